Context: an optimization exercise on an open-source flow, tuned for small area, a short achievable clock period and few clock cycles. The choices shown serve that exercise and are no tape-out recipe.
RTL that was checked went through simulation tests only; none was proved equivalent to the original.
Runs are listed by start time; runs that overlapped did not see each other's results, and the first one shown may already differ from the original design.
Some runs may be left out. An edit can pass the tests and still lose a function that they never use.
Function not checked in runs 2 to 4, 14 to 18, 22, 27, 32 and 37: the RTL went through the layout flow alone.
Power and IR drop assume default switching activity.

==> design.v <==
module roller_dec (
    input  wire        clk,
    input  wire        rst,          
    input  wire        start,        
    input  wire [1:0]  bucket,       
    output wire        idle,
    output reg         done,         
    output reg  [1:0]  status,       
    input  wire        in_valid,
    input  wire [7:0]  in_data,
    output wire        in_ready,
    output wire        wr_en,
    output wire [11:0] wr_addr,
    output wire [7:0]  wr_data,
    output wire        rd_en,
    output wire [11:0] rd_addr,
    input  wire [7:0]  rd_data       
);
    localparam [1:0] ST_OK       = 2'd0,
                     ST_BAD_CODE = 2'd1,
                     ST_BAD_DIST = 2'd2,
                     ST_OVERRUN  = 2'd3;
    localparam [3:0] S_IDLE  = 4'd0,
                     S_HDR   = 4'd1,    
                     S_TOK   = 4'd2,    
                     S_ARG   = 4'd3,    
                     S_EXEC  = 4'd4,    
                     S_LIT   = 4'd5,    
                     S_MRD   = 4'd6,    
                     S_MWR   = 4'd7,    
                     S_FILL  = 4'd8,    
                     S_RAW   = 4'd9;    
    reg [3:0]  state;
    reg [1:0]  code;        
    reg [1:0]  hcnt;        
    reg        hdr_bad;     
    reg [7:0]  tl_lo;       
    reg [11:0] rem;         
    reg [12:0] p;           
    reg [7:0]  t;           
    reg [1:0]  acnt;        
    reg [7:0]  a0, a1;      
    reg [12:0] cnt;         
    reg [12:0] mdist;        
    assign idle     = (state == S_IDLE);
    assign wr_en    = ((state == S_LIT || state == S_RAW) && in_valid) ||
                      (state == S_MWR) || (state == S_FILL);
    assign wr_addr  = p[11:0];
    assign wr_data  = (state == S_MWR)  ? rd_data :
                      (state == S_FILL) ? a1 : in_data;
    assign rd_en    = (state == S_MRD);
    assign rd_addr  = p[11:0] - mdist[11:0];
    assign in_ready = (state == S_HDR) || (state == S_LIT) || (state == S_RAW) ||
                      (state == S_ARG) || (state == S_TOK && rem != 12'd0 && p != 13'd4096);
    wire [1:0]  nargs    = (t[7:6] == 2'b10) ? 2'd1 : (t[7:4] == 4'hC) ? 2'd3 : 2'd2;
    wire [11:0] tl_full  = {in_data[3:0], tl_lo};
    wire        tl_hi_ok = (in_data[7:4] == 4'd0);
    wire [12:0] tl_max   = {code, 10'd0} + 13'd1020;    
    wire [7:0]  lit_len  = {1'b0, in_data[6:0]} + 8'd1;
    wire [12:0] d_val    = {1'b0, t[3:0], a0} + 13'd1;
    wire [12:0] ls_val   = {11'd0, t[5:4]} + 13'd3;
    wire [16:0] ll_val   = {1'b0, in_data, a1} + 17'd7;
    wire [12:0] fl_val   = {1'b0, t[3:0], a0} + 13'd1;
    task automatic end_block(input [1:0] st);
        begin
            done   <= 1'b1;
            status <= st;
            state  <= S_IDLE;
        end
    endtask
    always @(posedge clk) begin
        if (rst) begin
            state   <= S_IDLE;
            done    <= 1'b0;
            status  <= ST_OK;
            code    <= 2'd0;
            hcnt    <= 2'd0;
            hdr_bad <= 1'b0;
            tl_lo   <= 8'd0;
            rem     <= 12'd0;
            p       <= 13'd0;
            t       <= 8'd0;
            acnt    <= 2'd0;
            a0      <= 8'd0;
            a1      <= 8'd0;
            cnt     <= 13'd0;
            mdist    <= 13'd0;
        end else begin
            done  <= 1'b0;
            case (state)
                S_IDLE: begin
                    if (start) begin
                        code    <= bucket;
                        p       <= 13'd0;
                        hcnt    <= 2'd0;
                        hdr_bad <= 1'b0;
                        cnt     <= 13'd4096;
                        state   <= (bucket == 2'd3) ? S_RAW : S_HDR;
                    end
                end
                S_RAW: begin
                    if (in_valid) begin
                        p       <= p + 13'd1;
                        cnt     <= cnt - 13'd1;
                        if (cnt == 13'd1)
                            end_block(ST_OK);
                    end
                end
                S_HDR: begin
                    if (in_valid) begin
                        hcnt <= hcnt + 2'd1;
                        case (hcnt)
                            2'd0: if (in_data != 8'h01) hdr_bad <= 1'b1;
                            2'd1: if (in_data != {6'd0, code}) hdr_bad <= 1'b1;
                            2'd2: tl_lo <= in_data;
                            2'd3: begin
                                if (hdr_bad || !tl_hi_ok || tl_full == 12'd0 ||
                                    {1'b0, tl_full} > tl_max) begin
                                    end_block(ST_BAD_CODE);
                                end else begin
                                    rem   <= tl_full;
                                    state <= S_TOK;
                                end
                            end
                        endcase
                    end
                end
                S_TOK: begin
                    if (rem == 12'd0) begin
                        end_block((p == 13'd4096) ? ST_OK : ST_BAD_CODE);
                    end else if (p == 13'd4096) begin
                        end_block(ST_OVERRUN);
                    end else if (in_valid) begin
                        t    <= in_data;
                        rem  <= rem - 12'd1;
                        acnt <= 2'd0;
                        if (in_data >= 8'hE0) begin
                            end_block(ST_BAD_CODE);
                        end else if (!in_data[7]) begin
                            if ({4'd0, lit_len} > rem - 12'd1)
                                end_block(ST_BAD_CODE);
                            else if (p + {5'd0, lit_len} > 13'd4096)
                                end_block(ST_OVERRUN);
                            else begin
                                cnt   <= {5'd0, lit_len};
                                state <= S_LIT;
                            end
                        end else begin
                            if (in_data[7:6] == 2'b10) begin
                                if (rem - 12'd1 < 12'd1) end_block(ST_BAD_CODE);
                                else state <= S_ARG;
                            end else if (in_data[7:4] == 4'hC) begin
                                if (rem - 12'd1 < 12'd3) end_block(ST_BAD_CODE);
                                else state <= S_ARG;
                            end else begin
                                if (rem - 12'd1 < 12'd2) end_block(ST_BAD_CODE);
                                else state <= S_ARG;
                            end
                        end
                    end
                end
                S_ARG: begin
                    if (in_valid) begin
                        rem  <= rem - 12'd1;
                        acnt <= acnt + 2'd1;
                        if (acnt == 2'd0) a0 <= in_data;
                        if (acnt == 2'd1) a1 <= in_data;
                        if (acnt + 2'd1 == nargs) begin
                            state <= S_EXEC;
                            if (t[7:6] == 2'b10) begin
                                mdist <= {1'b0, t[3:0], in_data} + 13'd1;
                                cnt  <= ls_val;
                            end else if (t[7:4] == 4'hC) begin
                                mdist <= d_val;
                                cnt  <= (ll_val > 17'd4096) ? 13'd4097 : ll_val[12:0];
                            end else begin
                                cnt  <= fl_val;
                                a1   <= in_data;    
                            end
                        end
                    end
                end
                S_EXEC: begin
                    if (t[7:6] != 2'b11 || t[7:4] == 4'hC) begin
                        if (mdist > p)
                            end_block(ST_BAD_DIST);
                        else if (p + cnt > 13'd4096)
                            end_block(ST_OVERRUN);
                        else
                            state <= S_MRD;
                    end else begin
                        if (p + cnt > 13'd4096)
                            end_block(ST_OVERRUN);
                        else
                            state <= S_FILL;
                    end
                end
                S_LIT: begin
                    if (in_valid) begin
                        p       <= p + 13'd1;
                        rem     <= rem - 12'd1;
                        cnt     <= cnt - 13'd1;
                        if (cnt == 13'd1)
                            state <= S_TOK;
                    end
                end
                S_MRD: begin
                    state   <= S_MWR;
                end
                S_MWR: begin
                    p       <= p + 13'd1;
                    cnt     <= cnt - 13'd1;
                    state   <= (cnt == 13'd1) ? S_TOK : S_MRD;
                end
                S_FILL: begin
                    p       <= p + 13'd1;
                    cnt     <= cnt - 13'd1;
                    if (cnt == 13'd1)
                        state <= S_TOK;
                end
                default: state <= S_IDLE;
            endcase
        end
    end
endmodule
==> run.sh <==
#!/bin/bash
# synth_recipe.tcl (not shown) runs the flow's synth.tcl, then flattens the netlist and writes it again
# the make line also repeats each setting of config.mk as NAME=value (left out here)
make -C /OpenROAD-flow-scripts/flow DESIGN_CONFIG=/design/flow/config.mk WORK_HOME=/design/flow/orfs CLKGATE_MAP_FILE= SYNTH_SCRIPT=/design/flow/synth_recipe.tcl finish
==> config.mk <==
export PLATFORM = sky130hd
export DESIGN_NAME = roller_dec
export DESIGN_NICKNAME = roller_dec
export VERILOG_FILES = /design/flow/design.v
export SDC_FILE = /design/flow/constraint.sdc
export NUM_CORES = 4
export LEC_CHECK = 0
export CAP_MARGIN = 20
export CORE_MARGIN = 2
export CORE_UTILIZATION = 40
export SLEW_MARGIN = 20
==> constraint.sdc <==
create_clock -name core_clock -period 5.5 [get_ports {clk}]
set_input_delay 1.1000 -clock core_clock [delete_from_list [all_inputs] [get_ports {clk}]]
set_output_delay 1.1000 -clock core_clock [all_outputs]
set_load 0.01 [all_outputs]
==> flow_summary.json, run 1 <==
{
  "critical-path-max-stage-delay_ns": 0.59,
  "multi_input_area_um2": 6150,
  "rsz0062_at_grt": "no",
  "overflow": 0,
  "synth_flop_cell": "dfxtp_1",
  "yosysWarningCount": 1,
  "dr_total_vias": 8547,
  "period_minus_slack_ns": 5.082,
  "synth_cell_types": 75,
  "initial_core_util_pct": 40.90,
  "slew_headroom_pct": 40.05,
  "critPathLaunchType": "primary input",
  "cts_inserted_buffers": 9,
  "p_leak_nw": 3.660,
  "maxCapViolCount": 0,
  "rows": 53,
  "firstDrtPassIters": 6,
  "cp_slowest_cell": "clkdlybuf4s50_1",
  "hold_viol": 0,
  "clkPwrFrac_pct": 28.5,
  "cts_tree": "built",
  "coreArea_um2": 21090,
  "finalSetupViolations": 0,
  "required_ns": 5.79,
  "synth_common_cells": "134 x nor2_1, 105 x nand2_1, 104 x a21oi_1",
  "synth_most_common_cell": "nor2_1",
  "cts.sinks": 97,
  "fin_setup_tns_ns": 0,
  "status": "no timing/DRC/antenna violations",
  "synth_edf_count": 0,
  "worst-path-max-fanout": 8,
  "ir_drop_mv": 0.1524,
  "crit_path_end_kind": "flop",
  "dpl.hpwl_mm": 21.21,
  "power.total_mw": 2.153,
  "syn_avg_cell_area_um2": 7.404,
  "clk_pin_slew_ns": 0.07,
  "nets": 1304,
  "die_x_um": 150.9,
  "synth_top_area_share_pct": 22.51,
  "finalMaxSlewViolations": 0,
  "ys_seq_area_share_pct": 22.51,
  "grt_usage_pct": 24.53,
  "synth_cells": 1165,
  "wl_mm": 27.60,
  "async_flop_share_pct": 0,
  "drt_iter0_markers": 805,
  "via_per_inst": 5.763,
  "worstMarginPinSlew_ns": 0.8993,
  "grt_pass1_vias": 7841,
  "timing.hold.ws_ns": 0.4574,
  "path_buf_inv": 2,
  "fin_crit_sh_pct": 92.41,
  "antenna_found_initial": 0,
  "antenna_cells": 0,
  "drive_gt1_share_pct": 6.954,
  "yosys.area.top_type": "dfxtp_1",
  "drcViolationCount": 0,
  "layout.area.seq_um2": 1942,
  "clk_latency_ns": 0.36,
  "grt_pass1_wl_mm": 43.50,
  "min_path_type": "reg2reg",
  "n_fill_cell": 2144,
  "ys_top_cells_by_area": "dfxtp_1 23%, ha_1 11%, a21oi_1 6.0%",
  "power_frac_comb_pct": 34.8,
  "hold_buffers": 0,
  "grt_max_degree": 43,
  "p_sw_mw": 0.7930,
  "cp.arrival_ns": 5.37,
  "swShare_pct": 36.83,
  "die_area_um2": 22760,
  "io_buffers": 60,
  "power_frac_seq_pct": 36.6,
  "synth-seq-cells": 97,
  "finClkSkew_ns": 0.006937,
  "antenna_left": 0,
  "wl_per_cell_um": 18.61,
  "cts-root-buf": "clkbuf_16",
  "synth_fp_nets": 1266,
  "cts_buffer_depth": 2,
  "p_int_mw": 1.360,
  "area_growth_pct": 13.43,
  "fmax_mhz": 196.8,
  "synth_area_um2": 8626,
  "cts_max_level": 3,
  "critical_path_class": "in2reg",
  "worstPathCellList": "clkdlybuf4s50_1 -> ha_1 -> and3_1 -> and3_1 -> xnor2_1 -> inv_1 -> ha_1 -> a21o_1 -> a21oi_1 -> o211ai_1 -> nor4_1 -> o211ai_1 -> a211oi_1 -> o21ai_2 -> or3_1 -> o21ai_0",
  "power_density_nw_per_um2": 220.1,
  "io_pins": 61,
  "gp_congestion": 0.9812,
  "fp.dieH_um": 150.9,
  "cts_resized": 0,
  "post_cts_buffers": 0,
  "critPathTopFamily": "compound AO/OA/AOI/OAI gates"
}
==> registers in the layout, indices dropped and copies added (netlist names), 8 cells and up <==
signal,cells
cnt,13
mdist,13
rem,12
p,13
a1,8
t,8
a0,8
tl_lo,8
==> cells in the final DEF (no fill, tap or decap), drive strengths merged, types with 34 or more instances in the layout <==
master | netlist | layout
a21oi | 104 | 104
nand2 | 106 | 106
o21ai | 59 | 59
clkdlybuf4s50 | 0 | 59
buf | 22 | 34
xnor2 | 51 | 51
nor3 | 35 | 35
ha | 76 | 76
nand3 | 52 | 52
inv | 59 | 62
nor2 | 135 | 135
dfxtp | 97 | 97
==> per-layer routing <==
layer | wire (um) | track usage (%) | up-vias
met5 | 0 | 0 | -
met4 | 577 | 6.589 | 0
met3 | 1220 | 2.861 | 38
met2 | 12420 | 39.11 | 236
met1 | 13380 | 35.10 | 4029
li1 | - | - | 4244
==> power by group through the flow <==
stage	registers, mW	clock network [mW]	logic [mW]
floorplan	0.774	0	0.513
global placement	0.803	0	0.737
detailed placement	0.804	0	0.739
CTS	0.787	0.627	0.743
global route	0.795	0.654	0.826
finish	0.788	0.615	0.750
==> stage by stage <==
step | area [um^2] | util, % | instances | setup WS, ns
after floorplan | 8626 | - | 1165 | 1.019
after global placement | 9505 | 45.08 | 1467 | 0.2590
after detailed placement | 9505 | 45.08 | 1467 | 0.1778
after CTS | 9782 | 46.39 | 1483 | 0.4701
after global routing | 9784 | 46.40 | 1483 | 0.1531
final | 9784 | 46.40 | 1483 | 0.4176
==> tightest hold or removal path, cell delays in order, from the launching register on <==
cell	delay [ns]
dfxtp_1	0.31
nand2_1	0.05
a21oi_1	0.05
==> kinds of logic (layout without fill, tap and decap cells) <==
| logic type | Yosys count | after routing | synth area share [%] |
|---|---|---|---|
| buf+inv | 127 | 170 | 6.223 |
| xor+xnor | 72 | 72 | 7.311 |
| mux | 30 | 30 | 3.525 |
| compound gates | 304 | 304 | 23.01 |
| simple gates | 456 | 456 | 25.70 |
| flops | 97 | 97 | 22.51 |
| fa+ha+maj | 79 | 79 | 11.72 |
==> path summary, 6_finish.rpt <==
kind / start / endpoint / slack, ns / depth (start not counted)
worst max-delay path: in_data[0] / cnt[0]$_SDFFE_PP0P_ / 0.42 / 16
worst min-delay path: t[4]$_SDFFE_PP0P_ / t[4]$_SDFFE_PP0P_ / 0.46 / 2
worst max register to register: p[0]$_SDFFE_PP0P_ / state[3]$_SDFFE_PP0P_ / 1.47 / 12
worst min register to register: t[4]$_SDFFE_PP0P_ / t[4]$_SDFFE_PP0P_ / 0.46 / 2
==> layout make-up <==
class / count / area share [%]
sequential: 97 / 19.85
multi-input combinational: 941 / 62.85
timing repair buffer: 93 / 8.619
inverter: 61 / 2.340
clock buffer: 9 / 2.302
clock inverter: 7 / 0.5243
tap: 275 / 3.517
Testbench counts, summed over its fixed seeds: cycles 1,270,364.
==> run 2: changes to the inputs <==
==> design.v (replaced) <==
module roller_dec (
    input  wire        clk,
    input  wire        rst,          
    input  wire        start,        
    input  wire [1:0]  bucket,       
    output wire        idle,
    output reg         done,         
    output reg  [1:0]  status,       
    input  wire        in_valid,
    input  wire [7:0]  in_data,
    output wire        in_ready,
    output wire        wr_en,
    output wire [11:0] wr_addr,
    output wire [7:0]  wr_data,
    output wire        rd_en,
    output wire [11:0] rd_addr,
    input  wire [7:0]  rd_data       
);
    localparam [1:0] ST_OK       = 2'd0,
                     ST_BAD_CODE = 2'd1,
                     ST_BAD_DIST = 2'd2,
                     ST_OVERRUN  = 2'd3;
    localparam [3:0] S_IDLE = 4'd0,
                     S_H0   = 4'd1,     
                     S_H1   = 4'd2,     
                     S_H2   = 4'd3,     
                     S_H3   = 4'd4,     
                     S_TOK  = 4'd5,     
                     S_A1   = 4'd6,     
                     S_A2   = 4'd7,     
                     S_A3   = 4'd8,     
                     S_MCHK = 4'd9,     
                     S_RUN  = 4'd10,    
                     S_LIT  = 4'd11;    
    localparam [1:0] K_SHORT = 2'd0, K_LONG = 2'd1, K_FILL = 2'd2;
    reg [3:0]  state;
    reg [1:0]  kind;        
    reg [1:0]  code;        
    reg [11:0] rem;         
    reg [12:0] p;           
    reg [12:0] cnt;         
    reg [11:0] dd;          
    assign idle = (state == S_IDLE);
    wire run_fill = (kind == K_FILL);
    wire [13:0] rsum = {1'b0, p} + {2'b11, ~dd} + {13'd0, state == S_RUN};
    assign wr_en    = (state == S_LIT && in_valid) || (state == S_RUN);
    assign wr_addr  = p[11:0];
    assign wr_data  = (state == S_RUN) ? (run_fill ? dd[7:0] : rd_data) : in_data;
    assign rd_en    = (state == S_MCHK) || (state == S_RUN && !run_fill && dd != 12'd0);
    assign rd_addr  = rsum[11:0];
    assign in_ready = (state != S_IDLE) && (state != S_MCHK) && (state != S_RUN);
    wire [11:0] rem_dec = rem - 12'd1;
    wire [12:0] cnt_dec = cnt - 13'd1;
    wire        cnt_end = (cnt == 13'd0);
    wire        ovr     = p[12] || cnt[12] || (cnt[11:0] > ~p[11:0]);
    wire [6:0]  n       = in_data[6:0];
    wire        lit_ovr = ({5'd0, n} > ~p[11:0]);
    wire        lit_bad = ({5'd0, n} >= rem_dec);
    wire [11:0] tl      = {in_data[3:0], rem[7:0]};
    wire        tl_bad  = (in_data[7:4] != 4'd0) || (tl == 12'd0) ||
                          (tl[11:10] > code) ||
                          (tl[11:10] == code && tl[9:2] == 8'hFF && tl[1:0] != 2'd0);
    wire [8:0]  lo6     = {1'b0, in_data} + 9'd6;
    wire [4:0]  hi_sum  = {1'b0, in_data[3:0]} + {4'd0, cnt[8]};
    task automatic finish(input [1:0] st);
        begin
            done   <= 1'b1;
            status <= st;
            state  <= S_IDLE;
        end
    endtask
    always @(posedge clk) begin
        if (rst) begin
            state <= S_IDLE;
            done  <= 1'b0;
        end else begin
            done <= 1'b0;
            case (state)
                S_IDLE: begin
                    if (start) begin
                        code <= bucket;
                        p    <= 13'd0;
                        if (bucket == 2'd3) begin
                            cnt   <= 13'd4095;
                            rem   <= 12'd0;
                            state <= S_LIT;
                        end else begin
                            state <= S_H0;
                        end
                    end
                end
                S_H0: if (in_valid) begin
                    if (in_data != 8'h01) finish(ST_BAD_CODE);
                    else state <= S_H1;
                end
                S_H1: if (in_valid) begin
                    if (in_data != {6'd0, code}) finish(ST_BAD_CODE);
                    else state <= S_H2;
                end
                S_H2: if (in_valid) begin
                    rem[7:0] <= in_data;
                    state    <= S_H3;
                end
                S_H3: if (in_valid) begin
                    rem <= tl;
                    if (tl_bad) finish(ST_BAD_CODE);
                    else state <= S_TOK;
                end
                S_TOK: begin
                    if (rem == 12'd0) begin
                        finish(p[12] ? ST_OK : ST_BAD_CODE);
                    end else if (p[12]) begin
                        finish(ST_OVERRUN);
                    end else if (in_valid) begin
                        rem <= rem_dec;
                        if (!in_data[7]) begin
                            cnt <= {6'd0, n};
                            if (lit_bad) finish(ST_BAD_CODE);
                            else if (lit_ovr) finish(ST_OVERRUN);
                            else state <= S_LIT;
                        end else if (in_data[6] == 1'b0) begin
                            kind      <= K_SHORT;
                            dd[11:8]  <= in_data[3:0];
                            cnt       <= {10'd0, {1'b0, in_data[5:4]} + 3'd2};
                            if (rem_dec == 12'd0) finish(ST_BAD_CODE);
                            else state <= S_A1;
                        end else if (in_data[5:4] == 2'b00) begin
                            kind      <= K_LONG;
                            dd[11:8]  <= in_data[3:0];
                            if (rem_dec < 12'd3) finish(ST_BAD_CODE);
                            else state <= S_A1;
                        end else if (in_data[5:4] == 2'b01) begin
                            kind      <= K_FILL;
                            cnt[12:8] <= {1'b0, in_data[3:0]};
                            if (rem_dec < 12'd2) finish(ST_BAD_CODE);
                            else state <= S_A1;
                        end else begin
                            finish(ST_BAD_CODE);
                        end
                    end
                end
                S_A1: if (in_valid) begin
                    rem <= rem_dec;
                    if (run_fill) cnt[7:0] <= in_data;
                    else          dd[7:0]  <= in_data;
                    state <= (kind == K_SHORT) ? S_MCHK : S_A2;
                end
                S_A2: if (in_valid) begin
                    rem <= rem_dec;
                    if (run_fill) begin
                        dd[7:0] <= in_data;
                        if (ovr) finish(ST_OVERRUN);
                        else state <= S_RUN;
                    end else begin
                        cnt[8:0] <= lo6;
                        state    <= S_A3;
                    end
                end
                S_A3: if (in_valid) begin
                    rem <= rem_dec;
                    cnt[12:8] <= (in_data[7:4] != 4'd0) ? 5'h1F : hi_sum;
                    state <= S_MCHK;
                end
                S_MCHK: begin
                    if (rsum[13]) finish(ST_BAD_DIST);
                    else if (ovr) finish(ST_OVERRUN);
                    else state <= S_RUN;
                end
                S_RUN: begin
                    p   <= p + 13'd1;
                    cnt <= cnt_dec;
                    if (cnt_end) state <= S_TOK;
                end
                S_LIT: if (in_valid) begin
                    p   <= p + 13'd1;
                    rem <= rem_dec;
                    cnt <= cnt_dec;
                    if (cnt_end) state <= S_TOK;
                end
                default: state <= S_IDLE;
            endcase
        end
    end
endmodule
==> run 2 against run 1 <==
  * Combinational power up 47%
  * Largest power group is now combinational cells
  * Utilization up 0.68 points
  * Sequential share of layout area rose by 6.5 points
  * Still clean
==> flow_summary.json, run 2 <==
{
  "status": "no timing/DRC/antenna violations",
  "post-place-ws_ns": 0.7590,
  "grt_usage_pct": 23.15,
  "syn_avg_cell_area_um2": 8.212,
  "p_int_mw": 1.419,
  "synth_top_area_share_pct": 28.97,
  "r2r_start": "state[3]$_SDFFE_PP0P_",
  "rows": 44,
  "setup_ws_ns": 0.3918,
  "die_x_um": 124.5,
  "grt_pass1_vias": 5304,
  "rrSetupSlack_ns": 2.08,
  "grt_pass1_wl_mm": 28.39,
  "reg2reg_to": "state[3]$_SDFFE_PP0P_",
  "grt_max_degree": 34,
  "fin_crit_sh_pct": 92.88,
  "wl_mm": 17.98,
  "cp.arrival_ns": 4.01,
  "synth_most_common_cell": "nand2_1",
  "synth_cell_types": 76,
  "synth-seq-cells": 61,
  "required_ns": 4.40,
  "period_minus_slack_ns": 5.108,
  "power_frac_comb_pct": 45.5,
  "fin_setup_tns_ns": 0,
  "final_util_pct": 47.08,
  "cts_buffer_depth": 2,
  "firstDrtPassIters": 5,
  "async_flop_share_pct": 0,
  "swShare_pct": 41.14,
  "fmax_mhz": 195.8,
  "coreArea_um2": 14370,
  "yosysWarningCount": 1,
  "finalSetupViolations": 0,
  "clk_latency_ns": 0.35,
  "die_area_um2": 15490,
  "cts_tree": "built",
  "cts.sinks": 61,
  "finClkSkew_ns": 0.006350,
  "fin_area_um2": 6765,
  "drive_gt1_share_pct": 6.846,
  "wl_per_cell_um": 19.36,
  "io_pins": 61,
  "dr_total_vias": 5498,
  "fp.dieH_um": 124.5,
  "clkPwrFrac_pct": 23.2,
  "synth_area_um2": 5806,
  "synth_edf_count": 56,
  "drcViolationCount": 0,
  "yosys.area.top_type": "edfxtp_1",
  "dp_cells": 914,
  "synth_cells": 707,
  "critPathLaunchType": "flop",
  "p_leak_nw": 2.428,
  "power_density_nw_per_um2": 356.3,
  "crit_path_end_kind": "output port",
  "final_cell_mix": "88 x nand2_1, 72 x nor2_1, 60 x clkdlybuf4s50_1, 56 x edfxtp_1, 49 x o21ai_0",
  "cts_inserted_buffers": 9,
  "placed_cell_area_um2": 6477,
  "ys_seq_area_share_pct": 30.69,
  "cts_max_level": 3,
  "antenna_cells": 0,
  "post_cts_buffers": 0,
  "cp-endpoint": "rd_addr[10]",
  "overflow": 0,
  "ys_top_cells_by_area": "edfxtp_1 29%, ha_1 10%, nand2_1 5.7%",
  "min_path_type": "reg2reg",
  "drt_iter0_markers": 652,
  "rsz0062_at_grt": "no",
  "hold_viol": 0,
  "antenna_left": 0,
  "timing.hold.ws_ns": 0.6630,
  "synth_common_cells": "88 x nand2_1, 72 x nor2_1, 56 x edfxtp_1",
  "antenna_found_initial": 0,
  "reg_top3": "cnt (13), p (13)",
  "initial_core_util_pct": 40.40,
  "synth_fp_nets": 778,
  "reg2reg_depth": 11,
  "dpl.hpwl_mm": 13.29,
  "critical_path_class": "reg2out",
  "io_buffers": 60,
  "ir_drop_mv": 0.2221,
  "power_frac_seq_pct": 31.3,
  "power.total_mw": 2.411,
  "worstMarginPinSlew_ns": 1.009,
  "hold_buffers": 0,
  "crit_path_start": "state[3]$_SDFFE_PP0P_",
  "slew_headroom_pct": 32.02,
  "mostFrequentLayoutCell": "nand2_1",
  "clk_pin_slew_ns": 0.05,
  "instances_no_fill": 929,
  "nets": 812,
  "via_per_inst": 5.918,
  "worst-path-max-fanout": 18,
  "synth_flop_cell": "edfxtp_1",
  "finalMaxSlewViolations": 0,
  "cts_resized": 0,
  "cts-root-buf": "clkbuf_16",
  "p_sw_mw": 0.9918,
  "gp_congestion": 0.9447,
  "area_growth_pct": 16.53,
  "maxCapViolCount": 0
}
[run 2: worst max-delay path, stage by stage (launching register included)]
cell and delay, ns:
dfxtp_1 0.65, nand2b_1 0.29, nor2_1 0.33, fa_1 0.26, inv_1 0.06, fa_1 0.40
nor2b_1 0.11, o21ai_0 0.10, a21boi_0 0.30, o21a_1 0.15, nor2_1 0.06, o21a_1 0.22
mux2i_1 0.12, nand3_1 0.07, clkdlybuf4s50_1 0.53
[run 2: final cells by class]
| cell class | count | area, um^2 |
|---|---|---|
| Clock inverter | 6 | 55.05 |
| Inverter | 37 | 138.9 |
| Tap cell | 184 | 230.2 |
| Sequential cell | 61 | 1782 |
| Clock buffer | 9 | 225.2 |
| Timing Repair Buffer | 73 | 698.2 |
| Multi-Input combinational cell | 559 | 3636 |
| Fill cell | 1385 | 7604 |
[run 2: power by group through the flow]
stage | registers [mW] | logic, mW | clock network [mW]
3_5_place_dp | 0.763 | 1.07 | 0
2_1_floorplan | 0.691 | 0.785 | 0
3_3_place_gp | 0.757 | 1.06 | 0
4_1_cts | 0.754 | 1.08 | 0.563
6_report | 0.755 | 1.10 | 0.558
5_1_grt | 0.767 | 1.21 | 0.580
[run 2: worst min-delay path by stage]
stage                              startpoint             endpoint  slack (ns)  depth (start not counted)
after detailed placement  status[0]$_DFFE_PP_  status[0]$_DFFE_PP_        0.66                          2
after global placement    status[1]$_DFFE_PP_  status[1]$_DFFE_PP_        0.65                          2
after CTS                 status[1]$_DFFE_PP_  status[1]$_DFFE_PP_        0.68                          2
after global routing      status[1]$_DFFE_PP_  status[1]$_DFFE_PP_        0.68                          2
final                     status[1]$_DFFE_PP_  status[1]$_DFFE_PP_        0.66                          2
after floorplan             rem[11]$_DFFE_PP_    rem[11]$_DFFE_PP_        0.63                          2
[run 2: layer usage]
metal  track usage [%]  routed length [um]
met5                 0                   0
met4             9.187                 426
met3             3.909                 953
met2             36.42                8107
met1             31.73                8496
[run 2: kinds of logic (layout without fill, tap and decap cells)]
kind of cell	after synthesis	count (layout)	synth area share (%)
AND/OR/NAND/NOR	289	289	24.57
AO/OA/AOI/OAI	174	174	19.83
buffers and inverters	87	125	6.961
flip-flops	61	61	30.69
adder cells (fa/ha/maj)	49	49	10.82
XOR/XNOR	45	45	6.789
multiplexers	2	2	0.3448
==> run 3: changes to the inputs <==
--- a/config.mk
+++ b/config.mk
@@ -7,2 +7,3 @@
 export LEC_CHECK = 0
+export ABC_CLOCK_PERIOD_IN_PS = 3000
 export CAP_MARGIN = 20
@@ -10,2 +11,3 @@
 export CORE_UTILIZATION = 40
+export SETUP_SLACK_MARGIN = 2.5
 export SLEW_MARGIN = 20
==> run 3 against run 2 <==
  * Clock-buffer cell count increased by 2
  * Synthesized cell count unchanged
  * Worst setup slack improved by 1.2 ns
  * First-iteration DRC count decreased by 19%
  * Synthesized area unchanged
  * Maximum frequency increased by 31%
  * Routed wire length increased by 7.8%
  * Sequential share of layout area decreased by 1.8 points
  * Highest routed layer unchanged
==> flow_summary.json, run 3 <==
{
  "synth_edf_count": 56,
  "gp_congestion": 0.9640,
  "antenna_left": 0,
  "rows": 44,
  "status": "no timing/DRC/antenna violations",
  "grt_usage_pct": 24.39,
  "drcViolationCount": 0,
  "io_buffers": 60,
  "drive_gt1_share_pct": 21.66,
  "via_per_inst": 6.055,
  "min_from": "cnt[0]$_DFFE_PP_",
  "synth-seq-cells": 61,
  "worstMarginPinSlew_ns": 0.7065,
  "muxShareOfSynthArea_pct": 0.3448,
  "hold_depth": 1,
  "yosys.area_share.simple_pct": 24.57,
  "critPathLaunchType": "flop",
  "dr_total_vias": 5867,
  "wl_mm": 19.38,
  "synth_cells": 707,
  "cts_inserted_buffers": 9,
  "r2r_start": "p[0]$_SDFFCE_PP0P_",
  "mostFrequentLayoutCell": "nand2_1",
  "power_density_nw_per_um2": 345.2,
  "slew_headroom_pct": 52.58,
  "cts_max_level": 3,
  "antenna_cells": 0,
  "finalSetupViolations": 0,
  "final_util_pct": 50.81,
  "synth_common_cells": "88 x nand2_1, 72 x nor2_1, 56 x edfxtp_1",
  "synth_fp_nets": 778,
  "finClkSkew_ns": 0.01002,
  "synth_area_um2": 5806,
  "overflow": 0,
  "hold_viol": 0,
  "cts_buffer_depth": 2,
  "async_flop_share_pct": 0,
  "yosys.area.top_type": "edfxtp_1",
  "area_growth_pct": 25.75,
  "fin_crit_sh_pct": 70.83,
  "reg2reg_to": "state[3]$_SDFFE_PP0P_",
  "finalMaxSlewViolations": 0,
  "antenna_found_initial": 0,
  "clk_pin_slew_ns": 0.05,
  "cp.arrival_ns": 2.80,
  "n_fill_cell": 1376,
  "ir_drop_mv": 0.2155,
  "required_ns": 4.40,
  "synth_top_area_share_pct": 28.97,
  "die_area_um2": 15490,
  "cts.sinks": 61,
  "cp_slowest_cell": "dfxtp_4",
  "grt_pass1_wl_mm": 29.98,
  "worstPathCellList": "nand2b_4 -> nor2_4 -> fa_2 -> inv_2 -> fa_2 -> nor2b_1 -> o21ai_1 -> a21boi_1 -> o21a_1 -> nor2_2 -> o21a_1 -> mux2i_1 -> nand3_1 -> buf_2",
  "fmax_mhz": 256.7,
  "cts-root-buf": "clkbuf_16",
  "critical-path-max-stage-delay_ns": 0.34,
  "grt_max_degree": 34,
  "fp.dieH_um": 124.5,
  "io_pins": 61,
  "maxCapViolCount": 0,
  "rsz0062_at_grt": "yes",
  "period_minus_slack_ns": 3.896,
  "p_leak_nw": 2.712,
  "synth-compound-area-share_pct": 19.83,
  "synth_xor_area_share_pct": 6.789,
  "syn_avg_cell_area_um2": 8.212,
  "dpl.hpwl_mm": 13.34,
  "crit_path_end_kind": "output port",
  "cts_tree": "built",
  "ys_top_cells_by_area": "edfxtp_1 29%, ha_1 10%, nand2_1 5.7%",
  "critical_path_class": "reg2out",
  "clk_latency_ns": 0.34,
  "coreArea_um2": 14370,
  "final_cell_mix": "86 x nand2_1, 67 x nor2_1, 56 x edfxtp_1",
  "synth_cell_types": 76,
  "synth_comb_area_leader": "simple AND/OR/NAND/NOR gates",
  "wl_per_cell_um": 20.00,
  "nets": 851,
  "drt_iter0_markers": 526,
  "worst-path-max-fanout": 2,
  "rrSetupSlack_ns": 2.38,
  "yosys.area_share.adder_pct": 10.82,
  "hold_end": "cnt[0]$_DFFE_PP_",
  "firstDrtPassIters": 6,
  "synth_flop_cell": "edfxtp_1",
  "reg2reg_depth": 14,
  "yosysWarningCount": 1,
  "ys_seq_area_share_pct": 30.69,
  "synth_most_common_cell": "nand2_1",
  "reg_top3": "cnt (13), p (13)",
  "die_x_um": 124.5,
  "fin_setup_tns_ns": 0,
  "initial_core_util_pct": 40.40,
  "grt_pass1_vias": 5542,
  "min_path_type": "reg2reg"
}
## run 3: cell count changes in the layout (fill, tap and decap cells not counted), moves of 4 or more
cell,previous run,this run
dlygate4sd2_1,0,14
nor2_1,72,67
buf_6,0,12
buf_2,0,21
a21oi_1,29,25
clkdlybuf4s50_1,60,20
inv_2,1,5
o21ai_0,49,44
buf_4,13,44
inv_1,36,31
dfxtp_1,5,1
## run 3: how the worst max path moves through the flow
stage,startpoint,end,slack [ns],depth (start not counted)
after floorplan,state[3]$_SDFFE_PP0P_,rd_addr[10],1.91,16
after global placement,state[3]$_SDFFE_PP0P_,rd_addr[10],0.92,14
after detailed placement,state[3]$_SDFFE_PP0P_,rd_addr[10],0.80,14
after CTS,state[2]$_SDFFE_PP0P_,rd_addr[10],1.47,14
after global routing,state[2]$_SDFFE_PP0P_,rd_addr[10],1.43,14
final,state[2]$_SDFFE_PP0P_,rd_addr[10],1.60,14
## run 3: cell type report
| cell class | count | area (um^2) | share of cell area [%] |
|---|---|---|---|
| Tap cell | 184 | 230.2 | 3.153 |
| Timing Repair Buffer | 112 | 913.4 | 12.51 |
| Clock inverter | 5 | 27.53 | 0.3770 |
| Sequential cell | 61 | 1794 | 24.58 |
| Multi-Input combinational cell | 559 | 3961 | 54.26 |
| Clock buffer | 11 | 232.7 | 3.188 |
| Inverter | 37 | 141.4 | 1.937 |
## run 3: cell families after synthesis
family | after synthesis
compound gates | 174
xor+xnor | 45
fa+ha+maj | 49
buf+inv | 87
flops | 61
mux | 2
simple gates | 289
## run 3: critical path, delay by kind of cell, from the launching register on
kind	cells	cell delay, ns
AO/OA/AOI/OAI	4	0.64
adder cells (fa/ha/maj)	2	0.58
AND/OR/NAND/NOR	5	0.56
flip-flops	1	0.34
buffers and inverters	2	0.18
multiplexers	1	0.16
## run 3: per-layer routing
layer / share of wire, % / vias to the layer above / GRT usage (%)
met5: 0 / - / 0
li1: - / 2714 / -
met2: 46 / 294 / 37.96
met4: 3.4 / 0 / 11.63
met3: 7.2 / 51 / 3.694
met1: 43 / 2808 / 33.24
## run 3: where the power goes
| part | switching, mW | internal [mW] | leakage, nW |
|---|---|---|---|
| clock network | 0.209 | 0.301 | 0.129 |
| logic | 0.744 | 0.521 | 2.04 |
| registers | 0.116 | 0.629 | 0.538 |
| total | 1.07 | 1.45 | 2.71 |
## run 3: through the flow
step	area [um^2]	hold slack [ns]	setup slack, ns	total power, mW	std cells
CTS	7073	0.6752	1.469	2.445	954
detailed placement	6477	0.6629	0.7988	1.842	907
global placement	6465	0.6491	0.9179	1.809	907
floorplan	5883	0.6291	1.906	1.499	707
global route	7301	0.6984	1.434	2.665	969
finish	7301	0.6736	1.604	2.520	969
## run 3: timing repair
item	4_1_cts	5_1_grt
pin swaps	35	32
hold buffers	0	0
setup buffers	31	15
resized for setup	184	28
endpoints found under the setup margin	66	39
==> run 4: changes to the inputs <==
--- a/config.mk
+++ b/config.mk
@@ -7,3 +7,3 @@
 export LEC_CHECK = 0
-export ABC_CLOCK_PERIOD_IN_PS = 3000
+export ABC_AREA = 1
 export CAP_MARGIN = 20
@@ -11,3 +11,3 @@
 export CORE_UTILIZATION = 40
-export SETUP_SLACK_MARGIN = 2.5
+export SETUP_SLACK_MARGIN = 2.0
 export SLEW_MARGIN = 20
==> run 4 against run 3 <==
  * Critical path type unchanged
  * Largest cell class unchanged
  * Design area is 4.0% lower
  * Combinational power is 22% lower
  * Global-route usage is 3.3 points higher
  * Still clean on timing, DRC and antenna
==> flow_summary.json, run 4 <==
{
  "initial_core_util_pct": 41.03,
  "cts_tree": "built",
  "coreArea_um2": 13880,
  "hold_viol": 0,
  "clk_latency_ns": 0.35,
  "critical-path-max-stage-delay_ns": 0.41,
  "crit_path_end_kind": "output port",
  "die_x_um": 123.3,
  "ys_seq_area_share_pct": 31.28,
  "gp_congestion": 0.9458,
  "synth_edf_count": 56,
  "critPathTopFamily": "simple AND/OR/NAND/NOR gates",
  "cts-root-buf": "clkbuf_16",
  "grt_pass1_vias": 5666,
  "synth_common_cells": "158 x nand2_1, 131 x inv_1, 84 x nor2_1",
  "cts_buffer_depth": 2,
  "maxCapViolCount": 0,
  "status": "no timing/DRC/antenna violations",
  "instances_no_fill": 1061,
  "required_ns": 4.40,
  "antenna_left": 0,
  "wl_mm": 20.48,
  "grt_pass1_wl_mm": 31.04,
  "reg_top3": "cnt (13), p (13)",
  "io_pins": 61,
  "cp_common_cell": "nand2_1",
  "yosysWarningCount": 1,
  "fin_crit_sh_pct": 71.78,
  "area_growth_pct": 23.02,
  "mostFrequentLayoutCell": "nand2_1",
  "drcViolationCount": 0,
  "globalRoute.busiestLayer": "met2",
  "fp.dieH_um": 123.3,
  "ys_top_cells_by_area": "edfxtp_1 30%, nand2_1 10%, ha_1 10%",
  "yosys.area.top_type": "edfxtp_1",
  "multi_input_area_um2": 3364,
  "slew_headroom_pct": 41.42,
  "fmax_mhz": 253.3,
  "period_minus_slack_ns": 3.948,
  "antenna_found_initial": 0,
  "firstDrtPassIters": 6,
  "finalSetupViolations": 0,
  "critical_path_class": "reg2out",
  "setup_ws_ns": 1.552,
  "synth_flop_cell": "edfxtp_1",
  "worst-path-max-fanout": 7,
  "worstPathCellList": "nand2_4 -> nor2_4 -> fa_2 -> inv_2 -> fa_2 -> o21ai_4 -> nand2_1 -> nand2_1 -> nand2_1 -> nand2_2 -> a21oi_2 -> o21bai_1 -> nand2_1 -> nand2_1 -> nand2_1 -> nand2_2 -> xor2_2 -> buf_2",
  "cp_slowest_cell": "dfxtp_2",
  "min_path_type": "reg2reg",
  "ir_drop_mv": 0.1738,
  "drt_iter0_markers": 658,
  "io_buffers": 60,
  "drive_gt1_share_pct": 13.28,
  "use_met1_pct": 35.58,
  "gr-usage-met3_pct": 4.244,
  "grt_use_met2_pct": 45.91,
  "fin_setup_tns_ns": 0,
  "grt_max_degree": 20,
  "grt_usage_pct": 27.73,
  "cts.sinks": 61,
  "via_per_inst": 5.640,
  "cp.arrival_ns": 2.85,
  "layout.area.seq_um2": 1787,
  "finClkSkew_ns": 0.01153,
  "synth_fp_nets": 870,
  "rsz0062_at_grt": "yes",
  "post-place-ws_ns": 1.247,
  "synth_most_common_cell": "nand2_1",
  "power_density_nw_per_um2": 327.9,
  "dr_total_vias": 5984,
  "async_flop_share_pct": 0,
  "p_leak_nw": 3.029,
  "synth_cell_types": 45,
  "cts_inserted_buffers": 9,
  "finalMaxSlewViolations": 0,
  "wl_per_cell_um": 19.31,
  "synth_top_area_share_pct": 29.53,
  "hold_buffers": 0,
  "rows": 43,
  "worstMarginPinSlew_ns": 0.8707,
  "dpl.hpwl_mm": 15.87,
  "syn_avg_cell_area_um2": 7.128,
  "n_fill_cell": 1383,
  "synth-seq-cells": 61,
  "path_buf_inv": 2,
  "final_cell_mix": "152 x nand2_1, 124 x inv_1, 81 x nor2_1, 56 x edfxtp_1, 46 x a21oi_1",
  "nets": 947,
  "dp_cells": 1024,
  "synth_cells": 799,
  "clk_pin_slew_ns": 0.05,
  "synth_area_um2": 5695,
  "cts_max_level": 3,
  "antenna_cells": 0,
  "die_area_um2": 15210,
  "critPathLaunchType": "flop",
  "overflow": 0
}
==> run 4: cell types whose count changed after synthesis, sizes merged, moves of 10 or more <==
cell    previous run  this run
and3              10         0
nand3             20        45
nor2b             10         0
a21oi             30        48
nand2             89       160
inv               37       138
o21ai             58        47
nand2b            15         0
nor2              73        94
clkbuf            24         4
nand4             10        22
xnor2             28         2
buf               26        16
a31oi             16         6
==> run 4: per-layer routing <==
| layer | wire (um) | part of all wire, % | up-vias |
|---|---|---|---|
| li1 | - | - | 2864 |
| met2 | 9746 | 48 | 295 |
| met1 | 8593 | 42 | 2777 |
| met5 | 0 | 0 | - |
| met3 | 1479 | 7.2 | 48 |
| met4 | 663 | 3.2 | 0 |
==> run 4: worst paths after layout <==
kind | start | to | slack, ns | depth (start not counted)
max | state[1]$_SDFFE_PP0P_ | rd_addr[10] | 1.55 | 18
min | state[2]$_SDFFE_PP0P_ | state[2]$_SDFFE_PP0P_ | 0.50 | 2
max reg2reg | state[1]$_SDFFE_PP0P_ | cnt[1]$_DFFE_PP_ | 2.45 | 9
min reg2reg | state[2]$_SDFFE_PP0P_ | state[2]$_SDFFE_PP0P_ | 0.50 | 2
==> run 4: per-stage QoR <==
stage	hold slack, ns	utilization, %	total power [mW]	cell area [um^2]
4_1_cts	0.5000	50.27	2.290	6978
5_1_grt	0.5200	50.48	2.437	7007
6_report	0.5002	50.48	2.297	7007
3_3_place_gp	0.4838	46.57	1.615	6464
2_1_floorplan	0.4648	-	1.266	5728
3_5_place_dp	0.4874	46.67	1.627	6479
==> run 4: tightest hold or removal path, cell delays in order, from the launching register on <==
cell and delay, ns:
dfxtp_2 0.34, nand2_1 0.06, a21oi_1 0.06
==> run 4: kinds of logic (layout without fill, tap and decap cells) <==
logic type,after synthesis,after routing,synth area share [%]
AO/OA/AOI/OAI,150,150,15.71
flip-flops,61,61,31.28
adder cells (fa/ha/maj),49,49,11.03
AND/OR/NAND/NOR,360,360,27.86
XOR/XNOR,16,16,2.461
buffers and inverters,163,245,11.66
==> run 4: report_power, final <==
group	leakage [nW]	switching (mW)	internal (mW)
clock network	0.154	0.228	0.398
registers	0.531	0.0811	0.597
logic	2.34	0.604	0.389
==> run 4: repair_timing <==
| action | in CTS | in global routing |
|---|---|---|
| gates resized for setup | 75 | 24 |
| hold endpoints to repair | 0 | 0 |
| setup buffers | 17 | 4 |
| setup endpoints to repair | 23 | 23 |
| pin swaps | 16 | 13 |
==> run 4: area by class of cell <==
class	count	share of cell area [%]
Clock buffer	9	3.214
Multi-Input combinational cell	575	48.02
Clock inverter	7	1.393
Tap cell	180	3.214
Inverter	143	7.929
Timing Repair Buffer	86	10.73
Sequential cell	61	25.50
==> run 5: changes to the inputs <==
==> design.v (replaced) <==
module roller_dec (
    input  wire        clk,
    input  wire        rst,          
    input  wire        start,        
    input  wire [1:0]  bucket,       
    output wire        idle,
    output reg         done,         
    output reg  [1:0]  status,       
    input  wire        in_valid,
    input  wire [7:0]  in_data,
    output wire        in_ready,
    output wire        wr_en,
    output wire [11:0] wr_addr,
    output wire [7:0]  wr_data,
    output wire        rd_en,
    output wire [11:0] rd_addr,
    input  wire [7:0]  rd_data       
);
    localparam [1:0] ST_OK       = 2'd0,
                     ST_BAD_CODE = 2'd1,
                     ST_BAD_DIST = 2'd2,
                     ST_OVERRUN  = 2'd3;
    reg s_idle;     
    reg s_h0;       
    reg s_h1;       
    reg s_h2;       
    reg s_h3;       
    reg s_tok;      
    reg s_a1;       
    reg s_a2;       
    reg s_a3;       
    reg s_mchk;     
    reg s_run;      
    reg s_lit;      
    reg        k_fill;      
    reg        k_long;      
    reg        bdist;       
    reg        d1;          
    reg [1:0]  code;        
    reg [11:0] rem;         
    reg [12:0] p;           
    reg [12:0] cnt;         
    reg [11:0] rp;          
    assign idle     = s_idle;
    assign wr_en    = s_run || (s_lit && in_valid);
    assign wr_addr  = p[11:0];
    assign wr_data  = s_run ? (k_fill ? rp[7:0] : rd_data) : in_data;
    assign rd_en    = !(s_run && d1);
    assign rd_addr  = rp;
    assign in_ready = !(s_idle || s_mchk || s_run);
    wire [11:0] rem_dec = rem - 12'd1;
    wire [12:0] cnt_dec = cnt - 13'd1;
    wire        cnt_end = (cnt == 13'd0);
    wire        rem_end = (rem == 12'd0);
    wire        ovr     = p[12] || cnt[12] || (cnt[11:0] > ~p[11:0]);
    wire [7:0]  t       = in_data;
    wire        t_lit   = !t[7];
    wire        t_short = t[7:6] == 2'b10;
    wire        t_long  = t[7:4] == 4'hC;
    wire        t_fill  = t[7:4] == 4'hD;
    wire [6:0]  n       = t[6:0];
    wire        lit_bad = ({5'd0, n} >= rem_dec);
    wire        lit_ovr = ({5'd0, n} > ~p[11:0]);
    wire        arg_bad = t_short ? (rem < 12'd2) : t_long ? (rem < 12'd4) : (rem < 12'd3);
    wire [11:0] tl      = {in_data[3:0], rem[7:0]};
    wire        tl_bad  = (in_data[7:4] != 4'd0) || (tl == 12'd0) ||
                          (tl[11:10] > code) ||
                          (tl[11:10] == code && tl[9:2] == 8'hFF && tl[1:0] != 2'd0);
    wire [11:0] dval    = {rp[11:8], in_data};
    wire [13:0] rsum    = {1'b0, p} + {2'b11, ~dval};
    wire [8:0]  lo6     = {1'b0, in_data} + 9'd6;
    wire [4:0]  hi_sum  = {1'b0, in_data[3:0]} + {4'd0, cnt[8]};
    reg        fin;
    reg [1:0]  fst;
    reg        n_idle, n_h0, n_h1, n_h2, n_h3, n_tok, n_a1, n_a2, n_a3, n_mchk, n_run, n_lit;
    always @(*) begin
        fin = 1'b0;
        fst = ST_OK;
        n_idle = 1'b0; n_h0 = 1'b0; n_h1 = 1'b0; n_h2 = 1'b0; n_h3 = 1'b0; n_tok = 1'b0;
        n_a1 = 1'b0; n_a2 = 1'b0; n_a3 = 1'b0; n_mchk = 1'b0; n_run = 1'b0; n_lit = 1'b0;
        if (s_idle) begin
            if (!start)              n_idle = 1'b1;
            else if (bucket == 2'd3) n_lit  = 1'b1;
            else                     n_h0   = 1'b1;
        end
        if (s_h0) begin
            if (!in_valid)              n_h0 = 1'b1;
            else if (in_data != 8'h01)  begin fin = 1'b1; fst = ST_BAD_CODE; end
            else                        n_h1 = 1'b1;
        end
        if (s_h1) begin
            if (!in_valid)                      n_h1 = 1'b1;
            else if (in_data != {6'd0, code})   begin fin = 1'b1; fst = ST_BAD_CODE; end
            else                                n_h2 = 1'b1;
        end
        if (s_h2) begin
            if (!in_valid) n_h2 = 1'b1;
            else           n_h3 = 1'b1;
        end
        if (s_h3) begin
            if (!in_valid)   n_h3 = 1'b1;
            else if (tl_bad) begin fin = 1'b1; fst = ST_BAD_CODE; end
            else             n_tok = 1'b1;
        end
        if (s_tok) begin
            if (rem_end)                  begin fin = 1'b1; fst = p[12] ? ST_OK : ST_BAD_CODE; end
            else if (p[12])               begin fin = 1'b1; fst = ST_OVERRUN; end
            else if (!in_valid)           n_tok = 1'b1;
            else if (t_lit) begin
                if (lit_bad)              begin fin = 1'b1; fst = ST_BAD_CODE; end
                else if (lit_ovr)         begin fin = 1'b1; fst = ST_OVERRUN; end
                else                      n_lit = 1'b1;
            end
            else if (!(t_short || t_long || t_fill) || arg_bad)
                                          begin fin = 1'b1; fst = ST_BAD_CODE; end
            else                          n_a1 = 1'b1;
        end
        if (s_a1) begin
            if (!in_valid)                n_a1 = 1'b1;
            else if (k_fill || k_long)    n_a2 = 1'b1;
            else                          n_mchk = 1'b1;
        end
        if (s_a2) begin
            if (!in_valid)                n_a2 = 1'b1;
            else if (!k_fill)             n_a3 = 1'b1;
            else if (ovr)                 begin fin = 1'b1; fst = ST_OVERRUN; end
            else                          n_run = 1'b1;
        end
        if (s_a3) begin
            if (!in_valid)                n_a3 = 1'b1;
            else                          n_mchk = 1'b1;
        end
        if (s_mchk) begin
            if (bdist)                    begin fin = 1'b1; fst = ST_BAD_DIST; end
            else if (ovr)                 begin fin = 1'b1; fst = ST_OVERRUN; end
            else                          n_run = 1'b1;
        end
        if (s_run) begin
            if (cnt_end)                  n_tok = 1'b1;
            else                          n_run = 1'b1;
        end
        if (s_lit) begin
            if (in_valid && cnt_end)      n_tok = 1'b1;
            else                          n_lit = 1'b1;
        end
        if (fin) n_idle = 1'b1;
    end
    always @(posedge clk) begin
        if (rst) begin
            s_idle <= 1'b1;
            s_h0 <= 1'b0; s_h1 <= 1'b0; s_h2 <= 1'b0; s_h3 <= 1'b0; s_tok <= 1'b0;
            s_a1 <= 1'b0; s_a2 <= 1'b0; s_a3 <= 1'b0; s_mchk <= 1'b0; s_run <= 1'b0; s_lit <= 1'b0;
            done   <= 1'b0;
        end else begin
            s_idle <= n_idle; s_h0 <= n_h0; s_h1 <= n_h1; s_h2 <= n_h2; s_h3 <= n_h3; s_tok <= n_tok;
            s_a1 <= n_a1; s_a2 <= n_a2; s_a3 <= n_a3; s_mchk <= n_mchk; s_run <= n_run; s_lit <= n_lit;
            done   <= fin;
        end
    end
    always @(posedge clk) begin
        if (fin) status <= fst;
        if (s_idle && start) begin
            code <= bucket;
            p    <= 13'd0;
            cnt  <= 13'd4095;
            rem  <= 12'd0;
        end
        if (wr_en) p <= p + 13'd1;
        if (in_valid) begin
            if (s_h2) rem[7:0] <= in_data;
            if (s_h3) rem <= tl;
            if (s_tok || s_a1 || s_a2 || s_a3 || s_lit) rem <= rem_dec;
        end
        if (s_tok && in_valid) begin
            k_fill   <= t[6] & t[4];
            k_long   <= t[6] & ~t[4];
            rp[11:8] <= t[3:0];
            cnt[7:0] <= t[7] ? {5'd0, {1'b0, t[5:4]} + 3'd2} : {1'b0, n};
            cnt[12:8] <= (t[7:6] == 2'b11) ? {1'b0, t[3:0]} : 5'd0;
        end
        if (s_a1 && in_valid) begin
            if (k_fill) begin
                cnt[7:0] <= in_data;
            end else begin
                rp    <= rsum[11:0];
                bdist <= rsum[13];
                d1    <= (dval == 12'd0);
            end
        end
        if (s_a2 && in_valid) begin
            if (k_fill) rp[7:0] <= in_data;
            else        cnt[8:0] <= lo6;
        end
        if (s_a3 && in_valid)
            cnt[12:8] <= (in_data[7:4] != 4'd0) ? 5'h1F : hi_sum;
        if (s_mchk || (s_run && !k_fill)) rp <= rp + 12'd1;
        if (s_run || (s_lit && in_valid)) cnt <= cnt_dec;
    end
endmodule
--- a/config.mk
+++ b/config.mk
@@ -7,3 +7,3 @@
 export LEC_CHECK = 0
-export ABC_AREA = 1
+export ABC_CLOCK_PERIOD_IN_PS = 2700
 export CAP_MARGIN = 20
@@ -11,3 +11,3 @@
 export CORE_UTILIZATION = 40
-export SETUP_SLACK_MARGIN = 2.0
+export SETUP_SLACK_MARGIN = 2.8
 export SLEW_MARGIN = 20
==> run 5 against run 4 <==
  * Global-route usage down 2.8 points
  * Cell count fell by 6.1%
  * Clock-buffer cell count rose by 4
  * Largest cell class unchanged
  * Highest routed layer unchanged
==> flow_summary.json, run 5 <==
{
  "status": "no timing/DRC/antenna violations",
  "crit_path_end_kind": "flop",
  "drive_gt1_share_pct": 20.20,
  "fp.dieH_um": 124.7,
  "drt_iter0_markers": 707,
  "dpl.hpwl_mm": 13.34,
  "worst-path-max-fanout": 4,
  "rows": 44,
  "p_sw_mw": 0.5598,
  "ys_top_cells_by_area": "edfxtp_1 17%, dfxtp_1 13%, ha_1 11%",
  "final_cell_mix": "74 x nand2_1, 67 x a21oi_1, 59 x nor2_1, 48 x o21ai_0, 47 x buf_4",
  "synth_most_common_cell": "nand2_1",
  "cts_tree": "built",
  "fin_setup_tns_ns": 0,
  "worstMarginPinSlew_ns": 1.001,
  "synth_cells": 726,
  "instances_no_fill": 996,
  "hold_buffers": 0,
  "critPathLaunchType": "flop",
  "rrSetupSlack_ns": 2.66,
  "via_per_inst": 5.973,
  "cp_common_cell": "or3_4",
  "wl_per_cell_um": 19.97,
  "gp_congestion": 0.9207,
  "power_frac_seq_pct": 35.5,
  "clk_pin_slew_ns": 0.07,
  "antenna_left": 0,
  "antenna_cells": 0,
  "synth_fp_nets": 798,
  "slew_headroom_pct": 33.25,
  "ys_seq_area_share_pct": 30.06,
  "finalMaxSlewViolations": 0,
  "critical_path_class": "reg2reg",
  "cts_buffer_depth": 2,
  "synth_flop_cell": "dfxtp_1",
  "cts_max_level": 3,
  "io_pins": 61,
  "dr_total_vias": 5949,
  "power_frac_comb_pct": 30.7,
  "grt_pass1_vias": 5694,
  "die_x_um": 124.7,
  "synth_area_um2": 5828,
  "required_ns": 5.57,
  "nets": 879,
  "async_flop_share_pct": 0,
  "cp-endpoint": "status[0]$_DFFE_PP_",
  "critical-path-max-stage-delay_ns": 0.44,
  "initial_core_util_pct": 40.56,
  "ir_drop_mv": 0.1633,
  "swShare_pct": 31.84,
  "io_buffers": 60,
  "cts.sinks": 71,
  "min_path_type": "reg2reg",
  "area_growth_pct": 29.97,
  "mostFrequentLayoutCell": "nand2_1",
  "synth-seq-cells": 71,
  "yosysWarningCount": 1,
  "grt_pass1_wl_mm": 31.06,
  "hold_viol": 0,
  "n_fill_cell": 1339,
  "finalSetupViolations": 0,
  "crit_path_start": "rem[2]$_DFFE_PP_",
  "drcViolationCount": 0,
  "coreArea_um2": 14370,
  "hold_depth": 2,
  "antenna_found_initial": 0,
  "synth_edf_count": 33,
  "fin_crit_sh_pct": 51.67,
  "synth_common_cells": "79 x nand2_1, 69 x a21oi_1, 64 x nor2_1",
  "synth_top_area_share_pct": 17.00,
  "cp_slowest_cell": "edfxtp_1",
  "firstDrtPassIters": 6,
  "clkPwrFrac_pct": 33.8,
  "fmax_mhz": 351.9,
  "syn_avg_cell_area_um2": 8.028,
  "clk_latency_ns": 0.36,
  "reg2reg_to": "status[0]$_DFFE_PP_",
  "maxCapViolCount": 0,
  "power_density_nw_per_um2": 232.1,
  "overflow": 0,
  "die_area_um2": 15550,
  "reg2reg_depth": 10,
  "reg_top3": "cnt (13), p (13)",
  "grt_usage_pct": 24.97,
  "p_leak_nw": 2.995,
  "synth_cell_types": 68,
  "period_minus_slack_ns": 2.842,
  "final_util_pct": 52.72,
  "yosys.area.top_type": "edfxtp_1",
  "wl_mm": 19.90,
  "cp.arrival_ns": 2.91,
  "finClkSkew_ns": 0.01309,
  "cts-root-buf": "clkbuf_16",
  "p_int_mw": 1.199,
  "rsz0062_at_grt": "yes",
  "dp_cells": 929,
  "worstPathCellList": "or3_4 -> nand2b_4 -> xor2_4 -> ha_4 -> o21ai_1 -> or2b_4 -> a31oi_4 -> or3_4 -> a41o_1 -> nand2_2",
  "grt_max_degree": 34,
  "r2r_start": "rem[2]$_DFFE_PP_",
  "cts_inserted_buffers": 9
}
[run 5: cell count changes after synthesis, sizes merged, moves of 20 or more]
cell / before / now
nor2: 94 / 64
nand3: 45 / 25
inv: 138 / 29
xnor2: 2 / 29
edfxtp: 56 / 33
dfxtp: 5 / 38
a21oi: 48 / 69
clkbuf: 4 / 30
nand2: 160 / 79
[run 5: kinds of logic (layout without fill, tap and decap cells)]
family / count (synthesis) / after routing / synth area share [%]
flops: 71 / 71 / 30.06
xor+xnor: 49 / 49 / 7.364
fa+ha+maj: 50 / 50 / 10.86
buf+inv: 79 / 165 / 6.999
simple gates: 259 / 259 / 21.15
mux: 9 / 9 / 1.546
compound gates: 209 / 209 / 22.03
[run 5: metal layers]
metal | vias up | routed length, um | GRT usage, %
li1 | 2801 | - | -
met4 | 0 | 352 | 8.262
met2 | 285 | 9154 | 38.51
met1 | 2836 | 8594 | 34.44
met5 | - | 0 | 0
met3 | 27 | 1794 | 5.842
[run 5: repair_timing]
action,CTS,global route
cloned,1,1
setup buffers,34,15
pin swaps,29,15
resized for setup,163,44
setup endpoints to repair,74,35
[run 5: metrics by stage]
stage / setup slack [ns] / hold slack [ns] / area, um^2 / total power [mW]
2_1_floorplan: 2.380 / 0.4515 / 5971 / 0.9245
3_3_place_gp: 1.389 / 0.4628 / 6525 / 1.042
3_5_place_dp: 1.350 / 0.4732 / 6525 / 1.049
4_1_cts: 2.646 / 0.4830 / 7229 / 1.704
5_1_grt: 2.614 / 0.5093 / 7575 / 1.831
6_report: 2.658 / 0.4896 / 7575 / 1.758
[run 5: layout make-up]
type / count / area, um^2 / area share [%]
Inverter: 31 / 142.6 / 1.883
Clock buffer: 13 / 281.5 / 3.717
Tap cell: 184 / 230.2 / 3.039
Multi-Input combinational cell: 576 / 4018 / 53.04
Timing Repair Buffer: 118 / 1132 / 14.95
Clock inverter: 3 / 15.01 / 0.1982
Sequential cell: 71 / 1755 / 23.17
[run 5: power groups by stage]
stage | clock, mW | combinational (mW) | sequential (mW)
after floorplan | 0 | 0.298 | 0.626
after global placement | 0 | 0.397 | 0.645
after detailed placement | 0 | 0.403 | 0.646
after CTS | 0.600 | 0.480 | 0.624
after global routing | 0.621 | 0.581 | 0.628
final | 0.595 | 0.540 | 0.624
[run 5: worst max-delay path, delay by kind of cell, from the launching register on]
kind	cells	cell delay, ns
simple gates	5	1.28
flops	1	0.44
compound gates	3	0.40
fa+ha+maj	1	0.28
xor+xnor	1	0.17
[run 5: worst min-delay path by stage]
stage / from / end / slack [ns]
after floorplan: s_h1$_SDFF_PP0_ / s_h1$_SDFF_PP0_ / 0.45
after global placement: s_h1$_SDFF_PP0_ / s_h1$_SDFF_PP0_ / 0.46
after detailed placement: s_h1$_SDFF_PP0_ / s_h1$_SDFF_PP0_ / 0.47
after CTS: s_h1$_SDFF_PP0_ / s_h1$_SDFF_PP0_ / 0.48
after global routing: s_h1$_SDFF_PP0_ / s_h1$_SDFF_PP0_ / 0.51
final: s_h1$_SDFF_PP0_ / s_h1$_SDFF_PP0_ / 0.49
Testbench counts for the RTL of run 5, summed over its fixed seeds: cycles 801,453.
==> run 6: changes to the inputs <==
--- a/config.mk
+++ b/config.mk
@@ -7,3 +7,3 @@
 export LEC_CHECK = 0
-export ABC_CLOCK_PERIOD_IN_PS = 2700
+export ABC_AREA = 1
 export CAP_MARGIN = 20
==> run 6 against run 5 <==
  * Die area up 1.8%
  * Sequential share of layout area is 0.92 points higher
  * Combinational power down 21%
  * Register-to-register slack gained 0.37 ns
  * First-iteration DRC count grew 5.9%
  * Maximum frequency grew 4.3%
  * Non-clock buffer count decreased by 36
  * Critical path depth fell by 5
  * Total power is 7.4% lower
  * Clock-buffer cell count fell by 1
  * Utilization down 2.6 points
  * Synthesized cell count increased by 18%
  * Highest routed layer unchanged
==> flow_summary.json, run 6 <==
{
  "critPathLaunchType": "primary input",
  "cts_buffer_depth": 2,
  "ys_seq_area_share_pct": 29.50,
  "cts_max_level": 3,
  "timing.hold.ws_ns": 0.4867,
  "antenna_left": 0,
  "dpl.hpwl_mm": 14.02,
  "yosys.area.top_type": "edfxtp_1",
  "async_flop_share_pct": 0,
  "worst-path-max-fanout": 2,
  "grt_pass1_wl_mm": 30.28,
  "io_pins": 61,
  "cts-root-buf": "clkbuf_16",
  "drt_iter0_markers": 749,
  "min_path_type": "reg2reg",
  "dr_total_vias": 6157,
  "ys_top_cells_by_area": "edfxtp_1 17%, dfxtp_1 13%, ha_1 10%",
  "die_area_um2": 15830,
  "grt_usage_pct": 24.49,
  "synth_most_common_cell": "nand2_1",
  "rrSetupSlack_ns": 3.03,
  "grt_max_degree": 22,
  "cts.sinks": 71,
  "synth_cells": 854,
  "initial_core_util_pct": 40.85,
  "fp.dieH_um": 125.8,
  "finalSetupViolations": 0,
  "syn_avg_cell_area_um2": 6.952,
  "final_cell_mix": "153 x nand2_1, 95 x inv_1, 86 x nor2_1, 74 x a21oi_1, 71 x o21ai_0",
  "die_x_um": 125.8,
  "crit_path_end_kind": "output port",
  "power_density_nw_per_um2": 223.4,
  "wl_per_cell_um": 17.92,
  "synth_common_cells": "157 x nand2_1, 102 x inv_1, 86 x nor2_1",
  "clk_latency_ns": 0.35,
  "synth-seq-cells": 71,
  "p_leak_nw": 3.140,
  "io_buffers": 60,
  "drive_gt1_share_pct": 12.98,
  "nets": 984,
  "cts_tree": "built",
  "critical-path-max-stage-delay_ns": 0.16,
  "required_ns": 4.40,
  "instances_no_fill": 1101,
  "worstMarginPinSlew_ns": 0.7083,
  "grt_pass1_vias": 5478,
  "power.total_mw": 1.628,
  "reg_top3": "cnt (13), p (13)",
  "cts_inserted_buffers": 9,
  "yosysWarningCount": 1,
  "overflow": 0,
  "synth_cell_types": 45,
  "period_minus_slack_ns": 2.724,
  "dp_cells": 1067,
  "clk_pin_slew_ns": 0.06,
  "drcViolationCount": 0,
  "path_buf_inv": 4,
  "synth_area_um2": 5937,
  "worstPathCellList": "buf_6 -> buf_8 -> clkinv_8 -> o22ai_2 -> buf_2",
  "finClkSkew_ns": 0.009632,
  "fin_setup_tns_ns": 0,
  "firstDrtPassIters": 5,
  "coreArea_um2": 14530,
  "ir_drop_mv": 0.1894,
  "mostFrequentLayoutCell": "nand2_1",
  "rsz0062_at_grt": "yes",
  "antenna_found_initial": 0,
  "maxCapViolCount": 0,
  "via_per_inst": 5.592,
  "finalMaxSlewViolations": 0,
  "cp.arrival_ns": 1.62,
  "synth_top_area_share_pct": 16.69,
  "status": "no timing/DRC/antenna violations",
  "critPathTopFamily": "buffers and inverters",
  "fmax_mhz": 367.1,
  "synth_flop_cell": "dfxtp_1",
  "setup_ws_ns": 2.776,
  "rows": 44,
  "critical_path_class": "in2out",
  "post-place-ws_ns": 1.360,
  "antenna_cells": 0,
  "slew_headroom_pct": 52.43,
  "synth_fp_nets": 926,
  "synth_edf_count": 33,
  "gp_congestion": 0.9243,
  "area_growth_pct": 22.70,
  "cp_slowest_cell": "buf_2",
  "fin_crit_sh_pct": 49.52,
  "hold_viol": 0,
  "wl_mm": 19.73
}
[run 6: stage by stage]
stage	utilization, %	cell area, um^2
after floorplan	-	6030
after global placement	45.90	6671
after detailed placement	45.90	6671
after CTS	49.04	7127
after global routing	50.12	7284
final	50.12	7284
[run 6: worst min-delay path, delay by kind of cell (launching register included)]
family / cells / cell delay [ns]
flip-flops: 1 / 0.32
AND/OR/NAND/NOR: 1 / 0.07
AO/OA/AOI/OAI: 1 / 0.05
[run 6: path summary, 6_finish.rpt]
check,from,end,cells past startpoint
max reg2reg,rem[1]$_DFFE_PP_,status[1]$_DFFE_PP_,18
max,in_data[3],wr_data[3],5
min reg2reg,flop,flop,2
min,flop,flop,2
[run 6: cell type report]
class,instances,area (um^2)
Clock inverter,4,26.28
Inverter,111,498.0
Sequential cell,71,1755
Timing Repair inverter,1,5.005
Multi-Input combinational cell,636,3716
Fill cell,1493,7249
Timing Repair Buffer,82,795.8
Clock buffer,12,257.7
Tap cell,184,230.2
[run 6: kinds of logic (layout without fill, tap and decap cells)]
group                      after synthesis  count (layout)  share of synthesized area [%]
AOI/OAI and AO/OA                      213             213                          20.23
xor gates and xnor gates                24              24                          3.541
adders and majority gates               50              50                          10.66
buffers and inverters                  147             210                          10.56
DFF                                     71              71                          29.50
and+or+nand+nor                        349             349                          25.50
[run 6: where the power goes]
part           switching, mW  internal [mW]  total [mW]
Clock                  0.244          0.334       0.578
Combinational          0.254          0.175       0.428
Sequential            0.0408          0.581       0.622
[run 6: metal layers]
layer	track usage [%]	vias to the layer above	wire, um
li1	-	3040	-
met1	35.30	2819	9116
met2	36.41	266	8588
met3	5.140	32	1588
met4	8.403	0	438
met5	0	-	0
[run 6: timing repair]
| action | in CTS | in global routing |
|---|---|---|
| hold buffers | 0 | 0 |
| cloned | 1 | 1 |
| setup buffers | 11 | 5 |
| pin swaps | 16 | 7 |
| resized for setup | 166 | 34 |
| endpoints found under the setup margin | 73 | 28 |
==> run 7: changes to the inputs <==
--- a/config.mk
+++ b/config.mk
@@ -11,3 +11,3 @@
 export CORE_UTILIZATION = 40
-export SETUP_SLACK_MARGIN = 2.8
+export SETUP_SLACK_MARGIN = 3.1
 export SLEW_MARGIN = 20
==> run 7 against run 6 <==
  * Still clean on timing, DRC and antenna
  * Clock-buffer cell count unchanged
  * Flip-flop and latch count unchanged
  * Sequential share of layout area down 3.3 points
  * Cell count is 6.4% higher
  * Non-clock buffer count grew 70
  * Clock power is about 20% higher
  * Largest power group is now the clock network
  * Highest routed layer unchanged
==> flow_summary.json, run 7 <==
{
  "nets": 1054,
  "worstMarginPinSlew_ns": 0.5738,
  "cp_slowest_cell": "a21oi_4",
  "antenna_found_initial": 0,
  "layout.area.seq_um2": 1768,
  "cts_tree": "built",
  "required_ns": 4.40,
  "final_cell_mix": "141 x nand2_1, 88 x inv_1, 79 x nor2_1, 78 x buf_4, 66 x a21oi_1",
  "clk_pin_slew_ns": 0.06,
  "die_area_um2": 15830,
  "slew_headroom_pct": 61.63,
  "ys_seq_area_share_pct": 29.50,
  "synth_area_um2": 5937,
  "die_x_um": 125.8,
  "grt_pass1_vias": 6248,
  "period_minus_slack_ns": 2.756,
  "synth_flop_cell": "dfxtp_1",
  "synth-compound-area-share_pct": 20.23,
  "initial_core_util_pct": 40.85,
  "antenna_cells": 0,
  "hold_viol": 0,
  "synth_cell_types": 45,
  "grt_max_degree": 21,
  "critPathLaunchType": "primary input",
  "cts_max_level": 3,
  "wl_mm": 22.91,
  "synth_common_cells": "157 x nand2_1, 102 x inv_1, 86 x nor2_1",
  "synth_most_common_cell": "nand2_1",
  "final_util_pct": 58.62,
  "cts_buffer_depth": 2,
  "timing.hold.ws_ns": 0.4815,
  "dpl.hpwl_mm": 15.14,
  "rows": 44,
  "drive_gt1_share_pct": 27.36,
  "dr_total_vias": 6691,
  "syn_avg_cell_area_um2": 6.952,
  "fmax_mhz": 362.8,
  "firstDrtPassIters": 6,
  "yosys.area_share.adder_pct": 10.66,
  "cts_inserted_buffers": 9,
  "io_buffers": 60,
  "synth-seq-cells": 71,
  "maxCapViolCount": 0,
  "finalSetupViolations": 0,
  "drt_iter0_markers": 665,
  "status": "no timing/DRC/antenna violations",
  "p_leak_nw": 3.755,
  "synth_fp_nets": 926,
  "ir_drop_mv": 0.1295,
  "cts.sinks": 71,
  "clk_latency_ns": 0.35,
  "placed_cell_area_um2": 6975,
  "instances_no_fill": 1171,
  "cts-root-buf": "clkbuf_16",
  "async_flop_share_pct": 0,
  "cp.arrival_ns": 1.66,
  "synth_cells": 854,
  "mostFrequentLayoutCell": "nand2_1",
  "muxShareOfSynthArea_pct": 0,
  "crit_path_end_kind": "output port",
  "finalMaxSlewViolations": 0,
  "synth_xor_area_share_pct": 3.541,
  "synth_top_area_share_pct": 16.69,
  "rsz0062_at_grt": "yes",
  "fin_area_um2": 8519,
  "power_density_nw_per_um2": 216.2,
  "cp_common_cell": "buf_6",
  "synth_edf_count": 33,
  "finClkSkew_ns": 0.004087,
  "fin_crit_sh_pct": 50.12,
  "ys_top_cells_by_area": "edfxtp_1 17%, dfxtp_1 13%, ha_1 10%",
  "critical-path-max-stage-delay_ns": 0.17,
  "worst-path-max-fanout": 2,
  "grt_pass1_wl_mm": 34.68,
  "worstPathCellList": "buf_6 -> buf_6 -> a21oi_4 -> inv_6 -> buf_6",
  "gp_congestion": 0.9385,
  "area_growth_pct": 43.50,
  "yosys.area.top_type": "edfxtp_1",
  "via_per_inst": 5.714,
  "n_fill_cell": 1341,
  "yosys.area_share.simple_pct": 25.50,
  "drcViolationCount": 0,
  "fin_setup_tns_ns": 0,
  "overflow": 0,
  "yosysWarningCount": 1,
  "min_path_type": "reg2reg",
  "io_pins": 61,
  "multi_input_area_um2": 4185,
  "wl_per_cell_um": 19.57,
  "coreArea_um2": 14530,
  "antenna_left": 0,
  "critical_path_class": "in2out",
  "grt_usage_pct": 28.27,
  "dp_cells": 1069,
  "reg_top3": "cnt (13), p (13)",
  "fp.dieH_um": 125.8,
  "synth_comb_area_leader": "simple AND/OR/NAND/NOR gates"
}
[run 7: cell types whose count changed in the layout (fill, tap and decap cells not counted), moves of 8 or more]
cell             before  now
clkdlybuf4s50_1      34   16
dfxtp_2               0   10
buf_4                16   78
o21ai_0              71   55
nand2_2               7   15
nand2_1             153  141
buf_6                 4   14
dfxtp_1              37   27
a21oi_1              74   66
nand3_1              43   35
dlymetal6s2s_1        0   11
[run 7: kinds of logic after synthesis]
| family | after synthesis |
|---|---|
| adder cells (fa/ha/maj) | 50 |
| XOR/XNOR | 24 |
| AND/OR/NAND/NOR | 349 |
| flip-flops | 71 |
| buffers and inverters | 147 |
| AO/OA/AOI/OAI | 213 |
[run 7: through the flow]
stage / power [mW] / setup WS, ns
5_1_grt: 1.923 / 2.730
6_report: 1.842 / 2.744
4_1_cts: 1.803 / 2.748
2_1_floorplan: 0.9158 / 2.833
3_3_place_gp: 1.043 / 1.381
3_5_place_dp: 1.051 / 1.306
[run 7: layout make-up]
type / instances / share of cell area (%)
flip-flops and latches: 71 / 20.75
inverters: 111 / 6.462
clock inverters: 4 / 0.8812
well taps: 184 / 2.702
multi-input cells: 636 / 49.13
clock buffers: 12 / 3.143
repair buffers: 152 / 16.89
repair inverters: 1 / 0.04406
[run 7: worst paths after layout]
path / from / to / depth (start not counted) / slack (ns)
setup reg to reg: rem[0]$_DFFE_PP_ / status[0]$_DFFE_PP_ / 18 / 2.95
hold reg to reg: flop / flop / 2 / 0.48
hold / removal: flop / flop / 2 / 0.48
setup / recovery: in_valid / wr_en / 5 / 2.74
[run 7: report_power, final]
part | internal (mW) | leakage [nW] | switching (mW) | total [mW]
combinational | 0.226 | 2.94 | 0.311 | 0.536
sequential | 0.581 | 0.642 | 0.0330 | 0.614
clock | 0.439 | 0.168 | 0.252 | 0.691
total | 1.25 | 3.76 | 0.596 | 1.84
[run 7: per-layer routing]
metal,vias to the layer above,global-route usage (%),part of all wire (%)
met5,-,0,0
li1,3170,-,-
met4,0,11.57,3.4
met3,57,6.160,8.6
met2,339,43.18,44
met1,3125,38.89,44
[run 7: critical path, delay by kind of cell]
| family | cells | cell delay [ns] |
|---|---|---|
| AO/OA/AOI/OAI | 1 | 0.17 |
| buffers and inverters | 4 | 0.38 |
[run 7: timing repair]
item | CTS | global route
pin swaps | 28 | 25
setup buffers | 66 | 19
gates cloned | 1 | 0
endpoints found under the setup margin | 98 | 53
hold buffers | 0 | 0
gates resized for setup | 235 | 69
==> run 8: changes to the inputs <==
--- a/config.mk
+++ b/config.mk
@@ -11,3 +11,3 @@
 export CORE_UTILIZATION = 40
-export SETUP_SLACK_MARGIN = 3.1
+export SETUP_SLACK_MARGIN = 3.4
 export SLEW_MARGIN = 20
==> run 8 against run 7 <==
  * Global-route usage increased by 0.26 points
  * Via count up 3.1%
  * Die area is the same
  * Clock power down 11%
  * Largest cell class unchanged
  * Largest power group is now registers
  * Critical endpoint is now wr_data[0]
  * Sequential share of layout area fell by 0.82 points
  * Combinational power is 6.7% higher
  * Still clean on timing, DRC and antenna
  * Non-clock buffer count grew 26
  * First-iteration DRC count is 1.2% lower
  * Design area is 4.9% higher
  * Cell count is 2.2% higher
==> flow_summary.json, run 8 <==
{
  "period_minus_slack_ns": 2.732,
  "required_ns": 4.40,
  "p_leak_nw": 3.868,
  "crit_path_start": "in_data[0]",
  "finalSetupViolations": 0,
  "worstMarginPinSlew_ns": 0.5704,
  "maxCapViolCount": 0,
  "nets": 1080,
  "fin_setup_tns_ns": 0,
  "reg_top3": "cnt (13), p (13)",
  "drcViolationCount": 0,
  "antenna_left": 0,
  "ys_top_cells_by_area": "edfxtp_1 17%, dfxtp_1 13%, ha_1 10%",
  "firstDrtPassIters": 5,
  "grt_pass1_vias": 6354,
  "finClkSkew_ns": 0.006334,
  "critical-path-max-stage-delay_ns": 0.15,
  "grt_usage_pct": 28.53,
  "worstPathCellList": "buf_6 -> buf_8 -> inv_12 -> o22ai_4 -> buf_2",
  "cp_slowest_cell": "buf_2",
  "fin_area_um2": 8937,
  "cts-root-buf": "clkbuf_16",
  "hold_depth": 2,
  "critPathTopFamily": "buffers and inverters",
  "dr_total_vias": 6897,
  "ys_seq_area_share_pct": 29.50,
  "critPathLaunchType": "primary input",
  "rows": 44,
  "final_cell_mix": "133 x nand2_1, 85 x inv_1, 78 x buf_4, 75 x nor2_1, 61 x a21oi_1",
  "via_per_inst": 5.762,
  "status": "no timing/DRC/antenna violations",
  "instances_no_fill": 1197,
  "grt_pass1_wl_mm": 35.02,
  "clk_pin_slew_ns": 0.06,
  "die_area_um2": 15830,
  "hold_buffers": 0,
  "io_buffers": 60,
  "mostFrequentLayoutCell": "nand2_1",
  "final_util_pct": 61.49,
  "drive_gt1_share_pct": 35.74,
  "worst-path-max-fanout": 2,
  "synth_fp_nets": 926,
  "power_density_nw_per_um2": 201.3,
  "wl_mm": 23.56,
  "slew_headroom_pct": 61.85,
  "initial_core_util_pct": 40.85,
  "cp.arrival_ns": 1.63,
  "yosysWarningCount": 1,
  "finalMaxSlewViolations": 0,
  "synth_cells": 854,
  "overflow": 0,
  "area_growth_pct": 50.54,
  "wl_per_cell_um": 19.69,
  "cts_max_level": 3,
  "fp.dieH_um": 125.8,
  "antenna_found_initial": 0,
  "dp_cells": 1068,
  "io_pins": 61,
  "multi_input_area_um2": 4373,
  "rsz0062_at_grt": "yes",
  "ir_drop_mv": 0.1620,
  "cts_tree": "built",
  "synth_top_area_share_pct": 16.69,
  "path_buf_inv": 4,
  "cts_buffer_depth": 2,
  "cts.sinks": 71,
  "dpl.hpwl_mm": 15.44,
  "syn_avg_cell_area_um2": 6.952,
  "yosys.area.top_type": "edfxtp_1",
  "placed_cell_area_um2": 7041,
  "synth_cell_types": 45,
  "coreArea_um2": 14530,
  "critical_path_class": "in2out",
  "r2r_start": "rem[1]$_DFFE_PP_",
  "async_flop_share_pct": 0,
  "synth-seq-cells": 71,
  "fin_crit_sh_pct": 49.67,
  "cp.depth": 5,
  "min_path_type": "reg2reg",
  "antenna_cells": 0,
  "layout.area.seq_um2": 1782,
  "gp_congestion": 0.9331,
  "grt_max_degree": 21,
  "synth_most_common_cell": "nand2_1",
  "clk_latency_ns": 0.35,
  "synth_common_cells": "157 x nand2_1, 102 x inv_1, 86 x nor2_1",
  "die_x_um": 125.8,
  "synth_area_um2": 5937,
  "synth_edf_count": 33,
  "crit_path_end_kind": "output port",
  "hold_viol": 0,
  "reg2reg_depth": 18,
  "cts_inserted_buffers": 9,
  "fmax_mhz": 366.1,
  "n_fill_cell": 1304,
  "synth_flop_cell": "dfxtp_1",
  "drt_iter0_markers": 657
}
[run 8: tightest hold or removal path: cells and delay by family (launching register included)]
kind / cells / cell delay, ns
DFF: 1 / 0.32
and+or+nand+nor: 1 / 0.06
AOI/OAI and AO/OA: 1 / 0.05
[run 8: per-stage QoR]
| step | worst slack (ns) | hold slack [ns] | power (mW) |
|---|---|---|---|
| 5_1_grt | 2.760 | 0.5146 | 1.874 |
| 4_1_cts | 2.778 | 0.4774 | 1.737 |
| 2_1_floorplan | 2.833 | 0.4512 | 0.9232 |
| 6_report | 2.768 | 0.4784 | 1.799 |
| 3_3_place_gp | 1.368 | 0.4682 | 1.050 |
| 3_5_place_dp | 1.304 | 0.4678 | 1.058 |
[run 8: timing repair]
item | 4_1_cts | 5_1_grt
endpoints found under the hold margin | 0 | 0
setup buffers | 84 | 28
endpoints found under the setup margin | 140 | 88
resized for setup | 342 | 129
pin swaps | 36 | 62
cloned | 1 | 0
[run 8: kinds of logic (layout without fill, tap and decap cells)]
logic type / Yosys count / in the layout / share of synthesized area [%]
xor+xnor: 24 / 24 / 3.541
simple gates: 349 / 349 / 25.50
buf+inv: 147 / 306 / 10.56
flops: 71 / 71 / 29.50
fa+ha+maj: 50 / 50 / 10.66
compound gates: 213 / 213 / 20.23
[run 8: worst paths after layout]
check,to,slack [ns]
worst min-delay path,flop,0.48
worst min register to register,flop,0.48
worst max register to register,status[1]$_DFFE_PP_,2.98
worst max-delay path,wr_data[0],2.77
[run 8: power by group]
| group | switching [mW] | total [mW] | internal [mW] |
|---|---|---|---|
| clock | 0.248 | 0.612 | 0.364 |
| sequential | 0.0345 | 0.615 | 0.580 |
| combinational | 0.326 | 0.572 | 0.246 |
| total | 0.609 | 1.80 | 1.19 |
[run 8: layout make-up]
type	count	area share, %
repair inverters	1	0.04200
clock inverters	5	0.6300
inverters	111	6.188
well taps	184	2.576
clock buffers	11	2.716
repair buffers	178	18.98
multi-input cells	636	48.93
flip-flops and latches	71	19.94
[run 8: per-layer routing]
metal	GRT usage, %	routed length (um)	part of all wire [%]	vias up
li1	-	-	-	3229
met2	43.50	10530	45	351
met5	0	0	0	-
met1	39.85	10400	44	3262
met4	11.25	772	3.3	0
met3	5.692	1863	7.9	55
==> run 9: changes to the inputs <==
--- a/config.mk
+++ b/config.mk
@@ -11,3 +11,6 @@
 export CORE_UTILIZATION = 40
-export SETUP_SLACK_MARGIN = 3.4
+export CTS_BUF_LIST = sky130_fd_sc_hd__clkbuf_8
+export CTS_CLUSTER_DIAMETER = 100
+export CTS_CLUSTER_SIZE = 30
+export SETUP_SLACK_MARGIN = 2.8
 export SLEW_MARGIN = 20
==> run 9 against run 8 <==
  * Still clean on timing, DRC and antenna
  * Clock skew grew 0.0097 ns
  * Utilization down 12 points
  * Via count fell by 10%
  * First-iteration DRC count increased by 8.8%
  * Critical path depth unchanged
  * Register-to-register slack improved by 0.04 ns
  * Global-route usage down 4.0 points
  * Flip-flop and latch count unchanged
==> flow_summary.json, run 9 <==
{
  "clk_pin_slew_ns": 0.09,
  "via_per_inst": 5.558,
  "final_cell_mix": "154 x nand2_1, 97 x inv_1, 85 x nor2_1, 75 x a21oi_1, 72 x o21ai_0",
  "grt_pass1_vias": 5477,
  "reg_top3": "cnt (13), p (13)",
  "finClkSkew_ns": 0.01599,
  "hold_buffers": 0,
  "async_flop_share_pct": 0,
  "grt_usage_pct": 24.57,
  "antenna_cells": 0,
  "required_ns": 4.40,
  "cts_max_level": 3,
  "cts.sinks": 71,
  "synth_common_cells": "157 x nand2_1, 102 x inv_1, 86 x nor2_1",
  "drt_iter0_markers": 715,
  "synth-seq-cells": 71,
  "synth_area_um2": 5937,
  "drive_gt1_share_pct": 13.66,
  "crit_path_end_kind": "output port",
  "fin_setup_tns_ns": 0,
  "ir_drop_mv": 0.1317,
  "io_pins": 61,
  "coreArea_um2": 14530,
  "instances_no_fill": 1114,
  "gp_congestion": 0.9243,
  "fmax_mhz": 367.5,
  "firstDrtPassIters": 6,
  "io_buffers": 60,
  "rsz0062_at_grt": "yes",
  "maxCapViolCount": 0,
  "synth_edf_count": 33,
  "cp.arrival_ns": 1.62,
  "syn_avg_cell_area_um2": 6.952,
  "wl_per_cell_um": 17.88,
  "finalMaxSlewViolations": 0,
  "cts_inserted_buffers": 9,
  "synth_most_common_cell": "nand2_1",
  "grt_pass1_wl_mm": 30.37,
  "die_area_um2": 15830,
  "yosys.area.top_type": "edfxtp_1",
  "critical_path_class": "in2out",
  "synth_flop_cell": "dfxtp_1",
  "clk_latency_ns": 0.38,
  "initial_core_util_pct": 40.85,
  "antenna_left": 0,
  "cts_buffer_depth": 2,
  "synth_top_area_share_pct": 16.69,
  "fp.dieH_um": 125.8,
  "p_leak_nw": 3.175,
  "ys_top_cells_by_area": "edfxtp_1 17%, dfxtp_1 13%, ha_1 10%",
  "grt_max_degree": 22,
  "wl_mm": 19.91,
  "status": "no timing/DRC/antenna violations",
  "dr_total_vias": 6192,
  "rows": 44,
  "slew_headroom_pct": 50.22,
  "overflow": 0,
  "ys_seq_area_share_pct": 29.50,
  "worst-path-max-fanout": 2,
  "synth_cells": 854,
  "cts_tree": "built",
  "finalSetupViolations": 0,
  "cts-root-buf": "clkbuf_8",
  "power_density_nw_per_um2": 205.3,
  "nets": 997,
  "die_x_um": 125.8,
  "drcViolationCount": 0,
  "min_path_type": "reg2reg",
  "dp_cells": 1067,
  "area_growth_pct": 22.00,
  "mostFrequentLayoutCell": "nand2_1",
  "hold_viol": 0,
  "synth_cell_types": 45,
  "worstMarginPinSlew_ns": 0.7412,
  "dpl.hpwl_mm": 14.02,
  "period_minus_slack_ns": 2.721,
  "antenna_found_initial": 0,
  "critPathLaunchType": "primary input",
  "synth_fp_nets": 926,
  "fin_crit_sh_pct": 49.47,
  "yosysWarningCount": 1
}
## run 9: layer usage
| metal | wire [um] | vias up | share of wire [%] | global-route usage (%) |
|---|---|---|---|---|
| met3 | 1832 | 27 | 9.2 | 6.330 |
| met4 | 514 | 0 | 2.6 | 7.692 |
| met1 | 9090 | 2808 | 46 | 35.47 |
| met5 | 0 | - | 0 | 0 |
| met2 | 8477 | 297 | 43 | 35.93 |
| li1 | - | 3060 | - | - |
## run 9: cell families (layout without fill, tap and decap cells)
| group | count (synthesis) | in the layout | share of synthesized area, % |
|---|---|---|---|
| and+or+nand+nor | 349 | 349 | 25.50 |
| AOI/OAI and AO/OA | 213 | 213 | 20.23 |
| buffers and inverters | 147 | 223 | 10.56 |
| DFF | 71 | 71 | 29.50 |
| adders and majority gates | 50 | 50 | 10.66 |
| xor gates and xnor gates | 24 | 24 | 3.541 |
## run 9: layout make-up
cell class,count,area (um^2)
Inverter,111,495.5
Timing Repair Buffer,95,887.1
Clock buffer,9,123.9
Fill cell,1511,7291
Timing Repair inverter,1,5.005
Sequential cell,71,1755
Multi-Input combinational cell,636,3682
Clock inverter,7,63.81
Tap cell,184,230.2
## run 9: per-stage QoR
| step | area [um^2] | hold WS, ns | setup WS (ns) | power [mW] | utilization, % |
|---|---|---|---|---|---|
| final | 7243 | 0.4913 | 2.779 | 1.487 | 49.84 |
| after global routing | 7243 | 0.5227 | 2.758 | 1.569 | 49.84 |
| after CTS | 7048 | 0.4914 | 2.740 | 1.471 | 48.49 |
| after detailed placement | 6671 | 0.4789 | 1.360 | 1.022 | 45.90 |
| after global placement | 6671 | 0.4679 | 1.423 | 1.022 | 45.90 |
| after floorplan | 6030 | 0.4512 | 2.804 | 0.8913 | - |
## run 9: power by group
part / internal [mW] / total (mW) / switching, mW
registers: 0.580 / 0.616 / 0.0363
logic: 0.179 / 0.439 / 0.259
clock network: 0.207 / 0.433 / 0.226
## run 9: timing repair
action	CTS	global route
setup buffers	13	16
gates resized for setup	168	24
setup endpoints to repair	69	29
pin swaps	17	5
gates cloned	1	1
## run 9: final timing paths
check / to / slack (ns) / depth (start not counted) / from
setup reg to reg: status[1]$_DFFE_PP_ / 3.02 / 16 / rem[4]$_DFFE_PP_
hold / removal: s_a1$_SDFF_PP0_ / 0.49 / 2 / s_a1$_SDFF_PP0_
hold reg to reg: s_a1$_SDFF_PP0_ / 0.49 / 2 / s_a1$_SDFF_PP0_
setup / recovery: wr_en / 2.78 / 5 / in_valid
## run 9: critical path, cell delays in order
cell and delay, ns:
buf_12 0.11, a21oi_4 0.14, buf_8 0.13, inv_4 0.03
buf_6 0.10
==> run 10: changes to the inputs <==
==> flow/run.sh (new file) <==
#!/bin/bash
# Standard layout with two changes: a stronger area-oriented ABC mapping
# script (registers are untouched: abc only remaps combinational logic), and
# the smallest buffer on the ports.
set -e
rm -rf scripts_mod
cp -r "$FLOW_HOME/scripts" scripts_mod
cp flow/abc_area.script scripts_mod/abc_area.script
export SCRIPTS_DIR="$PWD/scripts_mod"
export BUFFER_PORTS_ARGS="-buffer_cell sky130_fd_sc_hd__buf_1"
bash standard.sh > standard.log 2>&1
==> flow/abc_area.script (new file) <==
&get -n
&st
&syn2
&dch -f
&nf -a
&st
&dch -f
&nf -a
&put
topo
==> standard.sh (new file) <==
#!/bin/bash
# synth_recipe.tcl (not shown) runs the flow's synth.tcl, then flattens the netlist and writes it again
# the make line also repeats each setting of config.mk as NAME=value (left out here)
make -C /OpenROAD-flow-scripts/flow DESIGN_CONFIG=/design/flow/config.mk WORK_HOME=/design/flow/orfs CLKGATE_MAP_FILE= SYNTH_SCRIPT=/design/flow/synth_recipe.tcl "${@:-finish}"
removed: run.sh
==> run 10 against run 9 <==
  * Critical path type unchanged
  * Hold slack gained 0.0011 ns
  * First-iteration DRC count shrank 3.4%
  * Largest power group unchanged
  * Total power grew 4.0%
  * Flip-flop and latch count is the same
  * Non-clock buffer count grew 46
  * Via count shrank 3.2%
==> flow_summary.json, run 10 <==
{
  "grt_max_degree": 25,
  "fp.dieH_um": 120.6,
  "io_pins": 61,
  "cts_inserted_buffers": 9,
  "drt_iter0_markers": 691,
  "instances_no_fill": 989,
  "antenna_cells": 0,
  "wl_per_cell_um": 20.51,
  "coreArea_um2": 13240,
  "synth_area_um2": 5435,
  "rows": 42,
  "dp_cells": 897,
  "synth_fp_nets": 738,
  "grt_use_met2_pct": 43.26,
  "ys_top_cells_by_area": "edfxtp_1 18%, dfxtp_1 14%, ha_1 11%",
  "nets": 880,
  "synth_edf_count": 33,
  "grt_pass1_vias": 5588,
  "cp.arrival_ns": 1.84,
  "cts-root-buf": "clkbuf_8",
  "via_per_inst": 6.058,
  "synth_cell_types": 49,
  "slew_headroom_pct": 41.99,
  "die_x_um": 120.6,
  "timing.hold.ws_ns": 0.4924,
  "synth_top_area_share_pct": 18.23,
  "wl_mm": 20.28,
  "cts.sinks": 71,
  "yosysWarningCount": 1,
  "synth_xor_area_share_pct": 4.834,
  "worstMarginPinSlew_ns": 0.8684,
  "grt_usage_pct": 28.29,
  "fin_setup_tns_ns": 0,
  "gp_congestion": 0.9356,
  "p_leak_nw": 2.851,
  "worst-path-max-fanout": 3,
  "reg_top3": "cnt (13), p (13)",
  "hold_viol": 0,
  "yosys.area.top_type": "edfxtp_1",
  "multi_input_area_um2": 3869,
  "maxCapViolCount": 0,
  "cts_buffer_depth": 2,
  "hold_buffers": 0,
  "required_ns": 4.40,
  "critical_path_class": "in2out",
  "period_minus_slack_ns": 2.941,
  "area_growth_pct": 33.84,
  "io_buffers": 60,
  "synth_flop_cell": "dfxtp_1",
  "globalRoute.busiestLayer": "met2",
  "min_path_type": "reg2reg",
  "finalSetupViolations": 0,
  "antenna_found_initial": 0,
  "grt_pass1_wl_mm": 31.46,
  "firstDrtPassIters": 6,
  "post-place-ws_ns": 1.670,
  "synth-seq-cells": 71,
  "final_util_pct": 54.93,
  "synth_comb_area_leader": "compound AO/OA/AOI/OAI gates",
  "n_fill_cell": 1227,
  "dr_total_vias": 5991,
  "yosys.area_share.adder_pct": 11.65,
  "clk_latency_ns": 0.38,
  "layout.area.seq_um2": 1755,
  "synth_cells": 666,
  "dpl.hpwl_mm": 13.53,
  "critPathLaunchType": "primary input",
  "async_flop_share_pct": 0,
  "ys_seq_area_share_pct": 32.23,
  "yosys.area_share.simple_pct": 20.72,
  "synth_common_cells": "85 x a21oi_1, 60 x nor2_1, 59 x o21ai_0",
  "fmax_mhz": 340.0,
  "gr-usage-met3_pct": 4.151,
  "rsz0062_at_grt": "yes",
  "crit_path_end_kind": "output port",
  "clk_pin_slew_ns": 0.09,
  "mostFrequentLayoutCell": "a21oi_1",
  "synth_most_common_cell": "a21oi_1",
  "use_met1_pct": 40.27,
  "muxShareOfSynthArea_pct": 0.5525,
  "ir_drop_mv": 0.1110,
  "synth-compound-area-share_pct": 26.22,
  "finClkSkew_ns": 0.01483,
  "overflow": 0,
  "fin_crit_sh_pct": 53.47,
  "status": "no timing/DRC/antenna violations",
  "initial_core_util_pct": 41.04,
  "finalMaxSlewViolations": 0,
  "power_density_nw_per_um2": 212.5,
  "syn_avg_cell_area_um2": 8.161,
  "antenna_left": 0,
  "cts_max_level": 3,
  "die_area_um2": 14540,
  "drcViolationCount": 0,
  "drive_gt1_share_pct": 22.39,
  "cts_tree": "built",
  "setup_ws_ns": 2.559,
  "final_cell_mix": "77 x a21oi_1, 73 x buf_4, 53 x nor2_1, 51 x nand2_1, 49 x o21ai_0"
}
-- run 10: cell count changes after synthesis, sizes merged, moves of 25 or more --
cell	delta
inv	-106
o21ai	-25
clkinv	+26
nand3	-26
nand2	-105
nor2	-34
-- run 10: critical path, cell delays in order --
cell	delay, ns
buf_6	0.09
buf_12	0.13
buf_4	0.13
buf_6	0.13
nor2_4	0.08
a21oi_2	0.04
buf_2	0.14
-- run 10: what timing repair did --
action,4_1_cts,5_1_grt
endpoints found under the setup margin,39,34
gates cloned,2,0
pin swaps,29,17
setup buffers,37,37
gates resized for setup,83,38
-- run 10: where the power goes --
part | total (mW) | internal (mW) | switching (mW)
Combinational | 0.475 | 0.213 | 0.262
Sequential | 0.627 | 0.581 | 0.0466
Clock | 0.444 | 0.210 | 0.234
-- run 10: logic make-up (layout without fill, tap and decap cells) --
logic type                 count (synthesis)  in the layout
and+or+nand+nor                          232            232
xor gates and xnor gates                  30             30
adders and majority gates                 50             50
buffers and inverters                     43            189
AOI/OAI and AO/OA                        237            238
DFF                                       71             71
muxes                                      3              3
-- run 10: routing by layer --
metal  vias to the layer above  part of all wire [%]
met1                      2828                    43
met4                         0                   2.6
met3                        38                   9.0
met5                         -                     0
met2                       315                    45
li1                       2810                     -
-- run 10: final cells by class --
class                   instances  share of cell area [%]
repair buffers                141                   13.76
inverters                      31                   3.148
flip-flops and latches         71                   24.13
clock inverters                 7                  0.9804
multi-input cells             553                   53.18
repair inverters                1                 0.06880
clock buffers                   9                   1.703
well taps                     176                   3.027
-- run 10: worst paths after layout --
path | cells past startpoint | end | slack [ns] | from
worst max-delay path | 7 | wr_data[0] | 2.56 | in_data[0]
worst min-delay path | 2 | s_h1$_SDFF_PP0_ | 0.49 | s_h1$_SDFF_PP0_
worst max register to register | 12 | status[0]$_DFFE_PP_ | 2.73 | rem[1]$_DFFE_PP_
worst min register to register | 2 | s_h1$_SDFF_PP0_ | 0.49 | s_h1$_SDFF_PP0_
-- run 10: metrics by stage --
stage,instance area [um^2],power [mW]
after floorplan,5664,0.8803
after global placement,6072,0.9895
after detailed placement,6072,1.000
after CTS,6865,1.507
after global routing,7274,1.616
final,7274,1.546
==> run 11: changes to the inputs <==
--- a/config.mk
+++ b/config.mk
@@ -14,3 +14,3 @@
 export CTS_CLUSTER_SIZE = 30
-export SETUP_SLACK_MARGIN = 2.8
+export SETUP_SLACK_MARGIN = 2.6
 export SLEW_MARGIN = 20
==> run 11 against run 10 <==
  * Critical endpoint is now rp[8]$_DFF_P_
  * Combinational power down 5.3%
  * Die area stayed put
  * Via count decreased by 0.25%
  * Still clean
==> flow_summary.json, run 11 <==
{
  "synth_top_area_share_pct": 18.23,
  "grt_max_degree": 25,
  "drive_gt1_share_pct": 17.53,
  "maxCapViolCount": 0,
  "drcViolationCount": 0,
  "fin_setup_tns_ns": 0,
  "cp-endpoint": "rp[8]$_DFF_P_",
  "antenna_found_initial": 0,
  "synth_flop_cell": "dfxtp_1",
  "worst-path-max-fanout": 4,
  "hold_buffers": 0,
  "fin_crit_sh_pct": 55.14,
  "status": "no timing/DRC/antenna violations",
  "coreArea_um2": 13240,
  "clk_pin_slew_ns": 0.08,
  "power_density_nw_per_um2": 226.7,
  "p_leak_nw": 2.672,
  "finClkSkew_ns": 0.01274,
  "dp_cells": 896,
  "async_flop_share_pct": 0,
  "synth_most_common_cell": "a21oi_1",
  "cts_max_level": 3,
  "synth_common_cells": "85 x a21oi_1, 60 x nor2_1, 59 x o21ai_0",
  "reg2reg_to": "status[0]$_DFFE_PP_",
  "synth_edf_count": 33,
  "rrSetupSlack_ns": 2.66,
  "cp.arrival_ns": 3.27,
  "hold_viol": 0,
  "yosys.area.top_type": "edfxtp_1",
  "syn_avg_cell_area_um2": 8.161,
  "synth_area_um2": 5435,
  "reg2reg_depth": 12,
  "drt_iter0_markers": 528,
  "die_area_um2": 14540,
  "crit_path_end_kind": "flop",
  "die_x_um": 120.6,
  "rows": 42,
  "wl_mm": 20.22,
  "instances_no_fill": 963,
  "ys_top_cells_by_area": "edfxtp_1 18%, dfxtp_1 14%, ha_1 11%",
  "antenna_left": 0,
  "mostFrequentLayoutCell": "a21oi_1",
  "finalSetupViolations": 0,
  "slew_headroom_pct": 40.46,
  "synth_fp_nets": 738,
  "post-place-ws_ns": 1.679,
  "nets": 854,
  "dpl.hpwl_mm": 13.72,
  "dr_total_vias": 5976,
  "synth-seq-cells": 71,
  "yosysWarningCount": 1,
  "rsz0062_at_grt": "yes",
  "min_path_type": "reg2reg",
  "fmax_mhz": 329.7,
  "grt_pass1_vias": 5401,
  "grt_usage_pct": 27.61,
  "io_buffers": 60,
  "setup_ws_ns": 2.467,
  "cts_inserted_buffers": 9,
  "ir_drop_mv": 0.1661,
  "via_per_inst": 6.206,
  "grt_pass1_wl_mm": 30.66,
  "period_minus_slack_ns": 3.033,
  "cts_buffer_depth": 2,
  "critPathLaunchType": "primary input",
  "clk_latency_ns": 0.38,
  "reg_top3": "cnt (13), p (13)",
  "r2r_start": "rem[2]$_DFFE_PP_",
  "critical_path_class": "in2reg",
  "required_ns": 5.73,
  "timing.hold.ws_ns": 0.4899,
  "gp_congestion": 0.9572,
  "worstMarginPinSlew_ns": 0.8912,
  "firstDrtPassIters": 5,
  "io_pins": 61,
  "crit_path_start": "in_data[0]",
  "synth_cell_types": 49,
  "final_cell_mix": "78 x a21oi_1, 57 x nor2_1, 53 x nand2_1, 51 x o21ai_0, 49 x buf_1",
  "initial_core_util_pct": 41.04,
  "overflow": 0,
  "area_growth_pct": 27.23,
  "synth_cells": 666,
  "wl_per_cell_um": 20.99,
  "ys_seq_area_share_pct": 32.23,
  "power.total_mw": 1.568,
  "cts.sinks": 71,
  "antenna_cells": 0,
  "fp.dieH_um": 120.6,
  "finalMaxSlewViolations": 0,
  "cts-root-buf": "clkbuf_8",
  "cts_tree": "built",
  "min_from": "s_h1$_SDFF_PP0_"
}
[run 11: kinds of logic after synthesis]
group / after synthesis / synth area share, %
multiplexers: 3 / 0.5525
buffers and inverters: 43 / 3.798
adder cells (fa/ha/maj): 50 / 11.65
AND/OR/NAND/NOR: 232 / 20.72
flip-flops: 71 / 32.23
XOR/XNOR: 30 / 4.834
AO/OA/AOI/OAI: 237 / 26.22
[run 11: area by class of cell]
class                           instances  area, um^2
Clock buffer                            9       123.9
Multi-Input combinational cell        553        3775
Timing Repair inverter                  1       5.005
Timing Repair Buffer                  115       748.2
Clock inverter                          7       96.34
Tap cell                              176       220.2
Inverter                               31       191.4
Sequential cell                        71        1755
Fill cell                            1293        6327
[run 11: power by group]
group | total [mW] | switching (mW) | internal [mW]
clock | 0.486 | 0.229 | 0.257
combinational | 0.450 | 0.250 | 0.200
sequential | 0.632 | 0.0512 | 0.581
[run 11: timing repair]
| item | CTS | global route |
|---|---|---|
| setup buffers | 24 | 25 |
| gates cloned | 2 | 0 |
| pin swaps | 15 | 23 |
| resized for setup | 43 | 37 |
| endpoints found under the setup margin | 26 | 27 |
[run 11: worst max-delay path, cell delays in order]
cell and delay (ns):
buf_6 0.07, buf_6 0.11, clkinv_8 0.06, ha_4 0.17, fa_2 0.39, a21o_1 0.20, a21oi_2 0.17, o21ai_1 0.09
a21o_1 0.23, a31oi_4 0.21, xor2_1 0.21, nand2_1 0.08, nand3_1 0.09, o21ai_1 0.07
[run 11: how the worst min path moves through the flow]
stage / endpoint / slack [ns] / cells after the start
final: s_h1$_SDFF_PP0_ / 0.49 / 2
after detailed placement: s_h2$_SDFF_PP0_ / 0.48 / 2
after floorplan: s_h2$_SDFF_PP0_ / 0.44 / 2
after CTS: s_h1$_SDFF_PP0_ / 0.49 / 2
after global routing: s_h1$_SDFF_PP0_ / 0.50 / 2
after global placement: s_h1$_SDFF_PP0_ / 0.47 / 2
[run 11: per-layer routing]
layer	vias to the layer above	track usage, %	share of wire, %
met5	-	0	0
met4	0	10.47	2.6
met3	38	6.179	8.4
met2	295	42.34	45
met1	2875	37.86	44
li1	2768	-	-
[run 11: stage by stage]
step	util [%]	area, um^2
5_1_grt	52.22	6915
6_report	52.22	6915
3_3_place_gp	45.36	6007
4_1_cts	49.76	6590
2_1_floorplan	-	5607
3_5_place_dp	45.36	6007
==> run 12: changes to the inputs <==
==> flow/run.sh (replaced) <==
#!/bin/bash
# Standard layout, with the smallest buffer on the ports.
export BUFFER_PORTS_ARGS="-buffer_cell sky130_fd_sc_hd__buf_1"
bash standard.sh > standard.log 2>&1
--- a/config.mk
+++ b/config.mk
@@ -14,3 +14,3 @@
 export CTS_CLUSTER_SIZE = 30
-export SETUP_SLACK_MARGIN = 2.6
+export SETUP_SLACK_MARGIN = 2.5
 export SLEW_MARGIN = 20
removed: flow/abc_area.script
==> run 12 against run 11 <==
  * Still clean
  * Non-clock buffer count shrank 38
  * Global-route usage shrank 2.3 points
  * Die area grew 8.9%
  * Clock power is essentially flat
  * Sequential share of layout area grew 1.1 points
  * Combinational power shrank 17%
  * Critical path depth shrank 10
  * Largest cell class unchanged
==> flow_summary.json, run 12 <==
{
  "coreArea_um2": 14530,
  "dpl.hpwl_mm": 14.38,
  "period_minus_slack_ns": 2.970,
  "final_cell_mix": "157 x nand2_1, 100 x inv_1, 85 x nor2_1, 83 x o21ai_0, 75 x a21oi_1",
  "gp_congestion": 0.8985,
  "cts_max_level": 3,
  "synth-seq-cells": 71,
  "post-place-ws_ns": 1.703,
  "wl_mm": 19.94,
  "instances_no_fill": 1096,
  "synth_edf_count": 33,
  "grt_pass1_vias": 5609,
  "cts-root-buf": "clkbuf_8",
  "clk_latency_ns": 0.39,
  "mostFrequentLayoutCell": "nand2_1",
  "final_util_pct": 45.55,
  "fin_setup_tns_ns": 0,
  "timing.hold.ws_ns": 0.4833,
  "nets": 979,
  "synth_fp_nets": 926,
  "die_area_um2": 15830,
  "cts_buffer_depth": 2,
  "synth_cells": 854,
  "fin_crit_sh_pct": 53.99,
  "initial_core_util_pct": 40.85,
  "rows": 44,
  "dp_cells": 1066,
  "firstDrtPassIters": 6,
  "cts_inserted_buffers": 9,
  "async_flop_share_pct": 0,
  "rrSetupSlack_ns": 2.92,
  "maxCapViolCount": 0,
  "drive_gt1_share_pct": 8.004,
  "antenna_left": 0,
  "synth_cell_types": 45,
  "synth_area_um2": 5937,
  "clk_pin_slew_ns": 0.08,
  "reg_top3": "cnt (13), p (13)",
  "cp.arrival_ns": 1.87,
  "synth_common_cells": "157 x nand2_1, 102 x inv_1, 86 x nor2_1",
  "syn_avg_cell_area_um2": 6.952,
  "ir_drop_mv": 0.1334,
  "drt_iter0_markers": 661,
  "overflow": 0,
  "n_fill_cell": 1544,
  "critPathLaunchType": "primary input",
  "fmax_mhz": 336.8,
  "hold_buffers": 0,
  "wl_per_cell_um": 18.19,
  "io_buffers": 60,
  "cts.sinks": 71,
  "ys_top_cells_by_area": "edfxtp_1 17%, dfxtp_1 13%, ha_1 10%",
  "slew_headroom_pct": 43.15,
  "dr_total_vias": 6164,
  "finClkSkew_ns": 0.01938,
  "cts_tree": "built",
  "crit_path_end_kind": "output port",
  "multi_input_area_um2": 3572,
  "rsz0062_at_grt": "no",
  "hold_viol": 0,
  "drcViolationCount": 0,
  "status": "no timing/DRC/antenna violations",
  "power_density_nw_per_um2": 224.0,
  "die_x_um": 125.8,
  "required_ns": 4.40,
  "synth_flop_cell": "dfxtp_1",
  "antenna_cells": 0,
  "p_leak_nw": 2.873,
  "antenna_found_initial": 0,
  "yosys.area.top_type": "edfxtp_1",
  "area_growth_pct": 11.51,
  "layout.area.seq_um2": 1753,
  "synth_most_common_cell": "nand2_1",
  "grt_usage_pct": 25.33,
  "grt_max_degree": 22,
  "worst-path-max-fanout": 12,
  "fp.dieH_um": 125.8,
  "yosysWarningCount": 1,
  "setup_ws_ns": 2.530,
  "worstMarginPinSlew_ns": 0.8496,
  "via_per_inst": 5.624,
  "min_path_type": "reg2reg",
  "io_pins": 61,
  "synth_top_area_share_pct": 16.69,
  "finalMaxSlewViolations": 0,
  "finalSetupViolations": 0,
  "ys_seq_area_share_pct": 29.50,
  "critical_path_class": "in2out",
  "grt_pass1_wl_mm": 31.43
}
## run 12: cell types whose count changed after synthesis, moves of 16 or more
cell      delta
inv_1      +102
nand2b_1    -16
o21ai_0     +24
xnor2_1     -16
nor2_1      +26
nand2_1    +102
clkbuf_1    +16
nand3_1     +25
clkinv_1    -26
## run 12: report_power, final
| group | leakage (nW) | internal, mW | switching, mW |
|---|---|---|---|
| Clock | 0.116 | 0.263 | 0.226 |
| Sequential | 0.642 | 0.580 | 0.0426 |
| Combinational | 2.11 | 0.132 | 0.240 |
## run 12: routing by layer
| metal | global-route usage (%) | up-vias | share of wire, % |
|---|---|---|---|
| li1 | - | 3018 | - |
| met1 | 35.47 | 2872 | 45 |
| met2 | 39.65 | 240 | 45 |
| met3 | 4.588 | 34 | 7.2 |
| met4 | 8.274 | 0 | 2.4 |
| met5 | 0 | - | 0 |
## run 12: worst paths after layout
check,from,to,depth (start not counted)
max,in_data[1],wr_data[1],4
max reg2reg,rem[0]$_DFFE_PP_,status[1]$_DFFE_PP_,18
min reg2reg,flop,flop,2
min,flop,flop,2
## run 12: area by class of cell
| type | count | area share (%) |
|---|---|---|
| timing repair inverter | 1 | 0.07560 |
| clock buffer | 10 | 2.079 |
| sequential | 71 | 26.48 |
| inverter | 111 | 6.842 |
| timing repair buffer | 77 | 5.935 |
| clock inverter | 6 | 1.153 |
| tap | 184 | 3.478 |
| multi-input combinational | 636 | 53.96 |
## run 12: cell families after synthesis
logic type	Yosys count	synth area share, %
buffers and inverters	147	10.56
AOI/OAI and AO/OA	213	20.23
xor gates and xnor gates	24	3.541
adders and majority gates	50	10.66
and+or+nand+nor	349	25.50
DFF	71	29.50
## run 12: critical path, cell delays in order
cell,delay [ns]
buf_4,0.19
inv_2,0.17
o22ai_1,0.23
buf_1,0.17
## run 12: per-stage QoR
stage,area (um^2),power (mW)
2_1_floorplan,5937,0.8836
3_3_place_gp,6212,0.9894
3_5_place_dp,6212,0.9863
4_1_cts,6581,1.482
5_1_grt,6620,1.560
6_report,6620,1.483
## run 12: repair_timing
item	4_1_cts	5_1_grt
pin swaps	1	0
gates resized for setup	29	8
cloned	2	0
setup endpoints to repair	26	14
setup buffers	9	3
==> run 13: changes to the inputs <==
--- a/config.mk
+++ b/config.mk
@@ -14,3 +14,3 @@
 export CTS_CLUSTER_SIZE = 30
-export SETUP_SLACK_MARGIN = 2.5
+export SETUP_SLACK_MARGIN = 2.65
 export SLEW_MARGIN = 20
==> run 13 against run 12 <==
  * Still clean
  * Clock-buffer cell count did not move
  * Clock power barely moved
  * Die area is the same
  * Synthesized area did not move
  * Non-clock buffer count increased by 5
  * Global-route usage barely moved
==> flow_summary.json, run 13 <==
{
  "setup_ws_ns": 2.569,
  "finClkSkew_ns": 0.01832,
  "rrSetupSlack_ns": 2.93,
  "finalSetupViolations": 0,
  "synth_edf_count": 33,
  "io_buffers": 60,
  "io_pins": 61,
  "drt_iter0_markers": 635,
  "fp.dieH_um": 125.8,
  "syn_avg_cell_area_um2": 6.952,
  "cts-root-buf": "clkbuf_8",
  "initial_core_util_pct": 40.85,
  "critical_path_class": "in2out",
  "final_cell_mix": "156 x nand2_1, 99 x inv_1, 84 x nor2_1, 83 x o21ai_0, 75 x a21oi_1",
  "cts_buffer_depth": 2,
  "clk_latency_ns": 0.40,
  "synth_fp_nets": 926,
  "p_leak_nw": 2.921,
  "power.total_mw": 1.494,
  "synth_flop_cell": "dfxtp_1",
  "reg2reg_to": "status[0]$_DFFE_PP_",
  "cts_max_level": 3,
  "drive_gt1_share_pct": 9.924,
  "synth_common_cells": "157 x nand2_1, 102 x inv_1, 86 x nor2_1",
  "die_x_um": 125.8,
  "mostFrequentLayoutCell": "nand2_1",
  "dpl.hpwl_mm": 14.38,
  "async_flop_share_pct": 0,
  "hold_buffers": 0,
  "synth_top_area_share_pct": 16.69,
  "via_per_inst": 5.569,
  "wl_mm": 19.94,
  "firstDrtPassIters": 6,
  "r2r_start": "rem[0]$_DFFE_PP_",
  "antenna_left": 0,
  "nets": 984,
  "synth_most_common_cell": "nand2_1",
  "die_area_um2": 15830,
  "finalMaxSlewViolations": 0,
  "ys_seq_area_share_pct": 29.50,
  "synth_area_um2": 5937,
  "instances_no_fill": 1101,
  "crit_path_end_kind": "output port",
  "reg2reg_depth": 18,
  "antenna_cells": 0,
  "antenna_found_initial": 0,
  "grt_max_degree": 22,
  "synth-seq-cells": 71,
  "hold_viol": 0,
  "drcViolationCount": 0,
  "synth_cell_types": 45,
  "critPathLaunchType": "primary input",
  "period_minus_slack_ns": 2.931,
  "dr_total_vias": 6131,
  "cts.sinks": 71,
  "required_ns": 4.40,
  "rsz0062_at_grt": "yes",
  "worstMarginPinSlew_ns": 0.7103,
  "coreArea_um2": 14530,
  "hold_depth": 2,
  "grt_usage_pct": 25.33,
  "maxCapViolCount": 0,
  "yosysWarningCount": 1,
  "cts_inserted_buffers": 9,
  "grt_pass1_wl_mm": 31.48,
  "reg_top3": "cnt (13), p (13)",
  "final_util_pct": 46.34,
  "synth_cells": 854,
  "cp.arrival_ns": 1.83,
  "slew_headroom_pct": 52.53,
  "fin_setup_tns_ns": 0,
  "overflow": 0,
  "min_path_type": "reg2reg",
  "wl_per_cell_um": 18.11,
  "fin_crit_sh_pct": 53.28,
  "cts_tree": "built",
  "clk_pin_slew_ns": 0.08,
  "area_growth_pct": 13.45,
  "dp_cells": 1066,
  "fmax_mhz": 341.2,
  "ir_drop_mv": 0.1339,
  "power_density_nw_per_um2": 221.9,
  "post-place-ws_ns": 1.703,
  "grt_pass1_vias": 5614,
  "rows": 44,
  "ys_top_cells_by_area": "edfxtp_1 17%, dfxtp_1 13%, ha_1 10%",
  "status": "no timing/DRC/antenna violations",
  "worst-path-max-fanout": 2,
  "yosys.area.top_type": "edfxtp_1",
  "gp_congestion": 0.8985
}
run 13: cell counts after synthesis:
No cell type changed its count.
run 13: worst max-delay path by stage:
stage | startpoint | depth (start not counted) | endpoint | slack (ns)
finish | in_valid | 6 | wr_en | 2.57
global route | in_valid | 6 | wr_en | 2.54
CTS | in_valid | 6 | wr_en | 2.54
detailed placement | in_data[2] | 11 | rp[9]$_DFF_P_ | 1.70
global placement | in_data[5] | 14 | status[1]$_DFFE_PP_ | 1.79
floorplan | in_data[2] | 10 | rp[9]$_DFF_P_ | 2.67
run 13: layout make-up:
type                            instances  area [um^2]
Fill cell                            1540         7799
Multi-Input combinational cell        636         3596
Sequential cell                        71         1753
Timing Repair Buffer                   82        475.5
Inverter                              111        461.7
Tap cell                              184        230.2
Clock buffer                           10        137.6
Clock inverter                          6        76.32
Timing Repair inverter                  1        5.005
run 13: cells by family after synthesis:
| kind of cell | count (synthesis) | share of synthesized area (%) |
|---|---|---|
| buffers and inverters | 147 | 10.56 |
| XOR/XNOR | 24 | 3.541 |
| adder cells (fa/ha/maj) | 50 | 10.66 |
| AO/OA/AOI/OAI | 213 | 20.23 |
| AND/OR/NAND/NOR | 349 | 25.50 |
| flip-flops | 71 | 29.50 |
run 13: timing repair:
item	in CTS	in global routing
endpoints found under the setup margin	29	17
resized for setup	46	14
pin swaps	1	2
setup buffers	12	5
gates cloned	2	0
run 13: metrics by stage:
stage,hold slack [ns],area (um^2)
after global placement,0.4729,6212
after global routing,0.5116,6735
final,0.4861,6735
after CTS,0.4853,6648
after floorplan,0.4512,5937
after detailed placement,0.4736,6212
run 13: critical path, stage by stage:
cell	delay (ns)
buf_6	0.09
buf_6	0.12
a21oi_4	0.15
buf_8	0.13
clkinvlp_4	0.10
buf_6	0.13
run 13: power by group:
part / switching [mW] / internal [mW] / leakage, nW
sequential: 0.0428 / 0.580 / 0.642
clock: 0.226 / 0.262 / 0.116
combinational: 0.242 / 0.141 / 2.16
total: 0.511 / 0.983 / 2.92
run 13: metal layers:
| metal | up-vias | track usage [%] | wire length (um) |
|---|---|---|---|
| met5 | - | 0 | 0 |
| met2 | 229 | 39.49 | 8991 |
| li1 | 3035 | - | - |
| met3 | 30 | 4.121 | 1356 |
| met1 | 2837 | 35.81 | 9175 |
| met4 | 0 | 8.533 | 420 |
==> run 14: changes to the inputs <==
--- a/design.v
+++ b/design.v
@@ -54,3 +54,13 @@
     wire        rem_end = (rem == 12'd0);
-    wire        ovr     = p[12] || cnt[12] || (cnt[11:0] > ~p[11:0]);
+    function automatic gt12(input [11:0] a, input [11:0] b);
+        integer i;
+        reg g;
+        begin
+            g = 1'b0;
+            for (i = 0; i < 12; i = i + 1)
+                g = (a[i] & ~b[i]) | (~(a[i] ^ b[i]) & g);
+            gt12 = g;
+        end
+    endfunction
+    wire        ovr     = p[12] || cnt[12] || gt12(cnt[11:0], ~p[11:0]);
     wire [7:0]  t       = in_data;
@@ -61,8 +71,10 @@
     wire [6:0]  n       = t[6:0];
-    wire        lit_bad = ({5'd0, n} >= rem_dec);
-    wire        lit_ovr = ({5'd0, n} > ~p[11:0]);
-    wire        arg_bad = t_short ? (rem < 12'd2) : t_long ? (rem < 12'd4) : (rem < 12'd3);
+    wire        lit_bad = !gt12(rem_dec, {5'd0, n});
+    wire        lit_ovr = gt12({5'd0, n}, ~p[11:0]);
+    wire        rem_lt4 = (rem[11:2] == 10'd0);
+    wire        arg_bad = t_short ? (rem_lt4 && !rem[1]) :
+                          t_long  ? rem_lt4 : (rem_lt4 && !(rem[1] && rem[0]));
     wire [11:0] tl      = {in_data[3:0], rem[7:0]};
     wire        tl_bad  = (in_data[7:4] != 4'd0) || (tl == 12'd0) ||
-                          (tl[11:10] > code) ||
+                          gt12({10'd0, tl[11:10]}, {10'd0, code}) ||
                           (tl[11:10] == code && tl[9:2] == 8'hFF && tl[1:0] != 2'd0);
--- a/config.mk
+++ b/config.mk
@@ -14,3 +14,3 @@
 export CTS_CLUSTER_SIZE = 30
-export SETUP_SLACK_MARGIN = 2.65
+export SETUP_SLACK_MARGIN = 2.8
 export SLEW_MARGIN = 20
==> run 14 against run 13 <==
  * Utilization rose by 2.8 points
  * Design area rose by 4.8%
  * Via count shrank 3.4%
  * Sequential share of layout area is 1.2 points lower
  * Register-to-register slack got worse by 0.07 ns
  * Hold slack worse by 0.0013 ns
  * Largest power group unchanged
==> flow_summary.json, run 14 <==
{
  "status": "no timing/DRC/antenna violations",
  "cts_tree": "built",
  "synth_edf_count": 33,
  "wl_mm": 18.79,
  "nets": 960,
  "finalMaxSlewViolations": 0,
  "via_per_inst": 5.491,
  "power_density_nw_per_um2": 262.6,
  "critPathLaunchType": "primary input",
  "clkPwrFrac_pct": 23.9,
  "cp_common_cell": "buf_12",
  "grt_pass1_vias": 5601,
  "finClkSkew_ns": 0.009795,
  "p_sw_mw": 0.7291,
  "drive_gt1_share_pct": 15.64,
  "grt_pass1_wl_mm": 30.20,
  "synth_cells": 819,
  "cts_inserted_buffers": 9,
  "synth_cell_types": 52,
  "initial_core_util_pct": 40.58,
  "synth-seq-cells": 71,
  "power_frac_seq_pct": 39.7,
  "cts_buffer_depth": 2,
  "grt_usage_pct": 24.41,
  "rows": 44,
  "coreArea_um2": 14370,
  "ys_seq_area_share_pct": 30.04,
  "clk_pin_slew_ns": 0.08,
  "io_buffers": 60,
  "synth_common_cells": "137 x nand2_1, 96 x inv_1, 77 x nor2_1",
  "antenna_cells": 0,
  "die_x_um": 124.7,
  "ys_top_cells_by_area": "edfxtp_1 17%, dfxtp_1 13%, ha_1 10%",
  "area_growth_pct": 21.03,
  "dr_total_vias": 5925,
  "maxCapViolCount": 0,
  "rsz0062_at_grt": "yes",
  "required_ns": 4.40,
  "clk_latency_ns": 0.38,
  "hold_buffers": 0,
  "antenna_left": 0,
  "worstPathCellList": "buf_12 -> a21oi_4 -> buf_12 -> inv_16 -> buf_6",
  "synth_fp_nets": 889,
  "fin_setup_tns_ns": 0,
  "finalSetupViolations": 0,
  "grt_max_degree": 22,
  "power.total_mw": 1.853,
  "dpl.hpwl_mm": 13.48,
  "critical_path_class": "in2out",
  "overflow": 0,
  "synth_top_area_share_pct": 17.00,
  "slew_headroom_pct": 48.17,
  "fmax_mhz": 359.7,
  "min_path_type": "reg2reg",
  "crit_path_end_kind": "output port",
  "critical-path-max-stage-delay_ns": 0.15,
  "swShare_pct": 39.35,
  "cts_max_level": 3,
  "synth_area_um2": 5831,
  "p_leak_nw": 3.079,
  "hold_viol": 0,
  "worst-path-max-fanout": 17,
  "worstMarginPinSlew_ns": 0.7704,
  "wl_per_cell_um": 17.42,
  "yosysWarningCount": 1,
  "cts-root-buf": "clkbuf_8",
  "power_frac_comb_pct": 36.5,
  "mostFrequentLayoutCell": "nand2_1",
  "gp_congestion": 0.9085,
  "p_int_mw": 1.124,
  "ir_drop_mv": 0.1687,
  "fp.dieH_um": 124.7,
  "drt_iter0_markers": 500,
  "n_fill_cell": 1469,
  "antenna_found_initial": 0,
  "reg_top3": "cnt (13), p (13)",
  "firstDrtPassIters": 5,
  "yosys.area.top_type": "edfxtp_1",
  "cts.sinks": 71,
  "instances_no_fill": 1079,
  "syn_avg_cell_area_um2": 7.119,
  "synth_most_common_cell": "nand2_1",
  "fin_crit_sh_pct": 50.54,
  "dp_cells": 1033,
  "cp_slowest_cell": "a21oi_4",
  "period_minus_slack_ns": 2.780,
  "cp.arrival_ns": 1.68,
  "io_pins": 61,
  "drcViolationCount": 0,
  "timing.hold.ws_ns": 0.4848,
  "synth_flop_cell": "dfxtp_1",
  "die_area_um2": 15560,
  "async_flop_share_pct": 0,
  "final_cell_mix": "135 x nand2_1, 94 x inv_1, 76 x nor2_1, 66 x o21ai_0, 60 x a21oi_1"
}
[run 14: changes by cell type after synthesis, sizes merged, moves of 4 or more]
cell    before  now
buf         20   16
nor2        94   84
o21ai       84   80
a21oi       76   69
a21o         0    4
nand2      160  147
nor3        29   25
o211ai       7   11
a31oi        6   10
[run 14: layout make-up]
type	instances	area, um^2	area share [%]
timing repair buffer	95	691.9	9.805
multi-input combinational	604	3680	52.15
tap	184	230.2	3.262
clock inverter	6	60.06	0.8511
inverter	109	504.2	7.145
sequential	71	1753	24.84
clock buffer	10	137.6	1.950
[run 14: repair_timing]
item	in CTS	in global routing
setup buffers	15	14
resized for setup	82	33
pin swaps	6	14
gates cloned	1	0
endpoints found under the setup margin	35	26
[run 14: cell families after synthesis]
logic type / share of synthesized area [%]
compound gates: 21.03
xor+xnor: 3.734
fa+ha+maj: 10.43
buf+inv: 10.36
flops: 30.04
simple gates: 24.40
[run 14: path summary, 6_finish.rpt]
kind / startpoint / to / slack, ns / cells past startpoint
hold / removal: s_h0$_SDFF_PP0_ / s_h0$_SDFF_PP0_ / 0.48 / 2
setup / recovery: in_valid / wr_en / 2.72 / 5
setup reg to reg: rem[0]$_DFFE_PP_ / status[0]$_DFFE_PP_ / 2.86 / 20
hold reg to reg: s_h0$_SDFF_PP0_ / s_h0$_SDFF_PP0_ / 0.48 / 2
[run 14: power by group through the flow]
stage,clock network (mW),logic (mW),registers (mW)
floorplan,0,0.444,0.731
global placement,0,0.597,0.751
detailed placement,0,0.598,0.750
CTS,0.449,0.639,0.736
global route,0.471,0.766,0.749
finish,0.442,0.676,0.735
[run 14: worst max-delay path: cells and delay by family]
kind,cells,cell delay (ns)
buf+inv,4,0.41
compound gates,1,0.15
[run 14: routing by layer]
| metal | share of wire, % | up-vias | GRT usage (%) | wire length (um) |
|---|---|---|---|---|
| met5 | 0 | - | 0 | 0 |
| met4 | 2.5 | 0 | 8.328 | 461 |
| met3 | 5.3 | 27 | 4.983 | 987 |
| met2 | 47 | 172 | 39.34 | 8884 |
| met1 | 45 | 2775 | 32.57 | 8457 |
| li1 | - | 2951 | - | - |
[run 14: per-stage QoR]
step                      area, um^2  setup WS [ns]  util (%)
after global routing            7057          2.602     49.11
final                           7057          2.720     49.11
after floorplan                 5969          2.428         -
after detailed placement        6230          1.822     43.36
after global placement          6230          1.827     43.36
after CTS                       6818          2.729     47.45
==> run 15: changes to the inputs <==
--- a/design.v
+++ b/design.v
@@ -32,4 +32,8 @@
     reg s_mchk;     
+    reg s_mpre;     
     reg s_run;      
     reg s_lit;      
+    reg [7:0]  ib;          
+    reg        iv;          
+    reg [7:0]  rdr;         
     reg        k_fill;      
@@ -38,2 +42,4 @@
     reg        d1;          
+    reg        slow;        
+    reg [1:0]  ph;          
     reg [1:0]  code;        
@@ -43,9 +49,13 @@
     reg [11:0] rp;          
+    wire takes   = s_h0 || s_h1 || s_h2 || s_h3 || s_tok || s_a1 || s_a2 || s_a3 || s_lit;
+    wire v       = iv;
+    wire take    = iv && takes;
+    wire run_wr  = s_run && (!slow || ph == 2'd2);
     assign idle     = s_idle;
-    assign wr_en    = s_run || (s_lit && in_valid);
+    assign wr_en    = run_wr || (s_lit && iv);
     assign wr_addr  = p[11:0];
-    assign wr_data  = s_run ? (k_fill ? rp[7:0] : rd_data) : in_data;
-    assign rd_en    = !(s_run && d1);
+    assign wr_data  = s_run ? (k_fill ? rp[7:0] : rdr) : ib;
+    assign rd_en    = !s_idle && !(d1 && (s_mpre || s_run));
     assign rd_addr  = rp;
-    assign in_ready = !(s_idle || s_mchk || s_run);
+    assign in_ready = !s_idle && (!iv || takes);
     wire [11:0] rem_dec = rem - 12'd1;
@@ -65,3 +75,3 @@
     wire        ovr     = p[12] || cnt[12] || gt12(cnt[11:0], ~p[11:0]);
-    wire [7:0]  t       = in_data;
+    wire [7:0]  t       = ib;
     wire        t_lit   = !t[7];
@@ -76,13 +86,13 @@
                           t_long  ? rem_lt4 : (rem_lt4 && !(rem[1] && rem[0]));
-    wire [11:0] tl      = {in_data[3:0], rem[7:0]};
-    wire        tl_bad  = (in_data[7:4] != 4'd0) || (tl == 12'd0) ||
+    wire [11:0] tl      = {ib[3:0], rem[7:0]};
+    wire        tl_bad  = (ib[7:4] != 4'd0) || (tl == 12'd0) ||
                           gt12({10'd0, tl[11:10]}, {10'd0, code}) ||
                           (tl[11:10] == code && tl[9:2] == 8'hFF && tl[1:0] != 2'd0);
-    wire [11:0] dval    = {rp[11:8], in_data};
+    wire [11:0] dval    = {rp[11:8], ib};
     wire [13:0] rsum    = {1'b0, p} + {2'b11, ~dval};
-    wire [8:0]  lo6     = {1'b0, in_data} + 9'd6;
-    wire [4:0]  hi_sum  = {1'b0, in_data[3:0]} + {4'd0, cnt[8]};
+    wire [8:0]  lo6     = {1'b0, ib} + 9'd6;
+    wire [4:0]  hi_sum  = {1'b0, ib[3:0]} + {4'd0, cnt[8]};
     reg        fin;
     reg [1:0]  fst;
-    reg        n_idle, n_h0, n_h1, n_h2, n_h3, n_tok, n_a1, n_a2, n_a3, n_mchk, n_run, n_lit;
+    reg        n_idle, n_h0, n_h1, n_h2, n_h3, n_tok, n_a1, n_a2, n_a3, n_mchk, n_mpre, n_run, n_lit;
     always @(*) begin
@@ -91,3 +101,4 @@
         n_idle = 1'b0; n_h0 = 1'b0; n_h1 = 1'b0; n_h2 = 1'b0; n_h3 = 1'b0; n_tok = 1'b0;
-        n_a1 = 1'b0; n_a2 = 1'b0; n_a3 = 1'b0; n_mchk = 1'b0; n_run = 1'b0; n_lit = 1'b0;
+        n_a1 = 1'b0; n_a2 = 1'b0; n_a3 = 1'b0; n_mchk = 1'b0; n_mpre = 1'b0; n_run = 1'b0;
+        n_lit = 1'b0;
         if (s_idle) begin
@@ -98,4 +109,4 @@
         if (s_h0) begin
-            if (!in_valid)              n_h0 = 1'b1;
-            else if (in_data != 8'h01)  begin fin = 1'b1; fst = ST_BAD_CODE; end
+            if (!v)                     n_h0 = 1'b1;
+            else if (ib != 8'h01)       begin fin = 1'b1; fst = ST_BAD_CODE; end
             else                        n_h1 = 1'b1;
@@ -103,12 +114,12 @@
         if (s_h1) begin
-            if (!in_valid)                      n_h1 = 1'b1;
-            else if (in_data != {6'd0, code})   begin fin = 1'b1; fst = ST_BAD_CODE; end
-            else                                n_h2 = 1'b1;
+            if (!v)                     n_h1 = 1'b1;
+            else if (ib != {6'd0, code}) begin fin = 1'b1; fst = ST_BAD_CODE; end
+            else                        n_h2 = 1'b1;
         end
         if (s_h2) begin
-            if (!in_valid) n_h2 = 1'b1;
-            else           n_h3 = 1'b1;
+            if (!v) n_h2 = 1'b1;
+            else    n_h3 = 1'b1;
         end
         if (s_h3) begin
-            if (!in_valid)   n_h3 = 1'b1;
+            if (!v)          n_h3 = 1'b1;
             else if (tl_bad) begin fin = 1'b1; fst = ST_BAD_CODE; end
@@ -119,3 +130,3 @@
             else if (p[12])               begin fin = 1'b1; fst = ST_OVERRUN; end
-            else if (!in_valid)           n_tok = 1'b1;
+            else if (!v)                  n_tok = 1'b1;
             else if (t_lit) begin
@@ -130,3 +141,3 @@
         if (s_a1) begin
-            if (!in_valid)                n_a1 = 1'b1;
+            if (!v)                       n_a1 = 1'b1;
             else if (k_fill || k_long)    n_a2 = 1'b1;
@@ -135,3 +146,3 @@
         if (s_a2) begin
-            if (!in_valid)                n_a2 = 1'b1;
+            if (!v)                       n_a2 = 1'b1;
             else if (!k_fill)             n_a3 = 1'b1;
@@ -141,3 +152,3 @@
         if (s_a3) begin
-            if (!in_valid)                n_a3 = 1'b1;
+            if (!v)                       n_a3 = 1'b1;
             else                          n_mchk = 1'b1;
@@ -147,10 +158,12 @@
             else if (ovr)                 begin fin = 1'b1; fst = ST_OVERRUN; end
+            else if (slow)                n_run = 1'b1;
+            else                          n_mpre = 1'b1;
+        end
+        if (s_mpre)                       n_run = 1'b1;
+        if (s_run) begin
+            if (run_wr && cnt_end)        n_tok = 1'b1;
             else                          n_run = 1'b1;
         end
-        if (s_run) begin
-            if (cnt_end)                  n_tok = 1'b1;
-            else                          n_run = 1'b1;
-        end
         if (s_lit) begin
-            if (in_valid && cnt_end)      n_tok = 1'b1;
+            if (v && cnt_end)             n_tok = 1'b1;
             else                          n_lit = 1'b1;
@@ -163,3 +176,4 @@
             s_h0 <= 1'b0; s_h1 <= 1'b0; s_h2 <= 1'b0; s_h3 <= 1'b0; s_tok <= 1'b0;
-            s_a1 <= 1'b0; s_a2 <= 1'b0; s_a3 <= 1'b0; s_mchk <= 1'b0; s_run <= 1'b0; s_lit <= 1'b0;
+            s_a1 <= 1'b0; s_a2 <= 1'b0; s_a3 <= 1'b0; s_mchk <= 1'b0; s_mpre <= 1'b0;
+            s_run <= 1'b0; s_lit <= 1'b0;
             done   <= 1'b0;
@@ -167,3 +181,4 @@
             s_idle <= n_idle; s_h0 <= n_h0; s_h1 <= n_h1; s_h2 <= n_h2; s_h3 <= n_h3; s_tok <= n_tok;
-            s_a1 <= n_a1; s_a2 <= n_a2; s_a3 <= n_a3; s_mchk <= n_mchk; s_run <= n_run; s_lit <= n_lit;
+            s_a1 <= n_a1; s_a2 <= n_a2; s_a3 <= n_a3; s_mchk <= n_mchk; s_mpre <= n_mpre;
+            s_run <= n_run; s_lit <= n_lit;
             done   <= fin;
@@ -172,3 +187,10 @@
     always @(posedge clk) begin
-        if (fin) status <= fst;
+        status <= fst;
+        rdr    <= rd_data;
+        if (in_valid && in_ready) begin
+            ib <= in_data;
+            iv <= 1'b1;
+        end else if (take || s_idle) begin
+            iv <= 1'b0;
+        end
         if (s_idle && start) begin
@@ -180,4 +202,4 @@
         if (wr_en) p <= p + 13'd1;
-        if (in_valid) begin
-            if (s_h2) rem[7:0] <= in_data;
+        if (v) begin
+            if (s_h2) rem[7:0] <= ib;
             if (s_h3) rem <= tl;
@@ -185,26 +207,32 @@
         end
-        if (s_tok && in_valid) begin
-            k_fill   <= t[6] & t[4];
-            k_long   <= t[6] & ~t[4];
-            rp[11:8] <= t[3:0];
-            cnt[7:0] <= t[7] ? {5'd0, {1'b0, t[5:4]} + 3'd2} : {1'b0, n};
+        if (s_tok && v) begin
+            k_fill    <= t[6] & t[4];
+            k_long    <= t[6] & ~t[4];
+            rp[11:8]  <= t[3:0];
+            cnt[7:0]  <= t[7] ? {5'd0, {1'b0, t[5:4]} + 3'd2} : {1'b0, n};
             cnt[12:8] <= (t[7:6] == 2'b11) ? {1'b0, t[3:0]} : 5'd0;
         end
-        if (s_a1 && in_valid) begin
+        if (s_a1 && v) begin
             if (k_fill) begin
-                cnt[7:0] <= in_data;
+                cnt[7:0] <= ib;
             end else begin
                 rp    <= rsum[11:0];
-                bdist <= rsum[13];
-                d1    <= (dval == 12'd0);
             end
         end
-        if (s_a2 && in_valid) begin
-            if (k_fill) rp[7:0] <= in_data;
+        if (s_a1) begin
+            bdist <= rsum[13];
+            d1    <= (dval == 12'd0);
+            slow  <= (dval == 12'd1);
+        end
+        if (s_a2 && v) begin
+            if (k_fill) rp[7:0] <= ib;
             else        cnt[8:0] <= lo6;
         end
-        if (s_a3 && in_valid)
-            cnt[12:8] <= (in_data[7:4] != 4'd0) ? 5'h1F : hi_sum;
-        if (s_mchk || (s_run && !k_fill)) rp <= rp + 12'd1;
-        if (s_run || (s_lit && in_valid)) cnt <= cnt_dec;
+        if (s_a3 && v)
+            cnt[12:8] <= (ib[7:4] != 4'd0) ? 5'h1F : hi_sum;
+        if (s_mchk || s_mpre || (s_run && !k_fill && (!slow || ph == 2'd0)))
+            rp <= rp + 12'd1;
+        if (s_mchk)     ph <= 2'd1;
+        else if (s_run) ph <= (ph == 2'd2) ? 2'd0 : ph + 2'd1;
+        if (run_wr || (s_lit && v)) cnt <= cnt_dec;
     end
--- a/config.mk
+++ b/config.mk
@@ -14,3 +14,3 @@
 export CTS_CLUSTER_SIZE = 30
-export SETUP_SLACK_MARGIN = 2.8
+export SETUP_SLACK_MARGIN = 3.0
 export SLEW_MARGIN = 20
==> run 15 against run 14 <==
  * Cell count up 10%
  * Critical path depth grew 2
  * Synthesized cell count rose by 4.5%
  * Non-clock buffer count rose by 45
  * Sequential power rose by 21%
  * Combinational power rose by 15%
  * Synthesized area grew 11%
  * Design area up 12%
  * Clock power increased by 4%
  * Critical endpoint unchanged
  * Largest power group unchanged
==> flow_summary.json, run 15 <==
{
  "nets": 1039,
  "antenna_left": 0,
  "critical_path_class": "reg2out",
  "grt_pass1_wl_mm": 31.24,
  "slew_headroom_pct": 56.15,
  "gp_congestion": 0.8918,
  "initial_core_util_pct": 40.75,
  "clk_latency_ns": 0.39,
  "synth_flop_cell": "dfxtp_1",
  "die_x_um": 131.0,
  "rows": 46,
  "cts_inserted_buffers": 9,
  "finalSetupViolations": 0,
  "power_frac_seq_pct": 42.0,
  "wl_mm": 20.47,
  "reg_top3": "cnt (13), p (13)",
  "coreArea_um2": 15830,
  "overflow": 0,
  "maxCapViolCount": 0,
  "grt_max_degree": 23,
  "worst-path-max-fanout": 2,
  "status": "no timing/DRC/antenna violations",
  "swShare_pct": 38.99,
  "hold_buffers": 0,
  "p_leak_nw": 3.440,
  "antenna_cells": 0,
  "layout.area.seq_um2": 2257,
  "synth_common_cells": "125 x nand2_1, 121 x inv_1, 93 x nor2_1",
  "synth_cell_types": 52,
  "drt_iter0_markers": 555,
  "ir_drop_mv": 0.1271,
  "critPathLaunchType": "flop",
  "finalMaxSlewViolations": 0,
  "synth_edf_count": 40,
  "p_sw_mw": 0.8299,
  "finClkSkew_ns": 0.01391,
  "async_flop_share_pct": 0,
  "multi_input_area_um2": 3742,
  "fin_setup_tns_ns": 0,
  "period_minus_slack_ns": 2.600,
  "io_pins": 61,
  "yosys.area.top_type": "edfxtp_1",
  "p_int_mw": 1.299,
  "final_cell_mix": "122 x nand2_1, 112 x inv_1, 87 x nor2_1, 70 x buf_4, 58 x o21ai_0",
  "power_density_nw_per_um2": 270.0,
  "dpl.hpwl_mm": 13.85,
  "ys_seq_area_share_pct": 34.76,
  "wl_per_cell_um": 17.21,
  "clk_pin_slew_ns": 0.11,
  "firstDrtPassIters": 6,
  "area_growth_pct": 22.23,
  "grt_usage_pct": 23.83,
  "reg2reg_depth": 16,
  "grt_pass1_vias": 5725,
  "dr_total_vias": 6388,
  "synth_area_um2": 6450,
  "cts_tree": "built",
  "cp.arrival_ns": 1.50,
  "power_frac_comb_pct": 36.5,
  "mostFrequentLayoutCell": "nand2_1",
  "min_path_type": "reg2reg",
  "synth_most_common_cell": "nand2_1",
  "cts_buffer_depth": 2,
  "hold_depth": 1,
  "clkPwrFrac_pct": 21.6,
  "cts-root-buf": "clkbuf_8",
  "synth_fp_nets": 926,
  "syn_avg_cell_area_um2": 7.535,
  "cts.sinks": 92,
  "power.total_mw": 2.129,
  "cts_max_level": 3,
  "crit_path_end_kind": "output port",
  "yosysWarningCount": 1,
  "worstMarginPinSlew_ns": 0.6517,
  "io_buffers": 60,
  "fmax_mhz": 384.7,
  "drive_gt1_share_pct": 19.30,
  "synth_cells": 856,
  "rsz0062_at_grt": "yes",
  "fin_crit_sh_pct": 47.26,
  "ys_top_cells_by_area": "edfxtp_1 19%, dfxtp_1 16%, ha_1 9.1%",
  "antenna_found_initial": 0,
  "hold_viol": 0,
  "drcViolationCount": 0,
  "fp.dieH_um": 131.0,
  "n_fill_cell": 1563,
  "synth_top_area_share_pct": 18.62,
  "die_area_um2": 17160,
  "via_per_inst": 5.368,
  "synth-seq-cells": 92,
  "required_ns": 4.40
}
==> run 15: repair_timing <==
action | 4_1_cts | 5_1_grt
setup buffers | 55 | 19
resized for setup | 58 | 52
gates cloned | 1 | 0
pin swaps | 15 | 30
endpoints found under the setup margin | 35 | 26
==> run 15: layer usage <==
metal	part of all wire, %	GRT usage, %	vias up
met5	0	0	-
met4	2.8	9.449	0
met3	6.4	3.176	37
met2	47	38.52	252
met1	44	32.31	2981
li1	-	-	3118
==> run 15: kinds of logic after synthesis <==
family / synth area share, %
xor+xnor: 4.481
buf+inv: 11.06
compound gates: 18.74
simple gates: 21.53
fa+ha+maj: 9.428
flops: 34.76
==> run 15: worst paths after layout <==
| path | startpoint | endpoint | slack (ns) |
|---|---|---|---|
| max | slow$_DFFE_PP_ | wr_en | 2.90 |
| max reg2reg | rem[3]$_DFFE_PP_ | done$_SDFF_PP0_ | 2.97 |
| min | s_mchk$_SDFF_PP0_ | ph[1]$_SDFFE_PP0P_ | 0.47 |
| min reg2reg | s_mchk$_SDFF_PP0_ | ph[1]$_SDFFE_PP0P_ | 0.47 |
==> run 15: final cells by class <==
class | instances | share of cell area, %
Inverter | 131 | 6.681
Multi-Input combinational cell | 595 | 47.47
Tap cell | 216 | 3.428
Timing Repair Buffer | 140 | 11.49
Clock inverter | 7 | 0.7300
Clock buffer | 9 | 1.571
Sequential cell | 92 | 28.63
==> run 15: metrics by stage <==
step	hold WS [ns]	area (um^2)	setup WS [ns]	cells	util, %
floorplan	0.4183	6455	3.014	856	-
global placement	0.4334	6769	2.533	1099	42.77
detailed placement	0.4346	6769	2.489	1099	42.77
CTS	0.4648	7542	2.873	1171	47.65
global route	0.5144	7884	2.831	1190	49.81
finish	0.4712	7884	2.900	1190	49.81
==> run 15: power by group through the flow <==
| stage | combinational (mW) | clock [mW] | sequential [mW] |
|---|---|---|---|
| final | 0.776 | 0.459 | 0.893 |
| after global routing | 0.879 | 0.493 | 0.906 |
| after CTS | 0.700 | 0.466 | 0.889 |
| after detailed placement | 0.628 | 0 | 0.915 |
| after global placement | 0.625 | 0 | 0.914 |
| after floorplan | 0.497 | 0 | 0.886 |
==> run 15: critical path: stages (launching register included) <==
cell      delay, ns
edfxtp_1       0.37
inv_2          0.05
a21oi_2        0.13
nor2_2         0.06
a21oi_2        0.18
buf_12         0.15
clkinv_8       0.05
buf_6          0.11
==> run 16: changes to the inputs <==
--- a/config.mk
+++ b/config.mk
@@ -14,3 +14,3 @@
 export CTS_CLUSTER_SIZE = 30
-export SETUP_SLACK_MARGIN = 3.0
+export SETUP_SLACK_MARGIN = 3.2
 export SLEW_MARGIN = 20
==> run 16 against run 15 <==
  * Total power up 3.7%
  * Combinational power grew 8.5%
  * Synthesized area unchanged
  * Synthesized cell count stayed put
  * Clock-buffer cell count unchanged
  * Routed wire length rose by 8.3%
  * Die area unchanged
  * Sequential share of layout area decreased by 1.8 points
  * Critical path type unchanged
  * Largest power group unchanged
==> flow_summary.json, run 16 <==
{
  "status": "no timing/DRC/antenna violations",
  "antenna_cells": 0,
  "cts_max_level": 3,
  "maxCapViolCount": 0,
  "grt_usage_pct": 25.53,
  "crit_path_end_kind": "output port",
  "clk_latency_ns": 0.40,
  "finClkSkew_ns": 0.01802,
  "critical_path_class": "reg2out",
  "fp.dieH_um": 131.0,
  "period_minus_slack_ns": 2.682,
  "synth_common_cells": "125 x nand2_1, 121 x inv_1, 93 x nor2_1",
  "cts_inserted_buffers": 9,
  "yosysWarningCount": 1,
  "antenna_found_initial": 0,
  "hold_viol": 0,
  "post-place-ws_ns": 2.569,
  "fmax_mhz": 372.8,
  "n_fill_cell": 1490,
  "rrSetupSlack_ns": 2.85,
  "synth_fp_nets": 926,
  "wl_mm": 22.17,
  "die_x_um": 131.0,
  "reg2reg_to": "ib[7]$_DFFE_PP_",
  "cp_slowest_cell": "dfxtp_4",
  "worst-path-max-fanout": 2,
  "critical-path-max-stage-delay_ns": 0.37,
  "setup_ws_ns": 2.818,
  "io_pins": 61,
  "p_leak_nw": 3.688,
  "finalMaxSlewViolations": 0,
  "synth_top_area_share_pct": 18.62,
  "overflow": 0,
  "power_density_nw_per_um2": 262.2,
  "synth_most_common_cell": "nand2_1",
  "rows": 46,
  "final_util_pct": 53.23,
  "wl_per_cell_um": 18.20,
  "firstDrtPassIters": 5,
  "cts-root-buf": "clkbuf_8",
  "ys_seq_area_share_pct": 34.76,
  "rsz0062_at_grt": "yes",
  "reg2reg_depth": 15,
  "synth_flop_cell": "dfxtp_1",
  "reg_top3": "cnt (13), p (13)",
  "min_from": "slow$_DFFE_PP_",
  "cts.sinks": 92,
  "dpl.hpwl_mm": 14.08,
  "cts_buffer_depth": 2,
  "syn_avg_cell_area_um2": 7.535,
  "coreArea_um2": 15830,
  "grt_pass1_wl_mm": 33.13,
  "slew_headroom_pct": 45.72,
  "worstMarginPinSlew_ns": 0.8080,
  "path_buf_inv": 2,
  "synth_cell_types": 52,
  "critPathTopFamily": "simple AND/OR/NAND/NOR gates",
  "drcViolationCount": 0,
  "min_path_type": "reg2reg",
  "drive_gt1_share_pct": 25.35,
  "worstPathCellList": "nor3_4 -> and2_4 -> nand4_1 -> inv_1 -> nor2_1 -> clkbuf_2",
  "gp_congestion": 0.8875,
  "finalSetupViolations": 0,
  "synth_edf_count": 40,
  "hold_depth": 1,
  "fin_setup_tns_ns": 0,
  "dr_total_vias": 6708,
  "drt_iter0_markers": 686,
  "r2r_start": "iv$_SDFFE_PP1P_",
  "hold_end": "s_mpre$_SDFF_PP0_",
  "power.total_mw": 2.208,
  "ir_drop_mv": 0.1216,
  "synth_area_um2": 6450,
  "antenna_left": 0,
  "required_ns": 4.40,
  "critPathLaunchType": "flop",
  "area_growth_pct": 30.61,
  "yosys.area.top_type": "edfxtp_1",
  "grt_max_degree": 23,
  "ys_top_cells_by_area": "edfxtp_1 19%, dfxtp_1 16%, ha_1 9.1%",
  "clk_pin_slew_ns": 0.11,
  "initial_core_util_pct": 40.75,
  "async_flop_share_pct": 0,
  "synth-seq-cells": 92,
  "fin_crit_sh_pct": 48.77,
  "io_buffers": 60,
  "via_per_inst": 5.507,
  "mostFrequentLayoutCell": "nand2_1",
  "nets": 1067,
  "cts_tree": "built",
  "die_area_um2": 17160,
  "synth_cells": 856,
  "grt_pass1_vias": 6112,
  "cp.arrival_ns": 1.58,
  "final_cell_mix": "119 x nand2_1, 107 x inv_1, 82 x nor2_1, 76 x buf_4, 57 x o21ai_0"
}
## run 16: cell counts after synthesis
No cell type changed its count.
## run 16: kinds of logic after synthesis
family                     after synthesis  share of synthesized area (%)
buffers and inverters                  169                          11.06
DFF                                     92                          34.76
AOI/OAI and AO/OA                      202                          18.74
xor gates and xnor gates                33                          4.481
adders and majority gates               48                          9.428
and+or+nand+nor                        312                          21.53
## run 16: area by class of cell
cell class | instances | area (um^2) | share of cell area, %
clock inverter | 7 | 76.32 | 0.9060
timing repair inverter | 1 | 7.507 | 0.08911
multi-input combinational | 595 | 3911 | 46.43
tap | 216 | 270.3 | 3.208
timing repair buffer | 167 | 1237 | 14.69
inverter | 131 | 539.3 | 6.401
sequential | 92 | 2258 | 26.81
clock buffer | 9 | 123.9 | 1.470
## run 16: how the worst max path moves through the flow
stage | start | end | slack [ns] | depth (start not counted)
2_1_floorplan | ib[1]$_DFFE_PP_ | rp[11]$_DFF_P_ | 3.11 | 17
3_3_place_gp | ib[0]$_DFFE_PP_ | rp[10]$_DFF_P_ | 2.60 | 13
3_5_place_dp | ib[0]$_DFFE_PP_ | rp[11]$_DFF_P_ | 2.57 | 17
4_1_cts | slow$_DFFE_PP_ | wr_en | 2.87 | 7
5_1_grt | s_a1$_SDFF_PP0_ | in_ready | 2.75 | 6
6_report | s_a1$_SDFF_PP0_ | in_ready | 2.82 | 6
## run 16: per-layer routing
metal	vias to the layer above	track usage, %	part of all wire [%]
met3	64	4.072	7.1
met2	303	41.91	46
met1	3154	33.13	42
li1	3187	-	-
met4	0	11.51	4.7
met5	-	0	0
## run 16: where the power goes
group          internal (mW)  switching (mW)
sequential             0.792          0.0991
clock                  0.181           0.296
combinational          0.363           0.479
## run 16: timing repair
action                                  in CTS  in global routing
endpoints found under the setup margin      46                 53
gates resized for setup                     81                 91
cloned                                       3                  0
setup buffers                               79                 22
pin swaps                                   22                 44
hold buffers                                 0                  0
## run 16: metrics by stage
stage / hold WS (ns) / cell area, um^2 / std cells
CTS: 0.4724 / 7925 / 1196
floorplan: 0.4183 / 6509 / 856
global route: 0.4965 / 8424 / 1218
global placement: 0.4279 / 6808 / 1098
detailed placement: 0.4361 / 6808 / 1098
finish: 0.4785 / 8424 / 1218
==> run 17: changes to the inputs <==
--- a/design.v
+++ b/design.v
@@ -34,2 +34,6 @@
     reg s_run;      
+    reg s_r0;       
+    reg s_r1;       
+    reg s_r2;       
+    reg tk;         
     reg s_lit;      
@@ -43,3 +47,2 @@
     reg        slow;        
-    reg [1:0]  ph;          
     reg [1:0]  code;        
@@ -49,6 +52,5 @@
     reg [11:0] rp;          
-    wire takes   = s_h0 || s_h1 || s_h2 || s_h3 || s_tok || s_a1 || s_a2 || s_a3 || s_lit;
     wire v       = iv;
-    wire take    = iv && takes;
-    wire run_wr  = s_run && (!slow || ph == 2'd2);
+    wire take    = iv && tk;
+    wire run_wr  = s_run || s_r2;
     assign idle     = s_idle;
@@ -56,6 +58,6 @@
     assign wr_addr  = p[11:0];
-    assign wr_data  = s_run ? (k_fill ? rp[7:0] : rdr) : ib;
+    assign wr_data  = s_lit ? ib : (k_fill ? rp[7:0] : rdr);
     assign rd_en    = !s_idle && !(d1 && (s_mpre || s_run));
     assign rd_addr  = rp;
-    assign in_ready = !s_idle && (!iv || takes);
+    assign in_ready = tk || (!iv && !s_idle);
     wire [11:0] rem_dec = rem - 12'd1;
@@ -97,2 +99,3 @@
     reg        n_idle, n_h0, n_h1, n_h2, n_h3, n_tok, n_a1, n_a2, n_a3, n_mchk, n_mpre, n_run, n_lit;
+    reg        n_r0, n_r1, n_r2;
     always @(*) begin
@@ -102,3 +105,3 @@
         n_a1 = 1'b0; n_a2 = 1'b0; n_a3 = 1'b0; n_mchk = 1'b0; n_mpre = 1'b0; n_run = 1'b0;
-        n_lit = 1'b0;
+        n_lit = 1'b0; n_r0 = 1'b0; n_r1 = 1'b0; n_r2 = 1'b0;
         if (s_idle) begin
@@ -158,3 +161,3 @@
             else if (ovr)                 begin fin = 1'b1; fst = ST_OVERRUN; end
-            else if (slow)                n_run = 1'b1;
+            else if (slow)                n_r1 = 1'b1;
             else                          n_mpre = 1'b1;
@@ -163,4 +166,10 @@
         if (s_run) begin
-            if (run_wr && cnt_end)        n_tok = 1'b1;
+            if (cnt_end)                  n_tok = 1'b1;
             else                          n_run = 1'b1;
+        end
+        if (s_r0)                         n_r1 = 1'b1;
+        if (s_r1)                         n_r2 = 1'b1;
+        if (s_r2) begin
+            if (cnt_end)                  n_tok = 1'b1;
+            else                          n_r0 = 1'b1;
         end
@@ -177,3 +186,4 @@
             s_a1 <= 1'b0; s_a2 <= 1'b0; s_a3 <= 1'b0; s_mchk <= 1'b0; s_mpre <= 1'b0;
-            s_run <= 1'b0; s_lit <= 1'b0;
+            s_run <= 1'b0; s_lit <= 1'b0; s_r0 <= 1'b0; s_r1 <= 1'b0; s_r2 <= 1'b0;
+            tk     <= 1'b0;
             done   <= 1'b0;
@@ -182,3 +192,4 @@
             s_a1 <= n_a1; s_a2 <= n_a2; s_a3 <= n_a3; s_mchk <= n_mchk; s_mpre <= n_mpre;
-            s_run <= n_run; s_lit <= n_lit;
+            s_run <= n_run; s_lit <= n_lit; s_r0 <= n_r0; s_r1 <= n_r1; s_r2 <= n_r2;
+            tk     <= n_h0 || n_h1 || n_h2 || n_h3 || n_tok || n_a1 || n_a2 || n_a3 || n_lit;
             done   <= fin;
@@ -189,9 +200,8 @@
         rdr    <= rd_data;
-        if (in_valid && in_ready) begin
+        if (in_ready) begin
             ib <= in_data;
-            iv <= 1'b1;
-        end else if (take || s_idle) begin
-            iv <= 1'b0;
+            iv <= in_valid;
         end
         if (s_idle && start) begin
+            iv   <= 1'b0;
             code <= bucket;
@@ -232,6 +242,4 @@
             cnt[12:8] <= (ib[7:4] != 4'd0) ? 5'h1F : hi_sum;
-        if (s_mchk || s_mpre || (s_run && !k_fill && (!slow || ph == 2'd0)))
+        if (s_mchk || s_mpre || s_r0 || (s_run && !k_fill))
             rp <= rp + 12'd1;
-        if (s_mchk)     ph <= 2'd1;
-        else if (s_run) ph <= (ph == 2'd2) ? 2'd0 : ph + 2'd1;
         if (run_wr || (s_lit && v)) cnt <= cnt_dec;
--- a/config.mk
+++ b/config.mk
@@ -14,3 +14,3 @@
 export CTS_CLUSTER_SIZE = 30
-export SETUP_SLACK_MARGIN = 3.2
+export SETUP_SLACK_MARGIN = 3.0
 export SLEW_MARGIN = 20
==> run 17 against run 16 <==
  * Flip-flop and latch count up 2
  * Still clean
  * Die area down 0.60%
  * Clock-buffer cell count unchanged
  * Cell count down 4.0%
  * Synthesized cell count down 0.58%
  * Critical path type unchanged
  * Sequential power down 3.4%
==> flow_summary.json, run 17 <==
{
  "fin_area_um2": 7777,
  "async_flop_share_pct": 0,
  "hold_viol": 0,
  "reg2reg_depth": 18,
  "synth_most_common_cell": "nand2_1",
  "finClkSkew_ns": 0.02203,
  "drcViolationCount": 0,
  "die_area_um2": 17050,
  "clkPwrFrac_pct": 22.3,
  "fmax_mhz": 360.9,
  "grt_max_degree": 26,
  "swShare_pct": 39.12,
  "synth_fp_nets": 921,
  "final_cell_mix": "121 x nand2_1, 101 x inv_1, 73 x nor2_1, 65 x a21oi_1, 59 x buf_4",
  "synth-seq-cells": 94,
  "io_buffers": 60,
  "period_minus_slack_ns": 2.771,
  "initial_core_util_pct": 40.65,
  "power_density_nw_per_um2": 265.8,
  "required_ns": 4.40,
  "maxCapViolCount": 0,
  "cts_max_level": 3,
  "setup_ws_ns": 2.729,
  "critPathTopFamily": "flip-flops",
  "nets": 1018,
  "synth_edf_count": 40,
  "synth_top_area_share_pct": 18.74,
  "synth_cell_types": 52,
  "n_fill_cell": 1592,
  "synth_common_cells": "132 x nand2_1, 111 x inv_1, 80 x nor2_1",
  "yosys.area.top_type": "edfxtp_1",
  "placed_cell_area_um2": 6729,
  "drive_gt1_share_pct": 19.83,
  "finalMaxSlewViolations": 0,
  "wl_per_cell_um": 17.63,
  "cp.arrival_ns": 1.67,
  "worstMarginPinSlew_ns": 0.9645,
  "cts_buffer_depth": 2,
  "dpl.hpwl_mm": 14.19,
  "syn_avg_cell_area_um2": 7.532,
  "rrSetupSlack_ns": 2.92,
  "rsz0062_at_grt": "yes",
  "yosysWarningCount": 1,
  "ys_top_cells_by_area": "edfxtp_1 19%, dfxtp_1 17%, ha_1 9.2%",
  "firstDrtPassIters": 5,
  "dr_total_vias": 6357,
  "critical-path-max-stage-delay_ns": 0.48,
  "drt_iter0_markers": 729,
  "coreArea_um2": 15770,
  "path_buf_inv": 2,
  "critical_path_class": "reg2out",
  "power_frac_comb_pct": 36.0,
  "fin_crit_sh_pct": 50.38,
  "cts_inserted_buffers": 9,
  "cts_tree": "built",
  "overflow": 0,
  "cts.sinks": 94,
  "grt_pass1_vias": 5580,
  "rows": 46,
  "die_x_um": 130.6,
  "finalSetupViolations": 0,
  "synth_cells": 851,
  "antenna_found_initial": 0,
  "timing.hold.ws_ns": 0.4158,
  "reg_top3": "cnt (13), p (13)",
  "worstPathCellList": "clkinvlp_4 -> o21ai_2 -> a21oi_4 -> a21oi_2 -> buf_2",
  "p_leak_nw": 3.323,
  "clk_pin_slew_ns": 0.12,
  "synth_flop_cell": "dfxtp_1",
  "status": "no timing/DRC/antenna violations",
  "critPathLaunchType": "flop",
  "wl_mm": 20.61,
  "area_growth_pct": 21.34,
  "clk_latency_ns": 0.42,
  "hold_depth": 2,
  "antenna_left": 0,
  "grt_usage_pct": 23.97,
  "hold_buffers": 0,
  "post-place-ws_ns": 2.166,
  "ys_seq_area_share_pct": 35.60,
  "worst-path-max-fanout": 6,
  "p_int_mw": 1.259,
  "via_per_inst": 5.438,
  "grt_pass1_wl_mm": 30.80,
  "fp.dieH_um": 130.6,
  "power_frac_seq_pct": 41.6,
  "slew_headroom_pct": 35.20,
  "cts-root-buf": "clkbuf_8",
  "cp_slowest_cell": "edfxtp_1",
  "crit_path_end_kind": "output port",
  "ir_drop_mv": 0.1179,
  "min_path_type": "reg2reg",
  "gp_congestion": 0.9127,
  "cp.depth": 5,
  "antenna_cells": 0,
  "io_pins": 61,
  "p_sw_mw": 0.8088,
  "synth_area_um2": 6410,
  "fin_setup_tns_ns": 0,
  "mostFrequentLayoutCell": "nand2_1"
}
[run 17: cells by family after synthesis]
group	Yosys count	synth area share, %
and+or+nand+nor	311	21.49
AOI/OAI and AO/OA	203	18.35
buffers and inverters	163	10.70
DFF	94	35.60
adders and majority gates	48	9.487
xor gates and xnor gates	32	4.372
[run 17: layer usage]
metal  global-route usage [%]  up-vias  share of wire, %
li1                         -     3080                 -
met1                    32.56     2989                43
met2                    38.73      256                47
met3                    3.664       32               7.7
met4                    8.886        0               2.5
met5                        0        -                 0
[run 17: worst register-to-register path: cells and delay by family, from the launching register on]
kind | cells | cell delay (ns)
and+or+nand+nor | 12 | 1.19
xor gates and xnor gates | 1 | 0.16
adders and majority gates | 1 | 0.18
buffers and inverters | 2 | 0.14
DFF | 1 | 0.52
AOI/OAI and AO/OA | 2 | 0.34
[run 17: repair_timing]
action                                  4_1_cts  5_1_grt
endpoints found under the setup margin       67       25
pin swaps                                    19       41
gates cloned                                  1        0
gates resized for setup                      61       61
setup buffers                                29       31
[run 17: worst paths after layout]
check              startpoint                end
max reg2reg  rem[2]$_DFFE_PP_  status[0]$_DFF_P_
min reg2reg   s_r1$_SDFF_PP0_    s_r2$_SDFF_PP0_
max          k_fill$_DFFE_PP_         wr_data[0]
min           s_r1$_SDFF_PP0_    s_r2$_SDFF_PP0_
[run 17: power by group through the flow]
stage | logic [mW] | registers [mW] | clock network (mW)
2_1_floorplan | 0.437 | 0.861 | 0
3_3_place_gp | 0.556 | 0.891 | 0
3_5_place_dp | 0.558 | 0.893 | 0
4_1_cts | 0.633 | 0.865 | 0.470
5_1_grt | 0.828 | 0.869 | 0.490
6_report | 0.745 | 0.861 | 0.462
[run 17: area by class of cell]
type                       count  area [um^2]  share of cell area [%]
clock inverter                 7        56.30                  0.7239
timing repair buffer         125        753.2                   9.685
sequential                    94         2290                   29.44
multi-input combinational    594         3785                   48.66
timing repair inverter         1        7.507                 0.09653
tap                          216        270.3                   3.475
inverter                     123        491.7                   6.322
clock buffer                   9        123.9                   1.593
[run 17: metrics by stage]
stage                     power (mW)  cells  utilization [%]
final                          2.067   1169            49.32
after global routing           2.187   1169            49.32
after CTS                      1.968   1138            46.16
after detailed placement       1.451   1092            42.67
after global placement         1.447   1092            42.67
after floorplan                1.298    851                -
==> run 18: changes to the inputs <==
--- a/config.mk
+++ b/config.mk
@@ -14,3 +14,3 @@
 export CTS_CLUSTER_SIZE = 30
-export SETUP_SLACK_MARGIN = 3.0
+export SETUP_SLACK_MARGIN = 3.2
 export SLEW_MARGIN = 20
==> run 18 against run 17 <==
  * Die area unchanged
  * Combinational power rose by 6.0%
  * Register-to-register slack got worse by 0.05 ns
  * Synthesized cell count is the same
  * Cell count rose by 1.8%
  * Total power grew 5.0%
  * Critical path depth unchanged
  * Global-route usage rose by 0.34 points
  * Worst setup slack better by 0.015 ns
==> flow_summary.json, run 18 <==
{
  "p_sw_mw": 0.8324,
  "p_leak_nw": 3.464,
  "fin_area_um2": 8055,
  "die_area_um2": 17050,
  "synth_common_cells": "132 x nand2_1, 111 x inv_1, 80 x nor2_1",
  "wl_mm": 20.82,
  "worstMarginPinSlew_ns": 0.9472,
  "p_int_mw": 1.339,
  "swShare_pct": 38.34,
  "path_buf_inv": 3,
  "fin_setup_tns_ns": 0,
  "critical_path_class": "reg2out",
  "critPathLaunchType": "flop",
  "cts_tree": "built",
  "yosys.area.top_type": "edfxtp_1",
  "dpl.hpwl_mm": 13.73,
  "status": "no timing/DRC/antenna violations",
  "ys_seq_area_share_pct": 35.60,
  "synth_flop_cell": "dfxtp_1",
  "grt_pass1_vias": 5754,
  "via_per_inst": 5.413,
  "ys_top_cells_by_area": "edfxtp_1 19%, dfxtp_1 17%, ha_1 9.2%",
  "gp_congestion": 0.9082,
  "initial_core_util_pct": 40.65,
  "drt_iter0_markers": 602,
  "hold_buffers": 0,
  "cp.arrival_ns": 1.66,
  "fin_crit_sh_pct": 50.10,
  "ir_drop_mv": 0.1206,
  "post-place-ws_ns": 2.258,
  "nets": 1039,
  "antenna_cells": 0,
  "worst-path-max-fanout": 6,
  "cts.sinks": 94,
  "cp_slowest_cell": "edfxtp_1",
  "dr_total_vias": 6441,
  "overflow": 0,
  "finalMaxSlewViolations": 0,
  "syn_avg_cell_area_um2": 7.532,
  "firstDrtPassIters": 5,
  "rsz0062_at_grt": "yes",
  "synth_edf_count": 40,
  "mostFrequentLayoutCell": "nand2_1",
  "maxCapViolCount": 0,
  "power_density_nw_per_um2": 269.5,
  "power_frac_comb_pct": 36.4,
  "n_fill_cell": 1552,
  "clk_pin_slew_ns": 0.11,
  "antenna_found_initial": 0,
  "hold_viol": 0,
  "min_path_type": "reg2reg",
  "power_frac_seq_pct": 39.5,
  "power.total_mw": 2.171,
  "critical-path-max-stage-delay_ns": 0.50,
  "die_x_um": 130.6,
  "synth_cell_types": 52,
  "grt_usage_pct": 24.31,
  "crit_path_end_kind": "output port",
  "cts_max_level": 3,
  "final_cell_mix": "123 x nand2_1, 101 x inv_1, 71 x buf_4, 69 x nor2_1, 60 x a21oi_1",
  "rows": 46,
  "cts_buffer_depth": 2,
  "worstPathCellList": "clkinvlp_4 -> buf_4 -> a21oi_2 -> a21oi_2 -> buf_2",
  "cp_common_cell": "a21oi_2",
  "synth_cells": 851,
  "finalSetupViolations": 0,
  "synth_fp_nets": 921,
  "area_growth_pct": 25.67,
  "required_ns": 4.40,
  "synth_area_um2": 6410,
  "slew_headroom_pct": 36.86,
  "synth_top_area_share_pct": 18.74,
  "reg_top3": "cnt (13), p (13)",
  "io_buffers": 60,
  "cts_inserted_buffers": 9,
  "yosysWarningCount": 1,
  "wl_per_cell_um": 17.49,
  "coreArea_um2": 15770,
  "setup_ws_ns": 2.744,
  "synth-seq-cells": 94,
  "drcViolationCount": 0,
  "critPathTopFamily": "buffers and inverters",
  "cts-root-buf": "clkbuf_8",
  "io_pins": 61,
  "grt_pass1_wl_mm": 31.57,
  "period_minus_slack_ns": 2.756,
  "drive_gt1_share_pct": 23.31,
  "clkPwrFrac_pct": 24.1,
  "placed_cell_area_um2": 6764,
  "fmax_mhz": 362.9,
  "antenna_left": 0,
  "fp.dieH_um": 130.6,
  "finClkSkew_ns": 0.01767,
  "async_flop_share_pct": 0,
  "grt_max_degree": 22,
  "synth_most_common_cell": "nand2_1",
  "clk_latency_ns": 0.41
}
run 18: cell counts after synthesis:
Identical to the previous run, type by type.
run 18: path summary, 6_finish.rpt:
kind                                    startpoint               to  slack [ns]  cells past startpoint
worst max-delay path              k_fill$_DFFE_PP_       wr_data[1]        2.74                      5
worst min-delay path               s_r1$_SDFF_PP0_  s_r2$_SDFF_PP0_        0.41                      2
worst max register to register  p[1]$_SDFFCE_PP0P_  bdist$_DFFE_PP_        2.87                     15
worst min register to register     s_r1$_SDFF_PP0_  s_r2$_SDFF_PP0_        0.41                      2
run 18: power groups by stage:
stage | Clock [mW] | Sequential [mW] | Combinational (mW)
detailed placement | 0 | 0.895 | 0.567
CTS | 0.530 | 0.863 | 0.698
finish | 0.523 | 0.858 | 0.790
floorplan | 0 | 0.862 | 0.445
global route | 0.555 | 0.865 | 0.869
global placement | 0 | 0.894 | 0.565
run 18: metrics by stage:
| step | hold WS [ns] | instances | utilization, % |
|---|---|---|---|
| 6_report | 0.4110 | 1190 | 51.08 |
| 5_1_grt | 0.4450 | 1190 | 51.08 |
| 4_1_cts | 0.4174 | 1166 | 48.40 |
| 3_5_place_dp | 0.4062 | 1092 | 42.89 |
| 3_3_place_gp | 0.3936 | 1092 | 42.89 |
| 2_1_floorplan | 0.3883 | 851 | - |
run 18: kinds of logic (layout without fill, tap and decap cells):
| family | count (synthesis) | in the layout | share of synthesized area [%] |
|---|---|---|---|
| simple gates | 311 | 311 | 21.49 |
| compound gates | 203 | 203 | 18.35 |
| buf+inv | 163 | 286 | 10.70 |
| flops | 94 | 94 | 35.60 |
| fa+ha+maj | 48 | 48 | 9.487 |
| xor+xnor | 32 | 32 | 4.372 |
run 18: cell type report:
| class | instances | area [um^2] | share of cell area, % |
|---|---|---|---|
| sequential | 94 | 2293 | 28.47 |
| inverter | 123 | 498.0 | 6.182 |
| tap | 216 | 270.3 | 3.355 |
| clock buffer | 9 | 123.9 | 1.538 |
| timing repair buffer | 146 | 984.7 | 12.22 |
| clock inverter | 7 | 87.58 | 1.087 |
| timing repair inverter | 1 | 7.507 | 0.09320 |
| multi-input combinational | 594 | 3790 | 47.05 |
run 18: worst register-to-register path: stages (launching register included):
cell,delay [ns]
edfxtp_1,0.56
buf_6,0.20
ha_4,0.21
a21oi_2,0.12
nor2_1,0.06
nor2_2,0.16
o21ai_2,0.09
a21boi_1,0.18
nor2_1,0.09
o21ai_1,0.13
nand2_1,0.08
nand2_1,0.06
nand2_1,0.05
a21oi_1,0.11
inv_1,0.09
a211oi_2,0.27
run 18: per-layer routing:
| metal | part of all wire, % | vias up | global-route usage, % |
|---|---|---|---|
| met3 | 6.4 | 46 | 4.112 |
| met1 | 44 | 3040 | 32.50 |
| li1 | - | 3108 | - |
| met2 | 46 | 247 | 39.55 |
| met4 | 3.4 | 0 | 9.199 |
| met5 | 0 | - | 0 |
run 18: what timing repair did:
item,in CTS,in global routing
gates resized for setup,64,69
setup endpoints to repair,94,56
endpoints found under the hold margin,0,0
setup buffers,57,24
pin swaps,30,29
gates cloned,1,0
==> run 19: changes to the inputs <==
==> design.v: back to that of run 5 <==
--- a/config.mk
+++ b/config.mk
@@ -12,5 +12,5 @@
 export CTS_BUF_LIST = sky130_fd_sc_hd__clkbuf_8
-export CTS_CLUSTER_DIAMETER = 100
-export CTS_CLUSTER_SIZE = 30
-export SETUP_SLACK_MARGIN = 3.2
+export CTS_CLUSTER_DIAMETER = 200
+export CTS_CLUSTER_SIZE = 50
+export SETUP_SLACK_MARGIN = 2.8
 export SLEW_MARGIN = 20
==> run 19 against run 18 <==
  * Largest cell class unchanged
  * Sequential power is 27% lower
  * Register-to-register slack better by 0.16 ns
  * Highest routed layer unchanged
  * Sequential share of layout area is 3.2 points lower
  * Die area is 7.2% lower
  * Non-clock buffer count is 63 lower
  * Clock power is 19% lower
==> flow_summary.json, run 19 <==
{
  "status": "no timing/DRC/antenna violations",
  "die_x_um": 125.8,
  "synth_edf_count": 33,
  "timing.hold.ws_ns": 0.4919,
  "grt_pass1_vias": 5437,
  "synth_fp_nets": 926,
  "antenna_cells": 0,
  "dr_total_vias": 6122,
  "wl_per_cell_um": 17.61,
  "finalMaxSlewViolations": 0,
  "power.total_mw": 1.444,
  "worstMarginPinSlew_ns": 0.6841,
  "drive_gt1_share_pct": 11.45,
  "via_per_inst": 5.560,
  "critPathLaunchType": "primary input",
  "p_int_mw": 0.9371,
  "io_buffers": 60,
  "initial_core_util_pct": 40.85,
  "clk_pin_slew_ns": 0.10,
  "period_minus_slack_ns": 2.760,
  "fin_crit_sh_pct": 50.19,
  "fp.dieH_um": 125.8,
  "coreArea_um2": 14530,
  "rows": 44,
  "syn_avg_cell_area_um2": 6.952,
  "drt_iter0_markers": 516,
  "min_path_type": "reg2reg",
  "instances_no_fill": 1101,
  "area_growth_pct": 16.63,
  "ir_drop_mv": 0.1232,
  "cp.arrival_ns": 1.66,
  "slew_headroom_pct": 54.22,
  "maxCapViolCount": 0,
  "worst-path-max-fanout": 11,
  "firstDrtPassIters": 5,
  "required_ns": 4.40,
  "yosys.area.top_type": "edfxtp_1",
  "power_frac_seq_pct": 43.1,
  "async_flop_share_pct": 0,
  "nets": 984,
  "ys_seq_area_share_pct": 29.50,
  "antenna_found_initial": 0,
  "use_met1_pct": 35.14,
  "cts_max_level": 3,
  "hold_viol": 0,
  "dp_cells": 1066,
  "grt_pass1_wl_mm": 30.23,
  "cts-root-buf": "clkbuf_8",
  "cts_buffer_depth": 2,
  "reg2reg_to": "status[0]$_DFFE_PP_",
  "rsz0062_at_grt": "yes",
  "p_leak_nw": 2.991,
  "cts_tree": "built",
  "dpl.hpwl_mm": 13.81,
  "critical_path_class": "in2out",
  "gr-usage-met3_pct": 5.395,
  "ys_top_cells_by_area": "edfxtp_1 17%, dfxtp_1 13%, ha_1 10%",
  "synth_flop_cell": "dfxtp_1",
  "drcViolationCount": 0,
  "n_fill_cell": 1503,
  "fmax_mhz": 362.3,
  "rrSetupSlack_ns": 3.03,
  "synth_cells": 854,
  "synth_top_area_share_pct": 16.69,
  "finalSetupViolations": 0,
  "power_frac_comb_pct": 27.5,
  "clk_latency_ns": 0.38,
  "wl_mm": 19.39,
  "gp_congestion": 0.9016,
  "reg2reg_depth": 19,
  "crit_path_end_kind": "output port",
  "mostFrequentLayoutCell": "nand2_1",
  "overflow": 0,
  "yosysWarningCount": 1,
  "fin_setup_tns_ns": 0,
  "synth_most_common_cell": "nand2_1",
  "cts.sinks": 71,
  "synth-seq-cells": 71,
  "synth_cell_types": 45,
  "synth_common_cells": "157 x nand2_1, 102 x inv_1, 86 x nor2_1",
  "antenna_left": 0,
  "clkPwrFrac_pct": 29.4,
  "swShare_pct": 35.13,
  "p_sw_mw": 0.5074,
  "hold_depth": 2,
  "io_pins": 61,
  "finClkSkew_ns": 0.02183,
  "r2r_start": "rem[2]$_DFFE_PP_",
  "synth_area_um2": 5937,
  "power_density_nw_per_um2": 208.6,
  "final_cell_mix": "155 x nand2_1, 98 x inv_1, 86 x nor2_1, 78 x o21ai_0, 73 x a21oi_1",
  "reg_top3": "cnt (13), p (13)",
  "die_area_um2": 15830,
  "grt_max_degree": 22,
  "cts_inserted_buffers": 9,
  "globalRoute.busiestLayer": "met2",
  "grt_usage_pct": 24.34,
  "grt_use_met2_pct": 37.74
}
## run 19: power groups by stage
| stage | Clock, mW | Combinational [mW] | Sequential (mW) |
|---|---|---|---|
| CTS | 0.436 | 0.384 | 0.622 |
| global route | 0.460 | 0.444 | 0.627 |
| global placement | 0 | 0.358 | 0.634 |
| floorplan | 0 | 0.270 | 0.621 |
| finish | 0.424 | 0.398 | 0.623 |
| detailed placement | 0 | 0.358 | 0.634 |
## run 19: layer usage
metal,wire [um],vias to the layer above
met1,8998,2850
met4,239,0
met5,0,-
met2,8722,224
li1,-,3029
met3,1426,19
## run 19: repair_timing
action,4_1_cts,5_1_grt
pin swaps,2,3
setup buffers,9,8
cloned,1,1
resized for setup,74,22
hold buffers,0,0
endpoints found under the setup margin,37,22
## run 19: how the worst max path moves through the flow
stage / endpoint / depth (start not counted) / startpoint / slack, ns
after global routing: wr_data[5] / 4 / rd_data[5] / 2.74
after CTS: wr_data[3] / 5 / in_data[3] / 2.73
after detailed placement: status[0]$_DFFE_PP_ / 14 / in_data[5] / 1.85
after floorplan: wr_en / 4 / in_valid / 2.80
final: wr_data[6] / 4 / in_data[6] / 2.74
after global placement: status[1]$_DFFE_PP_ / 14 / in_data[5] / 1.93
## run 19: worst max-delay path: stages
cell and delay (ns):
buf_12 0.12, inv_4 0.08, o22ai_1 0.19, buf_2 0.16
## run 19: area by class of cell
type / count / area, um^2 / share of cell area, %
clock buffer: 9 / 123.9 / 1.789
clock inverter: 7 / 58.81 / 0.8493
inverter: 111 / 500.5 / 7.228
multi-input combinational: 636 / 3679 / 53.13
sequential: 71 / 1753 / 25.32
tap: 184 / 230.2 / 3.325
timing repair buffer: 83 / 579.3 / 8.366
## run 19: through the flow
| stage | worst slack, ns | cell area, um^2 | utilization, % |
|---|---|---|---|
| after floorplan | 2.804 | 6030 | - |
| after global placement | 1.928 | 6289 | 43.27 |
| after detailed placement | 1.852 | 6289 | 43.27 |
| after CTS | 2.734 | 6777 | 46.63 |
| after global routing | 2.743 | 6924 | 47.64 |
| final | 2.740 | 6924 | 47.64 |
## run 19: kinds of logic after synthesis
| group | after synthesis | share of synthesized area [%] |
|---|---|---|
| and+or+nand+nor | 349 | 25.50 |
| AOI/OAI and AO/OA | 213 | 20.23 |
| buffers and inverters | 147 | 10.56 |
| DFF | 71 | 29.50 |
| adders and majority gates | 50 | 10.66 |
| xor gates and xnor gates | 24 | 3.541 |
Testbench counts for the RTL of run 19, summed over its fixed seeds: cycles 801,453.
==> run 20: changes to the inputs <==
--- a/config.mk
+++ b/config.mk
@@ -10,6 +10,6 @@
 export CORE_MARGIN = 2
-export CORE_UTILIZATION = 40
+export CORE_UTILIZATION = 65
 export CTS_BUF_LIST = sky130_fd_sc_hd__clkbuf_8
-export CTS_CLUSTER_DIAMETER = 200
-export CTS_CLUSTER_SIZE = 50
+export CTS_CLUSTER_DIAMETER = 100
+export CTS_CLUSTER_SIZE = 30
 export SETUP_SLACK_MARGIN = 2.8
==> run 20 against run 19 <==
  * Routed wire length down 0.40%
  * Die area down 37%
  * Clock skew up 0.00053 ns
  * Flip-flop and latch count unchanged
  * Largest power group unchanged
  * Still clean on timing, DRC and antenna
  * Critical endpoint is now status[0]$_DFFE_PP_
  * Hold slack better by 0.013 ns
  * Critical path type is now in2reg
  * Total power up 2.7%
==> flow_summary.json, run 20 <==
{
  "status": "no timing/DRC/antenna violations",
  "finClkSkew_ns": 0.02236,
  "drive_gt1_share_pct": 13.03,
  "instances_no_fill": 1029,
  "synth_edf_count": 33,
  "yosys.area_share.simple_pct": 25.50,
  "grt_usage_pct": 38.21,
  "yosys.area.top_type": "edfxtp_1",
  "yosys.area_share.adder_pct": 10.66,
  "drcViolationCount": 0,
  "muxShareOfSynthArea_pct": 0,
  "clk_pin_slew_ns": 0.09,
  "synth_common_cells": "157 x nand2_1, 102 x inv_1, 86 x nor2_1",
  "worstMarginPinSlew_ns": 0.7564,
  "grt_pass1_wl_mm": 29.36,
  "p_leak_nw": 3.031,
  "synth-compound-area-share_pct": 20.23,
  "syn_avg_cell_area_um2": 6.952,
  "rows": 34,
  "crit_path_start": "in_data[3]",
  "cp-endpoint": "status[0]$_DFFE_PP_",
  "synth_comb_area_leader": "simple AND/OR/NAND/NOR gates",
  "power.total_mw": 1.484,
  "cp.arrival_ns": 2.83,
  "dr_total_vias": 6559,
  "wl_mm": 19.31,
  "coreArea_um2": 8806,
  "synth_most_common_cell": "nand2_1",
  "worst-path-max-fanout": 8,
  "clkPwrFrac_pct": 29.4,
  "maxCapViolCount": 0,
  "synth_xor_area_share_pct": 3.541,
  "hold_depth": 2,
  "critical_path_class": "in2reg",
  "power_frac_comb_pct": 28.7,
  "die_x_um": 99.57,
  "fin_crit_sh_pct": 50.02,
  "gp_congestion": 1.000,
  "synth_cell_types": 45,
  "fmax_mhz": 363.5,
  "power_density_nw_per_um2": 214.4,
  "final_util_pct": 78.60,
  "yosysWarningCount": 1,
  "rsz0062_at_grt": "yes",
  "hold_viol": 0,
  "initial_core_util_pct": 67.42,
  "cts_inserted_buffers": 9,
  "placed_cell_area_um2": 6193,
  "synth_cells": 854,
  "ys_top_cells_by_area": "edfxtp_1 17%, dfxtp_1 13%, ha_1 10%",
  "final_cell_mix": "151 x nand2_1, 97 x inv_1, 86 x nor2_1, 78 x o21ai_0, 72 x a21oi_1",
  "nets": 988,
  "synth_area_um2": 5937,
  "cts.sinks": 71,
  "wl_per_cell_um": 18.76,
  "period_minus_slack_ns": 2.751,
  "swShare_pct": 35.72,
  "finalSetupViolations": 0,
  "io_buffers": 60,
  "cts_tree": "built",
  "antenna_cells": 0,
  "synth_fp_nets": 926,
  "reg2reg_to": "status[0]$_DFFE_PP_",
  "reg2reg_depth": 18,
  "grt_max_degree": 22,
  "fin_setup_tns_ns": 0,
  "p_sw_mw": 0.5301,
  "ir_drop_mv": 0.1606,
  "io_pins": 61,
  "required_ns": 5.58,
  "grt_pass1_vias": 5792,
  "drt_iter0_markers": 813,
  "antenna_found_initial": 0,
  "cts_max_level": 3,
  "cts-root-buf": "clkbuf_8",
  "p_int_mw": 0.9541,
  "die_area_um2": 9914,
  "antenna_left": 0,
  "min_path_type": "reg2reg",
  "critPathLaunchType": "primary input",
  "fp.dieH_um": 99.57,
  "async_flop_share_pct": 0,
  "r2r_start": "rem[0]$_DFFE_PP_",
  "rrSetupSlack_ns": 3.03,
  "via_per_inst": 6.374,
  "synth_flop_cell": "dfxtp_1",
  "clk_latency_ns": 0.36,
  "power_frac_seq_pct": 41.9,
  "ys_seq_area_share_pct": 29.50,
  "dp_cells": 990,
  "overflow": 0,
  "mostFrequentLayoutCell": "nand2_1",
  "slew_headroom_pct": 49.38,
  "crit_path_end_kind": "flop",
  "synth-seq-cells": 71,
  "synth_top_area_share_pct": 16.69,
  "fin_area_um2": 6922,
  "reg_top3": "cnt (13), p (13)",
  "area_growth_pct": 16.59,
  "dpl.hpwl_mm": 13.57,
  "finalMaxSlewViolations": 0,
  "hold_buffers": 0,
  "firstDrtPassIters": 6,
  "cts_buffer_depth": 2
}
-- run 20: critical path: stages --
cell and delay [ns]:
buf_1 0.08, buf_6 0.13, buf_8 0.15, ha_1 0.30, nand2_1 0.10, nor3b_1 0.20
nand3_1 0.14, nand4_1 0.15, nand2_1 0.08, nand2_1 0.09, nor2_1 0.04, nand2_1 0.09
nand2_1 0.06, nand2_2 0.11
-- run 20: per-stage QoR --
| step | hold slack [ns] | worst slack, ns |
|---|---|---|
| 2_1_floorplan | 0.4512 | 2.804 |
| 4_1_cts | 0.4871 | 2.782 |
| 3_3_place_gp | 0.4691 | 2.028 |
| 5_1_grt | 0.5335 | 2.664 |
| 3_5_place_dp | 0.4751 | 1.934 |
| 6_report | 0.5052 | 2.749 |
-- run 20: power by group through the flow --
stage | Clock (mW) | Combinational, mW | Sequential [mW]
3_3_place_gp | 0 | 0.349 | 0.631
5_1_grt | 0.451 | 0.467 | 0.625
6_report | 0.437 | 0.426 | 0.621
4_1_cts | 0.435 | 0.383 | 0.620
3_5_place_dp | 0 | 0.358 | 0.632
2_1_floorplan | 0 | 0.270 | 0.621
-- run 20: how the worst min path moves through the flow --
stage / to / slack [ns] / startpoint
2_1_floorplan: s_h0$_SDFF_PP0_ / 0.45 / s_h0$_SDFF_PP0_
3_5_place_dp: flop / 0.48 / flop
4_1_cts: s_a2$_SDFF_PP0_ / 0.49 / s_a2$_SDFF_PP0_
3_3_place_gp: flop / 0.47 / flop
6_report: s_a2$_SDFF_PP0_ / 0.51 / s_a2$_SDFF_PP0_
5_1_grt: s_a2$_SDFF_PP0_ / 0.53 / s_a2$_SDFF_PP0_
-- run 20: what timing repair did --
action,4_1_cts,5_1_grt
setup buffers,10,12
cloned,1,0
endpoints found under the hold margin,0,0
endpoints found under the setup margin,34,23
pin swaps,2,3
gates resized for setup,72,37
-- run 20: area by class of cell --
class                      instances  area (um^2)
multi-input combinational        636         3752
tap                              108        135.1
fill                             642         1884
inverter                         111        488.0
timing repair buffer              87        596.8
clock inverter                     7        72.57
clock buffer                       9        123.9
sequential                        71         1753
-- run 20: per-layer routing --
metal	global-route usage (%)	up-vias	wire [um]
met5	0	-	0
met4	17.39	0	781
met3	8.363	86	2565
met2	57.12	501	8284
met1	53.08	2930	7677
li1	-	3042	-
-- run 20: cells by family (layout without fill, tap and decap cells) --
| family | Yosys count | in the layout |
|---|---|---|
| AND/OR/NAND/NOR | 349 | 349 |
| AO/OA/AOI/OAI | 213 | 213 |
| buffers and inverters | 147 | 214 |
| flip-flops | 71 | 71 |
| adder cells (fa/ha/maj) | 50 | 50 |
| XOR/XNOR | 24 | 24 |
==> run 21: changes to the inputs <==
==> flow/run.sh (replaced) <==
#!/bin/bash
# Standard layout, with the smallest buffer on the ports and a clock tree
# built without dummy loads.
export BUFFER_PORTS_ARGS="-buffer_cell sky130_fd_sc_hd__buf_1"
export CTS_ARGS="-sink_clustering_enable -repair_clock_nets -sink_clustering_size 30 -sink_clustering_max_diameter 100 -buf_list sky130_fd_sc_hd__clkbuf_8 -dont_use_dummy_load"
bash standard.sh > standard.log 2>&1
==> run 21 against run 20 <==
  * Register-to-register slack lost 0.02 ns
  * Combinational power shrank 0.9%
  * Clock power shrank 24%
  * Hold slack got worse by 0.0067 ns
  * Non-clock buffer count increased by 1
  * Clock-buffer cell count unchanged
  * Largest power group unchanged
  * Flip-flop and latch count did not move
  * Critical endpoint is now wr_data[3]
==> flow_summary.json, run 21 <==
{
  "crit_path_start": "in_data[3]",
  "p_leak_nw": 2.994,
  "cts_inserted_buffers": 9,
  "reg_top3": "cnt (13), p (13)",
  "yosys.area.top_type": "edfxtp_1",
  "wl_per_cell_um": 18.65,
  "hold_end": "s_a2$_SDFF_PP0_",
  "synth-seq-cells": 71,
  "overflow": 0,
  "power_density_nw_per_um2": 201.1,
  "synth_fp_nets": 926,
  "rrSetupSlack_ns": 3.01,
  "maxCapViolCount": 0,
  "fin_crit_sh_pct": 49.70,
  "finalMaxSlewViolations": 0,
  "fin_setup_tns_ns": 0,
  "clk_latency_ns": 0.37,
  "gp_congestion": 1.000,
  "crit_path_end_kind": "output port",
  "required_ns": 4.40,
  "cts_max_level": 3,
  "wl_mm": 19.08,
  "synth_cell_types": 45,
  "drt_iter0_markers": 672,
  "reg2reg_to": "status[0]$_DFFE_PP_",
  "hold_buffers": 0,
  "grt_usage_pct": 37.75,
  "grt_pass1_wl_mm": 29.05,
  "synth_flop_cell": "dfxtp_1",
  "finClkSkew_ns": 0.03741,
  "multi_input_area_um2": 3729,
  "synth_edf_count": 33,
  "post-place-ws_ns": 1.934,
  "cts-root-buf": "clkbuf_8",
  "dpl.hpwl_mm": 13.57,
  "min_path_type": "reg2reg",
  "area_growth_pct": 15.13,
  "finalSetupViolations": 0,
  "yosysWarningCount": 1,
  "synth_common_cells": "157 x nand2_1, 102 x inv_1, 86 x nor2_1",
  "reg2reg_depth": 10,
  "r2r_start": "p[6]$_SDFFCE_PP0P_",
  "rsz0062_at_grt": "yes",
  "fmax_mhz": 365.8,
  "hold_depth": 2,
  "async_flop_share_pct": 0,
  "worst-path-max-fanout": 3,
  "fp.dieH_um": 99.57,
  "ir_drop_mv": 0.1346,
  "firstDrtPassIters": 5,
  "nets": 989,
  "antenna_cells": 0,
  "synth_area_um2": 5937,
  "rows": 34,
  "clk_pin_slew_ns": 0.07,
  "n_fill_cell": 655,
  "io_buffers": 60,
  "antenna_found_initial": 0,
  "die_area_um2": 9914,
  "antenna_left": 0,
  "layout.area.seq_um2": 1753,
  "setup_ws_ns": 2.767,
  "grt_pass1_vias": 5744,
  "final_cell_mix": "151 x nand2_1, 96 x inv_1, 85 x nor2_1, 78 x o21ai_0, 72 x a21oi_1",
  "drcViolationCount": 0,
  "dr_total_vias": 6464,
  "synth_top_area_share_pct": 16.69,
  "cts_buffer_depth": 2,
  "initial_core_util_pct": 67.42,
  "io_pins": 61,
  "grt_max_degree": 22,
  "period_minus_slack_ns": 2.733,
  "cts_tree": "built",
  "critPathLaunchType": "primary input",
  "ys_seq_area_share_pct": 29.50,
  "synth_cells": 854,
  "drive_gt1_share_pct": 12.46,
  "cts.sinks": 71,
  "die_x_um": 99.57,
  "ys_top_cells_by_area": "edfxtp_1 17%, dfxtp_1 13%, ha_1 10%",
  "hold_viol": 0,
  "slew_headroom_pct": 49.88,
  "cp.arrival_ns": 1.63,
  "mostFrequentLayoutCell": "nand2_1",
  "coreArea_um2": 8806,
  "critical_path_class": "in2out",
  "status": "no timing/DRC/antenna violations",
  "min_from": "s_a2$_SDFF_PP0_",
  "synth_most_common_cell": "nand2_1",
  "via_per_inst": 6.319,
  "syn_avg_cell_area_um2": 6.952,
  "worstMarginPinSlew_ns": 0.7491
}
## run 21: power by group
group	leakage, nW	total [mW]	internal (mW)	switching (mW)
clock	0.0647	0.331	0.146	0.185
combinational	2.29	0.422	0.162	0.259
sequential	0.642	0.622	0.581	0.0409
## run 21: worst max path at each step
stage                                to  slack (ns)  cells after the start
floorplan                         wr_en        2.80                      4
global placement    status[0]$_DFFE_PP_        2.03                     14
detailed placement  status[0]$_DFFE_PP_        1.93                     14
CTS                          wr_data[3]        2.78                      5
global route                 wr_data[1]        2.74                      4
finish                       wr_data[3]        2.77                      5
## run 21: kinds of logic (layout without fill, tap and decap cells)
group / count (synthesis) / in the layout / share of synthesized area [%]
simple gates: 349 / 349 / 25.50
compound gates: 213 / 213 / 20.23
buf+inv: 147 / 208 / 10.56
flops: 71 / 71 / 29.50
fa+ha+maj: 50 / 50 / 10.66
xor+xnor: 24 / 24 / 3.541
## run 21: layout make-up
cell class / instances / area share, %
multi-input cells: 636 / 54.55
flip-flops and latches: 71 / 25.65
repair buffers: 88 / 8.915
inverters: 111 / 7.102
well taps: 108 / 1.977
clock buffers: 9 / 1.812
## run 21: worst max-delay path: stages
cell and delay (ns):
buf_1 0.09, buf_6 0.13, clkinv_8 0.05, o22ai_4 0.14, buf_6 0.12
## run 21: routing by layer
metal,vias to the layer above,GRT usage (%),part of all wire (%)
li1,3047,-,-
met1,2885,52.32,41
met2,462,56.60,43
met3,70,8.503,12
met4,0,16.75,3.7
met5,-,0,0
## run 21: metrics by stage
step / utilization [%] / hold WS (ns) / cell area, um^2 / power (mW) / std cells
after CTS: 75.28 / 0.4857 / 6629 / 1.333 / 1011
after floorplan: - / 0.4512 / 6030 / 0.8913 / 854
after global routing: 77.62 / 0.5421 / 6835 / 1.435 / 1023
after detailed placement: 70.33 / 0.4751 / 6193 / 0.9896 / 990
final: 77.62 / 0.4985 / 6835 / 1.375 / 1023
after global placement: 70.33 / 0.4691 / 6193 / 0.9802 / 990
## run 21: timing repair
item / in CTS / in global routing
endpoints found under the setup margin: 35 / 23
hold endpoints to repair: 0 / 0
resized for setup: 73 / 33
setup buffers: 11 / 12
pin swaps: 2 / 7
gates cloned: 1 / 0
==> run 22: changes to the inputs <==
--- a/design.v
+++ b/design.v
@@ -38,3 +38,2 @@
     reg        d1;          
-    reg [1:0]  code;        
     reg [11:0] rem;         
@@ -54,3 +53,13 @@
     wire        rem_end = (rem == 12'd0);
-    wire        ovr     = p[12] || cnt[12] || (cnt[11:0] > ~p[11:0]);
+    function automatic gt12(input [11:0] a, input [11:0] b);
+        integer i;
+        reg g;
+        begin
+            g = 1'b0;
+            for (i = 0; i < 12; i = i + 1)
+                g = (a[i] & ~b[i]) | (~(a[i] ^ b[i]) & g);
+            gt12 = g;
+        end
+    endfunction
+    wire        ovr     = p[12] || cnt[12] || gt12(cnt[11:0], ~p[11:0]);
     wire [7:0]  t       = in_data;
@@ -61,9 +70,11 @@
     wire [6:0]  n       = t[6:0];
-    wire        lit_bad = ({5'd0, n} >= rem_dec);
-    wire        lit_ovr = ({5'd0, n} > ~p[11:0]);
-    wire        arg_bad = t_short ? (rem < 12'd2) : t_long ? (rem < 12'd4) : (rem < 12'd3);
+    wire        lit_bad = !gt12(rem_dec, {5'd0, n});
+    wire        lit_ovr = gt12({5'd0, n}, ~p[11:0]);
+    wire        rem_lt4 = (rem[11:2] == 10'd0);
+    wire        arg_bad = t_short ? (rem_lt4 && !rem[1]) :
+                          t_long  ? rem_lt4 : (rem_lt4 && !(rem[1] && rem[0]));
     wire [11:0] tl      = {in_data[3:0], rem[7:0]};
     wire        tl_bad  = (in_data[7:4] != 4'd0) || (tl == 12'd0) ||
-                          (tl[11:10] > code) ||
-                          (tl[11:10] == code && tl[9:2] == 8'hFF && tl[1:0] != 2'd0);
+                          gt12({10'd0, tl[11:10]}, {10'd0, cnt[1:0]}) ||
+                          (tl[11:10] == cnt[1:0] && tl[9:2] == 8'hFF && tl[1:0] != 2'd0);
     wire [11:0] dval    = {rp[11:8], in_data};
@@ -92,3 +103,3 @@
             if (!in_valid)                      n_h1 = 1'b1;
-            else if (in_data != {6'd0, code})   begin fin = 1'b1; fst = ST_BAD_CODE; end
+            else if (in_data != {6'd0, cnt[1:0]})   begin fin = 1'b1; fst = ST_BAD_CODE; end
             else                                n_h2 = 1'b1;
@@ -160,7 +171,6 @@
     always @(posedge clk) begin
-        if (fin) status <= fst;
+        status <= fst;     
         if (s_idle && start) begin
-            code <= bucket;
             p    <= 13'd0;
-            cnt  <= 13'd4095;
+            cnt  <= {1'b0, {10{bucket == 2'd3}}, bucket};
             rem  <= 12'd0;
==> flow/run.sh (replaced) <==
#!/bin/bash
# Standard layout, with the smallest buffer on the ports.
export BUFFER_PORTS_ARGS="-buffer_cell sky130_fd_sc_hd__buf_1"
bash standard.sh > standard.log 2>&1
--- a/config.mk
+++ b/config.mk
@@ -10,3 +10,3 @@
 export CORE_MARGIN = 2
-export CORE_UTILIZATION = 65
+export CORE_UTILIZATION = 40
 export CTS_BUF_LIST = sky130_fd_sc_hd__clkbuf_8
==> run 22 against run 21 <==
  * Maximum frequency decreased by 3.7%
  * Synthesized cell count decreased by 2.3%
  * Design area increased by 5.3%
  * Still clean on timing, DRC and antenna
  * Critical endpoint is now wr_data[2]
  * Cell count increased by 8.5%
  * Non-clock buffer count increased by 27
  * Synthesized area decreased by 2.9%
  * Largest power group is now combinational cells
  * Critical path depth unchanged
  * Worst setup slack got worse by 0.10 ns
  * Flip-flop and latch count decreased by 2
  * Routed wire length increased by 3.0%
  * First-iteration DRC count increased by 24%
  * Hold slack got worse by 0.023 ns
==> flow_summary.json, run 22 <==
{
  "yosys.area_share.simple_pct": 25.15,
  "synth_xor_area_share_pct": 3.950,
  "p_leak_nw": 3.132,
  "cts-root-buf": "clkbuf_8",
  "ys_top_cells_by_area": "edfxtp_1 15%, dfxtp_1 14%, ha_1 10%",
  "synth_cells": 834,
  "fmax_mhz": 352.3,
  "nets": 995,
  "dpl.hpwl_mm": 13.62,
  "fin_crit_sh_pct": 51.60,
  "synth-compound-area-share_pct": 19.97,
  "io_pins": 61,
  "muxShareOfSynthArea_pct": 0,
  "grt_pass1_vias": 5574,
  "cp_slowest_cell": "buf_1",
  "finalMaxSlewViolations": 0,
  "fp.dieH_um": 124.1,
  "crit_path_end_kind": "output port",
  "synth_area_um2": 5766,
  "synth_common_cells": "155 x nand2_1, 107 x inv_1, 82 x nor2_1",
  "coreArea_um2": 13990,
  "final_cell_mix": "143 x nand2_1, 98 x inv_1, 80 x nor2_1, 58 x a21oi_1, 55 x o21ai_0",
  "rows": 43,
  "clk_pin_slew_ns": 0.07,
  "wl_per_cell_um": 17.70,
  "cts_buffer_depth": 2,
  "antenna_left": 0,
  "drt_iter0_markers": 834,
  "grt_pass1_wl_mm": 30.69,
  "worstMarginPinSlew_ns": 0.9532,
  "cts_tree": "built",
  "finalSetupViolations": 0,
  "required_ns": 4.40,
  "worst-path-max-fanout": 4,
  "globalRoute.busiestLayer": "met2",
  "synth-seq-cells": 69,
  "maxCapViolCount": 0,
  "fin_area_um2": 7196,
  "period_minus_slack_ns": 2.838,
  "wl_mm": 19.64,
  "synth_cell_types": 50,
  "min_path_type": "reg2reg",
  "yosys.area.top_type": "edfxtp_1",
  "worstPathCellList": "buf_12 -> clkinv_8 -> buf_4 -> o22ai_1 -> buf_1",
  "gp_congestion": 0.9243,
  "via_per_inst": 5.572,
  "area_growth_pct": 24.80,
  "synth_edf_count": 29,
  "critical_path_class": "in2out",
  "reg_top3": "cnt (13), p (13)",
  "synth_top_area_share_pct": 15.10,
  "yosysWarningCount": 1,
  "synth_comb_area_leader": "simple AND/OR/NAND/NOR gates",
  "cts_max_level": 3,
  "io_buffers": 60,
  "finClkSkew_ns": 0.01551,
  "async_flop_share_pct": 0,
  "drcViolationCount": 0,
  "power_density_nw_per_um2": 273.8,
  "cts_inserted_buffers": 9,
  "firstDrtPassIters": 5,
  "grt_use_met2_pct": 41.56,
  "overflow": 0,
  "drive_gt1_share_pct": 19.03,
  "initial_core_util_pct": 41.22,
  "status": "no timing/DRC/antenna violations",
  "antenna_cells": 0,
  "die_x_um": 124.1,
  "synth_flop_cell": "dfxtp_1",
  "cts.sinks": 69,
  "dr_total_vias": 6185,
  "antenna_found_initial": 0,
  "final_util_pct": 51.44,
  "mostFrequentLayoutCell": "nand2_1",
  "synth_fp_nets": 904,
  "ir_drop_mv": 0.1496,
  "synth_most_common_cell": "nand2_1",
  "rsz0062_at_grt": "yes",
  "die_area_um2": 15390,
  "fin_setup_tns_ns": 0,
  "placed_cell_area_um2": 6168,
  "critPathLaunchType": "primary input",
  "yosys.area_share.adder_pct": 10.55,
  "grt_usage_pct": 26.52,
  "use_met1_pct": 37.12,
  "clk_latency_ns": 0.39,
  "ys_seq_area_share_pct": 28.99,
  "cp.arrival_ns": 1.74,
  "gr-usage-met3_pct": 4.212,
  "slew_headroom_pct": 36.22,
  "syn_avg_cell_area_um2": 6.913,
  "critical-path-max-stage-delay_ns": 0.17,
  "hold_viol": 0,
  "grt_max_degree": 23,
  "hold_buffers": 0
}
==> run 22: cell count changes after synthesis, sizes merged, moves of 5 or more <==
cell / previous run / this run
xnor2: 6 / 11
o21ai: 84 / 72
a21oi: 76 / 64
nor2: 94 / 89
inv: 106 / 118
o211ai: 7 / 15
==> run 22: cell type report <==
class	instances	area [um^2]
Clock buffer	12	165.2
Clock inverter	4	45.04
Fill cell	1422	6793
Inverter	123	550.5
Multi-Input combinational cell	606	3729
Sequential cell	69	1675
Tap cell	180	225.2
Timing Repair Buffer	115	802.0
Timing Repair inverter	1	3.754
==> run 22: worst max-delay path, delay by kind of cell <==
| family | cells | cell delay, ns |
|---|---|---|
| buffers and inverters | 4 | 0.46 |
| AOI/OAI and AO/OA | 1 | 0.16 |
==> run 22: path summary, 6_finish.rpt <==
check,start,to,slack (ns),depth (start not counted)
max reg2reg,rem[1]$_DFFE_PP_,done$_SDFF_PP0_,2.86,22
max,in_data[2],wr_data[2],2.66,5
min reg2reg,s_h1$_SDFF_PP0_,s_h2$_SDFF_PP0_,0.48,2
min,s_h1$_SDFF_PP0_,s_h2$_SDFF_PP0_,0.48,2
==> run 22: repair_timing <==
action                                  CTS  global route
gates resized for setup                  69            62
endpoints found under the setup margin   32            24
pin swaps                                11            44
setup buffers                            24            28
cloned                                    3             0
==> run 22: metrics by stage <==
step	power [mW]	hold slack [ns]	worst slack [ns]	std cells
after floorplan	1.219	0.4487	2.550	834
after global placement	1.386	0.4700	1.782	1039
after detailed placement	1.390	0.4692	1.750	1039
after CTS	1.892	0.4783	2.707	1082
after global routing	2.112	0.5040	2.488	1110
final	1.970	0.4759	2.662	1110
==> run 22: layer usage <==
| metal | routed length [um] | part of all wire (%) | vias to the layer above |
|---|---|---|---|
| li1 | - | - | 2996 |
| met1 | 9019 | 46 | 2906 |
| met2 | 8896 | 45 | 249 |
| met3 | 1355 | 6.9 | 34 |
| met4 | 372 | 1.9 | 0 |
| met5 | 0 | 0 | - |
==> run 22: report_power, final <==
part	total (mW)	internal, mW	switching [mW]	leakage (nW)
Combinational	0.768	0.328	0.440	2.39
Clock	0.466	0.245	0.221	0.114
Sequential	0.737	0.617	0.120	0.630
Total	1.97	1.19	0.780	3.13
==> run 22: logic make-up (layout without fill, tap and decap cells) <==
kind of cell    after synthesis  after routing
fa+ha+maj                    48             48
compound gates              198            199
xor+xnor                     26             26
simple gates                333            333
buf+inv                     160            255
flops                        69             69
==> run 23: changes to the inputs <==
--- a/design.v
+++ b/design.v
@@ -38,2 +38,3 @@
     reg        d1;          
+    reg [1:0]  code;        
     reg [11:0] rem;         
@@ -53,13 +54,3 @@
     wire        rem_end = (rem == 12'd0);
-    function automatic gt12(input [11:0] a, input [11:0] b);
-        integer i;
-        reg g;
-        begin
-            g = 1'b0;
-            for (i = 0; i < 12; i = i + 1)
-                g = (a[i] & ~b[i]) | (~(a[i] ^ b[i]) & g);
-            gt12 = g;
-        end
-    endfunction
-    wire        ovr     = p[12] || cnt[12] || gt12(cnt[11:0], ~p[11:0]);
+    wire        ovr     = p[12] || cnt[12] || (cnt[11:0] > ~p[11:0]);
     wire [7:0]  t       = in_data;
@@ -70,11 +61,9 @@
     wire [6:0]  n       = t[6:0];
-    wire        lit_bad = !gt12(rem_dec, {5'd0, n});
-    wire        lit_ovr = gt12({5'd0, n}, ~p[11:0]);
-    wire        rem_lt4 = (rem[11:2] == 10'd0);
-    wire        arg_bad = t_short ? (rem_lt4 && !rem[1]) :
-                          t_long  ? rem_lt4 : (rem_lt4 && !(rem[1] && rem[0]));
+    wire        lit_bad = ({5'd0, n} >= rem_dec);
+    wire        lit_ovr = ({5'd0, n} > ~p[11:0]);
+    wire        arg_bad = t_short ? (rem < 12'd2) : t_long ? (rem < 12'd4) : (rem < 12'd3);
     wire [11:0] tl      = {in_data[3:0], rem[7:0]};
     wire        tl_bad  = (in_data[7:4] != 4'd0) || (tl == 12'd0) ||
-                          gt12({10'd0, tl[11:10]}, {10'd0, cnt[1:0]}) ||
-                          (tl[11:10] == cnt[1:0] && tl[9:2] == 8'hFF && tl[1:0] != 2'd0);
+                          (tl[11:10] > code) ||
+                          (tl[11:10] == code && tl[9:2] == 8'hFF && tl[1:0] != 2'd0);
     wire [11:0] dval    = {rp[11:8], in_data};
@@ -103,3 +92,3 @@
             if (!in_valid)                      n_h1 = 1'b1;
-            else if (in_data != {6'd0, cnt[1:0]})   begin fin = 1'b1; fst = ST_BAD_CODE; end
+            else if (in_data != {6'd0, code})   begin fin = 1'b1; fst = ST_BAD_CODE; end
             else                                n_h2 = 1'b1;
@@ -171,6 +160,7 @@
     always @(posedge clk) begin
-        status <= fst;     
+        if (fin) status <= fst;
         if (s_idle && start) begin
+            code <= bucket;
             p    <= 13'd0;
-            cnt  <= {1'b0, {10{bucket == 2'd3}}, bucket};
+            cnt  <= 13'd4095;
             rem  <= 12'd0;
==> run 23 against run 22 <==
  * Still clean on timing, DRC and antenna
  * Clock skew rose by 0.0063 ns
  * Design area fell by 3.8%
  * Cell count fell by 0.81%
  * Die area rose by 2.9%
  * Maximum frequency rose by 2.8%
  * Clock-buffer cell count fell by 3
  * Clock power fell by 9.0%
  * Sequential power fell by 15%
  * Hold slack improved by 0.016 ns
  * Register-to-register slack improved by 0.17 ns
  * Synthesized area rose by 3.0%
  * Largest cell class unchanged
  * Highest routed layer unchanged
==> flow_summary.json, run 23 <==
{
  "p_int_mw": 0.9371,
  "mostFrequentLayoutCell": "nand2_1",
  "critical_path_class": "in2out",
  "fin_area_um2": 6924,
  "syn_avg_cell_area_um2": 6.952,
  "hold_viol": 0,
  "multi_input_area_um2": 3679,
  "drcViolationCount": 0,
  "synth_flop_cell": "dfxtp_1",
  "critPathTopFamily": "buffers and inverters",
  "final_util_pct": 47.64,
  "synth_edf_count": 33,
  "dr_total_vias": 6122,
  "via_per_inst": 5.560,
  "power_density_nw_per_um2": 208.6,
  "p_sw_mw": 0.5074,
  "cp.arrival_ns": 1.66,
  "synth_cell_types": 45,
  "p_leak_nw": 2.991,
  "coreArea_um2": 14530,
  "power_frac_comb_pct": 27.5,
  "clk_latency_ns": 0.38,
  "wl_mm": 19.39,
  "ir_drop_mv": 0.1232,
  "cts_inserted_buffers": 9,
  "grt_pass1_vias": 5437,
  "critPathLaunchType": "primary input",
  "swShare_pct": 35.13,
  "fmax_mhz": 362.3,
  "placed_cell_area_um2": 6289,
  "rows": 44,
  "antenna_left": 0,
  "drive_gt1_share_pct": 11.45,
  "area_growth_pct": 16.63,
  "critical-path-max-stage-delay_ns": 0.19,
  "antenna_found_initial": 0,
  "synth_area_um2": 5937,
  "cts_buffer_depth": 2,
  "firstDrtPassIters": 5,
  "fin_setup_tns_ns": 0,
  "n_fill_cell": 1503,
  "timing.hold.ws_ns": 0.4919,
  "async_flop_share_pct": 0,
  "layout.area.seq_um2": 1753,
  "cp_slowest_cell": "o22ai_1",
  "cts_tree": "built",
  "io_buffers": 60,
  "finClkSkew_ns": 0.02183,
  "yosys.area.top_type": "edfxtp_1",
  "grt_max_degree": 22,
  "worstPathCellList": "buf_12 -> inv_4 -> o22ai_1 -> buf_2",
  "cts_max_level": 3,
  "overflow": 0,
  "synth_fp_nets": 926,
  "finalMaxSlewViolations": 0,
  "nets": 984,
  "synth_cells": 854,
  "io_pins": 61,
  "die_x_um": 125.8,
  "slew_headroom_pct": 54.22,
  "cts.sinks": 71,
  "wl_per_cell_um": 17.61,
  "final_cell_mix": "155 x nand2_1, 98 x inv_1, 86 x nor2_1, 78 x o21ai_0, 73 x a21oi_1",
  "grt_usage_pct": 24.34,
  "worst-path-max-fanout": 11,
  "maxCapViolCount": 0,
  "yosysWarningCount": 1,
  "initial_core_util_pct": 40.85,
  "synth_top_area_share_pct": 16.69,
  "synth-seq-cells": 71,
  "synth_common_cells": "157 x nand2_1, 102 x inv_1, 86 x nor2_1",
  "required_ns": 4.40,
  "drt_iter0_markers": 516,
  "crit_path_end_kind": "output port",
  "antenna_cells": 0,
  "min_path_type": "reg2reg",
  "gp_congestion": 0.9016,
  "rsz0062_at_grt": "yes",
  "die_area_um2": 15830,
  "power_frac_seq_pct": 43.1,
  "grt_pass1_wl_mm": 30.23,
  "finalSetupViolations": 0,
  "clkPwrFrac_pct": 29.4,
  "reg_top3": "cnt (13), p (13)",
  "hold_buffers": 0,
  "cts-root-buf": "clkbuf_8",
  "worstMarginPinSlew_ns": 0.6841,
  "dpl.hpwl_mm": 13.81,
  "fp.dieH_um": 125.8,
  "fin_crit_sh_pct": 50.19,
  "synth_most_common_cell": "nand2_1",
  "ys_seq_area_share_pct": 29.50,
  "clk_pin_slew_ns": 0.10,
  "path_buf_inv": 3,
  "status": "no timing/DRC/antenna violations",
  "period_minus_slack_ns": 2.760,
  "ys_top_cells_by_area": "edfxtp_1 17%, dfxtp_1 13%, ha_1 10%"
}
-- run 23: cell types whose count changed after synthesis, moves of 6 or more --
cell,before,now
inv_2,10,4
o21ai_0,67,83
o211ai_1,15,7
a21oi_1,64,76
-- run 23: power by group through the flow --
stage | clock network, mW | registers, mW | logic [mW]
after floorplan | 0 | 0.621 | 0.270
after global placement | 0 | 0.634 | 0.358
after global routing | 0.460 | 0.627 | 0.444
final | 0.424 | 0.623 | 0.398
after detailed placement | 0 | 0.634 | 0.358
after CTS | 0.436 | 0.622 | 0.384
-- run 23: repair_timing --
item,in CTS,in global routing
setup buffers,9,8
pin swaps,2,3
gates resized for setup,74,22
setup endpoints to repair,37,22
cloned,1,1
-- run 23: tightest hold or removal path, delay by kind of cell, from the launching register on --
family,cells,cell delay [ns]
compound gates,1,0.05
simple gates,1,0.07
flops,1,0.34
-- run 23: layout make-up --
| cell class | count | area share (%) |
|---|---|---|
| clock buffers | 9 | 1.789 |
| clock inverters | 7 | 0.8493 |
| inverters | 111 | 7.228 |
| multi-input cells | 636 | 53.13 |
| flip-flops and latches | 71 | 25.32 |
| well taps | 184 | 3.325 |
| repair buffers | 83 | 8.366 |
-- run 23: cell families after synthesis --
kind of cell               count (synthesis)  share of synthesized area [%]
DFF                                       71                          29.50
adders and majority gates                 50                          10.66
buffers and inverters                    147                          10.56
xor gates and xnor gates                  24                          3.541
AOI/OAI and AO/OA                        213                          20.23
and+or+nand+nor                          349                          25.50
-- run 23: final timing paths --
path                     from  cells after the start             endpoint  slack (ns)
min                      flop                      2                 flop        0.49
min reg2reg              flop                      2                 flop        0.49
max                in_data[6]                      4           wr_data[6]        2.74
max reg2reg  rem[2]$_DFFE_PP_                     19  status[0]$_DFFE_PP_        3.03
-- run 23: metal layers --
metal	GRT usage, %	vias up	wire, um
li1	-	3029	-
met1	35.14	2850	8998
met2	37.74	224	8722
met3	5.395	19	1426
met4	4.654	0	239
met5	0	-	0
-- run 23: per-stage QoR --
| stage | total power, mW | setup WS [ns] | std cells |
|---|---|---|---|
| global placement | 0.9916 | 1.928 | 1066 |
| detailed placement | 0.9920 | 1.852 | 1066 |
| CTS | 1.442 | 2.734 | 1092 |
| finish | 1.444 | 2.740 | 1101 |
| floorplan | 0.8913 | 2.804 | 854 |
| global route | 1.531 | 2.743 | 1101 |
Testbench counts for the RTL of run 23, summed over its fixed seeds: cycles 801,453.
==> run 24: changes to the inputs <==
--- a/config.mk
+++ b/config.mk
@@ -16 +16,2 @@
 export SLEW_MARGIN = 20
+export TNS_END_PERCENT = 5
==> run 24 against run 23 <==
  * Non-clock buffer count shrank 5
  * Die area is the same
  * Synthesized area is the same
  * Clock power grew 6.6%
  * Via count shrank 0.31%
  * Sequential share of layout area grew 0.74 points
  * Utilization shrank 1.4 points
  * Maximum frequency shrank 6.6%
  * First-iteration DRC count shrank 2.3%
  * Global-route usage grew 0.46 points
  * Largest cell class unchanged
  * Largest power group unchanged
==> flow_summary.json, run 24 <==
{
  "status": "no timing/DRC/antenna violations",
  "synth_top_area_share_pct": 16.69,
  "nets": 980,
  "power_density_nw_per_um2": 216.2,
  "synth_common_cells": "157 x nand2_1, 102 x inv_1, 86 x nor2_1",
  "use_met1_pct": 35.54,
  "globalRoute.busiestLayer": "met2",
  "cts_inserted_buffers": 9,
  "yosys.area_share.simple_pct": 25.50,
  "cts.sinks": 71,
  "synth_cells": 854,
  "final_cell_mix": "157 x nand2_1, 99 x inv_1, 86 x nor2_1, 83 x o21ai_0, 75 x a21oi_1",
  "synth-seq-cells": 71,
  "power.total_mw": 1.455,
  "synth_comb_area_leader": "simple AND/OR/NAND/NOR gates",
  "finalMaxSlewViolations": 0,
  "dr_total_vias": 6103,
  "cts-root-buf": "clkbuf_8",
  "via_per_inst": 5.563,
  "clkPwrFrac_pct": 31.1,
  "io_buffers": 60,
  "worst-path-max-fanout": 2,
  "drcViolationCount": 0,
  "yosys.area.top_type": "edfxtp_1",
  "grt_use_met2_pct": 39.08,
  "worstMarginPinSlew_ns": 0.7410,
  "cp.arrival_ns": 1.86,
  "p_sw_mw": 0.5051,
  "drt_iter0_markers": 504,
  "overflow": 0,
  "muxShareOfSynthArea_pct": 0,
  "grt_max_degree": 22,
  "synth_most_common_cell": "nand2_1",
  "power_frac_comb_pct": 26.2,
  "syn_avg_cell_area_um2": 6.952,
  "fmax_mhz": 338.3,
  "wl_per_cell_um": 17.59,
  "die_area_um2": 15830,
  "min_path_type": "reg2reg",
  "ys_seq_area_share_pct": 29.50,
  "grt_pass1_wl_mm": 31.05,
  "critPathLaunchType": "primary input",
  "final_util_pct": 46.29,
  "timing.hold.ws_ns": 0.4888,
  "rows": 44,
  "fin_crit_sh_pct": 53.75,
  "grt_usage_pct": 24.80,
  "synth_fp_nets": 926,
  "crit_path_end_kind": "output port",
  "hold_viol": 0,
  "clk_pin_slew_ns": 0.09,
  "synth_edf_count": 33,
  "yosys.area_share.adder_pct": 10.66,
  "clk_latency_ns": 0.38,
  "maxCapViolCount": 0,
  "ys_top_cells_by_area": "edfxtp_1 17%, dfxtp_1 13%, ha_1 10%",
  "ir_drop_mv": 0.1231,
  "swShare_pct": 34.73,
  "cts_buffer_depth": 2,
  "synth_flop_cell": "dfxtp_1",
  "antenna_cells": 0,
  "grt_pass1_vias": 5676,
  "async_flop_share_pct": 0,
  "period_minus_slack_ns": 2.956,
  "initial_core_util_pct": 40.85,
  "finClkSkew_ns": 0.01544,
  "cts_tree": "built",
  "fin_setup_tns_ns": 0,
  "n_fill_cell": 1583,
  "mostFrequentLayoutCell": "nand2_1",
  "fp.dieH_um": 125.8,
  "p_int_mw": 0.9495,
  "wl_mm": 19.30,
  "io_pins": 61,
  "power_frac_seq_pct": 42.7,
  "antenna_left": 0,
  "synth_xor_area_share_pct": 3.541,
  "rsz0062_at_grt": "yes",
  "firstDrtPassIters": 5,
  "antenna_found_initial": 0,
  "reg_top3": "cnt (13), p (13)",
  "gr-usage-met3_pct": 3.993,
  "cts_max_level": 3,
  "slew_headroom_pct": 50.42,
  "critical_path_class": "in2out",
  "coreArea_um2": 14530,
  "hold_buffers": 0,
  "p_leak_nw": 2.894,
  "setup_ws_ns": 2.544,
  "dpl.hpwl_mm": 13.85,
  "area_growth_pct": 13.32,
  "drive_gt1_share_pct": 8.872,
  "gp_congestion": 0.9426,
  "post-place-ws_ns": 1.707,
  "yosysWarningCount": 1,
  "synth_cell_types": 45,
  "die_x_um": 125.8,
  "synth_area_um2": 5937,
  "synth-compound-area-share_pct": 20.23,
  "required_ns": 4.40,
  "finalSetupViolations": 0
}
-- run 24: cell counts after synthesis --
No cell type changed its count.
-- run 24: repair_timing --
| action | in CTS | in global routing |
|---|---|---|
| resized for setup | 33 | 3 |
| setup endpoints to repair | 34 | 34 |
| setup buffers | 9 | 4 |
| pin swaps | 1 | 0 |
| cloned | 2 | 0 |
-- run 24: final timing paths --
check	from	endpoint	slack (ns)	cells past startpoint
max	in_valid	wr_en	2.54	6
min	flop	flop	0.49	2
max reg2reg	p[6]$_SDFFCE_PP0P_	status[0]$_DFFE_PP_	2.86	10
min reg2reg	flop	flop	0.49	2
-- run 24: logic make-up (layout without fill, tap and decap cells) --
logic type | after synthesis | count (layout)
compound gates | 213 | 213
xor+xnor | 24 | 24
fa+ha+maj | 50 | 50
buf+inv | 147 | 206
flops | 71 | 71
simple gates | 349 | 349
-- run 24: critical path, cell delays in order --
cell and delay (ns):
buf_1 0.08, buf_6 0.12, a21oi_4 0.15, buf_8 0.14, clkinvlp_4 0.12, buf_6 0.14
-- run 24: layer usage --
metal | wire (um) | share of wire (%)
met1 | 9327 | 48
met2 | 8549 | 44
met3 | 1148 | 5.9
met4 | 272 | 1.4
met5 | 0 | 0
-- run 24: cell type report --
type | count | area [um^2] | share of cell area, %
clock buffer | 11 | 151.4 | 2.250
multi-input combinational | 636 | 3638 | 54.08
tap | 184 | 230.2 | 3.422
timing repair inverter | 1 | 5.005 | 0.07439
sequential | 71 | 1753 | 26.06
timing repair buffer | 78 | 431.7 | 6.416
inverter | 111 | 469.2 | 6.974
clock inverter | 5 | 48.80 | 0.7253
-- run 24: power groups by stage --
stage          Clock, mW  Combinational, mW  Sequential, mW
2_1_floorplan          0              0.269           0.621
3_3_place_gp           0              0.359           0.634
3_5_place_dp           0              0.359           0.633
4_1_cts            0.460              0.376           0.621
5_1_grt            0.480              0.429           0.626
6_report           0.452              0.381           0.622
-- run 24: through the flow --
step | instances | cell area, um^2
final | 1097 | 6728
after detailed placement | 1066 | 6286
after CTS | 1093 | 6689
after global routing | 1097 | 6728
after floorplan | 854 | 6023
after global placement | 1066 | 6286
==> run 25: changes to the inputs <==
==> flow/run.sh (replaced) <==
#!/bin/bash
# Standard layout with three changes: an ABC mapping script of our own
# (flow/abc_area.script; registers are untouched, abc only remaps the
# combinational logic), the smallest buffer on the ports, and a clock tree
# built without dummy loads.
set -e
rm -rf scripts_mod
cp -r "$FLOW_HOME/scripts" scripts_mod
cp flow/abc_area.script scripts_mod/abc_area.script
export SCRIPTS_DIR="$PWD/scripts_mod"
export BUFFER_PORTS_ARGS="-buffer_cell sky130_fd_sc_hd__buf_1"
export CTS_ARGS="-sink_clustering_enable -repair_clock_nets -sink_clustering_size 30 -sink_clustering_max_diameter 100 -buf_list sky130_fd_sc_hd__clkbuf_8 -dont_use_dummy_load"
bash standard.sh > standard.log 2>&1
==> flow/abc_area.script (new file) <==
strash
dch
map -D 2000
topo
stime -c
--- a/config.mk
+++ b/config.mk
@@ -16,2 +16 @@
 export SLEW_MARGIN = 20
-export TNS_END_PERCENT = 5
==> run 25 against run 24 <==
  * Clock-buffer cell count down 2
  * Via count up 1.9%
  * Die area is 6.1% lower
  * Utilization grew 8.2 points
  * Clock skew increased by 0.0097 ns
  * Maximum frequency decreased by 2.3%
  * Total power increased by 11%
  * Worst setup slack worse by 0.071 ns
  * Critical endpoint is now wr_data[3]
  * Highest routed layer unchanged
==> flow_summary.json, run 25 <==
{
  "status": "no timing/DRC/antenna violations",
  "synth_area_um2": 5564,
  "finalMaxSlewViolations": 0,
  "power_frac_comb_pct": 36.6,
  "critical-path-max-stage-delay_ns": 0.16,
  "rsz0062_at_grt": "yes",
  "cts_inserted_buffers": 9,
  "die_area_um2": 14870,
  "via_per_inst": 5.914,
  "wl_per_cell_um": 20.21,
  "p_sw_mw": 0.6090,
  "worstMarginPinSlew_ns": 0.6965,
  "io_buffers": 60,
  "post-place-ws_ns": 1.413,
  "period_minus_slack_ns": 3.027,
  "synth_most_common_cell": "clkinv_1",
  "grt_pass1_wl_mm": 32.64,
  "grt_usage_pct": 29.18,
  "ir_drop_mv": 0.1224,
  "rows": 43,
  "yosysWarningCount": 1,
  "crit_path_end_kind": "output port",
  "worstPathCellList": "buf_1 -> buf_6 -> clkinv_8 -> buf_6 -> buf_6 -> o22ai_2 -> buf_2",
  "fin_area_um2": 7477,
  "critPathLaunchType": "primary input",
  "fp.dieH_um": 121.9,
  "synth-seq-cells": 71,
  "ys_top_cells_by_area": "edfxtp_1 18%, dfxtp_1 14%, ha_1 11%",
  "synth_cells": 748,
  "reg_top3": "cnt (13), p (13)",
  "drive_gt1_share_pct": 22.16,
  "required_ns": 4.40,
  "ys_seq_area_share_pct": 31.48,
  "antenna_left": 0,
  "p_int_mw": 1.000,
  "clkPwrFrac_pct": 21.6,
  "muxShareOfSynthArea_pct": 0,
  "drt_iter0_markers": 526,
  "synth_top_area_share_pct": 17.81,
  "grt_max_degree": 25,
  "initial_core_util_pct": 40.56,
  "yosys.area.top_type": "edfxtp_1",
  "critical_path_class": "in2out",
  "wl_mm": 21.24,
  "cts_buffer_depth": 2,
  "yosys.area_share.adder_pct": 11.38,
  "power.total_mw": 1.609,
  "p_leak_nw": 2.795,
  "grt_pass1_vias": 5871,
  "finalSetupViolations": 0,
  "timing.hold.ws_ns": 0.4821,
  "maxCapViolCount": 0,
  "placed_cell_area_um2": 6201,
  "cp_common_cell": "buf_6",
  "fmax_mhz": 330.4,
  "cp_slowest_cell": "buf_6",
  "nets": 945,
  "area_growth_pct": 34.38,
  "synth-compound-area-share_pct": 23.93,
  "clk_pin_slew_ns": 0.08,
  "overflow": 0,
  "final_cell_mix": "81 x nor2_1, 80 x clkinv_1, 75 x a21oi_1, 71 x nand2_1, 55 x o21ai_0",
  "gp_congestion": 0.9040,
  "power_density_nw_per_um2": 215.2,
  "clk_latency_ns": 0.39,
  "antenna_cells": 0,
  "synth_cell_types": 42,
  "syn_avg_cell_area_um2": 7.439,
  "slew_headroom_pct": 53.57,
  "synth_fp_nets": 820,
  "finClkSkew_ns": 0.02514,
  "setup_ws_ns": 2.473,
  "antenna_found_initial": 0,
  "cts_tree": "built",
  "swShare_pct": 37.85,
  "io_pins": 61,
  "yosys.area_share.simple_pct": 20.46,
  "cts-root-buf": "clkbuf_8",
  "async_flop_share_pct": 0,
  "synth_common_cells": "102 x clkinv_1, 96 x nor2_1, 80 x a21oi_1",
  "power_frac_seq_pct": 41.8,
  "cp.arrival_ns": 1.93,
  "cts_max_level": 3,
  "synth_edf_count": 33,
  "drcViolationCount": 0,
  "hold_viol": 0,
  "coreArea_um2": 13720,
  "synth_xor_area_share_pct": 4.250,
  "fin_crit_sh_pct": 55.04,
  "cts.sinks": 71,
  "firstDrtPassIters": 5,
  "die_x_um": 121.9,
  "fin_setup_tns_ns": 0,
  "min_path_type": "reg2reg",
  "dr_total_vias": 6216,
  "mostFrequentLayoutCell": "nor2_1",
  "worst-path-max-fanout": 3,
  "dpl.hpwl_mm": 14.37,
  "synth_comb_area_leader": "compound AO/OA/AOI/OAI gates",
  "synth_flop_cell": "dfxtp_1"
}
==> run 25: cell count changes in the layout (fill, tap and decap cells not counted), moves of 13 or more <==
| cell | previous run | this run |
|---|---|---|
| inv_1 | 99 | 0 |
| nand2_1 | 157 | 71 |
| clkinv_1 | 0 | 80 |
| buf_4 | 20 | 50 |
| o21ai_0 | 83 | 55 |
| nand3_1 | 43 | 27 |
| buf_6 | 3 | 16 |
==> run 25: worst paths after layout <==
path                    start  slack [ns]                end  cells after the start
max reg2reg  rem[0]$_DFFE_PP_        2.56  s_idle$_SDFF_PP1_                     18
min reg2reg   s_a1$_SDFF_PP0_        0.48    s_a1$_SDFF_PP0_                      2
min           s_a1$_SDFF_PP0_        0.48    s_a1$_SDFF_PP0_                      2
max                in_data[3]        2.47         wr_data[3]                      7
==> run 25: final cells by class <==
cell class | count | area (um^2)
clock buffer | 9 | 123.9
fill | 1295 | 6242
inverter | 102 | 546.8
multi-input combinational | 563 | 3834
sequential | 71 | 1755
tap | 180 | 225.2
timing repair buffer | 126 | 992.2
==> run 25: metal layers <==
metal	up-vias	global-route usage, %	share of wire [%]
li1	2921	-	-
met1	2989	37.22	41
met2	264	49.02	49
met3	42	5.618	7.0
met4	0	10.70	2.7
met5	-	0	0
==> run 25: logic make-up (layout without fill, tap and decap cells) <==
group                      after synthesis  in the layout
buffers and inverters                  114            237
DFF                                     71             71
adders and majority gates               50             50
and+or+nand+nor                        262            262
xor gates and xnor gates                27             27
AOI/OAI and AO/OA                      224            224
==> run 25: worst max-delay path, delay by kind of cell <==
kind,cells,cell delay [ns]
compound gates,1,0.13
buf+inv,6,0.70
==> run 25: power by group through the flow <==
stage	Combinational, mW	Sequential [mW]	Clock, mW
finish	0.589	0.673	0.348
detailed placement	0.449	0.679	0
floorplan	0.315	0.665	0
CTS	0.527	0.670	0.350
global route	0.644	0.679	0.371
global placement	0.442	0.677	0
==> run 25: metrics by stage <==
| stage | util [%] | cells |
|---|---|---|
| after global routing | 54.50 | 1051 |
| after floorplan | - | 748 |
| final | 54.50 | 1051 |
| after global placement | 45.20 | 985 |
| after CTS | 51.63 | 1033 |
| after detailed placement | 45.20 | 985 |
==> run 25: what timing repair did <==
item                       in CTS  in global routing
setup endpoints to repair      57                 48
pin swaps                      14                 30
resized for setup             103                 71
hold endpoints to repair        0                  0
cloned                          1                  0
hold buffers                    0                  0
setup buffers                  38                 18
==> run 26: changes to the inputs <==
==> flow/abc_area.script (replaced) <==
strash
dch
map -D 2000
topo
stime -c
buffer -c
upsize -c
dnsize -c
==> run 26 against run 25 <==
  * Still clean on timing, DRC and antenna
  * Sequential power fell by 0.6%
  * Design area down 3.8%
  * Worst setup slack improved by 0.045 ns
  * Clock-buffer cell count unchanged
  * Utilization is 2.9 points lower
  * Highest routed layer unchanged
==> flow_summary.json, run 26 <==
{
  "synth_fp_nets": 845,
  "final_util_pct": 51.61,
  "fp.dieH_um": 123.6,
  "wl_mm": 19.53,
  "power_frac_comb_pct": 35.5,
  "post-place-ws_ns": 1.181,
  "async_flop_share_pct": 0,
  "ir_drop_mv": 0.1097,
  "fmax_mhz": 335.4,
  "cts_tree": "built",
  "mostFrequentLayoutCell": "nor2_1",
  "critical-path-max-stage-delay_ns": 0.25,
  "grt_max_degree": 22,
  "antenna_found_initial": 0,
  "synth_most_common_cell": "inv_1",
  "hold_viol": 0,
  "synth_edf_count": 33,
  "clk_pin_slew_ns": 0.08,
  "wl_per_cell_um": 18.63,
  "finalSetupViolations": 0,
  "power_frac_seq_pct": 42.8,
  "overflow": 0,
  "critical_path_class": "in2reg",
  "cts_inserted_buffers": 9,
  "cts-root-buf": "clkbuf_8",
  "die_area_um2": 15280,
  "synth_cell_types": 55,
  "crit_path_end_kind": "flop",
  "drt_iter0_markers": 581,
  "reg_top3": "cnt (13), p (13)",
  "gp_congestion": 0.9034,
  "slew_headroom_pct": 54.15,
  "ys_seq_area_share_pct": 30.61,
  "dp_cells": 985,
  "finClkSkew_ns": 0.02607,
  "status": "no timing/DRC/antenna violations",
  "yosysWarningCount": 1,
  "p_sw_mw": 0.5797,
  "io_buffers": 60,
  "n_fill_cell": 1322,
  "period_minus_slack_ns": 2.982,
  "die_x_um": 123.6,
  "coreArea_um2": 13930,
  "synth_cells": 773,
  "required_ns": 5.59,
  "antenna_cells": 0,
  "worstMarginPinSlew_ns": 0.6878,
  "ys_top_cells_by_area": "edfxtp_1 17%, dfxtp_1 13%, ha_1 11%",
  "cts_max_level": 3,
  "cts_buffer_depth": 2,
  "layout.area.seq_um2": 1752,
  "firstDrtPassIters": 5,
  "worstPathCellList": "buf_1 -> buf_6 -> clkinv_8 -> ha_4 -> nor2_4 -> nor2_2 -> o31ai_2 -> a21oi_1 -> o21bai_1 -> a21oi_2 -> a311oi_2 -> inv_1 -> nand2_1 -> a31oi_1 -> nor2_1 -> nor3_2 -> inv_2",
  "multi_input_area_um2": 3711,
  "fin_setup_tns_ns": 0,
  "synth_flop_cell": "dfxtp_1",
  "grt_pass1_wl_mm": 30.26,
  "clk_latency_ns": 0.36,
  "grt_pass1_vias": 5617,
  "swShare_pct": 37.11,
  "synth_top_area_share_pct": 17.32,
  "setup_ws_ns": 2.518,
  "critPathTopFamily": "compound AO/OA/AOI/OAI gates",
  "p_leak_nw": 2.912,
  "via_per_inst": 5.765,
  "drcViolationCount": 0,
  "fin_crit_sh_pct": 54.21,
  "rsz0062_at_grt": "yes",
  "critPathLaunchType": "primary input",
  "path_buf_inv": 5,
  "io_pins": 61,
  "synth_common_cells": "96 x inv_1, 95 x nor2_1, 79 x a21oi_1",
  "cts.sinks": 71,
  "rows": 43,
  "dpl.hpwl_mm": 13.65,
  "dr_total_vias": 6042,
  "syn_avg_cell_area_um2": 7.404,
  "synth-seq-cells": 71,
  "nets": 942,
  "final_cell_mix": "87 x nor2_1, 85 x inv_1, 75 x a21oi_1, 72 x nand2_1, 54 x buf_4",
  "area_growth_pct": 25.67,
  "finalMaxSlewViolations": 0,
  "instances_no_fill": 1048,
  "cp_slowest_cell": "a311oi_2",
  "initial_core_util_pct": 41.07,
  "worst-path-max-fanout": 4,
  "synth_area_um2": 5723,
  "rrSetupSlack_ns": 2.69,
  "power_density_nw_per_um2": 217.2,
  "cp.arrival_ns": 3.07,
  "min_path_type": "reg2reg",
  "clkPwrFrac_pct": 21.7,
  "antenna_left": 0,
  "drive_gt1_share_pct": 18.89,
  "p_int_mw": 0.9824,
  "yosys.area.top_type": "edfxtp_1",
  "power.total_mw": 1.562,
  "grt_usage_pct": 26.15,
  "maxCapViolCount": 0
}
## run 26: final cells by class
class                   instances  share of cell area [%]
well taps                     180                   3.132
clock buffers                   9                   1.722
inverters                     102                   6.715
repair buffers                122                   12.40
flip-flops and latches         71                   24.36
repair inverters                1                 0.06959
multi-input cells             563                   51.60
## run 26: worst min-delay path, stage by stage (launching register included)
cell and delay [ns]:
dfxtp_1 0.31, nand2_1 0.06, a21oi_1 0.06
## run 26: stage by stage
stage / area, um^2 / hold WS (ns)
after floorplan: 5941 / 0.4453
after global placement: 6175 / 0.4565
after detailed placement: 6175 / 0.4641
after CTS: 6980 / 0.4741
after global routing: 7192 / 0.4959
final: 7192 / 0.4709
## run 26: what timing repair did
| action | 4_1_cts | 5_1_grt |
|---|---|---|
| pin swaps | 21 | 8 |
| resized for setup | 99 | 28 |
| setup buffers | 38 | 14 |
| endpoints found under the setup margin | 51 | 34 |
| hold buffers | 0 | 0 |
| gates cloned | 2 | 0 |
## run 26: final timing paths
kind	to	start	cells past startpoint
worst max-delay path	status[1]$_DFFE_PP_	in_data[1]	17
worst min-delay path	s_a1$_SDFF_PP0_	s_a1$_SDFF_PP0_	2
worst max register to register	s_idle$_SDFF_PP1_	rem[0]$_DFFE_PP_	17
worst min register to register	s_a1$_SDFF_PP0_	s_a1$_SDFF_PP0_	2
## run 26: cell families (layout without fill, tap and decap cells)
group / Yosys count / count (layout) / synth area share, %
adder cells (fa/ha/maj): 50 / 50 / 11.06
buffers and inverters: 139 / 234 / 10.19
XOR/XNOR: 27 / 27 / 4.132
AND/OR/NAND/NOR: 262 / 262 / 20.66
flip-flops: 71 / 71 / 30.61
AO/OA/AOI/OAI: 224 / 224 / 23.35
## run 26: power groups by stage
| stage | Sequential [mW] | Combinational (mW) | Clock [mW] |
|---|---|---|---|
| 2_1_floorplan | 0.664 | 0.330 | 0 |
| 3_3_place_gp | 0.678 | 0.430 | 0 |
| 3_5_place_dp | 0.680 | 0.437 | 0 |
| 4_1_cts | 0.669 | 0.518 | 0.346 |
| 5_1_grt | 0.675 | 0.610 | 0.363 |
| 6_report | 0.669 | 0.554 | 0.339 |
## run 26: routing by layer
layer	up-vias	GRT usage (%)	part of all wire, %
met5	-	0	0
met4	0	8.168	2.1
met3	36	3.388	5.3
met2	207	43.37	47
met1	2892	35.42	45
li1	2907	-	-
==> run 27: changes to the inputs <==
--- a/design.v
+++ b/design.v
@@ -38,3 +38,2 @@
     reg        d1;          
-    reg [1:0]  code;        
     reg [11:0] rem;         
@@ -54,3 +53,13 @@
     wire        rem_end = (rem == 12'd0);
-    wire        ovr     = p[12] || cnt[12] || (cnt[11:0] > ~p[11:0]);
+    function automatic gt12(input [11:0] a, input [11:0] b);
+        integer i;
+        reg g;
+        begin
+            g = 1'b0;
+            for (i = 0; i < 12; i = i + 1)
+                g = (a[i] & ~b[i]) | (~(a[i] ^ b[i]) & g);
+            gt12 = g;
+        end
+    endfunction
+    wire        ovr     = p[12] || cnt[12] || gt12(cnt[11:0], ~p[11:0]);
     wire [7:0]  t       = in_data;
@@ -61,9 +70,11 @@
     wire [6:0]  n       = t[6:0];
-    wire        lit_bad = ({5'd0, n} >= rem_dec);
-    wire        lit_ovr = ({5'd0, n} > ~p[11:0]);
-    wire        arg_bad = t_short ? (rem < 12'd2) : t_long ? (rem < 12'd4) : (rem < 12'd3);
+    wire        lit_bad = !gt12(rem_dec, {5'd0, n});
+    wire        lit_ovr = gt12({5'd0, n}, ~p[11:0]);
+    wire        rem_lt4 = (rem[11:2] == 10'd0);
+    wire        arg_bad = t_short ? (rem_lt4 && !rem[1]) :
+                          t_long  ? rem_lt4 : (rem_lt4 && !(rem[1] && rem[0]));
     wire [11:0] tl      = {in_data[3:0], rem[7:0]};
     wire        tl_bad  = (in_data[7:4] != 4'd0) || (tl == 12'd0) ||
-                          (tl[11:10] > code) ||
-                          (tl[11:10] == code && tl[9:2] == 8'hFF && tl[1:0] != 2'd0);
+                          gt12({10'd0, tl[11:10]}, {10'd0, cnt[1:0]}) ||
+                          (tl[11:10] == cnt[1:0] && tl[9:2] == 8'hFF && tl[1:0] != 2'd0);
     wire [11:0] dval    = {rp[11:8], in_data};
@@ -92,3 +103,3 @@
             if (!in_valid)                      n_h1 = 1'b1;
-            else if (in_data != {6'd0, code})   begin fin = 1'b1; fst = ST_BAD_CODE; end
+            else if (in_data != {6'd0, cnt[1:0]})   begin fin = 1'b1; fst = ST_BAD_CODE; end
             else                                n_h2 = 1'b1;
@@ -160,7 +171,6 @@
     always @(posedge clk) begin
-        if (fin) status <= fst;
+        status <= fst;     
         if (s_idle && start) begin
-            code <= bucket;
             p    <= 13'd0;
-            cnt  <= 13'd4095;
+            cnt  <= {1'b0, {10{bucket == 2'd3}}, bucket};
             rem  <= 12'd0;
==> flow/run.sh (replaced) <==
#!/bin/bash
# Standard layout, with the smallest buffer on the ports and a clock tree
# built without dummy loads.
export BUFFER_PORTS_ARGS="-buffer_cell sky130_fd_sc_hd__buf_1"
export CTS_ARGS="-sink_clustering_enable -repair_clock_nets -sink_clustering_size 30 -sink_clustering_max_diameter 100 -buf_list sky130_fd_sc_hd__clkbuf_8 -dont_use_dummy_load"
bash standard.sh > standard.log 2>&1
removed: flow/abc_area.script
==> run 27 against run 26 <==
  * Flip-flop and latch count fell by 2
  * Maximum frequency rose by 5.7%
  * Clock-buffer cell count did not move
  * Clock skew fell by 0.010 ns
  * Utilization fell by 1.2 points
  * Register-to-register slack improved by 0.21 ns
  * Die area rose by 0.71%
  * Synthesized area rose by 0.74%
  * Global-route usage rose by 0.22 points
  * Worst setup slack improved by 0.16 ns
  * Sequential share of layout area fell by 0.61 points
  * Total power rose by 17%
==> flow_summary.json, run 27 <==
{
  "status": "no timing/DRC/antenna violations",
  "timing.hold.ws_ns": 0.4756,
  "ys_seq_area_share_pct": 28.99,
  "io_buffers": 60,
  "initial_core_util_pct": 41.22,
  "synth_cell_types": 50,
  "rsz0062_at_grt": "yes",
  "final_cell_mix": "146 x nand2_1, 97 x inv_1, 79 x nor2_1, 59 x a21oi_1, 56 x o21ai_0",
  "async_flop_share_pct": 0,
  "fin_crit_sh_pct": 51.28,
  "maxCapViolCount": 0,
  "cp.arrival_ns": 3.09,
  "coreArea_um2": 13990,
  "synth_flop_cell": "dfxtp_1",
  "dpl.hpwl_mm": 13.62,
  "drive_gt1_share_pct": 17.79,
  "finClkSkew_ns": 0.01580,
  "nets": 994,
  "rows": 43,
  "overflow": 0,
  "worst-path-max-fanout": 4,
  "cts_buffer_depth": 2,
  "period_minus_slack_ns": 2.821,
  "syn_avg_cell_area_um2": 6.913,
  "final_util_pct": 50.44,
  "worstMarginPinSlew_ns": 0.6856,
  "fmax_mhz": 354.5,
  "gp_congestion": 0.9243,
  "critical_path_class": "in2reg",
  "fin_setup_tns_ns": 0,
  "power_density_nw_per_um2": 259.7,
  "die_area_um2": 15390,
  "critPathLaunchType": "primary input",
  "synth_common_cells": "155 x nand2_1, 107 x inv_1, 82 x nor2_1",
  "antenna_left": 0,
  "synth_area_um2": 5766,
  "clk_pin_slew_ns": 0.07,
  "hold_buffers": 0,
  "yosysWarningCount": 1,
  "wl_per_cell_um": 17.71,
  "crit_path_end_kind": "flop",
  "grt_usage_pct": 26.37,
  "synth_fp_nets": 904,
  "mostFrequentLayoutCell": "nand2_1",
  "firstDrtPassIters": 7,
  "synth_cells": 834,
  "power.total_mw": 1.832,
  "synth-seq-cells": 69,
  "n_fill_cell": 1434,
  "ys_top_cells_by_area": "edfxtp_1 15%, dfxtp_1 14%, ha_1 10%",
  "clk_latency_ns": 0.38,
  "yosys.area.top_type": "edfxtp_1",
  "slew_headroom_pct": 54.29,
  "min_path_type": "reg2reg",
  "cts_max_level": 3,
  "synth_most_common_cell": "nand2_1",
  "required_ns": 5.77,
  "grt_max_degree": 23,
  "drcViolationCount": 0,
  "reg_top3": "cnt (13), p (13)",
  "io_pins": 61,
  "fp.dieH_um": 124.1,
  "antenna_found_initial": 0,
  "grt_pass1_vias": 5582,
  "area_growth_pct": 22.37,
  "wl_mm": 19.52,
  "antenna_cells": 0,
  "synth_top_area_share_pct": 15.10,
  "grt_pass1_wl_mm": 30.63,
  "cts_inserted_buffers": 9,
  "finalMaxSlewViolations": 0,
  "cts_tree": "built",
  "via_per_inst": 5.576,
  "cts-root-buf": "clkbuf_8",
  "dr_total_vias": 6145,
  "drt_iter0_markers": 780,
  "finalSetupViolations": 0,
  "ir_drop_mv": 0.1541,
  "cts.sinks": 69,
  "synth_edf_count": 29,
  "die_x_um": 124.1,
  "p_leak_nw": 3.072,
  "hold_viol": 0
}
## run 27: cell types whose count changed after synthesis, moves of 5 or more
cell,before,now
a221oi_1,9,2
nor2_1,95,82
o211ai_1,8,15
nand3_1,31,38
nand4_1,11,6
nand2_1,76,155
a22oi_1,7,1
inv_2,2,10
inv_1,96,107
a21oi_1,79,64
## run 27: final timing paths
path                                     endpoint              from  cells after the start  slack, ns
worst min-delay path              s_h1$_SDFF_PP0_   s_h0$_SDFF_PP0_                      2       0.48
worst min register to register    s_h1$_SDFF_PP0_   s_h0$_SDFF_PP0_                      2       0.48
worst max register to register  s_idle$_SDFF_PP1_  rem[1]$_DFFE_PP_                     22       2.90
worst max-delay path               rp[11]$_DFF_P_        in_data[4]                     22       2.68
## run 27: final cells by class
type / instances / area [um^2] / share of cell area (%)
clock buffers: 9 / 123.9 / 1.756
inverters: 123 / 545.5 / 7.732
multi-input cells: 606 / 3687 / 52.26
flip-flops and latches: 69 / 1675 / 23.75
well taps: 180 / 225.2 / 3.192
repair buffers: 114 / 794.5 / 11.26
repair inverters: 1 / 3.754 / 0.05320
## run 27: routing by layer
layer / part of all wire [%] / vias to the layer above / track usage, %
li1: - / 2993 / -
met1: 46 / 2880 / 36.83
met2: 46 / 240 / 41.46
met3: 6.5 / 32 / 4.441
met4: 1.8 / 0 / 8.287
met5: 0 / - / 0
## run 27: critical path: stages
cell	delay (ns)
buf_12	0.09
clkinv_8	0.05
ha_4	0.29
nand2_4	0.06
nor3_4	0.18
nand2_1	0.07
o211ai_1	0.13
nand2_1	0.11
nand2_2	0.10
a21oi_4	0.05
nor2_1	0.10
o21ai_1	0.08
nand2_1	0.10
nand2_1	0.07
inv_2	0.06
nand2_1	0.04
nand2_1	0.07
nand2_1	0.06
inv_2	0.05
nor2_1	0.04
nor2_1	0.08
o21ai_1	0.08
## run 27: repair_timing
action | CTS | global route
gates resized for setup | 70 | 51
endpoints found under the setup margin | 32 | 19
pin swaps | 12 | 43
setup buffers | 25 | 26
cloned | 3 | 0
## run 27: power breakdown
group          switching (mW)  internal, mW  total, mW
clock                   0.199         0.146      0.345
combinational           0.431         0.320      0.751
sequential              0.118         0.617      0.736
total                   0.748          1.08       1.83
## run 27: kinds of logic (layout without fill, tap and decap cells)
group	count (synthesis)	count (layout)	share of synthesized area (%)
simple gates	333	333	25.15
compound gates	198	199	19.97
buf+inv	160	247	11.39
flops	69	69	28.99
fa+ha+maj	48	48	10.55
xor+xnor	26	26	3.950
## run 27: metrics by stage
stage	area (um^2)	setup WS, ns	cells
floorplan	5973	2.550	834
CTS	6695	2.707	1076
global placement	6168	1.782	1039
global route	7056	2.473	1102
detailed placement	6168	1.750	1039
finish	7056	2.679	1102
==> run 28: changes to the inputs <==
--- a/design.v
+++ b/design.v
@@ -38,2 +38,3 @@
     reg        d1;          
+    reg [1:0]  code;        
     reg [11:0] rem;         
@@ -53,13 +54,3 @@
     wire        rem_end = (rem == 12'd0);
-    function automatic gt12(input [11:0] a, input [11:0] b);
-        integer i;
-        reg g;
-        begin
-            g = 1'b0;
-            for (i = 0; i < 12; i = i + 1)
-                g = (a[i] & ~b[i]) | (~(a[i] ^ b[i]) & g);
-            gt12 = g;
-        end
-    endfunction
-    wire        ovr     = p[12] || cnt[12] || gt12(cnt[11:0], ~p[11:0]);
+    wire        ovr     = p[12] || cnt[12] || (cnt[11:0] > ~p[11:0]);
     wire [7:0]  t       = in_data;
@@ -70,11 +61,9 @@
     wire [6:0]  n       = t[6:0];
-    wire        lit_bad = !gt12(rem_dec, {5'd0, n});
-    wire        lit_ovr = gt12({5'd0, n}, ~p[11:0]);
-    wire        rem_lt4 = (rem[11:2] == 10'd0);
-    wire        arg_bad = t_short ? (rem_lt4 && !rem[1]) :
-                          t_long  ? rem_lt4 : (rem_lt4 && !(rem[1] && rem[0]));
+    wire        lit_bad = ({5'd0, n} >= rem_dec);
+    wire        lit_ovr = ({5'd0, n} > ~p[11:0]);
+    wire        arg_bad = t_short ? (rem < 12'd2) : t_long ? (rem < 12'd4) : (rem < 12'd3);
     wire [11:0] tl      = {in_data[3:0], rem[7:0]};
     wire        tl_bad  = (in_data[7:4] != 4'd0) || (tl == 12'd0) ||
-                          gt12({10'd0, tl[11:10]}, {10'd0, cnt[1:0]}) ||
-                          (tl[11:10] == cnt[1:0] && tl[9:2] == 8'hFF && tl[1:0] != 2'd0);
+                          (tl[11:10] > code) ||
+                          (tl[11:10] == code && tl[9:2] == 8'hFF && tl[1:0] != 2'd0);
     wire [11:0] dval    = {rp[11:8], in_data};
@@ -103,3 +92,3 @@
             if (!in_valid)                      n_h1 = 1'b1;
-            else if (in_data != {6'd0, cnt[1:0]})   begin fin = 1'b1; fst = ST_BAD_CODE; end
+            else if (in_data != {6'd0, code})   begin fin = 1'b1; fst = ST_BAD_CODE; end
             else                                n_h2 = 1'b1;
@@ -171,6 +160,7 @@
     always @(posedge clk) begin
-        status <= fst;     
+        if (fin) status <= fst;
         if (s_idle && start) begin
+            code <= bucket;
             p    <= 13'd0;
-            cnt  <= {1'b0, {10{bucket == 2'd3}}, bucket};
+            cnt  <= 13'd4095;
             rem  <= 12'd0;
--- a/config.mk
+++ b/config.mk
@@ -14,3 +14,3 @@
 export CTS_CLUSTER_SIZE = 30
-export SETUP_SLACK_MARGIN = 2.8
+export SETUP_SLACK_MARGIN = 2.9
 export SLEW_MARGIN = 20
==> run 28 against run 27 <==
  * Largest cell class unchanged
  * Flip-flop and latch count rose by 2
  * Non-clock buffer count fell by 5
  * Total power fell by 23%
  * Combinational power fell by 42%
  * Via count rose by 2.4%
  * Critical endpoint is now wr_en
==> flow_summary.json, run 28 <==
{
  "status": "no timing/DRC/antenna violations",
  "yosysWarningCount": 1,
  "drive_gt1_share_pct": 17.06,
  "required_ns": 4.40,
  "io_pins": 61,
  "finalSetupViolations": 0,
  "p_sw_mw": 0.5088,
  "clk_pin_slew_ns": 0.08,
  "hold_viol": 0,
  "p_leak_nw": 3.095,
  "cts_inserted_buffers": 9,
  "critPathLaunchType": "primary input",
  "grt_max_degree": 20,
  "cts_tree": "built",
  "power.total_mw": 1.407,
  "synth-compound-area-share_pct": 20.23,
  "fp.dieH_um": 125.8,
  "p_int_mw": 0.8977,
  "synth_top_area_share_pct": 16.69,
  "placed_cell_area_um2": 6386,
  "synth_comb_area_leader": "simple AND/OR/NAND/NOR gates",
  "synth_cell_types": 45,
  "cp.arrival_ns": 1.71,
  "antenna_left": 0,
  "mostFrequentLayoutCell": "nand2_1",
  "multi_input_area_um2": 3875,
  "drt_iter0_markers": 535,
  "synth_fp_nets": 926,
  "dr_total_vias": 6290,
  "hold_buffers": 0,
  "yosys.area.top_type": "edfxtp_1",
  "gp_congestion": 0.9148,
  "synth_area_um2": 5937,
  "instances_no_fill": 1122,
  "dpl.hpwl_mm": 13.79,
  "period_minus_slack_ns": 2.808,
  "crit_path_start": "in_valid",
  "reg2reg_depth": 18,
  "grt_pass1_wl_mm": 31.81,
  "synth_flop_cell": "dfxtp_1",
  "wl_mm": 20.58,
  "area_growth_pct": 21.81,
  "clk_latency_ns": 0.38,
  "cts.sinks": 71,
  "finClkSkew_ns": 0.02380,
  "synth_common_cells": "157 x nand2_1, 102 x inv_1, 86 x nor2_1",
  "reg_top3": "cnt (13), p (13)",
  "rows": 44,
  "rsz0062_at_grt": "yes",
  "synth_most_common_cell": "nand2_1",
  "finalMaxSlewViolations": 0,
  "fin_setup_tns_ns": 0,
  "cts-root-buf": "clkbuf_8",
  "coreArea_um2": 14530,
  "worstMarginPinSlew_ns": 0.6362,
  "critical_path_class": "in2out",
  "layout.area.seq_um2": 1753,
  "ir_drop_mv": 0.09765,
  "antenna_found_initial": 0,
  "clkPwrFrac_pct": 24.6,
  "power_frac_comb_pct": 31.1,
  "overflow": 0,
  "power_frac_seq_pct": 44.3,
  "dp_cells": 1069,
  "grt_pass1_vias": 5670,
  "die_area_um2": 15830,
  "worst-path-max-fanout": 2,
  "cp-endpoint": "wr_en",
  "n_fill_cell": 1510,
  "io_buffers": 60,
  "muxShareOfSynthArea_pct": 0,
  "fin_crit_sh_pct": 51.06,
  "wl_per_cell_um": 18.34,
  "synth_xor_area_share_pct": 3.541,
  "firstDrtPassIters": 6,
  "reg2reg_to": "status[0]$_DFFE_PP_",
  "slew_headroom_pct": 57.58,
  "cts_max_level": 3,
  "grt_usage_pct": 25.83,
  "fin_area_um2": 7232,
  "syn_avg_cell_area_um2": 6.952,
  "cts_buffer_depth": 2,
  "swShare_pct": 36.17,
  "final_cell_mix": "148 x nand2_1, 92 x inv_1, 82 x nor2_1, 69 x o21ai_0, 68 x a21oi_1",
  "crit_path_end_kind": "output port",
  "drcViolationCount": 0,
  "maxCapViolCount": 0,
  "min_path_type": "reg2reg",
  "antenna_cells": 0,
  "power_density_nw_per_um2": 194.5,
  "yosys.area_share.simple_pct": 25.50,
  "async_flop_share_pct": 0,
  "synth_edf_count": 33,
  "nets": 1012,
  "ys_top_cells_by_area": "edfxtp_1 17%, dfxtp_1 13%, ha_1 10%",
  "r2r_start": "rem[1]$_DFFE_PP_",
  "initial_core_util_pct": 40.85,
  "via_per_inst": 5.606,
  "die_x_um": 125.8,
  "synth-seq-cells": 71,
  "yosys.area_share.adder_pct": 10.66,
  "fmax_mhz": 356.1,
  "rrSetupSlack_ns": 3.07,
  "ys_seq_area_share_pct": 29.50,
  "synth_cells": 854,
  "timing.hold.ws_ns": 0.4868
}
-- run 28: changes by cell type after synthesis, moves of 5 or more --
cell	before	now
a21oi_1	64	76
inv_1	107	102
inv_2	10	4
nand3_1	38	43
nand4_1	6	11
o211ai_1	15	7
o21ai_0	67	83
xnor2_1	11	6
-- run 28: routing by layer --
| layer | vias up | GRT usage [%] | routed length [um] |
|---|---|---|---|
| met1 | 2864 | 36.93 | 9097 |
| met4 | 0 | 10.41 | 677 |
| met2 | 309 | 38.25 | 8912 |
| met5 | - | 0 | 0 |
| met3 | 46 | 5.140 | 1893 |
| li1 | 3071 | - | - |
-- run 28: cell families after synthesis --
family / after synthesis
AND/OR/NAND/NOR: 349
buffers and inverters: 147
XOR/XNOR: 24
flip-flops: 71
AO/OA/AOI/OAI: 213
adder cells (fa/ha/maj): 50
-- run 28: how the worst min path moves through the flow --
stage | depth (start not counted) | end
after CTS | 2 | flop
after global routing | 2 | s_a1$_SDFF_PP0_
after detailed placement | 2 | flop
after floorplan | 2 | s_h0$_SDFF_PP0_
after global placement | 2 | flop
final | 2 | flop
-- run 28: worst max-delay path, stage by stage --
cell     delay (ns)
buf_1          0.08
buf_6          0.12
a21oi_4        0.22
inv_6          0.06
buf_6          0.12
-- run 28: per-stage QoR --
stage | setup slack (ns) | utilization (%)
2_1_floorplan | 2.833 | -
3_3_place_gp | 1.996 | 43.94
3_5_place_dp | 1.939 | 43.94
4_1_cts | 2.700 | 48.05
5_1_grt | 2.676 | 49.76
6_report | 2.692 | 49.76
-- run 28: area by class of cell --
class / instances / area share, %
Clock buffer: 9 / 1.713
Tap cell: 184 / 3.183
Inverter: 111 / 7.180
Sequential cell: 71 / 24.24
Timing Repair Buffer: 109 / 10.05
Multi-Input combinational cell: 637 / 53.58
Timing Repair inverter: 1 / 0.05190
-- run 28: what timing repair did --
action / CTS / global route
pin swaps: 20 / 25
setup buffers: 29 / 13
setup endpoints to repair: 34 / 37
gates resized for setup: 78 / 48
cloned: 2 / 0
-- run 28: power groups by stage --
stage / clock [mW] / sequential (mW) / combinational [mW]
5_1_grt: 0.369 / 0.628 / 0.487
3_3_place_gp: 0 / 0.634 / 0.364
2_1_floorplan: 0 / 0.622 / 0.277
3_5_place_dp: 0 / 0.634 / 0.364
4_1_cts: 0.353 / 0.622 / 0.403
6_report: 0.346 / 0.624 / 0.437
Testbench counts for the RTL of run 28, summed over its fixed seeds: cycles 801,453.
==> run 29: changes to the inputs <==
--- a/config.mk
+++ b/config.mk
@@ -14,3 +14,4 @@
 export CTS_CLUSTER_SIZE = 30
-export SETUP_SLACK_MARGIN = 2.9
+export GPL_TIMING_DRIVEN = 0
+export SETUP_SLACK_MARGIN = 2.8
 export SLEW_MARGIN = 20
==> run 29 against run 28 <==
  * Critical endpoint unchanged
  * Hold slack got worse by 0.00053 ns
  * Largest cell class unchanged
  * Flip-flop and latch count stayed put
  * Global-route usage is 0.17 points lower
  * Design area up 0.33%
  * Clock-buffer cell count unchanged
  * Maximum frequency fell by 3.5%
  * Still clean on timing, DRC and antenna
  * Sequential share of layout area fell by 0.097 points
  * Clock power barely moved
==> flow_summary.json, run 29 <==
{
  "drcViolationCount": 0,
  "placed_cell_area_um2": 6481,
  "power_density_nw_per_um2": 193.2,
  "cts_inserted_buffers": 9,
  "die_area_um2": 15830,
  "cts_max_level": 3,
  "status": "no timing/DRC/antenna violations",
  "drt_iter0_markers": 649,
  "min_path_type": "reg2reg",
  "grt_pass1_vias": 5944,
  "rsz0062_at_grt": "yes",
  "worstMarginPinSlew_ns": 0.6414,
  "via_per_inst": 5.541,
  "ys_seq_area_share_pct": 29.50,
  "antenna_cells": 0,
  "period_minus_slack_ns": 2.910,
  "fin_crit_sh_pct": 52.91,
  "p_leak_nw": 3.199,
  "reg2reg_depth": 18,
  "slew_headroom_pct": 57.24,
  "cp.arrival_ns": 1.81,
  "r2r_start": "rem[0]$_DFFE_PP_",
  "grt_usage_pct": 25.67,
  "nets": 1035,
  "wl_mm": 20.02,
  "synth_cell_types": 45,
  "io_pins": 61,
  "fmax_mhz": 343.6,
  "clk_latency_ns": 0.38,
  "rrSetupSlack_ns": 3.02,
  "power.total_mw": 1.402,
  "yosysWarningCount": 1,
  "io_buffers": 59,
  "syn_avg_cell_area_um2": 6.952,
  "finalMaxSlewViolations": 0,
  "synth_most_common_cell": "nand2_1",
  "crit_path_end_kind": "output port",
  "synth_cells": 854,
  "die_x_um": 125.8,
  "rows": 44,
  "clk_pin_slew_ns": 0.09,
  "area_growth_pct": 22.21,
  "dpl.hpwl_mm": 14.39,
  "synth_top_area_share_pct": 16.69,
  "synth_fp_nets": 926,
  "cts_buffer_depth": 2,
  "min_from": "s_a2$_SDFF_PP0_",
  "critPathLaunchType": "primary input",
  "reg2reg_to": "status[1]$_DFFE_PP_",
  "wl_per_cell_um": 17.49,
  "final_cell_mix": "154 x nand2_1, 95 x inv_1, 84 x nor2_1, 76 x o21ai_0, 74 x a21oi_1",
  "finalSetupViolations": 0,
  "post-place-ws_ns": 1.550,
  "cts.sinks": 71,
  "synth-seq-cells": 71,
  "initial_core_util_pct": 40.85,
  "synth_area_um2": 5937,
  "reg_top3": "cnt (13), p (13)",
  "ir_drop_mv": 0.1112,
  "cp-endpoint": "wr_en",
  "maxCapViolCount": 0,
  "antenna_left": 0,
  "synth_common_cells": "157 x nand2_1, 102 x inv_1, 86 x nor2_1",
  "mostFrequentLayoutCell": "nand2_1",
  "synth_edf_count": 33,
  "crit_path_start": "in_valid",
  "worst-path-max-fanout": 3,
  "grt_pass1_wl_mm": 31.78,
  "overflow": 0,
  "yosys.area.top_type": "edfxtp_1",
  "required_ns": 4.40,
  "setup_ws_ns": 2.590,
  "cts_tree": "built",
  "firstDrtPassIters": 5,
  "gp_congestion": 0.9170,
  "grt_max_degree": 14,
  "fin_setup_tns_ns": 0,
  "hold_viol": 0,
  "ys_top_cells_by_area": "edfxtp_1 17%, dfxtp_1 13%, ha_1 10%",
  "fp.dieH_um": 125.8,
  "critical_path_class": "in2out",
  "drive_gt1_share_pct": 15.19,
  "coreArea_um2": 14530,
  "synth_flop_cell": "dfxtp_1",
  "async_flop_share_pct": 0,
  "fin_area_um2": 7256,
  "dr_total_vias": 6344,
  "finClkSkew_ns": 0.02090,
  "antenna_found_initial": 0,
  "cts-root-buf": "clkbuf_8"
}
## run 29: cell counts after synthesis
Identical to the previous run, type by type.
## run 29: through the flow
| stage | std cells | hold slack, ns | util, % |
|---|---|---|---|
| global route | 1145 | 0.5100 | 49.92 |
| floorplan | 854 | 0.4512 | - |
| global placement | 1097 | 0.4735 | 44.59 |
| finish | 1145 | 0.4863 | 49.92 |
| CTS | 1128 | 0.4893 | 48.32 |
| detailed placement | 1097 | 0.4764 | 44.59 |
## run 29: cell type report
| cell class | count | area [um^2] |
|---|---|---|
| tap | 184 | 230.2 |
| inverter | 111 | 491.7 |
| sequential | 71 | 1752 |
| fill | 1517 | 7278 |
| timing repair buffer | 98 | 653.1 |
| buffer | 36 | 282.8 |
| clock buffer | 9 | 123.9 |
| multi-input combinational | 636 | 3722 |
## run 29: worst max-delay path: stages
cell,delay [ns]
buf_8,0.10
buf_6,0.11
a21oi_4,0.17
inv_2,0.07
clkbuf_16,0.15
buf_6,0.11
## run 29: where the power goes
part           internal, mW  leakage (nW)  switching [mW]
logic                 0.176          2.49           0.260
registers             0.581         0.642          0.0410
clock network         0.146        0.0647           0.198
## run 29: per-layer routing
layer | vias to the layer above | part of all wire [%] | global-route usage [%]
met5 | - | 0 | 0
met4 | 0 | 2.8 | 8.662
met3 | 40 | 8.0 | 4.588
met2 | 268 | 44 | 39.30
met1 | 2906 | 46 | 36.64
li1 | 3130 | - | -
## run 29: logic make-up (layout without fill, tap and decap cells)
| kind of cell | after synthesis | after routing | synth area share, % |
|---|---|---|---|
| flops | 71 | 71 | 29.50 |
| compound gates | 213 | 213 | 20.23 |
| simple gates | 349 | 349 | 25.50 |
| xor+xnor | 24 | 24 | 3.541 |
| buf+inv | 147 | 254 | 10.56 |
| fa+ha+maj | 50 | 50 | 10.66 |
## run 29: timing repair
action / in CTS / in global routing
setup buffers: 22 / 17
endpoints found under the setup margin: 46 / 21
hold endpoints to repair: 0 / 0
gates resized for setup: 79 / 38
cloned: 0 / 0
hold buffers: 0 / 0
pin swaps: 5 / 9
## run 29: how the worst min path moves through the flow
stage | endpoint | slack, ns | cells past startpoint
6_report | s_a2$_SDFF_PP0_ | 0.49 | 2
5_1_grt | s_a2$_SDFF_PP0_ | 0.51 | 2
4_1_cts | s_a2$_SDFF_PP0_ | 0.49 | 2
3_5_place_dp | s_a2$_SDFF_PP0_ | 0.48 | 2
3_3_place_gp | s_a2$_SDFF_PP0_ | 0.47 | 2
2_1_floorplan | s_h0$_SDFF_PP0_ | 0.45 | 2
==> run 30: changes to the inputs <==
--- a/config.mk
+++ b/config.mk
@@ -14,4 +14,3 @@
 export CTS_CLUSTER_SIZE = 30
-export GPL_TIMING_DRIVEN = 0
-export SETUP_SLACK_MARGIN = 2.8
+export SETUP_SLACK_MARGIN = 2.75
 export SLEW_MARGIN = 20
==> run 30 against run 29 <==
  * Still clean
  * Critical path depth is 2 lower
  * Non-clock buffer count is 46 lower
  * Combinational power is 8.5% lower
  * Utilization is 2.8 points lower
  * Routed wire length is 3.8% lower
  * Hold slack worse by 0.0011 ns
  * Largest power group unchanged
==> flow_summary.json, run 30 <==
{
  "clkPwrFrac_pct": 25.0,
  "min_path_type": "reg2reg",
  "cts_inserted_buffers": 9,
  "grt_usage_pct": 24.70,
  "ys_seq_area_share_pct": 29.50,
  "crit_path_end_kind": "output port",
  "fp.dieH_um": 125.8,
  "antenna_left": 0,
  "firstDrtPassIters": 5,
  "cts.sinks": 71,
  "final_util_pct": 47.16,
  "setup_ws_ns": 2.746,
  "synth_area_um2": 5937,
  "async_flop_share_pct": 0,
  "die_x_um": 125.8,
  "synth_common_cells": "157 x nand2_1, 102 x inv_1, 86 x nor2_1",
  "multi_input_area_um2": 3679,
  "overflow": 0,
  "power_frac_seq_pct": 45.7,
  "instances_no_fill": 1099,
  "cts-root-buf": "clkbuf_8",
  "swShare_pct": 35.43,
  "grt_max_degree": 22,
  "io_buffers": 60,
  "dpl.hpwl_mm": 13.79,
  "period_minus_slack_ns": 2.754,
  "synth_top_area_share_pct": 16.69,
  "fmax_mhz": 363.1,
  "status": "no timing/DRC/antenna violations",
  "synth_most_common_cell": "nand2_1",
  "synth_edf_count": 33,
  "required_ns": 4.40,
  "post-place-ws_ns": 1.634,
  "maxCapViolCount": 0,
  "slew_headroom_pct": 54.93,
  "antenna_cells": 0,
  "finalSetupViolations": 0,
  "synth_cells": 854,
  "ir_drop_mv": 0.1292,
  "drive_gt1_share_pct": 11.37,
  "wl_per_cell_um": 17.53,
  "wl_mm": 19.27,
  "grt_pass1_vias": 5581,
  "drt_iter0_markers": 557,
  "gp_congestion": 0.8915,
  "cts_buffer_depth": 2,
  "via_per_inst": 5.572,
  "coreArea_um2": 14530,
  "cts_max_level": 3,
  "nets": 989,
  "rows": 44,
  "synth_fp_nets": 926,
  "clk_latency_ns": 0.38,
  "final_cell_mix": "155 x nand2_1, 95 x inv_1, 85 x nor2_1, 78 x o21ai_0, 75 x a21oi_1",
  "critical_path_class": "in2out",
  "p_sw_mw": 0.4824,
  "hold_viol": 0,
  "cts_tree": "built",
  "n_fill_cell": 1521,
  "grt_pass1_wl_mm": 30.79,
  "area_growth_pct": 15.45,
  "drcViolationCount": 0,
  "mostFrequentLayoutCell": "nand2_1",
  "yosys.area.top_type": "edfxtp_1",
  "clk_pin_slew_ns": 0.08,
  "synth_flop_cell": "dfxtp_1",
  "power_frac_comb_pct": 29.3,
  "p_leak_nw": 2.956,
  "fin_crit_sh_pct": 50.08,
  "hold_buffers": 0,
  "dr_total_vias": 6124,
  "worstMarginPinSlew_ns": 0.6760,
  "fin_setup_tns_ns": 0,
  "worst-path-max-fanout": 1,
  "die_area_um2": 15830,
  "reg_top3": "cnt (13), p (13)",
  "yosysWarningCount": 1,
  "cp.arrival_ns": 1.65,
  "dp_cells": 1067,
  "finClkSkew_ns": 0.02581,
  "critPathLaunchType": "primary input",
  "syn_avg_cell_area_um2": 6.952,
  "finalMaxSlewViolations": 0,
  "initial_core_util_pct": 40.85,
  "synth-seq-cells": 71,
  "layout.area.seq_um2": 1753,
  "synth_cell_types": 45,
  "antenna_found_initial": 0,
  "p_int_mw": 0.8790,
  "power_density_nw_per_um2": 198.6,
  "rsz0062_at_grt": "yes",
  "ys_top_cells_by_area": "edfxtp_1 17%, dfxtp_1 13%, ha_1 10%",
  "io_pins": 61,
  "power.total_mw": 1.361
}
[run 30: per-layer routing]
| layer | track usage (%) | vias up | part of all wire, % |
|---|---|---|---|
| li1 | - | 3038 | - |
| met1 | 36.46 | 2839 | 47 |
| met2 | 36.79 | 223 | 44 |
| met3 | 4.333 | 24 | 6.8 |
| met4 | 7.563 | 0 | 1.9 |
| met5 | 0 | - | 0 |
[run 30: through the flow]
| step | hold slack [ns] | instance area, um^2 |
|---|---|---|
| 6_report | 0.4851 | 6854 |
| 3_3_place_gp | 0.4739 | 6281 |
| 2_1_floorplan | 0.4512 | 6000 |
| 5_1_grt | 0.5042 | 6854 |
| 3_5_place_dp | 0.4744 | 6281 |
| 4_1_cts | 0.4862 | 6751 |
[run 30: worst paths after layout]
kind	start	end	slack (ns)	cells past startpoint
min reg2reg	s_a2$_SDFF_PP0_	s_a2$_SDFF_PP0_	0.49	2
max	rd_data[5]	wr_data[5]	2.75	4
max reg2reg	rem[0]$_DFFE_PP_	status[1]$_DFFE_PP_	3.04	18
min	s_a2$_SDFF_PP0_	s_a2$_SDFF_PP0_	0.49	2
[run 30: power by group through the flow]
stage                     logic, mW  registers (mW)  clock network, mW
after floorplan               0.268           0.621                  0
after global routing          0.449           0.626              0.363
after global placement        0.359           0.633                  0
final                         0.399           0.622              0.341
after CTS                     0.386           0.621              0.350
after detailed placement      0.358           0.633                  0
[run 30: repair_timing]
action                                  CTS  global route
pin swaps                                 4             4
cloned                                    1             0
resized for setup                        72            19
setup buffers                            14             8
endpoints found under the setup margin   37            22
[run 30: worst max-delay path: stages]
cell and delay (ns):
buf_1 0.06, o21ai_0 0.23, o22ai_2 0.11, buf_2 0.16
[run 30: cells by family after synthesis]
kind of cell             Yosys count  share of synthesized area, %
AND/OR/NAND/NOR                  349                         25.50
AO/OA/AOI/OAI                    213                         20.23
buffers and inverters            147                         10.56
flip-flops                        71                         29.50
adder cells (fa/ha/maj)           50                         10.66
XOR/XNOR                          24                         3.541
[run 30: area by class of cell]
type	count	share of cell area, %
clock buffers	9	1.807
inverters	111	7.083
multi-input cells	636	53.67
flip-flops and latches	71	25.58
well taps	184	3.359
repair buffers	88	8.507
==> run 31: changes to the inputs <==
--- a/flow/run.sh
+++ b/flow/run.sh
@@ -1,4 +1,18 @@
 #!/bin/bash
-# Standard layout, with the smallest buffer on the ports and a clock tree
-# built without dummy loads.
+# Standard layout with three changes: the smallest buffer on the ports, a
+# clock tree built without dummy loads, and ORFS's power recovery (downsizing
+# cells off the critical paths) run with the same setup margin as the repair.
+set -e
+rm -rf scripts_mod
+cp -r "$FLOW_HOME/scripts" scripts_mod
+python3 - <<'PY'
+f = 'scripts_mod/util.tcl'
+s = open(f).read()
+a = '  append_env_var additional_args RECOVER_POWER -recover_power 1\n'
+assert a in s
+s = s.replace(a, a + '  append_env_var additional_args SETUP_SLACK_MARGIN -setup_margin 1\n')
+open(f, 'w').write(s)
+PY
+export SCRIPTS_DIR="$PWD/scripts_mod"
+export RECOVER_POWER=100
 export BUFFER_PORTS_ARGS="-buffer_cell sky130_fd_sc_hd__buf_1"
--- a/config.mk
+++ b/config.mk
@@ -14,3 +14,3 @@
 export CTS_CLUSTER_SIZE = 30
-export SETUP_SLACK_MARGIN = 2.75
+export SETUP_SLACK_MARGIN = 2.8
 export SLEW_MARGIN = 20
==> run 31 against run 30 <==
  * Now fails the layout checks on capacitance limit, slew limit
  * Via count is 0.36% lower
  * Total power decreased by 0.17%
  * Hold slack improved by 0.0086 ns
  * Register-to-register slack lost 0.46 ns
  * Design area decreased by 2.0%
  * Clock power is 2% higher
  * Synthesized cell count unchanged
  * Synthesized area unchanged
  * Cell count fell by 0.55%
  * Sequential power about the same
==> flow_summary.json, run 31 <==
{
  "nets": 983,
  "gp_congestion": 0.9016,
  "synth_most_common_cell": "nand2_1",
  "status": "complete, but fails checks",
  "reg2reg_to": "rem[6]$_DFFE_PP_",
  "critPathLaunchType": "primary input",
  "min_from": "s_a1$_SDFF_PP0_",
  "synth_area_um2": 5937,
  "grt_max_degree": 22,
  "clk_pin_slew_ns": 0.09,
  "r2r_start": "s_tok$_SDFF_PP0_",
  "cp.arrival_ns": 2.68,
  "overflow": 0,
  "worstMarginPinSlew_ns": 1.864,
  "critical_path_class": "in2out",
  "grt_pass1_vias": 5420,
  "dr_total_vias": 6102,
  "finalMaxSlewViolations": 9,
  "yosys.area_share.simple_pct": 25.50,
  "hold_buffers": 0,
  "path_buf_inv": 3,
  "fmax_mhz": 264.3,
  "synth_top_area_share_pct": 16.69,
  "cts-root-buf": "clkbuf_8",
  "async_flop_share_pct": 0,
  "coreArea_um2": 14530,
  "antenna_left": 0,
  "rrSetupSlack_ns": 2.58,
  "grt_pass1_wl_mm": 30.22,
  "via_per_inst": 5.583,
  "synth_fp_nets": 926,
  "reg_top3": "cnt (13), p (13)",
  "initial_core_util_pct": 40.85,
  "final_util_pct": 46.20,
  "ys_top_cells_by_area": "edfxtp_1 17%, dfxtp_1 13%, ha_1 10%",
  "maxCapViolCount": 1,
  "rows": 44,
  "worst-path-max-fanout": 11,
  "n_fill_cell": 1526,
  "finalSetupViolations": 0,
  "syn_avg_cell_area_um2": 6.952,
  "grt_usage_pct": 24.32,
  "period_minus_slack_ns": 3.784,
  "synth_cell_types": 45,
  "yosys.area_share.adder_pct": 10.66,
  "clk_latency_ns": 0.38,
  "cts_tree": "built",
  "io_buffers": 60,
  "synth_comb_area_leader": "simple AND/OR/NAND/NOR gates",
  "ys_seq_area_share_pct": 29.50,
  "crit_path_end_kind": "output port",
  "ir_drop_mv": 0.1237,
  "area_growth_pct": 13.11,
  "cts_max_level": 3,
  "fin_setup_tns_ns": 0,
  "synth_cells": 854,
  "power.total_mw": 1.359,
  "dpl.hpwl_mm": 13.81,
  "io_pins": 61,
  "hold_viol": 0,
  "cts.sinks": 71,
  "synth_edf_count": 33,
  "drcViolationCount": 0,
  "failed_checks": "capacitance limit, slew limit",
  "final_cell_mix": "159 x nand2_1, 97 x inv_1, 89 x nor2_1, 80 x o21ai_0, 75 x a21oi_1",
  "die_area_um2": 15830,
  "antenna_cells": 0,
  "synth_common_cells": "157 x nand2_1, 102 x inv_1, 86 x nor2_1",
  "fin_crit_sh_pct": 68.80,
  "mostFrequentLayoutCell": "nand2_1",
  "wl_per_cell_um": 17.69,
  "finClkSkew_ns": 0.02971,
  "rsz0062_at_grt": "yes",
  "synth-compound-area-share_pct": 20.23,
  "cp.depth": 4,
  "antenna_found_initial": 0,
  "required_ns": 4.40,
  "hold_depth": 2,
  "synth_xor_area_share_pct": 3.541,
  "critical-path-max-stage-delay_ns": 0.57,
  "drt_iter0_markers": 638,
  "worstPathCellList": "clkbuf_1 -> clkinvlp_2 -> o22ai_1 -> clkbuf_1",
  "p_leak_nw": 2.871,
  "cts_inserted_buffers": 9,
  "power_density_nw_per_um2": 202.4,
  "min_path_type": "reg2reg",
  "muxShareOfSynthArea_pct": 0,
  "fp.dieH_um": 125.8,
  "yosysWarningCount": 1,
  "wl_mm": 19.34,
  "hold_end": "s_a1$_SDFF_PP0_",
  "critPathTopFamily": "buffers and inverters",
  "cp_slowest_cell": "clkinvlp_2",
  "yosys.area.top_type": "edfxtp_1",
  "synth_flop_cell": "dfxtp_1",
  "slew_headroom_pct": -25.44,
  "cp_common_cell": "clkbuf_1",
  "cts_buffer_depth": 2,
  "drive_gt1_share_pct": 7.701,
  "firstDrtPassIters": 5,
  "die_x_um": 125.8,
  "reg2reg_depth": 10,
  "synth-seq-cells": 71
}
run 31: cell counts after synthesis:
No cell type changed its count.
run 31: timing repair:
| action | CTS | global route |
|---|---|---|
| resized for setup | 74 | 25 |
| cloned | 1 | 1 |
| endpoints found under the setup margin | 37 | 22 |
| setup buffers | 9 | 7 |
| pin swaps | 2 | 4 |
run 31: stage by stage:
step	hold slack (ns)	std cells	setup WS [ns]	cell area [um^2]
detailed placement	0.4782	1066	1.852	6289
finish	0.4938	1093	1.716	6715
global placement	0.4740	1066	1.928	6289
floorplan	0.4512	854	2.804	6030
CTS	0.4910	1085	2.734	6718
global route	0.5050	1093	1.603	6715
run 31: power by group:
part / switching (mW) / internal (mW) / total, mW
logic: 0.244 / 0.146 / 0.390
registers: 0.0421 / 0.581 / 0.623
clock network: 0.200 / 0.146 / 0.347
run 31: logic make-up after synthesis:
kind of cell | Yosys count
AND/OR/NAND/NOR | 349
AO/OA/AOI/OAI | 213
buffers and inverters | 147
flip-flops | 71
adder cells (fa/ha/maj) | 50
XOR/XNOR | 24
run 31: worst reg2reg max path, stage by stage, from the launching register on:
cell,delay (ns)
dfxtp_1,0.36
nor3_1,0.22
nand2_1,0.07
nor2_1,0.54
inv_1,0.37
nand2_1,0.24
inv_1,0.16
nor2_1,0.39
o21ai_0,0.16
o31ai_1,0.10
a21oi_1,0.08
run 31: worst max path at each step:
| stage | from | to |
|---|---|---|
| after floorplan | in_valid | wr_en |
| after global placement | in_data[5] | status[1]$_DFFE_PP_ |
| after detailed placement | in_data[5] | status[0]$_DFFE_PP_ |
| after CTS | in_data[3] | wr_data[3] |
| after global routing | in_data[6] | done$_SDFF_PP0_ |
| final | in_data[6] | wr_data[6] |
run 31: per-layer routing:
layer  GRT usage [%]  part of all wire (%)  vias up
met5               0                     0        -
met4           4.783                   1.2        0
met3           5.650                   6.5       15
met2           37.74                    45      225
met1           34.88                    47     2841
li1                -                     -     3021
run 31: area by class of cell:
class	count	area, um^2	share of cell area (%)
Multi-Input combinational cell	636	3608	53.74
Sequential cell	71	1752	26.09
Timing Repair Buffer	82	505.5	7.527
Inverter	111	495.5	7.378
Tap cell	184	230.2	3.428
Clock buffer	9	123.9	1.845
==> run 32: changes to the inputs <==
--- a/design.v
+++ b/design.v
@@ -38,3 +38,2 @@
     reg        d1;          
-    reg [1:0]  code;        
     reg [11:0] rem;         
@@ -66,4 +65,4 @@
     wire        tl_bad  = (in_data[7:4] != 4'd0) || (tl == 12'd0) ||
-                          (tl[11:10] > code) ||
-                          (tl[11:10] == code && tl[9:2] == 8'hFF && tl[1:0] != 2'd0);
+                          (tl[11:10] > cnt[1:0]) ||
+                          (tl[11:10] == cnt[1:0] && tl[9:2] == 8'hFF && tl[1:0] != 2'd0);
     wire [11:0] dval    = {rp[11:8], in_data};
@@ -92,3 +91,3 @@
             if (!in_valid)                      n_h1 = 1'b1;
-            else if (in_data != {6'd0, code})   begin fin = 1'b1; fst = ST_BAD_CODE; end
+            else if (in_data != {6'd0, cnt[1:0]})   begin fin = 1'b1; fst = ST_BAD_CODE; end
             else                                n_h2 = 1'b1;
@@ -160,7 +159,6 @@
     always @(posedge clk) begin
-        if (fin) status <= fst;
+        status <= fst;     
         if (s_idle && start) begin
-            code <= bucket;
             p    <= 13'd0;
-            cnt  <= 13'd4095;
+            cnt  <= {1'b0, {10{bucket == 2'd3}}, bucket};
             rem  <= 12'd0;
==> flow/run.sh (replaced) <==
#!/bin/bash
# Standard layout, with the smallest buffer on the ports and a clock tree
# built without dummy loads.
export BUFFER_PORTS_ARGS="-buffer_cell sky130_fd_sc_hd__buf_1"
export CTS_ARGS="-sink_clustering_enable -repair_clock_nets -sink_clustering_size 30 -sink_clustering_max_diameter 100 -buf_list sky130_fd_sc_hd__clkbuf_8 -dont_use_dummy_load"
bash standard.sh > standard.log 2>&1
==> run 32 against run 31 <==
  * Now clean on timing, DRC and antenna
  * Sequential power increased by 2%
  * Cell count rose by 1.1%
  * Die area is 0.61% higher
  * First-iteration DRC count fell by 17%
  * Clock skew barely moved
  * Synthesized cell count is 0.70% higher
  * Total power up 8.2%
  * Non-clock buffer count is 9 higher
  * Routed wire length rose by 6.7%
  * Clock power is 1% lower
  * Design area rose by 1.6%
  * Largest cell class unchanged
==> flow_summary.json, run 32 <==
{
  "cts-root-buf": "clkbuf_8",
  "crit_path_start": "in_data[1]",
  "power_density_nw_per_um2": 215.5,
  "nets": 995,
  "synth_fp_nets": 932,
  "rrSetupSlack_ns": 3.02,
  "fin_setup_tns_ns": 0,
  "critPathLaunchType": "primary input",
  "synth_most_common_cell": "nand2_1",
  "period_minus_slack_ns": 2.866,
  "dpl.hpwl_mm": 14.44,
  "initial_core_util_pct": 40.95,
  "clk_pin_slew_ns": 0.07,
  "synth_cells": 860,
  "yosys.area.top_type": "edfxtp_1",
  "cts.sinks": 69,
  "hold_viol": 0,
  "final_cell_mix": "146 x nand2_1, 97 x nor2_1, 86 x inv_1, 80 x o21ai_0, 59 x a21oi_1",
  "reg2reg_to": "done$_SDFF_PP0_",
  "post-place-ws_ns": 1.968,
  "cp-endpoint": "wr_data[1]",
  "crit_path_end_kind": "output port",
  "fmax_mhz": 348.9,
  "via_per_inst": 5.623,
  "power.total_mw": 1.471,
  "antenna_cells": 0,
  "fin_crit_sh_pct": 52.11,
  "grt_usage_pct": 26.19,
  "finClkSkew_ns": 0.02999,
  "die_x_um": 126.2,
  "placed_cell_area_um2": 6314,
  "cts_inserted_buffers": 9,
  "clkPwrFrac_pct": 23.2,
  "die_area_um2": 15930,
  "gp_congestion": 0.9783,
  "fin_area_um2": 6824,
  "yosysWarningCount": 1,
  "io_buffers": 60,
  "coreArea_um2": 14590,
  "ir_drop_mv": 0.1122,
  "power_frac_comb_pct": 33.6,
  "rows": 44,
  "synth_common_cells": "147 x nand2_1, 98 x nor2_1, 88 x inv_1",
  "grt_pass1_wl_mm": 32.29,
  "cts_tree": "built",
  "worstMarginPinSlew_ns": 0.7781,
  "overflow": 0,
  "fp.dieH_um": 126.2,
  "swShare_pct": 38.61,
  "p_leak_nw": 2.934,
  "critical_path_class": "in2out",
  "antenna_left": 0,
  "required_ns": 4.40,
  "cts_buffer_depth": 2,
  "syn_avg_cell_area_um2": 6.947,
  "power_frac_seq_pct": 43.2,
  "synth_top_area_share_pct": 14.58,
  "maxCapViolCount": 0,
  "slew_headroom_pct": 47.93,
  "firstDrtPassIters": 5,
  "synth-seq-cells": 69,
  "async_flop_share_pct": 0,
  "antenna_found_initial": 0,
  "ys_seq_area_share_pct": 27.98,
  "drt_iter0_markers": 530,
  "r2r_start": "rem[0]$_DFFE_PP_",
  "p_int_mw": 0.9029,
  "n_fill_cell": 1531,
  "rsz0062_at_grt": "yes",
  "setup_ws_ns": 2.634,
  "grt_pass1_vias": 5769,
  "grt_max_degree": 23,
  "status": "no timing/DRC/antenna violations",
  "finalSetupViolations": 0,
  "reg2reg_depth": 20,
  "wl_mm": 20.64,
  "clk_latency_ns": 0.39,
  "min_path_type": "reg2reg",
  "synth_flop_cell": "dfxtp_1",
  "drcViolationCount": 0,
  "synth_area_um2": 5974,
  "finalMaxSlewViolations": 0,
  "dr_total_vias": 6213,
  "synth_cell_types": 56,
  "ys_top_cells_by_area": "edfxtp_1 15%, dfxtp_1 13%, ha_1 10%",
  "reg_top3": "cnt (13), p (13)",
  "worst-path-max-fanout": 2,
  "drive_gt1_share_pct": 12.92,
  "cts_max_level": 3,
  "p_sw_mw": 0.5679,
  "cp.arrival_ns": 1.77,
  "wl_per_cell_um": 18.68,
  "synth_edf_count": 29,
  "io_pins": 61,
  "mostFrequentLayoutCell": "nand2_1",
  "area_growth_pct": 14.22
}
## run 32: worst min-delay path by stage
stage / cells after the start / end / slack (ns) / startpoint
2_1_floorplan: 1 / cnt[0]$_DFF_P_ / 0.46 / cnt[0]$_DFF_P_
3_3_place_gp: 2 / s_a3$_SDFF_PP0_ / 0.48 / s_a3$_SDFF_PP0_
3_5_place_dp: 2 / s_a2$_SDFF_PP0_ / 0.48 / s_a2$_SDFF_PP0_
4_1_cts: 2 / s_a2$_SDFF_PP0_ / 0.49 / s_a2$_SDFF_PP0_
5_1_grt: 2 / s_a2$_SDFF_PP0_ / 0.52 / s_a2$_SDFF_PP0_
6_report: 2 / s_a2$_SDFF_PP0_ / 0.49 / s_a2$_SDFF_PP0_
## run 32: power groups by stage
| stage | registers (mW) | clock network, mW | logic (mW) |
|---|---|---|---|
| 2_1_floorplan | 0.624 | 0 | 0.344 |
| 3_3_place_gp | 0.644 | 0 | 0.457 |
| 3_5_place_dp | 0.644 | 0 | 0.456 |
| 4_1_cts | 0.633 | 0.346 | 0.482 |
| 5_1_grt | 0.642 | 0.366 | 0.559 |
| 6_report | 0.635 | 0.342 | 0.494 |
## run 32: per-layer routing
metal  vias to the layer above  GRT usage [%]  share of wire [%]
met4                         0          10.15                3.4
met3                        54          5.013                6.7
met2                       242          41.08                 45
li1                       3053              -                  -
met5                         -              0                  0
met1                      2864          35.67                 45
## run 32: worst max-delay path: stages
cell and delay (ns):
buf_1 0.09, buf_6 0.12, clkinvlp_4 0.12, o22ai_2 0.18
buf_2 0.16
## run 32: cell families after synthesis
logic type               after synthesis  synth area share, %
AND/OR/NAND/NOR                      345                25.28
AO/OA/AOI/OAI                        223                21.93
buffers and inverters                149                10.70
flip-flops                            69                27.98
adder cells (fa/ha/maj)               50                10.60
XOR/XNOR                              24                3.518
## run 32: what timing repair did
| item | 4_1_cts | 5_1_grt |
|---|---|---|
| pin swaps | 4 | 4 |
| setup endpoints to repair | 24 | 25 |
| resized for setup | 50 | 17 |
| setup buffers | 17 | 7 |
| gates cloned | 2 | 0 |
| hold buffers | 0 | 0 |
## run 32: cell type report
| class | instances | area, um^2 | share of cell area [%] |
|---|---|---|---|
| Sequential cell | 69 | 1673 | 24.51 |
| Timing Repair inverter | 1 | 3.754 | 0.05501 |
| Inverter | 108 | 462.9 | 6.784 |
| Multi-Input combinational cell | 643 | 3787 | 55.50 |
| Timing Repair Buffer | 91 | 543.0 | 7.957 |
| Tap cell | 184 | 230.2 | 3.374 |
| Clock buffer | 9 | 123.9 | 1.815 |
## run 32: metrics by stage
stage | cells | hold WS (ns) | util (%)
after CTS | 1098 | 0.4915 | 45.98
after global routing | 1105 | 0.5158 | 46.78
after global placement | 1070 | 0.4763 | 43.28
after detailed placement | 1070 | 0.4813 | 43.28
after floorplan | 860 | 0.4554 | -
final | 1105 | 0.4881 | 46.78
==> run 33: changes to the inputs <==
--- a/design.v
+++ b/design.v
@@ -38,2 +38,3 @@
     reg        d1;          
+    reg [1:0]  code;        
     reg [11:0] rem;         
@@ -65,4 +66,4 @@
     wire        tl_bad  = (in_data[7:4] != 4'd0) || (tl == 12'd0) ||
-                          (tl[11:10] > cnt[1:0]) ||
-                          (tl[11:10] == cnt[1:0] && tl[9:2] == 8'hFF && tl[1:0] != 2'd0);
+                          (tl[11:10] > code) ||
+                          (tl[11:10] == code && tl[9:2] == 8'hFF && tl[1:0] != 2'd0);
     wire [11:0] dval    = {rp[11:8], in_data};
@@ -91,3 +92,3 @@
             if (!in_valid)                      n_h1 = 1'b1;
-            else if (in_data != {6'd0, cnt[1:0]})   begin fin = 1'b1; fst = ST_BAD_CODE; end
+            else if (in_data != {6'd0, code})   begin fin = 1'b1; fst = ST_BAD_CODE; end
             else                                n_h2 = 1'b1;
@@ -159,6 +160,7 @@
     always @(posedge clk) begin
-        status <= fst;     
+        if (fin) status <= fst;
         if (s_idle && start) begin
+            code <= bucket;
             p    <= 13'd0;
-            cnt  <= {1'b0, {10{bucket == 2'd3}}, bucket};
+            cnt  <= 13'd4095;
             rem  <= 12'd0;
==> run 33 against run 32 <==
  * Combinational power down 19%
  * Worst setup slack improved by 0.11 ns
  * Utilization up 0.46 points
  * Flip-flop and latch count up 2
  * Synthesized cell count shrank 0.70%
  * Cell count shrank 1.1%
  * Design area grew 0.61%
  * Clock power is 2% higher
  * Clock skew decreased by 0.00099 ns
  * Largest cell class unchanged
  * Maximum frequency is 4.1% higher
==> flow_summary.json, run 33 <==
{
  "coreArea_um2": 14530,
  "worstMarginPinSlew_ns": 0.7213,
  "grt_pass1_wl_mm": 30.22,
  "yosysWarningCount": 1,
  "maxCapViolCount": 0,
  "synth-seq-cells": 71,
  "rows": 44,
  "fmax_mhz": 363.1,
  "overflow": 0,
  "synth_flop_cell": "dfxtp_1",
  "dr_total_vias": 6109,
  "syn_avg_cell_area_um2": 6.952,
  "worst-path-max-fanout": 11,
  "synth_area_um2": 5937,
  "min_path_type": "reg2reg",
  "io_buffers": 60,
  "cp.arrival_ns": 1.65,
  "ys_seq_area_share_pct": 29.50,
  "cp_slowest_cell": "o22ai_1",
  "finalSetupViolations": 0,
  "slew_headroom_pct": 51.73,
  "cts.sinks": 71,
  "synth_fp_nets": 926,
  "crit_path_end_kind": "output port",
  "cts_inserted_buffers": 9,
  "synth_most_common_cell": "nand2_1",
  "initial_core_util_pct": 40.85,
  "synth_common_cells": "157 x nand2_1, 102 x inv_1, 86 x nor2_1",
  "status": "no timing/DRC/antenna violations",
  "firstDrtPassIters": 5,
  "synth_cell_types": 45,
  "cts_buffer_depth": 2,
  "required_ns": 4.40,
  "cts_tree": "built",
  "drt_iter0_markers": 555,
  "power_density_nw_per_um2": 199.6,
  "power.total_mw": 1.370,
  "layout.area.seq_um2": 1753,
  "fp.dieH_um": 125.8,
  "grt_max_degree": 22,
  "synth_top_area_share_pct": 16.69,
  "die_area_um2": 15830,
  "instances_no_fill": 1093,
  "antenna_cells": 0,
  "synth_edf_count": 33,
  "multi_input_area_um2": 3675,
  "hold_viol": 0,
  "wl_per_cell_um": 17.74,
  "n_fill_cell": 1497,
  "gp_congestion": 0.9016,
  "drcViolationCount": 0,
  "use_met1_pct": 34.88,
  "grt_usage_pct": 24.32,
  "clk_latency_ns": 0.38,
  "drive_gt1_share_pct": 11.00,
  "globalRoute.busiestLayer": "met2",
  "gr-usage-met3_pct": 5.650,
  "critical-path-max-stage-delay_ns": 0.18,
  "yosys.area.top_type": "edfxtp_1",
  "antenna_found_initial": 0,
  "p_leak_nw": 2.949,
  "critPathLaunchType": "primary input",
  "clk_pin_slew_ns": 0.09,
  "area_growth_pct": 15.64,
  "finClkSkew_ns": 0.02900,
  "cts-root-buf": "clkbuf_8",
  "io_pins": 61,
  "nets": 983,
  "synth_cells": 854,
  "rsz0062_at_grt": "yes",
  "worstPathCellList": "buf_12 -> inv_4 -> o22ai_1 -> buf_2",
  "grt_pass1_vias": 5420,
  "critical_path_class": "in2out",
  "ir_drop_mv": 0.1239,
  "dp_cells": 1066,
  "final_cell_mix": "155 x nand2_1, 94 x inv_1, 86 x nor2_1, 77 x o21ai_0, 74 x a21oi_1",
  "via_per_inst": 5.589,
  "period_minus_slack_ns": 2.754,
  "grt_use_met2_pct": 37.74,
  "finalMaxSlewViolations": 0,
  "antenna_left": 0,
  "die_x_um": 125.8,
  "fin_setup_tns_ns": 0,
  "async_flop_share_pct": 0,
  "hold_buffers": 0,
  "dpl.hpwl_mm": 13.81,
  "mostFrequentLayoutCell": "nand2_1",
  "ys_top_cells_by_area": "edfxtp_1 17%, dfxtp_1 13%, ha_1 10%",
  "wl_mm": 19.39,
  "reg_top3": "cnt (13), p (13)",
  "cts_max_level": 3,
  "fin_crit_sh_pct": 50.07
}
run 33: cell types whose count changed in the layout (fill, tap and decap cells not counted), moves of 8 or more:
cell and delta:
nor3_1 +8, a21oi_1 +15, inv_1 +8, buf_4 -10, nand2_1 +9, nor2_1 -11
run 33: path summary, 6_finish.rpt:
kind,cells past startpoint,slack (ns),startpoint,to
setup / recovery,4,2.75,in_data[6],wr_data[6]
hold / removal,2,0.49,flop,flop
setup reg to reg,19,3.03,rem[2]$_DFFE_PP_,status[0]$_DFFE_PP_
hold reg to reg,2,0.49,flop,flop
run 33: per-layer routing:
metal	routed length (um)	part of all wire (%)	up-vias
met5	0	0	-
met1	9066	47	2859
li1	-	-	3018
met3	1370	7.1	17
met2	8720	45	215
met4	235	1.2	0
run 33: kinds of logic after synthesis:
group	Yosys count	synth area share (%)
adders and majority gates	50	10.66
xor gates and xnor gates	24	3.541
buffers and inverters	147	10.56
AOI/OAI and AO/OA	213	20.23
DFF	71	29.50
and+or+nand+nor	349	25.50
run 33: critical path, delay by kind of cell:
kind                   cells  cell delay, ns
buffers and inverters      3            0.36
AO/OA/AOI/OAI              1            0.18
run 33: final cells by class:
cell class | count | area share [%]
clock buffers | 9 | 1.804
inverters | 111 | 7.290
multi-input cells | 636 | 53.53
flip-flops and latches | 71 | 25.53
well taps | 184 | 3.353
repair buffers | 82 | 8.493
run 33: metrics by stage:
stage	cell area [um^2]	utilization, %	hold slack [ns]	setup WS [ns]
5_1_grt	6865	47.24	0.5050	2.731
4_1_cts	6718	46.22	0.4910	2.734
3_3_place_gp	6289	43.27	0.4740	1.928
2_1_floorplan	6030	-	0.4512	2.804
3_5_place_dp	6289	43.27	0.4782	1.852
6_report	6865	47.24	0.4914	2.746
run 33: repair_timing:
action,4_1_cts,5_1_grt
pin swaps,2,4
cloned,1,1
gates resized for setup,74,25
setup buffers,9,7
endpoints found under the setup margin,37,22
run 33: where the power goes:
group          total (mW)  switching, mW  internal, mW
Sequential          0.623         0.0425         0.581
Clock               0.348          0.202         0.146
Combinational       0.399          0.245         0.153
Total                1.37          0.490         0.881
Testbench counts for the RTL of run 33, summed over its fixed seeds: cycles 801,453.
==> run 34: changes to the inputs <==
--- a/config.mk
+++ b/config.mk
@@ -10,3 +10,3 @@
 export CORE_MARGIN = 2
-export CORE_UTILIZATION = 40
+export CORE_UTILIZATION = 50
 export CTS_BUF_LIST = sky130_fd_sc_hd__clkbuf_8
==> run 34 against run 33 <==
  * Flip-flop and latch count did not move
  * Synthesized cell count stayed put
  * Critical endpoint is now wr_data[3]
  * Critical path depth is 1 higher
  * Synthesized area did not move
  * Worst setup slack better by 0.013 ns
==> flow_summary.json, run 34 <==
{
  "status": "no timing/DRC/antenna violations",
  "ys_top_cells_by_area": "edfxtp_1 17%, dfxtp_1 13%, ha_1 10%",
  "instances_no_fill": 1054,
  "io_buffers": 60,
  "grt_pass1_wl_mm": 31.57,
  "hold_depth": 2,
  "die_x_um": 113.0,
  "fp.dieH_um": 113.0,
  "antenna_cells": 0,
  "io_pins": 61,
  "drive_gt1_share_pct": 10.98,
  "synth-seq-cells": 71,
  "required_ns": 4.40,
  "synth_common_cells": "157 x nand2_1, 102 x inv_1, 86 x nor2_1",
  "fin_crit_sh_pct": 49.84,
  "antenna_found_initial": 0,
  "cts_tree": "built",
  "power_density_nw_per_um2": 201.9,
  "dpl.hpwl_mm": 14.45,
  "syn_avg_cell_area_um2": 6.952,
  "rsz0062_at_grt": "yes",
  "wl_per_cell_um": 19.26,
  "yosys.area.top_type": "edfxtp_1",
  "setup_ws_ns": 2.759,
  "wl_mm": 20.30,
  "synth_most_common_cell": "nand2_1",
  "cp.arrival_ns": 1.64,
  "finClkSkew_ns": 0.02498,
  "worst-path-max-fanout": 2,
  "post-place-ws_ns": 1.585,
  "power_frac_comb_pct": 29.9,
  "period_minus_slack_ns": 2.741,
  "reg2reg_depth": 20,
  "synth_flop_cell": "dfxtp_1",
  "drt_iter0_markers": 581,
  "grt_pass1_vias": 5975,
  "p_int_mw": 0.8810,
  "clk_pin_slew_ns": 0.08,
  "crit_path_end_kind": "output port",
  "die_area_um2": 12760,
  "area_growth_pct": 14.56,
  "cts_buffer_depth": 2,
  "synth_fp_nets": 926,
  "gp_congestion": 0.9303,
  "cp_slowest_cell": "buf_6",
  "p_leak_nw": 2.962,
  "antenna_left": 0,
  "min_path_type": "reg2reg",
  "overflow": 0,
  "reg_top3": "cnt (13), p (13)",
  "ir_drop_mv": 0.1649,
  "clkPwrFrac_pct": 24.8,
  "cts-root-buf": "clkbuf_8",
  "synth_edf_count": 33,
  "via_per_inst": 5.959,
  "swShare_pct": 35.85,
  "synth_area_um2": 5937,
  "reg2reg_to": "done$_SDFF_PP0_",
  "cts_inserted_buffers": 9,
  "nets": 985,
  "p_sw_mw": 0.4924,
  "final_cell_mix": "156 x nand2_1, 98 x inv_1, 85 x nor2_1, 75 x o21ai_0, 74 x a21oi_1",
  "cp.depth": 5,
  "coreArea_um2": 11520,
  "fin_setup_tns_ns": 0,
  "drcViolationCount": 0,
  "finalMaxSlewViolations": 0,
  "firstDrtPassIters": 17,
  "cts_max_level": 3,
  "cts.sinks": 71,
  "grt_usage_pct": 31.95,
  "critical-path-max-stage-delay_ns": 0.14,
  "critical_path_class": "in2out",
  "critPathLaunchType": "primary input",
  "clk_latency_ns": 0.37,
  "dp_cells": 1025,
  "initial_core_util_pct": 51.55,
  "hold_buffers": 0,
  "worstPathCellList": "buf_1 -> buf_6 -> clkinv_8 -> o22ai_2 -> buf_2",
  "mostFrequentLayoutCell": "nand2_1",
  "critPathTopFamily": "buffers and inverters",
  "yosysWarningCount": 1,
  "dr_total_vias": 6281,
  "finalSetupViolations": 0,
  "synth_top_area_share_pct": 16.69,
  "rrSetupSlack_ns": 2.89,
  "async_flop_share_pct": 0,
  "r2r_start": "rem[1]$_DFFE_PP_",
  "fmax_mhz": 364.8,
  "grt_max_degree": 22,
  "worstMarginPinSlew_ns": 0.7787,
  "power_frac_seq_pct": 45.4,
  "synth_cell_types": 45,
  "hold_viol": 0,
  "synth_cells": 854,
  "maxCapViolCount": 0,
  "power.total_mw": 1.373,
  "ys_seq_area_share_pct": 29.50,
  "min_from": "s_a2$_SDFF_PP0_",
  "rows": 39,
  "path_buf_inv": 4,
  "slew_headroom_pct": 47.90,
  "hold_end": "s_a2$_SDFF_PP0_"
}
[run 34: cell counts after synthesis]
No cell type changed its count.
[run 34: final cells by class]
class                   count  area [um^2]
multi-input cells         636         3686
flip-flops and latches     71         1755
repair buffers             84        561.8
inverters                 111        495.5
clock buffers               9        123.9
well taps                 143        178.9
fillers                  1109         4715
[run 34: power by group through the flow]
stage	clock network [mW]	logic (mW)	registers (mW)
floorplan	0	0.270	0.621
global placement	0	0.360	0.633
detailed placement	0	0.364	0.634
CTS	0.343	0.391	0.623
global route	0.361	0.456	0.627
finish	0.340	0.410	0.623
[run 34: how the worst max path moves through the flow]
stage,start,end
CTS,in_data[3],wr_data[3]
floorplan,in_valid,wr_en
global placement,in_data[5],status[1]$_DFFE_PP_
detailed placement,in_data[5],status[0]$_DFFE_PP_
global route,in_data[3],status[0]$_DFFE_PP_
finish,in_data[3],wr_data[3]
[run 34: kinds of logic (layout without fill, tap and decap cells)]
kind of cell,count (synthesis),in the layout,share of synthesized area [%]
xor gates and xnor gates,24,24,3.541
AOI/OAI and AO/OA,213,213,20.23
buffers and inverters,147,204,10.56
DFF,71,71,29.50
and+or+nand+nor,349,349,25.50
adders and majority gates,50,50,10.66
[run 34: timing repair]
action,CTS,global route
setup endpoints to repair,39,23
setup buffers,10,9
pin swaps,2,3
gates resized for setup,72,24
cloned,1,0
[run 34: stage by stage]
step                hold WS [ns]  util (%)  instance area [um^2]
global route              0.5239     59.06                  6802
detailed placement        0.4811     54.16                  6237
floorplan                 0.4512         -                  6030
finish                    0.4932     59.06                  6802
CTS                       0.4930     57.93                  6671
global placement          0.4757     54.16                  6237
[run 34: worst min-delay path: stages, from the launching register on]
cell and delay [ns]:
dfxtp_1 0.33, nand2_1 0.06, a21oi_1 0.06
[run 34: routing by layer]
| layer | track usage [%] | wire (um) | vias to the layer above |
|---|---|---|---|
| met1 | 44.25 | 8610 | 2884 |
| li1 | - | - | 3019 |
| met2 | 49.52 | 9139 | 325 |
| met3 | 4.392 | 1768 | 53 |
| met4 | 15.20 | 780 | 0 |
| met5 | 0 | 0 | - |
==> run 35: changes to the inputs <==
==> flow/run.sh (replaced) <==
#!/bin/bash
# Standard layout with the smallest buffer on the ports, a clock tree built
# without dummy loads, and timing repair limited to sizing and pin swaps.
export BUFFER_PORTS_ARGS="-buffer_cell sky130_fd_sc_hd__buf_1"
export CTS_ARGS="-sink_clustering_enable -repair_clock_nets -sink_clustering_size 30 -sink_clustering_max_diameter 100 -buf_list sky130_fd_sc_hd__clkbuf_8 -dont_use_dummy_load"
export SETUP_MOVE_SEQUENCE="unbuffer,sizeup,swap"
bash standard.sh > standard.log 2>&1
--- a/config.mk
+++ b/config.mk
@@ -10,3 +10,3 @@
 export CORE_MARGIN = 2
-export CORE_UTILIZATION = 50
+export CORE_UTILIZATION = 40
 export CTS_BUF_LIST = sky130_fd_sc_hd__clkbuf_8
==> run 35 against run 34 <==
  * Still clean on timing, DRC and antenna
  * Clock-buffer cell count stayed put
  * Clock skew is 0.0010 ns higher
  * First-iteration DRC count is 1.7% lower
  * Critical endpoint is now wr_data[5]
==> flow_summary.json, run 35 <==
{
  "antenna_found_initial": 0,
  "nets": 965,
  "ys_top_cells_by_area": "edfxtp_1 17%, dfxtp_1 13%, ha_1 10%",
  "cts_inserted_buffers": 9,
  "min_path_type": "reg2reg",
  "overflow": 0,
  "status": "no timing/DRC/antenna violations",
  "mostFrequentLayoutCell": "nand2_1",
  "die_area_um2": 15830,
  "synth_common_cells": "157 x nand2_1, 102 x inv_1, 86 x nor2_1",
  "fin_setup_tns_ns": 0,
  "drt_iter0_markers": 571,
  "maxCapViolCount": 0,
  "dr_total_vias": 6013,
  "layout.area.seq_um2": 1753,
  "synth_top_area_share_pct": 16.69,
  "syn_avg_cell_area_um2": 6.952,
  "grt_pass1_vias": 5326,
  "grt_usage_pct": 23.55,
  "finClkSkew_ns": 0.02602,
  "synth_xor_area_share_pct": 3.541,
  "initial_core_util_pct": 40.85,
  "p_leak_nw": 2.787,
  "yosys.area.top_type": "edfxtp_1",
  "ys_seq_area_share_pct": 29.50,
  "io_buffers": 60,
  "cts_tree": "built",
  "worstMarginPinSlew_ns": 0.7210,
  "cts_buffer_depth": 2,
  "crit_path_end_kind": "output port",
  "rrSetupSlack_ns": 3.03,
  "fp.dieH_um": 125.8,
  "gp_congestion": 0.9016,
  "grt_max_degree": 22,
  "placed_cell_area_um2": 6289,
  "clk_pin_slew_ns": 0.09,
  "yosys.area_share.simple_pct": 25.50,
  "critPathLaunchType": "flop",
  "async_flop_share_pct": 0,
  "synth_cell_types": 45,
  "synth-compound-area-share_pct": 20.23,
  "rsz0062_at_grt": "yes",
  "area_growth_pct": 10.07,
  "drcViolationCount": 0,
  "io_pins": 61,
  "rows": 44,
  "synth_comb_area_leader": "simple AND/OR/NAND/NOR gates",
  "timing.hold.ws_ns": 0.4898,
  "critical_path_class": "reg2out",
  "reg_top3": "cnt (13), p (13)",
  "slew_headroom_pct": 51.76,
  "synth_fp_nets": 926,
  "cts.sinks": 71,
  "antenna_left": 0,
  "wl_mm": 18.55,
  "antenna_cells": 0,
  "final_util_pct": 44.96,
  "synth_cells": 854,
  "muxShareOfSynthArea_pct": 0,
  "synth-seq-cells": 71,
  "required_ns": 4.40,
  "clk_latency_ns": 0.38,
  "cts_max_level": 3,
  "cp.arrival_ns": 1.87,
  "multi_input_area_um2": 3659,
  "n_fill_cell": 1539,
  "cts-root-buf": "clkbuf_8",
  "firstDrtPassIters": 5,
  "ir_drop_mv": 0.1233,
  "dpl.hpwl_mm": 13.81,
  "synth_most_common_cell": "nand2_1",
  "fmax_mhz": 336.7,
  "synth_edf_count": 33,
  "synth_flop_cell": "dfxtp_1",
  "coreArea_um2": 14530,
  "via_per_inst": 5.593,
  "power_density_nw_per_um2": 205.6,
  "period_minus_slack_ns": 2.970,
  "finalMaxSlewViolations": 0,
  "grt_pass1_wl_mm": 29.46,
  "drive_gt1_share_pct": 7.969,
  "yosysWarningCount": 1,
  "worst-path-max-fanout": 14,
  "final_cell_mix": "155 x nand2_1, 95 x inv_1, 86 x nor2_1, 80 x o21ai_0, 74 x a21oi_1",
  "fin_area_um2": 6535,
  "synth_area_um2": 5937,
  "wl_per_cell_um": 17.25,
  "hold_viol": 0,
  "die_x_um": 125.8,
  "fin_crit_sh_pct": 54.01,
  "finalSetupViolations": 0,
  "yosys.area_share.adder_pct": 10.66
}
-- run 35: path summary, 6_finish.rpt --
path / startpoint / endpoint / depth (start not counted)
worst max-delay path: k_fill$_DFFE_PP_ / wr_data[5] / 4
worst min register to register: s_a1$_SDFF_PP0_ / s_a1$_SDFF_PP0_ / 2
worst min-delay path: s_a1$_SDFF_PP0_ / s_a1$_SDFF_PP0_ / 2
worst max register to register: k_fill$_DFFE_PP_ / rp[7]$_DFF_P_ / 6
-- run 35: kinds of logic (layout without fill, tap and decap cells) --
family | count (synthesis) | count (layout)
and+or+nand+nor | 349 | 349
AOI/OAI and AO/OA | 213 | 213
buffers and inverters | 147 | 184
DFF | 71 | 71
adders and majority gates | 50 | 50
xor gates and xnor gates | 24 | 24
-- run 35: worst max-delay path, cell delays in order (launching register included) --
cell and delay (ns):
edfxtp_1 0.61, inv_1 0.43, nor2_1 0.09, o22ai_1 0.18, buf_1 0.18
-- run 35: repair_timing --
item,CTS,global route
hold buffers,0,0
setup buffers,0,0
pin swaps,1,4
cloned,0,0
gates resized for setup,33,15
endpoints found under the setup margin,37,18
-- run 35: routing by layer --
layer	up-vias	global-route usage [%]	wire (um)
met4	0	4.783	170
met1	2807	34.79	8923
met2	207	36.06	8237
li1	2988	-	-
met5	-	0	0
met3	11	4.376	1218
-- run 35: through the flow --
step	total power, mW	worst slack, ns	cells
finish	1.343	2.530	1075
global route	1.426	2.413	1075
CTS	1.345	2.526	1075
detailed placement	0.9920	1.852	1066
global placement	0.9916	1.928	1066
floorplan	0.8913	2.804	854
-- run 35: final cells by class --
cell class                      count  share of cell area (%)
Inverter                          111                   7.027
Sequential cell                    71                   26.82
Clock buffer                        9                   1.895
Timing Repair Buffer               64                   4.748
Multi-Input combinational cell    636                   55.98
Tap cell                          184                   3.523
-- run 35: where the power goes --
group	internal (mW)	leakage, nW	switching (mW)	total, mW
combinational	0.137	2.08	0.238	0.375
sequential	0.581	0.642	0.0423	0.623
clock	0.146	0.0647	0.199	0.346
total	0.864	2.79	0.480	1.34
==> run 36: changes to the inputs <==
==> flow/run.sh (replaced) <==
#!/bin/bash
# Standard layout with the smallest buffer on the ports, a clock tree built
# without dummy loads, and timing repair without gate cloning or load splitting.
export BUFFER_PORTS_ARGS="-buffer_cell sky130_fd_sc_hd__buf_1"
export CTS_ARGS="-sink_clustering_enable -repair_clock_nets -sink_clustering_size 30 -sink_clustering_max_diameter 100 -buf_list sky130_fd_sc_hd__clkbuf_8 -dont_use_dummy_load"
export SETUP_MOVE_SEQUENCE="unbuffer,sizeup,swap,buffer"
bash standard.sh > standard.log 2>&1
==> run 36 against run 35 <==
  * Critical endpoint is now wr_en
  * Maximum frequency rose by 6.6%
  * Cell count up 1.0%
  * Routed wire length up 2.7%
  * Critical path depth grew 1
  * Highest routed layer unchanged
  * Clock skew is 0.0029 ns higher
  * Design area grew 4.1%
  * Flip-flop and latch count stayed put
  * Largest power group unchanged
  * Clock-buffer cell count unchanged
  * Total power is 1.7% higher
==> flow_summary.json, run 36 <==
{
  "required_ns": 4.40,
  "antenna_found_initial": 0,
  "synth_common_cells": "157 x nand2_1, 102 x inv_1, 86 x nor2_1",
  "p_int_mw": 0.8774,
  "power_density_nw_per_um2": 200.9,
  "worst-path-max-fanout": 21,
  "area_growth_pct": 14.60,
  "swShare_pct": 35.80,
  "grt_pass1_wl_mm": 29.97,
  "hold_viol": 0,
  "die_x_um": 125.8,
  "io_pins": 61,
  "grt_pass1_vias": 5406,
  "hold_buffers": 0,
  "synth-seq-cells": 71,
  "placed_cell_area_um2": 6289,
  "wl_per_cell_um": 17.53,
  "ir_drop_mv": 0.1234,
  "n_fill_cell": 1504,
  "slew_headroom_pct": 52.51,
  "rsz0062_at_grt": "yes",
  "synth_most_common_cell": "nand2_1",
  "cp_common_cell": "buf_12",
  "hold_depth": 2,
  "final_cell_mix": "154 x nand2_1, 94 x inv_1, 86 x nor2_1, 78 x o21ai_0, 74 x a21oi_1",
  "critPathLaunchType": "primary input",
  "synth_top_area_share_pct": 16.69,
  "worstMarginPinSlew_ns": 0.7097,
  "reg2reg_depth": 19,
  "synth_cell_types": 45,
  "firstDrtPassIters": 5,
  "met1_length_mm": 9.173,
  "fmax_mhz": 358.9,
  "min_path_type": "reg2reg",
  "power_frac_seq_pct": 45.6,
  "antenna_cells": 0,
  "drt_iter0_markers": 580,
  "synth_area_um2": 5937,
  "rows": 44,
  "overflow": 0,
  "cts_max_level": 3,
  "ys_top_cells_by_area": "edfxtp_1 17%, dfxtp_1 13%, ha_1 10%",
  "clkPwrFrac_pct": 25.5,
  "yosysWarningCount": 1,
  "async_flop_share_pct": 0,
  "synth_cells": 854,
  "dr_total_vias": 6022,
  "status": "no timing/DRC/antenna violations",
  "route.met3.wl_mm": 1.064,
  "drcViolationCount": 0,
  "fin_setup_tns_ns": 0,
  "synth_edf_count": 33,
  "gp_congestion": 0.9016,
  "finalMaxSlewViolations": 0,
  "worstPathCellList": "buf_12 -> a21oi_4 -> buf_12 -> inv_4 -> buf_6",
  "via_per_inst": 5.545,
  "p_sw_mw": 0.4893,
  "coreArea_um2": 14530,
  "finClkSkew_ns": 0.02894,
  "cts_inserted_buffers": 9,
  "cts.sinks": 71,
  "cts_tree": "built",
  "power_frac_comb_pct": 28.9,
  "cts_buffer_depth": 2,
  "dpl.hpwl_mm": 13.81,
  "cts-root-buf": "clkbuf_8",
  "wl_mm": 19.04,
  "fin_crit_sh_pct": 50.65,
  "mostFrequentLayoutCell": "nand2_1",
  "initial_core_util_pct": 40.85,
  "grt_max_degree": 22,
  "clk_pin_slew_ns": 0.09,
  "yosys.area.top_type": "edfxtp_1",
  "antenna_left": 0,
  "crit_path_end_kind": "output port",
  "finalSetupViolations": 0,
  "cp.arrival_ns": 1.69,
  "nets": 976,
  "period_minus_slack_ns": 2.786,
  "reg_top3": "cnt (13), p (13)",
  "maxCapViolCount": 0,
  "synth_flop_cell": "dfxtp_1",
  "synth_fp_nets": 926,
  "ys_seq_area_share_pct": 29.50,
  "routed.top_layer": "met4",
  "io_buffers": 60,
  "critical_path_class": "in2out",
  "syn_avg_cell_area_um2": 6.952,
  "drive_gt1_share_pct": 10.42,
  "power.total_mw": 1.367,
  "grt_usage_pct": 24.07,
  "route.met2.wl_mm": 8.519,
  "p_leak_nw": 2.915,
  "fp.dieH_um": 125.8,
  "clk_latency_ns": 0.38,
  "fin_area_um2": 6804,
  "critical-path-max-stage-delay_ns": 0.18,
  "cp_slowest_cell": "buf_12",
  "die_area_um2": 15830
}
[run 36: stage by stage]
step	instances	worst slack [ns]	utilization [%]	hold slack [ns]
floorplan	854	2.804	-	0.4512
global placement	1066	1.928	43.27	0.4740
detailed placement	1066	1.852	43.27	0.4782
CTS	1082	2.720	46.12	0.4910
global route	1086	2.695	46.81	0.5050
finish	1086	2.714	46.81	0.4936
[run 36: area by class of cell]
| type | count | area, um^2 | area share [%] |
|---|---|---|---|
| multi-input combinational | 636 | 3677 | 54.05 |
| sequential | 71 | 1753 | 25.76 |
| timing repair buffer | 75 | 519.2 | 7.631 |
| inverter | 111 | 500.5 | 7.356 |
| tap | 184 | 230.2 | 3.384 |
| clock buffer | 9 | 123.9 | 1.821 |
[run 36: cells by family after synthesis]
group	Yosys count	share of synthesized area, %
xor+xnor	24	3.541
fa+ha+maj	50	10.66
compound gates	213	20.23
flops	71	29.50
simple gates	349	25.50
buf+inv	147	10.56
[run 36: worst max-delay path: cells and delay by family]
| family | cells | cell delay [ns] |
|---|---|---|
| buffers and inverters | 4 | 0.44 |
| AO/OA/AOI/OAI | 1 | 0.14 |
[run 36: path summary, 6_finish.rpt]
kind,startpoint,endpoint,slack (ns)
hold / removal,s_a1$_SDFF_PP0_,s_a1$_SDFF_PP0_,0.49
setup / recovery,in_valid,wr_en,2.71
hold reg to reg,s_a1$_SDFF_PP0_,s_a1$_SDFF_PP0_,0.49
setup reg to reg,rem[2]$_DFFE_PP_,status[0]$_DFFE_PP_,3.01
[run 36: timing repair]
| action | 4_1_cts | 5_1_grt |
|---|---|---|
| endpoints found under the setup margin | 37 | 22 |
| gates resized for setup | 75 | 25 |
| setup buffers | 7 | 4 |
| pin swaps | 2 | 5 |
[run 36: metal layers]
| metal | GRT usage, % | up-vias |
|---|---|---|
| met1 | 34.51 | 2816 |
| met2 | 37.23 | 176 |
| met3 | 5.395 | 19 |
| li1 | - | 3011 |
| met4 | 5.301 | 0 |
| met5 | 0 | - |
[run 36: power groups by stage]
stage	clock (mW)	combinational, mW	sequential (mW)
5_1_grt	0.378	0.441	0.627
3_3_place_gp	0	0.358	0.634
4_1_cts	0.355	0.383	0.622
2_1_floorplan	0	0.270	0.621
6_report	0.348	0.395	0.623
3_5_place_dp	0	0.358	0.634
==> run 37: changes to the inputs <==
--- a/design.v
+++ b/design.v
@@ -32,2 +32,3 @@
     reg s_mchk;     
+    reg s_mrd;      
     reg s_run;      
@@ -36,3 +37,2 @@
     reg        k_long;      
-    reg        bdist;       
     reg        d1;          
@@ -49,3 +49,3 @@
     assign rd_addr  = rp;
-    assign in_ready = !(s_idle || s_mchk || s_run);
+    assign in_ready = !(s_idle || s_mchk || s_mrd || s_run);
     wire [11:0] rem_dec = rem - 12'd1;
@@ -69,3 +69,3 @@
     wire [11:0] dval    = {rp[11:8], in_data};
-    wire [13:0] rsum    = {1'b0, p} + {2'b11, ~dval};
+    wire [13:0] rsum    = {1'b0, p} + {2'b11, ~rp};
     wire [8:0]  lo6     = {1'b0, in_data} + 9'd6;
@@ -74,3 +74,3 @@
     reg [1:0]  fst;
-    reg        n_idle, n_h0, n_h1, n_h2, n_h3, n_tok, n_a1, n_a2, n_a3, n_mchk, n_run, n_lit;
+    reg        n_idle, n_h0, n_h1, n_h2, n_h3, n_tok, n_a1, n_a2, n_a3, n_mchk, n_mrd, n_run, n_lit;
     always @(*) begin
@@ -79,3 +79,3 @@
         n_idle = 1'b0; n_h0 = 1'b0; n_h1 = 1'b0; n_h2 = 1'b0; n_h3 = 1'b0; n_tok = 1'b0;
-        n_a1 = 1'b0; n_a2 = 1'b0; n_a3 = 1'b0; n_mchk = 1'b0; n_run = 1'b0; n_lit = 1'b0;
+        n_a1 = 1'b0; n_a2 = 1'b0; n_a3 = 1'b0; n_mchk = 1'b0; n_mrd = 1'b0; n_run = 1'b0; n_lit = 1'b0;
         if (s_idle) begin
@@ -133,6 +133,7 @@
         if (s_mchk) begin
-            if (bdist)                    begin fin = 1'b1; fst = ST_BAD_DIST; end
+            if (rsum[13])                 begin fin = 1'b1; fst = ST_BAD_DIST; end
             else if (ovr)                 begin fin = 1'b1; fst = ST_OVERRUN; end
-            else                          n_run = 1'b1;
-        end
+            else                          n_mrd = 1'b1;
+        end
+        if (s_mrd)                        n_run = 1'b1;
         if (s_run) begin
@@ -151,3 +152,3 @@
             s_h0 <= 1'b0; s_h1 <= 1'b0; s_h2 <= 1'b0; s_h3 <= 1'b0; s_tok <= 1'b0;
-            s_a1 <= 1'b0; s_a2 <= 1'b0; s_a3 <= 1'b0; s_mchk <= 1'b0; s_run <= 1'b0; s_lit <= 1'b0;
+            s_a1 <= 1'b0; s_a2 <= 1'b0; s_a3 <= 1'b0; s_mchk <= 1'b0; s_mrd <= 1'b0; s_run <= 1'b0; s_lit <= 1'b0;
             done   <= 1'b0;
@@ -155,3 +156,3 @@
             s_idle <= n_idle; s_h0 <= n_h0; s_h1 <= n_h1; s_h2 <= n_h2; s_h3 <= n_h3; s_tok <= n_tok;
-            s_a1 <= n_a1; s_a2 <= n_a2; s_a3 <= n_a3; s_mchk <= n_mchk; s_run <= n_run; s_lit <= n_lit;
+            s_a1 <= n_a1; s_a2 <= n_a2; s_a3 <= n_a3; s_mchk <= n_mchk; s_mrd <= n_mrd; s_run <= n_run; s_lit <= n_lit;
             done   <= fin;
@@ -184,5 +185,4 @@
             end else begin
-                rp    <= rsum[11:0];
-                bdist <= rsum[13];
-                d1    <= (dval == 12'd0);
+                rp[7:0] <= in_data;
+                d1      <= (dval == 12'd0);
             end
@@ -195,3 +195,4 @@
             cnt[12:8] <= (in_data[7:4] != 4'd0) ? 5'h1F : hi_sum;
-        if (s_mchk || (s_run && !k_fill)) rp <= rp + 12'd1;
+        if (s_mchk) rp <= rsum[11:0];
+        if (s_mrd || (s_run && !k_fill)) rp <= rp + 12'd1;
         if (s_run || (s_lit && in_valid)) cnt <= cnt_dec;
==> flow/run.sh (replaced) <==
#!/bin/bash
# Standard layout, with the smallest buffer on the ports and a clock tree
# built without dummy loads.
export BUFFER_PORTS_ARGS="-buffer_cell sky130_fd_sc_hd__buf_1"
export CTS_ARGS="-sink_clustering_enable -repair_clock_nets -sink_clustering_size 30 -sink_clustering_max_diameter 100 -buf_list sky130_fd_sc_hd__clkbuf_8 -dont_use_dummy_load"
bash standard.sh > standard.log 2>&1
==> run 37 against run 36 <==
  * Still clean
  * Via count rose by 1.4%
  * Synthesized area grew 0.70%
  * Clock skew decreased by 0.0071 ns
  * Global-route usage is 0.084 points higher
  * Utilization down 0.14 points
  * Design area about the same
  * Clock-buffer cell count stayed put
  * Clock power about the same
  * Routed wire length grew 0.79%
  * Critical endpoint is now wr_data[1]
  * Largest cell class unchanged
==> flow_summary.json, run 37 <==
{
  "status": "no timing/DRC/antenna violations",
  "synth_cell_types": 47,
  "critical-path-max-stage-delay_ns": 0.15,
  "wl_per_cell_um": 17.42,
  "cts.sinks": 71,
  "synth_cells": 862,
  "die_area_um2": 15940,
  "async_flop_share_pct": 0,
  "hold_buffers": 0,
  "initial_core_util_pct": 40.98,
  "ir_drop_mv": 0.09561,
  "dp_cells": 1073,
  "critical_path_class": "in2out",
  "wl_mm": 19.19,
  "power.total_mw": 1.430,
  "fin_area_um2": 6809,
  "fmax_mhz": 354.0,
  "final_cell_mix": "162 x nand2_1, 105 x inv_1, 91 x nor2_1, 77 x o21ai_0, 77 x a21oi_1",
  "nets": 992,
  "yosys.area.top_type": "edfxtp_1",
  "synth_edf_count": 36,
  "grt_pass1_vias": 5584,
  "finClkSkew_ns": 0.02182,
  "clk_latency_ns": 0.37,
  "reg_top3": "cnt (13), p (13)",
  "grt_max_degree": 24,
  "io_pins": 61,
  "gp_congestion": 0.9012,
  "drt_iter0_markers": 552,
  "cts-root-buf": "clkbuf_8",
  "synth_area_um2": 5978,
  "min_path_type": "reg2reg",
  "synth-seq-cells": 71,
  "instances_no_fill": 1102,
  "worstPathCellList": "buf_1 -> buf_6 -> clkinvlp_4 -> o22ai_2 -> buf_2",
  "syn_avg_cell_area_um2": 6.935,
  "ys_top_cells_by_area": "edfxtp_1 18%, dfxtp_1 12%, ha_1 10%",
  "setup_ws_ns": 2.675,
  "area_growth_pct": 13.90,
  "antenna_left": 0,
  "finalSetupViolations": 0,
  "synth_comb_area_leader": "simple AND/OR/NAND/NOR gates",
  "synth_fp_nets": 934,
  "cts_max_level": 3,
  "crit_path_end_kind": "output port",
  "cp.arrival_ns": 1.73,
  "maxCapViolCount": 0,
  "cts_buffer_depth": 2,
  "period_minus_slack_ns": 2.825,
  "yosys.area_share.simple_pct": 25.99,
  "antenna_found_initial": 0,
  "hold_viol": 0,
  "cp_slowest_cell": "o22ai_2",
  "drive_gt1_share_pct": 10.35,
  "required_ns": 4.40,
  "cts_tree": "built",
  "slew_headroom_pct": 48.44,
  "grt_pass1_wl_mm": 30.24,
  "cts_inserted_buffers": 9,
  "dr_total_vias": 6105,
  "post-place-ws_ns": 2.047,
  "worst-path-max-fanout": 2,
  "coreArea_um2": 14590,
  "drcViolationCount": 0,
  "finalMaxSlewViolations": 0,
  "rsz0062_at_grt": "yes",
  "muxShareOfSynthArea_pct": 0,
  "synth-compound-area-share_pct": 19.57,
  "p_leak_nw": 3.020,
  "worstMarginPinSlew_ns": 0.7682,
  "antenna_cells": 0,
  "rows": 44,
  "clk_pin_slew_ns": 0.07,
  "synth_common_cells": "163 x nand2_1, 112 x inv_1, 92 x nor2_1",
  "fin_setup_tns_ns": 0,
  "fin_crit_sh_pct": 51.37,
  "synth_flop_cell": "edfxtp_1",
  "via_per_inst": 5.540,
  "dpl.hpwl_mm": 13.90,
  "ys_seq_area_share_pct": 29.80,
  "synth_most_common_cell": "nand2_1",
  "mostFrequentLayoutCell": "nand2_1",
  "power_density_nw_per_um2": 210.0,
  "final_util_pct": 46.67,
  "yosys.area_share.adder_pct": 10.59,
  "io_buffers": 60,
  "placed_cell_area_um2": 6264,
  "synth_top_area_share_pct": 18.08,
  "overflow": 0,
  "yosysWarningCount": 1,
  "fp.dieH_um": 126.3,
  "firstDrtPassIters": 5,
  "timing.hold.ws_ns": 0.4899,
  "die_x_um": 126.3,
  "critPathLaunchType": "primary input",
  "grt_usage_pct": 24.16,
  "synth_xor_area_share_pct": 3.370
}
## run 37: changes by cell type after synthesis, moves of 4 or more
cell,before,now
a21oi_1,76,80
a221oi_1,5,0
a31oi_1,6,11
buf_2,3,7
clkinv_1,5,0
inv_1,102,112
nand2_1,157,163
nor2_1,86,92
nor3_1,29,18
o21ai_0,83,77
o31ai_1,6,2
## run 37: cell type report
class                      instances  area, um^2
timing repair buffer              83       556.8
multi-input combinational        638        3650
fill                            1495        7780
sequential                        71        1783
tap                              184       230.2
clock buffer                       9       123.9
inverter                         117       465.4
## run 37: logic make-up (layout without fill, tap and decap cells)
logic type | count (synthesis) | count (layout)
compound gates | 210 | 210
buf+inv | 153 | 209
flops | 71 | 71
xor+xnor | 23 | 23
simple gates | 355 | 355
fa+ha+maj | 50 | 50
## run 37: path summary, 6_finish.rpt
path                           start             endpoint  slack (ns)  cells after the start
setup / recovery          in_data[1]           wr_data[1]        2.67                      5
hold / removal        cnt[0]$_DFF_P_       cnt[0]$_DFF_P_        0.49                      1
setup reg to reg  p[4]$_SDFFCE_PP0P_  status[0]$_DFFE_PP_        2.98                     11
hold reg to reg       cnt[0]$_DFF_P_       cnt[0]$_DFF_P_        0.49                      1
## run 37: critical path, delay by kind of cell
family,cells,cell delay [ns]
buffers and inverters,4,0.48
AO/OA/AOI/OAI,1,0.15
## run 37: power breakdown
part	switching (mW)	total [mW]	leakage (nW)	internal (mW)
clock	0.200	0.347	0.0647	0.147
sequential	0.0511	0.642	0.640	0.591
combinational	0.273	0.442	2.32	0.169
## run 37: timing repair
item | CTS | global route
endpoints found under the hold margin | 0 | 0
gates cloned | 1 | 0
setup buffers | 11 | 8
gates resized for setup | 63 | 17
setup endpoints to repair | 19 | 16
pin swaps | 3 | 2
## run 37: routing by layer
| metal | share of wire, % | global-route usage, % | wire length, um | vias to the layer above |
|---|---|---|---|---|
| met4 | 1.9 | 6.917 | 359 | 0 |
| met5 | 0 | 0 | 0 | - |
| met1 | 48 | 35.55 | 9194 | 2826 |
| met3 | 7.1 | 4.843 | 1362 | 28 |
| li1 | - | - | - | 3030 |
| met2 | 43 | 35.83 | 8278 | 221 |
==> run 38: changes to the inputs <==
==> design.v: back to that of run 5 <==
--- a/config.mk
+++ b/config.mk
@@ -14,2 +14,3 @@
 export CTS_CLUSTER_SIZE = 30
+export PLACE_DENSITY = 0.75
 export SETUP_SLACK_MARGIN = 2.8
==> run 38 against run 37 <==
  * Still clean
  * Non-clock buffer count down 4
  * Clock skew grew 0.0056 ns
  * Routed wire length fell by 1.1%
  * Register-to-register slack hardly changed
  * Synthesized area fell by 0.69%
  * Critical path depth did not move
  * Clock power is essentially flat
  * Design area is 0.40% higher
  * Global-route usage about the same
  * Flip-flop and latch count unchanged
  * Clock-buffer cell count stayed put
  * Critical endpoint is now wr_en
  * Largest power group unchanged
==> flow_summary.json, run 38 <==
{
  "reg_top3": "cnt (13), p (13)",
  "cp.arrival_ns": 1.71,
  "fin_crit_sh_pct": 51.03,
  "mostFrequentLayoutCell": "nand2_1",
  "die_x_um": 125.8,
  "power_density_nw_per_um2": 200.9,
  "setup_ws_ns": 2.694,
  "overflow": 0,
  "synth_cell_types": 45,
  "p_int_mw": 0.8791,
  "status": "no timing/DRC/antenna violations",
  "area_growth_pct": 15.15,
  "fin_setup_tns_ns": 0,
  "required_ns": 4.40,
  "worstMarginPinSlew_ns": 0.6864,
  "async_flop_share_pct": 0,
  "synth_top_area_share_pct": 16.69,
  "critPathLaunchType": "primary input",
  "grt_pass1_vias": 5494,
  "clkPwrFrac_pct": 25.3,
  "io_pins": 61,
  "swShare_pct": 36.01,
  "cts.sinks": 71,
  "cts_tree": "built",
  "synth_edf_count": 33,
  "antenna_left": 0,
  "final_cell_mix": "154 x nand2_1, 96 x inv_1, 86 x nor2_1, 79 x o21ai_0, 73 x a21oi_1",
  "via_per_inst": 5.695,
  "ir_drop_mv": 0.1720,
  "critical_path_class": "in2out",
  "rows": 44,
  "ys_seq_area_share_pct": 29.50,
  "dpl.hpwl_mm": 13.45,
  "instances_no_fill": 1091,
  "wl_per_cell_um": 17.40,
  "fin_area_um2": 6837,
  "hold_viol": 0,
  "grt_usage_pct": 24.11,
  "synth_fp_nets": 926,
  "wl_mm": 18.99,
  "finalMaxSlewViolations": 0,
  "finClkSkew_ns": 0.02745,
  "period_minus_slack_ns": 2.806,
  "drive_gt1_share_pct": 10.92,
  "clk_latency_ns": 0.39,
  "cts_max_level": 3,
  "fp.dieH_um": 125.8,
  "nets": 981,
  "io_buffers": 60,
  "final_util_pct": 47.04,
  "slew_headroom_pct": 54.07,
  "min_path_type": "reg2reg",
  "synth_common_cells": "157 x nand2_1, 102 x inv_1, 86 x nor2_1",
  "synth_most_common_cell": "nand2_1",
  "p_sw_mw": 0.4947,
  "maxCapViolCount": 0,
  "power_frac_seq_pct": 45.3,
  "timing.hold.ws_ns": 0.4884,
  "rsz0062_at_grt": "yes",
  "worst-path-max-fanout": 2,
  "post-place-ws_ns": 1.741,
  "cts-root-buf": "clkbuf_8",
  "ys_top_cells_by_area": "edfxtp_1 17%, dfxtp_1 13%, ha_1 10%",
  "synth_area_um2": 5937,
  "antenna_found_initial": 0,
  "drcViolationCount": 0,
  "clk_pin_slew_ns": 0.07,
  "power.total_mw": 1.374,
  "cts_buffer_depth": 2,
  "finalSetupViolations": 0,
  "cts_inserted_buffers": 9,
  "n_fill_cell": 1453,
  "power_frac_comb_pct": 29.4,
  "grt_pass1_wl_mm": 30.19,
  "synth_flop_cell": "dfxtp_1",
  "initial_core_util_pct": 40.85,
  "p_leak_nw": 2.922,
  "grt_max_degree": 22,
  "synth-seq-cells": 71,
  "synth_cells": 854,
  "crit_path_end_kind": "output port",
  "syn_avg_cell_area_um2": 6.952,
  "drt_iter0_markers": 708,
  "dp_cells": 1065,
  "coreArea_um2": 14530,
  "gp_congestion": 0.9122,
  "yosys.area.top_type": "edfxtp_1",
  "die_area_um2": 15830,
  "placed_cell_area_um2": 6281,
  "fmax_mhz": 356.3,
  "yosysWarningCount": 1,
  "dr_total_vias": 6213,
  "firstDrtPassIters": 5,
  "antenna_cells": 0,
  "hold_buffers": 0
}
## run 38: cell count changes after synthesis, sizes merged, moves of 4 or more
cell,before,now
a21oi,80,76
a221oi,0,5
a31oi,11,6
clkinv,0,5
inv,117,106
nand2,169,160
nor2,100,94
nor3,19,29
o21ai,79,84
o31ai,2,6
## run 38: what timing repair did
item                       in CTS  in global routing
gates resized for setup        77                 20
pin swaps                       1                  6
setup buffers                  10                  5
setup endpoints to repair      38                 20
gates cloned                    2                  0
## run 38: cell families after synthesis
kind of cell | after synthesis | synth area share [%]
simple gates | 349 | 25.50
xor+xnor | 24 | 3.541
fa+ha+maj | 50 | 10.66
flops | 71 | 29.50
compound gates | 213 | 20.23
buf+inv | 147 | 10.56
## run 38: area by class of cell
cell class	instances	area, um^2	area share, %
clock buffer	9	123.9	1.812
inverter	111	500.5	7.321
multi-input combinational	636	3694	54.03
sequential	71	1753	25.64
tap	184	230.2	3.367
timing repair buffer	79	530.5	7.760
timing repair inverter	1	5.005	0.07321
## run 38: power groups by stage
stage / clock [mW] / combinational, mW / sequential (mW)
2_1_floorplan: 0 / 0.270 / 0.621
3_3_place_gp: 0 / 0.354 / 0.632
3_5_place_dp: 0 / 0.359 / 0.633
4_1_cts: 0.349 / 0.387 / 0.621
5_1_grt: 0.367 / 0.449 / 0.627
6_report: 0.348 / 0.404 / 0.622
## run 38: worst paths after layout
kind | from | endpoint | slack [ns] | cells past startpoint
worst max-delay path | in_valid | wr_en | 2.69 | 5
worst min-delay path | flop | flop | 0.49 | 2
worst max register to register | rem[2]$_DFFE_PP_ | status[1]$_DFFE_PP_ | 2.98 | 19
worst min register to register | flop | flop | 0.49 | 2
## run 38: routing by layer
metal | GRT usage, % | routed length (um) | up-vias
met5 | 0 | 0 | -
li1 | - | - | 3018
met3 | 5.480 | 1860 | 43
met1 | 34.50 | 8312 | 2825
met2 | 36.38 | 8394 | 327
met4 | 7.304 | 420 | 0
## run 38: worst max-delay path, cell delays in order
cell and delay [ns]:
buf_12 0.11, a21oi_4 0.15, buf_8 0.13, clkinvlp_4 0.09, buf_6 0.12
Testbench counts for the RTL of run 38, summed over its fixed seeds: cycles 801,453.
==> run 39: changes to the inputs <==
--- a/config.mk
+++ b/config.mk
@@ -8,3 +8,3 @@
 export ABC_AREA = 1
-export CAP_MARGIN = 20
+export CAP_MARGIN = 0
 export CORE_MARGIN = 2
@@ -14,4 +14,3 @@
 export CTS_CLUSTER_SIZE = 30
-export PLACE_DENSITY = 0.75
 export SETUP_SLACK_MARGIN = 2.8
-export SLEW_MARGIN = 20
+export SLEW_MARGIN = 0
==> run 39 against run 38 <==
  * First-iteration DRC count shrank 22%
  * Sequential share of layout area shrank 0.11 points
  * Hold slack gained 0.0030 ns
  * Critical endpoint is now wr_data[6]
  * Largest cell class unchanged
  * Highest routed layer unchanged
==> flow_summary.json, run 39 <==
{
  "status": "no timing/DRC/antenna violations",
  "worst-path-max-fanout": 11,
  "clk_latency_ns": 0.38,
  "io_pins": 61,
  "synth_top_area_share_pct": 16.69,
  "critPathLaunchType": "primary input",
  "final_cell_mix": "155 x nand2_1, 94 x inv_1, 86 x nor2_1, 77 x o21ai_0, 74 x a21oi_1",
  "grt_pass1_wl_mm": 30.22,
  "die_area_um2": 15830,
  "critical_path_class": "in2out",
  "dpl.hpwl_mm": 13.81,
  "cts-root-buf": "clkbuf_8",
  "met1_length_mm": 9.066,
  "clkPwrFrac_pct": 25.4,
  "cp.arrival_ns": 1.65,
  "nets": 983,
  "cts_inserted_buffers": 9,
  "cts_buffer_depth": 2,
  "layout.area.seq_um2": 1753,
  "power_density_nw_per_um2": 199.6,
  "power_frac_seq_pct": 45.5,
  "ir_drop_mv": 0.1239,
  "period_minus_slack_ns": 2.754,
  "finClkSkew_ns": 0.02900,
  "worstPathCellList": "buf_12 -> inv_4 -> o22ai_1 -> buf_2",
  "power_frac_comb_pct": 29.1,
  "synth_common_cells": "157 x nand2_1, 102 x inv_1, 86 x nor2_1",
  "placed_cell_area_um2": 6289,
  "ys_seq_area_share_pct": 29.50,
  "fp.dieH_um": 125.8,
  "crit_path_end_kind": "output port",
  "power.total_mw": 1.370,
  "dr_total_vias": 6109,
  "synth_fp_nets": 926,
  "synth_flop_cell": "dfxtp_1",
  "fin_setup_tns_ns": 0,
  "timing.hold.ws_ns": 0.4914,
  "ys_top_cells_by_area": "edfxtp_1 17%, dfxtp_1 13%, ha_1 10%",
  "maxCapViolCount": 0,
  "cts_max_level": 3,
  "async_flop_share_pct": 0,
  "grt_max_degree": 22,
  "synth-seq-cells": 71,
  "route.met3.wl_mm": 1.370,
  "p_leak_nw": 2.949,
  "fmax_mhz": 363.1,
  "fin_crit_sh_pct": 50.07,
  "cp_slowest_cell": "o22ai_1",
  "hold_viol": 0,
  "required_ns": 4.40,
  "die_x_um": 125.8,
  "initial_core_util_pct": 40.85,
  "p_int_mw": 0.8806,
  "cts_tree": "built",
  "firstDrtPassIters": 5,
  "synth_edf_count": 33,
  "clk_pin_slew_ns": 0.09,
  "synth_cells": 854,
  "antenna_cells": 0,
  "area_growth_pct": 15.64,
  "antenna_left": 0,
  "multi_input_area_um2": 3675,
  "rrSetupSlack_ns": 3.03,
  "route.met2.wl_mm": 8.720,
  "grt_pass1_vias": 5420,
  "synth_area_um2": 5937,
  "synth_most_common_cell": "nand2_1",
  "drt_iter0_markers": 555,
  "synth_cell_types": 45,
  "overflow": 0,
  "swShare_pct": 35.73,
  "routed.top_layer": "met4",
  "rsz0062_at_grt": "yes",
  "setup_ws_ns": 2.746,
  "drive_gt1_share_pct": 11.00,
  "post-place-ws_ns": 1.852,
  "mostFrequentLayoutCell": "nand2_1",
  "yosysWarningCount": 1,
  "drcViolationCount": 0,
  "p_sw_mw": 0.4896,
  "slew_headroom_pct": 51.73,
  "coreArea_um2": 14530,
  "wl_mm": 19.39,
  "wl_per_cell_um": 17.74,
  "n_fill_cell": 1497,
  "cts.sinks": 71,
  "yosys.area.top_type": "edfxtp_1",
  "syn_avg_cell_area_um2": 6.952,
  "rows": 44,
  "reg_top3": "cnt (13), p (13)",
  "fin_area_um2": 6865,
  "finalMaxSlewViolations": 0,
  "min_path_type": "reg2reg",
  "hold_buffers": 0,
  "grt_usage_pct": 24.32,
  "gp_congestion": 0.9016,
  "io_buffers": 60,
  "antenna_found_initial": 0,
  "via_per_inst": 5.589,
  "finalSetupViolations": 0,
  "worstMarginPinSlew_ns": 0.7213,
  "critical-path-max-stage-delay_ns": 0.18
}
run 39: timing repair:
action                                  CTS  global route
gates resized for setup                  74            25
pin swaps                                 2             4
cloned                                    1             1
endpoints found under the setup margin   37            22
setup buffers                             9             7
run 39: routing by layer:
metal | track usage [%] | vias up
met2 | 37.74 | 215
met5 | 0 | -
met3 | 5.650 | 17
met4 | 4.783 | 0
li1 | - | 3018
met1 | 34.88 | 2859
run 39: kinds of logic (layout without fill, tap and decap cells):
group	count (synthesis)	after routing	synth area share, %
compound gates	213	213	20.23
xor+xnor	24	24	3.541
fa+ha+maj	50	50	10.66
buf+inv	147	202	10.56
flops	71	71	29.50
simple gates	349	349	25.50
run 39: metrics by stage:
step,cells,utilization [%]
4_1_cts,1085,46.22
6_report,1093,47.24
5_1_grt,1093,47.24
3_5_place_dp,1066,43.27
3_3_place_gp,1066,43.27
2_1_floorplan,854,-
run 39: final timing paths:
kind	from	to	cells after the start
max	in_data[6]	wr_data[6]	4
min	flop	flop	2
max reg2reg	rem[2]$_DFFE_PP_	status[0]$_DFFE_PP_	19
min reg2reg	flop	flop	2
run 39: power by group through the flow:
stage	Sequential [mW]	Clock, mW	Combinational (mW)
detailed placement	0.634	0	0.358
floorplan	0.621	0	0.270
CTS	0.622	0.355	0.384
global route	0.627	0.378	0.445
finish	0.623	0.348	0.399
global placement	0.634	0	0.358
run 39: area by class of cell:
| class | instances | share of cell area, % |
|---|---|---|
| well taps | 184 | 3.353 |
| clock buffers | 9 | 1.804 |
| flip-flops and latches | 71 | 25.53 |
| inverters | 111 | 7.290 |
| repair buffers | 82 | 8.493 |
| multi-input cells | 636 | 53.53 |
run 39: worst max-delay path, delay by kind of cell:
| family | cells | cell delay [ns] |
|---|---|---|
| buf+inv | 3 | 0.36 |
| compound gates | 1 | 0.18 |

==> re-timing with driven ports <==
How much do the figures lean on ideal ports? The routed layouts below were timed once more, with nothing changed but the port constraints.
Step 1: set_driving_cell puts a clkbuf_16 on clk and a buf_2 on each other input, an assumption about the parent block.
Step 2 also shifts input and output timing later by t, the mid clock arrival at the registers, as if the neighbouring blocks saw the same clock.
Slacks: no drivers / after step 1 / after step 2; pairs: no drivers / after step 1.
| run | shift t [ns] | setup WS [ns] | worst setup path after step 2 | clock arrival spread, ns | pins driven straight from the clock port |
|---|---|---|---|---|---|
| run 1 | 0.403 | 0.418 / 0.439 / 0.036 | input to register | 0.007 / 0.008 | 1 |
| run 2 | 0.388 | 0.392 / 0.349 / 0.737 | register to output | 0.006 / 0.007 | 1 |
| run 3 | 0.373 | 1.604 / 1.565 / 1.939 | register to output | 0.010 / 0.011 | 1 |
| run 4 | 0.384 | 1.552 / 1.510 / 1.835 | input to register | 0.012 / 0.012 | 1 |
| run 5 | 0.390 | 2.658 / 2.658 / 2.311 | input to register | 0.013 / 0.014 | 1 |
| run 6 | 0.391 | 2.776 / 2.725 / 2.500 | input to register | 0.009 / 0.009 | 1 |
| run 7 | 0.385 | 2.744 / 2.712 / 2.454 | input to register | 0.005 / 0.005 | 1 |
| run 8 | 0.393 | 2.768 / 2.714 / 2.433 | input to register | 0.006 / 0.006 | 1 |
| run 9 | 0.409 | 2.779 / 2.724 / 2.469 | input to register | 0.017 / 0.017 | 1 |
| run 10 | 0.407 | 2.559 / 2.528 / 2.171 | input to register | 0.016 / 0.016 | 1 |
| run 11 | 0.408 | 2.467 / 2.464 / 2.056 | input to register | 0.013 / 0.013 | 1 |
| run 12 | 0.420 | 2.530 / 2.493 / 2.261 | input to register | 0.020 / 0.019 | 1 |
| run 13 | 0.423 | 2.569 / 2.538 / 2.315 | input to register | 0.018 / 0.019 | 1 |
| run 14 | 0.405 | 2.720 / 2.647 / 2.269 | input to register | 0.010 / 0.010 | 1 |
| run 15 | 0.428 | 2.900 / 2.860 / 2.922 | input to register | 0.014 / 0.014 | 1 |
| run 16 | 0.435 | 2.818 / 2.778 / 2.848 | register to register | 0.019 / 0.018 | 1 |
| run 17 | 0.445 | 2.729 / 2.690 / 2.772 | input to register | 0.022 / 0.023 | 1 |
| run 18 | 0.442 | 2.744 / 2.705 / 2.803 | input to register | 0.019 / 0.019 | 1 |
| run 19 | 0.407 | 2.740 / 2.676 / 2.458 | input to register | 0.022 / 0.022 | 1 |
| run 20 | 0.390 | 2.749 / 2.703 / 2.373 | input to register | 0.023 / 0.023 | 1 |
| run 21 | 0.387 | 2.767 / 2.707 / 2.466 | input to register | 0.037 / 0.038 | 1 |
| run 22 | 0.417 | 2.662 / 2.600 / 2.237 | input to register | 0.016 / 0.015 | 1 |
| run 23 | 0.407 | 2.740 / 2.676 / 2.458 | input to register | 0.022 / 0.022 | 1 |
| run 24 | 0.411 | 2.544 / 2.523 / 2.303 | input to register | 0.015 / 0.016 | 1 |
| run 25 | 0.414 | 2.473 / 2.447 / 2.080 | input to register | 0.025 / 0.025 | 1 |
| run 26 | 0.386 | 2.518 / 2.526 / 2.141 | input to register | 0.026 / 0.027 | 1 |
| run 27 | 0.408 | 2.679 / 2.635 / 2.227 | input to register | 0.016 / 0.016 | 1 |
| run 28 | 0.403 | 2.692 / 2.672 / 2.422 | input to register | 0.023 / 0.023 | 1 |
| run 29 | 0.407 | 2.590 / 2.546 / 2.462 | input to register | 0.022 / 0.022 | 1 |
| run 30 | 0.404 | 2.746 / 2.685 / 2.443 | input to register | 0.026 / 0.026 | 1 |
| run 31 | 0.397 | 1.716 / 1.668 / 1.427 | input to register | 0.030 / 0.030 | 1 |
| run 32 | 0.410 | 2.634 / 2.609 / 2.429 | input to register | 0.031 / 0.031 | 1 |
| run 33 | 0.399 | 2.746 / 2.669 / 2.504 | input to register | 0.030 / 0.029 | 1 |
| run 34 | 0.395 | 2.759 / 2.725 / 2.393 | input to register | 0.026 / 0.025 | 1 |
| run 35 | 0.398 | 2.530 / 2.493 / 2.535 | input to register | 0.026 / 0.027 | 1 |
| run 36 | 0.398 | 2.714 / 2.663 / 2.517 | input to register | 0.030 / 0.030 | 1 |
| run 37 | 0.394 | 2.675 / 2.646 / 2.452 | input to register | 0.021 / 0.022 | 1 |
| run 38 | 0.415 | 2.694 / 2.645 / 2.473 | input to register | 0.027 / 0.027 | 1 |
| run 39 | 0.399 | 2.746 / 2.669 / 2.504 | input to register | 0.030 / 0.029 | 1 |
The setup slack of run 27, which loses most, moves by -0.044 ns with the drivers and by -0.452 ns with both steps.
